This is an optimization exercise on Yosys and OpenROAD, whose aim is small area, a short achievable clock period and few clock cycles per item, not a production implementation. At most, simulation tests tie the RTL to the original design; equivalence was not proved. Runs are listed by start time; runs that overlapped did not see each other's results, and the first one shown may already differ from the original design. Not every run is shown, and edits may drop behaviour that the tests do not exercise. No functional check of the RTL was part of runs 3 to 17, 19 to 21, 26 to 29, 35 and 36.

## run.sh

```bash
#!/bin/bash
# synth_recipe.tcl (not shown) runs the flow's synth.tcl, then flattens the netlist and writes it again
# the make line also repeats each setting of config.mk as NAME=value (left out here)
make -C /OpenROAD-flow-scripts/flow DESIGN_CONFIG=/design/flow/config.mk WORK_HOME=/design/flow/orfs CLKGATE_MAP_FILE= SYNTH_SCRIPT=/design/flow/synth_recipe.tcl finish
```

## config.mk

```make
export PLATFORM = sky130hd
export DESIGN_NAME = boholt_dec
export DESIGN_NICKNAME = boholt_dec
export VERILOG_FILES = /design/flow/design.v
export SDC_FILE = /design/flow/constraint.sdc
export NUM_CORES = 4
export LEC_CHECK = 0
export CAP_MARGIN = 20
export CORE_MARGIN = 2
export CORE_UTILIZATION = 40
export PLACE_DENSITY = 0.6
export SLEW_MARGIN = 20
```

## constraint.sdc

```tcl
create_clock -name core_clock -period 12.0 [get_ports {clk}]
set_input_delay 2.4000 -clock core_clock [delete_from_list [all_inputs] [get_ports {clk}]]
set_output_delay 2.4000 -clock core_clock [all_outputs]
set_load 0.01 [all_outputs]
```

## design.v

```verilog
module boholt_dec (
    input  wire        clk,
    input  wire        rst,
    input  wire        in_valid,
    input  wire [31:0] in_data,
    input  wire        in_last,
    output wire        in_ready,
    output reg         out_valid,
    output reg  [15:0] out_item,
    output reg         done,
    output reg  [2:0]  res_fault,
    output reg  [12:0] res_fault_pos,
    output reg         res_crc_bad,
    output reg  [12:0] res_count,
    output wire        hist_we,
    output wire [11:0] hist_waddr,
    output wire [15:0] hist_wdata,
    output wire        hist_re,
    output wire [11:0] hist_raddr,
    input  wire [15:0] hist_rdata
);
    localparam [15:0] SYNC = 16'hB0B7;
    localparam [2:0] F_NONE     = 3'd0,
                     F_ILLEGAL  = 3'd1,
                     F_DISTANCE = 3'd2,
                     F_OVERRUN  = 3'd3,
                     F_TRUNC    = 3'd4,
                     F_HEADER   = 3'd5;
    localparam [2:0] P_HDR   = 3'd0,    
                     P_CHK   = 3'd1,    
                     P_DRAIN = 3'd2,    
                     P_BODY  = 3'd3,    
                     P_CRC   = 3'd4;    
    localparam [2:0] D_TOK = 3'd0,      
                     D_RUN = 3'd1,      
                     D_MRD = 3'd2,      
                     D_MWR = 3'd3,      
                     D_END = 3'd4;      
    function [15:0] crc16_byte(input [15:0] c, input [7:0] b);
        integer i;
        reg [15:0] x;
        begin
            x = c ^ {b, 8'h00};
            for (i = 0; i < 8; i = i + 1)
                x = x[15] ? ((x << 1) ^ 16'h1021) : (x << 1);
            crc16_byte = x;
        end
    endfunction
    function [15:0] crc16_word(input [15:0] c, input [31:0] w);
        begin
            crc16_word = crc16_byte(crc16_byte(crc16_byte(crc16_byte(c,
                         w[7:0]), w[15:8]), w[23:16]), w[31:24]);
        end
    endfunction
    function [31:0] crc32_word(input [31:0] c, input [31:0] w);
        integer i;
        reg [31:0] x;
        begin
            x = c ^ w;
            for (i = 0; i < 32; i = i + 1)
                x = x[0] ? ((x >> 1) ^ 32'hEDB88320) : (x >> 1);
            crc32_word = x;
        end
    endfunction
    reg  [2:0]  phase;
    reg  [1:0]  hw;                  
    reg  [31:0] w0, w1, w2, w3;
    reg         hdr_last;            
    reg  [2:0]  dst;
    reg  [63:0] buf_q;               
    reg  [6:0]  bcnt;                
    reg  [16:0] bits_rem;            
    reg  [11:0] words_left;          
    reg  [31:0] crc;
    reg  [12:0] n;                   
    reg  [15:0] prev;                
    reg  [12:0] cnt;                 
    reg  [12:0] mdist;               
    reg  [2:0]  fault;
    reg  [12:0] fault_pos;
    wire [15:0] h_sync    = w0[15:0];
    wire [15:0] h_hcrc    = w0[31:16];
    wire [2:0]  h_stream  = w1[29:27];
    wire [13:0] h_plen    = w1[26:13];
    wire [12:0] h_count   = w1[12:0];
    wire        h_cut     = w3[26];
    wire        h_stored  = w3[24];
    wire [15:0] hcrc_calc = crc16_word(crc16_word(crc16_word(16'hFFFF, w1), w2), w3);
    wire [13:0] stored_len = {h_count + 13'd1, 1'b0} & 14'h3FFC;   
    wire hdr_bad = (h_sync != SYNC)
                || (h_hcrc != hcrc_calc)
                || (w1[31:30] != 2'b00)
                || (w3[31:29] != 3'b000)
                || (h_stream > 3'd4)
                || (h_count == 13'd0 && !h_cut)
                || (h_count > 13'd4096)
                || (!h_cut && (h_plen[1:0] != 2'b00 || h_plen > 14'd8192))
                || ( h_cut && h_plen > 14'd8708)
                || (h_stored && !h_cut && h_plen != stored_len);
    wire [12:0] max_items = (h_cut && h_count == 13'd0) ? 13'd4096 : h_count;
    wire [12:0] stored_items = (h_cut && h_plen[13:1] < h_count) ?
                               h_plen[13:1] : h_count;
    wire [6:0] avail = (bits_rem < {10'd0, bcnt}) ? bits_rem[6:0] : bcnt;
    wire       have  = (bcnt >= 7'd27) || (words_left == 12'd0);
    reg  [2:0]  k;                   
    reg  [2:0]  pre_len;
    reg  [4:0]  fld_w;
    reg  [21:0] fld;
    reg  [5:0]  tok_len;
    reg  [12:0] t_dist;
    reg  [12:0] t_len;
    always @(*) begin
        if (!buf_q[0])      k = 3'd0;
        else if (!buf_q[1]) k = 3'd1;
        else if (!buf_q[2]) k = 3'd2;
        else if (!buf_q[3]) k = 3'd3;
        else if (!buf_q[4]) k = 3'd4;
        else                k = 3'd5;
        pre_len = (k == 3'd5) ? 3'd5 : k + 3'd1;
        case (k)
            3'd0:    fld_w = 5'd16;
            3'd1:    fld_w = 5'd4;
            3'd2:    fld_w = 5'd12;
            3'd3:    fld_w = 5'd22;
            default: fld_w = 5'd0;
        endcase
        fld     = buf_q[{3'd0, pre_len} +: 22];
        tok_len = {3'd0, pre_len} + {1'b0, fld_w};
        case (k)
            3'd1:    begin t_dist = 13'd1; t_len = {9'd0, fld[3:0]} + 13'd1; end
            3'd2:    begin t_dist = 13'd1; t_len = {1'b0, fld[11:0]} + 13'd1; end
            3'd3:    begin t_dist = {1'b0, fld[11:0]} + 13'd1;
                           t_len  = {3'd0, fld[21:12]} + 13'd3; end
            default: begin t_dist = 13'd1; t_len = 13'd1; end
        endcase
    end
    wire body_take = (phase == P_BODY) && (words_left != 12'd0) &&
                     ((bcnt <= 7'd32) || (dst == D_END));
    assign in_ready = (phase == P_HDR) || (phase == P_DRAIN) || (phase == P_CRC) ||
                      body_take;
    wire acc = in_valid && in_ready;
    reg        emit;
    reg [15:0] emit_val;
    reg [5:0]  consume;
    reg [2:0]  dst_n;
    reg [2:0]  fault_n;
    reg [12:0] cnt_n;
    reg [12:0] mdist_n;
    always @(*) begin
        emit     = 1'b0;
        emit_val = prev;
        consume  = 6'd0;
        dst_n    = dst;
        fault_n  = F_NONE;
        cnt_n    = cnt;
        mdist_n   = mdist;
        if (phase == P_BODY) begin
            case (dst)
                D_TOK: begin
                    if (h_stored) begin
                        if (n == stored_items) begin
                            dst_n = D_END;
                        end else if (bcnt >= 7'd16) begin
                            emit     = 1'b1;
                            emit_val = buf_q[15:0];
                            consume  = 6'd16;
                        end
                    end else if (have) begin
                        if ({4'd0, pre_len} > avail ||
                            (k < 3'd4 && {1'b0, tok_len} > avail)) begin
                            dst_n = D_END;
                            if (!h_cut) fault_n = F_TRUNC;
                        end else if (k == 3'd5) begin
                            dst_n   = D_END;
                            fault_n = F_ILLEGAL;
                        end else if (k == 3'd4) begin
                            consume = 6'd5;
                            dst_n   = D_END;
                            if (n < max_items && !h_cut) fault_n = F_TRUNC;
                        end else if (k == 3'd0) begin
                            if (n + 13'd1 > max_items) begin
                                dst_n   = D_END;
                                fault_n = F_OVERRUN;
                            end else begin
                                emit     = 1'b1;
                                emit_val = fld[15:0];
                                consume  = tok_len;
                            end
                        end else begin
                            if (t_dist > n) begin
                                dst_n   = D_END;
                                fault_n = F_DISTANCE;
                            end else if ({1'b0, n} + {1'b0, t_len} > {1'b0, max_items}) begin
                                dst_n   = D_END;
                                fault_n = F_OVERRUN;
                            end else begin
                                consume = tok_len;
                                cnt_n   = t_len;
                                mdist_n  = t_dist;
                                dst_n   = (k == 3'd3) ? D_MRD : D_RUN;
                            end
                        end
                    end
                end
                D_RUN: begin
                    emit     = 1'b1;
                    emit_val = prev;
                    cnt_n    = cnt - 13'd1;
                    if (cnt == 13'd1) dst_n = D_TOK;
                end
                D_MRD: begin
                    dst_n = D_MWR;
                end
                D_MWR: begin
                    emit     = 1'b1;
                    emit_val = hist_rdata;
                    cnt_n    = cnt - 13'd1;
                    dst_n    = (cnt == 13'd1) ? D_TOK : D_MRD;
                end
                default: ;
            endcase
        end
    end
    assign hist_we    = emit;
    assign hist_waddr = n[11:0];
    assign hist_wdata = emit_val;
    assign hist_re    = (phase == P_BODY) && (dst == D_MRD);
    assign hist_raddr = n[11:0] - mdist[11:0];
    wire [63:0] buf_sh  = buf_q >> consume;
    wire [6:0]  bcnt_sh = bcnt - {1'b0, consume};
    wire        load    = acc && (phase == P_BODY) && (dst != D_END);
    always @(posedge clk) begin
        if (rst) begin
            phase         <= P_HDR;
            hw            <= 2'd0;
            w0            <= 32'd0;
            w1            <= 32'd0;
            w2            <= 32'd0;
            w3            <= 32'd0;
            hdr_last      <= 1'b0;
            dst           <= D_TOK;
            buf_q         <= 64'd0;
            bcnt          <= 7'd0;
            bits_rem      <= 17'd0;
            words_left    <= 12'd0;
            crc           <= 32'hFFFFFFFF;
            n             <= 13'd0;
            prev          <= 16'd0;
            cnt           <= 13'd0;
            mdist          <= 13'd0;
            fault         <= F_NONE;
            fault_pos     <= 13'd0;
            out_valid     <= 1'b0;
            out_item      <= 16'd0;
            done          <= 1'b0;
            res_fault     <= F_NONE;
            res_fault_pos <= 13'd0;
            res_crc_bad   <= 1'b0;
            res_count     <= 13'd0;
        end else begin
            out_valid <= emit;
            if (emit) out_item <= emit_val;
            done <= 1'b0;
            case (phase)
                P_HDR: begin
                    if (acc) begin
                        case (hw)
                            2'd0: w0 <= in_data;
                            2'd1: w1 <= in_data;
                            2'd2: w2 <= in_data;
                            default: begin
                                w3       <= in_data;
                                hdr_last <= in_last;
                                phase    <= P_CHK;
                            end
                        endcase
                        hw <= hw + 2'd1;
                    end
                end
                P_CHK: begin
                    if (hdr_bad) begin
                        if (hdr_last) begin
                            phase         <= P_HDR;
                            done          <= 1'b1;
                            res_fault     <= F_HEADER;
                            res_fault_pos <= 13'd0;
                            res_crc_bad   <= 1'b0;
                            res_count     <= 13'd0;
                        end else begin
                            phase <= P_DRAIN;
                        end
                    end else begin
                        phase      <= P_BODY;
                        dst        <= D_TOK;
                        buf_q      <= 64'd0;
                        bcnt       <= 7'd0;
                        bits_rem   <= {h_plen, 3'b000};
                        words_left <= h_plen[13:2] + {11'd0, (h_plen[1:0] != 2'b00)};
                        crc        <= 32'hFFFFFFFF;
                        n          <= 13'd0;
                        fault      <= F_NONE;
                        fault_pos  <= 13'd0;
                    end
                end
                P_DRAIN: begin
                    if (acc && in_last) begin
                        phase         <= P_HDR;
                        done          <= 1'b1;
                        res_fault     <= F_HEADER;
                        res_fault_pos <= 13'd0;
                        res_crc_bad   <= 1'b0;
                        res_count     <= 13'd0;
                    end
                end
                P_BODY: begin
                    if (acc) begin
                        words_left <= words_left - 12'd1;
                        crc        <= crc32_word(crc, in_data);
                    end
                    if (load)
                        buf_q <= buf_sh | ({32'd0, in_data} << bcnt_sh);
                    else
                        buf_q <= buf_sh;
                    bcnt     <= bcnt_sh + (load ? 7'd32 : 7'd0);
                    bits_rem <= bits_rem - {11'd0, consume};
                    dst  <= dst_n;
                    cnt  <= cnt_n;
                    mdist <= mdist_n;
                    if (emit) begin
                        n    <= n + 13'd1;
                        prev <= emit_val;
                    end
                    if (fault_n != F_NONE) begin
                        fault     <= fault_n;
                        fault_pos <= n;
                    end
                    if (dst == D_END && words_left == 12'd0) begin
                        if (h_cut) begin
                            phase         <= P_HDR;
                            done          <= 1'b1;
                            res_fault     <= fault;
                            res_fault_pos <= fault_pos;
                            res_crc_bad   <= 1'b0;
                            res_count     <= n;
                        end else begin
                            phase <= P_CRC;
                        end
                    end
                end
                P_CRC: begin
                    if (acc) begin
                        phase         <= P_HDR;
                        done          <= 1'b1;
                        res_fault     <= fault;
                        res_fault_pos <= fault_pos;
                        res_crc_bad   <= (in_data != ~crc);
                        res_count     <= n;
                    end
                end
                default: phase <= P_HDR;
            endcase
        end
    end
endmodule
```

==> metrics.md, run 1 <==
| Metric | Value |
|---|---|
| # resized after CTS | `0` |
| Die H | `294 microns` |
| Via/cell ratio | `5.91` |
| FF-to-FF Start | `buf_q[1]$_SDFFE_PP0P_` |
| Post-synthesis async set-or-reset flop share | `0%` |
| Clock transition at path regs | `0.06 ns` |
| Synthesized area | `0.0336 sq mm` |
| CTS Hold Buffers Added | `0` |
| Post-CTS Setup Repair Bufs | `0` |
| CP delay by family, top | `compound AO/OA/AOI/OAI gates` |
| Setup_tns | `0 ns` |
| Critical path class | `reg2reg` |
| FF+latch area | `0.00743 sq mm` |
| Core Rows | `106` |
| IO Pins | `143` |
| Worst r2r path cells | `48` |
| WL per Instance | `23.2 microns` |
| CTS Buf Count | `47` |
| Max-cap viol count | `0` |
| Hpwl dp | `89.3 mm` |
| Yosys reg bits | `371` |
| Share of cells above drive strength 1 | `7.63%` |
| Peak Freq | `90.9 MHz` |
| I/O Buffers | `142` |
| Slowest cell on crit path | `fa_1` |
| Number of global-route vias before repair | `29.6k` |
| CP max stage delay | `0.74 ns` |
| Worst setup SP type | `flop` |
| Buf/Inv on CP | `8` |
| Primary FF master, synth | `dfxtp_1` |
| RSZ-0062 raised after global routing | `false` |
| Post-Synthesis Cells | `4259` |
| Max-slew headroom | `25.3%` |
| TritonCTS Sinks | `371` |
| Placed Area | `0.0356 sq mm` |
| Die width | `294 microns` |
| Clock latency (worst-skew pair) | `0.60 ns` |
| Initial core utilization | `40.3%` |
| Hold Crit Class | `reg2reg` |
| Worst EP arrival | `11.46 ns` |
| Final hold vios | `0` |
| GR Util All Layers | `27.8%` |
| R2r setup slk | `1.00 ns` |
| FILL cells | `8354` |
| Clk root buf | `clkbuf_16` |
| Commonest non-fill, non-tap cell in the layout | `nand2_1` |
| Worst Path Required | `12.46 ns` |
| Antenna Violating Nets Remaining | `0` |
| Die area | `0.0862 sq mm` |
| Nets | `4387` |
| Final slew viol count | `0` |
| CP most frequent cell | `a21oi_1` |
| Layout Skew | `0.0173 ns` |
| Gpl congestion | `1.01` |
| Worst-margin pin slew | `1.11 ns` |
| CTS tree | `built` |
| Critical path startpoint | `buf_q[1]$_SDFFE_PP0P_` |
| Finished Cell Area | `0.0374 sq mm` |
| Pin count of the biggest net entering global routing | `103` |
| CP Capture Type | `flop` |
| CP Capture Point | `buf_q[28]$_SDFFE_PP0P_` |
| Final Cycle Share | `91.7%` |
| H-tree levels | `2` |
| Initial antenna violation count | `1` |
| Starting DRT DRC Count | `3223` |
| Outcome | `timing/DRC/antenna clean` |
| Core area | `0.0833 sq mm` |
| Worst path depth | `48` |
| Max FO, Critical Path | `20` |
| Area Overhead vs Synth | `11.4%` |
| ANT cells | `0` |
| Detailed-route DRC error count | `0` |
| Multi-input logic area | `0.0245 sq mm` |
| Ys Warns | `1` |
| Drt first pass iters | `9` |
| Total gr overflow | `0` |
| RR Endpoint | `buf_q[28]$_SDFFE_PP0P_` |
| Mapped Nets | `4451` |
| DR vias | `31.4k` |
| Routed wire length | `123 mm` |
| Seq/Total Area, Yosys | `22.1%` |
| Setup violators final | `0` |
| Distinct cells, synth | `90` |
| Synth Area per Inst | `7.88 sq um` |
| First-pass GRT wire length | `186 mm` |
| Tmin final | `11.00 ns` |
| Commonest cells after routing, fill and taps aside | `nand2_1, a21oi_1, xnor2_1` |
| EDFF count, synth | `0` |
| CTS Buffer Depth | `3` |
==> area by class of cell <==
type,instances,share of cell area [%]
multi-input cells,3438,65.4
well taps,1080,3.61
clock inverters,25,0.977
repair buffers,213,5.26
clock buffers,62,3.62
flip-flops and latches,371,19.9
inverters,124,1.25
==> routing by layer <==
layer  track usage (%)  share of wire [%]  routed length, microns
met2              43.6                 44                   54400
met4              10.5                4.1                    5020
met3              4.81                8.4                   10400
met1              38.0                 43                   53400
met5                 0             0.0057                       7
==> tightest hold or removal path, delay by kind of cell (launching register included) <==
family           cells  cell delay, ns
AND/OR/NAND/NOR      1            0.05
flip-flops           1            0.30
AO/OA/AOI/OAI        1            0.05
==> cells by family after synthesis <==
logic type               share of synthesized area [%]
AND/OR/NAND/NOR                                   17.2
AO/OA/AOI/OAI                                     19.3
XOR/XNOR                                          21.4
buffers and inverters                             5.37
flip-flops                                        22.1
multiplexers                                      9.30
adder cells (fa/ha/maj)                           5.33
==> sequential cells by signal (all words and copies together), names as in the netlist, 16 cells and up <==
signal and flops:
prev 16, w1 32, crc 32, buf_q 64, w2 32, w0 32, bits_rem 17, w3 32
==> synthesized netlist by cell type (10+ instances only) <==
cell type,count,area share [%]
xnor3_1,50,3.4
dfxtp_1,371,22
a31oi_1,53,0.99
mux4_2,13,0.87
o21a_1,16,0.36
a22oi_2,10,0.37
nor2_1,234,2.6
xor3_1,11,0.78
or3_1,18,0.34
nor4_1,35,0.65
xnor3_2,15,1.1
a222oi_1,13,0.39
o22ai_1,31,0.58
inv_1,116,1.3
o21bai_1,12,0.27
xnor2_2,19,0.92
a21boi_0,14,0.31
a22oi_1,33,0.74
nand3_1,127,1.9
nand4_1,38,0.71
buf_1,28,0.31
mux2_2,45,1.5
mux2i_1,232,6.9
nand2_1,620,6.9
buf_2,19,0.28
xor2_1,135,3.5
nor3_1,98,1.5
a211oi_1,39,0.87
xnor2_1,418,11
o31ai_1,13,0.29
a21oi_1,430,6.4
clkbuf_1,259,2.9
a21o_1,46,1.0
o211ai_1,34,0.76
o221ai_1,23,0.60
nor2b_1,31,0.58
buf_4,15,0.34
nand2b_1,28,0.52
ha_1,135,5.0
and2_1,28,0.52
a22o_1,19,0.50
a221oi_1,16,0.42
o21ai_0,177,2.6
and3_1,18,0.34
==> how the worst min path moves through the flow <==
stage | startpoint | end | slack (ns) | depth (start not counted)
global placement | res_count[0]$_SDFFE_PP0P_ | res_count[0]$_SDFFE_PP0P_ | 0.44 | 2
CTS | w0[2]$_SDFFE_PP0P_ | w0[2]$_SDFFE_PP0P_ | 0.45 | 2
finish | res_count[0]$_SDFFE_PP0P_ | res_count[0]$_SDFFE_PP0P_ | 0.45 | 2
detailed placement | w0[2]$_SDFFE_PP0P_ | w0[2]$_SDFFE_PP0P_ | 0.44 | 2
floorplan | w0[7]$_SDFFE_PP0P_ | w0[7]$_SDFFE_PP0P_ | 0.43 | 2
global route | w0[7]$_SDFFE_PP0P_ | w0[7]$_SDFFE_PP0P_ | 0.47 | 2
==> per-stage QoR <==
stage	std cells	hold slack (ns)	util, %	setup slack [ns]
2_1_floorplan	4259	0.431	-	1.49
3_3_place_gp	5225	0.438	42.8	0.860
3_5_place_dp	5226	0.442	42.8	0.781
4_1_cts	5313	0.450	44.9	0.740
5_1_grt	5313	0.473	44.9	0.173
6_report	5313	0.448	44.9	1.00
Testbench counts, summed over its fixed seeds: cycles 262,367, items 178,205.
Power of run 1 is left out: the tool's default activity adds up to more than one toggle a clock period on the data nets, which glitch-free logic cannot reach.
==> run 2: changes to the inputs <==
==> design.v (replaced) <==
module boholt_dec (
    input  wire        clk,
    input  wire        rst,
    input  wire        in_valid,
    input  wire [31:0] in_data,
    input  wire        in_last,
    output wire        in_ready,
    output reg         out_valid,
    output reg  [15:0] out_item,
    output reg         done,
    output wire [2:0]  res_fault,
    output wire [12:0] res_fault_pos,
    output wire        res_crc_bad,
    output wire [12:0] res_count,
    output wire        hist_we,
    output wire [11:0] hist_waddr,
    output wire [15:0] hist_wdata,
    output wire        hist_re,
    output wire [11:0] hist_raddr,
    input  wire [15:0] hist_rdata
);
    localparam [15:0] SYNC = 16'hB0B7;
    localparam [31:0] CRC_RESIDUE = 32'hDEBB20E3;
    localparam [2:0] F_NONE     = 3'd0,
                     F_ILLEGAL  = 3'd1,
                     F_DISTANCE = 3'd2,
                     F_OVERRUN  = 3'd3,
                     F_TRUNC    = 3'd4,
                     F_HEADER   = 3'd5;
    localparam [1:0] S_HDR   = 2'd0,    
                     S_CHK   = 2'd1,    
                     S_BODY  = 2'd2,    
                     S_DRAIN = 2'd3;    
    localparam [1:0] C_LIT  = 2'd0,
                     C_COPY = 2'd1,
                     C_END  = 2'd2;
    localparam [1:0] R_P1  = 2'd0,      
                     R_P2  = 2'd1,      
                     R_RAM = 2'd2;      
    function [15:0] crc16_16(input [15:0] c, input [15:0] d);
        integer i;
        reg [15:0] x;
        begin
            x = c ^ {d[7:0], 8'h00};
            for (i = 0; i < 8; i = i + 1)
                x = x[15] ? ((x << 1) ^ 16'h1021) : (x << 1);
            x = x ^ {d[15:8], 8'h00};
            for (i = 0; i < 8; i = i + 1)
                x = x[15] ? ((x << 1) ^ 16'h1021) : (x << 1);
            crc16_16 = x;
        end
    endfunction
    function [31:0] crc32_16(input [31:0] c, input [15:0] d);
        integer i;
        reg [31:0] x;
        begin
            x = c ^ {16'd0, d};
            for (i = 0; i < 16; i = i + 1)
                x = x[0] ? ((x >> 1) ^ 32'hEDB88320) : (x >> 1);
            crc32_16 = x;
        end
    endfunction
    reg  [1:0]  st;
    reg  [2:0]  hw;              
    reg  [1:0]  hidx;            
    reg         hhalf;           
    reg         l1;              
    reg  [31:0] s0, s1;
    reg         v0, v1;          
    reg  [4:0]  o;               
    reg         lp0, lp1;        
    reg         pay_end;         
    reg  [1:0]  ph;              
    reg  [11:0] wl;              
    reg  [1:0]  pl_lo;           
    reg         cut, stored;
    reg  [12:0] maxn;            
    reg  [12:0] n_p;             
    reg  [2:0]  fault;
    reg         crc_bad;
    reg         pdone;           
    reg         end_pending;     
    reg  [31:0] crc;             
    reg         f_w1bad, f_c0, f_plnc, f_plc, f_st, f_pz;
    reg         cmd_v;
    reg  [1:0]  cmd_t;
    reg  [1:0]  cmd_s;
    reg  [15:0] cmd_a;           
    reg  [11:0] cmd_r;           
    reg  [11:0] cp_n;            
    reg  [1:0]  cp_s;
    reg  [11:0] rptr;
    reg         rd_done;         
    reg  [15:0] prev2;
    reg  [11:0] wcnt;            
    assign res_fault     = fault;
    assign res_fault_pos = (fault == F_NONE) ? 13'd0 : n_p;
    assign res_crc_bad   = crc_bad;
    assign res_count     = n_p;
    wire cmd_ram = (cmd_t == C_COPY) && (cmd_s == R_RAM);
    wire idle    = (cp_n == 12'd0);
    wire pop     = cmd_v && idle && (!cmd_ram || rd_done);
    wire pre_rd  = cmd_v && cmd_ram && !rd_done && (cp_n[11:1] == 11'd0);
    wire cmd_free = !cmd_v || pop;
    assign hist_re    = pre_rd ||
                        (pop && cmd_ram && cmd_a[11:0] != 12'd0) ||
                        (!idle && cp_s == R_RAM && cp_n[11:1] != 11'd0);
    assign hist_raddr = pre_rd ? cmd_r : rptr;
    assign hist_we    = out_valid;
    assign hist_waddr = wcnt;
    assign hist_wdata = out_item;
    reg        emit;
    reg [1:0]  esrc;             
    always @(*) begin
        emit = 1'b0;
        esrc = cp_s;
        if (!idle) begin
            emit = 1'b1;
        end else if (pop) begin
            emit = (cmd_t != C_END);
            esrc = (cmd_t == C_LIT) ? 2'd3 : cmd_s;
        end
    end
    reg [15:0] eval;
    always @(*) begin
        case (esrc)
            R_P1:    eval = out_item;
            R_P2:    eval = prev2;
            R_RAM:   eval = hist_rdata;
            default: eval = cmd_a;
        endcase
    end
    always @(posedge clk) begin
        if (rst) begin
            cp_n      <= 12'd0;
            rd_done   <= 1'b0;
            out_valid <= 1'b0;
            done      <= 1'b0;
            wcnt      <= 12'hFFF;
        end else begin
            out_valid <= emit;
            done      <= pop && (cmd_t == C_END);
            if (emit) begin
                out_item <= eval;
                prev2    <= out_item;
                wcnt     <= wcnt + 12'd1;
            end
            if (pop && cmd_t == C_END)
                wcnt <= 12'hFFF;
            if (hist_re)
                rptr <= hist_raddr + 12'd1;
            rd_done <= pre_rd;
            if (!idle)
                cp_n <= cp_n - 12'd1;
            else if (pop && cmd_t == C_COPY) begin
                cp_n <= cmd_a[11:0];
                cp_s <= cmd_s;
            end
        end
    end
    wire [63:0] dw  = {s1, s0};
    wire [26:0] win = dw[o +: 27];
    reg  [2:0]  k;
    reg  [4:0]  tok_len;
    always @(*) begin
        if (!win[0])      k = 3'd0;
        else if (!win[1]) k = 3'd1;
        else if (!win[2]) k = 3'd2;
        else if (!win[3]) k = 3'd3;
        else if (!win[4]) k = 3'd4;
        else              k = 3'd5;
        if (stored) tok_len = 5'd16;
        else case (k)
            3'd0:    tok_len = 5'd17;
            3'd1:    tok_len = 5'd6;
            3'd2:    tok_len = 5'd15;
            3'd3:    tok_len = 5'd26;
            default: tok_len = 5'd5;
        endcase
    end
    wire [5:0] sum      = {1'b0, o} + {1'b0, tok_len};
    wire [5:0] lastbits = (pl_lo == 2'd0) ? 6'd32 : {1'b0, pl_lo, 3'b000};
    wire [6:0] avail    = lp0 ? {1'b0, lastbits} - {2'b0, o}
                              : 7'd32 - {2'b0, o} + {1'b0, lastbits};
    wire       lim_hit  = pay_end || ((lp0 || lp1) && {2'b0, tok_len} > avail);
    wire       wait_w   = !v1 && !lp0 && (sum > 6'd32);
    wire [15:0] lit_val = stored ? win[15:0] : win[16:1];
    wire [11:0] d_m1    = (k == 3'd3) ? win[15:4] : 12'd0;         
    reg  [11:0] len_m1;                                            
    always @(*) begin
        case (k)
            3'd1:    len_m1 = {8'd0, win[5:2]};
            3'd2:    len_m1 = win[14:3];
            default: len_m1 = {2'd0, win[25:16]} + 12'd2;
        endcase
    end
    wire [13:0] n_next  = {1'b0, n_p} + {2'b0, len_m1} + 14'd1;
    wire        dist_bad = (k == 3'd3) ? ({1'b0, d_m1} >= n_p) : (n_p == 13'd0);
    wire        over_cp = n_next > {1'b0, maxn};
    wire        at_max  = (n_p == maxn);
    wire parse_en = (st == S_BODY) && !pdone && cmd_free &&
                    (pay_end || (v0 && !wait_w));
    reg        p_end;            
    reg [2:0]  p_fault;
    reg        p_push;           
    reg        p_lit;
    reg        p_eat;            
    always @(*) begin
        p_end   = 1'b0;
        p_fault = F_NONE;
        p_push  = 1'b0;
        p_lit   = 1'b0;
        p_eat   = 1'b0;
        if (stored) begin
            if (at_max) p_end = 1'b1;
            else if (lim_hit) begin
                p_end = 1'b1;
                if (!cut) p_fault = F_TRUNC;
            end else begin
                p_push = 1'b1; p_lit = 1'b1; p_eat = 1'b1;
            end
        end else if (lim_hit) begin
            p_end = 1'b1;
            if (!cut) p_fault = F_TRUNC;
        end else if (k == 3'd5) begin
            p_end = 1'b1; p_fault = F_ILLEGAL;
        end else if (k == 3'd4) begin
            p_end = 1'b1; p_eat = 1'b1;
            if (!at_max && !cut) p_fault = F_TRUNC;
        end else if (k == 3'd0) begin
            if (at_max) begin p_end = 1'b1; p_fault = F_OVERRUN; end
            else begin p_push = 1'b1; p_lit = 1'b1; p_eat = 1'b1; end
        end else begin
            if (dist_bad)     begin p_end = 1'b1; p_fault = F_DISTANCE; end
            else if (over_cp) begin p_end = 1'b1; p_fault = F_OVERRUN; end
            else begin p_push = 1'b1; p_eat = 1'b1; end
        end
    end
    wire eat     = parse_en && p_eat;
    wire retire0 = eat && sum[5];                   
    wire xfer    = v1 && (pdone || !v0 || retire0 || st != S_BODY);
    wire take    = in_valid && in_ready;
    wire [13:0] h_plen  = s1[26:13];
    wire [12:0] h_count = s1[12:0];
    wire        h_cut   = s1[26];
    wire        h_stored = s1[24];
    wire hdr_bad = (s0[15:0] != SYNC) || (crc[15:0] != s0[31:16]) ||
                   f_w1bad || (s1[31:29] != 3'd0) ||
                   (f_c0 && !h_cut) ||
                   (!h_cut && f_plnc) || (h_cut && f_plc) ||
                   (h_stored && !h_cut && f_st);
    wire blk_end = (st == S_BODY) && pdone && (wl == 12'd0) && !v1 && (ph == 2'd0);
    wire chk_go  = (st == S_CHK) && (!end_pending || done);
    assign in_ready = (st == S_HDR)   ? (hw != 3'd4 && (!v1 || hhalf)) :
                      (st == S_BODY)  ? (wl != 12'd0 && !v1) :
                      (st == S_DRAIN);
    always @(posedge clk) begin
        if (rst) begin
            st          <= S_HDR;
            hw          <= 3'd0;
            v0          <= 1'b0;
            v1          <= 1'b0;
            ph          <= 2'd0;
            pdone       <= 1'b1;
            end_pending <= 1'b0;
            cmd_v       <= 1'b0;
            n_p         <= 13'd0;
            fault       <= F_NONE;
            crc_bad     <= 1'b0;
        end else begin
            if (pop) cmd_v <= 1'b0;
            if (done) end_pending <= 1'b0;
            case (st)
                S_HDR: begin
                    if (v1) begin
                        if (hidx == 2'd0) begin
                            s0        <= s1;
                            crc[15:0] <= 16'hFFFF;
                        end else
                            crc[15:0] <= crc16_16(crc[15:0], hhalf ? s1[31:16] : s1[15:0]);
                        if (hidx == 2'd1 && !hhalf) begin
                            f_w1bad <= (s1[31:30] != 2'd0) || (s1[29:27] > 3'd4) ||
                                       (h_count > 13'd4096);
                            f_c0    <= (h_count == 13'd0);
                            f_plnc  <= (h_plen[1:0] != 2'd0) || (h_plen > 14'd8192);
                            f_plc   <= (h_plen > 14'd8708);
                            f_st    <= (h_plen != {h_count[12:1] + {12'd0, h_count[0]}, 2'b00});
                            f_pz    <= (h_plen == 14'd0);
                            maxn    <= h_count;
                            wl      <= h_plen[13:2] + {11'd0, (h_plen[1:0] != 2'd0)} + 12'd1;
                            pl_lo   <= h_plen[1:0];
                        end
                        hhalf <= 1'b1;
                        if (hhalf) begin
                            v1 <= 1'b0;
                            if (hidx == 2'd3) st <= S_CHK;
                        end
                    end
                    if (take) begin
                        s1    <= in_data;
                        v1    <= 1'b1;
                        l1    <= in_last;
                        hidx  <= hw[1:0];
                        hhalf <= (hw == 3'd0);
                        hw    <= hw + 3'd1;
                    end
                end
                S_CHK: begin
                    if (chk_go) begin
                        hw <= 3'd0;
                        if (hdr_bad) begin
                            fault       <= F_HEADER;
                            n_p         <= 13'd0;
                            crc_bad     <= 1'b0;
                            cmd_v       <= 1'b1;
                            cmd_t       <= C_END;
                            end_pending <= 1'b1;
                            st          <= l1 ? S_HDR : S_DRAIN;
                        end else begin
                            st      <= S_BODY;
                            cut     <= h_cut;
                            stored  <= h_stored;
                            if (h_cut) wl <= wl - 12'd1;
                            if (h_cut && !h_stored && maxn == 13'd0) maxn <= 13'd4096;
                            n_p     <= 13'd0;
                            fault   <= F_NONE;
                            crc_bad <= 1'b0;
                            crc     <= 32'hFFFFFFFF;
                            pdone   <= 1'b0;
                            pay_end <= f_pz;
                            v0      <= 1'b0;
                            o       <= 5'd0;
                            lp0     <= 1'b0;
                            lp1     <= 1'b0;
                        end
                    end
                end
                S_DRAIN: begin
                    if (take && in_last) st <= S_HDR;
                end
                default: begin  
                    if (ph != 2'd0)
                        crc <= crc32_16(crc, ph[1] ? s0[31:16] : s0[15:0]);
                    ph <= (ph == 2'd1) ? 2'd2 : 2'd0;
                    if (parse_en) begin
                        if (p_end) begin
                            pdone <= 1'b1;
                            fault <= p_fault;
                        end
                        if (p_push) begin
                            cmd_v <= 1'b1;
                            cmd_t <= p_lit ? C_LIT : C_COPY;
                            cmd_a <= p_lit ? lit_val : {4'd0, len_m1};
                            cmd_r <= n_p[11:0] + ~d_m1;
                            cmd_s <= (k != 3'd3 || d_m1 == 12'd0) ? R_P1 :
                                     (d_m1 == 12'd1) ? R_P2 : R_RAM;
                            n_p   <= p_lit ? n_p + 13'd1 : n_next[12:0];
                        end
                        if (p_eat) o <= sum[4:0];
                        if (retire0) begin
                            v0 <= 1'b0;
                            if (lp0) pay_end <= 1'b1;
                        end
                    end
                    if (take) begin
                        s1  <= in_data;
                        v1  <= 1'b1;
                        wl  <= wl - 12'd1;
                        lp1 <= (wl == (cut ? 12'd1 : 12'd2));
                    end
                    if (xfer) begin
                        s0  <= s1;
                        v0  <= 1'b1;
                        lp0 <= lp1;
                        ph  <= 2'd1;
                        if (!take) v1 <= 1'b0;
                    end
                    if (blk_end && cmd_free) begin
                        crc_bad     <= !cut && (crc != CRC_RESIDUE);
                        cmd_v       <= 1'b1;
                        cmd_t       <= C_END;
                        end_pending <= 1'b1;
                        st          <= S_HDR;
                        v0          <= 1'b0;
                    end
                end
            endcase
        end
    end
endmodule
==> run 2 against run 1 <==
Net effect:
- synthesized cell count shrank 50%
- still clean
- die area shrank 37%
- register-to-register slack gained 2.5 ns
- sequential share of layout area grew 12 points
- routed wire length shrank 46%
==> metrics.md, run 2 <==
| Metric | Value |
|---|---|
| Worst-margin pin slew | `1.07 ns` |
| Pin count of the biggest net entering global routing | `79` |
| Seq/Total Area, Yosys | `36.8%` |
| CTS tree | `built` |
| Starting DRT DRC Count | `1482` |
| GR Util All Layers | `24.5%` |
| I/O Buffers | `142` |
| Synthesized area | `0.0211 sq mm` |
| Gpl congestion | `0.941` |
| CTS Buf Count | `34` |
| Outcome | `timing/DRC/antenna clean` |
| Critical path class | `reg2reg` |
| Distinct cells, synth | `91` |
| Via/cell ratio | `5.84` |
| Clk root buf | `clkbuf_16` |
| Hpwl dp | `49.6 mm` |
| Routed wire length | `67.1 mm` |
| Commonest non-fill, non-tap cell in the layout | `edfxtp_1` |
| EDFF count, synth | `221` |
| Post-synthesis async set-or-reset flop share | `0%` |
| Initial core utilization | `40.3%` |
| H-tree levels | `2` |
| Tmin final | `8.47 ns` |
| Die width | `234 microns` |
| Post-CTS Setup Repair Bufs | `0` |
| Layout Skew | `0.0228 ns` |
| Clock transition at path regs | `0.06 ns` |
| Largest cells by area after synthesis | `edfxtp_1, xnor2_1, mux4_2, dfxtp_1, ha_1` |
| Final slew viol count | `0` |
| Antenna Violating Nets Remaining | `0` |
| Max FO, Critical Path | `78` |
| # resized after CTS | `0` |
| TritonCTS Sinks | `277` |
| R2r setup slk | `3.53 ns` |
| Worst Path Required | `12.29 ns` |
| Primary FF master, synth | `edfxtp_1` |
| Commonest cells after routing, fill and taps aside | `edfxtp_1, xnor2_1, nand2_1` |
| Max-cap viol count | `0` |
| Share of cells above drive strength 1 | `9.57%` |
| Synth Area per Inst | `9.96 sq um` |
| Drt first pass iters | `5` |
| Clock latency (worst-skew pair) | `0.55 ns` |
| Hold Crit Class | `reg2reg` |
| Initial antenna violation count | `1` |
| Setup_tns | `0 ns` |
| Core Rows | `84` |
| Worst r2r path cells | `26` |
| Post-route insts no fill | `2913` |
| Core area | `0.0523 sq mm` |
| IO Pins | `143` |
| DR vias | `17.0k` |
| Nets | `2341` |
| WL per Instance | `23.0 microns` |
| ANT cells | `0` |
| Worst EP arrival | `8.76 ns` |
| Total gr overflow | `0` |
| Area Overhead vs Synth | `14.3%` |
| Area leader, netlist | `edfxtp_1` |
| CTS Hold Buffers Added | `0` |
| Top Registers | `crc x32, s0 x32, s1 x32` |
| First-pass GRT wire length | `101 mm` |
| Layout Utilization | `46.1%` |
| Final Cycle Share | `70.6%` |
| Max-slew headroom | `28.4%` |
| Final hold vios | `0` |
| RSZ-0062 raised after global routing | `false` |
| Setup violators final | `0` |
| CTS Buffer Depth | `3` |
| Peak Freq | `118 MHz` |
| Number of global-route vias before repair | `16.7k` |
| Hold Path Stages | `0` |
| Ys Warns | `1` |
| Worst setup SP type | `flop` |
| Placed Cells | `2852` |
| Mapped Nets | `2258` |
| Most frequent cell after synthesis | `edfxtp_1` |
| Post-synth top cells | `edfxtp_1, xnor2_1, nand2_1` |
| Detailed-route DRC error count | `0` |
| CP Capture Type | `flop` |
| CP max stage delay | `0.79 ns` |
| Worst Hold Slack | `0.482 ns` |
| Die H | `234 microns` |
| Yosys reg bits | `277` |
| Die area | `0.0546 sq mm` |
| Slowest cell on crit path | `buf_4` |
| Top-area cell type share of the netlist area | `31.5%` |
| Post-Synthesis Cells | `2118` |
run 2: changes by cell type after synthesis, moves of 70 or more:
cell,delta
nor2_1,-70
nand3_1,-73
xnor2_1,-205
a21oi_1,-341
o21ai_0,-91
mux2i_1,-139
dfxtp_1,-315
edfxtp_1,+221
clkbuf_1,-184
nand2_1,-427
run 2: worst paths after layout:
kind,to,from
max,s0[5]$_DFFE_PP_,o[1]$_SDFFCE_PP0P_
min,prev2[10]$_DFFE_PP_,out_item[10]$_DFFE_PP_
max reg2reg,s0[5]$_DFFE_PP_,o[1]$_SDFFCE_PP0P_
min reg2reg,prev2[10]$_DFFE_PP_,out_item[10]$_DFFE_PP_
run 2: logic make-up after synthesis:
logic type	after synthesis	share of synthesized area, %
AND/OR/NAND/NOR	655	15.1
AO/OA/AOI/OAI	363	11.3
XOR/XNOR	308	12.8
flip-flops	277	36.8
buffers and inverters	232	5.11
multiplexers	195	13.6
adder cells (fa/ha/maj)	88	5.36
run 2: per-stage QoR:
stage | cell area (sq um) | worst slack [ns]
after floorplan | 21100 | 3.87
after detailed placement | 23000 | 3.66
after global routing | 24100 | 2.93
final | 24100 | 3.53
after CTS | 24100 | 3.62
after global placement | 23000 | 3.75
run 2: final cells by class:
class,count,area (sq um)
clock inverter,16,199
tap,688,861
clock buffer,44,898
inverter,98,368
multi-input combinational,1609,12300
timing repair buffer,181,1720
fill,4924,28200
sequential,277,7760
run 2: worst max-delay path: cells and delay by family (launching register included):
kind,cells,cell delay (ns)
compound gates,12,3.09
xor+xnor,1,0.17
fa+ha+maj,2,0.81
buf+inv,2,1.06
flops,1,0.32
mux,2,0.91
simple gates,7,1.73
run 2: layer usage:
metal	GRT usage, %	vias up	wire length [microns]
met1	31.7	8339	28200
met2	41.7	688	32100
li1	-	7854	-
met5	0	-	0
met3	3.23	123	4430
met4	8.64	0	2320
Testbench counts for the RTL of run 2, summed over its fixed seeds: cycles 181,299, items 178,205.
Power of run 2 is not shown: the default activity estimate is doubtful for this run.
==> run 3: changes to the inputs <==
--- a/design.v
+++ b/design.v
@@ -162,5 +162,4 @@
     wire [26:0] win = dw[o +: 27];
     reg  [2:0]  k;
-    reg  [4:0]  tok_len;
     always @(*) begin
         if (!win[0])      k = 3'd0;
@@ -170,19 +169,42 @@
         else if (!win[4]) k = 3'd4;
         else              k = 3'd5;
-        if (stored) tok_len = 5'd16;
-        else case (k)
-            3'd0:    tok_len = 5'd17;
-            3'd1:    tok_len = 5'd6;
-            3'd2:    tok_len = 5'd15;
-            3'd3:    tok_len = 5'd26;
-            default: tok_len = 5'd5;
-        endcase
     end
-    wire [5:0] sum      = {1'b0, o} + {1'b0, tok_len};
+    wire [5:0] c;
+    assign c[0] = !stored && !win[0];
+    assign c[1] = !stored && win[0] && !win[1];
+    assign c[2] = !stored && win[1:0] == 2'b11 && !win[2];
+    assign c[3] = !stored && win[2:0] == 3'b111 && !win[3];
+    assign c[4] = !stored && win[3:0] == 4'b1111;
+    assign c[5] = stored;
     wire [5:0] lastbits = (pl_lo == 2'd0) ? 6'd32 : {1'b0, pl_lo, 3'b000};
     wire [6:0] avail    = lp0 ? {1'b0, lastbits} - {2'b0, o}
                               : 7'd32 - {2'b0, o} + {1'b0, lastbits};
-    wire       lim_hit  = pay_end || ((lp0 || lp1) && {2'b0, tok_len} > avail);
-    wire       wait_w   = !v1 && !lp0 && (sum > 6'd32);
+    wire       near_end = lp0 || lp1;
+    reg  [4:0] tl [0:5];
+    reg  [5:0] ge, gt, lh;       
+    reg  [4:0] o_next;
+    reg        retire_c, wait_c, lim_c;
+    integer ci;
+    always @(*) begin
+        tl[0] = 5'd17; tl[1] = 5'd6; tl[2] = 5'd15;
+        tl[3] = 5'd26; tl[4] = 5'd5; tl[5] = 5'd16;
+        o_next   = 5'd0;
+        retire_c = 1'b0;
+        wait_c   = 1'b0;
+        lim_c    = 1'b0;
+        for (ci = 0; ci < 6; ci = ci + 1) begin
+            ge[ci] = ({1'b0, o} + {1'b0, tl[ci]}) >= 6'd32;
+            gt[ci] = ({1'b0, o} + {1'b0, tl[ci]}) >  6'd32;
+            lh[ci] = {2'b0, tl[ci]} > avail;
+            if (c[ci]) begin
+                o_next   = o_next | (o + tl[ci]);
+                retire_c = retire_c | ge[ci];
+                wait_c   = wait_c | gt[ci];
+                lim_c    = lim_c | lh[ci];
+            end
+        end
+    end
+    wire       lim_hit  = pay_end || (near_end && lim_c);
+    wire       wait_w   = !v1 && !lp0 && wait_c;
     wire [15:0] lit_val = stored ? win[15:0] : win[16:1];
     wire [11:0] d_m1    = (k == 3'd3) ? win[15:4] : 12'd0;         
@@ -197,5 +219,9 @@
     wire [13:0] n_next  = {1'b0, n_p} + {2'b0, len_m1} + 14'd1;
     wire        dist_bad = (k == 3'd3) ? ({1'b0, d_m1} >= n_p) : (n_p == 13'd0);
-    wire        over_cp = n_next > {1'b0, maxn};
+    wire [13:0] room_1  = {1'b0, maxn} + {1'b1, ~n_p};                
+    wire [13:0] room_3  = {1'b0, maxn} + {1'b1, ~n_p} - 14'd2;        
+    wire [11:0] fld_len = (k == 3'd1) ? {8'd0, win[5:2]} : win[14:3];
+    wire        over_cp = (k == 3'd3) ? (room_3[13] || {3'd0, win[25:16]} > room_3[12:0])
+                                      : (room_1[13] || {1'b0, fld_len} > room_1[12:0]);
     wire        at_max  = (n_p == maxn);
     wire parse_en = (st == S_BODY) && !pdone && cmd_free &&
@@ -237,6 +263,6 @@
         end
     end
-    wire eat     = parse_en && p_eat;
-    wire retire0 = eat && sum[5];                   
+    wire eat     = parse_en;    
+    wire retire0 = eat && retire_c;                   
     wire xfer    = v1 && (pdone || !v0 || retire0 || st != S_BODY);
     wire take    = in_valid && in_ready;
@@ -269,4 +295,8 @@
             crc_bad     <= 1'b0;
         end else begin
+            if (in_ready) begin
+                s1 <= in_data;
+                l1 <= in_last;
+            end
             if (pop) cmd_v <= 1'b0;
             if (done) end_pending <= 1'b0;
@@ -298,7 +328,5 @@
                     end
                     if (take) begin
-                        s1    <= in_data;
                         v1    <= 1'b1;
-                        l1    <= in_last;
                         hidx  <= hw[1:0];
                         hhalf <= (hw == 3'd0);
@@ -343,4 +371,11 @@
                         crc <= crc32_16(crc, ph[1] ? s0[31:16] : s0[15:0]);
                     ph <= (ph == 2'd1) ? 2'd2 : 2'd0;
+                    if (cmd_free) begin
+                        cmd_t <= p_lit ? C_LIT : C_COPY;
+                        cmd_a <= p_lit ? lit_val : {4'd0, len_m1};
+                        cmd_r <= n_p[11:0] + ~d_m1;
+                        cmd_s <= (k != 3'd3 || d_m1 == 12'd0) ? R_P1 :
+                                 (d_m1 == 12'd1) ? R_P2 : R_RAM;
+                    end
                     if (parse_en) begin
                         if (p_end) begin
@@ -350,12 +385,7 @@
                         if (p_push) begin
                             cmd_v <= 1'b1;
-                            cmd_t <= p_lit ? C_LIT : C_COPY;
-                            cmd_a <= p_lit ? lit_val : {4'd0, len_m1};
-                            cmd_r <= n_p[11:0] + ~d_m1;
-                            cmd_s <= (k != 3'd3 || d_m1 == 12'd0) ? R_P1 :
-                                     (d_m1 == 12'd1) ? R_P2 : R_RAM;
                             n_p   <= p_lit ? n_p + 13'd1 : n_next[12:0];
                         end
-                        if (p_eat) o <= sum[4:0];
+                        o <= o_next;
                         if (retire0) begin
                             v0 <= 1'b0;
@@ -364,5 +394,4 @@
                     end
                     if (take) begin
-                        s1  <= in_data;
                         v1  <= 1'b1;
                         wl  <= wl - 12'd1;
==> run 3 against run 2 <==
Net effect:
- setup slack improved by 0.79 ns
- clock-buffer cell count rose by 2
- largest cell class unchanged
- clock skew rose by 0.0092 ns
- global-route usage rose by 1.1 points
- utilization fell by 0.27 points
- via count rose by 14%
- fmax rose by 10%
- first-iteration DRC count rose by 38%
- final area rose by 6.5%
- sequential share of layout area fell by 2.0 points
- highest routed layer unchanged
- still clean
- area after synthesis rose by 7.0%
==> metrics.md, run 3 <==
| Metric | Value |
|---|---|
| FILL cells | `5294` |
| Antenna Violating Nets Remaining | `0` |
| Setup_tns | `0 ns` |
| Core area | `0.0561 sq mm` |
| Seq/Total Area, Yosys | `34.4%` |
| CTS Hold Buffers Added | `0` |
| I/O Buffers | `142` |
| Post-CTS Setup Repair Bufs | `0` |
| Final Cycle Share | `64.0%` |
| Worst Hold Slack | `0.488 ns` |
| Via/cell ratio | `6.02` |
| Hold Crit Class | `reg2reg` |
| Met2 wire len | `35.6 mm` |
| Gpl congestion | `0.939` |
| EDFF count, synth | `221` |
| Final slew viol count | `0` |
| Critical path class | `reg2reg` |
| Post-synth top cells | `edfxtp_1, xnor2_1, nand2_1` |
| Die area | `0.0583 sq mm` |
| DR top layer | `met4` |
| Max-slew headroom | `23.4%` |
| Pin count of the biggest net entering global routing | `71` |
| Detailed-route DRC error count | `0` |
| Clk root buf | `clkbuf_16` |
| Post-synthesis async set-or-reset flop share | `0%` |
| Core Rows | `87` |
| Area leader, netlist | `edfxtp_1` |
| Die width | `241 microns` |
| Initial antenna violation count | `0` |
| Ys Warns | `2` |
| Total gr overflow | `0` |
| CTS tree | `built` |
| Largest cells by area after synthesis | `edfxtp_1, xnor2_1, mux4_2, ha_1, dfxtp_1` |
| Worst Path Required | `12.47 ns` |
| Worst EP arrival | `8.15 ns` |
| # resized after CTS | `0` |
| R2r setup slk | `4.32 ns` |
| Finished Cell Area | `0.0257 sq mm` |
| Commonest non-fill, non-tap cell in the layout | `edfxtp_1` |
| Synth Area per Inst | `9.45 sq um` |
| Multi-input logic area | `0.0138 sq mm` |
| Layout Utilization | `45.8%` |
| IO Pins | `143` |
| Post-Synthesis Cells | `2386` |
| GR Util All Layers | `25.5%` |
| Slowest cell on crit path | `a21oi_1` |
| CP max stage delay | `0.87 ns` |
| Area Overhead vs Synth | `13.8%` |
| H-tree levels | `2` |
| Worst-margin pin slew | `1.14 ns` |
| Routed wire length | `74.6 mm` |
| First-pass GRT wire length | `115 mm` |
| TritonCTS Sinks | `277` |
| Final hold vios | `0` |
| Outcome | `timing/DRC/antenna clean` |
| Yosys reg bits | `277` |
| Primary FF master, synth | `edfxtp_1` |
| FF+latch area | `0.00776 sq mm` |
| Met1 WL | `30.8 mm` |
| Top Registers | `crc x32, s0 x32, s1 x32` |
| Hpwl dp | `55.4 mm` |
| Mapped Nets | `2543` |
| CTS Buffer Depth | `3` |
| Drt first pass iters | `6` |
| Worst setup SP type | `flop` |
| Share of cells above drive strength 1 | `8.93%` |
| CP Cell Sequence | `buf_4 -> mux2i_1 -> mux4_2 -> a22oi_1 -> and2_1 -> nand4_2 -> nor2_1 -> ha_1 -> a2111oi_0 -> a21oi_1 -> or4_1 -> a31oi_1 -> mux2i_1 -> a31oi_1 -> nand4_1 -> a21oi_1 -> a41oi_1 -> o22ai_1` |
| CTS Buf Count | `35` |
| Clock latency (worst-skew pair) | `0.58 ns` |
| WL per Instance | `23.1 microns` |
| ANT cells | `0` |
| Tmin final | `7.68 ns` |
| Distinct cells, synth | `91` |
| RSZ-0062 raised after global routing | `false` |
| Top-area cell type share of the netlist area | `29.4%` |
| Number of global-route vias before repair | `19.3k` |
| Placed Area | `0.0245 sq mm` |
| CP Capture Type | `flop` |
| Layout Skew | `0.0320 ns` |
| Most frequent cell after synthesis | `edfxtp_1` |
| Max-cap viol count | `0` |
| Nets | `2605` |
| Synthesized area | `0.0226 sq mm` |
| Die H | `241 microns` |
| Commonest cells after routing, fill and taps aside | `edfxtp_1, xnor2_1, nand2_1` |
| Max FO, Critical Path | `70` |
| Wire length on met3 | `5.04 mm` |
| Setup violators final | `0` |
| Initial core utilization | `40.2%` |
| Clock transition at path regs | `0.06 ns` |
| DR vias | `19.4k` |
| Starting DRT DRC Count | `2040` |
| Peak Freq | `130 MHz` |
[run 3: changes by cell type after synthesis, moves of 17 or more]
cell / change
o22ai_1: +17
nand2_1: +18
ha_1: +18
o21ai_0: +25
a21oi_1: +27
nor2_1: +17
buf_2: +17
[run 3: cell families (layout without fill, tap and decap cells)]
| logic type | Yosys count | count (layout) | share of synthesized area [%] |
|---|---|---|---|
| mux | 196 | 196 | 12.1 |
| buf+inv | 249 | 338 | 4.78 |
| compound gates | 494 | 494 | 14.4 |
| fa+ha+maj | 106 | 106 | 5.97 |
| simple gates | 760 | 760 | 16.6 |
| flops | 277 | 277 | 34.4 |
| xor+xnor | 304 | 304 | 11.8 |
[run 3: final timing paths]
kind / cells past startpoint / endpoint / startpoint
setup / recovery: 18 / n_p[5]$_SDFFE_PP0P_ / o[2]$_SDFFCE_PP0P_
hold / removal: 0 / s0[27]$_DFFE_PP_ / s1[27]$_DFFE_PP_
setup reg to reg: 18 / n_p[5]$_SDFFE_PP0P_ / o[2]$_SDFFCE_PP0P_
hold reg to reg: 0 / s0[27]$_DFFE_PP_ / s1[27]$_DFFE_PP_
[run 3: per-layer routing]
layer,up-vias,GRT usage [%]
met5,-,0
met4,0,11.3
met3,169,3.92
met2,837,42.5
met1,9526,32.9
li1,8906,-
[run 3: area by class of cell]
type                            instances  area share [%]
Sequential cell                       277            30.2
Inverter                               96            1.40
Multi-Input combinational cell       1860            53.7
Tap cell                              756            3.68
Clock inverter                         18           0.746
Timing Repair Buffer                  178            6.62
Clock buffer                           46            3.65
[run 3: metrics by stage]
stage | cells | worst slack, ns
detailed placement | 3166 | 4.70
global placement | 3166 | 4.85
CTS | 3230 | 4.64
global route | 3231 | 3.90
finish | 3231 | 4.32
floorplan | 2386 | 6.28
[run 3: worst max-delay path, delay by kind of cell (launching register included)]
kind                     cells  cell delay, ns
adder cells (fa/ha/maj)      1            0.34
multiplexers                 3            1.04
buffers and inverters        1            0.78
flip-flops                   1            0.56
AND/OR/NAND/NOR              5            2.12
AO/OA/AOI/OAI                8            2.70
Power of run 3 is not shown: the default activity estimate is doubtful for this run.
==> run 4: changes to the inputs <==
--- a/config.mk
+++ b/config.mk
@@ -6,7 +6,9 @@
 export NUM_CORES = 4
 export LEC_CHECK = 0
+export ABC_CLOCK_PERIOD_IN_PS = 3000
 export CAP_MARGIN = 20
 export CORE_MARGIN = 2
 export CORE_UTILIZATION = 40
 export PLACE_DENSITY = 0.6
+export SETUP_SLACK_MARGIN = 5
 export SLEW_MARGIN = 20
==> run 4 against run 3 <==
Net effect:
- final cell count increased by 0.12%
- setup slack improved by 1.1 ns
- utilization increased by 0.16 points
- non-clock buffer count increased by 4
- sequential share of layout area decreased by 0.11 points
- synthesized cell count unchanged
- first-iteration DRC count decreased by 1.3%
- clock-buffer cell count unchanged
- die area unchanged
- final area increased by 0.35%
- global-route usage about the same
- flip-flop and latch count unchanged
==> metrics.md, run 4 <==
| Metric | Value |
|---|---|
| Outcome | `timing/DRC/antenna clean` |
| Commonest cells after routing, fill and taps aside | `edfxtp_1, xnor2_1, nand2_1` |
| Setup violators final | `0` |
| Top-area cell type share of the netlist area | `29.4%` |
| RSZ-0062 raised after global routing | `false` |
| FILL cells | `5293` |
| Detailed-route DRC error count | `0` |
| CP max stage delay | `0.60 ns` |
| Final hold vios | `0` |
| Post-synthesis async set-or-reset flop share | `0%` |
| Core Rows | `87` |
| First-pass GRT wire length | `115 mm` |
| Clock transition at path regs | `0.06 ns` |
| Synth Area per Inst | `9.45 sq um` |
| Number of global-route vias before repair | `19.3k` |
| H-tree levels | `2` |
| Layout Skew | `0.0307 ns` |
| Distinct cells, synth | `91` |
| Setup_tns | `0 ns` |
| Max FO, Critical Path | `70` |
| Clock latency (worst-skew pair) | `0.57 ns` |
| Max-slew headroom | `24.7%` |
| Antenna Violating Nets Remaining | `0` |
| Final slew viol count | `0` |
| Worst-margin pin slew | `1.12 ns` |
| Worst setup SP type | `flop` |
| Worst EP arrival | `7.07 ns` |
| Core area | `0.0561 sq mm` |
| FF-to-FF Start | `o[2]$_SDFFCE_PP0P_` |
| WL per Instance | `23.1 microns` |
| Commonest non-fill, non-tap cell in the layout | `edfxtp_1` |
| Post-synth top cells | `edfxtp_1, xnor2_1, nand2_1` |
| Layout Utilization | `46.0%` |
| Initial core utilization | `40.2%` |
| Share of cells above drive strength 1 | `9.40%` |
| Ys Warns | `2` |
| Drt first pass iters | `6` |
| CTS Buffer Depth | `3` |
| Die width | `241 microns` |
| Post-Synthesis Cells | `2386` |
| CP most frequent cell | `a31oi_1` |
| Post-route insts no fill | `3235` |
| TritonCTS Sinks | `277` |
| Nets | `2609` |
| Gpl congestion | `0.939` |
| Slowest cell on crit path | `mux4_2` |
| Primary FF master, synth | `edfxtp_1` |
| Hpwl dp | `55.4 mm` |
| I/O Buffers | `142` |
| Max-cap viol count | `0` |
| DR vias | `19.5k` |
| Synthesized area | `0.0226 sq mm` |
| Area leader, netlist | `edfxtp_1` |
| Area Overhead vs Synth | `14.2%` |
| Top Registers | `crc x32, s0 x32, s1 x32` |
| Worst Path Required | `12.48 ns` |
| Initial antenna violation count | `0` |
| Peak Freq | `152 MHz` |
| Hold Crit Class | `reg2reg` |
| Die H | `241 microns` |
| Starting DRT DRC Count | `2014` |
| Routed wire length | `74.7 mm` |
| CP delay by family, top | `compound AO/OA/AOI/OAI gates` |
| IO Pins | `143` |
| CP Capture Type | `flop` |
| Clk root buf | `clkbuf_16` |
| EDFF count, synth | `221` |
| Via/cell ratio | `6.03` |
| CP Cell Sequence | `buf_8 -> mux4_2 -> mux2_2 -> nor4_1 -> o31a_1 -> nand4_4 -> nor2_1 -> ha_1 -> a2111oi_0 -> a21oi_1 -> or4_1 -> a31oi_1 -> mux2i_1 -> a31oi_1 -> nand4_1 -> a21oi_4 -> a41oi_1 -> o22ai_1` |
| Total gr overflow | `0` |
| Largest cells by area after synthesis | `edfxtp_1, xnor2_1, mux4_2, ha_1, dfxtp_1` |
| Seq/Total Area, Yosys | `34.4%` |
| Final Cycle Share | `54.9%` |
| GR Util All Layers | `25.5%` |
| ANT cells | `0` |
| Placed Cells | `3166` |
| Critical path startpoint | `o[2]$_SDFFCE_PP0P_` |
| Tmin final | `6.58 ns` |
| Die area | `0.0583 sq mm` |
| CTS tree | `built` |
| Hold Path Origin | `s1[27]$_DFFE_PP_` |
| Buf/Inv on CP | `1` |
| Mapped Nets | `2543` |
| CTS Buf Count | `35` |
| Worst Hold Slack | `0.487 ns` |
| Yosys reg bits | `277` |
| Most frequent cell after synthesis | `edfxtp_1` |
| Pin count of the biggest net entering global routing | `71` |
| Critical path class | `reg2reg` |
## run 4: logic make-up (layout without fill, tap and decap cells)
| family | Yosys count | after routing | synth area share [%] |
|---|---|---|---|
| AND/OR/NAND/NOR | 760 | 760 | 16.6 |
| adder cells (fa/ha/maj) | 106 | 106 | 5.97 |
| multiplexers | 196 | 196 | 12.1 |
| XOR/XNOR | 304 | 304 | 11.8 |
| flip-flops | 277 | 277 | 34.4 |
| buffers and inverters | 249 | 342 | 4.78 |
| AO/OA/AOI/OAI | 494 | 494 | 14.4 |
## run 4: through the flow
step | worst slack [ns] | area [sq um]
final | 5.42 | 25800
after global routing | 5.03 | 25800
after CTS | 5.04 | 25700
after detailed placement | 4.70 | 24500
after global placement | 4.85 | 24500
after floorplan | 6.28 | 22600
## run 4: area by class of cell
type | count | area (sq um) | area share, %
clock inverters | 18 | 191 | 0.743
inverters | 96 | 360 | 1.40
clock buffers | 46 | 937 | 3.64
multi-input cells | 1860 | 13800 | 53.7
repair buffers | 182 | 1740 | 6.76
well taps | 756 | 946 | 3.67
flip-flops and latches | 277 | 7760 | 30.1
## run 4: timing repair
item	4_1_cts	5_1_grt
hold buffers	0	0
setup buffers	0	4
hold endpoints to repair	0	0
setup endpoints to repair	11	29
pin swaps	0	1
gates resized for setup	2	13
## run 4: metal layers
layer	GRT usage [%]	wire length [microns]	up-vias
met3	3.92	5040	177
met2	42.5	35500	827
met1	32.9	30700	9570
li1	-	-	8926
met5	0	0	-
met4	11.4	3400	0
## run 4: worst paths after layout
check	cells after the start	slack (ns)	endpoint
setup / recovery	18	5.42	n_p[5]$_SDFFE_PP0P_
hold / removal	0	0.49	s0[27]$_DFFE_PP_
setup reg to reg	18	5.42	n_p[5]$_SDFFE_PP0P_
hold reg to reg	0	0.49	s0[27]$_DFFE_PP_
Power of run 4 is not shown: the default activity estimate is doubtful for this run.
==> run 5: changes to the inputs <==
==> flow/run.sh (new file) <==
#!/bin/bash
set -euo pipefail
MARGIN=${MARGIN:-7.5}
sed "s/SETUP_SLACK_MARGIN=[0-9.]*/SETUP_SLACK_MARGIN=$MARGIN/" standard.sh > standard_margin.sh
bash standard_margin.sh > standard.log 2>&1
==> standard.sh (new file) <==
#!/bin/bash
# synth_recipe.tcl (not shown) runs the flow's synth.tcl, then flattens the netlist and writes it again
# the make line also repeats each setting of config.mk as NAME=value (left out here)
make -C /OpenROAD-flow-scripts/flow DESIGN_CONFIG=/design/flow/config.mk WORK_HOME=/design/flow/orfs CLKGATE_MAP_FILE= SYNTH_SCRIPT=/design/flow/synth_recipe.tcl "${@:-finish}"
--- a/config.mk
+++ b/config.mk
@@ -6,5 +6,4 @@
 export NUM_CORES = 4
 export LEC_CHECK = 0
-export ABC_CLOCK_PERIOD_IN_PS = 3000
 export CAP_MARGIN = 20
 export CORE_MARGIN = 2
removed: run.sh
==> run 5 against run 4 <==
Net effect:
- flip-flop and latch count is the same
- still clean on timing, DRC and antenna
- synthesized cell count is the same
- critical path depth shrank 9
==> metrics.md, run 5 <==
| Metric | Value |
|---|---|
| FILL cells | `5069` |
| Mapped Nets | `2543` |
| Ys Warns | `2` |
| Initial antenna violation count | `1` |
| Area leader, netlist | `edfxtp_1` |
| First-pass GRT wire length | `121 mm` |
| Distinct cells, synth | `91` |
| CP Capture Point | `hist_raddr[11]` |
| Worst-margin pin slew | `1.04 ns` |
| Final slew viol count | `0` |
| I/O Buffers | `142` |
| Worst EP arrival | `3.07 ns` |
| Final Cycle Share | `45.6%` |
| Final WS setup | `6.53 ns` |
| Area Overhead vs Synth | `27.7%` |
| DR vias | `20.5k` |
| Worst setup SP type | `flop` |
| R2r setup slk | `6.54 ns` |
| Die area | `0.0583 sq mm` |
| Die width | `241 microns` |
| Worst r2r path cells | `25` |
| Detailed-route DRC error count | `0` |
| IO Pins | `143` |
| Post-Synthesis Cells | `2386` |
| Setup_tns | `0 ns` |
| Via/cell ratio | `6.02` |
| Buf/Inv on CP | `3` |
| RSZ-0062 raised after global routing | `true` |
| Top-area cell type share of the netlist area | `29.4%` |
| Number of global-route vias before repair | `20.1k` |
| Yosys reg bits | `277` |
| Top Registers | `crc x32, s0 x32, s1 x32` |
| Worst Path Required | `9.60 ns` |
| CP max stage delay | `0.57 ns` |
| CTS Buf Count | `35` |
| Post-route insts no fill | `3408` |
| Total gr overflow | `0` |
| Hold Crit Class | `reg2reg` |
| H-tree levels | `2` |
| Placed Cells | `3165` |
| CP Cell Sequence | `or4_4 -> nor3_4 -> nor3b_4 -> nor4b_4 -> nand3_4 -> buf_12 -> buf_8 -> mux2_4 -> buf_6` |
| Core area | `0.0561 sq mm` |
| Most frequent cell after synthesis | `edfxtp_1` |
| Nets | `2782` |
| Share of cells above drive strength 1 | `21.9%` |
| Commonest non-fill, non-tap cell in the layout | `edfxtp_1` |
| Synth Area per Inst | `9.45 sq um` |
| Max-cap viol count | `0` |
| Clock transition at path regs | `0.05 ns` |
| Starting DRT DRC Count | `2331` |
| Max FO, Critical Path | `5` |
| EDFF count, synth | `221` |
| Post-synth top cells | `edfxtp_1, xnor2_1, nand2_1` |
| Largest cells by area after synthesis | `edfxtp_1, xnor2_1, mux4_2, ha_1, dfxtp_1` |
| Pin count of the biggest net entering global routing | `62` |
| CP delay by family, top | `simple AND/OR/NAND/NOR gates` |
| Outcome | `timing/DRC/antenna clean` |
| Layout Skew | `0.0333 ns` |
| Peak Freq | `183 MHz` |
| CTS Buffer Depth | `3` |
| Clock latency (worst-skew pair) | `0.57 ns` |
| Synthesized area | `0.0226 sq mm` |
| Tmin final | `5.47 ns` |
| Core Rows | `87` |
| Critical path class | `reg2out` |
| FF-to-FF Start | `o[2]$_SDFFCE_PP0P_` |
| Commonest cells after routing, fill and taps aside | `edfxtp_1, xnor2_1, nand2_1` |
| Drt first pass iters | `5` |
| RR Endpoint | `n_p[8]$_SDFFE_PP0P_` |
| CP Capture Type | `output pin` |
| Gpl congestion | `0.951` |
| CTS Hold Buffers Added | `0` |
| Clk root buf | `clkbuf_16` |
| Seq/Total Area, Yosys | `34.4%` |
| Initial core utilization | `40.2%` |
| Critical path startpoint | `cp_n[6]$_SDFFE_PP0P_` |
| TritonCTS Sinks | `277` |
| Worst path depth | `9` |
| Hpwl dp | `56.2 mm` |
| Setup violators final | `0` |
| Max-slew headroom | `30.4%` |
| Routed wire length | `81.0 mm` |
| Pre-CTS WS | `5.12 ns` |
| Antenna Violating Nets Remaining | `0` |
| ANT cells | `0` |
| Die H | `241 microns` |
| Post-synthesis async set-or-reset flop share | `0%` |
| Final hold vios | `0` |
| Primary FF master, synth | `edfxtp_1` |
| WL per Instance | `23.8 microns` |
| CTS tree | `built` |
| GR Util All Layers | `27.4%` |
| Slowest cell on crit path | `or4_4` |
[run 5: cell counts after synthesis]
No cell type changed its count.
[run 5: metal layers]
layer / GRT usage, % / wire length [microns]
met1: 35.6 / 32900
met3: 4.54 / 6320
met4: 13.4 / 4280
met5: 0 / 0
met2: 44.2 / 37500
[run 5: cells by family after synthesis]
group | synth area share, %
AO/OA/AOI/OAI | 14.4
flip-flops | 34.4
buffers and inverters | 4.78
XOR/XNOR | 11.8
adder cells (fa/ha/maj) | 5.97
multiplexers | 12.1
AND/OR/NAND/NOR | 16.6
[run 5: repair_timing]
item                       in CTS  in global routing
setup buffers                 131                 32
resized for setup             273                 53
setup endpoints to repair     139                 84
pin swaps                      59                 43
gates cloned                   14                  2
[run 5: final cells by class]
class | count | area, sq um | area share [%]
repair buffers | 353 | 3660 | 12.7
multi-input cells | 1862 | 14900 | 51.7
well taps | 756 | 946 | 3.28
clock inverters | 21 | 168 | 0.582
inverters | 96 | 392 | 1.36
flip-flops and latches | 277 | 7790 | 27.0
clock buffers | 43 | 967 | 3.36
[run 5: worst min-delay path by stage]
stage,startpoint,endpoint,depth (start not counted)
global route,out_item[2]$_DFFE_PP_,prev2[2]$_DFFE_PP_,0
CTS,cmd_s[0]$_SDFFCE_PP0P_,cp_s[0]$_DFFE_PP_,0
floorplan,s1[11]$_DFFE_PP_,s0[11]$_DFFE_PP_,0
detailed placement,cmd_s[0]$_SDFFCE_PP0P_,cp_s[0]$_DFFE_PP_,0
finish,out_item[13]$_DFFE_PP_,prev2[13]$_DFFE_PP_,0
global placement,cmd_s[0]$_SDFFCE_PP0P_,cp_s[0]$_DFFE_PP_,0
[run 5: worst reg2reg max path, stage by stage, from the launching register on]
cell	delay (ns)
edfxtp_1	0.43
buf_12	0.18
buf_16	0.15
mux2i_4	0.20
mux4_2	0.54
o2bb2ai_4	0.16
or2_4	0.25
buf_12	0.14
nor4_4	0.41
nand2_1	0.15
inv_2	0.11
ha_4	0.20
o21a_1	0.16
o21ai_1	0.12
a21oi_1	0.05
or4_1	0.53
a31oi_1	0.17
mux2i_1	0.13
a31oi_1	0.23
buf_4	0.16
nand4_1	0.14
a21oi_4	0.23
buf_6	0.13
buf_12	0.11
a41oi_1	0.12
o22ai_1	0.18
[run 5: metrics by stage]
stage,utilization (%),cell area (sq um),hold WS (ns)
after floorplan,-,23000,0.424
final,51.4,28800,0.488
after global routing,51.4,28800,0.502
after global placement,44.2,24800,0.461
after CTS,50.4,28300,0.482
after detailed placement,44.2,24800,0.468
Power of run 5 is not shown: the default activity estimate is doubtful for this run.
==> run 6: changes to the inputs <==
--- a/design.v
+++ b/design.v
@@ -32,10 +32,17 @@
                      S_BODY  = 2'd2,    
                      S_DRAIN = 2'd3;    
-    localparam [1:0] C_LIT  = 2'd0,
-                     C_COPY = 2'd1,
-                     C_END  = 2'd2;
-    localparam [1:0] R_P1  = 2'd0,      
-                     R_P2  = 2'd1,      
-                     R_RAM = 2'd2;      
+    localparam [2:0] T_LIT   = 3'd0,
+                     T_SRUN  = 3'd1,
+                     T_LRUN  = 3'd2,
+                     T_MATCH = 3'd3,
+                     T_EOB   = 3'd4,
+                     T_ILL   = 3'd5,
+                     T_STO   = 3'd6,    
+                     T_LIM   = 3'd7;    
+    localparam [2:0] C_LIT = 3'd0,
+                     C_P1  = 3'd1,      
+                     C_P2  = 3'd2,      
+                     C_RAM = 3'd3,      
+                     C_END = 3'd4;
     function [15:0] crc16_16(input [15:0] c, input [15:0] d);
         integer i;
@@ -73,4 +80,5 @@
     reg  [1:0]  ph;              
     reg  [11:0] wl;              
+    reg         wl_nz;           
     reg  [1:0]  pl_lo;           
     reg         cut, stored;
@@ -79,15 +87,22 @@
     reg  [2:0]  fault;
     reg         crc_bad;
+    reg         tdone;           
     reg         pdone;           
     reg         end_pending;     
     reg  [31:0] crc;             
     reg         f_w1bad, f_c0, f_plnc, f_plc, f_st, f_pz;
+    reg         tok_v;
+    reg  [2:0]  tok_c;
+    reg  [25:0] tok_w;           
     reg         cmd_v;
-    reg  [1:0]  cmd_t;
-    reg  [1:0]  cmd_s;
+    reg  [2:0]  cmd_k;
     reg  [15:0] cmd_a;           
     reg  [11:0] cmd_r;           
+    reg         cmd_one;         
     reg  [11:0] cp_n;            
-    reg  [1:0]  cp_s;
+    reg         e_idle;          
+    reg         e_le1;           
+    reg         cp_ram;          
+    reg         cp_p2;           
     reg  [11:0] rptr;
     reg         rd_done;         
@@ -98,34 +113,25 @@
     assign res_crc_bad   = crc_bad;
     assign res_count     = n_p;
-    wire cmd_ram = (cmd_t == C_COPY) && (cmd_s == R_RAM);
-    wire idle    = (cp_n == 12'd0);
-    wire pop     = cmd_v && idle && (!cmd_ram || rd_done);
-    wire pre_rd  = cmd_v && cmd_ram && !rd_done && (cp_n[11:1] == 11'd0);
+    wire cmd_ram  = (cmd_k == C_RAM);
+    wire pop      = cmd_v && e_idle && (!cmd_ram || rd_done);
+    wire pre_rd   = cmd_v && cmd_ram && !rd_done && e_le1;
     wire cmd_free = !cmd_v || pop;
+    wire pop_cp   = pop && (cmd_k == C_P1 || cmd_k == C_P2 || cmd_k == C_RAM);
     assign hist_re    = pre_rd ||
-                        (pop && cmd_ram && cmd_a[11:0] != 12'd0) ||
-                        (!idle && cp_s == R_RAM && cp_n[11:1] != 11'd0);
+                        (pop && cmd_ram && !cmd_one) ||
+                        (!e_idle && cp_ram && !e_le1);
     assign hist_raddr = pre_rd ? cmd_r : rptr;
     assign hist_we    = out_valid;
     assign hist_waddr = wcnt;
     assign hist_wdata = out_item;
-    reg        emit;
-    reg [1:0]  esrc;             
-    always @(*) begin
-        emit = 1'b0;
-        esrc = cp_s;
-        if (!idle) begin
-            emit = 1'b1;
-        end else if (pop) begin
-            emit = (cmd_t != C_END);
-            esrc = (cmd_t == C_LIT) ? 2'd3 : cmd_s;
-        end
-    end
+    wire emit = !e_idle || (pop && cmd_k != C_END);
     reg [15:0] eval;
     always @(*) begin
-        case (esrc)
-            R_P1:    eval = out_item;
-            R_P2:    eval = prev2;
-            R_RAM:   eval = hist_rdata;
+        if (!e_idle)
+            eval = cp_ram ? hist_rdata : cp_p2 ? prev2 : out_item;
+        else case (cmd_k)
+            C_P1:    eval = out_item;
+            C_P2:    eval = prev2;
+            C_RAM:   eval = hist_rdata;
             default: eval = cmd_a;
         endcase
@@ -134,4 +140,6 @@
         if (rst) begin
             cp_n      <= 12'd0;
+            e_idle    <= 1'b1;
+            e_le1     <= 1'b1;
             rd_done   <= 1'b0;
             out_valid <= 1'b0;
@@ -140,5 +148,5 @@
         end else begin
             out_valid <= emit;
-            done      <= pop && (cmd_t == C_END);
+            done      <= pop && (cmd_k == C_END);
             if (emit) begin
                 out_item <= eval;
@@ -146,28 +154,72 @@
                 wcnt     <= wcnt + 12'd1;
             end
-            if (pop && cmd_t == C_END)
+            if (pop && cmd_k == C_END)
                 wcnt <= 12'hFFF;
             if (hist_re)
                 rptr <= hist_raddr + 12'd1;
             rd_done <= pre_rd;
-            if (!idle)
-                cp_n <= cp_n - 12'd1;
-            else if (pop && cmd_t == C_COPY) begin
-                cp_n <= cmd_a[11:0];
-                cp_s <= cmd_s;
+            if (!e_idle) begin
+                cp_n   <= cp_n - 12'd1;
+                e_idle <= e_le1;
+                e_le1  <= (cp_n[11:2] == 10'd0) && !(cp_n[1] && cp_n[0]);
+            end else if (pop_cp) begin
+                cp_n   <= cmd_a[11:0];
+                e_idle <= cmd_one;
+                e_le1  <= (cmd_a[11:1] == 11'd0);
+                cp_ram <= cmd_ram;
+                cp_p2  <= (cmd_k == C_P2);
             end
         end
     end
-    wire [63:0] dw  = {s1, s0};
-    wire [26:0] win = dw[o +: 27];
-    reg  [2:0]  k;
+    wire [12:0] room    = maxn - n_p;                  
+    wire        at_max  = (n_p == maxn);
+    wire [11:0] d_m1    = tok_w[15:4];                 
+    reg  [11:0] len_m1;                                
+    always @(*) begin
+        case (tok_c)
+            T_SRUN:  len_m1 = {8'd0, tok_w[5:2]};
+            T_LRUN:  len_m1 = tok_w[14:3];
+            default: len_m1 = {2'd0, tok_w[25:16]} + 12'd2;
+        endcase
+    end
+    wire        over    = {1'b0, len_m1} >= room;      
+    wire        is_cp   = (tok_c == T_SRUN || tok_c == T_LRUN || tok_c == T_MATCH);
+    wire        dist_bad = (tok_c == T_MATCH) ? ({1'b0, d_m1} >= n_p) : (n_p == 13'd0);
+    wire chk_en  = (st == S_BODY) && tok_v && !pdone && cmd_free;
+    wire tok_pop = chk_en;
+    reg        k_end;
+    reg [2:0]  k_fault;
+    reg        k_push;
     always @(*) begin
-        if (!win[0])      k = 3'd0;
-        else if (!win[1]) k = 3'd1;
-        else if (!win[2]) k = 3'd2;
-        else if (!win[3]) k = 3'd3;
-        else if (!win[4]) k = 3'd4;
-        else              k = 3'd5;
+        k_end   = 1'b0;
+        k_fault = F_NONE;
+        k_push  = 1'b0;
+        if (stored && at_max) begin
+            k_end = 1'b1;
+        end else case (tok_c)
+            T_LIT, T_STO: begin
+                if (at_max) begin k_end = 1'b1; k_fault = F_OVERRUN; end
+                else k_push = 1'b1;
+            end
+            T_SRUN, T_LRUN, T_MATCH: begin
+                if (dist_bad)  begin k_end = 1'b1; k_fault = F_DISTANCE; end
+                else if (over) begin k_end = 1'b1; k_fault = F_OVERRUN; end
+                else k_push = 1'b1;
+            end
+            T_EOB: begin
+                k_end = 1'b1;
+                if (!at_max && !cut) k_fault = F_TRUNC;
+            end
+            T_ILL: begin
+                k_end = 1'b1; k_fault = F_ILLEGAL;
+            end
+            default: begin   
+                k_end = 1'b1;
+                if (!cut) k_fault = F_TRUNC;
+            end
+        endcase
     end
+    wire [63:0] dw  = {s1, s0};
+    wire [25:0] win = dw[o +: 26];
     wire [5:0] c;
     assign c[0] = !stored && !win[0];
@@ -205,65 +257,24 @@
         end
     end
-    wire       lim_hit  = pay_end || (near_end && lim_c);
-    wire       wait_w   = !v1 && !lp0 && wait_c;
-    wire [15:0] lit_val = stored ? win[15:0] : win[16:1];
-    wire [11:0] d_m1    = (k == 3'd3) ? win[15:4] : 12'd0;         
-    reg  [11:0] len_m1;                                            
+    wire lim_hit = pay_end || (near_end && lim_c);
+    wire wait_w  = !v1 && !lp0 && wait_c;
+    reg [2:0] t_cls;
     always @(*) begin
-        case (k)
-            3'd1:    len_m1 = {8'd0, win[5:2]};
-            3'd2:    len_m1 = win[14:3];
-            default: len_m1 = {2'd0, win[25:16]} + 12'd2;
-        endcase
+        if (lim_hit)   t_cls = T_LIM;
+        else if (c[5]) t_cls = T_STO;
+        else if (c[0]) t_cls = T_LIT;
+        else if (c[1]) t_cls = T_SRUN;
+        else if (c[2]) t_cls = T_LRUN;
+        else if (c[3]) t_cls = T_MATCH;
+        else if (!win[4]) t_cls = T_EOB;
+        else           t_cls = T_ILL;
     end
-    wire [13:0] n_next  = {1'b0, n_p} + {2'b0, len_m1} + 14'd1;
-    wire        dist_bad = (k == 3'd3) ? ({1'b0, d_m1} >= n_p) : (n_p == 13'd0);
-    wire [13:0] room_1  = {1'b0, maxn} + {1'b1, ~n_p};                
-    wire [13:0] room_3  = {1'b0, maxn} + {1'b1, ~n_p} - 14'd2;        
-    wire [11:0] fld_len = (k == 3'd1) ? {8'd0, win[5:2]} : win[14:3];
-    wire        over_cp = (k == 3'd3) ? (room_3[13] || {3'd0, win[25:16]} > room_3[12:0])
-                                      : (room_1[13] || {1'b0, fld_len} > room_1[12:0]);
-    wire        at_max  = (n_p == maxn);
-    wire parse_en = (st == S_BODY) && !pdone && cmd_free &&
+    wire t_last = lim_hit || (c[4] && !stored);    
+    wire tstop    = tdone || pdone;
+    wire tok_free = !tok_v || tok_pop;
+    wire ten      = (st == S_BODY) && !tstop && tok_free &&
                     (pay_end || (v0 && !wait_w));
-    reg        p_end;            
-    reg [2:0]  p_fault;
-    reg        p_push;           
-    reg        p_lit;
-    reg        p_eat;            
-    always @(*) begin
-        p_end   = 1'b0;
-        p_fault = F_NONE;
-        p_push  = 1'b0;
-        p_lit   = 1'b0;
-        p_eat   = 1'b0;
-        if (stored) begin
-            if (at_max) p_end = 1'b1;
-            else if (lim_hit) begin
-                p_end = 1'b1;
-                if (!cut) p_fault = F_TRUNC;
-            end else begin
-                p_push = 1'b1; p_lit = 1'b1; p_eat = 1'b1;
-            end
-        end else if (lim_hit) begin
-            p_end = 1'b1;
-            if (!cut) p_fault = F_TRUNC;
-        end else if (k == 3'd5) begin
-            p_end = 1'b1; p_fault = F_ILLEGAL;
-        end else if (k == 3'd4) begin
-            p_end = 1'b1; p_eat = 1'b1;
-            if (!at_max && !cut) p_fault = F_TRUNC;
-        end else if (k == 3'd0) begin
-            if (at_max) begin p_end = 1'b1; p_fault = F_OVERRUN; end
-            else begin p_push = 1'b1; p_lit = 1'b1; p_eat = 1'b1; end
-        end else begin
-            if (dist_bad)     begin p_end = 1'b1; p_fault = F_DISTANCE; end
-            else if (over_cp) begin p_end = 1'b1; p_fault = F_OVERRUN; end
-            else begin p_push = 1'b1; p_eat = 1'b1; end
-        end
-    end
-    wire eat     = parse_en;    
-    wire retire0 = eat && retire_c;                   
-    wire xfer    = v1 && (pdone || !v0 || retire0 || st != S_BODY);
+    wire retire0 = ten && retire_c;                    
+    wire xfer    = v1 && (tstop || !v0 || retire0);
     wire take    = in_valid && in_ready;
     wire [13:0] h_plen  = s1[26:13];
@@ -276,8 +287,8 @@
                    (!h_cut && f_plnc) || (h_cut && f_plc) ||
                    (h_stored && !h_cut && f_st);
-    wire blk_end = (st == S_BODY) && pdone && (wl == 12'd0) && !v1 && (ph == 2'd0);
+    wire blk_end = (st == S_BODY) && pdone && !wl_nz && !v1 && (ph == 2'd0);
     wire chk_go  = (st == S_CHK) && (!end_pending || done);
     assign in_ready = (st == S_HDR)   ? (hw != 3'd4 && (!v1 || hhalf)) :
-                      (st == S_BODY)  ? (wl != 12'd0 && !v1) :
+                      (st == S_BODY)  ? (wl_nz && !v1) :
                       (st == S_DRAIN);
     always @(posedge clk) begin
@@ -288,5 +299,7 @@
             v1          <= 1'b0;
             ph          <= 2'd0;
+            tdone       <= 1'b1;
             pdone       <= 1'b1;
+            tok_v       <= 1'b0;
             end_pending <= 1'b0;
             cmd_v       <= 1'b0;
@@ -342,5 +355,5 @@
                             crc_bad     <= 1'b0;
                             cmd_v       <= 1'b1;
-                            cmd_t       <= C_END;
+                            cmd_k       <= C_END;
                             end_pending <= 1'b1;
                             st          <= l1 ? S_HDR : S_DRAIN;
@@ -349,5 +362,6 @@
                             cut     <= h_cut;
                             stored  <= h_stored;
-                            if (h_cut) wl <= wl - 12'd1;
+                            wl      <= h_cut ? wl - 12'd1 : wl;
+                            wl_nz   <= !(h_cut && f_pz);
                             if (h_cut && !h_stored && maxn == 13'd0) maxn <= 13'd4096;
                             n_p     <= 13'd0;
@@ -355,5 +369,7 @@
                             crc_bad <= 1'b0;
                             crc     <= 32'hFFFFFFFF;
+                            tdone   <= 1'b0;
                             pdone   <= 1'b0;
+                            tok_v   <= 1'b0;
                             pay_end <= f_pz;
                             v0      <= 1'b0;
@@ -372,21 +388,30 @@
                     ph <= (ph == 2'd1) ? 2'd2 : 2'd0;
                     if (cmd_free) begin
-                        cmd_t <= p_lit ? C_LIT : C_COPY;
-                        cmd_a <= p_lit ? lit_val : {4'd0, len_m1};
-                        cmd_r <= n_p[11:0] + ~d_m1;
-                        cmd_s <= (k != 3'd3 || d_m1 == 12'd0) ? R_P1 :
-                                 (d_m1 == 12'd1) ? R_P2 : R_RAM;
+                        cmd_k   <= (tok_c == T_LIT || tok_c == T_STO) ? C_LIT :
+                                   (tok_c != T_MATCH || d_m1 == 12'd0) ? C_P1 :
+                                   (d_m1 == 12'd1) ? C_P2 : C_RAM;
+                        cmd_a   <= (tok_c == T_STO) ? tok_w[15:0] :
+                                   (tok_c == T_LIT) ? tok_w[16:1] : {4'd0, len_m1};
+                        cmd_r   <= n_p[11:0] + ~d_m1;
+                        cmd_one <= (len_m1 == 12'd0);
                     end
-                    if (parse_en) begin
-                        if (p_end) begin
+                    if (tok_pop) begin
+                        tok_v <= 1'b0;
+                        if (k_end) begin
                             pdone <= 1'b1;
-                            fault <= p_fault;
+                            fault <= k_fault;
                         end
-                        if (p_push) begin
+                        if (k_push) begin
                             cmd_v <= 1'b1;
-                            n_p   <= p_lit ? n_p + 13'd1 : n_next[12:0];
+                            n_p   <= is_cp ? n_p + {1'b0, len_m1} + 13'd1 : n_p + 13'd1;
                         end
-                        o <= o_next;
-                        if (retire0) begin
+                    end
+                    if (ten) begin
+                        tok_v <= 1'b1;
+                        tok_c <= t_cls;
+                        tok_w <= win;
+                        o     <= o_next;
+                        if (t_last) tdone <= 1'b1;
+                        if (retire_c) begin
                             v0 <= 1'b0;
                             if (lp0) pay_end <= 1'b1;
@@ -394,7 +419,8 @@
                     end
                     if (take) begin
-                        v1  <= 1'b1;
-                        wl  <= wl - 12'd1;
-                        lp1 <= (wl == (cut ? 12'd1 : 12'd2));
+                        v1    <= 1'b1;
+                        wl    <= wl - 12'd1;
+                        wl_nz <= (wl != 12'd1);
+                        lp1   <= (wl == (cut ? 12'd1 : 12'd2));
                     end
                     if (xfer) begin
@@ -408,5 +434,5 @@
                         crc_bad     <= !cut && (crc != CRC_RESIDUE);
                         cmd_v       <= 1'b1;
-                        cmd_t       <= C_END;
+                        cmd_k       <= C_END;
                         end_pending <= 1'b1;
                         st          <= S_HDR;
==> run 6 against run 5 <==
Net effect:
- sequential share of layout area is 5.1 points higher
- area after synthesis rose by 2.1%
- hold slack worse by 0.013 ns
- still clean
- utilization decreased by 3.3 points
- clock skew fell by 0.018 ns
- global-route usage fell by 3.3 points
- largest cell class unchanged
- fmax grew 21%
- critical endpoint is now hist_raddr[1]
- via count fell by 6.2%
==> metrics.md, run 6 <==
| Metric | Value |
|---|---|
| Die width | `244 microns` |
| Pin count of the biggest net entering global routing | `80` |
| Synthesized area | `0.0230 sq mm` |
| Yosys reg bits | `311` |
| Hpwl dp | `54.0 mm` |
| I/O Buffers | `142` |
| Nets | `2673` |
| Die H | `244 microns` |
| Detailed-route DRC error count | `0` |
| Hold Path Origin | `out_item[5]$_DFFE_PP_` |
| Gpl congestion | `0.955` |
| Number of global-route vias before repair | `18.8k` |
| Clock transition at path regs | `0.06 ns` |
| EDFF count, synth | `251` |
| Worst setup SP type | `flop` |
| Routed wire length | `74.0 mm` |
| Mapped Nets | `2538` |
| Clk root buf | `clkbuf_16` |
| GR Util All Layers | `24.1%` |
| Post-synth top cells | `edfxtp_1, nand2_1, xnor2_1` |
| Peak Freq | `221 MHz` |
| FF-to-FF Start | `o[1]$_SDFFCE_PP0P_` |
| Primary FF master, synth | `edfxtp_1` |
| Outcome | `timing/DRC/antenna clean` |
| Hold Crit Class | `reg2reg` |
| Synth Area per Inst | `9.63 sq um` |
| ANT cells | `0` |
| CTS Hold Buffers Added | `0` |
| Commonest cells after routing, fill and taps aside | `edfxtp_1, nand2_1, xnor2_1` |
| Final slew viol count | `0` |
| Area Overhead vs Synth | `18.3%` |
| Top-area cell type share of the netlist area | `32.7%` |
| Total gr overflow | `0` |
| Distinct cells, synth | `89` |
| Max-cap viol count | `0` |
| Final hold vios | `0` |
| Drt first pass iters | `5` |
| Post-Synthesis Cells | `2392` |
| Seq/Total Area, Yosys | `37.9%` |
| CTS Buffer Depth | `3` |
| CTS tree | `built` |
| Clock latency (worst-skew pair) | `0.58 ns` |
| Via/cell ratio | `5.81` |
| FF+latch area | `0.00876 sq mm` |
| H-tree levels | `2` |
| Core Rows | `87` |
| Initial core utilization | `40.7%` |
| Commonest non-fill, non-tap cell in the layout | `edfxtp_1` |
| Ys Warns | `2` |
| Worst r2r path cells | `10` |
| FILL cells | `5238` |
| RR Endpoint | `tok_c[1]$_SDFFCE_PP1P_` |
| Hold Path Stages | `0` |
| Hold path endpoint | `prev2[5]$_DFFE_PP_` |
| Worst-margin pin slew | `1.08 ns` |
| WL per Instance | `22.3 microns` |
| CTS Buf Count | `38` |
| Die area | `0.0595 sq mm` |
| Max FO, Critical Path | `4` |
| First-pass GRT wire length | `112 mm` |
| Final Cycle Share | `37.8%` |
| RSZ-0062 raised after global routing | `true` |
| Initial antenna violation count | `0` |
| Starting DRT DRC Count | `1677` |
| Area leader, netlist | `edfxtp_1` |
| Tmin final | `4.53 ns` |
| Max-slew headroom | `27.8%` |
| TritonCTS Sinks | `311` |
| Share of cells above drive strength 1 | `13.0%` |
| DR vias | `19.2k` |
| Critical path class | `reg2out` |
| Largest cells by area after synthesis | `edfxtp_1, xnor2_1, mux2i_1, dfxtp_1, ha_1` |
| Most frequent cell after synthesis | `edfxtp_1` |
| Top Registers | `crc x32, s0 x32, s1 x32` |
| R2r setup slk | `7.66 ns` |
| Antenna Violating Nets Remaining | `0` |
| Layout Skew | `0.0150 ns` |
| Post-synthesis async set-or-reset flop share | `0%` |
| Multi-input logic area | `0.0136 sq mm` |
| Core area | `0.0566 sq mm` |
| Setup_tns | `0 ns` |
| IO Pins | `143` |
| Setup violators final | `0` |
| Worst Path Required | `9.60 ns` |
| CP Capture Type | `output pin` |
| Worst EP arrival | `2.13 ns` |
run 6: cell count changes after synthesis, sizes merged, moves of 11 or more:
cell / before / now
nand3: 66 / 55
nand4: 32 / 20
and2: 17 / 6
xnor2: 217 / 206
a211oi: 33 / 14
mux4: 57 / 41
a21oi: 117 / 130
o21ai: 116 / 137
ha: 102 / 91
mux2i: 100 / 136
nand2: 212 / 240
edfxtp: 221 / 251
run 6: cell type report:
cell class                      instances  area share (%)
Clock buffer                           50            3.96
Clock inverter                         20           0.762
Inverter                               99            1.44
Multi-Input combinational cell       1835            49.7
Sequential cell                       311            32.2
Tap cell                              756            3.47
Timing Repair Buffer                  242            8.46
run 6: stage by stage:
stage | hold WS (ns) | setup WS [ns] | std cells | util (%) | instance area [sq um]
2_1_floorplan | 0.421 | 7.66 | 2392 | - | 23000
3_3_place_gp | 0.463 | 6.92 | 3181 | 44.3 | 25100
3_5_place_dp | 0.459 | 6.87 | 3181 | 44.3 | 25100
4_1_cts | 0.473 | 7.43 | 3283 | 47.3 | 26800
5_1_grt | 0.497 | 7.41 | 3313 | 48.1 | 27200
6_report | 0.475 | 7.47 | 3313 | 48.1 | 27200
run 6: how the worst max path moves through the flow:
stage / start / end / slack (ns)
floorplan: n_p[1]$_SDFFE_PP0P_ / n_p[10]$_SDFFE_PP0P_ / 7.66
global placement: cmd_k[0]$_SDFFCE_PP0P_ / hist_raddr[2] / 6.92
detailed placement: cmd_k[0]$_SDFFCE_PP0P_ / hist_raddr[2] / 6.87
CTS: cmd_k[2]$_SDFFCE_PN1P_ / hist_raddr[2] / 7.43
global route: cmd_k[2]$_SDFFCE_PN1P_ / hist_raddr[10] / 7.41
finish: cmd_k[2]$_SDFFCE_PN1P_ / hist_raddr[1] / 7.47
run 6: cells by family after synthesis:
family | count (synthesis) | synth area share [%]
simple gates | 741 | 15.5
compound gates | 491 | 13.6
flops | 311 | 37.9
xor+xnor | 301 | 11.9
buf+inv | 246 | 4.45
mux | 207 | 11.4
fa+ha+maj | 95 | 5.25
run 6: per-layer routing:
| layer | up-vias | routed length [microns] | track usage [%] | part of all wire (%) |
|---|---|---|---|---|
| met5 | - | 0 | 0 | 0 |
| met3 | 148 | 4410 | 3.25 | 6.0 |
| met4 | 0 | 2800 | 9.31 | 3.8 |
| met1 | 9273 | 30800 | 30.7 | 42 |
| li1 | 8993 | - | - | - |
| met2 | 829 | 36100 | 41.5 | 49 |
run 6: what timing repair did:
item / 4_1_cts / 5_1_grt
pin swaps: 4 / 8
cloned: 1 / 1
setup buffers: 31 / 29
endpoints found under the setup margin: 76 / 88
resized for setup: 117 / 59
run 6: worst max-delay path, stage by stage (launching register included):
cell	delay, ns
edfxtp_1	0.41
nand4bb_4	0.24
nor2_4	0.20
buf_8	0.17
buf_6	0.11
mux2_4	0.31
buf_6	0.12
Power of run 6 is not shown: the default activity estimate is doubtful for this run.
==> run 7: changes to the inputs <==
==> flow/run.sh (replaced) <==
#!/bin/bash
set -euo pipefail
MARGIN=${MARGIN:-8.5}
sed "s/SETUP_SLACK_MARGIN=[0-9.]*/SETUP_SLACK_MARGIN=$MARGIN/" standard.sh > standard_margin.sh
bash standard_margin.sh > standard.log 2>&1
==> run 7 against run 6 <==
Net effect:
- flip-flop and latch count unchanged
- sequential share of layout area decreased by 2.7 points
- setup slack got worse by 0.041 ns
- routed wire length increased by 11%
- final cell count increased by 5.3%
- global-route usage increased by 2.8 points
- via count increased by 7.3%
- synthesized cell count unchanged
- non-clock buffer count increased by 170
- fmax decreased by 0.90%
- area after synthesis unchanged
==> metrics.md, run 7 <==
| Metric | Value |
|---|---|
| Core area | `0.0566 sq mm` |
| Worst r2r path cells | `20` |
| Drt first pass iters | `7` |
| Max-cap viol count | `0` |
| Simple-gate share of the synthesized area | `15.5%` |
| Worst Path Required | `9.60 ns` |
| Max-slew headroom | `27.0%` |
| Worst setup SP type | `flop` |
| Max FO, Critical Path | `7` |
| CTS Buffer Depth | `3` |
| Primary FF master, synth | `edfxtp_1` |
| Top Registers | `crc x32, s0 x32, s1 x32` |
| ANT cells | `0` |
| Setup violators final | `0` |
| Post-synth top cells | `edfxtp_1, nand2_1, xnor2_1` |
| Die area | `0.0595 sq mm` |
| Largest family of logic cells by synthesized area | `simple AND/OR/NAND/NOR gates` |
| Compound-Gate Fraction of Synth Area | `13.6%` |
| Final Cycle Share | `38.1%` |
| Outcome | `timing/DRC/antenna clean` |
| Peak Freq | `219 MHz` |
| WL per Instance | `23.6 microns` |
| Worst-margin pin slew | `1.09 ns` |
| Number of global-route vias before repair | `20.0k` |
| CTS tree | `built` |
| Worst EP arrival | `2.17 ns` |
| TritonCTS Sinks | `311` |
| Hpwl dp | `54.8 mm` |
| Largest cells by area after synthesis | `edfxtp_1, xnor2_1, mux2i_1, dfxtp_1, ha_1` |
| Starting DRT DRC Count | `2073` |
| Yosys reg bits | `311` |
| Seq/Total Area, Yosys | `37.9%` |
| Final slew viol count | `0` |
| Hold Path Stages | `0` |
| CP Capture Type | `output pin` |
| FILL cells | `5044` |
| Synthesized area | `0.0230 sq mm` |
| Antenna Violating Nets Remaining | `0` |
| Nets | `2849` |
| Hold Path Origin | `hw[1]$_SDFFE_PP0P_` |
| Worst Hold Slack | `0.480 ns` |
| RR Endpoint | `n_p[11]$_SDFFE_PP0P_` |
| Via/cell ratio | `5.92` |
| Area Overhead vs Synth | `29.9%` |
| Layout Skew | `0.0200 ns` |
| Clk root buf | `clkbuf_16` |
| Layout Utilization | `52.8%` |
| CTS Buf Count | `38` |
| First-pass GRT wire length | `123 mm` |
| Xor/xnor share of the synthesized area | `11.9%` |
| CTS Hold Buffers Added | `0` |
| Hold path endpoint | `hidx[1]$_DFFE_PP_` |
| I/O Buffers | `142` |
| Post-synthesis async set-or-reset flop share | `0%` |
| Commonest non-fill, non-tap cell in the layout | `edfxtp_1` |
| Hold Crit Class | `reg2reg` |
| IO Pins | `143` |
| Pin count of the biggest net entering global routing | `68` |
| Commonest cells after routing, fill and taps aside | `edfxtp_1, nand2_1, xnor2_1` |
| Total gr overflow | `0` |
| Setup_tns | `0 ns` |
| Mapped Nets | `2538` |
| DR vias | `20.7k` |
| Distinct cells, synth | `89` |
| RSZ-0062 raised after global routing | `true` |
| Die width | `244 microns` |
| Area leader, netlist | `edfxtp_1` |
| Final hold vios | `0` |
| Clock latency (worst-skew pair) | `0.57 ns` |
| Synth Area per Inst | `9.63 sq um` |
| Critical path class | `reg2out` |
| Gpl congestion | `0.982` |
| Adder-Cell Fraction of Synth Area | `5.25%` |
| Ys Warns | `2` |
| Initial core utilization | `40.7%` |
| Top-area cell type share of the netlist area | `32.7%` |
| Post-Synthesis Cells | `2392` |
| Initial antenna violation count | `1` |
| Die H | `244 microns` |
| GR Util All Layers | `26.9%` |
| R2r setup slk | `7.78 ns` |
| Post-synthesis mux area share | `11.4%` |
| Share of cells above drive strength 1 | `26.0%` |
| FF-to-FF Start | `maxn[1]$_SDFFCE_PP0P_` |
| EDFF count, synth | `251` |
| Tmin final | `4.57 ns` |
| Core Rows | `87` |
| H-tree levels | `2` |
| Most frequent cell after synthesis | `edfxtp_1` |
| Detailed-route DRC error count | `0` |
| Clock transition at path regs | `0.06 ns` |
| Routed wire length | `82.4 mm` |
[run 7: changes by cell type in the layout (fill, tap and decap cells not counted), sizes merged, moves of 8 or more]
cell and change:
bufbuf +8, clkdlybuf4s50 -76, buf +239, clkbuf -8
[run 7: repair_timing]
action / in CTS / in global routing
setup buffers: 149 / 81
pin swaps: 38 / 49
endpoints found under the setup margin: 368 / 198
gates cloned: 16 / 1
endpoints found under the hold margin: 0 / 0
gates resized for setup: 595 / 112
[run 7: logic make-up (layout without fill, tap and decap cells)]
logic type,Yosys count,in the layout
and+or+nand+nor,741,747
xor gates and xnor gates,301,301
AOI/OAI and AO/OA,491,491
DFF,311,311
muxes,207,207
buffers and inverters,246,581
adders and majority gates,95,95
[run 7: metal layers]
layer | track usage (%) | routed length [microns]
met1 | 34.6 | 32500
met2 | 43.8 | 38500
met3 | 4.63 | 6940
met4 | 13.1 | 4420
met5 | 0 | 0
[run 7: critical path, cell delays in order, from the launching register on]
cell       delay [ns]
edfxtp_1         0.39
nand4bb_4        0.24
nor2_4           0.24
buf_12           0.17
buf_4            0.11
mux2_4           0.32
buf_6            0.13
[run 7: how the worst max path moves through the flow]
stage,start,endpoint,slack (ns),cells past startpoint
after floorplan,rst,wl[0]$_DFFE_PP_,8.13,4
after global placement,cmd_k[0]$_SDFFCE_PP0P_,hist_raddr[7],6.76,5
after detailed placement,cmd_k[0]$_SDFFCE_PP0P_,hist_raddr[7],6.72,5
after CTS,cmd_k[2]$_SDFFCE_PN1P_,hist_raddr[7],7.35,7
after global routing,cmd_k[2]$_SDFFCE_PN1P_,hist_raddr[3],7.39,7
final,cmd_k[2]$_SDFFCE_PN1P_,hist_raddr[2],7.43,6
[run 7: cell type report]
class	instances	area (sq um)	share of cell area (%)
Tap cell	756	946	3.16
Timing Repair Buffer	412	4030	13.5
Inverter	99	419	1.40
Sequential cell	311	8830	29.5
Multi-Input combinational cell	1841	14400	48.2
Clock buffer	42	976	3.26
Clock inverter	28	289	0.966
[run 7: metrics by stage]
step,std cells,cell area (sq um),setup WS (ns)
after global placement,3172,25300,6.76
after global routing,3489,29900,7.39
after floorplan,2392,23400,8.13
final,3489,29900,7.43
after detailed placement,3172,25300,6.72
after CTS,3407,28700,7.35
Power of run 7 is not shown: the default activity estimate is doubtful for this run.
==> run 8: changes to the inputs <==
--- a/design.v
+++ b/design.v
@@ -16,6 +16,6 @@
     output wire [11:0] hist_waddr,
     output wire [15:0] hist_wdata,
-    output wire        hist_re,
-    output wire [11:0] hist_raddr,
+    output reg         hist_re,
+    output reg  [11:0] hist_raddr,
     input  wire [15:0] hist_rdata
 );
@@ -105,71 +105,17 @@
     reg         cp_ram;          
     reg         cp_p2;           
-    reg  [11:0] rptr;
+    reg         pre_q;           
     reg         rd_done;         
+    reg         flt;             
     reg  [15:0] prev2;
     reg  [11:0] wcnt;            
     assign res_fault     = fault;
-    assign res_fault_pos = (fault == F_NONE) ? 13'd0 : n_p;
+    assign res_fault_pos = flt ? n_p : 13'd0;
     assign res_crc_bad   = crc_bad;
     assign res_count     = n_p;
     wire cmd_ram  = (cmd_k == C_RAM);
     wire pop      = cmd_v && e_idle && (!cmd_ram || rd_done);
-    wire pre_rd   = cmd_v && cmd_ram && !rd_done && e_le1;
     wire cmd_free = !cmd_v || pop;
     wire pop_cp   = pop && (cmd_k == C_P1 || cmd_k == C_P2 || cmd_k == C_RAM);
-    assign hist_re    = pre_rd ||
-                        (pop && cmd_ram && !cmd_one) ||
-                        (!e_idle && cp_ram && !e_le1);
-    assign hist_raddr = pre_rd ? cmd_r : rptr;
-    assign hist_we    = out_valid;
-    assign hist_waddr = wcnt;
-    assign hist_wdata = out_item;
-    wire emit = !e_idle || (pop && cmd_k != C_END);
-    reg [15:0] eval;
-    always @(*) begin
-        if (!e_idle)
-            eval = cp_ram ? hist_rdata : cp_p2 ? prev2 : out_item;
-        else case (cmd_k)
-            C_P1:    eval = out_item;
-            C_P2:    eval = prev2;
-            C_RAM:   eval = hist_rdata;
-            default: eval = cmd_a;
-        endcase
-    end
-    always @(posedge clk) begin
-        if (rst) begin
-            cp_n      <= 12'd0;
-            e_idle    <= 1'b1;
-            e_le1     <= 1'b1;
-            rd_done   <= 1'b0;
-            out_valid <= 1'b0;
-            done      <= 1'b0;
-            wcnt      <= 12'hFFF;
-        end else begin
-            out_valid <= emit;
-            done      <= pop && (cmd_k == C_END);
-            if (emit) begin
-                out_item <= eval;
-                prev2    <= out_item;
-                wcnt     <= wcnt + 12'd1;
-            end
-            if (pop && cmd_k == C_END)
-                wcnt <= 12'hFFF;
-            if (hist_re)
-                rptr <= hist_raddr + 12'd1;
-            rd_done <= pre_rd;
-            if (!e_idle) begin
-                cp_n   <= cp_n - 12'd1;
-                e_idle <= e_le1;
-                e_le1  <= (cp_n[11:2] == 10'd0) && !(cp_n[1] && cp_n[0]);
-            end else if (pop_cp) begin
-                cp_n   <= cmd_a[11:0];
-                e_idle <= cmd_one;
-                e_le1  <= (cmd_a[11:1] == 11'd0);
-                cp_ram <= cmd_ram;
-                cp_p2  <= (cmd_k == C_P2);
-            end
-        end
-    end
     wire [12:0] room    = maxn - n_p;                  
     wire        at_max  = (n_p == maxn);
@@ -184,4 +130,5 @@
     end
     wire        over    = {1'b0, len_m1} >= room;      
+    wire [11:0] cmd_r_n = n_p[11:0] + ~d_m1;           
     wire        is_cp   = (tok_c == T_SRUN || tok_c == T_LRUN || tok_c == T_MATCH);
     wire        dist_bad = (tok_c == T_MATCH) ? ({1'b0, d_m1} >= n_p) : (n_p == 13'd0);
@@ -220,4 +167,66 @@
         endcase
     end
+    wire e_le1_n   = !e_idle ? ((cp_n[11:2] == 10'd0) && !(cp_n[1] && cp_n[0])) :
+                     pop_cp  ? (cmd_a[11:1] == 11'd0) : 1'b1;
+    wire rd_first  = e_le1_n &&
+                     ((cmd_v && !pop && cmd_ram && !pre_q) ||
+                      (chk_en && tok_c == T_MATCH && d_m1[11:1] != 11'd0));
+    wire rd_second = pre_q && !cmd_one;
+    wire rd_more   = (!e_idle && cp_ram && (cp_n[11:2] != 10'd0 || cp_n[1:0] == 2'd3)) ||
+                     (pop && cmd_ram && cmd_a[11:1] != 11'd0);
+    assign hist_we    = out_valid;
+    assign hist_waddr = wcnt;
+    assign hist_wdata = out_item;
+    wire emit = !e_idle || (pop && cmd_k != C_END);
+    reg [15:0] eval;
+    always @(*) begin
+        if (!e_idle)
+            eval = cp_ram ? hist_rdata : cp_p2 ? prev2 : out_item;
+        else case (cmd_k)
+            C_P1:    eval = out_item;
+            C_P2:    eval = prev2;
+            C_RAM:   eval = hist_rdata;
+            default: eval = cmd_a;
+        endcase
+    end
+    always @(posedge clk) begin
+        if (rst) begin
+            cp_n      <= 12'd0;
+            e_idle    <= 1'b1;
+            e_le1     <= 1'b1;
+            rd_done   <= 1'b0;
+            pre_q     <= 1'b0;
+            hist_re   <= 1'b0;
+            out_valid <= 1'b0;
+            done      <= 1'b0;
+            wcnt      <= 12'hFFF;
+        end else begin
+            out_valid <= emit;
+            done      <= pop && (cmd_k == C_END);
+            if (emit) begin
+                out_item <= eval;
+                prev2    <= out_item;
+                wcnt     <= wcnt + 12'd1;
+            end
+            if (pop && cmd_k == C_END)
+                wcnt <= 12'hFFF;
+            hist_re    <= rd_first || rd_second || rd_more;
+            hist_raddr <= !rd_first ? hist_raddr + 12'd1 :
+                          cmd_free  ? cmd_r_n : cmd_r;
+            pre_q      <= rd_first;
+            rd_done    <= pre_q;
+            if (!e_idle) begin
+                cp_n   <= cp_n - 12'd1;
+                e_idle <= e_le1;
+                e_le1  <= (cp_n[11:2] == 10'd0) && !(cp_n[1] && cp_n[0]);
+            end else if (pop_cp) begin
+                cp_n   <= cmd_a[11:0];
+                e_idle <= cmd_one;
+                e_le1  <= (cmd_a[11:1] == 11'd0);
+                cp_ram <= cmd_ram;
+                cp_p2  <= (cmd_k == C_P2);
+            end
+        end
+    end
     wire [63:0] dw  = {s1, s0};
     wire [25:0] win = dw[o +: 26];
@@ -306,4 +315,5 @@
             n_p         <= 13'd0;
             fault       <= F_NONE;
+            flt         <= 1'b0;
             crc_bad     <= 1'b0;
         end else begin
@@ -352,4 +362,5 @@
                         if (hdr_bad) begin
                             fault       <= F_HEADER;
+                            flt         <= 1'b1;
                             n_p         <= 13'd0;
                             crc_bad     <= 1'b0;
@@ -367,4 +378,5 @@
                             n_p     <= 13'd0;
                             fault   <= F_NONE;
+                            flt     <= 1'b0;
                             crc_bad <= 1'b0;
                             crc     <= 32'hFFFFFFFF;
@@ -393,5 +405,5 @@
                         cmd_a   <= (tok_c == T_STO) ? tok_w[15:0] :
                                    (tok_c == T_LIT) ? tok_w[16:1] : {4'd0, len_m1};
-                        cmd_r   <= n_p[11:0] + ~d_m1;
+                        cmd_r   <= cmd_r_n;
                         cmd_one <= (len_m1 == 12'd0);
                     end
@@ -401,4 +413,5 @@
                             pdone <= 1'b1;
                             fault <= k_fault;
+                            flt   <= (k_fault != F_NONE);
                         end
                         if (k_push) begin
==> flow/run.sh (replaced) <==
#!/bin/bash
set -euo pipefail
MARGIN=${MARGIN:-8.0}
sed "s/SETUP_SLACK_MARGIN=[0-9.]*/SETUP_SLACK_MARGIN=$MARGIN/" standard.sh > standard_margin.sh
bash standard_margin.sh > standard.log 2>&1
==> run 8 against run 7 <==
Net effect:
- clock-buffer cell count shrank 2
- die area up 1.5%
- global-route usage decreased by 2.1 points
- via count decreased by 3.7%
- area after synthesis up 1.5%
- critical path type is now reg2reg
- critical endpoint is now n_p[0]$_SDFFE_PP0P_
==> metrics.md, run 8 <==
| Metric | Value |
|---|---|
| Outcome | `timing/DRC/antenna clean` |
| Placed Area | `0.0255 sq mm` |
| Worst Path Required | `12.43 ns` |
| CP delay by family, top | `compound AO/OA/AOI/OAI gates` |
| Initial core utilization | `40.5%` |
| Hold Crit Class | `reg2reg` |
| Drt first pass iters | `5` |
| Final hold vios | `0` |
| Pre-CTS WS | `7.29 ns` |
| WL per Instance | `23.0 microns` |
| Tmin final | `4.57 ns` |
| GR Util met1 | `32.5%` |
| Setup violators final | `0` |
| Routed wire length | `76.6 mm` |
| Share of cells above drive strength 1 | `16.6%` |
| Mapped Nets | `2534` |
| H-tree levels | `2` |
| CTS Buf Count | `38` |
| Worst EP arrival | `5.00 ns` |
| CTS Hold Buffers Added | `0` |
| Total gr overflow | `0` |
| Core Rows | `88` |
| IO Pins | `143` |
| Met3 Use GR | `3.31%` |
| Peak Freq | `219 MHz` |
| Hpwl dp | `54.4 mm` |
| Area leader, netlist | `edfxtp_1` |
| Die width | `246 microns` |
| CP most frequent cell | `a21oi_2` |
| Hold Path Stages | `0` |
| CP Capture Type | `flop` |
| Slowest cell on crit path | `or4_4` |
| Area Overhead vs Synth | `19.4%` |
| Detailed-route DRC error count | `0` |
| Worst r2r path cells | `22` |
| Antenna Violating Nets Remaining | `0` |
| Ys Warns | `2` |
| ANT cells | `0` |
| Primary FF master, synth | `edfxtp_1` |
| Nets | `2681` |
| Post-synthesis async set-or-reset flop share | `0%` |
| DR vias | `19.9k` |
| TritonCTS Sinks | `314` |
| I/O Buffers | `142` |
| Final slew viol count | `0` |
| Core area | `0.0577 sq mm` |
| Die H | `246 microns` |
| Distinct cells, synth | `94` |
| Final Cycle Share | `38.1%` |
| Largest cells by area after synthesis | `edfxtp_1, xnor2_1, dfxtp_1, ha_1, mux4_2` |
| Worst setup SP type | `flop` |
| CTS Buffer Depth | `3` |
| Top Registers | `crc x32, s0 x32, s1 x32` |
| M2 GR Usage | `41.1%` |
| Post-Synthesis Cells | `2388` |
| EDFF count, synth | `251` |
| Setup_tns | `0 ns` |
| RSZ-0062 raised after global routing | `true` |
| Commonest non-fill, non-tap cell in the layout | `edfxtp_1` |
| Worst-margin pin slew | `1.11 ns` |
| Layout Skew | `0.0119 ns` |
| Top-area cell type share of the netlist area | `32.2%` |
| CP Cell Sequence | `ha_4 -> nor2b_4 -> o21ai_2 -> a21oi_2 -> o21ai_2 -> a21oi_2 -> o21ai_2 -> a211o_1 -> a21oi_2 -> xnor2_2 -> ha_2 -> or4_4 -> a21oi_2 -> o21ai_1 -> o22a_1 -> a2111o_1 -> a21oi_4 -> buf_12 -> buf_8 -> o21ai_4 -> nor3_2 -> nor3_1` |
| Yosys reg bits | `314` |
| Clock latency (worst-skew pair) | `0.57 ns` |
| CTS tree | `built` |
| Worst path depth | `22` |
| Most frequent cell after synthesis | `edfxtp_1` |
| Clock transition at path regs | `0.06 ns` |
| Buf/Inv on CP | `2` |
| Global routing's busiest layer | `met2` |
| Via/cell ratio | `5.98` |
| Commonest cells after routing, fill and taps aside | `edfxtp_1, nand2_1, xnor2_1` |
| Max-slew headroom | `25.5%` |
| Synth Area per Inst | `9.79 sq um` |
| Gpl congestion | `0.993` |
| GR Util All Layers | `24.8%` |
| Final WS setup | `7.43 ns` |
| Initial antenna violation count | `1` |
| Worst Hold Slack | `0.474 ns` |
| Die area | `0.0604 sq mm` |
| Pin count of the biggest net entering global routing | `73` |
| Synthesized area | `0.0234 sq mm` |
| Finished Cell Area | `0.0279 sq mm` |
| CP max stage delay | `0.47 ns` |
| Seq/Total Area, Yosys | `37.6%` |
| Max FO, Critical Path | `6` |
| First-pass GRT wire length | `116 mm` |
| Critical path class | `reg2reg` |
| Number of global-route vias before repair | `19.0k` |
| Clk root buf | `clkbuf_16` |
| FILL cells | `5343` |
| Post-synth top cells | `edfxtp_1, nand2_1, xnor2_1` |
| Max-cap viol count | `0` |
| Starting DRT DRC Count | `1818` |
run 8: changes by cell type in the layout (fill, tap and decap cells not counted), sizes merged, moves of 8 or more:
cell           change
buf              -234
clkdlybuf4s50     +70
mux2i             -53
a21oi             +32
o21ai             -16
nor3              -15
xnor2             +15
a211oi            +11
a31oi             +11
a222oi            +10
nand2              -9
xor2               -8
run 8: per-layer routing:
| layer | routed length (microns) | up-vias |
|---|---|---|
| met2 | 36200 | 973 |
| met5 | 0 | - |
| met4 | 3370 | 0 |
| li1 | - | 9017 |
| met1 | 31300 | 9694 |
| met3 | 5740 | 209 |
run 8: area by class of cell:
type	instances	area (sq um)	area share, %
clock inverter	29	323	1.16
tap	765	957	3.43
clock buffer	40	958	3.44
timing repair buffer	253	2420	8.67
inverter	107	435	1.56
sequential	314	8850	31.7
multi-input combinational	1821	14000	50.0
run 8: worst paths after layout:
check / from / endpoint / slack, ns
worst max-delay path: maxn[1]$_SDFFCE_PP0P_ / n_p[0]$_SDFFE_PP0P_ / 7.43
worst max register to register: maxn[1]$_SDFFCE_PP0P_ / n_p[0]$_SDFFE_PP0P_ / 7.43
worst min register to register: out_item[3]$_DFFE_PP_ / prev2[3]$_DFFE_PP_ / 0.47
worst min-delay path: out_item[3]$_DFFE_PP_ / prev2[3]$_DFFE_PP_ / 0.47
run 8: metrics by stage:
stage / std cells / util [%]
CTS: 3303 / 47.8
global placement: 3179 / 44.1
global route: 3329 / 48.4
detailed placement: 3179 / 44.1
finish: 3329 / 48.4
floorplan: 2388 / -
run 8: worst reg2reg max path, cell delays in order, from the launching register on:
cell,delay (ns)
edfxtp_1,0.44
ha_4,0.30
nor2b_4,0.13
o21ai_2,0.07
a21oi_2,0.16
o21ai_2,0.09
a21oi_2,0.16
o21ai_2,0.08
a211o_1,0.33
a21oi_2,0.18
xnor2_2,0.09
ha_2,0.19
or4_4,0.47
a21oi_2,0.11
o21ai_1,0.07
o22a_1,0.24
a2111o_1,0.43
a21oi_4,0.24
buf_12,0.14
buf_8,0.10
o21ai_4,0.12
nor3_2,0.23
nor3_1,0.06
run 8: cell families (layout without fill, tap and decap cells):
group           after synthesis  after routing  synth area share (%)
flops                       314            314                  37.6
mux                         157            157                  9.66
xor+xnor                    304            304                  13.0
compound gates              521            524                  14.3
buf+inv                     256            429                  4.78
simple gates                740            740                  15.3
fa+ha+maj                    96             96                  5.21
run 8: timing repair:
action	in CTS	in global routing
gates resized for setup	140	46
setup buffers	50	24
endpoints found under the setup margin	135	97
cloned	5	1
pin swaps	37	24
Power of run 8 is not shown: the default activity estimate is doubtful for this run.
==> run 9: changes to the inputs <==
==> flow/run.sh (replaced) <==
#!/bin/bash
set -euo pipefail
MARGIN=${MARGIN:-9.0}
sed "s/SETUP_SLACK_MARGIN=[0-9.]*/SETUP_SLACK_MARGIN=$MARGIN/" standard.sh > standard_margin.sh
bash standard_margin.sh > standard.log 2>&1
==> run 9 against run 8 <==
Net effect:
- setup slack worse by 0.045 ns
- routed wire length up 11%
- utilization up 6.4 points
- clock skew up 0.015 ns
- global-route usage up 1.8 points
- fmax down 0.99%
==> metrics.md, run 9 <==
| Metric | Value |
|---|---|
| TritonCTS Sinks | `314` |
| First-pass GRT wire length | `123 mm` |
| Pin count of the biggest net entering global routing | `70` |
| Area leader, netlist | `edfxtp_1` |
| Nets | `2916` |
| Commonest cells after routing, fill and taps aside | `edfxtp_1, nand2_1, buf_4` |
| Commonest non-fill, non-tap cell in the layout | `edfxtp_1` |
| Worst setup SP type | `flop` |
| Final hold vios | `0` |
| Routed wire length | `85.2 mm` |
| RSZ-0062 raised after global routing | `true` |
| I/O Buffers | `142` |
| Gpl congestion | `0.996` |
| Largest cells by area after synthesis | `edfxtp_1, xnor2_1, dfxtp_1, ha_1, mux4_2` |
| Total gr overflow | `0` |
| CTS Buffer Depth | `3` |
| Distinct cells, synth | `94` |
| Hold Path Origin | `fault[0]$_SDFFE_PP0P_` |
| Worst Path Required | `12.49 ns` |
| Initial antenna violation count | `0` |
| Clock latency (worst-skew pair) | `0.59 ns` |
| Placed Cells | `3172` |
| Post-route insts no fill | `3567` |
| Primary FF master, synth | `edfxtp_1` |
| CTS Buf Count | `39` |
| FF-to-FF Start | `maxn[1]$_SDFFCE_PP0P_` |
| CP Capture Type | `flop` |
| FILL cells | `4980` |
| Worst r2r path cells | `20` |
| Worst-margin pin slew | `0.894 ns` |
| Mapped Nets | `2534` |
| Number of global-route vias before repair | `20.5k` |
| Clk root buf | `clkbuf_16` |
| Tmin final | `4.61 ns` |
| Hpwl dp | `55.4 mm` |
| IO Pins | `143` |
| Clock transition at path regs | `0.06 ns` |
| Antenna Violating Nets Remaining | `0` |
| WL per Instance | `23.9 microns` |
| Outcome | `timing/DRC/antenna clean` |
| Via/cell ratio | `5.95` |
| Setup_tns | `0 ns` |
| Hold Path Stages | `2` |
| H-tree levels | `2` |
| Top-area cell type share of the netlist area | `32.2%` |
| Area Overhead vs Synth | `35.2%` |
| Synth Area per Inst | `9.79 sq um` |
| CTS tree | `built` |
| Max-slew headroom | `40.4%` |
| Ys Warns | `2` |
| CTS Hold Buffers Added | `0` |
| Setup violators final | `0` |
| RR Endpoint | `n_p[8]$_SDFFE_PP0P_` |
| Post-synthesis async set-or-reset flop share | `0%` |
| Drt first pass iters | `9` |
| Starting DRT DRC Count | `1925` |
| Post-synth top cells | `edfxtp_1, nand2_1, xnor2_1` |
| Most frequent cell after synthesis | `edfxtp_1` |
| Max FO, Critical Path | `7` |
| Die width | `246 microns` |
| Core Rows | `88` |
| Peak Freq | `217 MHz` |
| Post-Synthesis Cells | `2388` |
| EDFF count, synth | `251` |
| Share of cells above drive strength 1 | `30.4%` |
| Seq/Total Area, Yosys | `37.6%` |
| R2r setup slk | `7.39 ns` |
| Top Registers | `crc x32, s0 x32, s1 x32` |
| Die area | `0.0604 sq mm` |
| Initial core utilization | `40.5%` |
| Max-cap viol count | `0` |
| Core area | `0.0577 sq mm` |
| Die H | `246 microns` |
| Worst EP arrival | `5.11 ns` |
| DR vias | `21.2k` |
| Detailed-route DRC error count | `0` |
| Hold path endpoint | `fault[0]$_SDFFE_PP0P_` |
| GR Util All Layers | `26.5%` |
| Final Cycle Share | `38.4%` |
| Layout Skew | `0.0270 ns` |
| Final slew viol count | `0` |
| Hold Crit Class | `reg2reg` |
| Yosys reg bits | `314` |
| Critical path class | `reg2reg` |
| Synthesized area | `0.0234 sq mm` |
[run 9: timing repair]
| item | CTS | global route |
|---|---|---|
| setup buffers | 191 | 107 |
| resized for setup | 681 | 116 |
| cloned | 17 | 7 |
| pin swaps | 66 | 70 |
| setup endpoints to repair | 458 | 293 |
[run 9: routing by layer]
layer	share of wire, %	vias up	track usage (%)
li1	-	9522	-
met1	38	10300	32.8
met2	47	1103	44.4
met3	8.6	296	4.95
met4	5.6	0	13.1
met5	0	-	0
[run 9: metrics by stage]
stage | hold slack [ns] | util [%] | area [sq um] | setup WS [ns]
2_1_floorplan | 0.421 | - | 24100 | 7.77
3_3_place_gp | 0.453 | 44.7 | 25800 | 7.13
3_5_place_dp | 0.459 | 44.7 | 25800 | 6.96
4_1_cts | 0.465 | 52.1 | 30000 | 7.42
5_1_grt | 0.481 | 54.8 | 31600 | 7.21
6_report | 0.461 | 54.8 | 31600 | 7.39
[run 9: cell families (layout without fill, tap and decap cells)]
group / count (synthesis) / after routing / synth area share [%]
flops: 314 / 314 / 37.6
mux: 157 / 157 / 9.66
compound gates: 521 / 525 / 14.3
xor+xnor: 304 / 304 / 13.0
simple gates: 740 / 743 / 15.3
other cells: 0 / 1 / 0
buf+inv: 256 / 662 / 4.78
fa+ha+maj: 96 / 96 / 5.21
[run 9: area by class of cell]
class                           count  area (sq um)  share of cell area, %
Tap cell                          765           957                   3.03
Sequential cell                   314          8890                   28.1
Multi-Input combinational cell   1825         15000                   47.4
Inverter                          107           552                   1.75
Antenna cell                        1          2.50                0.00792
Clock inverter                     22           191                  0.606
Timing Repair inverter              1          11.3                 0.0356
Clock buffer                       50          1040                   3.29
Timing Repair Buffer              482          4980                   15.8
[run 9: critical path, cell delays in order (launching register included)]
cell,delay [ns]
edfxtp_1,0.47
ha_4,0.31
nor2b_4,0.14
o21ai_2,0.07
a21oi_2,0.15
o21ai_2,0.08
a21oi_2,0.14
o21ai_1,0.11
a211o_1,0.31
a21oi_2,0.14
xnor2_1,0.10
ha_2,0.18
or4_4,0.51
a21oi_2,0.12
o21ai_1,0.07
o22a_1,0.24
a2111o_1,0.46
a21oi_4,0.27
o21ai_4,0.13
or3_1,0.39
a21oi_2,0.12
[run 9: how the worst max path moves through the flow]
stage                           start             endpoint  slack (ns)
2_1_floorplan                     rst      s0[0]$_DFFE_PP_        7.77
3_3_place_gp   tok_c[1]$_SDFFCE_PP1P_  n_p[7]$_SDFFE_PP0P_        7.13
3_5_place_dp   tok_c[1]$_SDFFCE_PP1P_  n_p[7]$_SDFFE_PP0P_        6.96
4_1_cts            st[0]$_SDFFE_PP0P_             in_ready        7.42
5_1_grt         maxn[0]$_SDFFCE_PP0P_  n_p[8]$_SDFFE_PP0P_        7.21
6_report        maxn[1]$_SDFFCE_PP0P_  n_p[8]$_SDFFE_PP0P_        7.39
Power of run 9 is not shown: the default activity estimate is doubtful for this run.
==> run 10: changes to the inputs <==
--- a/design.v
+++ b/design.v
@@ -83,5 +83,5 @@
     reg  [1:0]  pl_lo;           
     reg         cut, stored;
-    reg  [12:0] maxn;            
+    reg  [12:0] room;            
     reg  [12:0] n_p;             
     reg  [2:0]  fault;
@@ -118,6 +118,5 @@
     wire cmd_free = !cmd_v || pop;
     wire pop_cp   = pop && (cmd_k == C_P1 || cmd_k == C_P2 || cmd_k == C_RAM);
-    wire [12:0] room    = maxn - n_p;                  
-    wire        at_max  = (n_p == maxn);
+    wire        at_max  = (room == 13'd0);
     wire [11:0] d_m1    = tok_w[15:4];                 
     reg  [11:0] len_m1;                                
@@ -340,5 +339,5 @@
                             f_st    <= (h_plen != {h_count[12:1] + {12'd0, h_count[0]}, 2'b00});
                             f_pz    <= (h_plen == 14'd0);
-                            maxn    <= h_count;
+                            room    <= h_count;
                             wl      <= h_plen[13:2] + {11'd0, (h_plen[1:0] != 2'd0)} + 12'd1;
                             pl_lo   <= h_plen[1:0];
@@ -375,5 +374,5 @@
                             wl      <= h_cut ? wl - 12'd1 : wl;
                             wl_nz   <= !(h_cut && f_pz);
-                            if (h_cut && !h_stored && maxn == 13'd0) maxn <= 13'd4096;
+                            if (h_cut && !h_stored && room == 13'd0) room <= 13'd4096;
                             n_p     <= 13'd0;
                             fault   <= F_NONE;
@@ -418,4 +417,5 @@
                             cmd_v <= 1'b1;
                             n_p   <= is_cp ? n_p + {1'b0, len_m1} + 13'd1 : n_p + 13'd1;
+                            room  <= is_cp ? room + {1'b1, ~len_m1} : room - 13'd1;
                         end
                     end
==> flow/run.sh (replaced) <==
#!/bin/bash
set -euo pipefail
MARGIN=${MARGIN:-8.0}
sed "s/SETUP_SLACK_MARGIN=[0-9.]*/SETUP_SLACK_MARGIN=$MARGIN/" standard.sh > standard_margin.sh
bash standard_margin.sh > standard.log 2>&1
==> run 10 against run 9 <==
Net effect:
- highest routed layer is now met5
- register-to-register slack improved by 0.64 ns
- sequential share of layout area grew 4.0 points
- utilization down 6.0 points
- still clean
==> metrics.md, run 10 <==
| Metric | Value |
|---|---|
| Share of cells above drive strength 1 | `13.9%` |
| Die width | `243 microns` |
| Layout Utilization | `48.8%` |
| Final hold vios | `0` |
| Post-synthesis async set-or-reset flop share | `0%` |
| Starting DRT DRC Count | `1771` |
| Top-area cell type share of the netlist area | `33.1%` |
| Worst Path Required | `9.60 ns` |
| Worst EP arrival | `1.79 ns` |
| Commonest cells after routing, fill and taps aside | `edfxtp_1, nand2_1, xnor2_1` |
| DR vias | `19.7k` |
| Post-Synthesis Cells | `2403` |
| RSZ-0062 raised after global routing | `true` |
| Post-synth top cells | `edfxtp_1, nand2_1, xnor2_1` |
| Yosys reg bits | `314` |
| Die H | `243 microns` |
| WL per Instance | `22.8 microns` |
| Commonest non-fill, non-tap cell in the layout | `edfxtp_1` |
| Hold Crit Class | `reg2reg` |
| CP max stage delay | `0.36 ns` |
| Outcome | `timing/DRC/antenna clean` |
| Setup_tns | `0 ns` |
| Largest family of logic cells by synthesized area | `simple AND/OR/NAND/NOR gates` |
| Setup violators final | `0` |
| Worst-margin pin slew | `1.03 ns` |
| GR Util All Layers | `24.9%` |
| Compound-Gate Fraction of Synth Area | `15.0%` |
| Initial core utilization | `40.4%` |
| Slowest cell on crit path | `dfxtp_4` |
| EDFF count, synth | `251` |
| Critical path class | `reg2out` |
| Routed wire length | `76.6 mm` |
| Initial antenna violation count | `6` |
| Tmin final | `4.19 ns` |
| CTS Buf Count | `39` |
| Core Rows | `87` |
| Peak Freq | `239 MHz` |
| Core area | `0.0564 sq mm` |
| Area leader, netlist | `edfxtp_1` |
| FILL cells | `5331` |
| Synth Area per Inst | `9.48 sq um` |
| Distinct cells, synth | `98` |
| Final slew viol count | `0` |
| Max-cap viol count | `0` |
| Clock latency (worst-skew pair) | `0.57 ns` |
| H-tree levels | `2` |
| Largest cells by area after synthesis | `edfxtp_1, xnor2_1, dfxtp_1, ha_1, mux2i_1` |
| Detailed-route DRC error count | `0` |
| Adder-Cell Fraction of Synth Area | `5.35%` |
| IO Pins | `143` |
| Post-synthesis mux area share | `7.97%` |
| Final Cycle Share | `34.9%` |
| Synthesized area | `0.0228 sq mm` |
| Primary FF master, synth | `edfxtp_1` |
| CP Cell Sequence | `inv_6 -> ha_4 -> inv_8 -> nor2_4 -> a221oi_4 -> a21oi_2 -> buf_2` |
| Pin count of the biggest net entering global routing | `68` |
| Drt first pass iters | `8` |
| Area Overhead vs Synth | `20.8%` |
| Number of global-route vias before repair | `19.0k` |
| Multi-input logic area | `0.0133 sq mm` |
| Simple-gate share of the synthesized area | `16.0%` |
| CTS Hold Buffers Added | `0` |
| Xor/xnor share of the synthesized area | `12.2%` |
| CP delay by family, top | `flip-flops` |
| Via/cell ratio | `5.87` |
| Layout Skew | `0.0161 ns` |
| CP Capture Type | `output pin` |
| FF+latch area | `0.00886 sq mm` |
| Gpl congestion | `0.953` |
| Max-slew headroom | `30.9%` |
| Mapped Nets | `2549` |
| Max FO, Critical Path | `4` |
| TritonCTS Sinks | `314` |
| Clock transition at path regs | `0.06 ns` |
| Most frequent cell after synthesis | `edfxtp_1` |
| Seq/Total Area, Yosys | `38.6%` |
| Hpwl dp | `54.3 mm` |
| Ys Warns | `2` |
| Worst setup SP type | `flop` |
| I/O Buffers | `142` |
| Buf/Inv on CP | `3` |
| First-pass GRT wire length | `115 mm` |
| Total gr overflow | `0` |
| Nets | `2717` |
| Die area | `0.0589 sq mm` |
| Antenna Violating Nets Remaining | `0` |
| Clk root buf | `clkbuf_16` |
| CTS tree | `built` |
| Top Registers | `crc x32, s0 x32, s1 x32` |
| CTS Buffer Depth | `3` |
[run 10: cell types whose count changed after synthesis, moves of 15 or more]
cell      before  now
o21ai_0      114  149
mux4_2        48   17
xor2_1        69   86
nor3_1        49   65
a21oi_1      162  147
and2_1         8   23
mux2i_1       78   93
nand2b_1      33   18
[run 10: per-layer routing]
layer / up-vias / routed length (microns) / track usage, % / part of all wire, %
met5: - / 46 / 0 / 0.060
met4: 8 / 2910 / 9.09 / 3.8
met3: 200 / 5900 / 4.30 / 7.7
met2: 891 / 36400 / 42.0 / 48
met1: 9508 / 31300 / 32.0 / 41
li1: 9104 / - / - / -
[run 10: worst paths after layout]
| check | start | end | slack [ns] | depth (start not counted) |
|---|---|---|---|---|
| max | st[0]$_SDFFE_PP0P_ | in_ready | 7.81 | 7 |
| min | hw[1]$_SDFFE_PP0P_ | hidx[1]$_DFFE_PP_ | 0.46 | 0 |
| max reg2reg | o[0]$_SDFFCE_PP0P_ | s0[30]$_DFFE_PP_ | 8.03 | 13 |
| min reg2reg | hw[1]$_SDFFE_PP0P_ | hidx[1]$_DFFE_PP_ | 0.46 | 0 |
[run 10: through the flow]
stage | cells | hold slack (ns) | instance area [sq um] | worst slack (ns)
global placement | 3195 | 0.460 | 24900 | 6.84
global route | 3357 | 0.478 | 27500 | 7.76
detailed placement | 3195 | 0.465 | 24900 | 6.74
floorplan | 2403 | 0.424 | 22900 | 7.95
finish | 3359 | 0.463 | 27500 | 7.81
CTS | 3303 | 0.484 | 26800 | 7.75
[run 10: cells by family (layout without fill, tap and decap cells)]
| kind of cell | Yosys count | after routing |
|---|---|---|
| compound gates | 533 | 534 |
| xor+xnor | 295 | 295 |
| fa+ha+maj | 96 | 96 |
| buf+inv | 263 | 459 |
| flops | 314 | 314 |
| mux | 145 | 145 |
| other cells | 0 | 2 |
| simple gates | 757 | 758 |
[run 10: what timing repair did]
item                       CTS  global route
cloned                       7             6
pin swaps                   11            19
setup endpoints to repair  176           122
gates resized for setup    102            66
setup buffers               30            47
[run 10: area by class of cell]
cell class / instances / share of cell area (%)
sequential: 314 / 32.2
inverter: 119 / 1.73
clock inverter: 22 / 0.746
timing repair buffer: 269 / 9.90
multi-input combinational: 1828 / 48.3
tap: 756 / 3.44
antenna: 2 / 0.0182
clock buffer: 49 / 3.72
Power of run 10 is not shown: the default activity estimate is doubtful for this run.
==> run 11: changes to the inputs <==
--- a/design.v
+++ b/design.v
@@ -40,9 +40,4 @@
                      T_STO   = 3'd6,    
                      T_LIM   = 3'd7;    
-    localparam [2:0] C_LIT = 3'd0,
-                     C_P1  = 3'd1,      
-                     C_P2  = 3'd2,      
-                     C_RAM = 3'd3,      
-                     C_END = 3'd4;
     function [15:0] crc16_16(input [15:0] c, input [15:0] d);
         integer i;
@@ -89,5 +84,5 @@
     reg         tdone;           
     reg         pdone;           
-    reg         end_pending;     
+    reg         end_req;         
     reg  [31:0] crc;             
     reg         f_w1bad, f_c0, f_plnc, f_plc, f_st, f_pz;
@@ -95,9 +90,4 @@
     reg  [2:0]  tok_c;
     reg  [25:0] tok_w;           
-    reg         cmd_v;
-    reg  [2:0]  cmd_k;
-    reg  [15:0] cmd_a;           
-    reg  [11:0] cmd_r;           
-    reg         cmd_one;         
     reg  [11:0] cp_n;            
     reg         e_idle;          
@@ -114,8 +104,6 @@
     assign res_crc_bad   = crc_bad;
     assign res_count     = n_p;
-    wire cmd_ram  = (cmd_k == C_RAM);
-    wire pop      = cmd_v && e_idle && (!cmd_ram || rd_done);
-    wire cmd_free = !cmd_v || pop;
-    wire pop_cp   = pop && (cmd_k == C_P1 || cmd_k == C_P2 || cmd_k == C_RAM);
+    wire blk_end;                
+    wire hdr_fail;               
     wire        at_max  = (room == 13'd0);
     wire [11:0] d_m1    = tok_w[15:4];                 
@@ -128,10 +116,11 @@
         endcase
     end
+    wire        t_lit   = (tok_c == T_LIT || tok_c == T_STO);
+    wire        t_cp    = (tok_c == T_SRUN || tok_c == T_LRUN || tok_c == T_MATCH);
+    wire        t_ram   = (tok_c == T_MATCH) && (d_m1[11:1] != 11'd0);
+    wire        t_p2    = (tok_c == T_MATCH) && (d_m1 == 12'd1);
     wire        over    = {1'b0, len_m1} >= room;      
-    wire [11:0] cmd_r_n = n_p[11:0] + ~d_m1;           
-    wire        is_cp   = (tok_c == T_SRUN || tok_c == T_LRUN || tok_c == T_MATCH);
     wire        dist_bad = (tok_c == T_MATCH) ? ({1'b0, d_m1} >= n_p) : (n_p == 13'd0);
-    wire chk_en  = (st == S_BODY) && tok_v && !pdone && cmd_free;
-    wire tok_pop = chk_en;
+    wire pop = (st == S_BODY) && tok_v && !pdone && e_idle && (!t_ram || rd_done);
     reg        k_end;
     reg [2:0]  k_fault;
@@ -166,26 +155,27 @@
         endcase
     end
-    wire e_le1_n   = !e_idle ? ((cp_n[11:2] == 10'd0) && !(cp_n[1] && cp_n[0])) :
-                     pop_cp  ? (cmd_a[11:1] == 11'd0) : 1'b1;
-    wire rd_first  = e_le1_n &&
-                     ((cmd_v && !pop && cmd_ram && !pre_q) ||
-                      (chk_en && tok_c == T_MATCH && d_m1[11:1] != 11'd0));
-    wire rd_second = pre_q && !cmd_one;
-    wire rd_more   = (!e_idle && cp_ram && (cp_n[11:2] != 10'd0 || cp_n[1:0] == 2'd3)) ||
-                     (pop && cmd_ram && cmd_a[11:1] != 11'd0);
+    wire go    = pop && k_push;
+    wire go_cp = go && t_cp;
+    wire emit  = !e_idle || go;
+    wire e_le1_n   = !e_idle ? ((cp_n[11:2] == 10'd0) && !(cp_n[1] && cp_n[0])) : 1'b1;
+    wire rd_first  = e_le1_n && (st == S_BODY) && tok_v && !pdone && !pop && t_ram && !pre_q;
+    wire rd_second = pre_q;
+    wire rd_third  = pop && t_ram;
+    wire rd_more   = !e_idle && cp_ram && (cp_n[11:2] != 10'd0 || cp_n[1:0] == 2'd3);
     assign hist_we    = out_valid;
     assign hist_waddr = wcnt;
     assign hist_wdata = out_item;
-    wire emit = !e_idle || (pop && cmd_k != C_END);
     reg [15:0] eval;
     always @(*) begin
         if (!e_idle)
             eval = cp_ram ? hist_rdata : cp_p2 ? prev2 : out_item;
-        else case (cmd_k)
-            C_P1:    eval = out_item;
-            C_P2:    eval = prev2;
-            C_RAM:   eval = hist_rdata;
-            default: eval = cmd_a;
-        endcase
+        else if (t_ram)
+            eval = hist_rdata;
+        else if (t_p2)
+            eval = prev2;
+        else if (t_cp)
+            eval = out_item;
+        else
+            eval = (tok_c == T_STO) ? tok_w[15:0] : tok_w[16:1];
     end
     always @(posedge clk) begin
@@ -199,8 +189,13 @@
             out_valid <= 1'b0;
             done      <= 1'b0;
+            end_req   <= 1'b0;
             wcnt      <= 12'hFFF;
         end else begin
             out_valid <= emit;
-            done      <= pop && (cmd_k == C_END);
+            done      <= end_req && e_idle && !done;
+            if (done) begin
+                end_req <= 1'b0;
+                wcnt    <= 12'hFFF;
+            end
             if (emit) begin
                 out_item <= eval;
@@ -208,9 +203,6 @@
                 wcnt     <= wcnt + 12'd1;
             end
-            if (pop && cmd_k == C_END)
-                wcnt <= 12'hFFF;
-            hist_re    <= rd_first || rd_second || rd_more;
-            hist_raddr <= !rd_first ? hist_raddr + 12'd1 :
-                          cmd_free  ? cmd_r_n : cmd_r;
+            hist_re    <= rd_first || rd_second || rd_third || rd_more;
+            hist_raddr <= rd_first ? n_p[11:0] + ~d_m1 : hist_raddr + 12'd1;
             pre_q      <= rd_first;
             rd_done    <= pre_q;
@@ -219,11 +211,13 @@
                 e_idle <= e_le1;
                 e_le1  <= (cp_n[11:2] == 10'd0) && !(cp_n[1] && cp_n[0]);
-            end else if (pop_cp) begin
-                cp_n   <= cmd_a[11:0];
-                e_idle <= cmd_one;
-                e_le1  <= (cmd_a[11:1] == 11'd0);
-                cp_ram <= cmd_ram;
-                cp_p2  <= (cmd_k == C_P2);
+            end else if (go_cp) begin
+                cp_n   <= len_m1;
+                e_idle <= (len_m1 == 12'd0);
+                e_le1  <= (len_m1[11:1] == 11'd0);
+                cp_ram <= t_ram;
+                cp_p2  <= t_p2;
             end
+            if (blk_end || hdr_fail)
+                end_req <= 1'b1;
         end
     end
@@ -280,5 +274,5 @@
     wire t_last = lim_hit || (c[4] && !stored);    
     wire tstop    = tdone || pdone;
-    wire tok_free = !tok_v || tok_pop;
+    wire tok_free = !tok_v || pop;
     wire ten      = (st == S_BODY) && !tstop && tok_free &&
                     (pay_end || (v0 && !wait_w));
@@ -295,6 +289,7 @@
                    (!h_cut && f_plnc) || (h_cut && f_plc) ||
                    (h_stored && !h_cut && f_st);
-    wire blk_end = (st == S_BODY) && pdone && !wl_nz && !v1 && (ph == 2'd0);
-    wire chk_go  = (st == S_CHK) && (!end_pending || done);
+    assign blk_end  = (st == S_BODY) && pdone && !wl_nz && !v1 && (ph == 2'd0);
+    wire   chk_go   = (st == S_CHK) && !end_req;
+    assign hdr_fail = chk_go && hdr_bad;
     assign in_ready = (st == S_HDR)   ? (hw != 3'd4 && (!v1 || hhalf)) :
                       (st == S_BODY)  ? (wl_nz && !v1) :
@@ -310,6 +305,4 @@
             pdone       <= 1'b1;
             tok_v       <= 1'b0;
-            end_pending <= 1'b0;
-            cmd_v       <= 1'b0;
             n_p         <= 13'd0;
             fault       <= F_NONE;
@@ -321,6 +314,4 @@
                 l1 <= in_last;
             end
-            if (pop) cmd_v <= 1'b0;
-            if (done) end_pending <= 1'b0;
             case (st)
                 S_HDR: begin
@@ -364,7 +355,4 @@
                             n_p         <= 13'd0;
                             crc_bad     <= 1'b0;
-                            cmd_v       <= 1'b1;
-                            cmd_k       <= C_END;
-                            end_pending <= 1'b1;
                             st          <= l1 ? S_HDR : S_DRAIN;
                         end else begin
@@ -398,14 +386,5 @@
                         crc <= crc32_16(crc, ph[1] ? s0[31:16] : s0[15:0]);
                     ph <= (ph == 2'd1) ? 2'd2 : 2'd0;
-                    if (cmd_free) begin
-                        cmd_k   <= (tok_c == T_LIT || tok_c == T_STO) ? C_LIT :
-                                   (tok_c != T_MATCH || d_m1 == 12'd0) ? C_P1 :
-                                   (d_m1 == 12'd1) ? C_P2 : C_RAM;
-                        cmd_a   <= (tok_c == T_STO) ? tok_w[15:0] :
-                                   (tok_c == T_LIT) ? tok_w[16:1] : {4'd0, len_m1};
-                        cmd_r   <= cmd_r_n;
-                        cmd_one <= (len_m1 == 12'd0);
-                    end
-                    if (tok_pop) begin
+                    if (pop) begin
                         tok_v <= 1'b0;
                         if (k_end) begin
@@ -415,7 +394,6 @@
                         end
                         if (k_push) begin
-                            cmd_v <= 1'b1;
-                            n_p   <= is_cp ? n_p + {1'b0, len_m1} + 13'd1 : n_p + 13'd1;
-                            room  <= is_cp ? room + {1'b1, ~len_m1} : room - 13'd1;
+                            n_p  <= t_cp ? n_p + {1'b0, len_m1} + 13'd1 : n_p + 13'd1;
+                            room <= t_cp ? room + {1'b1, ~len_m1} : room - 13'd1;
                         end
                     end
@@ -444,9 +422,6 @@
                         if (!take) v1 <= 1'b0;
                     end
-                    if (blk_end && cmd_free) begin
+                    if (blk_end) begin
                         crc_bad     <= !cut && (crc != CRC_RESIDUE);
-                        cmd_v       <= 1'b1;
-                        cmd_k       <= C_END;
-                        end_pending <= 1'b1;
                         st          <= S_HDR;
                         v0          <= 1'b0;
==> run 11 against run 10 <==
Net effect:
- still clean on timing, DRC and antenna
- clock skew up 0.013 ns
- clock-buffer cell count down 4
- synthesized cell count up 0.96%
- critical path type is now reg2reg
- highest routed layer unchanged
==> metrics.md, run 11 <==
| Metric | Value |
|---|---|
| Mapped Nets | `2572` |
| Antenna Violating Nets Remaining | `0` |
| Initial antenna violation count | `1` |
| Final slew viol count | `0` |
| Setup violators final | `0` |
| Core Rows | `86` |
| Die width | `239 microns` |
| Die area | `0.0571 sq mm` |
| Die H | `239 microns` |
| GR Util All Layers | `26.8%` |
| Seq/Total Area, Yosys | `35.4%` |
| Finished Cell Area | `0.0274 sq mm` |
| Largest cells by area after synthesis | `edfxtp_1, xnor2_1, dfxtp_1, ha_1, mux2i_1` |
| Synth Area per Inst | `9.11 sq um` |
| Worst-margin pin slew | `0.978 ns` |
| Tmin final | `4.06 ns` |
| Initial core utilization | `40.3%` |
| Total gr overflow | `0` |
| CP Capture Type | `flop` |
| Area Overhead vs Synth | `23.8%` |
| Worst Hold Slack | `0.484 ns` |
| Post-synthesis async set-or-reset flop share | `0%` |
| CTS Buf Count | `35` |
| Clock latency (worst-skew pair) | `0.56 ns` |
| Commonest cells after routing, fill and taps aside | `nand2_1, edfxtp_1, xnor2_1` |
| Worst EP arrival | `4.31 ns` |
| Clk root buf | `clkbuf_16` |
| ANT cells | `0` |
| CTS Buffer Depth | `3` |
| Detailed-route DRC error count | `0` |
| Ys Warns | `2` |
| Max FO, Critical Path | `8` |
| WL per Instance | `23.5 microns` |
| Most frequent cell after synthesis | `nand2_1` |
| CP delay by family, top | `compound AO/OA/AOI/OAI gates` |
| Final hold vios | `0` |
| CP Cell Sequence | `buf_6 -> xnor2_1 -> nor2_2 -> buf_4 -> o21ai_2 -> ha_1 -> a21o_1 -> a221oi_2 -> o22ai_2 -> or3_4 -> o21a_4 -> o21a_4 -> nor2_4 -> buf_12 -> o311a_4` |
| H-tree levels | `2` |
| DR vias | `20.1k` |
| Clock transition at path regs | `0.06 ns` |
| Top Registers | `crc x32, s0 x32, s1 x32` |
| First-pass GRT wire length | `117 mm` |
| CP max stage delay | `0.45 ns` |
| Setup_tns | `0 ns` |
| Outcome | `timing/DRC/antenna clean` |
| Synthesized area | `0.0221 sq mm` |
| Share of cells above drive strength 1 | `16.3%` |
| IO Pins | `143` |
| Hold Path Stages | `0` |
| Worst path depth | `15` |
| Commonest non-fill, non-tap cell in the layout | `nand2_1` |
| Area leader, netlist | `edfxtp_1` |
| Starting DRT DRC Count | `1904` |
| CTS tree | `built` |
| Pin count of the biggest net entering global routing | `58` |
| Final Cycle Share | `33.8%` |
| Worst Path Required | `12.26 ns` |
| Distinct cells, synth | `93` |
| Peak Freq | `247 MHz` |
| Post-Synthesis Cells | `2426` |
| Hold Crit Class | `reg2reg` |
| Nets | `2764` |
| Buf/Inv on CP | `3` |
| Slowest cell on crit path | `edfxtp_1` |
| Worst setup SP type | `flop` |
| Placed Area | `0.0242 sq mm` |
| I/O Buffers | `142` |
| Layout Skew | `0.0288 ns` |
| Yosys reg bits | `281` |
| Number of global-route vias before repair | `19.6k` |
| Via/cell ratio | `6.00` |
| Hpwl dp | `54.3 mm` |
| Drt first pass iters | `7` |
| Top-area cell type share of the netlist area | `29.8%` |
| Gpl congestion | `0.954` |
| EDFF count, synth | `219` |
| CP most frequent cell | `o21a_4` |
| Worst r2r path cells | `15` |
| Routed wire length | `78.7 mm` |
| Max-slew headroom | `34.5%` |
| CTS Hold Buffers Added | `0` |
| Post-synth top cells | `nand2_1, edfxtp_1, a21oi_1, xnor2_1, nor2_1` |
| Primary FF master, synth | `edfxtp_1` |
| Max-cap viol count | `0` |
| RSZ-0062 raised after global routing | `true` |
| TritonCTS Sinks | `281` |
| Core area | `0.0549 sq mm` |
| Critical path class | `reg2reg` |
run 11: cell count changes after synthesis, sizes merged, moves of 15 or more:
| cell | change |
|---|---|
| a211oi | +16 |
| nor2b | +15 |
| nand3 | -21 |
| edfxtp | -32 |
| nand2 | +15 |
| a21oi | +40 |
| clkbuf | +15 |
| inv | -23 |
run 11: path summary, 6_finish.rpt:
kind	from	endpoint	slack (ns)
hold / removal	hw[0]$_SDFFE_PP0P_	hidx[0]$_DFFE_PP_	0.48
setup / recovery	tok_c[1]$_SDFFCE_PP1P_	out_item[14]$_DFFE_PP_	7.94
hold reg to reg	hw[0]$_SDFFE_PP0P_	hidx[0]$_DFFE_PP_	0.48
setup reg to reg	tok_c[1]$_SDFFCE_PP1P_	out_item[14]$_DFFE_PP_	7.94
run 11: cell families (layout without fill, tap and decap cells):
kind of cell / count (synthesis) / after routing / synth area share (%)
AND/OR/NAND/NOR: 755 / 755 / 16.3
AO/OA/AOI/OAI: 588 / 591 / 16.9
XOR/XNOR: 286 / 286 / 11.7
flip-flops: 281 / 281 / 35.4
buffers and inverters: 251 / 467 / 4.79
multiplexers: 171 / 171 / 9.55
adder cells (fa/ha/maj): 94 / 94 / 5.42
run 11: final cells by class:
class | instances | area [sq um]
fillers | 5085 | 27500
multi-input cells | 1897 | 13900
flip-flops and latches | 281 | 7880
repair buffers | 309 | 3100
clock buffers | 45 | 933
well taps | 704 | 881
inverters | 94 | 393
clock inverters | 19 | 239
run 11: per-stage QoR:
stage                     std cells  setup slack [ns]  util, %
after global placement         3156              6.44     44.0
final                          3349              7.94     49.9
after detailed placement       3156              6.25     44.0
after floorplan                2426              7.69        -
after CTS                      3304              7.89     48.3
after global routing           3349              7.82     49.9
run 11: layer usage:
metal  vias to the layer above  part of all wire, %  track usage [%]
met5                         -                0.020                0
met3                       194                  6.6             3.83
met2                       907                   49             46.3
met1                      9741                   40             33.3
met4                         2                  4.5             11.5
li1                       9245                    -                -
run 11: repair_timing:
action                     4_1_cts  5_1_grt
setup buffers                   76       39
gates resized for setup        129       95
gates cloned                     8        6
setup endpoints to repair      204      171
pin swaps                       27       32
Power of run 11 is not shown: the default activity estimate is doubtful for this run.
==> run 12: changes to the inputs <==
--- a/design.v
+++ b/design.v
@@ -5,5 +5,5 @@
     input  wire [31:0] in_data,
     input  wire        in_last,
-    output wire        in_ready,
+    output reg         in_ready,
     output reg         out_valid,
     output reg  [15:0] out_item,
@@ -40,4 +40,9 @@
                      T_STO   = 3'd6,    
                      T_LIM   = 3'd7;    
+    localparam [2:0] C_LIT = 3'd0,
+                     C_P1  = 3'd1,      
+                     C_P2  = 3'd2,      
+                     C_RAM = 3'd3,      
+                     C_END = 3'd4;
     function [15:0] crc16_16(input [15:0] c, input [15:0] d);
         integer i;
@@ -84,5 +89,5 @@
     reg         tdone;           
     reg         pdone;           
-    reg         end_req;         
+    reg         end_pending;     
     reg  [31:0] crc;             
     reg         f_w1bad, f_c0, f_plnc, f_plc, f_st, f_pz;
@@ -90,4 +95,9 @@
     reg  [2:0]  tok_c;
     reg  [25:0] tok_w;           
+    reg         cmd_v;
+    reg  [2:0]  cmd_k;
+    reg  [15:0] cmd_a;           
+    reg  [11:0] cmd_r;           
+    reg         cmd_one;         
     reg  [11:0] cp_n;            
     reg         e_idle;          
@@ -104,6 +114,8 @@
     assign res_crc_bad   = crc_bad;
     assign res_count     = n_p;
-    wire blk_end;                
-    wire hdr_fail;               
+    wire cmd_ram  = (cmd_k == C_RAM);
+    wire pop      = cmd_v && e_idle && (!cmd_ram || rd_done);
+    wire cmd_free = !cmd_v || pop;
+    wire pop_cp   = pop && (cmd_k == C_P1 || cmd_k == C_P2 || cmd_k == C_RAM);
     wire        at_max  = (room == 13'd0);
     wire [11:0] d_m1    = tok_w[15:4];                 
@@ -116,11 +128,10 @@
         endcase
     end
-    wire        t_lit   = (tok_c == T_LIT || tok_c == T_STO);
-    wire        t_cp    = (tok_c == T_SRUN || tok_c == T_LRUN || tok_c == T_MATCH);
-    wire        t_ram   = (tok_c == T_MATCH) && (d_m1[11:1] != 11'd0);
-    wire        t_p2    = (tok_c == T_MATCH) && (d_m1 == 12'd1);
     wire        over    = {1'b0, len_m1} >= room;      
+    wire [11:0] cmd_r_n = n_p[11:0] + ~d_m1;           
+    wire        is_cp   = (tok_c == T_SRUN || tok_c == T_LRUN || tok_c == T_MATCH);
     wire        dist_bad = (tok_c == T_MATCH) ? ({1'b0, d_m1} >= n_p) : (n_p == 13'd0);
-    wire pop = (st == S_BODY) && tok_v && !pdone && e_idle && (!t_ram || rd_done);
+    wire chk_en  = (st == S_BODY) && tok_v && !pdone && cmd_free;
+    wire tok_pop = chk_en;
     reg        k_end;
     reg [2:0]  k_fault;
@@ -155,27 +166,26 @@
         endcase
     end
-    wire go    = pop && k_push;
-    wire go_cp = go && t_cp;
-    wire emit  = !e_idle || go;
-    wire e_le1_n   = !e_idle ? ((cp_n[11:2] == 10'd0) && !(cp_n[1] && cp_n[0])) : 1'b1;
-    wire rd_first  = e_le1_n && (st == S_BODY) && tok_v && !pdone && !pop && t_ram && !pre_q;
-    wire rd_second = pre_q;
-    wire rd_third  = pop && t_ram;
-    wire rd_more   = !e_idle && cp_ram && (cp_n[11:2] != 10'd0 || cp_n[1:0] == 2'd3);
+    wire e_le1_n   = !e_idle ? ((cp_n[11:2] == 10'd0) && !(cp_n[1] && cp_n[0])) :
+                     pop_cp  ? (cmd_a[11:1] == 11'd0) : 1'b1;
+    wire rd_first  = e_le1_n &&
+                     ((cmd_v && !pop && cmd_ram && !pre_q) ||
+                      (chk_en && tok_c == T_MATCH && d_m1[11:1] != 11'd0));
+    wire rd_second = pre_q && !cmd_one;
+    wire rd_more   = (!e_idle && cp_ram && (cp_n[11:2] != 10'd0 || cp_n[1:0] == 2'd3)) ||
+                     (pop && cmd_ram && cmd_a[11:1] != 11'd0);
     assign hist_we    = out_valid;
     assign hist_waddr = wcnt;
     assign hist_wdata = out_item;
+    wire emit = !e_idle || (pop && cmd_k != C_END);
     reg [15:0] eval;
     always @(*) begin
         if (!e_idle)
             eval = cp_ram ? hist_rdata : cp_p2 ? prev2 : out_item;
-        else if (t_ram)
-            eval = hist_rdata;
-        else if (t_p2)
-            eval = prev2;
-        else if (t_cp)
-            eval = out_item;
-        else
-            eval = (tok_c == T_STO) ? tok_w[15:0] : tok_w[16:1];
+        else case (cmd_k)
+            C_P1:    eval = out_item;
+            C_P2:    eval = prev2;
+            C_RAM:   eval = hist_rdata;
+            default: eval = cmd_a;
+        endcase
     end
     always @(posedge clk) begin
@@ -189,13 +199,8 @@
             out_valid <= 1'b0;
             done      <= 1'b0;
-            end_req   <= 1'b0;
             wcnt      <= 12'hFFF;
         end else begin
             out_valid <= emit;
-            done      <= end_req && e_idle && !done;
-            if (done) begin
-                end_req <= 1'b0;
-                wcnt    <= 12'hFFF;
-            end
+            done      <= pop && (cmd_k == C_END);
             if (emit) begin
                 out_item <= eval;
@@ -203,6 +208,9 @@
                 wcnt     <= wcnt + 12'd1;
             end
-            hist_re    <= rd_first || rd_second || rd_third || rd_more;
-            hist_raddr <= rd_first ? n_p[11:0] + ~d_m1 : hist_raddr + 12'd1;
+            if (pop && cmd_k == C_END)
+                wcnt <= 12'hFFF;
+            hist_re    <= rd_first || rd_second || rd_more;
+            hist_raddr <= !rd_first ? hist_raddr + 12'd1 :
+                          cmd_free  ? cmd_r_n : cmd_r;
             pre_q      <= rd_first;
             rd_done    <= pre_q;
@@ -211,13 +219,11 @@
                 e_idle <= e_le1;
                 e_le1  <= (cp_n[11:2] == 10'd0) && !(cp_n[1] && cp_n[0]);
-            end else if (go_cp) begin
-                cp_n   <= len_m1;
-                e_idle <= (len_m1 == 12'd0);
-                e_le1  <= (len_m1[11:1] == 11'd0);
-                cp_ram <= t_ram;
-                cp_p2  <= t_p2;
+            end else if (pop_cp) begin
+                cp_n   <= cmd_a[11:0];
+                e_idle <= cmd_one;
+                e_le1  <= (cmd_a[11:1] == 11'd0);
+                cp_ram <= cmd_ram;
+                cp_p2  <= (cmd_k == C_P2);
             end
-            if (blk_end || hdr_fail)
-                end_req <= 1'b1;
         end
     end
@@ -274,5 +280,5 @@
     wire t_last = lim_hit || (c[4] && !stored);    
     wire tstop    = tdone || pdone;
-    wire tok_free = !tok_v || pop;
+    wire tok_free = !tok_v || tok_pop;
     wire ten      = (st == S_BODY) && !tstop && tok_free &&
                     (pay_end || (v0 && !wait_w));
@@ -289,13 +295,19 @@
                    (!h_cut && f_plnc) || (h_cut && f_plc) ||
                    (h_stored && !h_cut && f_st);
-    assign blk_end  = (st == S_BODY) && pdone && !wl_nz && !v1 && (ph == 2'd0);
-    wire   chk_go   = (st == S_CHK) && !end_req;
-    assign hdr_fail = chk_go && hdr_bad;
-    assign in_ready = (st == S_HDR)   ? (hw != 3'd4 && (!v1 || hhalf)) :
-                      (st == S_BODY)  ? (wl_nz && !v1) :
-                      (st == S_DRAIN);
+    wire blk_end = (st == S_BODY) && pdone && !wl_nz && !v1 && (ph == 2'd0);
+    wire chk_go  = (st == S_CHK) && (!end_pending || done);
+    reg rdy_n;
+    always @(*) begin
+        case (st)
+            S_HDR:   rdy_n = take ? (hw == 3'd0) : (hw != 3'd4);
+            S_CHK:   rdy_n = chk_go && (hdr_bad || !(h_cut && f_pz));
+            S_BODY:  rdy_n = blk_end || (!take && wl_nz && !(v1 && !xfer));
+            default: rdy_n = 1'b1;
+        endcase
+    end
     always @(posedge clk) begin
         if (rst) begin
             st          <= S_HDR;
+            in_ready    <= 1'b1;
             hw          <= 3'd0;
             v0          <= 1'b0;
@@ -305,4 +317,6 @@
             pdone       <= 1'b1;
             tok_v       <= 1'b0;
+            end_pending <= 1'b0;
+            cmd_v       <= 1'b0;
             n_p         <= 13'd0;
             fault       <= F_NONE;
@@ -310,8 +324,11 @@
             crc_bad     <= 1'b0;
         end else begin
+            in_ready <= rdy_n;
             if (in_ready) begin
                 s1 <= in_data;
                 l1 <= in_last;
             end
+            if (pop) cmd_v <= 1'b0;
+            if (done) end_pending <= 1'b0;
             case (st)
                 S_HDR: begin
@@ -355,4 +372,7 @@
                             n_p         <= 13'd0;
                             crc_bad     <= 1'b0;
+                            cmd_v       <= 1'b1;
+                            cmd_k       <= C_END;
+                            end_pending <= 1'b1;
                             st          <= l1 ? S_HDR : S_DRAIN;
                         end else begin
@@ -386,5 +406,14 @@
                         crc <= crc32_16(crc, ph[1] ? s0[31:16] : s0[15:0]);
                     ph <= (ph == 2'd1) ? 2'd2 : 2'd0;
-                    if (pop) begin
+                    if (cmd_free) begin
+                        cmd_k   <= (tok_c == T_LIT || tok_c == T_STO) ? C_LIT :
+                                   (tok_c != T_MATCH || d_m1 == 12'd0) ? C_P1 :
+                                   (d_m1 == 12'd1) ? C_P2 : C_RAM;
+                        cmd_a   <= (tok_c == T_STO) ? tok_w[15:0] :
+                                   (tok_c == T_LIT) ? tok_w[16:1] : {4'd0, len_m1};
+                        cmd_r   <= cmd_r_n;
+                        cmd_one <= (len_m1 == 12'd0);
+                    end
+                    if (tok_pop) begin
                         tok_v <= 1'b0;
                         if (k_end) begin
@@ -394,6 +423,7 @@
                         end
                         if (k_push) begin
-                            n_p  <= t_cp ? n_p + {1'b0, len_m1} + 13'd1 : n_p + 13'd1;
-                            room <= t_cp ? room + {1'b1, ~len_m1} : room - 13'd1;
+                            cmd_v <= 1'b1;
+                            n_p   <= is_cp ? n_p + {1'b0, len_m1} + 13'd1 : n_p + 13'd1;
+                            room  <= is_cp ? room + {1'b1, ~len_m1} : room - 13'd1;
                         end
                     end
@@ -422,6 +452,9 @@
                         if (!take) v1 <= 1'b0;
                     end
-                    if (blk_end) begin
+                    if (blk_end && cmd_free) begin
                         crc_bad     <= !cut && (crc != CRC_RESIDUE);
+                        cmd_v       <= 1'b1;
+                        cmd_k       <= C_END;
+                        end_pending <= 1'b1;
                         st          <= S_HDR;
                         v0          <= 1'b0;
==> run 12 against run 11 <==
Net effect:
- synthesized cell count shrank 0.16%
- setup slack better by 0.059 ns
- via count is 2.4% lower
- still clean
- hold slack worse by 0.0028 ns
- flip-flop and latch count increased by 34
==> metrics.md, run 12 <==
| Metric | Value |
|---|---|
| Outcome | `timing/DRC/antenna clean` |
| Routed wire length | `74.7 mm` |
| Max FO, Critical Path | `48` |
| I/O Buffers | `142` |
| CP Capture Type | `flop` |
| Post-synth top cells | `edfxtp_1, nand2_1, xnor2_1` |
| Commonest cells after routing, fill and taps aside | `edfxtp_1, nand2_1, xnor2_1` |
| CTS Buf Count | `38` |
| FF-to-FF Start | `o[0]$_SDFFCE_PP0P_` |
| Post-synthesis async set-or-reset flop share | `0%` |
| Seq/Total Area, Yosys | `38.0%` |
| Multi-input logic area | `0.0137 sq mm` |
| Worst-margin pin slew | `1.02 ns` |
| CTS Hold Buffers Added | `0` |
| Tmin final | `4.00 ns` |
| Core area | `0.0576 sq mm` |
| Die width | `245 microns` |
| WL per Instance | `22.4 microns` |
| Most frequent cell after synthesis | `edfxtp_1` |
| Critical path startpoint | `rst` |
| Synthesized area | `0.0232 sq mm` |
| Worst Path Required | `12.29 ns` |
| Synth Area per Inst | `9.59 sq um` |
| Clock transition at path regs | `0.06 ns` |
| Detailed-route DRC error count | `0` |
| Critical path class | `in2reg` |
| Primary FF master, synth | `edfxtp_1` |
| Post-Synthesis Cells | `2422` |
| Initial core utilization | `40.3%` |
| Placed Area | `0.0253 sq mm` |
| Distinct cells, synth | `88` |
| Area Overhead vs Synth | `18.4%` |
| Initial antenna violation count | `0` |
| Share of cells above drive strength 1 | `12.5%` |
| Setup_tns | `0 ns` |
| DR vias | `19.6k` |
| Top Registers | `crc x32, s0 x32, s1 x32` |
| Max-cap viol count | `0` |
| Ys Warns | `2` |
| Yosys reg bits | `315` |
| H-tree levels | `2` |
| Antenna Violating Nets Remaining | `0` |
| RR Endpoint | `s0[13]$_DFFE_PP_` |
| FF+latch area | `0.00887 sq mm` |
| Hold path endpoint | `prev2[12]$_DFFE_PP_` |
| Die H | `245 microns` |
| Max-slew headroom | `31.8%` |
| CTS Buffer Depth | `3` |
| EDFF count, synth | `251` |
| Via/cell ratio | `5.89` |
| Worst r2r path cells | `12` |
| Setup violators final | `0` |
| Starting DRT DRC Count | `1769` |
| Clk root buf | `clkbuf_16` |
| Mapped Nets | `2568` |
| Worst setup SP type | `primary input` |
| Hpwl dp | `53.8 mm` |
| Drt first pass iters | `7` |
| IO Pins | `143` |
| ANT cells | `0` |
| TritonCTS Sinks | `315` |
| GR Util All Layers | `24.2%` |
| Hold Crit Class | `reg2reg` |
| Nets | `2681` |
| Core Rows | `88` |
| Final slew viol count | `0` |
| Peak Freq | `250 MHz` |
| Gpl congestion | `0.989` |
| Hold Path Stages | `0` |
| Finished Cell Area | `0.0275 sq mm` |
| Hold Path Origin | `out_item[12]$_DFFE_PP_` |
| Commonest non-fill, non-tap cell in the layout | `edfxtp_1` |
| Final hold vios | `0` |
| Pin count of the biggest net entering global routing | `64` |
| Top-area cell type share of the netlist area | `32.4%` |
| Number of global-route vias before repair | `18.8k` |
| Final Cycle Share | `33.3%` |
| R2r setup slk | `8.12 ns` |
| Final WS setup | `8.00 ns` |
| Area leader, netlist | `edfxtp_1` |
| First-pass GRT wire length | `113 mm` |
| Worst EP arrival | `4.29 ns` |
| FILL cells | `5304` |
| Pre-CTS WS | `6.72 ns` |
| Layout Skew | `0.0256 ns` |
| Clock latency (worst-skew pair) | `0.58 ns` |
| Largest cells by area after synthesis | `edfxtp_1, xnor2_1, dfxtp_1, mux2i_1, ha_1` |
| Die area | `0.0600 sq mm` |
| Total gr overflow | `0` |
| CTS tree | `built` |
| RSZ-0062 raised after global routing | `true` |
## run 12: cell count changes in the layout (fill, tap and decap cells not counted), moves of 15 or more
cell      change
a21oi_1      -45
a31oi_1      +15
edfxtp_1     +32
nor2b_1      -30
o21ai_1      -18
xnor2_1      +18
a211oi_1     -16
buf_4        -64
o22a_1       +17
o21ai_0      +24
o211ai_1     +18
## run 12: critical path, stage by stage
cell,delay [ns]
buf_2,0.10
buf_4,0.29
nor2_1,0.21
o21ai_1,0.13
nand2b_1,0.23
o21bai_1,0.31
a221oi_4,0.25
buf_4,0.18
clkbuf_16,0.15
## run 12: cell type report
type,instances,share of cell area [%]
multi-input cells,1867,50.0
flip-flops and latches,315,32.3
repair buffers,222,8.02
clock buffers,43,3.56
well taps,765,3.48
inverters,91,1.30
clock inverters,26,1.39
## run 12: timing repair
item                       CTS  global route
gates cloned                 0             3
pin swaps                    4            11
setup endpoints to repair  193           168
setup buffers               21            18
resized for setup           70            59
## run 12: how the worst max path moves through the flow
stage                      endpoint  slack [ns]  depth (start not counted)
6_report          room[1]$_DFFE_PP_        8.00                          9
5_1_grt        n_p[11]$_SDFFE_PP0P_        7.94                         18
4_1_cts            res_fault_pos[8]        7.86                          3
3_5_place_dp      room[8]$_DFFE_PP_        6.72                         14
3_3_place_gp      room[8]$_DFFE_PP_        6.84                         14
2_1_floorplan    cmd_a[0]$_DFFE_PP_        7.88                          3
## run 12: metrics by stage
| stage | cells | util (%) | hold WS, ns |
|---|---|---|---|
| 2_1_floorplan | 2422 | - | 0.424 |
| 3_3_place_gp | 3218 | 44.0 | 0.456 |
| 3_5_place_dp | 3218 | 44.0 | 0.464 |
| 4_1_cts | 3308 | 47.0 | 0.485 |
| 5_1_grt | 3329 | 47.8 | 0.488 |
| 6_report | 3329 | 47.8 | 0.481 |
## run 12: cells by family (layout without fill, tap and decap cells)
group | after synthesis | in the layout | share of synthesized area (%)
compound gates | 558 | 558 | 15.4
mux | 185 | 185 | 10.0
fa+ha+maj | 94 | 94 | 5.16
simple gates | 728 | 728 | 14.8
buf+inv | 240 | 382 | 4.27
xor+xnor | 302 | 302 | 12.4
flops | 315 | 315 | 38.0
## run 12: layer usage
layer  GRT usage, %  share of wire (%)  vias to the layer above  wire length [microns]
met5              0                  0                        -                      0
met4           8.57                3.3                        0                   2480
met3           2.92                6.2                      149                   4600
met2           41.0                 48                      836                  35800
met1           31.8                 43                     9528                  31800
li1               -                  -                     9086                      -
Power of run 12 is not shown: the default activity estimate is doubtful for this run.
==> run 13: changes to the inputs <==
--- a/design.v
+++ b/design.v
@@ -40,9 +40,4 @@
                      T_STO   = 3'd6,    
                      T_LIM   = 3'd7;    
-    localparam [2:0] C_LIT = 3'd0,
-                     C_P1  = 3'd1,      
-                     C_P2  = 3'd2,      
-                     C_RAM = 3'd3,      
-                     C_END = 3'd4;
     function [15:0] crc16_16(input [15:0] c, input [15:0] d);
         integer i;
@@ -89,5 +84,5 @@
     reg         tdone;           
     reg         pdone;           
-    reg         end_pending;     
+    reg         end_req;         
     reg  [31:0] crc;             
     reg         f_w1bad, f_c0, f_plnc, f_plc, f_st, f_pz;
@@ -95,9 +90,4 @@
     reg  [2:0]  tok_c;
     reg  [25:0] tok_w;           
-    reg         cmd_v;
-    reg  [2:0]  cmd_k;
-    reg  [15:0] cmd_a;           
-    reg  [11:0] cmd_r;           
-    reg         cmd_one;         
     reg  [11:0] cp_n;            
     reg         e_idle;          
@@ -114,8 +104,6 @@
     assign res_crc_bad   = crc_bad;
     assign res_count     = n_p;
-    wire cmd_ram  = (cmd_k == C_RAM);
-    wire pop      = cmd_v && e_idle && (!cmd_ram || rd_done);
-    wire cmd_free = !cmd_v || pop;
-    wire pop_cp   = pop && (cmd_k == C_P1 || cmd_k == C_P2 || cmd_k == C_RAM);
+    wire blk_end;                
+    wire hdr_fail;               
     wire        at_max  = (room == 13'd0);
     wire [11:0] d_m1    = tok_w[15:4];                 
@@ -128,10 +116,11 @@
         endcase
     end
+    wire        t_lit   = (tok_c == T_LIT || tok_c == T_STO);
+    wire        t_cp    = (tok_c == T_SRUN || tok_c == T_LRUN || tok_c == T_MATCH);
+    wire        t_ram   = (tok_c == T_MATCH) && (d_m1[11:1] != 11'd0);
+    wire        t_p2    = (tok_c == T_MATCH) && (d_m1 == 12'd1);
     wire        over    = {1'b0, len_m1} >= room;      
-    wire [11:0] cmd_r_n = n_p[11:0] + ~d_m1;           
-    wire        is_cp   = (tok_c == T_SRUN || tok_c == T_LRUN || tok_c == T_MATCH);
     wire        dist_bad = (tok_c == T_MATCH) ? ({1'b0, d_m1} >= n_p) : (n_p == 13'd0);
-    wire chk_en  = (st == S_BODY) && tok_v && !pdone && cmd_free;
-    wire tok_pop = chk_en;
+    wire pop = (st == S_BODY) && tok_v && !pdone && e_idle && (!t_ram || rd_done);
     reg        k_end;
     reg [2:0]  k_fault;
@@ -166,26 +155,27 @@
         endcase
     end
-    wire e_le1_n   = !e_idle ? ((cp_n[11:2] == 10'd0) && !(cp_n[1] && cp_n[0])) :
-                     pop_cp  ? (cmd_a[11:1] == 11'd0) : 1'b1;
-    wire rd_first  = e_le1_n &&
-                     ((cmd_v && !pop && cmd_ram && !pre_q) ||
-                      (chk_en && tok_c == T_MATCH && d_m1[11:1] != 11'd0));
-    wire rd_second = pre_q && !cmd_one;
-    wire rd_more   = (!e_idle && cp_ram && (cp_n[11:2] != 10'd0 || cp_n[1:0] == 2'd3)) ||
-                     (pop && cmd_ram && cmd_a[11:1] != 11'd0);
+    wire go    = pop && k_push;
+    wire go_cp = go && t_cp;
+    wire emit  = !e_idle || go;
+    wire e_le1_n   = !e_idle ? ((cp_n[11:2] == 10'd0) && !(cp_n[1] && cp_n[0])) : 1'b1;
+    wire rd_first  = e_le1_n && (st == S_BODY) && tok_v && !pdone && !pop && t_ram && !pre_q;
+    wire rd_second = pre_q;
+    wire rd_third  = pop && t_ram;
+    wire rd_more   = !e_idle && cp_ram && (cp_n[11:2] != 10'd0 || cp_n[1:0] == 2'd3);
     assign hist_we    = out_valid;
     assign hist_waddr = wcnt;
     assign hist_wdata = out_item;
-    wire emit = !e_idle || (pop && cmd_k != C_END);
     reg [15:0] eval;
     always @(*) begin
         if (!e_idle)
             eval = cp_ram ? hist_rdata : cp_p2 ? prev2 : out_item;
-        else case (cmd_k)
-            C_P1:    eval = out_item;
-            C_P2:    eval = prev2;
-            C_RAM:   eval = hist_rdata;
-            default: eval = cmd_a;
-        endcase
+        else if (t_ram)
+            eval = hist_rdata;
+        else if (t_p2)
+            eval = prev2;
+        else if (t_cp)
+            eval = out_item;
+        else
+            eval = (tok_c == T_STO) ? tok_w[15:0] : tok_w[16:1];
     end
     always @(posedge clk) begin
@@ -199,8 +189,13 @@
             out_valid <= 1'b0;
             done      <= 1'b0;
+            end_req   <= 1'b0;
             wcnt      <= 12'hFFF;
         end else begin
             out_valid <= emit;
-            done      <= pop && (cmd_k == C_END);
+            done      <= end_req && e_idle && !done;
+            if (done) begin
+                end_req <= 1'b0;
+                wcnt    <= 12'hFFF;
+            end
             if (emit) begin
                 out_item <= eval;
@@ -208,9 +203,6 @@
                 wcnt     <= wcnt + 12'd1;
             end
-            if (pop && cmd_k == C_END)
-                wcnt <= 12'hFFF;
-            hist_re    <= rd_first || rd_second || rd_more;
-            hist_raddr <= !rd_first ? hist_raddr + 12'd1 :
-                          cmd_free  ? cmd_r_n : cmd_r;
+            hist_re    <= rd_first || rd_second || rd_third || rd_more;
+            hist_raddr <= rd_first ? n_p[11:0] + ~d_m1 : hist_raddr + 12'd1;
             pre_q      <= rd_first;
             rd_done    <= pre_q;
@@ -219,11 +211,13 @@
                 e_idle <= e_le1;
                 e_le1  <= (cp_n[11:2] == 10'd0) && !(cp_n[1] && cp_n[0]);
-            end else if (pop_cp) begin
-                cp_n   <= cmd_a[11:0];
-                e_idle <= cmd_one;
-                e_le1  <= (cmd_a[11:1] == 11'd0);
-                cp_ram <= cmd_ram;
-                cp_p2  <= (cmd_k == C_P2);
+            end else if (go_cp) begin
+                cp_n   <= len_m1;
+                e_idle <= (len_m1 == 12'd0);
+                e_le1  <= (len_m1[11:1] == 11'd0);
+                cp_ram <= t_ram;
+                cp_p2  <= t_p2;
             end
+            if (blk_end || hdr_fail)
+                end_req <= 1'b1;
         end
     end
@@ -280,5 +274,5 @@
     wire t_last = lim_hit || (c[4] && !stored);    
     wire tstop    = tdone || pdone;
-    wire tok_free = !tok_v || tok_pop;
+    wire tok_free = !tok_v || pop;
     wire ten      = (st == S_BODY) && !tstop && tok_free &&
                     (pay_end || (v0 && !wait_w));
@@ -295,6 +289,7 @@
                    (!h_cut && f_plnc) || (h_cut && f_plc) ||
                    (h_stored && !h_cut && f_st);
-    wire blk_end = (st == S_BODY) && pdone && !wl_nz && !v1 && (ph == 2'd0);
-    wire chk_go  = (st == S_CHK) && (!end_pending || done);
+    assign blk_end  = (st == S_BODY) && pdone && !wl_nz && !v1 && (ph == 2'd0);
+    wire   chk_go   = (st == S_CHK) && !end_req;
+    assign hdr_fail = chk_go && hdr_bad;
     reg rdy_n;
     always @(*) begin
@@ -317,6 +312,4 @@
             pdone       <= 1'b1;
             tok_v       <= 1'b0;
-            end_pending <= 1'b0;
-            cmd_v       <= 1'b0;
             n_p         <= 13'd0;
             fault       <= F_NONE;
@@ -329,6 +322,4 @@
                 l1 <= in_last;
             end
-            if (pop) cmd_v <= 1'b0;
-            if (done) end_pending <= 1'b0;
             case (st)
                 S_HDR: begin
@@ -372,7 +363,4 @@
                             n_p         <= 13'd0;
                             crc_bad     <= 1'b0;
-                            cmd_v       <= 1'b1;
-                            cmd_k       <= C_END;
-                            end_pending <= 1'b1;
                             st          <= l1 ? S_HDR : S_DRAIN;
                         end else begin
@@ -406,14 +394,5 @@
                         crc <= crc32_16(crc, ph[1] ? s0[31:16] : s0[15:0]);
                     ph <= (ph == 2'd1) ? 2'd2 : 2'd0;
-                    if (cmd_free) begin
-                        cmd_k   <= (tok_c == T_LIT || tok_c == T_STO) ? C_LIT :
-                                   (tok_c != T_MATCH || d_m1 == 12'd0) ? C_P1 :
-                                   (d_m1 == 12'd1) ? C_P2 : C_RAM;
-                        cmd_a   <= (tok_c == T_STO) ? tok_w[15:0] :
-                                   (tok_c == T_LIT) ? tok_w[16:1] : {4'd0, len_m1};
-                        cmd_r   <= cmd_r_n;
-                        cmd_one <= (len_m1 == 12'd0);
-                    end
-                    if (tok_pop) begin
+                    if (pop) begin
                         tok_v <= 1'b0;
                         if (k_end) begin
@@ -423,7 +402,6 @@
                         end
                         if (k_push) begin
-                            cmd_v <= 1'b1;
-                            n_p   <= is_cp ? n_p + {1'b0, len_m1} + 13'd1 : n_p + 13'd1;
-                            room  <= is_cp ? room + {1'b1, ~len_m1} : room - 13'd1;
+                            n_p  <= t_cp ? n_p + {1'b0, len_m1} + 13'd1 : n_p + 13'd1;
+                            room <= t_cp ? room + {1'b1, ~len_m1} : room - 13'd1;
                         end
                     end
@@ -452,9 +430,6 @@
                         if (!take) v1 <= 1'b0;
                     end
-                    if (blk_end && cmd_free) begin
+                    if (blk_end) begin
                         crc_bad     <= !cut && (crc != CRC_RESIDUE);
-                        cmd_v       <= 1'b1;
-                        cmd_k       <= C_END;
-                        end_pending <= 1'b1;
                         st          <= S_HDR;
                         v0          <= 1'b0;
==> run 13 against run 12 <==
Net effect:
- final cell count fell by 4.0%
- critical path depth is 8 lower
- global-route usage increased by 1.6 points
- fmax rose by 0.74%
- register-to-register slack hardly changed
- via count decreased by 1.4%
- die area decreased by 5.6%
- largest cell class unchanged
==> metrics.md, run 13 <==
| Metric | Value |
|---|---|
| Area Overhead vs Synth | `18.7%` |
| H-tree levels | `2` |
| Post-synth top cells | `nand2_1, edfxtp_1, xnor2_1` |
| Clk root buf | `clkbuf_16` |
| Top-area cell type share of the netlist area | `30.0%` |
| Initial core utilization | `40.5%` |
| Worst Path Required | `9.60 ns` |
| GR Util All Layers | `25.8%` |
| ANT cells | `0` |
| Setup_tns | `0 ns` |
| Layout Skew | `0.0329 ns` |
| Max FO, Critical Path | `4` |
| Tmin final | `3.97 ns` |
| Die H | `238 microns` |
| Clock transition at path regs | `0.06 ns` |
| Hpwl dp | `52.7 mm` |
| TritonCTS Sinks | `282` |
| Commonest non-fill, non-tap cell in the layout | `nand2_1` |
| Detailed-route DRC error count | `0` |
| CTS Buffer Depth | `3` |
| Initial antenna violation count | `0` |
| Final hold vios | `0` |
| EDFF count, synth | `219` |
| Number of global-route vias before repair | `18.8k` |
| Slowest cell on crit path | `clkdlybuf4s50_1` |
| Final Cycle Share | `33.1%` |
| Ys Warns | `2` |
| Nets | `2617` |
| RSZ-0062 raised after global routing | `true` |
| Distinct cells, synth | `82` |
| Synth Area per Inst | `9.35 sq um` |
| CTS tree | `built` |
| Multi-input logic area | `0.0135 sq mm` |
| Post-synthesis async set-or-reset flop share | `0%` |
| Total gr overflow | `0` |
| Worst setup SP type | `flop` |
| CTS Buf Count | `35` |
| Max-cap viol count | `0` |
| Peak Freq | `252 MHz` |
| Buf/Inv on CP | `1` |
| Post-Synthesis Cells | `2342` |
| Via/cell ratio | `6.05` |
| Synthesized area | `0.0219 sq mm` |
| FILL cells | `5117` |
| CTS Hold Buffers Added | `0` |
| Die area | `0.0567 sq mm` |
| Commonest cells after routing, fill and taps aside | `nand2_1, edfxtp_1, xnor2_1` |
| Routed wire length | `74.4 mm` |
| CP max stage delay | `0.59 ns` |
| CP delay by family, top | `buffers and inverters` |
| First-pass GRT wire length | `113 mm` |
| Antenna Violating Nets Remaining | `0` |
| Die width | `238 microns` |
| Most frequent cell after synthesis | `nand2_1` |
| Pin count of the biggest net entering global routing | `72` |
| Primary FF master, synth | `edfxtp_1` |
| CP Cell Sequence | `clkdlybuf4s50_1` |
| Worst-margin pin slew | `1.02 ns` |
| Critical path class | `reg2out` |
| Area leader, netlist | `edfxtp_1` |
| Top Registers | `crc x32, s0 x32, s1 x32` |
| Final slew viol count | `0` |
| WL per Instance | `23.3 microns` |
| Clock latency (worst-skew pair) | `0.57 ns` |
| Share of cells above drive strength 1 | `13.3%` |
| Drt first pass iters | `6` |
| FF+latch area | `0.00789 sq mm` |
| Starting DRT DRC Count | `2135` |
| Hold Crit Class | `reg2reg` |
| CP Capture Type | `output pin` |
| Largest cells by area after synthesis | `edfxtp_1, xnor2_1, dfxtp_1, ha_1, mux2i_1` |
| Seq/Total Area, Yosys | `35.8%` |
| DR vias | `19.3k` |
| Outcome | `timing/DRC/antenna clean` |
| Core Rows | `85` |
| Setup violators final | `0` |
| Core area | `0.0540 sq mm` |
| Mapped Nets | `2487` |
| Max-slew headroom | `31.9%` |
| Yosys reg bits | `282` |
| IO Pins | `143` |
| Worst EP arrival | `1.57 ns` |
| Gpl congestion | `0.961` |
| I/O Buffers | `142` |
[run 13: kinds of logic after synthesis]
| kind of cell | share of synthesized area, % |
|---|---|
| xor gates and xnor gates | 12.6 |
| buffers and inverters | 4.69 |
| and+or+nand+nor | 15.7 |
| AOI/OAI and AO/OA | 16.2 |
| muxes | 9.65 |
| adders and majority gates | 5.41 |
| DFF | 35.8 |
[run 13: metrics by stage]
stage / hold slack [ns] / utilization [%] / cell area [sq um] / std cells / setup slack, ns
floorplan: 0.421 / - / 22000 / 2342 / 7.93
global placement: 0.445 / 44.1 / 23900 / 3060 / 6.72
detailed placement: 0.452 / 44.1 / 23900 / 3060 / 6.60
CTS: 0.462 / 47.3 / 25600 / 3166 / 8.01
global route: 0.470 / 48.1 / 26000 / 3195 / 7.93
finish: 0.455 / 48.1 / 26000 / 3195 / 8.03
[run 13: final cells by class]
type	count	area share, %
Sequential cell	282	30.3
Clock inverter	20	0.587
Tap cell	696	3.35
Clock buffer	44	3.58
Timing Repair Buffer	245	9.08
Multi-Input combinational cell	1820	51.8
Inverter	88	1.29
[run 13: layer usage]
metal  up-vias  global-route usage, %  share of wire (%)
met3       191                   3.29                6.6
li1       8835                      -                  -
met5         -                      0                  0
met4         0                   11.1                4.3
met2       872                   44.0                 48
met1      9432                   32.8                 41
[run 13: what timing repair did]
item	in CTS	in global routing
gates resized for setup	91	55
setup endpoints to repair	235	172
cloned	4	3
pin swaps	9	15
setup buffers	38	25
[run 13: worst paths after layout]
| kind | startpoint | endpoint | slack [ns] | cells past startpoint |
|---|---|---|---|---|
| setup / recovery | in_ready$_SDFF_PP1_ | in_ready | 8.03 | 1 |
| hold / removal | fault[0]$_SDFFE_PP0P_ | fault[0]$_SDFFE_PP0P_ | 0.46 | 2 |
| setup reg to reg | tok_c[2]$_SDFFCE_PP1P_ | room[12]$_DFFE_PP_ | 8.11 | 18 |
| hold reg to reg | fault[0]$_SDFFE_PP0P_ | fault[0]$_SDFFE_PP0P_ | 0.46 | 2 |
Power of run 13 is not shown: the default activity estimate is doubtful for this run.
==> run 14: changes to the inputs <==
==> flow/run.sh (replaced) <==
#!/bin/bash
# The standard layout (standard.sh, with its synthesis unchanged), with
#  - each port buffered, as the standard flow does, with the smallest buffer
#    cell (timing repair resizes it where needed).
# Every tool's output goes to standard.log in this folder.
set -euo pipefail
MARGIN=8.5
sed "s/SETUP_SLACK_MARGIN=[0-9.]*/SETUP_SLACK_MARGIN=$MARGIN/" standard.sh > standard_margin.sh
export BUFFER_PORTS_ARGS="-buffer_cell sky130_fd_sc_hd__buf_1"
bash standard_margin.sh > standard.log 2>&1
==> run 14 against run 13 <==
Net effect:
- clock-buffer cell count grew 4
- sequential share of layout area fell by 1.9 points
- hold slack got worse by 0.0059 ns
- setup slack better by 0.16 ns
- utilization is 3.4 points higher
- critical endpoint is now n_p[10]$_SDFFE_PP0P_
- critical path type is now reg2reg
- non-clock buffer count is 130 higher
- first-iteration DRC count is 10% higher
- largest cell class unchanged
==> metrics.md, run 14 <==
| Metric | Value |
|---|---|
| Setup_tns | `0 ns` |
| Setup violators final | `0` |
| Peak Freq | `263 MHz` |
| Ys Warns | `2` |
| WL per Instance | `23.6 microns` |
| Critical path class | `reg2reg` |
| Nets | `2753` |
| Via/cell ratio | `6.11` |
| Hold path endpoint | `wcnt[11]$_SDFFE_PP1P_` |
| RSZ-0062 raised after global routing | `true` |
| CTS Hold Buffers Added | `0` |
| Top-area cell type share of the netlist area | `30.0%` |
| Commonest cells after routing, fill and taps aside | `nand2_1, edfxtp_1, xnor2_1` |
| Post-synth top cells | `nand2_1, edfxtp_1, xnor2_1` |
| Clock transition at path regs | `0.06 ns` |
| TritonCTS Sinks | `282` |
| Hpwl dp | `51.3 mm` |
| Number of global-route vias before repair | `19.3k` |
| Synthesized area | `0.0219 sq mm` |
| Die width | `238 microns` |
| Area Overhead vs Synth | `27.0%` |
| Final hold vios | `0` |
| Mapped Nets | `2487` |
| Top Registers | `crc x32, s0 x32, s1 x32` |
| H-tree levels | `2` |
| GR Util All Layers | `26.5%` |
| Max FO, Critical Path | `4` |
| Post-synthesis async set-or-reset flop share | `0%` |
| Die H | `238 microns` |
| Worst-margin pin slew | `1.03 ns` |
| Share of cells above drive strength 1 | `25.9%` |
| Area leader, netlist | `edfxtp_1` |
| Final Cycle Share | `31.7%` |
| Worst Path Required | `12.41 ns` |
| Layout Skew | `0.0216 ns` |
| I/O Buffers | `142` |
| Most frequent cell after synthesis | `nand2_1` |
| Distinct cells, synth | `82` |
| Synth Area per Inst | `9.35 sq um` |
| Tmin final | `3.81 ns` |
| Seq/Total Area, Yosys | `35.8%` |
| Initial antenna violation count | `1` |
| Total gr overflow | `0` |
| Post-Synthesis Cells | `2342` |
| Pin count of the biggest net entering global routing | `72` |
| Core area | `0.0540 sq mm` |
| Final slew viol count | `0` |
| Routed wire length | `78.5 mm` |
| Outcome | `timing/DRC/antenna clean` |
| Gpl congestion | `0.923` |
| Die area | `0.0567 sq mm` |
| Yosys reg bits | `282` |
| Worst EP arrival | `4.22 ns` |
| First-pass GRT wire length | `116 mm` |
| Hold Crit Class | `reg2reg` |
| Worst r2r path cells | `20` |
| Clock latency (worst-skew pair) | `0.56 ns` |
| Primary FF master, synth | `edfxtp_1` |
| CTS tree | `built` |
| CP Capture Type | `flop` |
| Hold Path Origin | `wcnt[11]$_SDFFE_PP1P_` |
| Max-slew headroom | `31.5%` |
| Initial core utilization | `40.5%` |
| RR Endpoint | `n_p[10]$_SDFFE_PP0P_` |
| Worst setup SP type | `flop` |
| DR vias | `20.4k` |
| CTS Buffer Depth | `3` |
| Drt first pass iters | `6` |
| Clk root buf | `clkbuf_16` |
| Commonest non-fill, non-tap cell in the layout | `nand2_1` |
| Starting DRT DRC Count | `2350` |
| R2r setup slk | `8.19 ns` |
| ANT cells | `0` |
| Core Rows | `85` |
| Largest cells by area after synthesis | `edfxtp_1, xnor2_1, dfxtp_1, ha_1, mux2i_1` |
| IO Pins | `143` |
| EDFF count, synth | `219` |
| Antenna Violating Nets Remaining | `0` |
| FF-to-FF Start | `tok_c[2]$_SDFFCE_PP1P_` |
| CTS Buf Count | `37` |
| Max-cap viol count | `0` |
| Hold Path Stages | `1` |
| Detailed-route DRC error count | `0` |
[run 14: cell count changes in the layout (fill, tap and decap cells not counted), sizes merged]
cell,previous run,this run
clkinv,11,15
a31o,2,3
clkdlybuf4s50,127,0
bufbuf,1,7
o21ai,127,128
inv,92,88
nand3,71,72
dlygate4sd2,14,0
nor2b,38,39
buf,101,315
clkbuf,46,101
[run 14: worst max-delay path by stage]
| stage | startpoint | to | depth (start not counted) |
|---|---|---|---|
| finish | tok_c[2]$_SDFFCE_PP1P_ | n_p[10]$_SDFFE_PP0P_ | 20 |
| global route | tok_c[1]$_SDFFCE_PP1P_ | room[12]$_DFFE_PP_ | 17 |
| CTS | flt$_SDFFE_PP0P_ | res_fault_pos[8] | 3 |
| detailed placement | tok_c[0]$_SDFFCE_PP1P_ | out_item[0]$_DFFE_PP_ | 12 |
| global placement | tok_c[0]$_SDFFCE_PP1P_ | out_item[0]$_DFFE_PP_ | 12 |
| floorplan | rst | room[0]$_DFFE_PP_ | 5 |
[run 14: cells by family (layout without fill, tap and decap cells)]
group | after synthesis | after routing | synth area share (%)
adders and majority gates | 93 | 93 | 5.41
xor gates and xnor gates | 289 | 289 | 12.6
muxes | 162 | 162 | 9.65
AOI/OAI and AO/OA | 552 | 555 | 16.2
DFF | 282 | 282 | 35.8
and+or+nand+nor | 719 | 725 | 15.7
buffers and inverters | 245 | 531 | 4.69
[run 14: metrics by stage]
stage	util, %	hold WS [ns]	setup slack, ns	area (sq um)	std cells
6_report	51.5	0.449	8.19	27800	3333
5_1_grt	51.5	0.469	8.09	27800	3333
4_1_cts	49.0	0.454	8.29	26500	3265
3_5_place_dp	42.7	0.445	6.99	23000	3050
3_3_place_gp	42.7	0.437	7.10	23000	3050
2_1_floorplan	-	0.421	8.24	22200	2342
[run 14: per-layer routing]
metal | up-vias | wire length, microns | track usage (%)
li1 | 9140 | - | -
met1 | 9919 | 31300 | 33.7
met2 | 1073 | 37400 | 44.2
met3 | 240 | 6060 | 4.37
met4 | 2 | 3680 | 11.9
met5 | - | 13 | 0
[run 14: critical path: stages, from the launching register on]
cell and delay [ns]:
edfxtp_1 0.46, buf_6 0.17, nor2_4 0.12, a21oi_2 0.09
o221ai_4 0.22, buf_4 0.16, buf_6 0.08, buf_6 0.08
buf_6 0.09, ha_4 0.13, inv_2 0.04, fa_2 0.35
a21o_1 0.17, a21oi_2 0.16, nor2b_1 0.06, o21a_1 0.19
o41a_1 0.35, and3_1 0.17, or3_1 0.31, a31oi_1 0.18
o32ai_1 0.09
[run 14: timing repair]
item / CTS / global route
gates resized for setup: 233 / 196
setup endpoints to repair: 378 / 278
setup buffers: 131 / 60
pin swaps: 66 / 81
gates cloned: 16 / 7
[run 14: final cells by class]
cell class / instances / area (sq um)
well taps: 696 / 871
clock inverters: 20 / 150
multi-input cells: 1824 / 14400
flip-flops and latches: 282 / 7920
fillers: 4835 / 26200
clock buffers: 48 / 1050
inverters: 88 / 347
repair buffers: 375 / 3060
Power of run 14 is not shown: the default activity estimate is doubtful for this run.
==> run 15: changes to the inputs <==
--- a/flow/run.sh
+++ b/flow/run.sh
@@ -7,4 +7,4 @@
 MARGIN=8.5
 sed "s/SETUP_SLACK_MARGIN=[0-9.]*/SETUP_SLACK_MARGIN=$MARGIN/" standard.sh > standard_margin.sh
-export BUFFER_PORTS_ARGS="-buffer_cell sky130_fd_sc_hd__buf_1"
+export BUFFER_PORTS_ARGS="-buffer_cell sky130_fd_sc_hd__buf_2"
 bash standard_margin.sh > standard.log 2>&1
==> run 15 against run 14 <==
Net effect:
- synthesized cell count is the same
- die area stayed put
- area after synthesis unchanged
- sequential share of layout area fell by 0.13 points
- final cell count fell by 0.21%
- via count is 1.4% lower
- still clean on timing, DRC and antenna
- non-clock buffer count fell by 2
- first-iteration DRC count down 6.0%
- critical path depth is 2 lower
- hold slack better by 0.0015 ns
- setup slack improved by 0.056 ns
- final area rose by 0.31%
==> metrics.md, run 15 <==
| Metric | Value |
|---|---|
| Die H | `238 microns` |
| Worst r2r path cells | `18` |
| Hold Path Stages | `2` |
| Top Registers | `crc x32, s0 x32, s1 x32` |
| Hold Path Origin | `fault[0]$_SDFFE_PP0P_` |
| Commonest non-fill, non-tap cell in the layout | `nand2_1` |
| Total gr overflow | `0` |
| Gpl congestion | `0.964` |
| Synthesized area | `0.0219 sq mm` |
| ANT cells | `0` |
| CTS Buf Count | `35` |
| Setup violators final | `0` |
| First-pass GRT wire length | `114 mm` |
| Ys Warns | `2` |
| Setup_tns | `0 ns` |
| Top-area cell type share of the netlist area | `30.0%` |
| Post-synthesis async set-or-reset flop share | `0%` |
| IO Pins | `143` |
| Hold path endpoint | `fault[0]$_SDFFE_PP0P_` |
| Drt first pass iters | `5` |
| Initial antenna violation count | `0` |
| Antenna Violating Nets Remaining | `0` |
| Distinct cells, synth | `82` |
| Via/cell ratio | `6.04` |
| Peak Freq | `267 MHz` |
| Area Overhead vs Synth | `27.4%` |
| Clock transition at path regs | `0.06 ns` |
| CTS Buffer Depth | `3` |
| Starting DRT DRC Count | `2209` |
| Die area | `0.0567 sq mm` |
| Worst-margin pin slew | `1.01 ns` |
| Final hold vios | `0` |
| R2r setup slk | `8.25 ns` |
| Most frequent cell after synthesis | `nand2_1` |
| H-tree levels | `2` |
| Detailed-route DRC error count | `0` |
| Post-synth top cells | `nand2_1, edfxtp_1, xnor2_1` |
| FF-to-FF Start | `tok_c[2]$_SDFFCE_PP1P_` |
| Post-Synthesis Cells | `2342` |
| Routed wire length | `77.4 mm` |
| Worst EP arrival | `4.18 ns` |
| Primary FF master, synth | `edfxtp_1` |
| Pin count of the biggest net entering global routing | `72` |
| I/O Buffers | `142` |
| CTS tree | `built` |
| Number of global-route vias before repair | `19.2k` |
| Initial core utilization | `40.5%` |
| Final Cycle Share | `31.3%` |
| Final WS setup | `8.25 ns` |
| Pre-CTS WS | `6.94 ns` |
| FILL cells | `4794` |
| Max-slew headroom | `32.4%` |
| RSZ-0062 raised after global routing | `true` |
| Core Rows | `85` |
| Placed Area | `0.0233 sq mm` |
| Share of cells above drive strength 1 | `27.9%` |
| Worst setup SP type | `flop` |
| Layout Skew | `0.0251 ns` |
| Synth Area per Inst | `9.35 sq um` |
| Max FO, Critical Path | `4` |
| DR vias | `20.1k` |
| Max-cap viol count | `0` |
| GR Util All Layers | `26.1%` |
| Critical path class | `reg2reg` |
| Yosys reg bits | `282` |
| RR Endpoint | `n_p[10]$_SDFFE_PP0P_` |
| Mapped Nets | `2487` |
| Seq/Total Area, Yosys | `35.8%` |
| Clock latency (worst-skew pair) | `0.56 ns` |
| WL per Instance | `23.3 microns` |
| Nets | `2748` |
| FF+latch area | `0.00791 sq mm` |
| Largest cells by area after synthesis | `edfxtp_1, xnor2_1, dfxtp_1, ha_1, mux2i_1` |
| Multi-input logic area | `0.0144 sq mm` |
| Final slew viol count | `0` |
| Clk root buf | `clkbuf_16` |
| Tmin final | `3.75 ns` |
| Worst Path Required | `12.43 ns` |
| Finished Cell Area | `0.0279 sq mm` |
| Core area | `0.0540 sq mm` |
| Area leader, netlist | `edfxtp_1` |
| TritonCTS Sinks | `282` |
| EDFF count, synth | `219` |
| Hold Crit Class | `reg2reg` |
| Commonest cells after routing, fill and taps aside | `nand2_1, edfxtp_1, xnor2_1` |
| CP Capture Type | `flop` |
| Die width | `238 microns` |
| Hpwl dp | `51.2 mm` |
| Outcome | `timing/DRC/antenna clean` |
[run 15: changes by cell type in the layout (fill, tap and decap cells not counted), sizes merged]
| cell | delta |
|---|---|
| buf | +49 |
| bufbuf | +1 |
| bufinv | +1 |
| clkbuf | -55 |
| clkinv | -4 |
| clkinvlp | -1 |
| inv | +3 |
| nand3 | -1 |
[run 15: how the worst max path moves through the flow]
| stage | end | slack (ns) | from |
|---|---|---|---|
| global route | room[12]$_DFFE_PP_ | 8.04 | tok_c[1]$_SDFFCE_PP1P_ |
| detailed placement | crc[19]$_SDFFCE_PP1P_ | 6.94 | rst |
| floorplan | room[0]$_DFFE_PP_ | 8.24 | rst |
| global placement | crc[27]$_SDFFCE_PP1P_ | 6.98 | rst |
| finish | n_p[10]$_SDFFE_PP0P_ | 8.25 | tok_c[2]$_SDFFCE_PP1P_ |
| CTS | n_p[10]$_SDFFE_PP0P_ | 8.25 | tok_c[2]$_SDFFCE_PP1P_ |
[run 15: final cells by class]
cell class / instances / share of cell area (%)
multi-input combinational: 1823 / 51.6
sequential: 282 / 28.3
timing repair buffer: 373 / 11.6
clock buffer: 45 / 3.45
tap: 696 / 3.12
inverter: 88 / 1.26
clock inverter: 19 / 0.605
[run 15: worst max-delay path, stage by stage, from the launching register on]
cell	delay [ns]
edfxtp_1	0.46
buf_4	0.18
nor2_2	0.11
a21oi_2	0.08
o221ai_4	0.22
buf_4	0.17
buf_6	0.09
ha_1	0.15
inv_1	0.06
fa_2	0.35
a21o_1	0.17
a21oi_2	0.15
nor2b_1	0.06
o21a_1	0.19
o41a_1	0.36
and3_1	0.22
or3_1	0.35
a31oi_1	0.18
o32ai_1	0.08
[run 15: cell families (layout without fill, tap and decap cells)]
family / count (synthesis) / after routing / synth area share (%)
adders and majority gates: 93 / 93 / 5.41
DFF: 282 / 282 / 35.8
and+or+nand+nor: 719 / 724 / 15.7
xor gates and xnor gates: 289 / 289 / 12.6
muxes: 162 / 162 / 9.65
buffers and inverters: 245 / 525 / 4.69
AOI/OAI and AO/OA: 552 / 555 / 16.2
[run 15: timing repair]
item / in CTS / in global routing
setup buffers: 132 / 54
setup endpoints to repair: 379 / 299
gates resized for setup: 230 / 123
cloned: 17 / 3
pin swaps: 73 / 83
hold buffers: 0 / 0
[run 15: per-stage QoR]
stage	utilization [%]	std cells	hold slack (ns)
after floorplan	-	2342	0.421
after global placement	43.1	3056	0.435
after detailed placement	43.1	3056	0.442
after CTS	49.6	3269	0.451
after global routing	51.7	3326	0.472
final	51.7	3326	0.451
[run 15: per-layer routing]
metal	vias up	track usage, %	share of wire [%]
met5	-	0	0
met4	0	10.8	4.2
met3	214	3.74	7.1
met2	971	44.5	48
met1	9810	33.3	40
li1	9099	-	-
Power of run 15 is not shown: the default activity estimate is doubtful for this run.
==> run 16: changes to the inputs <==
--- a/flow/run.sh
+++ b/flow/run.sh
@@ -5,6 +5,6 @@
 # Every tool's output goes to standard.log in this folder.
 set -euo pipefail
-MARGIN=8.5
+MARGIN=8.0
 sed "s/SETUP_SLACK_MARGIN=[0-9.]*/SETUP_SLACK_MARGIN=$MARGIN/" standard.sh > standard_margin.sh
-export BUFFER_PORTS_ARGS="-buffer_cell sky130_fd_sc_hd__buf_2"
+export BUFFER_PORTS_ARGS="-buffer_cell sky130_fd_sc_hd__buf_1"
 bash standard_margin.sh > standard.log 2>&1
--- a/config.mk
+++ b/config.mk
@@ -8,6 +8,6 @@
 export CAP_MARGIN = 20
 export CORE_MARGIN = 2
-export CORE_UTILIZATION = 40
-export PLACE_DENSITY = 0.6
+export CORE_UTILIZATION = 60
+export PLACE_DENSITY = 0.75
 export SETUP_SLACK_MARGIN = 5
 export SLEW_MARGIN = 20
==> run 16 against run 15 <==
Net effect:
- still clean
- utilization is 17 points higher
- hold slack improved by 0.015 ns
- sequential share of layout area rose by 3.4 points
- routed wire length fell by 10%
- non-clock buffer count decreased by 144
- fmax fell by 7.8%
- setup slack worse by 0.32 ns
- clock-buffer cell count down 1
- critical path depth is 11 lower
- critical path type is now in2reg
- critical endpoint is now wl[3]$_DFFE_PP_
==> metrics.md, run 16 <==
| Metric | Value |
|---|---|
| IO Pins | `143` |
| Top-area cell type share of the netlist area | `30.0%` |
| Commonest non-fill, non-tap cell in the layout | `nand2_1` |
| CP Cell Sequence | `clkbuf_2 -> buf_4 -> nor2_2 -> nand3_1 -> o21bai_1 -> a221oi_4 -> buf_12` |
| Initial core utilization | `61.3%` |
| Worst r2r path cells | `13` |
| Die H | `195 microns` |
| WL per Instance | `23.7 microns` |
| Core area | `0.0357 sq mm` |
| Setup violators final | `0` |
| Outcome | `timing/DRC/antenna clean` |
| Initial antenna violation count | `0` |
| Distinct cells, synth | `82` |
| CTS Buf Count | `34` |
| H-tree levels | `2` |
| CP delay by family, top | `simple AND/OR/NAND/NOR gates` |
| Worst path depth | `7` |
| Worst setup SP type | `primary input` |
| FF+latch area | `0.00784 sq mm` |
| Seq/Total Area, Yosys | `35.8%` |
| Area Overhead vs Synth | `12.7%` |
| GR Util All Layers | `35.4%` |
| Synth Area per Inst | `9.35 sq um` |
| Commonest cells after routing, fill and taps aside | `nand2_1, edfxtp_1, xnor2_1` |
| Clock transition at path regs | `0.06 ns` |
| Routed wire length | `69.6 mm` |
| Mapped Nets | `2487` |
| Multi-input logic area | `0.0134 sq mm` |
| Layout Utilization | `69.1%` |
| CP Capture Type | `flop` |
| Tmin final | `4.07 ns` |
| Total gr overflow | `0` |
| Antenna Violating Nets Remaining | `0` |
| Max-slew headroom | `32.2%` |
| Number of global-route vias before repair | `18.2k` |
| Clk root buf | `clkbuf_16` |
| Primary FF master, synth | `edfxtp_1` |
| Die area | `0.0381 sq mm` |
| Hpwl dp | `49.0 mm` |
| Worst Path Required | `12.25 ns` |
| First-pass GRT wire length | `104 mm` |
| Layout Skew | `0.0304 ns` |
| CP max stage delay | `0.50 ns` |
| CTS tree | `built` |
| Met2 wire len | `32.9 mm` |
| Worst Hold Slack | `0.466 ns` |
| Post-synth top cells | `nand2_1, edfxtp_1, xnor2_1` |
| Wire length on met3 | `6.21 mm` |
| Detailed-route DRC error count | `0` |
| RSZ-0062 raised after global routing | `true` |
| Area leader, netlist | `edfxtp_1` |
| Final Cycle Share | `33.9%` |
| Share of cells above drive strength 1 | `11.9%` |
| Die width | `195 microns` |
| Met1 WL | `26.1 mm` |
| Buf/Inv on CP | `3` |
| CTS Hold Buffers Added | `0` |
| Gpl congestion | `0.994` |
| Final slew viol count | `0` |
| DR vias | `19.4k` |
| TritonCTS Sinks | `282` |
| Clock latency (worst-skew pair) | `0.56 ns` |
| Post-synthesis async set-or-reset flop share | `0%` |
| CTS Buffer Depth | `3` |
| I/O Buffers | `142` |
| Most frequent cell after synthesis | `nand2_1` |
| Worst-margin pin slew | `1.01 ns` |
| Hold Crit Class | `reg2reg` |
| Top Registers | `crc x32, s0 x32, s1 x32` |
| Final hold vios | `0` |
| Via/cell ratio | `6.61` |
| Nets | `2600` |
| Worst EP arrival | `4.32 ns` |
| Max FO, Critical Path | `37` |
| Hold Path Stages | `1` |
| Pin count of the biggest net entering global routing | `77` |
| Setup_tns | `0 ns` |
| Starting DRT DRC Count | `2379` |
| Post-Synthesis Cells | `2342` |
| Slowest cell on crit path | `nor2_2` |
| Core Rows | `69` |
| Peak Freq | `246 MHz` |
| Ys Warns | `2` |
| ANT cells | `0` |
| Critical path class | `in2reg` |
| DR top layer | `met4` |
| Synthesized area | `0.0219 sq mm` |
| FILL cells | `2768` |
| Yosys reg bits | `282` |
| Max-cap viol count | `0` |
| EDFF count, synth | `219` |
| Largest cells by area after synthesis | `edfxtp_1, xnor2_1, dfxtp_1, ha_1, mux2i_1` |
| Drt first pass iters | `6` |
==> run 16: cell counts after synthesis <==
No cell type changed its count.
==> run 16: metrics by stage <==
step | instances | cell area (sq um) | setup WS, ns
4_1_cts | 2909 | 24200 | 8.01
6_report | 2940 | 24700 | 7.93
3_3_place_gp | 2823 | 22700 | 6.98
5_1_grt | 2940 | 24700 | 7.82
2_1_floorplan | 2342 | 22000 | 7.93
3_5_place_dp | 2823 | 22700 | 6.86
==> run 16: path summary, 6_finish.rpt <==
kind,end,slack (ns),start
setup reg to reg,s0[14]$_DFFE_PP_,8.01,o[1]$_SDFFCE_PP0P_
hold reg to reg,wcnt[11]$_SDFFE_PP1P_,0.47,wcnt[11]$_SDFFE_PP1P_
hold / removal,wcnt[11]$_SDFFE_PP1P_,0.47,wcnt[11]$_SDFFE_PP1P_
setup / recovery,wl[3]$_DFFE_PP_,7.93,rst
==> run 16: cell type report <==
class                      count  share of cell area (%)
multi-input combinational   1819                    54.3
sequential                   282                    31.8
timing repair buffer         229                    5.66
clock buffer                  44                    3.85
tap                          461                    2.34
inverter                      88                    1.37
clock inverter                16                   0.674
timing repair inverter         1                  0.0203
==> run 16: kinds of logic after synthesis <==
kind of cell             count (synthesis)  share of synthesized area, %
AO/OA/AOI/OAI                          552                          16.2
XOR/XNOR                               289                          12.6
adder cells (fa/ha/maj)                 93                          5.41
buffers and inverters                  245                          4.69
flip-flops                             282                          35.8
multiplexers                           162                          9.65
AND/OR/NAND/NOR                        719                          15.7
==> run 16: metal layers <==
| layer | GRT usage [%] | vias up |
|---|---|---|
| li1 | - | 8801 |
| met1 | 43.8 | 9098 |
| met2 | 59.2 | 1232 |
| met3 | 5.47 | 299 |
| met4 | 20.2 | 0 |
| met5 | 0 | - |
==> run 16: what timing repair did <==
item | 4_1_cts | 5_1_grt
setup buffers | 20 | 26
endpoints found under the setup margin | 205 | 164
hold endpoints to repair | 0 | 0
pin swaps | 4 | 18
resized for setup | 45 | 44
gates cloned | 6 | 3
Power of run 16 is not shown: the default activity estimate is doubtful for this run.
==> run 17: changes to the inputs <==
--- a/config.mk
+++ b/config.mk
@@ -8,6 +8,6 @@
 export CAP_MARGIN = 20
 export CORE_MARGIN = 2
-export CORE_UTILIZATION = 60
-export PLACE_DENSITY = 0.75
+export CORE_UTILIZATION = 40
+export PLACE_DENSITY = 0.6
 export SETUP_SLACK_MARGIN = 5
 export SLEW_MARGIN = 20
==> run 17 against run 16 <==
Net effect:
- largest cell class unchanged
- area after synthesis stayed put
- clock-buffer cell count decreased by 5
- fmax hardly changed
==> metrics.md, run 17 <==
| Metric | Value |
|---|---|
| Tmin final | `4.07 ns` |
| Clk root buf | `clkbuf_16` |
| Worst setup SP type | `primary input` |
| IO Pins | `143` |
| Core Rows | `85` |
| Total gr overflow | `0` |
| Setup_tns | `0 ns` |
| CTS Buf Count | `35` |
| Slowest cell on crit path | `nor2_1` |
| DR vias | `19.2k` |
| H-tree levels | `2` |
| EDFF count, synth | `219` |
| Drt first pass iters | `5` |
| Detailed-route DRC error count | `0` |
| Final Cycle Share | `33.9%` |
| Die area | `0.0567 sq mm` |
| Worst EP arrival | `4.33 ns` |
| Gpl congestion | `0.938` |
| Hold Crit Class | `reg2reg` |
| Top-area cell type share of the netlist area | `30.0%` |
| Commonest cells after routing, fill and taps aside | `nand2_1, edfxtp_1, xnor2_1` |
| Worst-margin pin slew | `1.03 ns` |
| GR Util All Layers | `25.0%` |
| Max-cap viol count | `0` |
| Seq/Total Area, Yosys | `35.8%` |
| Worst path depth | `6` |
| CP max stage delay | `0.55 ns` |
| Nets | `2602` |
| WL per Instance | `23.0 microns` |
| I/O Buffers | `142` |
| Synthesized area | `0.0219 sq mm` |
| Via/cell ratio | `6.04` |
| Clock transition at path regs | `0.06 ns` |
| Antenna Violating Nets Remaining | `0` |
| Final slew viol count | `0` |
| Primary FF master, synth | `edfxtp_1` |
| Worst r2r path cells | `19` |
| Hold Path Stages | `2` |
| Met1 WL | `29.6 mm` |
| Multi-input logic area | `0.0135 sq mm` |
| CP delay by family, top | `simple AND/OR/NAND/NOR gates` |
| Mapped Nets | `2487` |
| Initial core utilization | `40.5%` |
| First-pass GRT wire length | `110 mm` |
| Layout Skew | `0.0243 ns` |
| Top Registers | `crc x32, s0 x32, s1 x32` |
| Routed wire length | `73.0 mm` |
| Met2 wire len | `34.5 mm` |
| Area leader, netlist | `edfxtp_1` |
| CTS tree | `built` |
| Peak Freq | `246 MHz` |
| Starting DRT DRC Count | `1935` |
| Buf/Inv on CP | `2` |
| DR top layer | `met4` |
| Post-synthesis async set-or-reset flop share | `0%` |
| Initial antenna violation count | `0` |
| CP Capture Type | `flop` |
| Max FO, Critical Path | `11` |
| Die H | `238 microns` |
| Post-Synthesis Cells | `2342` |
| Synth Area per Inst | `9.35 sq um` |
| CTS Hold Buffers Added | `0` |
| Clock latency (worst-skew pair) | `0.56 ns` |
| Commonest non-fill, non-tap cell in the layout | `nand2_1` |
| CTS Buffer Depth | `3` |
| Core area | `0.0540 sq mm` |
| ANT cells | `0` |
| TritonCTS Sinks | `282` |
| Yosys reg bits | `282` |
| Outcome | `timing/DRC/antenna clean` |
| Max-slew headroom | `31.2%` |
| Critical path class | `in2reg` |
| Wire length on met3 | `5.06 mm` |
| Worst Path Required | `12.26 ns` |
| CP Cell Sequence | `clkbuf_2 -> nor2_1 -> nand3_1 -> o21bai_1 -> nor3_4 -> clkbuf_16` |
| Post-synth top cells | `nand2_1, edfxtp_1, xnor2_1` |
| Area Overhead vs Synth | `14.6%` |
| Setup violators final | `0` |
| Distinct cells, synth | `82` |
| Hpwl dp | `51.8 mm` |
| FF+latch area | `0.00785 sq mm` |
| Most frequent cell after synthesis | `nand2_1` |
| Final hold vios | `0` |
| Pin count of the biggest net entering global routing | `72` |
| Number of global-route vias before repair | `18.8k` |
| Share of cells above drive strength 1 | `12.5%` |
| Ys Warns | `2` |
| Largest cells by area after synthesis | `edfxtp_1, xnor2_1, dfxtp_1, ha_1, mux2i_1` |
| Die width | `238 microns` |
| RSZ-0062 raised after global routing | `true` |
| FILL cells | `5102` |
run 17: final timing paths:
kind / startpoint / end / slack (ns)
min: fault[0]$_SDFFE_PP0P_ / fault[0]$_SDFFE_PP0P_ / 0.45
max reg2reg: tok_c[2]$_SDFFCE_PP1P_ / room[8]$_DFFE_PP_ / 8.04
max: rst / room[8]$_DFFE_PP_ / 7.93
min reg2reg: fault[0]$_SDFFE_PP0P_ / fault[0]$_SDFFE_PP0P_ / 0.45
run 17: metal layers:
metal  global-route usage [%]  vias up
li1                         -     8792
met3                     3.53      237
met4                     12.0        0
met2                     42.1      942
met5                        0        -
met1                     31.5     9225
run 17: kinds of logic after synthesis:
logic type / Yosys count / synth area share [%]
AOI/OAI and AO/OA: 552 / 16.2
xor gates and xnor gates: 289 / 12.6
adders and majority gates: 93 / 5.41
buffers and inverters: 245 / 4.69
DFF: 282 / 35.8
muxes: 162 / 9.65
and+or+nand+nor: 719 / 15.7
run 17: worst register-to-register path, cell delays in order (launching register included):
cell and delay, ns:
edfxtp_1 0.45, buf_4 0.18, o31ai_2 0.24, nand2_1 0.08, o21ai_1 0.09, a21oi_2 0.06, buf_4 0.14, ha_1 0.28
nor2b_1 0.14, o21a_1 0.16, o21a_1 0.17, o211ai_1 0.20, a31oi_2 0.15, o41ai_4 0.21, buf_4 0.21, a21boi_2 0.08
buf_4 0.18, o21a_1 0.20, nor3_4 0.23, clkbuf_16 0.21
run 17: what timing repair did:
| action | CTS | global route |
|---|---|---|
| cloned | 4 | 5 |
| setup buffers | 22 | 25 |
| endpoints found under the setup margin | 221 | 183 |
| pin swaps | 8 | 11 |
| resized for setup | 49 | 54 |
run 17: cell type report:
class / instances / share of cell area, %
Clock buffer: 39 / 3.55
Clock inverter: 22 / 0.976
Inverter: 88 / 1.35
Multi-Input combinational cell: 1818 / 53.6
Sequential cell: 282 / 31.2
Tap cell: 696 / 3.47
Timing Repair Buffer: 232 / 5.79
run 17: per-stage QoR:
stage | util [%] | hold WS [ns] | cell area (sq um) | std cells | setup slack, ns
final | 46.5 | 0.449 | 25100 | 3177 | 7.93
after global routing | 46.5 | 0.480 | 25100 | 3177 | 7.90
after global placement | 42.5 | 0.437 | 23000 | 3060 | 6.74
after detailed placement | 42.5 | 0.446 | 23000 | 3060 | 6.60
after CTS | 45.5 | 0.454 | 24600 | 3147 | 7.94
after floorplan | - | 0.421 | 22000 | 2342 | 7.93
Power of run 17 is not shown: the default activity estimate is doubtful for this run.
==> run 18: changes to the inputs <==
--- a/design.v
+++ b/design.v
@@ -180,4 +180,32 @@
     end
     always @(posedge clk) begin
+        out_valid <= emit;
+        done      <= end_req && e_idle && !done;
+        if (done) begin
+            end_req <= 1'b0;
+            wcnt    <= 12'hFFF;
+        end
+        if (emit) begin
+            out_item <= eval;
+            prev2    <= out_item;
+            wcnt     <= wcnt + 12'd1;
+        end
+        hist_re    <= rd_first || rd_second || rd_third || rd_more;
+        hist_raddr <= rd_first ? n_p[11:0] + ~d_m1 : hist_raddr + 12'd1;
+        pre_q      <= rd_first;
+        rd_done    <= pre_q;
+        if (!e_idle) begin
+            cp_n   <= cp_n - 12'd1;
+            e_idle <= e_le1;
+            e_le1  <= (cp_n[11:2] == 10'd0) && !(cp_n[1] && cp_n[0]);
+        end else if (go_cp) begin
+            cp_n   <= len_m1;
+            e_idle <= (len_m1 == 12'd0);
+            e_le1  <= (len_m1[11:1] == 11'd0);
+            cp_ram <= t_ram;
+            cp_p2  <= t_p2;
+        end
+        if (blk_end || hdr_fail)
+            end_req <= 1'b1;
         if (rst) begin
             cp_n      <= 12'd0;
@@ -191,33 +219,4 @@
             end_req   <= 1'b0;
             wcnt      <= 12'hFFF;
-        end else begin
-            out_valid <= emit;
-            done      <= end_req && e_idle && !done;
-            if (done) begin
-                end_req <= 1'b0;
-                wcnt    <= 12'hFFF;
-            end
-            if (emit) begin
-                out_item <= eval;
-                prev2    <= out_item;
-                wcnt     <= wcnt + 12'd1;
-            end
-            hist_re    <= rd_first || rd_second || rd_third || rd_more;
-            hist_raddr <= rd_first ? n_p[11:0] + ~d_m1 : hist_raddr + 12'd1;
-            pre_q      <= rd_first;
-            rd_done    <= pre_q;
-            if (!e_idle) begin
-                cp_n   <= cp_n - 12'd1;
-                e_idle <= e_le1;
-                e_le1  <= (cp_n[11:2] == 10'd0) && !(cp_n[1] && cp_n[0]);
-            end else if (go_cp) begin
-                cp_n   <= len_m1;
-                e_idle <= (len_m1 == 12'd0);
-                e_le1  <= (len_m1[11:1] == 11'd0);
-                cp_ram <= t_ram;
-                cp_p2  <= t_p2;
-            end
-            if (blk_end || hdr_fail)
-                end_req <= 1'b1;
         end
     end
@@ -302,4 +301,124 @@
     end
     always @(posedge clk) begin
+        in_ready <= rdy_n;
+        if (in_ready) begin
+            s1 <= in_data;
+            l1 <= in_last;
+        end
+        case (st)
+            S_HDR: begin
+                if (v1) begin
+                    if (hidx == 2'd0) begin
+                        s0        <= s1;
+                        crc[15:0] <= 16'hFFFF;
+                    end else
+                        crc[15:0] <= crc16_16(crc[15:0], hhalf ? s1[31:16] : s1[15:0]);
+                    if (hidx == 2'd1 && !hhalf) begin
+                        f_w1bad <= (s1[31:30] != 2'd0) || (s1[29:27] > 3'd4) ||
+                                   (h_count > 13'd4096);
+                        f_c0    <= (h_count == 13'd0);
+                        f_plnc  <= (h_plen[1:0] != 2'd0) || (h_plen > 14'd8192);
+                        f_plc   <= (h_plen > 14'd8708);
+                        f_st    <= (h_plen != {h_count[12:1] + {12'd0, h_count[0]}, 2'b00});
+                        f_pz    <= (h_plen == 14'd0);
+                        room    <= h_count;
+                        wl      <= h_plen[13:2] + {11'd0, (h_plen[1:0] != 2'd0)} + 12'd1;
+                        pl_lo   <= h_plen[1:0];
+                    end
+                    hhalf <= 1'b1;
+                    if (hhalf) begin
+                        v1 <= 1'b0;
+                        if (hidx == 2'd3) st <= S_CHK;
+                    end
+                end
+                if (take) begin
+                    v1    <= 1'b1;
+                    hidx  <= hw[1:0];
+                    hhalf <= (hw == 3'd0);
+                    hw    <= hw + 3'd1;
+                end
+            end
+            S_CHK: begin
+                if (chk_go) begin
+                    hw <= 3'd0;
+                    if (hdr_bad) begin
+                        fault       <= F_HEADER;
+                        flt         <= 1'b1;
+                        n_p         <= 13'd0;
+                        crc_bad     <= 1'b0;
+                        st          <= l1 ? S_HDR : S_DRAIN;
+                    end else begin
+                        st      <= S_BODY;
+                        cut     <= h_cut;
+                        stored  <= h_stored;
+                        wl      <= h_cut ? wl - 12'd1 : wl;
+                        wl_nz   <= !(h_cut && f_pz);
+                        if (h_cut && !h_stored && room == 13'd0) room <= 13'd4096;
+                        n_p     <= 13'd0;
+                        fault   <= F_NONE;
+                        flt     <= 1'b0;
+                        crc_bad <= 1'b0;
+                        crc     <= 32'hFFFFFFFF;
+                        tdone   <= 1'b0;
+                        pdone   <= 1'b0;
+                        tok_v   <= 1'b0;
+                        pay_end <= f_pz;
+                        v0      <= 1'b0;
+                        o       <= 5'd0;
+                        lp0     <= 1'b0;
+                        lp1     <= 1'b0;
+                    end
+                end
+            end
+            S_DRAIN: begin
+                if (take && in_last) st <= S_HDR;
+            end
+            default: begin  
+                if (ph != 2'd0)
+                    crc <= crc32_16(crc, ph[1] ? s0[31:16] : s0[15:0]);
+                ph <= (ph == 2'd1) ? 2'd2 : 2'd0;
+                if (pop) begin
+                    tok_v <= 1'b0;
+                    if (k_end) begin
+                        pdone <= 1'b1;
+                        fault <= k_fault;
+                        flt   <= (k_fault != F_NONE);
+                    end
+                    if (k_push) begin
+                        n_p  <= t_cp ? n_p + {1'b0, len_m1} + 13'd1 : n_p + 13'd1;
+                        room <= t_cp ? room + {1'b1, ~len_m1} : room - 13'd1;
+                    end
+                end
+                if (ten) begin
+                    tok_v <= 1'b1;
+                    tok_c <= t_cls;
+                    tok_w <= win;
+                    o     <= o_next;
+                    if (t_last) tdone <= 1'b1;
+                    if (retire_c) begin
+                        v0 <= 1'b0;
+                        if (lp0) pay_end <= 1'b1;
+                    end
+                end
+                if (take) begin
+                    v1    <= 1'b1;
+                    wl    <= wl - 12'd1;
+                    wl_nz <= (wl != 12'd1);
+                    lp1   <= (wl == (cut ? 12'd1 : 12'd2));
+                end
+                if (xfer) begin
+                    s0  <= s1;
+                    v0  <= 1'b1;
+                    lp0 <= lp1;
+                    ph  <= 2'd1;
+                    if (!take) v1 <= 1'b0;
+                end
+                if (blk_end) begin
+                    crc_bad     <= !cut && (crc != CRC_RESIDUE);
+                    st          <= S_HDR;
+                    v0          <= 1'b0;
+                end
+            end
+        endcase
         if (rst) begin
             st          <= S_HDR;
@@ -312,129 +431,4 @@
             pdone       <= 1'b1;
             tok_v       <= 1'b0;
-            n_p         <= 13'd0;
-            fault       <= F_NONE;
-            flt         <= 1'b0;
-            crc_bad     <= 1'b0;
-        end else begin
-            in_ready <= rdy_n;
-            if (in_ready) begin
-                s1 <= in_data;
-                l1 <= in_last;
-            end
-            case (st)
-                S_HDR: begin
-                    if (v1) begin
-                        if (hidx == 2'd0) begin
-                            s0        <= s1;
-                            crc[15:0] <= 16'hFFFF;
-                        end else
-                            crc[15:0] <= crc16_16(crc[15:0], hhalf ? s1[31:16] : s1[15:0]);
-                        if (hidx == 2'd1 && !hhalf) begin
-                            f_w1bad <= (s1[31:30] != 2'd0) || (s1[29:27] > 3'd4) ||
-                                       (h_count > 13'd4096);
-                            f_c0    <= (h_count == 13'd0);
-                            f_plnc  <= (h_plen[1:0] != 2'd0) || (h_plen > 14'd8192);
-                            f_plc   <= (h_plen > 14'd8708);
-                            f_st    <= (h_plen != {h_count[12:1] + {12'd0, h_count[0]}, 2'b00});
-                            f_pz    <= (h_plen == 14'd0);
-                            room    <= h_count;
-                            wl      <= h_plen[13:2] + {11'd0, (h_plen[1:0] != 2'd0)} + 12'd1;
-                            pl_lo   <= h_plen[1:0];
-                        end
-                        hhalf <= 1'b1;
-                        if (hhalf) begin
-                            v1 <= 1'b0;
-                            if (hidx == 2'd3) st <= S_CHK;
-                        end
-                    end
-                    if (take) begin
-                        v1    <= 1'b1;
-                        hidx  <= hw[1:0];
-                        hhalf <= (hw == 3'd0);
-                        hw    <= hw + 3'd1;
-                    end
-                end
-                S_CHK: begin
-                    if (chk_go) begin
-                        hw <= 3'd0;
-                        if (hdr_bad) begin
-                            fault       <= F_HEADER;
-                            flt         <= 1'b1;
-                            n_p         <= 13'd0;
-                            crc_bad     <= 1'b0;
-                            st          <= l1 ? S_HDR : S_DRAIN;
-                        end else begin
-                            st      <= S_BODY;
-                            cut     <= h_cut;
-                            stored  <= h_stored;
-                            wl      <= h_cut ? wl - 12'd1 : wl;
-                            wl_nz   <= !(h_cut && f_pz);
-                            if (h_cut && !h_stored && room == 13'd0) room <= 13'd4096;
-                            n_p     <= 13'd0;
-                            fault   <= F_NONE;
-                            flt     <= 1'b0;
-                            crc_bad <= 1'b0;
-                            crc     <= 32'hFFFFFFFF;
-                            tdone   <= 1'b0;
-                            pdone   <= 1'b0;
-                            tok_v   <= 1'b0;
-                            pay_end <= f_pz;
-                            v0      <= 1'b0;
-                            o       <= 5'd0;
-                            lp0     <= 1'b0;
-                            lp1     <= 1'b0;
-                        end
-                    end
-                end
-                S_DRAIN: begin
-                    if (take && in_last) st <= S_HDR;
-                end
-                default: begin  
-                    if (ph != 2'd0)
-                        crc <= crc32_16(crc, ph[1] ? s0[31:16] : s0[15:0]);
-                    ph <= (ph == 2'd1) ? 2'd2 : 2'd0;
-                    if (pop) begin
-                        tok_v <= 1'b0;
-                        if (k_end) begin
-                            pdone <= 1'b1;
-                            fault <= k_fault;
-                            flt   <= (k_fault != F_NONE);
-                        end
-                        if (k_push) begin
-                            n_p  <= t_cp ? n_p + {1'b0, len_m1} + 13'd1 : n_p + 13'd1;
-                            room <= t_cp ? room + {1'b1, ~len_m1} : room - 13'd1;
-                        end
-                    end
-                    if (ten) begin
-                        tok_v <= 1'b1;
-                        tok_c <= t_cls;
-                        tok_w <= win;
-                        o     <= o_next;
-                        if (t_last) tdone <= 1'b1;
-                        if (retire_c) begin
-                            v0 <= 1'b0;
-                            if (lp0) pay_end <= 1'b1;
-                        end
-                    end
-                    if (take) begin
-                        v1    <= 1'b1;
-                        wl    <= wl - 12'd1;
-                        wl_nz <= (wl != 12'd1);
-                        lp1   <= (wl == (cut ? 12'd1 : 12'd2));
-                    end
-                    if (xfer) begin
-                        s0  <= s1;
-                        v0  <= 1'b1;
-                        lp0 <= lp1;
-                        ph  <= 2'd1;
-                        if (!take) v1 <= 1'b0;
-                    end
-                    if (blk_end) begin
-                        crc_bad     <= !cut && (crc != CRC_RESIDUE);
-                        st          <= S_HDR;
-                        v0          <= 1'b0;
-                    end
-                end
-            endcase
         end
     end
--- a/config.mk
+++ b/config.mk
@@ -8,6 +8,6 @@
 export CAP_MARGIN = 20
 export CORE_MARGIN = 2
-export CORE_UTILIZATION = 40
-export PLACE_DENSITY = 0.6
+export CORE_UTILIZATION = 60
+export PLACE_DENSITY = 0.75
 export SETUP_SLACK_MARGIN = 5
 export SLEW_MARGIN = 20
==> run 18 against run 17 <==
Net effect:
- non-clock buffer count decreased by 11
- routed wire length decreased by 11%
- first-iteration DRC count increased by 8.3%
- hold slack improved by 0.028 ns
- still clean
- sequential share of layout area increased by 1.4 points
- critical endpoint is now tdone$_SDFFE_PP1P_
- utilization increased by 22 points
- fmax increased by 3.6%
- clock-buffer cell count increased by 6
- synthesized cell count decreased by 1.0%
==> metrics.md, run 18 <==
| Metric | Value |
|---|---|
| Total gr overflow | `0` |
| Hold Crit Class | `reg2reg` |
| Outcome | `timing/DRC/antenna clean` |
| Share of cells above drive strength 1 | `11.0%` |
| Largest cells by area after synthesis | `edfxtp_1, xnor2_1, dfxtp_1, ha_1, nand2_1` |
| Placed Cells | `2810` |
| Global routing's busiest layer | `met2` |
| ANT cells | `0` |
| Met3 Use GR | `6.12%` |
| Die area | `0.0377 sq mm` |
| Clock transition at path regs | `0.06 ns` |
| Post-synth top cells | `nand2_1, edfxtp_1, xnor2_1` |
| Core area | `0.0356 sq mm` |
| M2 GR Usage | `55.7%` |
| Mapped Nets | `2463` |
| Max FO, Critical Path | `64` |
| GR Util met1 | `42.2%` |
| Worst Path Required | `12.40 ns` |
| Top Registers | `crc x32, s0 x32, s1 x32` |
| Worst EP arrival | `4.33 ns` |
| CTS Buf Count | `34` |
| I/O Buffers | `142` |
| Starting DRT DRC Count | `2096` |
| Setup_tns | `0 ns` |
| Critical path startpoint | `o[1]$_SDFFCE_PP0P_` |
| TritonCTS Sinks | `282` |
| Nets | `2575` |
| Via/cell ratio | `6.51` |
| Core Rows | `69` |
| Critical path class | `reg2reg` |
| Initial antenna violation count | `0` |
| FF+latch area | `0.00790 sq mm` |
| DR vias | `19.0k` |
| Final Cycle Share | `32.7%` |
| Final slew viol count | `0` |
| Clock latency (worst-skew pair) | `0.55 ns` |
| EDFF count, synth | `225` |
| Max-slew headroom | `34.9%` |
| Drt first pass iters | `6` |
| CTS Hold Buffers Added | `0` |
| Commonest non-fill, non-tap cell in the layout | `nand2_1` |
| WL per Instance | `22.3 microns` |
| Die width | `194 microns` |
| Seq/Total Area, Yosys | `36.4%` |
| Clk root buf | `clkbuf_16` |
| CP Capture Type | `flop` |
| Tmin final | `3.93 ns` |
| Max-cap viol count | `0` |
| Layout Skew | `0.0222 ns` |
| Initial core utilization | `60.9%` |
| Hold Path Origin | `out_item[2]$_DFFE_PP_` |
| Top-area cell type share of the netlist area | `31.2%` |
| Hpwl dp | `46.5 mm` |
| Post-Synthesis Cells | `2318` |
| Worst-margin pin slew | `0.977 ns` |
| Number of global-route vias before repair | `17.9k` |
| FF-to-FF Start | `o[1]$_SDFFCE_PP0P_` |
| Final hold vios | `0` |
| Die H | `194 microns` |
| Pin count of the biggest net entering global routing | `79` |
| FILL cells | `2771` |
| Yosys reg bits | `282` |
| Worst setup SP type | `flop` |
| Antenna Violating Nets Remaining | `0` |
| Post-synthesis async set-or-reset flop share | `0%` |
| Area leader, netlist | `edfxtp_1` |
| Commonest cells after routing, fill and taps aside | `nand2_1, edfxtp_1, xnor2_1` |
| CTS Buffer Depth | `3` |
| Placed Area | `0.0224 sq mm` |
| Peak Freq | `255 MHz` |
| Multi-input logic area | `0.0130 sq mm` |
| Synthesized area | `0.0217 sq mm` |
| Area Overhead vs Synth | `11.6%` |
| Detailed-route DRC error count | `0` |
| H-tree levels | `2` |
| RSZ-0062 raised after global routing | `true` |
| Routed wire length | `65.1 mm` |
| Gpl congestion | `1.01` |
| CTS tree | `built` |
| First-pass GRT wire length | `100 mm` |
| IO Pins | `143` |
| GR Util All Layers | `33.6%` |
| Most frequent cell after synthesis | `nand2_1` |
| Ys Warns | `2` |
| Distinct cells, synth | `91` |
| Finished Cell Area | `0.0242 sq mm` |
| Synth Area per Inst | `9.35 sq um` |
| Post-route insts no fill | `2916` |
| Setup violators final | `0` |
| Primary FF master, synth | `edfxtp_1` |
## run 18: metrics by stage
stage	util (%)	setup slack, ns	hold slack (ns)
floorplan	-	7.91	0.421
global placement	63.0	6.85	0.455
detailed placement	63.1	6.67	0.471
CTS	67.1	7.98	0.480
global route	68.0	7.89	0.489
finish	68.0	8.07	0.477
## run 18: logic make-up (layout without fill, tap and decap cells)
family / count (synthesis) / after routing / synth area share, %
compound gates: 536 / 537 / 15.8
xor+xnor: 291 / 291 / 12.4
fa+ha+maj: 94 / 94 / 5.52
buf+inv: 242 / 378 / 4.73
flops: 282 / 282 / 36.4
mux: 154 / 154 / 9.11
simple gates: 719 / 719 / 16.1
## run 18: critical path: stages, from the launching register on
cell	delay, ns
edfxtp_1	0.43
buf_12	0.32
mux4_1	0.65
mux2_4	0.32
mux2i_4	0.19
a21oi_4	0.13
mux2_4	0.33
o211a_1	0.26
o211ai_1	0.43
buf_4	0.23
nor2_1	0.07
a221oi_1	0.30
o31ai_1	0.11
## run 18: final timing paths
| kind | to | slack [ns] | depth (start not counted) |
|---|---|---|---|
| worst min-delay path | prev2[2]$_DFFE_PN_ | 0.48 | 0 |
| worst max-delay path | tdone$_SDFFE_PP1P_ | 8.07 | 12 |
| worst min register to register | prev2[2]$_DFFE_PN_ | 0.48 | 0 |
| worst max register to register | tdone$_SDFFE_PP1P_ | 8.07 | 12 |
## run 18: repair_timing
item / CTS / global route
setup endpoints to repair: 193 / 164
gates resized for setup: 32 / 30
pin swaps: 6 / 8
setup buffers: 19 / 22
cloned: 2 / 1
## run 18: cell type report
type                       count  area share, %
clock inverter                16          0.460
inverter                      95           1.54
multi-input combinational   1795           53.7
clock buffer                  45           4.02
timing repair inverter         1         0.0310
sequential                   282           32.7
tap                          461           2.38
timing repair buffer         221           5.20
## run 18: per-layer routing
| metal | vias up | routed length, microns |
|---|---|---|
| met3 | 288 | 5990 |
| li1 | 8671 | - |
| met4 | 0 | 3540 |
| met1 | 8914 | 24800 |
| met2 | 1106 | 30700 |
| met5 | - | 0 |
Testbench counts for the RTL of run 18, summed over its fixed seeds: cycles 183,811, items 178,205.
Power of run 18 is not shown: the default activity estimate is doubtful for this run.
==> run 19: changes to the inputs <==
--- a/design.v
+++ b/design.v
@@ -120,5 +120,10 @@
     wire        t_ram   = (tok_c == T_MATCH) && (d_m1[11:1] != 11'd0);
     wire        t_p2    = (tok_c == T_MATCH) && (d_m1 == 12'd1);
-    wire        over    = {1'b0, len_m1} >= room;      
+    wire        t_m     = (tok_c == T_MATCH);
+    wire [11:0] fld     = (tok_c == T_SRUN) ? {8'd0, tok_w[5:2]} :
+                          (tok_c == T_LRUN) ? tok_w[14:3] : {2'd0, tok_w[25:16]};
+    wire [13:0] room_c  = {1'b0, room} - (t_m ? 14'd3 : 14'd1);   
+    wire [12:0] np_c    = n_p + (t_m ? 13'd3 : 13'd1);
+    wire        over    = room_c[13] || ({1'b0, fld} > room_c[12:0]);    
     wire        dist_bad = (tok_c == T_MATCH) ? ({1'b0, d_m1} >= n_p) : (n_p == 13'd0);
     wire pop = (st == S_BODY) && tok_v && !pdone && e_idle && (!t_ram || rd_done);
@@ -385,8 +390,7 @@
                         flt   <= (k_fault != F_NONE);
                     end
-                    if (k_push) begin
-                        n_p  <= t_cp ? n_p + {1'b0, len_m1} + 13'd1 : n_p + 13'd1;
-                        room <= t_cp ? room + {1'b1, ~len_m1} : room - 13'd1;
-                    end
+                    room <= t_cp ? room_c[12:0] - {1'b0, fld} : room - 13'd1;
+                    if (k_push)
+                        n_p  <= t_cp ? np_c + {1'b0, fld} : n_p + 13'd1;
                 end
                 if (ten) begin
--- a/config.mk
+++ b/config.mk
@@ -9,4 +9,5 @@
 export CORE_MARGIN = 2
 export CORE_UTILIZATION = 60
+export CTS_BUF_LIST = sky130_fd_sc_hd__clkbuf_4 sky130_fd_sc_hd__clkbuf_8
 export PLACE_DENSITY = 0.75
 export SETUP_SLACK_MARGIN = 5
==> run 19 against run 18 <==
Net effect:
- global-route usage grew 2.3 points
- die area grew 4.1%
- final cell count grew 7.8%
- non-clock buffer count grew 50
- largest cell class unchanged
- area after synthesis grew 4.2%
- flip-flop and latch count is the same
- clock skew grew 0.028 ns
- first-iteration DRC count grew 14%
- clock-buffer cell count grew 28
- still clean
==> metrics.md, run 19 <==
| Metric | Value |
|---|---|
| Commonest cells after routing, fill and taps aside | `nand2_1, edfxtp_1, xnor2_1` |
| CP Capture Type | `flop` |
| Final slew viol count | `0` |
| Slowest cell on crit path | `edfxtp_1` |
| CP Cell Sequence | `inv_1 -> nor2_4 -> buf_4 -> a22oi_1 -> nor2_1 -> a21oi_2 -> inv_1 -> ha_1 -> nor2b_4 -> o21ai_2 -> a21oi_2 -> o21a_1 -> a21o_1 -> a41o_1 -> o31a_1 -> a21oi_4 -> buf_12 -> o32ai_4 -> buf_12 -> buf_12` |
| Largest cells by area after synthesis | `edfxtp_1, xnor2_1, dfxtp_1, ha_1, nand2_1` |
| Clock transition at path regs | `0.06 ns` |
| Core area | `0.0374 sq mm` |
| Die width | `198 microns` |
| Max FO, Critical Path | `8` |
| H-tree levels | `2` |
| Largest family of logic cells by synthesized area | `simple AND/OR/NAND/NOR gates` |
| Worst EP arrival | `4.53 ns` |
| Distinct cells, synth | `98` |
| Final WS setup | `7.84 ns` |
| Hpwl dp | `50.1 mm` |
| Post-synthesis async set-or-reset flop share | `0%` |
| Seq/Total Area, Yosys | `35.0%` |
| First-pass GRT wire length | `108 mm` |
| WL per Instance | `23.5 microns` |
| Synthesized area | `0.0226 sq mm` |
| Post-route insts no fill | `3142` |
| Top Registers | `crc x32, s0 x32, s1 x32` |
| TritonCTS Sinks | `282` |
| Starting DRT DRC Count | `2381` |
| Yosys reg bits | `282` |
| Share of cells above drive strength 1 | `16.8%` |
| Worst Hold Slack | `0.473 ns` |
| Critical path class | `reg2reg` |
| Total gr overflow | `0` |
| CP max stage delay | `0.50 ns` |
| Pre-CTS WS | `6.74 ns` |
| Final Cycle Share | `34.7%` |
| Drt first pass iters | `6` |
| Final hold vios | `0` |
| IO Pins | `143` |
| Tmin final | `4.16 ns` |
| CTS tree | `built` |
| DR vias | `20.3k` |
| Layout Skew | `0.0502 ns` |
| Top-area cell type share of the netlist area | `29.9%` |
| Primary FF master, synth | `edfxtp_1` |
| Commonest non-fill, non-tap cell in the layout | `nand2_1` |
| Post-synth top cells | `nand2_1, edfxtp_1, xnor2_1` |
| Xor/xnor share of the synthesized area | `13.8%` |
| Mapped Nets | `2560` |
| Placed Cells | `2935` |
| Antenna Violating Nets Remaining | `0` |
| Die area | `0.0392 sq mm` |
| Worst-margin pin slew | `1.08 ns` |
| Simple-gate share of the synthesized area | `16.4%` |
| Post-Synthesis Cells | `2413` |
| Post-synthesis mux area share | `9.04%` |
| CP most frequent cell | `buf_12` |
| Ys Warns | `2` |
| Adder-Cell Fraction of Synth Area | `5.52%` |
| I/O Buffers | `142` |
| CTS Buffer Depth | `3` |
| Via/cell ratio | `6.46` |
| Outcome | `timing/DRC/antenna clean` |
| Compound-Gate Fraction of Synth Area | `15.5%` |
| Setup violators final | `0` |
| GR Util All Layers | `35.9%` |
| Most frequent cell after synthesis | `nand2_1` |
| Clk root buf | `clkbuf_8` |
| Max-cap viol count | `0` |
| Pin count of the biggest net entering global routing | `76` |
| Hold Crit Class | `reg2reg` |
| Peak Freq | `240 MHz` |
| Number of global-route vias before repair | `18.8k` |
| Clock latency (worst-skew pair) | `0.68 ns` |
| Initial core utilization | `60.4%` |
| Synth Area per Inst | `9.36 sq um` |
| Max-slew headroom | `27.5%` |
| Nets | `2734` |
| Worst Path Required | `12.37 ns` |
| Worst setup SP type | `flop` |
| Gpl congestion | `1.03` |
| Detailed-route DRC error count | `0` |
| Core Rows | `71` |
| RSZ-0062 raised after global routing | `true` |
| Area Overhead vs Synth | `15.7%` |
| EDFF count, synth | `225` |
| Routed wire length | `74.0 mm` |
| Setup_tns | `0 ns` |
| Die H | `198 microns` |
| Area leader, netlist | `edfxtp_1` |
| Initial antenna violation count | `6` |
| CTS Buf Count | `51` |
[run 19: cell types whose count changed after synthesis, moves of 13 or more]
cell | before | now
mux2i_1 | 87 | 74
mux4_2 | 16 | 41
nand2_1 | 238 | 268
nand3_1 | 57 | 79
o211ai_1 | 35 | 20
xnor2_1 | 200 | 182
xor2_1 | 74 | 103
[run 19: path summary, 6_finish.rpt]
path	cells past startpoint	slack (ns)	start	end
setup reg to reg	20	7.84	tok_c[1]$_SDFFCE_PP1P_	out_item[8]$_DFFE_PP_
hold / removal	0	0.47	out_item[10]$_DFFE_PP_	prev2[10]$_DFFE_PN_
setup / recovery	20	7.84	tok_c[1]$_SDFFCE_PP1P_	out_item[8]$_DFFE_PP_
hold reg to reg	0	0.47	out_item[10]$_DFFE_PP_	prev2[10]$_DFFE_PN_
[run 19: per-stage QoR]
stage               utilization, %  cell area [sq um]
CTS                           67.4              25200
global route                  69.9              26100
floorplan                        -              22700
detailed placement            62.3              23300
finish                        69.9              26100
global placement              62.3              23300
[run 19: cell families (layout without fill, tap and decap cells)]
family,count (synthesis),in the layout
AND/OR/NAND/NOR,776,777
other,0,4
flip-flops,282,282
buffers and inverters,255,464
multiplexers,147,147
adder cells (fa/ha/maj),97,97
AO/OA/AOI/OAI,540,544
XOR/XNOR,316,316
[run 19: cell type report]
cell class,instances,area (sq um)
fillers,2866,11300
clock buffers,73,892
repair inverters,2,13.8
clock inverters,20,256
diodes,4,10.0
multi-input cells,1881,14200
well taps,511,639
flip-flops and latches,282,7900
inverters,98,385
repair buffers,271,1830
[run 19: worst max-delay path, delay by kind of cell, from the launching register on]
kind,cells,cell delay [ns]
compound gates,10,1.78
buf+inv,6,1.03
flops,1,0.50
simple gates,3,0.26
fa+ha+maj,1,0.29
[run 19: per-layer routing]
metal	share of wire (%)	GRT usage, %	up-vias	wire length (microns)
met4	5.7	18.5	4	4230
met3	11	7.82	276	7870
li1	-	-	9099	-
met2	46	58.7	1323	34000
met1	38	44.9	9588	27800
met5	0.036	0	-	27
[run 19: what timing repair did]
action                                  CTS  global route
setup buffers                            49            44
pin swaps                                23            45
endpoints found under the setup margin  181           169
cloned                                    5            11
resized for setup                        58           110
hold buffers                              0             0
Power of run 19 is not shown: the default activity estimate is doubtful for this run.
==> run 20: changes to the inputs <==
--- a/design.v
+++ b/design.v
@@ -120,10 +120,5 @@
     wire        t_ram   = (tok_c == T_MATCH) && (d_m1[11:1] != 11'd0);
     wire        t_p2    = (tok_c == T_MATCH) && (d_m1 == 12'd1);
-    wire        t_m     = (tok_c == T_MATCH);
-    wire [11:0] fld     = (tok_c == T_SRUN) ? {8'd0, tok_w[5:2]} :
-                          (tok_c == T_LRUN) ? tok_w[14:3] : {2'd0, tok_w[25:16]};
-    wire [13:0] room_c  = {1'b0, room} - (t_m ? 14'd3 : 14'd1);   
-    wire [12:0] np_c    = n_p + (t_m ? 13'd3 : 13'd1);
-    wire        over    = room_c[13] || ({1'b0, fld} > room_c[12:0]);    
+    wire        over    = {1'b0, len_m1} >= room;      
     wire        dist_bad = (tok_c == T_MATCH) ? ({1'b0, d_m1} >= n_p) : (n_p == 13'd0);
     wire pop = (st == S_BODY) && tok_v && !pdone && e_idle && (!t_ram || rd_done);
@@ -191,5 +186,5 @@
             wcnt    <= 12'hFFF;
         end
-        if (emit) begin
+        if (!e_idle || pop) begin
             out_item <= eval;
             prev2    <= out_item;
@@ -294,5 +289,5 @@
                    (h_stored && !h_cut && f_st);
     assign blk_end  = (st == S_BODY) && pdone && !wl_nz && !v1 && (ph == 2'd0);
-    wire   chk_go   = (st == S_CHK) && !end_req;
+    wire   chk_go   = (st == S_CHK) && (!end_req || done);    
     assign hdr_fail = chk_go && hdr_bad;
     reg rdy_n;
@@ -390,7 +385,8 @@
                         flt   <= (k_fault != F_NONE);
                     end
-                    room <= t_cp ? room_c[12:0] - {1'b0, fld} : room - 13'd1;
-                    if (k_push)
-                        n_p  <= t_cp ? np_c + {1'b0, fld} : n_p + 13'd1;
+                    if (k_push) begin
+                        n_p  <= t_cp ? n_p + {1'b0, len_m1} + 13'd1 : n_p + 13'd1;
+                        room <= t_cp ? room + {1'b1, ~len_m1} : room - 13'd1;
+                    end
                 end
                 if (ten) begin
--- a/flow/run.sh
+++ b/flow/run.sh
@@ -5,5 +5,5 @@
 # Every tool's output goes to standard.log in this folder.
 set -euo pipefail
-MARGIN=8.0
+MARGIN=7.5
 sed "s/SETUP_SLACK_MARGIN=[0-9.]*/SETUP_SLACK_MARGIN=$MARGIN/" standard.sh > standard_margin.sh
 export BUFFER_PORTS_ARGS="-buffer_cell sky130_fd_sc_hd__buf_1"
==> run 20 against run 19 <==
Net effect:
- still clean
- clock-buffer cell count is 2 lower
- flip-flop and latch count is the same
- non-clock buffer count is 62 lower
- die area fell by 3.8%
- critical path depth shrank 10
- register-to-register slack lost 0.16 ns
- via count decreased by 7.1%
- setup slack worse by 0.16 ns
- first-iteration DRC count decreased by 14%
- largest cell class unchanged
==> metrics.md, run 20 <==
| Metric | Value |
|---|---|
| Outcome | `timing/DRC/antenna clean` |
| Max-slew headroom | `22.4%` |
| Area Overhead vs Synth | `10.8%` |
| IO Pins | `143` |
| Top Registers | `crc x32, s0 x32, s1 x32` |
| CTS Buffer Depth | `3` |
| Largest cells by area after synthesis | `edfxtp_1, xnor2_1, dfxtp_1, ha_1, nand2_1` |
| RSZ-0062 raised after global routing | `false` |
| Initial antenna violation count | `0` |
| Worst r2r path cells | `10` |
| Max FO, Critical Path | `81` |
| Worst Path Required | `12.26 ns` |
| CTS Buf Count | `50` |
| Hold path endpoint | `s0[27]$_DFFE_PP_` |
| Via/cell ratio | `6.45` |
| Buf/Inv on CP | `2` |
| Synthesized area | `0.0217 sq mm` |
| Top-area cell type share of the netlist area | `31.1%` |
| Initial core utilization | `61.0%` |
| Clock latency (worst-skew pair) | `0.65 ns` |
| RR Endpoint | `s0[16]$_DFFE_PP_` |
| Critical path class | `reg2reg` |
| FILL cells | `2851` |
| Worst EP arrival | `4.59 ns` |
| Hpwl dp | `47.9 mm` |
| Die width | `194 microns` |
| Antenna Violating Nets Remaining | `0` |
| Post-Synthesis Cells | `2309` |
| I/O Buffers | `142` |
| Seq/Total Area, Yosys | `36.4%` |
| Clk root buf | `clkbuf_8` |
| Layout Skew | `0.0303 ns` |
| Commonest cells after routing, fill and taps aside | `nand2_1, edfxtp_1, xnor2_1` |
| CTS tree | `built` |
| Worst Hold Slack | `0.477 ns` |
| Primary FF master, synth | `edfxtp_1` |
| CP Capture Type | `flop` |
| Setup violators final | `0` |
| Post-synthesis async set-or-reset flop share | `0%` |
| TritonCTS Sinks | `282` |
| CP max stage delay | `0.53 ns` |
| Post-route insts no fill | `2923` |
| Tmin final | `4.32 ns` |
| Hold Crit Class | `reg2reg` |
| Hold Path Stages | `0` |
| Slowest cell on crit path | `mux4_2` |
| CP delay by family, top | `compound AO/OA/AOI/OAI gates` |
| H-tree levels | `2` |
| Detailed-route DRC error count | `0` |
| CTS Hold Buffers Added | `0` |
| Clock transition at path regs | `0.06 ns` |
| Hold Path Origin | `s1[27]$_DFFE_PP_` |
| Peak Freq | `231 MHz` |
| Share of cells above drive strength 1 | `11.1%` |
| Number of global-route vias before repair | `18.2k` |
| First-pass GRT wire length | `103 mm` |
| Worst setup SP type | `flop` |
| Starting DRT DRC Count | `2059` |
| Distinct cells, synth | `90` |
| Most frequent cell after synthesis | `nand2_1` |
| Worst path depth | `10` |
| Mapped Nets | `2454` |
| Area leader, netlist | `edfxtp_1` |
| Total gr overflow | `0` |
| Worst-margin pin slew | `1.16 ns` |
| Drt first pass iters | `7` |
| Ys Warns | `2` |
| Core Rows | `69` |
| Final hold vios | `0` |
| EDFF count, synth | `225` |
| R2r setup slk | `7.68 ns` |
| Setup_tns | `0 ns` |
| Die H | `194 microns` |
| Final Cycle Share | `36.0%` |
| Placed Cells | `2795` |
| Nets | `2564` |
| Die area | `0.0377 sq mm` |
| Core area | `0.0356 sq mm` |
| Routed wire length | `66.4 mm` |
| WL per Instance | `22.7 microns` |
| GR Util All Layers | `34.7%` |
| CP Cell Sequence | `clkbuf_8 -> mux2_2 -> mux4_2 -> a221oi_1 -> and2_2 -> a21o_1 -> a21oi_1 -> o211ai_1 -> o2111a_1 -> buf_4` |
| Max-cap viol count | `0` |
| Gpl congestion | `1.00` |
| Final slew viol count | `0` |
| DR vias | `18.9k` |
| FF-to-FF Start | `o[2]$_SDFFCE_PP0P_` |
| Synth Area per Inst | `9.40 sq um` |
| Commonest non-fill, non-tap cell in the layout | `nand2_1` |
| Post-synth top cells | `nand2_1, edfxtp_1, xnor2_1` |
| Yosys reg bits | `282` |
| Pin count of the biggest net entering global routing | `82` |
[run 20: cells by family after synthesis]
logic type                 Yosys count  synth area share (%)
AOI/OAI and AO/OA                  533                  15.7
xor gates and xnor gates           298                  12.9
adders and majority gates           95                  5.56
buffers and inverters              245                  4.73
DFF                                282                  36.4
muxes                              137                  8.95
and+or+nand+nor                    719                  15.7
[run 20: how the worst max path moves through the flow]
stage                                       from                     to
after global routing      tok_c[0]$_SDFFCE_PP1P_  n_p[11]$_SDFFCE_PP0P_
after global placement    tok_c[0]$_SDFFCE_PP1P_     room[12]$_DFFE_PP_
after CTS                 tok_c[2]$_SDFFCE_PP1P_  n_p[12]$_SDFFCE_PP0P_
final                         o[2]$_SDFFCE_PP0P_       s0[16]$_DFFE_PP_
after detailed placement      o[1]$_SDFFCE_PP0P_     o[1]$_SDFFCE_PP0P_
after floorplan           tok_c[1]$_SDFFCE_PP1P_     room[12]$_DFFE_PP_
[run 20: cell type report]
type                       instances  area, sq um  share of cell area [%]
multi-input combinational       1783        13000                    53.8
sequential                       282         7900                    32.8
timing repair buffer             209         1100                    4.58
clock buffer                      71          896                    3.72
tap                              461          577                    2.40
inverter                          93          365                    1.52
clock inverter                    23          265                    1.10
antenna                            1         2.50                  0.0104
[run 20: timing repair]
action	CTS	global route
setup buffers	13	17
cloned	0	3
pin swaps	1	6
setup endpoints to repair	127	79
resized for setup	16	29
[run 20: layer usage]
metal	part of all wire (%)	track usage, %	vias up	wire length, microns
li1	-	-	8649	-
met1	40	44.7	8918	26400
met2	45	55.0	1075	30000
met3	9.4	7.18	213	6210
met4	5.7	18.5	0	3760
met5	0	0	-	0
[run 20: stage by stage]
step	setup WS, ns	area, sq um	utilization, %
final	7.68	24100	67.6
after floorplan	7.73	21700	-
after global routing	7.50	24100	67.6
after CTS	7.51	23800	66.8
after global placement	6.58	22400	63.1
after detailed placement	6.48	22400	63.1
Power of run 20 is not shown: the default activity estimate is doubtful for this run.
==> run 21: changes to the inputs <==
--- a/flow/run.sh
+++ b/flow/run.sh
@@ -5,5 +5,5 @@
 # Every tool's output goes to standard.log in this folder.
 set -euo pipefail
-MARGIN=7.5
+MARGIN=8.0
 sed "s/SETUP_SLACK_MARGIN=[0-9.]*/SETUP_SLACK_MARGIN=$MARGIN/" standard.sh > standard_margin.sh
 export BUFFER_PORTS_ARGS="-buffer_cell sky130_fd_sc_hd__buf_1"
==> run 21 against run 20 <==
Net effect:
- hold slack worse by 0.014 ns
- die area unchanged
- clock-buffer cell count is 2 lower
- clock skew increased by 0.020 ns
- register-to-register slack gained 0.31 ns
- setup slack improved by 0.31 ns
- non-clock buffer count is 42 higher
- fmax rose by 7.8%
- via count increased by 2.7%
- synthesized cell count is the same
- critical path depth grew 9
- highest routed layer unchanged
==> metrics.md, run 21 <==
| Metric | Value |
|---|---|
| Post-Synthesis Cells | `2309` |
| Worst Hold Slack | `0.463 ns` |
| Top-area cell type share of the netlist area | `31.1%` |
| Max-slew headroom | `27.9%` |
| Most frequent cell after synthesis | `nand2_1` |
| Routed wire length | `69.5 mm` |
| Core area | `0.0356 sq mm` |
| Hold path endpoint | `s0[28]$_DFFE_PP_` |
| RSZ-0062 raised after global routing | `true` |
| CTS Buf Count | `51` |
| CP most frequent cell | `buf_4` |
| DR vias | `19.4k` |
| Starting DRT DRC Count | `2448` |
| CTS Buffer Depth | `3` |
| Yosys reg bits | `282` |
| Gpl congestion | `1.02` |
| CP delay by family, top | `compound AO/OA/AOI/OAI gates` |
| ANT cells | `0` |
| Synthesized area | `0.0217 sq mm` |
| Initial antenna violation count | `0` |
| Total gr overflow | `0` |
| H-tree levels | `2` |
| Placed Area | `0.0224 sq mm` |
| Die width | `194 microns` |
| Clk root buf | `clkbuf_8` |
| Share of cells above drive strength 1 | `13.8%` |
| Critical path class | `reg2reg` |
| Buf/Inv on CP | `6` |
| Antenna Violating Nets Remaining | `0` |
| Mapped Nets | `2454` |
| Largest cells by area after synthesis | `edfxtp_1, xnor2_1, dfxtp_1, ha_1, nand2_1` |
| Outcome | `timing/DRC/antenna clean` |
| WL per Instance | `23.4 microns` |
| Top Registers | `crc x32, s0 x32, s1 x32` |
| Tmin final | `4.01 ns` |
| Hold Path Origin | `s1[28]$_DFFE_PP_` |
| Worst EP arrival | `4.39 ns` |
| Max FO, Critical Path | `6` |
| R2r setup slk | `7.99 ns` |
| Setup_tns | `0 ns` |
| Hold Crit Class | `reg2reg` |
| Worst Path Required | `12.38 ns` |
| Worst-margin pin slew | `1.08 ns` |
| Slowest cell on crit path | `edfxtp_1` |
| Primary FF master, synth | `edfxtp_1` |
| Ys Warns | `2` |
| First-pass GRT wire length | `105 mm` |
| RR Endpoint | `n_p[10]$_SDFFCE_PP0P_` |
| Clock transition at path regs | `0.07 ns` |
| Hpwl dp | `48.1 mm` |
| Drt first pass iters | `8` |
| Area Overhead vs Synth | `13.6%` |
| Final Cycle Share | `33.4%` |
| CTS tree | `built` |
| Seq/Total Area, Yosys | `36.4%` |
| Synth Area per Inst | `9.40 sq um` |
| TritonCTS Sinks | `282` |
| Layout Skew | `0.0501 ns` |
| IO Pins | `143` |
| Worst setup SP type | `flop` |
| Worst r2r path cells | `19` |
| Finished Cell Area | `0.0246 sq mm` |
| Post-synth top cells | `nand2_1, edfxtp_1, xnor2_1` |
| Setup violators final | `0` |
| I/O Buffers | `142` |
| Clock latency (worst-skew pair) | `0.67 ns` |
| Hold Path Stages | `0` |
| Commonest non-fill, non-tap cell in the layout | `nand2_1` |
| Commonest cells after routing, fill and taps aside | `nand2_1, edfxtp_1, xnor2_1` |
| Post-synthesis async set-or-reset flop share | `0%` |
| CP max stage delay | `0.46 ns` |
| Die area | `0.0377 sq mm` |
| Number of global-route vias before repair | `18.5k` |
| Die H | `194 microns` |
| GR Util All Layers | `35.7%` |
| Distinct cells, synth | `90` |
| Detailed-route DRC error count | `0` |
| Final hold vios | `0` |
| Peak Freq | `249 MHz` |
| Final slew viol count | `0` |
| Via/cell ratio | `6.53` |
| Max-cap viol count | `0` |
| CP Capture Type | `flop` |
| Pin count of the biggest net entering global routing | `66` |
| Initial core utilization | `61.0%` |
| CP Cell Sequence | `buf_6 -> or2_4 -> o22ai_4 -> a21oi_4 -> inv_2 -> ha_4 -> nand2b_4 -> a21o_1 -> a21oi_2 -> o21ai_2 -> a221oi_4 -> o211ai_1 -> buf_4 -> buf_12 -> a211oi_4 -> nor3_4 -> o41ai_4 -> buf_4 -> clkbuf_16` |
| Area leader, netlist | `edfxtp_1` |
| EDFF count, synth | `225` |
| Core Rows | `69` |
| Nets | `2610` |
| FF-to-FF Start | `tok_c[2]$_SDFFCE_PP1P_` |
[run 21: worst reg2reg max path, stage by stage, from the launching register on]
cell       delay, ns
edfxtp_1        0.46
buf_6           0.18
or2_4           0.30
o22ai_4         0.15
a21oi_4         0.09
inv_2           0.10
ha_4            0.20
nand2b_4        0.13
a21o_1          0.16
a21oi_2         0.14
o21ai_2         0.09
a221oi_4        0.36
o211ai_1        0.15
buf_4           0.18
buf_12          0.13
a211oi_4        0.24
nor3_4          0.11
o41ai_4         0.25
buf_4           0.19
clkbuf_16       0.14
[run 21: kinds of logic (layout without fill, tap and decap cells)]
logic type      Yosys count  after routing  synth area share [%]
buf+inv                 245            440                  4.73
flops                   282            282                  36.4
xor+xnor                298            298                  12.9
compound gates          533            535                  15.7
fa+ha+maj                95             95                  5.56
simple gates            719            720                  15.7
mux                     137            137                  8.95
[run 21: cell type report]
class	count	area, sq um
Clock buffer	69	856
Clock inverter	26	129
Fill cell	2738	10900
Inverter	93	370
Multi-Input combinational cell	1785	13200
Sequential cell	282	7900
Tap cell	461	577
Timing Repair Buffer	251	1580
Timing Repair inverter	1	7.51
[run 21: worst max path at each step]
stage,slack (ns),endpoint,cells after the start,from
2_1_floorplan,8.04,cp_p2$_DFFE_PP_,17,tok_c[2]$_SDFFCE_PP1P_
3_3_place_gp,6.38,n_p[10]$_SDFFCE_PP0P_,15,tok_c[0]$_SDFFCE_PP1P_
3_5_place_dp,6.22,n_p[10]$_SDFFCE_PP0P_,15,tok_c[0]$_SDFFCE_PP1P_
4_1_cts,8.00,n_p[3]$_SDFFCE_PP0P_,16,tok_c[2]$_SDFFCE_PP1P_
5_1_grt,7.85,room[12]$_DFFE_PP_,18,tok_c[2]$_SDFFCE_PP1P_
6_report,7.99,n_p[10]$_SDFFCE_PP0P_,19,tok_c[2]$_SDFFCE_PP1P_
[run 21: what timing repair did]
item,in CTS,in global routing
setup buffers,43,29
gates resized for setup,63,43
pin swaps,15,20
setup endpoints to repair,163,138
gates cloned,6,2
hold buffers,0,0
[run 21: through the flow]
stage               utilization, %  instances  setup WS, ns
floorplan                        -       2309          8.04
global placement              63.1       2793          6.38
detailed placement            63.1       2793          6.22
CTS                           68.0       2937          8.00
global route                  69.3       2968          7.85
finish                        69.3       2968          7.99
[run 21: per-layer routing]
metal / global-route usage (%) / routed length [microns]
met2: 57.4 / 32100
met5: 0 / 0
met4: 21.9 / 4650
met3: 6.59 / 6620
met1: 44.7 / 26100
Power of run 21 is not shown: the default activity estimate is doubtful for this run.
==> run 22: changes to the inputs <==
--- a/design.v
+++ b/design.v
@@ -186,5 +186,5 @@
             wcnt    <= 12'hFFF;
         end
-        if (!e_idle || pop) begin
+        if (emit) begin
             out_item <= eval;
             prev2    <= out_item;
@@ -289,5 +289,5 @@
                    (h_stored && !h_cut && f_st);
     assign blk_end  = (st == S_BODY) && pdone && !wl_nz && !v1 && (ph == 2'd0);
-    wire   chk_go   = (st == S_CHK) && (!end_req || done);    
+    wire   chk_go   = (st == S_CHK) && !end_req;
     assign hdr_fail = chk_go && hdr_bad;
     reg rdy_n;
--- a/config.mk
+++ b/config.mk
@@ -8,7 +8,7 @@
 export CAP_MARGIN = 20
 export CORE_MARGIN = 2
-export CORE_UTILIZATION = 60
+export CORE_UTILIZATION = 75
 export CTS_BUF_LIST = sky130_fd_sc_hd__clkbuf_4 sky130_fd_sc_hd__clkbuf_8
-export PLACE_DENSITY = 0.75
+export PLACE_DENSITY = 0.85
 export SETUP_SLACK_MARGIN = 5
 export SLEW_MARGIN = 20
==> run 22 against run 21 <==
Net effect:
- first-iteration DRC count grew 24%
- clock-buffer cell count stayed put
- hold slack better by 0.014 ns
- fmax up 1.8%
- flip-flop and latch count is the same
- highest routed layer is now met5
==> metrics.md, run 22 <==
| Metric | Value |
|---|---|
| Outcome | `timing/DRC/antenna clean` |
| Synth Area per Inst | `9.35 sq um` |
| Max FO, Critical Path | `36` |
| Worst Path Required | `9.60 ns` |
| Gpl congestion | `1.00` |
| Drt first pass iters | `8` |
| Die H | `174 microns` |
| WL per Instance | `23.9 microns` |
| Via/cell ratio | `6.99` |
| CP max stage delay | `0.40 ns` |
| CTS Hold Buffers Added | `0` |
| Area Overhead vs Synth | `11.1%` |
| Top Registers | `crc x32, s0 x32, s1 x32` |
| Pin count of the biggest net entering global routing | `80` |
| Clock transition at path regs | `0.06 ns` |
| GR Util All Layers | `44.0%` |
| Max-cap viol count | `0` |
| Clk root buf | `clkbuf_8` |
| CP Cell Sequence | `buf_4 -> buf_1` |
| Worst EP arrival | `1.54 ns` |
| Setup violators final | `0` |
| Worst-margin pin slew | `1.03 ns` |
| Tmin final | `3.94 ns` |
| Synthesized area | `0.0217 sq mm` |
| Area leader, netlist | `edfxtp_1` |
| Max-slew headroom | `31.2%` |
| Mapped Nets | `2463` |
| Initial antenna violation count | `5` |
| Routed wire length | `68.5 mm` |
| Hold Crit Class | `reg2reg` |
| CP delay by family, top | `buffers and inverters` |
| Layout Skew | `0.0490 ns` |
| Primary FF master, synth | `edfxtp_1` |
| Largest cells by area after synthesis | `edfxtp_1, xnor2_1, dfxtp_1, ha_1, nand2_1` |
| Initial core utilization | `75.9%` |
| Slowest cell on crit path | `buf_4` |
| Finished Cell Area | `0.0241 sq mm` |
| Die width | `174 microns` |
| Total gr overflow | `0` |
| I/O Buffers | `142` |
| Peak Freq | `254 MHz` |
| Clock latency (worst-skew pair) | `0.61 ns` |
| Seq/Total Area, Yosys | `36.4%` |
| Most frequent cell after synthesis | `nand2_1` |
| Buf/Inv on CP | `2` |
| H-tree levels | `2` |
| First-pass GRT wire length | `105 mm` |
| Final Cycle Share | `32.8%` |
| Final hold vios | `0` |
| Placed Area | `0.0223 sq mm` |
| Distinct cells, synth | `91` |
| Yosys reg bits | `282` |
| Nets | `2589` |
| Starting DRT DRC Count | `3041` |
| CTS Buffer Depth | `3` |
| Ys Warns | `2` |
| IO Pins | `143` |
| Number of global-route vias before repair | `19.2k` |
| Critical path class | `reg2out` |
| Commonest non-fill, non-tap cell in the layout | `nand2_1` |
| Share of cells above drive strength 1 | `12.3%` |
| Post-synth top cells | `nand2_1, edfxtp_1, xnor2_1` |
| Worst setup SP type | `flop` |
| Commonest cells after routing, fill and taps aside | `nand2_1, edfxtp_1, xnor2_1` |
| Detailed-route DRC error count | `0` |
| Final slew viol count | `0` |
| CP Capture Type | `output pin` |
| CTS tree | `built` |
| EDFF count, synth | `225` |
| Core Rows | `62` |
| Post-synthesis async set-or-reset flop share | `0%` |
| Top-area cell type share of the netlist area | `31.2%` |
| Post-Synthesis Cells | `2318` |
| Antenna Violating Nets Remaining | `0` |
| Setup_tns | `0 ns` |
| TritonCTS Sinks | `282` |
| Core area | `0.0285 sq mm` |
| Die area | `0.0303 sq mm` |
| Hpwl dp | `47.0 mm` |
| CTS Buf Count | `47` |
| DR vias | `20.0k` |
| RSZ-0062 raised after global routing | `true` |
-- run 22: changes by cell type after synthesis, moves of 8 or more --
cell | previous run | this run
nand2_1 | 262 | 238
nor2b_1 | 33 | 41
nor4_1 | 24 | 33
mux2i_1 | 74 | 87
mux2_2 | 21 | 38
and3_1 | 25 | 17
a21oi_1 | 150 | 140
mux4_2 | 37 | 16
a21o_1 | 21 | 12
o21ai_0 | 133 | 146
nor2_1 | 142 | 162
nand3_1 | 78 | 57
-- run 22: layout make-up --
type	instances	area, sq um
inverters	95	373
repair buffers	221	1270
diodes	2	5.00
clock inverters	18	146
repair inverters	2	12.5
multi-input cells	1795	13000
clock buffers	69	862
well taps	384	480
flip-flops and latches	282	7900
fillers	1655	4460
-- run 22: path summary, 6_finish.rpt --
check	endpoint	depth (start not counted)	slack, ns	start
worst max-delay path	in_ready	2	8.06	in_ready$_SDFF_PP1_
worst min-delay path	prev2[8]$_DFFE_PN_	0	0.48	out_item[8]$_DFFE_PP_
worst max register to register	crc[19]$_SDFFCE_PP1P_	9	8.06	ph[1]$_SDFFE_PP0N_
worst min register to register	prev2[8]$_DFFE_PN_	0	0.48	out_item[8]$_DFFE_PP_
-- run 22: cells by family (layout without fill, tap and decap cells) --
group	Yosys count	in the layout	share of synthesized area (%)
adders and majority gates	94	94	5.52
muxes	154	154	9.11
DFF	282	282	36.4
and+or+nand+nor	719	719	16.1
other	0	2	0
xor gates and xnor gates	291	291	12.4
buffers and inverters	242	405	4.73
AOI/OAI and AO/OA	536	537	15.8
-- run 22: through the flow --
| stage | hold WS [ns] | setup WS (ns) | utilization (%) | instances |
|---|---|---|---|---|
| CTS | 0.479 | 8.01 | 82.9 | 2845 |
| finish | 0.477 | 8.06 | 84.4 | 2868 |
| global placement | 0.457 | 7.01 | 78.1 | 2729 |
| floorplan | 0.421 | 7.91 | - | 2318 |
| global route | 0.488 | 7.91 | 84.4 | 2867 |
| detailed placement | 0.456 | 6.85 | 78.1 | 2729 |
-- run 22: timing repair --
item                                    4_1_cts  5_1_grt
cloned                                        3        3
pin swaps                                     5       12
gates resized for setup                      31       53
setup buffers                                26       16
endpoints found under the setup margin      187      166
-- run 22: metal layers --
metal	vias to the layer above	GRT usage, %	routed length [microns]
met1	9201	53.2	23300
met2	1670	71.3	31200
met4	4	27.9	5390
met5	-	0	26
met3	466	10.3	8560
li1	8700	-	-
-- run 22: worst register-to-register path, stage by stage, from the launching register on --
cell,delay [ns]
dfxtp_1,0.30
buf_4,0.29
mux2i_1,0.24
xnor2_1,0.78
xor2_1,0.68
xnor2_2,0.34
xnor2_2,0.48
xnor2_1,0.28
xor3_1,0.23
nand2_1,0.05
Testbench counts for the RTL of run 22, summed over its fixed seeds: cycles 183,811, items 178,205.
Power of run 22 is not shown: the default activity estimate is doubtful for this run.
==> run 23: changes to the inputs <==
--- a/config.mk
+++ b/config.mk
@@ -6,9 +6,10 @@
 export NUM_CORES = 4
 export LEC_CHECK = 0
+export ABC_AREA = 1
 export CAP_MARGIN = 20
 export CORE_MARGIN = 2
-export CORE_UTILIZATION = 75
+export CORE_UTILIZATION = 60
 export CTS_BUF_LIST = sky130_fd_sc_hd__clkbuf_4 sky130_fd_sc_hd__clkbuf_8
-export PLACE_DENSITY = 0.85
+export PLACE_DENSITY = 0.75
 export SETUP_SLACK_MARGIN = 5
 export SLEW_MARGIN = 20
==> run 23 against run 22 <==
Net effect:
- flip-flop and latch count is the same
- global-route usage shrank 5.4 points
- clock-buffer cell count shrank 1
- clock skew shrank 0.018 ns
- critical endpoint is now room[12]$_DFFE_PP_
- routed wire length grew 10%
- largest cell class unchanged
- via count grew 7.5%
- hold slack lost 0.013 ns
==> metrics.md, run 23 <==
| Metric | Value |
|---|---|
| Starting DRT DRC Count | `2865` |
| Clock latency (worst-skew pair) | `0.65 ns` |
| Worst Path Required | `12.37 ns` |
| Gpl congestion | `1.04` |
| CTS Buf Count | `51` |
| Finished Cell Area | `0.0246 sq mm` |
| CP Capture Point | `room[12]$_DFFE_PP_` |
| DR vias | `21.6k` |
| Setup violators final | `0` |
| Drt first pass iters | `7` |
| Pin count of the biggest net entering global routing | `84` |
| Area leader, netlist | `edfxtp_1` |
| Yosys reg bits | `282` |
| Setup_tns | `0 ns` |
| Total gr overflow | `0` |
| Post-synthesis async set-or-reset flop share | `0%` |
| CP Capture Type | `flop` |
| Synthesized area | `0.0218 sq mm` |
| Antenna Violating Nets Remaining | `0` |
| Peak Freq | `253 MHz` |
| IO Pins | `143` |
| Core Rows | `69` |
| Top Registers | `crc x32, s0 x32, s1 x32` |
| M2 GR Usage | `62.9%` |
| Synth Area per Inst | `7.77 sq um` |
| GR Util met1 | `49.8%` |
| Core area | `0.0357 sq mm` |
| GR Util All Layers | `38.6%` |
| Die area | `0.0380 sq mm` |
| Tmin final | `3.95 ns` |
| Top-area cell type share of the netlist area | `30.9%` |
| Final hold vios | `0` |
| Commonest cells after routing, fill and taps aside | `nand2_1, inv_1, nand3_1, o21ai_0, edfxtp_1` |
| CP most frequent cell | `nand2_1` |
| Die H | `195 microns` |
| Placed Area | `0.0227 sq mm` |
| Global routing's busiest layer | `met2` |
| Critical path startpoint | `tok_c[0]$_SDFFCE_PP1P_` |
| Critical path class | `reg2reg` |
| Slowest cell on crit path | `edfxtp_1` |
| Die width | `195 microns` |
| R2r setup slk | `8.05 ns` |
| CTS Hold Buffers Added | `0` |
| RR Endpoint | `room[12]$_DFFE_PP_` |
| Initial antenna violation count | `0` |
| Number of global-route vias before repair | `20.1k` |
| Outcome | `timing/DRC/antenna clean` |
| Largest cells by area after synthesis | `edfxtp_1, nand2_1, xor2_1, o21ai_0, nand3_1` |
| H-tree levels | `2` |
| FF-to-FF Start | `tok_c[0]$_SDFFCE_PP1P_` |
| Hpwl dp | `54.7 mm` |
| Hold Crit Class | `reg2reg` |
| Clock transition at path regs | `0.06 ns` |
| Met3 Use GR | `7.08%` |
| First-pass GRT wire length | `113 mm` |
| Detailed-route DRC error count | `0` |
| Worst setup SP type | `flop` |
| WL per Instance | `21.8 microns` |
| Worst EP arrival | `4.33 ns` |
| Max FO, Critical Path | `5` |
| Seq/Total Area, Yosys | `36.1%` |
| EDFF count, synth | `225` |
| Layout Skew | `0.0307 ns` |
| Max-slew headroom | `39.0%` |
| Post-synth top cells | `nand2_1, inv_1, o21ai_0` |
| Commonest non-fill, non-tap cell in the layout | `nand2_1` |
| Initial core utilization | `61.1%` |
| Area Overhead vs Synth | `12.7%` |
| Via/cell ratio | `6.22` |
| CTS tree | `built` |
| Final slew viol count | `0` |
| Worst r2r path cells | `29` |
| Most frequent cell after synthesis | `nand2_1` |
| I/O Buffers | `142` |
| Ys Warns | `2` |
| Routed wire length | `75.6 mm` |
| CTS Buffer Depth | `3` |
| Share of cells above drive strength 1 | `9.46%` |
| Worst-margin pin slew | `0.915 ns` |
| Distinct cells, synth | `67` |
| TritonCTS Sinks | `282` |
| FILL cells | `2931` |
| Final Cycle Share | `32.9%` |
| Mapped Nets | `2955` |
| Max-cap viol count | `0` |
| Primary FF master, synth | `edfxtp_1` |
| Post-Synthesis Cells | `2810` |
| Clk root buf | `clkbuf_8` |
| CP max stage delay | `0.40 ns` |
| RSZ-0062 raised after global routing | `true` |
| Nets | `3103` |
| Hold Path Stages | `0` |
[run 23: how the worst min path moves through the flow]
stage	start	to	slack, ns
after floorplan	s1[12]$_DFFE_PP_	s0[12]$_DFFE_PP_	0.42
after global placement	hw[1]$_SDFFE_PP0P_	hidx[1]$_DFFE_PP_	0.45
after detailed placement	hw[1]$_SDFFE_PP0P_	hidx[1]$_DFFE_PP_	0.45
after CTS	tdone$_SDFFE_PP1P_	tdone$_SDFFE_PP1P_	0.47
after global routing	hw[1]$_SDFFE_PP0P_	hidx[1]$_DFFE_PP_	0.47
final	hw[1]$_SDFFE_PP0P_	hidx[1]$_DFFE_PP_	0.46
[run 23: cell families (layout without fill, tap and decap cells)]
logic type               count (synthesis)  after routing  share of synthesized area [%]
AND/OR/NAND/NOR                       1171           1172                           23.2
XOR/XNOR                               263            263                           12.2
AO/OA/AOI/OAI                          536            537                           14.1
flip-flops                             282            282                           36.1
buffers and inverters                  450            639                           8.21
other                                    0              1                              0
multiplexers                            15             15                          0.744
adder cells (fa/ha/maj)                 93             93                           5.43
[run 23: layout make-up]
| cell class | count | area, sq um | area share (%) |
|---|---|---|---|
| multi-input combinational | 2080 | 12400 | 50.6 |
| timing repair inverter | 1 | 7.51 | 0.0305 |
| timing repair buffer | 219 | 1320 | 5.35 |
| tap | 461 | 577 | 2.34 |
| clock buffer | 68 | 855 | 3.47 |
| sequential | 282 | 7900 | 32.1 |
| antenna | 1 | 2.50 | 0.0102 |
| clock inverter | 28 | 273 | 1.11 |
| inverter | 323 | 1240 | 5.04 |
[run 23: layer usage]
layer  part of all wire (%)  up-vias
met5                      0        -
met4                    5.9        0
met3                     10      281
met2                     45     1456
met1                     38     9966
li1                       -     9849
[run 23: what timing repair did]
action                                  in CTS  in global routing
gates cloned                                 4                  3
endpoints found under the setup margin     182                186
setup buffers                               21                 23
pin swaps                                    7                 10
resized for setup                           44                 49
[run 23: per-stage QoR]
step | setup slack, ns | cells | hold WS, ns | utilization (%)
after floorplan | 8.03 | 2810 | 0.424 | -
after global placement | 6.35 | 3314 | 0.453 | 63.4
after detailed placement | 6.24 | 3315 | 0.451 | 63.4
after CTS | 8.00 | 3436 | 0.466 | 67.7
after global routing | 7.75 | 3462 | 0.471 | 68.9
final | 8.05 | 3463 | 0.464 | 68.9
[run 23: critical path, delay by kind of cell, from the launching register on]
family	cells	cell delay, ns
AOI/OAI and AO/OA	7	0.79
DFF	1	0.40
buffers and inverters	5	0.53
adders and majority gates	2	0.58
and+or+nand+nor	15	1.37
Power of run 23 is not shown: the default activity estimate is doubtful for this run.
==> run 24: changes to the inputs <==
--- a/config.mk
+++ b/config.mk
@@ -6,5 +6,4 @@
 export NUM_CORES = 4
 export LEC_CHECK = 0
-export ABC_AREA = 1
 export CAP_MARGIN = 20
 export CORE_MARGIN = 2
==> run 24 against run 23 <==
Net effect:
- still clean on timing, DRC and antenna
- flip-flop and latch count unchanged
- first-iteration DRC count decreased by 17%
- setup slack improved by 0.018 ns
- hold slack improved by 0.016 ns
- final area decreased by 1.1%
- clock-buffer cell count increased by 7
- fmax increased by 0.45%
- final cell count decreased by 14%
==> metrics.md, run 24 <==
| Metric | Value |
|---|---|
| First-pass GRT wire length | `100 mm` |
| H-tree levels | `2` |
| Final WS setup | `8.06 ns` |
| WL per Instance | `22.2 microns` |
| Max FO, Critical Path | `8` |
| Primary FF master, synth | `edfxtp_1` |
| Post-Synthesis Cells | `2318` |
| Routed wire length | `65.9 mm` |
| Pre-CTS WS | `6.67 ns` |
| CP Capture Type | `output pin` |
| DR vias | `19.2k` |
| Worst EP arrival | `1.54 ns` |
| RSZ-0062 raised after global routing | `true` |
| FF+latch area | `0.00790 sq mm` |
| Hold Path Stages | `0` |
| Ys Warns | `2` |
| Post-synthesis async set-or-reset flop share | `0%` |
| Hpwl dp | `46.5 mm` |
| Detailed-route DRC error count | `0` |
| Pin count of the biggest net entering global routing | `79` |
| Initial core utilization | `60.9%` |
| Xor/xnor share of the synthesized area | `12.4%` |
| Synth Area per Inst | `9.35 sq um` |
| Outcome | `timing/DRC/antenna clean` |
| Tmin final | `3.94 ns` |
| CTS tree | `built` |
| Commonest non-fill, non-tap cell in the layout | `nand2_1` |
| Clock transition at path regs | `0.06 ns` |
| Die width | `194 microns` |
| Gpl congestion | `1.01` |
| Core Rows | `69` |
| Max-slew headroom | `34.8%` |
| Area leader, netlist | `edfxtp_1` |
| Hold Crit Class | `reg2reg` |
| Critical path class | `reg2out` |
| Total gr overflow | `0` |
| Nets | `2604` |
| Yosys reg bits | `282` |
| Final slew viol count | `0` |
| Distinct cells, synth | `91` |
| EDFF count, synth | `225` |
| Clock latency (worst-skew pair) | `0.65 ns` |
| Finished Cell Area | `0.0243 sq mm` |
| CTS Buffer Depth | `3` |
| Commonest cells after routing, fill and taps aside | `nand2_1, edfxtp_1, xnor2_1` |
| Synthesized area | `0.0217 sq mm` |
| Die area | `0.0377 sq mm` |
| Placed Area | `0.0224 sq mm` |
| Worst r2r path cells | `18` |
| Clk root buf | `clkbuf_8` |
| Starting DRT DRC Count | `2369` |
| Setup violators final | `0` |
| Worst-margin pin slew | `0.978 ns` |
| Multi-input logic area | `0.0130 sq mm` |
| Largest cells by area after synthesis | `edfxtp_1, xnor2_1, dfxtp_1, ha_1, nand2_1` |
| Worst Path Required | `9.60 ns` |
| Antenna Violating Nets Remaining | `0` |
| IO Pins | `143` |
| I/O Buffers | `142` |
| Final Cycle Share | `32.8%` |
| FILL cells | `2757` |
| Number of global-route vias before repair | `18.0k` |
| Peak Freq | `254 MHz` |
| Seq/Total Area, Yosys | `36.4%` |
| Layout Skew | `0.0330 ns` |
| GR Util All Layers | `33.8%` |
| Post-synth top cells | `nand2_1, edfxtp_1, xnor2_1` |
| Top Registers | `crc x32, s0 x32, s1 x32` |
| Setup_tns | `0 ns` |
| Post-synthesis mux area share | `9.11%` |
| Adder-Cell Fraction of Synth Area | `5.52%` |
| Share of cells above drive strength 1 | `12.7%` |
| Area Overhead vs Synth | `12.2%` |
| Core area | `0.0356 sq mm` |
| Most frequent cell after synthesis | `nand2_1` |
| Max-cap viol count | `0` |
| Die H | `194 microns` |
| Top-area cell type share of the netlist area | `31.2%` |
| TritonCTS Sinks | `282` |
| Via/cell ratio | `6.47` |
| CTS Buf Count | `50` |
| Initial antenna violation count | `2` |
| Mapped Nets | `2463` |
| Drt first pass iters | `8` |
| Largest family of logic cells by synthesized area | `simple AND/OR/NAND/NOR gates` |
| Final hold vios | `0` |
| Worst setup SP type | `flop` |
| Simple-gate share of the synthesized area | `16.1%` |
| Compound-Gate Fraction of Synth Area | `15.8%` |
==> run 24: changes by cell type after synthesis, sizes merged, moves of 26 or more <==
cell	previous run	this run
inv	317	94
mux4	0	26
xnor2	83	213
nand3	240	57
o21ai	255	147
xor2	180	77
nor2b	0	41
nand2	603	238
mux2	0	40
nand4	55	19
mux2i	15	88
==> run 24: final timing paths <==
kind | slack [ns] | startpoint | end
worst max-delay path | 8.06 | n_p[7]$_SDFFCE_PP0P_ | res_fault_pos[7]
worst min-delay path | 0.48 | out_item[10]$_DFFE_PP_ | prev2[10]$_DFFE_PN_
worst max register to register | 8.13 | tok_c[1]$_SDFFCE_PP1P_ | room[7]$_DFFE_PP_
worst min register to register | 0.48 | out_item[10]$_DFFE_PP_ | prev2[10]$_DFFE_PN_
==> run 24: kinds of logic after synthesis <==
kind of cell | after synthesis
adders and majority gates | 94
DFF | 282
AOI/OAI and AO/OA | 536
and+or+nand+nor | 719
buffers and inverters | 242
xor gates and xnor gates | 291
muxes | 154
==> run 24: layout make-up <==
| type | instances | area share [%] |
|---|---|---|
| clock inverters | 18 | 0.751 |
| multi-input cells | 1795 | 53.4 |
| flip-flops and latches | 282 | 32.5 |
| clock buffers | 75 | 3.86 |
| well taps | 461 | 2.37 |
| diodes | 1 | 0.0103 |
| repair inverters | 1 | 0.0309 |
| repair buffers | 234 | 5.57 |
| inverters | 95 | 1.53 |
==> run 24: repair_timing <==
action	CTS	global route
setup endpoints to repair	196	166
hold buffers	0	0
setup buffers	31	23
pin swaps	6	8
gates resized for setup	31	40
cloned	2	1
==> run 24: worst max-delay path, cell delays in order (launching register included) <==
cell	delay (ns)
edfxtp_1	0.58
and2_1	0.19
buf_1	0.15
==> run 24: stage by stage <==
| stage | hold slack (ns) | util, % | std cells |
|---|---|---|---|
| floorplan | 0.421 | - | 2318 |
| global placement | 0.455 | 63.0 | 2809 |
| detailed placement | 0.471 | 63.1 | 2810 |
| CTS | 0.480 | 67.4 | 2936 |
| global route | 0.490 | 68.4 | 2961 |
| finish | 0.479 | 68.4 | 2962 |
==> run 24: metal layers <==
layer / share of wire [%] / track usage, % / wire, microns / vias to the layer above
met4: 5.7 / 17.6 / 3750 / 2
met2: 47 / 55.6 / 30900 / 1136
met1: 38 / 42.2 / 24900 / 8999
met3: 9.7 / 6.73 / 6360 / 294
met5: 0.023 / 0 / 15 / -
li1: - / - / - / 8730
Power of run 24 is not shown: the default activity estimate is doubtful for this run.
==> run 25: changes to the inputs <==
--- a/config.mk
+++ b/config.mk
@@ -10,4 +10,5 @@
 export CORE_UTILIZATION = 60
 export CTS_BUF_LIST = sky130_fd_sc_hd__clkbuf_4 sky130_fd_sc_hd__clkbuf_8
+export GPL_ROUTABILITY_DRIVEN = 0
 export PLACE_DENSITY = 0.75
 export SETUP_SLACK_MARGIN = 5
==> run 25 against run 24 <==
Net effect:
- non-clock buffer count decreased by 8
- global-route usage about the same
- die area unchanged
- highest routed layer unchanged
- first-iteration DRC count decreased by 3.9%
- area after synthesis unchanged
- critical path depth increased by 16
- largest cell class unchanged
- critical path type is now reg2reg
- hold slack got worse by 0.0049 ns
- clock-buffer cell count increased by 5
- via count increased by 1.1%
- final area decreased by 0.28%
==> metrics.md, run 25 <==
| Metric | Value |
|---|---|
| Clock latency (worst-skew pair) | `0.65 ns` |
| I/O Buffers | `142` |
| Layout Skew | `0.0157 ns` |
| Core area | `0.0356 sq mm` |
| Commonest cells after routing, fill and taps aside | `nand2_1, edfxtp_1, xnor2_1` |
| Initial core utilization | `60.9%` |
| IO Pins | `143` |
| Setup violators final | `0` |
| Final Cycle Share | `33.9%` |
| TritonCTS Sinks | `282` |
| H-tree levels | `2` |
| Seq/Total Area, Yosys | `36.4%` |
| First-pass GRT wire length | `101 mm` |
| Max FO, Critical Path | `6` |
| Clk root buf | `clkbuf_8` |
| Core Rows | `69` |
| CTS Hold Buffers Added | `0` |
| Hpwl dp | `46.7 mm` |
| Worst Path Required | `12.38 ns` |
| Tmin final | `4.07 ns` |
| Via/cell ratio | `6.56` |
| Die H | `194 microns` |
| Synthesized area | `0.0217 sq mm` |
| GR Util All Layers | `33.8%` |
| Top-area cell type share of the netlist area | `31.2%` |
| Critical path class | `reg2reg` |
| Worst-margin pin slew | `1.05 ns` |
| Area Overhead vs Synth | `11.9%` |
| Commonest non-fill, non-tap cell in the layout | `nand2_1` |
| Final hold vios | `0` |
| Share of cells above drive strength 1 | `12.8%` |
| Peak Freq | `246 MHz` |
| Die width | `194 microns` |
| Most frequent cell after synthesis | `nand2_1` |
| Clock transition at path regs | `0.07 ns` |
| Pin count of the biggest net entering global routing | `79` |
| Final slew viol count | `0` |
| Total gr overflow | `0` |
| Antenna Violating Nets Remaining | `0` |
| DR vias | `19.4k` |
| Setup_tns | `0 ns` |
| Top Registers | `crc x32, s0 x32, s1 x32` |
| RSZ-0062 raised after global routing | `true` |
| CTS Buf Count | `50` |
| Yosys reg bits | `282` |
| Primary FF master, synth | `edfxtp_1` |
| Starting DRT DRC Count | `2277` |
| Worst EP arrival | `4.44 ns` |
| Post-synth top cells | `nand2_1, edfxtp_1, xnor2_1` |
| Initial antenna violation count | `2` |
| Mapped Nets | `2463` |
| CP Capture Type | `flop` |
| Nets | `2596` |
| CTS Buffer Depth | `3` |
| Hold Crit Class | `reg2reg` |
| Outcome | `timing/DRC/antenna clean` |
| Synth Area per Inst | `9.35 sq um` |
| Number of global-route vias before repair | `18.4k` |
| Detailed-route DRC error count | `0` |
| Max-slew headroom | `29.8%` |
| Routed wire length | `66.4 mm` |
| Max-cap viol count | `0` |
| Drt first pass iters | `6` |
| CTS tree | `built` |
| Worst setup SP type | `flop` |
| Largest cells by area after synthesis | `edfxtp_1, xnor2_1, dfxtp_1, ha_1, nand2_1` |
| Post-Synthesis Cells | `2318` |
| Post-synthesis async set-or-reset flop share | `0%` |
| EDFF count, synth | `225` |
| Distinct cells, synth | `91` |
| Die area | `0.0377 sq mm` |
| Area leader, netlist | `edfxtp_1` |
| Ys Warns | `2` |
| WL per Instance | `22.5 microns` |
run 25: cell counts after synthesis:
Identical to the previous run, type by type.
run 25: what timing repair did:
item	in CTS	in global routing
endpoints found under the setup margin	198	153
gates cloned	2	1
pin swaps	6	12
setup buffers	30	22
resized for setup	39	46
run 25: worst max-delay path, stage by stage (launching register included):
cell and delay [ns]:
edfxtp_1 0.51, buf_4 0.21, nand2_1 0.05, o21ai_0 0.11
nand2_1 0.20, o21ai_2 0.13, a21oi_2 0.21, nand2_1 0.13
fa_2 0.36, a21o_1 0.18, a21oi_2 0.14, o21bai_1 0.11
a21oi_2 0.18, nor2b_1 0.08, o21a_1 0.19, o31a_1 0.33
o41ai_2 0.36, mux2i_1 0.24, a31oi_1 0.05
run 25: path summary, 6_finish.rpt:
kind,from,end,slack (ns),cells after the start
worst max register to register,tok_c[1]$_SDFFCE_PP1P_,room[12]$_DFFE_PP_,7.93,18
worst min-delay path,out_item[6]$_DFFE_PP_,prev2[6]$_DFFE_PN_,0.47,0
worst min register to register,out_item[6]$_DFFE_PP_,prev2[6]$_DFFE_PN_,0.47,0
worst max-delay path,tok_c[1]$_SDFFCE_PP1P_,room[12]$_DFFE_PP_,7.93,18
run 25: final cells by class:
| class | instances | area, sq um |
|---|---|---|
| clock buffer | 80 | 963 |
| tap | 461 | 577 |
| timing repair buffer | 226 | 1300 |
| fill | 2720 | 11300 |
| antenna | 1 | 2.50 |
| sequential | 282 | 7900 |
| multi-input combinational | 1795 | 13100 |
| timing repair inverter | 1 | 7.51 |
| inverter | 95 | 364 |
| clock inverter | 12 | 87.6 |
run 25: stage by stage:
step	hold slack, ns	worst slack, ns	util [%]	area [sq um]	std cells
after floorplan	0.421	7.91	-	21700	2318
after global placement	0.455	7.06	62.9	22400	2804
after detailed placement	0.471	6.73	62.9	22400	2804
after CTS	0.479	8.01	67.1	23900	2928
after global routing	0.500	7.80	68.2	24300	2952
final	0.474	7.93	68.2	24300	2953
run 25: cell families (layout without fill, tap and decap cells):
kind of cell | Yosys count | after routing | share of synthesized area, %
DFF | 282 | 282 | 36.4
other | 0 | 1 | 0
muxes | 154 | 154 | 9.11
adders and majority gates | 94 | 94 | 5.52
xor gates and xnor gates | 291 | 291 | 12.4
buffers and inverters | 242 | 414 | 4.73
AOI/OAI and AO/OA | 536 | 537 | 15.8
and+or+nand+nor | 719 | 719 | 16.1
run 25: metal layers:
| metal | up-vias | part of all wire [%] | global-route usage (%) |
|---|---|---|---|
| met3 | 310 | 9.9 | 6.87 |
| met1 | 9122 | 37 | 42.1 |
| li1 | 8710 | - | - |
| met2 | 1235 | 47 | 54.8 |
| met4 | 3 | 6.0 | 19.7 |
| met5 | - | 0.081 | 0 |
Power of run 25 is not shown: the default activity estimate is doubtful for this run.
==> run 26: changes to the inputs <==
--- a/design.v
+++ b/design.v
@@ -83,4 +83,5 @@
     reg         crc_bad;
     reg         tdone;           
+    reg         mb;              
     reg         pdone;           
     reg         end_req;         
@@ -159,5 +160,5 @@
     wire emit  = !e_idle || go;
     wire e_le1_n   = !e_idle ? ((cp_n[11:2] == 10'd0) && !(cp_n[1] && cp_n[0])) : 1'b1;
-    wire rd_first  = e_le1_n && (st == S_BODY) && tok_v && !pdone && !pop && t_ram && !pre_q;
+    wire rd_first  = e_le1_n && (st == S_BODY) && (tok_v || mb) && !pdone && !pop && t_ram && !pre_q;
     wire rd_second = pre_q;
     wire rd_third  = pop && t_ram;
@@ -222,32 +223,37 @@
     end
     wire [63:0] dw  = {s1, s0};
-    wire [25:0] win = dw[o +: 26];
-    wire [5:0] c;
-    assign c[0] = !stored && !win[0];
-    assign c[1] = !stored && win[0] && !win[1];
-    assign c[2] = !stored && win[1:0] == 2'b11 && !win[2];
-    assign c[3] = !stored && win[2:0] == 3'b111 && !win[3];
-    assign c[4] = !stored && win[3:0] == 4'b1111;
-    assign c[5] = stored;
+    wire [16:0] win = dw[o +: 17];
+    wire       tk = !stored && !mb;
+    wire [6:0] c;
+    assign c[0] = tk && !win[0];
+    assign c[1] = tk && win[0] && !win[1];
+    assign c[2] = tk && win[1:0] == 2'b11 && !win[2];
+    assign c[3] = tk && win[2:0] == 3'b111 && !win[3];
+    assign c[4] = tk && win[3:0] == 4'b1111;
+    assign c[5] = stored && !mb;
+    assign c[6] = mb;
     wire [5:0] lastbits = (pl_lo == 2'd0) ? 6'd32 : {1'b0, pl_lo, 3'b000};
     wire [6:0] avail    = lp0 ? {1'b0, lastbits} - {2'b0, o}
                               : 7'd32 - {2'b0, o} + {1'b0, lastbits};
     wire       near_end = lp0 || lp1;
-    reg  [4:0] tl [0:5];
-    reg  [5:0] ge, gt, lh;       
+    reg  [4:0] tl [0:6];         
+    reg  [4:0] tn [0:6];         
+    reg  [6:0] ge, gt, lh;       
     reg  [4:0] o_next;
     reg        retire_c, wait_c, lim_c;
     integer ci;
     always @(*) begin
-        tl[0] = 5'd17; tl[1] = 5'd6; tl[2] = 5'd15;
-        tl[3] = 5'd26; tl[4] = 5'd5; tl[5] = 5'd16;
+        tl[0] = 5'd17; tl[1] = 5'd6; tl[2] = 5'd15; tl[3] = 5'd16;
+        tl[4] = 5'd5;  tl[5] = 5'd16; tl[6] = 5'd10;
+        tn[0] = 5'd17; tn[1] = 5'd6; tn[2] = 5'd15; tn[3] = 5'd26;
+        tn[4] = 5'd5;  tn[5] = 5'd16; tn[6] = 5'd10;
         o_next   = 5'd0;
         retire_c = 1'b0;
         wait_c   = 1'b0;
         lim_c    = 1'b0;
-        for (ci = 0; ci < 6; ci = ci + 1) begin
+        for (ci = 0; ci < 7; ci = ci + 1) begin
             ge[ci] = ({1'b0, o} + {1'b0, tl[ci]}) >= 6'd32;
-            gt[ci] = ({1'b0, o} + {1'b0, tl[ci]}) >  6'd32;
-            lh[ci] = {2'b0, tl[ci]} > avail;
+            gt[ci] = ({1'b0, o} + {1'b0, tn[ci]}) >  6'd32;
+            lh[ci] = {2'b0, tn[ci]} > avail;
             if (c[ci]) begin
                 o_next   = o_next | (o + tl[ci]);
@@ -258,5 +264,5 @@
         end
     end
-    wire lim_hit = pay_end || (near_end && lim_c);
+    wire lim_hit = !mb && (pay_end || (near_end && lim_c));
     wire wait_w  = !v1 && !lp0 && wait_c;
     reg [2:0] t_cls;
@@ -267,5 +273,5 @@
         else if (c[1]) t_cls = T_SRUN;
         else if (c[2]) t_cls = T_LRUN;
-        else if (c[3]) t_cls = T_MATCH;
+        else if (c[3] || mb) t_cls = T_MATCH;
         else if (!win[4]) t_cls = T_EOB;
         else           t_cls = T_ILL;
@@ -361,4 +367,5 @@
                         crc     <= 32'hFFFFFFFF;
                         tdone   <= 1'b0;
+                        mb      <= 1'b0;
                         pdone   <= 1'b0;
                         tok_v   <= 1'b0;
@@ -391,7 +398,14 @@
                 end
                 if (ten) begin
-                    tok_v <= 1'b1;
                     tok_c <= t_cls;
-                    tok_w <= win;
+                    if (mb) begin
+                        tok_w[25:16] <= win[9:0];
+                        tok_v <= 1'b1;
+                        mb    <= 1'b0;
+                    end else begin
+                        tok_w[16:0] <= win;
+                        if (c[3] && !lim_hit) mb <= 1'b1;
+                        else tok_v <= 1'b1;
+                    end
                     o     <= o_next;
                     if (t_last) tdone <= 1'b1;
@@ -429,4 +443,5 @@
             ph          <= 2'd0;
             tdone       <= 1'b1;
+            mb          <= 1'b0;
             pdone       <= 1'b1;
             tok_v       <= 1'b0;
--- a/config.mk
+++ b/config.mk
@@ -10,5 +10,4 @@
 export CORE_UTILIZATION = 60
 export CTS_BUF_LIST = sky130_fd_sc_hd__clkbuf_4 sky130_fd_sc_hd__clkbuf_8
-export GPL_ROUTABILITY_DRIVEN = 0
 export PLACE_DENSITY = 0.75
 export SETUP_SLACK_MARGIN = 5
==> run 26 against run 25 <==
Net effect:
- clock-buffer cell count fell by 16
- non-clock buffer count rose by 12
- clock skew rose by 0.034 ns
- synthesized cell count fell by 4.7%
- critical path depth fell by 1
- die area fell by 0.92%
- final area fell by 0.46%
- fmax rose by 1.4%
- utilization barely moved
- sequential share of layout area rose by 0.22 points
- setup slack improved by 0.057 ns
- critical path type unchanged
==> metrics.md, run 26 <==
| Metric | Value |
|---|---|
| Nets | `2514` |
| Drt first pass iters | `8` |
| Multi-input logic area | `0.0129 sq mm` |
| Finished Cell Area | `0.0241 sq mm` |
| Critical path class | `reg2reg` |
| EDFF count, synth | `225` |
| Final slew viol count | `0` |
| Detailed-route DRC error count | `0` |
| I/O Buffers | `142` |
| WL per Instance | `22.6 microns` |
| CTS Buffer Depth | `3` |
| CTS Hold Buffers Added | `0` |
| Die width | `193 microns` |
| Largest family of logic cells by synthesized area | `simple AND/OR/NAND/NOR gates` |
| Max FO, Critical Path | `8` |
| Post-synthesis async set-or-reset flop share | `0%` |
| Worst-margin pin slew | `1.11 ns` |
| Max-slew headroom | `25.8%` |
| Setup_tns | `0 ns` |
| Initial core utilization | `60.7%` |
| Via/cell ratio | `6.45` |
| Synth Area per Inst | `9.72 sq um` |
| Xor/xnor share of the synthesized area | `13.9%` |
| Hpwl dp | `45.3 mm` |
| RSZ-0062 raised after global routing | `true` |
| Simple-gate share of the synthesized area | `15.8%` |
| Outcome | `timing/DRC/antenna clean` |
| CP Capture Type | `flop` |
| Commonest cells after routing, fill and taps aside | `edfxtp_1, nand2_1, xnor2_1` |
| Placed Cells | `2703` |
| Post-synth top cells | `edfxtp_1, nand2_1, xnor2_1` |
| Core Rows | `69` |
| Adder-Cell Fraction of Synth Area | `5.57%` |
| Synthesized area | `0.0215 sq mm` |
| Number of global-route vias before repair | `17.4k` |
| Worst EP arrival | `4.38 ns` |
| Post-Synthesis Cells | `2209` |
| Placed Area | `0.0222 sq mm` |
| Initial antenna violation count | `1` |
| DR vias | `18.5k` |
| ANT cells | `0` |
| Total gr overflow | `0` |
| Worst setup SP type | `flop` |
| GR Util All Layers | `33.8%` |
| Yosys reg bits | `283` |
| Mapped Nets | `2354` |
| Die area | `0.0373 sq mm` |
| Distinct cells, synth | `91` |
| Seq/Total Area, Yosys | `36.9%` |
| Post-synthesis mux area share | `8.77%` |
| Antenna Violating Nets Remaining | `0` |
| Most frequent cell after synthesis | `edfxtp_1` |
| Peak Freq | `249 MHz` |
| Final WS setup | `7.99 ns` |
| Share of cells above drive strength 1 | `14.2%` |
| Die H | `193 microns` |
| Top Registers | `crc x32, s0 x32, s1 x32` |
| IO Pins | `143` |
| Starting DRT DRC Count | `1848` |
| H-tree levels | `2` |
| Setup violators final | `0` |
| Tmin final | `4.01 ns` |
| First-pass GRT wire length | `96.6 mm` |
| Final hold vios | `0` |
| Largest cells by area after synthesis | `edfxtp_1, xnor2_1, dfxtp_1, ha_1, mux4_2` |
| Layout Skew | `0.0494 ns` |
| Core area | `0.0354 sq mm` |
| Area leader, netlist | `edfxtp_1` |
| Commonest non-fill, non-tap cell in the layout | `edfxtp_1` |
| TritonCTS Sinks | `283` |
| Gpl congestion | `1.02` |
| Pin count of the biggest net entering global routing | `70` |
| Routed wire length | `64.8 mm` |
| Final Cycle Share | `33.4%` |
| Ys Warns | `3` |
| CTS tree | `built` |
| Clk root buf | `clkbuf_8` |
| Worst Path Required | `12.37 ns` |
| Top-area cell type share of the netlist area | `31.5%` |
| Primary FF master, synth | `edfxtp_1` |
| Post-route insts no fill | `2868` |
| Compound-Gate Fraction of Synth Area | `14.7%` |
| Hold Crit Class | `reg2reg` |
| Pre-CTS WS | `6.67 ns` |
| FILL cells | `2814` |
| FF+latch area | `0.00792 sq mm` |
| CTS Buf Count | `51` |
| Max-cap viol count | `0` |
| Area Overhead vs Synth | `12.5%` |
| Clock latency (worst-skew pair) | `0.66 ns` |
| Clock transition at path regs | `0.06 ns` |
## run 26: changes by cell type after synthesis, sizes merged, moves of 11 or more
cell,change
nand2,-22
xnor2,+13
mux4,+20
mux2,-18
clkbuf,-11
o21ai,-49
mux2i,-31
nor4,-13
o211ai,-13
## run 26: kinds of logic (layout without fill, tap and decap cells)
logic type / Yosys count / in the layout
compound gates: 482 / 482
xor+xnor: 305 / 305
fa+ha+maj: 94 / 94
buf+inv: 223 / 419
flops: 283 / 283
mux: 125 / 125
simple gates: 697 / 699
## run 26: area by class of cell
class	instances	share of cell area, %
sequential	283	32.8
clock inverter	27	0.534
inverter	89	1.42
timing repair inverter	1	0.0311
clock buffer	64	3.31
multi-input combinational	1705	53.5
tap	461	2.39
timing repair buffer	238	5.98
## run 26: path summary, 6_finish.rpt
path / from / to / slack, ns / cells past startpoint
worst max register to register: tok_c[1]$_SDFFCE_PP1P_ / room[4]$_DFFE_PP_ / 7.99 / 17
worst min-delay path: cp_n[10]$_SDFFE_PP0P_ / cp_n[10]$_SDFFE_PP0P_ / 0.48 / 2
worst max-delay path: tok_c[1]$_SDFFCE_PP1P_ / room[4]$_DFFE_PP_ / 7.99 / 17
worst min register to register: cp_n[10]$_SDFFE_PP0P_ / cp_n[10]$_SDFFE_PP0P_ / 0.48 / 2
## run 26: worst max-delay path, cell delays in order, from the launching register on
cell and delay (ns):
edfxtp_1 0.52, buf_6 0.17, nor2_2 0.06, nor2_4 0.16
buf_12 0.13, o32ai_1 0.09, a21oi_2 0.34, buf_4 0.18
ha_1 0.22, a21o_1 0.18, a21o_1 0.17, a21oi_2 0.13
o211ai_1 0.16, a211oi_2 0.34, buf_4 0.19, o21ai_4 0.08
a221oi_4 0.41, clkbuf_16 0.22
## run 26: repair_timing
item                                    4_1_cts  5_1_grt
gates cloned                                  3        6
pin swaps                                     5       16
gates resized for setup                      38       51
setup buffers                                26       38
endpoints found under the setup margin      204      180
## run 26: per-stage QoR
step	utilization (%)	hold slack, ns
floorplan	-	0.421
global placement	62.8	0.455
detailed placement	62.8	0.467
CTS	66.5	0.475
global route	68.2	0.497
finish	68.2	0.480
## run 26: routing by layer
layer / vias to the layer above / GRT usage (%) / part of all wire (%)
li1: 8369 / - / -
met1: 8824 / 42.7 / 39
met2: 1060 / 55.1 / 47
met3: 248 / 6.44 / 9.3
met4: 0 / 17.8 / 5.3
met5: - / 0 / 0
Power of run 26 is not shown: the default activity estimate is doubtful for this run.
==> run 27: changes to the inputs <==
--- a/design.v
+++ b/design.v
@@ -83,5 +83,4 @@
     reg         crc_bad;
     reg         tdone;           
-    reg         mb;              
     reg         pdone;           
     reg         end_req;         
@@ -98,9 +97,9 @@
     reg         pre_q;           
     reg         rd_done;         
-    reg         flt;             
+    reg  [12:0] fpos;            
     reg  [15:0] prev2;
     reg  [11:0] wcnt;            
     assign res_fault     = fault;
-    assign res_fault_pos = flt ? n_p : 13'd0;
+    assign res_fault_pos = fpos;
     assign res_crc_bad   = crc_bad;
     assign res_count     = n_p;
@@ -160,5 +159,5 @@
     wire emit  = !e_idle || go;
     wire e_le1_n   = !e_idle ? ((cp_n[11:2] == 10'd0) && !(cp_n[1] && cp_n[0])) : 1'b1;
-    wire rd_first  = e_le1_n && (st == S_BODY) && (tok_v || mb) && !pdone && !pop && t_ram && !pre_q;
+    wire rd_first  = e_le1_n && (st == S_BODY) && tok_v && !pdone && !pop && t_ram && !pre_q;
     wire rd_second = pre_q;
     wire rd_third  = pop && t_ram;
@@ -223,37 +222,32 @@
     end
     wire [63:0] dw  = {s1, s0};
-    wire [16:0] win = dw[o +: 17];
-    wire       tk = !stored && !mb;
-    wire [6:0] c;
-    assign c[0] = tk && !win[0];
-    assign c[1] = tk && win[0] && !win[1];
-    assign c[2] = tk && win[1:0] == 2'b11 && !win[2];
-    assign c[3] = tk && win[2:0] == 3'b111 && !win[3];
-    assign c[4] = tk && win[3:0] == 4'b1111;
-    assign c[5] = stored && !mb;
-    assign c[6] = mb;
+    wire [25:0] win = dw[o +: 26];
+    wire [5:0] c;
+    assign c[0] = !stored && !win[0];
+    assign c[1] = !stored && win[0] && !win[1];
+    assign c[2] = !stored && win[1:0] == 2'b11 && !win[2];
+    assign c[3] = !stored && win[2:0] == 3'b111 && !win[3];
+    assign c[4] = !stored && win[3:0] == 4'b1111;
+    assign c[5] = stored;
     wire [5:0] lastbits = (pl_lo == 2'd0) ? 6'd32 : {1'b0, pl_lo, 3'b000};
     wire [6:0] avail    = lp0 ? {1'b0, lastbits} - {2'b0, o}
                               : 7'd32 - {2'b0, o} + {1'b0, lastbits};
     wire       near_end = lp0 || lp1;
-    reg  [4:0] tl [0:6];         
-    reg  [4:0] tn [0:6];         
-    reg  [6:0] ge, gt, lh;       
+    reg  [4:0] tl [0:5];
+    reg  [5:0] ge, gt, lh;       
     reg  [4:0] o_next;
     reg        retire_c, wait_c, lim_c;
     integer ci;
     always @(*) begin
-        tl[0] = 5'd17; tl[1] = 5'd6; tl[2] = 5'd15; tl[3] = 5'd16;
-        tl[4] = 5'd5;  tl[5] = 5'd16; tl[6] = 5'd10;
-        tn[0] = 5'd17; tn[1] = 5'd6; tn[2] = 5'd15; tn[3] = 5'd26;
-        tn[4] = 5'd5;  tn[5] = 5'd16; tn[6] = 5'd10;
+        tl[0] = 5'd17; tl[1] = 5'd6; tl[2] = 5'd15;
+        tl[3] = 5'd26; tl[4] = 5'd5; tl[5] = 5'd16;
         o_next   = 5'd0;
         retire_c = 1'b0;
         wait_c   = 1'b0;
         lim_c    = 1'b0;
-        for (ci = 0; ci < 7; ci = ci + 1) begin
+        for (ci = 0; ci < 6; ci = ci + 1) begin
             ge[ci] = ({1'b0, o} + {1'b0, tl[ci]}) >= 6'd32;
-            gt[ci] = ({1'b0, o} + {1'b0, tn[ci]}) >  6'd32;
-            lh[ci] = {2'b0, tn[ci]} > avail;
+            gt[ci] = ({1'b0, o} + {1'b0, tl[ci]}) >  6'd32;
+            lh[ci] = {2'b0, tl[ci]} > avail;
             if (c[ci]) begin
                 o_next   = o_next | (o + tl[ci]);
@@ -264,5 +258,5 @@
         end
     end
-    wire lim_hit = !mb && (pay_end || (near_end && lim_c));
+    wire lim_hit = pay_end || (near_end && lim_c);
     wire wait_w  = !v1 && !lp0 && wait_c;
     reg [2:0] t_cls;
@@ -273,5 +267,5 @@
         else if (c[1]) t_cls = T_SRUN;
         else if (c[2]) t_cls = T_LRUN;
-        else if (c[3] || mb) t_cls = T_MATCH;
+        else if (c[3]) t_cls = T_MATCH;
         else if (!win[4]) t_cls = T_EOB;
         else           t_cls = T_ILL;
@@ -350,5 +344,5 @@
                     if (hdr_bad) begin
                         fault       <= F_HEADER;
-                        flt         <= 1'b1;
+                        fpos        <= 13'd0;
                         n_p         <= 13'd0;
                         crc_bad     <= 1'b0;
@@ -363,9 +357,8 @@
                         n_p     <= 13'd0;
                         fault   <= F_NONE;
-                        flt     <= 1'b0;
+                        fpos    <= 13'd0;
                         crc_bad <= 1'b0;
                         crc     <= 32'hFFFFFFFF;
                         tdone   <= 1'b0;
-                        mb      <= 1'b0;
                         pdone   <= 1'b0;
                         tok_v   <= 1'b0;
@@ -390,22 +383,14 @@
                         pdone <= 1'b1;
                         fault <= k_fault;
-                        flt   <= (k_fault != F_NONE);
+                        if (k_fault != F_NONE) fpos <= n_p;
                     end
-                    if (k_push) begin
+                    room <= t_cp ? room + {1'b1, ~len_m1} : room - 13'd1;
+                    if (k_push)
                         n_p  <= t_cp ? n_p + {1'b0, len_m1} + 13'd1 : n_p + 13'd1;
-                        room <= t_cp ? room + {1'b1, ~len_m1} : room - 13'd1;
-                    end
                 end
                 if (ten) begin
+                    tok_v <= 1'b1;
                     tok_c <= t_cls;
-                    if (mb) begin
-                        tok_w[25:16] <= win[9:0];
-                        tok_v <= 1'b1;
-                        mb    <= 1'b0;
-                    end else begin
-                        tok_w[16:0] <= win;
-                        if (c[3] && !lim_hit) mb <= 1'b1;
-                        else tok_v <= 1'b1;
-                    end
+                    tok_w <= win;
                     o     <= o_next;
                     if (t_last) tdone <= 1'b1;
@@ -443,5 +428,4 @@
             ph          <= 2'd0;
             tdone       <= 1'b1;
-            mb          <= 1'b0;
             pdone       <= 1'b1;
             tok_v       <= 1'b0;
--- a/config.mk
+++ b/config.mk
@@ -8,7 +8,7 @@
 export CAP_MARGIN = 20
 export CORE_MARGIN = 2
-export CORE_UTILIZATION = 60
+export CORE_UTILIZATION = 55
 export CTS_BUF_LIST = sky130_fd_sc_hd__clkbuf_4 sky130_fd_sc_hd__clkbuf_8
-export PLACE_DENSITY = 0.75
+export PLACE_DENSITY = 0.7
 export SETUP_SLACK_MARGIN = 5
 export SLEW_MARGIN = 20
==> run 27 against run 26 <==
Net effect:
- highest routed layer unchanged
- final area grew 6.1%
- fmax grew 1.4%
- via count grew 4.5%
- largest cell class unchanged
- clock-buffer cell count grew 3
- hold slack gained 0.0023 ns
- non-clock buffer count grew 7
- flip-flop and latch count grew 11
- sequential share of layout area shrank 0.54 points
- setup slack gained 0.055 ns
- register-to-register slack gained 0.06 ns
==> metrics.md, run 27 <==
| Metric | Value |
|---|---|
| Worst EP arrival | `4.33 ns` |
| Seq/Total Area, Yosys | `36.8%` |
| Die width | `206 microns` |
| Max-cap viol count | `0` |
| Initial core utilization | `56.1%` |
| Max-slew headroom | `16.2%` |
| Via/cell ratio | `6.34` |
| CTS Buffer Depth | `3` |
| Post-synth top cells | `nand2_1, edfxtp_1, xnor2_1` |
| Mapped Nets | `2474` |
| Largest cells by area after synthesis | `edfxtp_1, xnor2_1, dfxtp_1, ha_1, nand2_1` |
| Worst-margin pin slew | `1.24 ns` |
| Commonest non-fill, non-tap cell in the layout | `nand2_1` |
| GR Util All Layers | `32.5%` |
| Initial antenna violation count | `1` |
| Outcome | `timing/DRC/antenna clean` |
| Final hold vios | `0` |
| WL per Instance | `23.0 microns` |
| First-pass GRT wire length | `106 mm` |
| Worst Path Required | `12.38 ns` |
| Setup violators final | `0` |
| Die area | `0.0424 sq mm` |
| Hold Crit Class | `reg2reg` |
| RSZ-0062 raised after global routing | `true` |
| Pin count of the biggest net entering global routing | `67` |
| I/O Buffers | `142` |
| Setup_tns | `0 ns` |
| DR vias | `19.3k` |
| TritonCTS Sinks | `294` |
| Nets | `2623` |
| Ys Warns | `2` |
| Routed wire length | `70.2 mm` |
| Die H | `206 microns` |
| Most frequent cell after synthesis | `nand2_1` |
| Final slew viol count | `0` |
| IO Pins | `143` |
| Hpwl dp | `47.4 mm` |
| Share of cells above drive strength 1 | `14.5%` |
| Final Cycle Share | `33.0%` |
| Tmin final | `3.95 ns` |
| Detailed-route DRC error count | `0` |
| Peak Freq | `253 MHz` |
| CTS Buf Count | `53` |
| Critical path class | `reg2reg` |
| Synthesized area | `0.0224 sq mm` |
| Max FO, Critical Path | `12` |
| CTS Hold Buffers Added | `0` |
| Distinct cells, synth | `98` |
| Core area | `0.0400 sq mm` |
| Synth Area per Inst | `9.63 sq um` |
| EDFF count, synth | `237` |
| Top-area cell type share of the netlist area | `31.7%` |
| Total gr overflow | `0` |
| Clock transition at path regs | `0.06 ns` |
| CTS tree | `built` |
| Clock latency (worst-skew pair) | `0.69 ns` |
| Layout Skew | `0.0540 ns` |
| Antenna Violating Nets Remaining | `0` |
| Primary FF master, synth | `edfxtp_1` |
| Post-synthesis async set-or-reset flop share | `0%` |
| H-tree levels | `2` |
| Number of global-route vias before repair | `18.5k` |
| Commonest cells after routing, fill and taps aside | `nand2_1, edfxtp_1, xnor2_1` |
| CP Capture Type | `flop` |
| Starting DRT DRC Count | `2147` |
| Core Rows | `73` |
| Worst setup SP type | `flop` |
| Top Registers | `crc x32, s0 x32, s1 x32` |
| Gpl congestion | `1.02` |
| Area Overhead vs Synth | `14.2%` |
| Clk root buf | `clkbuf_8` |
| Post-Synthesis Cells | `2329` |
| Yosys reg bits | `294` |
| Drt first pass iters | `8` |
| Area leader, netlist | `edfxtp_1` |
## run 27: changes by cell type after synthesis, moves of 10 or more
cell / delta
nand2_1: +32
mux2i_1: +27
xnor2_1: -15
clkbuf_1: +14
a31oi_1: +13
edfxtp_1: +12
mux4_2: -11
nor2b_1: -11
a211oi_1: +10
and2_1: -10
nand2b_1: -10
## run 27: worst paths after layout
| kind | start | to | slack, ns | cells after the start |
|---|---|---|---|---|
| worst min-delay path | pre_q$_SDFF_PP0_ | rd_done$_SDFF_PP0_ | 0.48 | 1 |
| worst max register to register | tok_c[1]$_SDFFCE_PP1P_ | fpos[6]$_SDFFCE_PP0P_ | 8.05 | 16 |
| worst min register to register | pre_q$_SDFF_PP0_ | rd_done$_SDFF_PP0_ | 0.48 | 1 |
| worst max-delay path | tok_c[1]$_SDFFCE_PP1P_ | fpos[6]$_SDFFCE_PP0P_ | 8.05 | 16 |
## run 27: kinds of logic (layout without fill, tap and decap cells)
kind of cell	count (synthesis)	after routing	synth area share, %
xor+xnor	297	297	13.0
simple gates	722	725	15.5
mux	144	144	8.93
other cells	0	1	0
fa+ha+maj	94	94	5.33
buf+inv	255	445	4.96
compound gates	523	524	15.5
flops	294	294	36.8
## run 27: cell type report
cell class | instances | area [sq um]
clock buffer | 67 | 847
fill | 3242 | 14400
tap | 525 | 657
timing repair inverter | 2 | 13.8
clock inverter | 33 | 337
inverter | 98 | 395
timing repair buffer | 245 | 1570
multi-input combinational | 1784 | 13500
antenna | 1 | 2.50
sequential | 294 | 8260
## run 27: per-stage QoR
step	hold slack [ns]	instances	utilization, %	setup slack, ns	cell area, sq um
3_5_place_dp	0.473	2873	58.0	6.40	23200
4_1_cts	0.478	3008	62.4	7.89	24900
5_1_grt	0.491	3048	64.0	7.87	25600
2_1_floorplan	0.424	2329	-	6.23	22500
6_report	0.482	3049	64.0	8.05	25600
3_3_place_gp	0.460	2873	58.0	6.52	23200
## run 27: critical path, stage by stage, from the launching register on
cell and delay (ns):
edfxtp_1 0.46, buf_4 0.20, buf_4 0.14, buf_4 0.17
o31ai_2 0.26, a221oi_2 0.09, buf_4 0.18, ha_1 0.27
nand2_1 0.04, o21ai_1 0.15, a41o_1 0.28, a31oi_4 0.13
a21o_1 0.18, a221o_1 0.39, a311oi_4 0.38, buf_4 0.19
buf_8 0.13
## run 27: layer usage
metal	wire, microns	vias up	track usage [%]	part of all wire, %
li1	-	8846	-	-
met5	0	-	0	0
met1	27400	9227	41.3	39
met3	5790	241	6.02	8.3
met4	3950	0	17.2	5.6
met2	33000	1024	52.8	47
## run 27: repair_timing
item,CTS,global route
endpoints found under the setup margin,202,129
setup buffers,29,34
cloned,6,6
hold endpoints to repair,0,0
pin swaps,7,20
gates resized for setup,57,61
Power of run 27 is not shown: the default activity estimate is doubtful for this run.
==> run 28: changes to the inputs <==
--- a/config.mk
+++ b/config.mk
@@ -8,7 +8,7 @@
 export CAP_MARGIN = 20
 export CORE_MARGIN = 2
-export CORE_UTILIZATION = 55
+export CORE_UTILIZATION = 60
 export CTS_BUF_LIST = sky130_fd_sc_hd__clkbuf_4 sky130_fd_sc_hd__clkbuf_8
-export PLACE_DENSITY = 0.7
+export PLACE_DENSITY = 0.75
 export SETUP_SLACK_MARGIN = 5
 export SLEW_MARGIN = 20
==> run 28 against run 27 <==
Net effect:
- still clean on timing, DRC and antenna
- setup slack improved by 0.057 ns
- hold slack lost 0.016 ns
- utilization grew 4.1 points
- synthesized cell count did not move
- die area shrank 8.2%
- critical path depth is 2 lower
- flip-flop and latch count is the same
- fmax is 1.5% higher
- via count is 0.36% higher
- clock skew is 0.0094 ns lower
- largest cell class unchanged
- highest routed layer unchanged
==> metrics.md, run 28 <==
| Metric | Value |
|---|---|
| Commonest non-fill, non-tap cell in the layout | `nand2_1` |
| Setup_tns | `0 ns` |
| R2r setup slk | `8.10 ns` |
| Number of global-route vias before repair | `18.7k` |
| Hold Path Origin | `out_item[2]$_DFFE_PP_` |
| Slowest cell on crit path | `edfxtp_1` |
| Outcome | `timing/DRC/antenna clean` |
| Max-slew headroom | `19.6%` |
| TritonCTS Sinks | `294` |
| Largest cells by area after synthesis | `edfxtp_1, xnor2_1, dfxtp_1, ha_1, nand2_1` |
| Final slew viol count | `0` |
| Most frequent cell after synthesis | `nand2_1` |
| Synth Area per Inst | `9.63 sq um` |
| DR vias | `19.4k` |
| Initial core utilization | `61.1%` |
| Worst EP arrival | `4.26 ns` |
| Area Overhead vs Synth | `11.5%` |
| RSZ-0062 raised after global routing | `false` |
| Worst r2r path cells | `14` |
| FF-to-FF Start | `tok_c[2]$_SDFFCE_PP1P_` |
| CTS Hold Buffers Added | `0` |
| WL per Instance | `23.2 microns` |
| CP max stage delay | `0.49 ns` |
| H-tree levels | `2` |
| GR Util All Layers | `34.6%` |
| Worst setup SP type | `flop` |
| Worst-margin pin slew | `1.19 ns` |
| I/O Buffers | `142` |
| CP delay by family, top | `compound AO/OA/AOI/OAI gates` |
| CTS Buf Count | `51` |
| Detailed-route DRC error count | `0` |
| Seq/Total Area, Yosys | `36.8%` |
| Nets | `2596` |
| Routed wire length | `68.8 mm` |
| Die area | `0.0390 sq mm` |
| Clock latency (worst-skew pair) | `0.66 ns` |
| Clock transition at path regs | `0.07 ns` |
| Post-Synthesis Cells | `2329` |
| Hold Path Stages | `0` |
| Final hold vios | `0` |
| Layout Skew | `0.0446 ns` |
| Commonest cells after routing, fill and taps aside | `nand2_1, edfxtp_1, xnor2_1` |
| Distinct cells, synth | `98` |
| Clk root buf | `clkbuf_8` |
| Post-synthesis async set-or-reset flop share | `0%` |
| Drt first pass iters | `6` |
| Via/cell ratio | `6.55` |
| Tmin final | `3.90 ns` |
| CTS tree | `built` |
| Initial antenna violation count | `0` |
| Hold path endpoint | `prev2[2]$_DFFE_PN_` |
| Top-area cell type share of the netlist area | `31.7%` |
| Gpl congestion | `1.01` |
| Starting DRT DRC Count | `2101` |
| Worst Path Required | `12.36 ns` |
| CTS Buffer Depth | `3` |
| Max-cap viol count | `0` |
| Synthesized area | `0.0224 sq mm` |
| Mapped Nets | `2474` |
| Ys Warns | `2` |
| Primary FF master, synth | `edfxtp_1` |
| Final Cycle Share | `32.5%` |
| Buf/Inv on CP | `2` |
| Die width | `197 microns` |
| Die H | `197 microns` |
| EDFF count, synth | `237` |
| First-pass GRT wire length | `105 mm` |
| CP Cell Sequence | `buf_4 -> nor2b_4 -> a21oi_1 -> o221ai_2 -> buf_4 -> ha_1 -> a21o_1 -> a21oi_1 -> o21ai_1 -> a41o_1 -> nand3b_1 -> a21bo_4 -> nor3_4 -> o21a_4` |
| Share of cells above drive strength 1 | `13.2%` |
| Core area | `0.0367 sq mm` |
| CP Capture Type | `flop` |
| Area leader, netlist | `edfxtp_1` |
| Core Rows | `70` |
| Critical path class | `reg2reg` |
| Top Registers | `crc x32, s0 x32, s1 x32` |
| RR Endpoint | `n_p[6]$_SDFFCE_PP0P_` |
| Total gr overflow | `0` |
| Pin count of the biggest net entering global routing | `67` |
| Post-synth top cells | `nand2_1, edfxtp_1, xnor2_1` |
| Yosys reg bits | `294` |
| IO Pins | `143` |
| Peak Freq | `257 MHz` |
| Hold Crit Class | `reg2reg` |
| Setup violators final | `0` |
| Hpwl dp | `46.9 mm` |
| FILL cells | `2876` |
| Antenna Violating Nets Remaining | `0` |
| Max FO, Critical Path | `7` |
run 28: cell counts after synthesis:
No cell type changed its count.
run 28: worst max path at each step:
stage                                start  slack (ns)  depth (start not counted)                    to
floorplan               o[0]$_SDFFCE_PP0P_        6.23                         13       s0[0]$_DFFE_PP_
global placement    tok_c[1]$_SDFFCE_PP1P_        7.16                         14  wcnt[9]$_SDFFE_PP1P_
detailed placement  tok_c[1]$_SDFFCE_PP1P_        6.99                         13  wcnt[9]$_SDFFE_PP1P_
CTS                     o[0]$_SDFFCE_PP0P_        8.02                         12    o[0]$_SDFFCE_PP0P_
global route        tok_c[1]$_SDFFCE_PP1P_        7.96                         15  wcnt[7]$_SDFFE_PP1P_
finish              tok_c[2]$_SDFFCE_PP1P_        8.10                         14  n_p[6]$_SDFFCE_PP0P_
run 28: kinds of logic after synthesis:
family / after synthesis / share of synthesized area [%]
AO/OA/AOI/OAI: 523 / 15.5
XOR/XNOR: 297 / 13.0
adder cells (fa/ha/maj): 94 / 5.33
buffers and inverters: 255 / 4.96
flip-flops: 294 / 36.8
multiplexers: 144 / 8.93
AND/OR/NAND/NOR: 722 / 15.5
run 28: per-layer routing:
metal | share of wire [%] | vias to the layer above | GRT usage (%)
met3 | 8.7 | 260 | 5.96
li1 | - | 8781 | -
met4 | 6.1 | 0 | 19.1
met1 | 38 | 9212 | 43.5
met5 | 0 | - | 0
met2 | 47 | 1154 | 57.1
run 28: through the flow:
step	utilization [%]	cell area (sq um)	hold WS (ns)	setup WS (ns)	instances
6_report	68.2	25000	0.466	8.10	2961
5_1_grt	68.2	25000	0.501	7.96	2960
4_1_cts	67.1	24600	0.475	8.02	2934
3_5_place_dp	63.0	23100	0.459	6.99	2815
3_3_place_gp	63.0	23100	0.455	7.16	2815
2_1_floorplan	-	22500	0.424	6.23	2329
run 28: worst register-to-register path: cells and delay by family (launching register included):
family / cells / cell delay [ns]
AOI/OAI and AO/OA: 8 / 1.70
DFF: 1 / 0.49
adders and majority gates: 1 / 0.22
buffers and inverters: 2 / 0.38
and+or+nand+nor: 3 / 0.81
run 28: layout make-up:
| type | count | area, sq um | area share, % |
|---|---|---|---|
| antenna | 1 | 2.50 | 0.0100 |
| clock buffer | 74 | 937 | 3.75 |
| tap | 468 | 586 | 2.34 |
| timing repair buffer | 220 | 1270 | 5.08 |
| clock inverter | 20 | 178 | 0.710 |
| inverter | 98 | 397 | 1.59 |
| timing repair inverter | 2 | 11.3 | 0.0450 |
| multi-input combinational | 1784 | 13400 | 53.5 |
| sequential | 294 | 8260 | 33.0 |
run 28: timing repair:
| action | CTS | global route |
|---|---|---|
| hold endpoints to repair | 0 | 0 |
| gates cloned | 4 | 5 |
| resized for setup | 43 | 44 |
| pin swaps | 5 | 11 |
| setup endpoints to repair | 197 | 125 |
| setup buffers | 21 | 21 |
Power of run 28 is not shown: the default activity estimate is doubtful for this run.
==> run 29: changes to the inputs <==
--- a/design.v
+++ b/design.v
@@ -199,7 +199,7 @@
             e_idle <= e_le1;
             e_le1  <= (cp_n[11:2] == 10'd0) && !(cp_n[1] && cp_n[0]);
-        end else if (go_cp) begin
+        end else if (pop && t_cp) begin
             cp_n   <= len_m1;
-            e_idle <= (len_m1 == 12'd0);
+            e_idle <= !k_push || (len_m1 == 12'd0);
             e_le1  <= (len_m1[11:1] == 11'd0);
             cp_ram <= t_ram;
==> run 29 against run 28 <==
Net effect:
- critical path depth unchanged
- flip-flop and latch count stayed put
- global-route usage increased by 2.3 points
- final cell count rose by 1.0%
- routed wire length grew 6.0%
- via count grew 2.1%
- sequential share of layout area down 0.17 points
- still clean
- utilization rose by 0.69 points
- setup slack lost 0.12 ns
- clock-buffer cell count shrank 16
- synthesized cell count rose by 0.43%
- final area increased by 0.53%
==> metrics.md, run 29 <==
| Metric | Value |
|---|---|
| Clk root buf | `clkbuf_8` |
| Clock latency (worst-skew pair) | `0.68 ns` |
| Seq/Total Area, Yosys | `37.1%` |
| Share of cells above drive strength 1 | `13.4%` |
| Via/cell ratio | `6.63` |
| Die width | `197 microns` |
| CTS tree | `built` |
| Yosys reg bits | `294` |
| Top-area cell type share of the netlist area | `32.0%` |
| Worst Path Required | `12.42 ns` |
| Outcome | `timing/DRC/antenna clean` |
| Clock transition at path regs | `0.07 ns` |
| Core area | `0.0365 sq mm` |
| EDFF count, synth | `237` |
| Max-slew headroom | `20.3%` |
| GR Util All Layers | `36.9%` |
| Routed wire length | `72.9 mm` |
| Max-cap viol count | `0` |
| H-tree levels | `2` |
| Ys Warns | `2` |
| Total gr overflow | `0` |
| Initial core utilization | `60.9%` |
| Layout Skew | `0.0384 ns` |
| IO Pins | `143` |
| DR vias | `19.8k` |
| Area Overhead vs Synth | `13.1%` |
| Worst EP arrival | `4.44 ns` |
| Worst r2r path cells | `14` |
| Finished Cell Area | `0.0251 sq mm` |
| Placed Area | `0.0230 sq mm` |
| Nets | `2627` |
| Mapped Nets | `2484` |
| Die H | `197 microns` |
| Initial antenna violation count | `1` |
| Largest cells by area after synthesis | `edfxtp_1, xnor2_1, dfxtp_1, ha_1, mux2i_1` |
| Synth Area per Inst | `9.51 sq um` |
| Tmin final | `4.02 ns` |
| Detailed-route DRC error count | `0` |
| Pin count of the biggest net entering global routing | `63` |
| Gpl congestion | `0.976` |
| I/O Buffers | `142` |
| Final slew viol count | `0` |
| Max FO, Critical Path | `8` |
| Commonest non-fill, non-tap cell in the layout | `edfxtp_1` |
| Hold Path Stages | `0` |
| Hold Crit Class | `reg2reg` |
| Final Cycle Share | `33.5%` |
| Starting DRT DRC Count | `2237` |
| Setup_tns | `0 ns` |
| Post-Synthesis Cells | `2339` |
| Area leader, netlist | `edfxtp_1` |
| Drt first pass iters | `6` |
| Post-synthesis async set-or-reset flop share | `0%` |
| Commonest cells after routing, fill and taps aside | `edfxtp_1, nand2_1, xnor2_1` |
| Worst setup SP type | `flop` |
| First-pass GRT wire length | `109 mm` |
| Most frequent cell after synthesis | `edfxtp_1` |
| Distinct cells, synth | `95` |
| TritonCTS Sinks | `294` |
| Final hold vios | `0` |
| Core Rows | `70` |
| Die area | `0.0386 sq mm` |
| Post-synth top cells | `edfxtp_1, nand2_1, xnor2_1` |
| Peak Freq | `249 MHz` |
| Setup violators final | `0` |
| Number of global-route vias before repair | `18.7k` |
| CTS Buf Count | `51` |
| Hpwl dp | `50.1 mm` |
| WL per Instance | `24.4 microns` |
| Antenna Violating Nets Remaining | `0` |
| CTS Buffer Depth | `3` |
| RSZ-0062 raised after global routing | `true` |
| Critical path class | `reg2reg` |
| Top Registers | `crc x32, s0 x32, s1 x32` |
| Worst-margin pin slew | `1.19 ns` |
| CP Capture Type | `flop` |
| Synthesized area | `0.0222 sq mm` |
| Primary FF master, synth | `edfxtp_1` |
run 29: kinds of logic (layout without fill, tap and decap cells):
group	after synthesis	count (layout)	synth area share, %
AOI/OAI and AO/OA	531	532	15.6
xor gates and xnor gates	296	296	12.5
adders and majority gates	95	95	5.42
buffers and inverters	252	430	4.88
DFF	294	294	37.1
muxes	162	162	9.41
other	0	1	0
and+or+nand+nor	709	713	15.1
run 29: worst paths after layout:
path	startpoint	end	slack, ns
worst max register to register	o[0]$_SDFFCE_PP0P_	s0[24]$_DFFE_PP_	7.98
worst min-delay path	out_item[13]$_DFFE_PP_	prev2[13]$_DFFE_PN_	0.48
worst max-delay path	o[0]$_SDFFCE_PP0P_	s0[24]$_DFFE_PP_	7.98
worst min register to register	out_item[13]$_DFFE_PP_	prev2[13]$_DFFE_PN_	0.48
run 29: layout make-up:
| type | count | area, sq um |
|---|---|---|
| multi-input combinational | 1798 | 13200 |
| sequential | 294 | 8260 |
| timing repair buffer | 244 | 1600 |
| clock buffer | 58 | 754 |
| clock inverter | 35 | 319 |
| fill | 2855 | 11400 |
| inverter | 93 | 387 |
| antenna | 1 | 2.50 |
| tap | 468 | 586 |
run 29: timing repair:
action	4_1_cts	5_1_grt
setup endpoints to repair	178	90
hold endpoints to repair	0	0
setup buffers	22	32
pin swaps	4	11
resized for setup	46	60
hold buffers	0	0
gates cloned	8	5
run 29: through the flow:
step / cells / utilization, % / setup WS [ns] / hold slack, ns
after floorplan: 2339 / - / 8.01 / 0.424
after global placement: 2830 / 62.9 / 6.81 / 0.453
after detailed placement: 2830 / 62.9 / 6.78 / 0.458
after CTS: 2953 / 67.3 / 8.00 / 0.479
after global routing: 2990 / 68.8 / 7.87 / 0.497
final: 2991 / 68.9 / 7.98 / 0.479
run 29: worst max-delay path: stages (launching register included):
cell and delay [ns]:
edfxtp_1 0.43, buf_12 0.18, buf_16 0.14, mux2_4 0.32, mux2_4 0.27, a221o_1 0.38
a21oi_2 0.16, buf_4 0.15, mux2_4 0.31, o211ai_4 0.21, o21ai_4 0.08, buf_12 0.17
a2111o_1 0.46, o21a_4 0.25, and3_4 0.24
run 29: per-layer routing:
layer  up-vias  global-route usage, %  routed length, microns  share of wire (%)
met5         -                      0                      13              0.018
li1       8825                      -                       -                  -
met3       284                   6.64                    7280                 10
met2      1255                   61.0                   34200                 47
met1      9455                   46.6                   27600                 38
met4         2                   19.2                    3890                5.3
Power of run 29 is not shown: the default activity estimate is doubtful for this run.
==> run 30: changes to the inputs <==
--- a/design.v
+++ b/design.v
@@ -97,9 +97,9 @@
     reg         pre_q;           
     reg         rd_done;         
-    reg  [12:0] fpos;            
+    reg         flt;             
     reg  [15:0] prev2;
     reg  [11:0] wcnt;            
     assign res_fault     = fault;
-    assign res_fault_pos = fpos;
+    assign res_fault_pos = flt ? n_p : 13'd0;
     assign res_crc_bad   = crc_bad;
     assign res_count     = n_p;
@@ -199,7 +199,7 @@
             e_idle <= e_le1;
             e_le1  <= (cp_n[11:2] == 10'd0) && !(cp_n[1] && cp_n[0]);
-        end else if (pop && t_cp) begin
+        end else if (go_cp) begin
             cp_n   <= len_m1;
-            e_idle <= !k_push || (len_m1 == 12'd0);
+            e_idle <= (len_m1 == 12'd0);
             e_le1  <= (len_m1[11:1] == 11'd0);
             cp_ram <= t_ram;
@@ -344,5 +344,5 @@
                     if (hdr_bad) begin
                         fault       <= F_HEADER;
-                        fpos        <= 13'd0;
+                        flt         <= 1'b1;
                         n_p         <= 13'd0;
                         crc_bad     <= 1'b0;
@@ -357,5 +357,5 @@
                         n_p     <= 13'd0;
                         fault   <= F_NONE;
-                        fpos    <= 13'd0;
+                        flt     <= 1'b0;
                         crc_bad <= 1'b0;
                         crc     <= 32'hFFFFFFFF;
@@ -383,9 +383,10 @@
                         pdone <= 1'b1;
                         fault <= k_fault;
-                        if (k_fault != F_NONE) fpos <= n_p;
+                        flt   <= (k_fault != F_NONE);
                     end
-                    room <= t_cp ? room + {1'b1, ~len_m1} : room - 13'd1;
-                    if (k_push)
+                    if (k_push) begin
                         n_p  <= t_cp ? n_p + {1'b0, len_m1} + 13'd1 : n_p + 13'd1;
+                        room <= t_cp ? room + {1'b1, ~len_m1} : room - 13'd1;
+                    end
                 end
                 if (ten) begin
--- a/config.mk
+++ b/config.mk
@@ -13,2 +13,3 @@
 export SETUP_SLACK_MARGIN = 5
 export SLEW_MARGIN = 20
+export TNS_END_PERCENT = 10
==> run 30 against run 29 <==
Net effect:
- sequential share of layout area barely moved
- register-to-register slack improved by 0.02 ns
- global-route usage fell by 3.0 points
- routed wire length fell by 10%
- via count fell by 4.3%
- setup slack got worse by 0.023 ns
- die area fell by 2.5%
- first-iteration DRC count rose by 3.0%
- utilization fell by 1.3 points
- flip-flop and latch count fell by 12
- largest cell class unchanged
==> metrics.md, run 30 <==
| Metric | Value |
|---|---|
| Slowest cell on crit path | `edfxtp_1` |
| Clock transition at path regs | `0.06 ns` |
| Worst r2r path cells | `12` |
| Ys Warns | `2` |
| Commonest non-fill, non-tap cell in the layout | `nand2_1` |
| Core area | `0.0356 sq mm` |
| CP Cell Sequence | `and2_1 -> buf_1` |
| CTS Buffer Depth | `3` |
| CTS Hold Buffers Added | `0` |
| Drt first pass iters | `6` |
| Number of global-route vias before repair | `18.1k` |
| CP Capture Point | `res_fault_pos[2]` |
| First-pass GRT wire length | `101 mm` |
| Most frequent cell after synthesis | `nand2_1` |
| Final slew viol count | `0` |
| Max-slew headroom | `32.1%` |
| EDFF count, synth | `225` |
| Primary FF master, synth | `edfxtp_1` |
| Setup_tns | `0 ns` |
| FF+latch area | `0.00790 sq mm` |
| Post-synth top cells | `nand2_1, edfxtp_1, xnor2_1` |
| Gpl congestion | `1.00` |
| Clk root buf | `clkbuf_8` |
| Pin count of the biggest net entering global routing | `69` |
| Finished Cell Area | `0.0240 sq mm` |
| Area Overhead vs Synth | `10.8%` |
| IO Pins | `143` |
| Synth Area per Inst | `9.35 sq um` |
| FF-to-FF Start | `o[1]$_SDFFCE_PP0P_` |
| Die H | `194 microns` |
| Commonest cells after routing, fill and taps aside | `nand2_1, edfxtp_1, xnor2_1` |
| Setup violators final | `0` |
| Die area | `0.0377 sq mm` |
| Multi-input logic area | `0.0130 sq mm` |
| WL per Instance | `22.4 microns` |
| RR Endpoint | `in_ready$_SDFF_PP1_` |
| Starting DRT DRC Count | `2304` |
| Hold Crit Class | `reg2reg` |
| Distinct cells, synth | `91` |
| Routed wire length | `65.6 mm` |
| Critical path class | `reg2out` |
| Post-Synthesis Cells | `2318` |
| Critical path startpoint | `n_p[2]$_SDFFCE_PP0P_` |
| CP Capture Type | `output pin` |
| Nets | `2579` |
| Layout Skew | `0.0451 ns` |
| Outcome | `timing/DRC/antenna clean` |
| GR Util All Layers | `34.0%` |
| Via/cell ratio | `6.46` |
| Clock latency (worst-skew pair) | `0.67 ns` |
| FILL cells | `2813` |
| Die width | `194 microns` |
| Peak Freq | `247 MHz` |
| Layout Utilization | `67.5%` |
| Max FO, Critical Path | `9` |
| H-tree levels | `2` |
| TritonCTS Sinks | `282` |
| Top-area cell type share of the netlist area | `31.2%` |
| Max-cap viol count | `0` |
| Hpwl dp | `46.9 mm` |
| DR vias | `19.0k` |
| I/O Buffers | `142` |
| Initial antenna violation count | `1` |
| Worst Path Required | `9.60 ns` |
| Worst-margin pin slew | `1.01 ns` |
| Detailed-route DRC error count | `0` |
| R2r setup slk | `8.00 ns` |
| Final Cycle Share | `33.7%` |
| Area leader, netlist | `edfxtp_1` |
| Total gr overflow | `0` |
| CTS Buf Count | `50` |
| Synthesized area | `0.0217 sq mm` |
| Seq/Total Area, Yosys | `36.4%` |
| Top Registers | `crc x32, s0 x32, s1 x32` |
| Placed Area | `0.0224 sq mm` |
| Worst EP arrival | `1.64 ns` |
| Core Rows | `69` |
| Antenna Violating Nets Remaining | `0` |
| Final hold vios | `0` |
| CTS tree | `built` |
| Tmin final | `4.04 ns` |
| Initial core utilization | `60.9%` |
| Largest cells by area after synthesis | `edfxtp_1, xnor2_1, dfxtp_1, ha_1, nand2_1` |
| RSZ-0062 raised after global routing | `true` |
| Mapped Nets | `2463` |
| Share of cells above drive strength 1 | `11.6%` |
| Post-synthesis async set-or-reset flop share | `0%` |
| CP max stage delay | `0.65 ns` |
| Yosys reg bits | `282` |
| Worst setup SP type | `flop` |
| ANT cells | `0` |
run 30: cell count changes after synthesis, moves of 8 or more:
cell | previous run | this run
a21oi_1 | 158 | 140
a31oi_1 | 10 | 20
and2_1 | 9 | 22
clkbuf_1 | 106 | 91
edfxtp_1 | 237 | 225
mux2_1 | 9 | 0
mux2_2 | 22 | 38
mux4_1 | 0 | 10
mux4_2 | 32 | 16
nand3_1 | 70 | 57
nor3_1 | 47 | 38
nor4_1 | 25 | 33
o21ai_0 | 120 | 146
run 30: critical path, delay by kind of cell (launching register included):
kind	cells	cell delay, ns
buffers and inverters	1	0.15
AND/OR/NAND/NOR	1	0.21
flip-flops	1	0.65
run 30: layer usage:
layer	up-vias	share of wire [%]	wire length (microns)	track usage, %
met4	0	5.0	3310	16.0
met2	1056	47	30900	56.2
met1	8982	38	25100	42.7
li1	8677	-	-	-
met5	-	0	0	0
met3	249	9.7	6350	6.94
run 30: what timing repair did:
action	CTS	global route
setup endpoints to repair	196	187
pin swaps	5	6
gates resized for setup	24	27
setup buffers	16	14
cloned	2	1
run 30: layout make-up:
class / instances / share of cell area [%]
clock buffers: 73 / 3.66
clock inverters: 19 / 0.823
inverters: 95 / 1.53
multi-input cells: 1795 / 53.9
flip-flops and latches: 282 / 32.9
well taps: 461 / 2.40
repair buffers: 208 / 4.69
repair inverters: 2 / 0.0521
run 30: worst min-delay path by stage:
stage / start / to / slack (ns) / depth (start not counted)
finish: pre_q$_SDFF_PP0_ / rd_done$_SDFF_PP0_ / 0.48 / 1
floorplan: s1[23]$_DFFE_PP_ / s0[23]$_DFFE_PP_ / 0.42 / 0
global route: pre_q$_SDFF_PP0_ / rd_done$_SDFF_PP0_ / 0.49 / 1
detailed placement: out_item[11]$_DFFE_PP_ / prev2[11]$_DFFE_PN_ / 0.47 / 0
global placement: out_item[11]$_DFFE_PP_ / prev2[11]$_DFFE_PN_ / 0.45 / 0
CTS: pre_q$_SDFF_PP0_ / rd_done$_SDFF_PP0_ / 0.48 / 1
run 30: cells by family after synthesis:
group	count (synthesis)	share of synthesized area, %
compound gates	536	15.8
xor+xnor	291	12.4
fa+ha+maj	94	5.52
buf+inv	242	4.73
flops	282	36.4
mux	154	9.11
simple gates	719	16.1
run 30: per-stage QoR:
step,worst slack (ns),hold WS (ns),instances
final,7.96,0.477,2935
after global routing,7.78,0.485,2935
after CTS,7.70,0.479,2919
after detailed placement,6.71,0.466,2809
after global placement,6.96,0.455,2809
after floorplan,7.79,0.421,2318
Testbench counts for the RTL of run 30, summed over its fixed seeds: cycles 183,811, items 178,205.
Power of run 30 is not shown: the default activity estimate is doubtful for this run.
==> run 31: changes to the inputs <==
--- a/flow/run.sh
+++ b/flow/run.sh
@@ -5,5 +5,5 @@
 # Every tool's output goes to standard.log in this folder.
 set -euo pipefail
-MARGIN=8.0
+MARGIN=7.75
 sed "s/SETUP_SLACK_MARGIN=[0-9.]*/SETUP_SLACK_MARGIN=$MARGIN/" standard.sh > standard_margin.sh
 export BUFFER_PORTS_ARGS="-buffer_cell sky130_fd_sc_hd__buf_1"
--- a/config.mk
+++ b/config.mk
@@ -13,3 +13,2 @@
 export SETUP_SLACK_MARGIN = 5
 export SLEW_MARGIN = 20
-export TNS_END_PERCENT = 10
==> run 31 against run 30 <==
Net effect:
- hold slack gained 0.0031 ns
- register-to-register slack lost 0.09 ns
- clock skew shrank 0.013 ns
- sequential share of layout area is essentially flat
- critical path type is now reg2reg
- still clean on timing, DRC and antenna
- global-route usage grew 0.56 points
==> metrics.md, run 31 <==
| Metric | Value |
|---|---|
| Outcome | `timing/DRC/antenna clean` |
| WL per Instance | `22.9 microns` |
| Critical path class | `reg2reg` |
| RSZ-0062 raised after global routing | `false` |
| Max-slew headroom | `33.1%` |
| Area Overhead vs Synth | `10.9%` |
| Top Registers | `crc x32, s0 x32, s1 x32` |
| Commonest cells after routing, fill and taps aside | `nand2_1, edfxtp_1, xnor2_1` |
| Initial core utilization | `60.9%` |
| Share of cells above drive strength 1 | `11.1%` |
| Post-Synthesis Cells | `2318` |
| Post-synth top cells | `nand2_1, edfxtp_1, xnor2_1` |
| Placed Area | `0.0224 sq mm` |
| Die H | `194 microns` |
| Max FO, Critical Path | `5` |
| Max-cap viol count | `0` |
| Area leader, netlist | `edfxtp_1` |
| Hpwl dp | `47.8 mm` |
| Total gr overflow | `0` |
| DR vias | `19.1k` |
| Tmin final | `4.09 ns` |
| Hold path endpoint | `prev2[6]$_DFFE_PN_` |
| Clock transition at path regs | `0.06 ns` |
| CTS tree | `built` |
| Synth Area per Inst | `9.35 sq um` |
| Peak Freq | `245 MHz` |
| Worst EP arrival | `4.46 ns` |
| Layout Skew | `0.0317 ns` |
| Detailed-route DRC error count | `0` |
| Hold Path Stages | `0` |
| H-tree levels | `2` |
| Primary FF master, synth | `edfxtp_1` |
| Synthesized area | `0.0217 sq mm` |
| Seq/Total Area, Yosys | `36.4%` |
| Pre-CTS WS | `6.76 ns` |
| Final slew viol count | `0` |
| Die width | `194 microns` |
| CTS Hold Buffers Added | `0` |
| Worst setup SP type | `flop` |
| EDFF count, synth | `225` |
| Hold Path Origin | `out_item[6]$_DFFE_PP_` |
| I/O Buffers | `142` |
| Hold Crit Class | `reg2reg` |
| Starting DRT DRC Count | `2362` |
| Final Cycle Share | `34.0%` |
| Distinct cells, synth | `91` |
| Yosys reg bits | `282` |
| Antenna Violating Nets Remaining | `0` |
| Mapped Nets | `2463` |
| CTS Buf Count | `50` |
| Top-area cell type share of the netlist area | `31.2%` |
| Worst-margin pin slew | `1.00 ns` |
| Final WS setup | `7.91 ns` |
| Placed Cells | `2807` |
| Commonest non-fill, non-tap cell in the layout | `nand2_1` |
| Die area | `0.0377 sq mm` |
| Worst Path Required | `12.37 ns` |
| ANT cells | `0` |
| R2r setup slk | `7.91 ns` |
| Finished Cell Area | `0.0240 sq mm` |
| CTS Buffer Depth | `3` |
| Most frequent cell after synthesis | `nand2_1` |
| Ys Warns | `2` |
| Clock latency (worst-skew pair) | `0.66 ns` |
| Initial antenna violation count | `1` |
| Largest cells by area after synthesis | `edfxtp_1, xnor2_1, dfxtp_1, ha_1, nand2_1` |
| Setup_tns | `0 ns` |
| Final hold vios | `0` |
| GR Util All Layers | `34.5%` |
| TritonCTS Sinks | `282` |
| Core Rows | `69` |
| Worst r2r path cells | `16` |
| Number of global-route vias before repair | `18.3k` |
| FILL cells | `2903` |
| Via/cell ratio | `6.51` |
| Pin count of the biggest net entering global routing | `80` |
| Clk root buf | `clkbuf_8` |
| Core area | `0.0356 sq mm` |
| Routed wire length | `67.0 mm` |
| CP Capture Type | `flop` |
| Setup violators final | `0` |
| Drt first pass iters | `5` |
| IO Pins | `143` |
| Post-synthesis async set-or-reset flop share | `0%` |
| Nets | `2576` |
| Post-route insts no fill | `2933` |
| RR Endpoint | `room[12]$_DFFE_PP_` |
| Gpl congestion | `0.978` |
| FF-to-FF Start | `tok_c[1]$_SDFFCE_PP1P_` |
| First-pass GRT wire length | `102 mm` |
-- run 31: cell counts after synthesis --
No cell type changed its count.
-- run 31: cell families after synthesis --
kind of cell | count (synthesis) | share of synthesized area [%]
adder cells (fa/ha/maj) | 94 | 5.52
XOR/XNOR | 291 | 12.4
multiplexers | 154 | 9.11
AO/OA/AOI/OAI | 536 | 15.8
AND/OR/NAND/NOR | 719 | 16.1
flip-flops | 282 | 36.4
buffers and inverters | 242 | 4.73
-- run 31: repair_timing --
| action | in CTS | in global routing |
|---|---|---|
| setup buffers | 15 | 14 |
| pin swaps | 6 | 1 |
| gates resized for setup | 25 | 17 |
| cloned | 3 | 0 |
| setup endpoints to repair | 175 | 143 |
-- run 31: cell type report --
cell class / count / area [sq um] / share of cell area, %
flip-flops and latches: 282 / 7900 / 32.9
clock inverters: 22 / 254 / 1.06
repair inverters: 2 / 12.5 / 0.0521
repair buffers: 205 / 1100 / 4.58
multi-input cells: 1795 / 12900 / 53.8
inverters: 95 / 368 / 1.53
well taps: 461 / 577 / 2.40
clock buffers: 71 / 890 / 3.70
-- run 31: through the flow --
stage | util (%) | hold slack (ns)
final | 67.6 | 0.481
after global placement | 63.0 | 0.454
after CTS | 67.1 | 0.483
after detailed placement | 63.0 | 0.470
after floorplan | - | 0.421
after global routing | 67.6 | 0.494
-- run 31: layer usage --
layer	up-vias	global-route usage (%)	part of all wire (%)
met2	1088	57.8	48
met3	239	5.91	9.1
li1	8677	-	-
met5	-	0	0
met4	0	16.0	4.7
met1	9089	43.7	39
-- run 31: worst max-delay path by stage --
| stage | to | slack (ns) | cells past startpoint | start |
|---|---|---|---|---|
| 4_1_cts | room[12]$_DFFE_PP_ | 7.78 | 16 | tok_c[1]$_SDFFCE_PP1P_ |
| 3_3_place_gp | room[10]$_DFFE_PP_ | 6.91 | 16 | tok_c[1]$_SDFFCE_PP1P_ |
| 3_5_place_dp | room[10]$_DFFE_PP_ | 6.76 | 16 | tok_c[1]$_SDFFCE_PP1P_ |
| 2_1_floorplan | out_item[0]$_DFFE_PP_ | 7.79 | 17 | tok_c[1]$_SDFFCE_PP1P_ |
| 6_report | room[12]$_DFFE_PP_ | 7.91 | 16 | tok_c[1]$_SDFFCE_PP1P_ |
| 5_1_grt | room[10]$_DFFE_PP_ | 7.74 | 17 | tok_c[2]$_SDFFCE_PP1P_ |
-- run 31: critical path, cell delays in order, from the launching register on --
cell      delay, ns
edfxtp_1       0.49
buf_4          0.20
o211ai_1       0.25
o221ai_4       0.16
or2_2          0.30
ha_1           0.21
fa_1           0.42
a21o_1         0.22
a21oi_2        0.18
o21bai_1       0.09
a21oi_2        0.18
nor2b_1        0.07
o21a_1         0.19
o31a_1         0.28
o41ai_2        0.27
mux2i_1        0.24
a31oi_1        0.06
Power of run 31 is not shown: the default activity estimate is doubtful for this run.
==> run 32: changes to the inputs <==
--- a/flow/run.sh
+++ b/flow/run.sh
@@ -5,5 +5,5 @@
 # Every tool's output goes to standard.log in this folder.
 set -euo pipefail
-MARGIN=7.75
+MARGIN=8.25
 sed "s/SETUP_SLACK_MARGIN=[0-9.]*/SETUP_SLACK_MARGIN=$MARGIN/" standard.sh > standard_margin.sh
 export BUFFER_PORTS_ARGS="-buffer_cell sky130_fd_sc_hd__buf_1"
==> run 32 against run 31 <==
Net effect:
- critical path depth down 13
- utilization rose by 3.7 points
- still clean
- largest cell class unchanged
- critical endpoint is now res_fault_pos[0]
- clock skew fell by 0.0016 ns
- clock-buffer cell count increased by 2
- first-iteration DRC count is 11% higher
- non-clock buffer count up 87
- hold slack worse by 0.0028 ns
==> metrics.md, run 32 <==
| Metric | Value |
|---|---|
| Outcome | `timing/DRC/antenna clean` |
| DR vias | `19.8k` |
| Via/cell ratio | `6.56` |
| CP Cell Sequence | `buf_6 -> and2_1 -> buf_2` |
| Clk root buf | `clkbuf_8` |
| Gpl congestion | `1.06` |
| CP delay by family, top | `flip-flops` |
| Area leader, netlist | `edfxtp_1` |
| Mapped Nets | `2463` |
| Peak Freq | `257 MHz` |
| Core area | `0.0356 sq mm` |
| Final Cycle Share | `32.4%` |
| Share of cells above drive strength 1 | `16.8%` |
| H-tree levels | `2` |
| Max-slew headroom | `28.9%` |
| Tmin final | `3.88 ns` |
| Final WS setup | `8.12 ns` |
| Max FO, Critical Path | `6` |
| Worst setup SP type | `flop` |
| Clock transition at path regs | `0.07 ns` |
| Core Rows | `69` |
| Distinct cells, synth | `91` |
| Commonest cells after routing, fill and taps aside | `nand2_1, edfxtp_1, xnor2_1` |
| Ys Warns | `2` |
| Top Registers | `crc x32, s0 x32, s1 x32` |
| Post-route insts no fill | `3018` |
| Nets | `2661` |
| Number of global-route vias before repair | `18.8k` |
| Pin count of the biggest net entering global routing | `78` |
| Post-Synthesis Cells | `2318` |
| Die area | `0.0377 sq mm` |
| Slowest cell on crit path | `edfxtp_1` |
| Post-synth top cells | `nand2_1, edfxtp_1, xnor2_1` |
| Area Overhead vs Synth | `16.9%` |
| Yosys reg bits | `282` |
| Top-area cell type share of the netlist area | `31.2%` |
| Worst Path Required | `9.60 ns` |
| Hpwl dp | `46.8 mm` |
| Post-synthesis async set-or-reset flop share | `0%` |
| Placed Cells | `2806` |
| TritonCTS Sinks | `282` |
| Pre-CTS WS | `7.04 ns` |
| CTS tree | `built` |
| Die width | `194 microns` |
| Detailed-route DRC error count | `0` |
| CTS Buffer Depth | `3` |
| Commonest non-fill, non-tap cell in the layout | `nand2_1` |
| Hold Crit Class | `reg2reg` |
| Critical path class | `reg2out` |
| Buf/Inv on CP | `2` |
| Synth Area per Inst | `9.35 sq um` |
| Largest cells by area after synthesis | `edfxtp_1, xnor2_1, dfxtp_1, ha_1, nand2_1` |
| Synthesized area | `0.0217 sq mm` |
| Initial core utilization | `60.9%` |
| Starting DRT DRC Count | `2623` |
| EDFF count, synth | `225` |
| Routed wire length | `69.6 mm` |
| Layout Skew | `0.0300 ns` |
| Primary FF master, synth | `edfxtp_1` |
| Setup violators final | `0` |
| Most frequent cell after synthesis | `nand2_1` |
| Setup_tns | `0 ns` |
| Seq/Total Area, Yosys | `36.4%` |
| GR Util All Layers | `35.1%` |
| CTS Hold Buffers Added | `0` |
| WL per Instance | `23.1 microns` |
| Final hold vios | `0` |
| Max-cap viol count | `0` |
| Initial antenna violation count | `3` |
| CTS Buf Count | `49` |
| Die H | `194 microns` |
| Drt first pass iters | `8` |
| Clock latency (worst-skew pair) | `0.65 ns` |
| CP Capture Type | `output pin` |
| Final slew viol count | `0` |
| CP max stage delay | `0.42 ns` |
| Total gr overflow | `0` |
| Worst EP arrival | `1.48 ns` |
| Antenna Violating Nets Remaining | `0` |
| IO Pins | `143` |
| Worst-margin pin slew | `1.07 ns` |
| RSZ-0062 raised after global routing | `true` |
| I/O Buffers | `142` |
| First-pass GRT wire length | `104 mm` |
run 32: cell types whose count changed in the layout (fill, tap and decap cells not counted), moves of 5 or more:
cell	delta
o21ai_2	+5
and2_1	-11
buf_4	+67
and2_4	+11
buf_12	+5
o21ai_0	-8
clkbuf_8	+6
buf_1	-16
buf_6	+22
run 32: worst paths after layout:
path                                              from                  to  slack (ns)  cells after the start
worst max-delay path                     flt$_DFFE_PP_    res_fault_pos[0]        8.12                      3
worst min-delay path             out_item[7]$_DFFE_PP_  prev2[7]$_DFFE_PN_        0.48                      0
worst max register to register  tok_c[1]$_SDFFCE_PP1P_   room[2]$_DFFE_PP_        8.21                     18
worst min register to register   out_item[7]$_DFFE_PP_  prev2[7]$_DFFE_PN_        0.48                      0
run 32: routing by layer:
metal	vias to the layer above	global-route usage [%]	wire (microns)
met5	-	0	20
met4	4	19.8	4350
met3	357	6.61	7360
met2	1304	57.6	32600
met1	9286	43.6	25200
li1	8848	-	-
run 32: final cells by class:
class                      instances  area [sq um]
multi-input combinational       1795         13300
fill                            2649         10200
sequential                       282          7900
timing repair buffer             292          2060
clock buffer                      73           942
tap                              461           577
inverter                          95           375
clock inverter                    17           209
timing repair inverter             1          7.51
antenna                            2          5.00
run 32: cell families after synthesis:
logic type	count (synthesis)	share of synthesized area, %
fa+ha+maj	94	5.52
flops	282	36.4
buf+inv	242	4.73
compound gates	536	15.8
xor+xnor	291	12.4
simple gates	719	16.1
mux	154	9.11
run 32: repair_timing:
item	4_1_cts	5_1_grt
endpoints found under the setup margin	237	201
cloned	3	4
setup buffers	75	37
pin swaps	23	20
gates resized for setup	77	97
run 32: through the flow:
step	utilization [%]	cell area (sq um)	hold slack, ns
2_1_floorplan	-	21800	0.421
3_3_place_gp	63.1	22400	0.456
3_5_place_dp	63.1	22400	0.465
4_1_cts	69.0	24600	0.480
5_1_grt	71.2	25300	0.497
6_report	71.2	25300	0.478
run 32: worst register-to-register path: stages (launching register included):
cell       delay [ns]
edfxtp_1         0.43
buf_6            0.17
inv_8            0.08
nor2_4           0.05
a22oi_2          0.17
o21ai_2          0.09
a21oi_2          0.16
buf_4            0.15
ha_1             0.23
nor2b_1          0.14
o21a_1           0.15
o31a_1           0.24
o21ai_2          0.14
a21oi_2          0.09
o21ai_4          0.20
nor2b_4          0.25
o21ai_4          0.11
a221oi_4         0.44
clkbuf_16        0.22
Power of run 32 is not shown: the default activity estimate is doubtful for this run.
==> run 33: changes to the inputs <==
--- a/flow/run.sh
+++ b/flow/run.sh
@@ -5,5 +5,5 @@
 # Every tool's output goes to standard.log in this folder.
 set -euo pipefail
-MARGIN=8.25
+MARGIN=8.0
 sed "s/SETUP_SLACK_MARGIN=[0-9.]*/SETUP_SLACK_MARGIN=$MARGIN/" standard.sh > standard_margin.sh
 export BUFFER_PORTS_ARGS="-buffer_cell sky130_fd_sc_hd__buf_1"
--- a/config.mk
+++ b/config.mk
@@ -9,5 +9,7 @@
 export CORE_MARGIN = 2
 export CORE_UTILIZATION = 60
-export CTS_BUF_LIST = sky130_fd_sc_hd__clkbuf_4 sky130_fd_sc_hd__clkbuf_8
+export CTS_BUF_LIST = sky130_fd_sc_hd__clkbuf_8 sky130_fd_sc_hd__clkbuf_16
+export CTS_CLUSTER_DIAMETER = 60
+export CTS_CLUSTER_SIZE = 20
 export PLACE_DENSITY = 0.75
 export SETUP_SLACK_MARGIN = 5
==> run 33 against run 32 <==
Net effect:
- clock skew increased by 0.0048 ns
- die area unchanged
- routed wire length decreased by 6.1%
- clock-buffer cell count decreased by 44
- final cell count decreased by 3.6%
- largest cell class unchanged
==> metrics.md, run 33 <==
| Metric | Value |
|---|---|
| Via/cell ratio | `6.54` |
| Commonest cells after routing, fill and taps aside | `nand2_1, edfxtp_1, xnor2_1` |
| RSZ-0062 raised after global routing | `true` |
| FILL cells | `2781` |
| RR Endpoint | `room[12]$_DFFE_PP_` |
| CTS tree | `built` |
| Critical path class | `reg2out` |
| IO Pins | `143` |
| Synth Area per Inst | `9.35 sq um` |
| Area leader, netlist | `edfxtp_1` |
| Largest cells by area after synthesis | `edfxtp_1, xnor2_1, dfxtp_1, ha_1, nand2_1` |
| ANT cells | `0` |
| Primary FF master, synth | `edfxtp_1` |
| Peak Freq | `253 MHz` |
| Hold Path Origin | `out_item[2]$_DFFE_PP_` |
| Synthesized area | `0.0217 sq mm` |
| WL per Instance | `22.5 microns` |
| Die area | `0.0377 sq mm` |
| Worst setup SP type | `flop` |
| CP delay by family, top | `flip-flops` |
| Top Registers | `crc x32, s0 x32, s1 x32` |
| Clk root buf | `clkbuf_16` |
| DR vias | `19.0k` |
| Distinct cells, synth | `91` |
| Die width | `194 microns` |
| Seq/Total Area, Yosys | `36.4%` |
| Initial antenna violation count | `1` |
| Worst path depth | `2` |
| Top-area cell type share of the netlist area | `31.2%` |
| GR Util All Layers | `33.3%` |
| CTS Buf Count | `29` |
| Mapped Nets | `2463` |
| I/O Buffers | `142` |
| Antenna Violating Nets Remaining | `0` |
| Outcome | `timing/DRC/antenna clean` |
| Gpl congestion | `1.01` |
| Pin count of the biggest net entering global routing | `79` |
| TritonCTS Sinks | `282` |
| Number of global-route vias before repair | `17.9k` |
| Hold Path Stages | `0` |
| Total gr overflow | `0` |
| Share of cells above drive strength 1 | `11.2%` |
| Buf/Inv on CP | `1` |
| Final Cycle Share | `32.9%` |
| Clock latency (worst-skew pair) | `0.60 ns` |
| Routed wire length | `65.3 mm` |
| CP max stage delay | `0.64 ns` |
| Post-Synthesis Cells | `2318` |
| Max-cap viol count | `0` |
| Area Overhead vs Synth | `11.3%` |
| Clock transition at path regs | `0.07 ns` |
| Worst Hold Slack | `0.472 ns` |
| Final slew viol count | `0` |
| Placed Cells | `2810` |
| Commonest non-fill, non-tap cell in the layout | `nand2_1` |
| Hold Crit Class | `reg2reg` |
| Hold path endpoint | `prev2[2]$_DFFE_PN_` |
| Max FO, Critical Path | `9` |
| CTS Hold Buffers Added | `0` |
| R2r setup slk | `8.12 ns` |
| Worst Path Required | `9.60 ns` |
| Worst r2r path cells | `16` |
| Post-route insts no fill | `2908` |
| H-tree levels | `1` |
| Starting DRT DRC Count | `2170` |
| Layout Skew | `0.0348 ns` |
| Die H | `194 microns` |
| Post-synthesis async set-or-reset flop share | `0%` |
| CP Capture Type | `output pin` |
| Yosys reg bits | `282` |
| Tmin final | `3.95 ns` |
| Setup violators final | `0` |
| Post-synth top cells | `nand2_1, edfxtp_1, xnor2_1` |
| Setup_tns | `0 ns` |
| Slowest cell on crit path | `edfxtp_1` |
| Worst-margin pin slew | `1.00 ns` |
| CP Cell Sequence | `and2_1 -> buf_1` |
| Layout Utilization | `67.9%` |
| Max-slew headroom | `33.1%` |
| Hpwl dp | `46.5 mm` |
| Detailed-route DRC error count | `0` |
| CTS Buffer Depth | `3` |
| Worst EP arrival | `1.55 ns` |
| Initial core utilization | `60.9%` |
| Core Rows | `69` |
| Ys Warns | `2` |
| EDFF count, synth | `225` |
| Most frequent cell after synthesis | `nand2_1` |
| Drt first pass iters | `6` |
| First-pass GRT wire length | `99.9 mm` |
| Core area | `0.0356 sq mm` |
| Final hold vios | `0` |
| Nets | `2569` |
| FF-to-FF Start | `tok_c[1]$_SDFFCE_PP1P_` |
run 33: layout make-up:
| class | instances | area [sq um] | area share [%] |
|---|---|---|---|
| inverters | 95 | 372 | 1.54 |
| well taps | 461 | 577 | 2.39 |
| clock inverters | 25 | 277 | 1.15 |
| flip-flops and latches | 282 | 7900 | 32.7 |
| repair inverters | 1 | 7.51 | 0.0311 |
| repair buffers | 220 | 1270 | 5.25 |
| clock buffers | 29 | 726 | 3.01 |
| multi-input cells | 1795 | 13000 | 53.9 |
run 33: how the worst max path moves through the flow:
stage	end	from
floorplan	room[0]$_DFFE_PP_	tok_c[1]$_SDFFCE_PP1P_
global placement	n_p[10]$_SDFFCE_PP0P_	tok_c[1]$_SDFFCE_PP1P_
detailed placement	n_p[10]$_SDFFCE_PP0P_	tok_c[1]$_SDFFCE_PP1P_
CTS	n_p[12]$_SDFFCE_PP0P_	tok_w[17]$_DFFE_PP_
global route	n_p[12]$_SDFFCE_PP0P_	tok_w[17]$_DFFE_PP_
finish	res_fault_pos[3]	n_p[3]$_SDFFCE_PP0P_
run 33: per-layer routing:
metal  GRT usage (%)  up-vias  wire, microns
met2            55.6     1113          30800
met1            42.5     8968          25100
met4            15.8        2           3670
li1                -     8651              -
met3            5.27      283           5680
met5               0        -             15
run 33: logic make-up after synthesis:
group           count (synthesis)  share of synthesized area [%]
xor+xnor                      291                           12.4
buf+inv                       242                           4.73
fa+ha+maj                      94                           5.52
compound gates                536                           15.8
simple gates                  719                           16.1
flops                         282                           36.4
mux                           154                           9.11
run 33: what timing repair did:
action	in CTS	in global routing
setup buffers	19	20
pin swaps	5	10
resized for setup	32	42
cloned	2	2
endpoints found under the setup margin	193	176
run 33: worst reg2reg max path: stages, from the launching register on:
cell	delay [ns]
edfxtp_1	0.47
inv_2	0.12
buf_4	0.16
a22oi_2	0.15
o21ai_1	0.09
a21oi_2	0.29
ha_1	0.30
nor2b_1	0.13
o21a_1	0.16
o31a_1	0.23
o21ai_1	0.11
a21oi_1	0.09
o21ai_2	0.25
nor2b_4	0.25
o21ai_4	0.11
a221oi_4	0.47
clkbuf_16	0.23
run 33: per-stage QoR:
stage	area (sq um)	setup WS, ns
2_1_floorplan	21700	7.91
3_3_place_gp	22400	6.85
3_5_place_dp	22400	6.67
4_1_cts	23800	8.00
5_1_grt	24100	7.95
6_report	24100	8.05
Power of run 33 is not shown: the default activity estimate is doubtful for this run.
==> run 34: changes to the inputs <==
--- a/config.mk
+++ b/config.mk
@@ -9,7 +9,7 @@
 export CORE_MARGIN = 2
 export CORE_UTILIZATION = 60
-export CTS_BUF_LIST = sky130_fd_sc_hd__clkbuf_8 sky130_fd_sc_hd__clkbuf_16
+export CTS_BUF_LIST = sky130_fd_sc_hd__clkbuf_4 sky130_fd_sc_hd__clkbuf_8
 export CTS_CLUSTER_DIAMETER = 60
-export CTS_CLUSTER_SIZE = 20
+export CTS_CLUSTER_SIZE = 16
 export PLACE_DENSITY = 0.75
 export SETUP_SLACK_MARGIN = 5
==> run 34 against run 33 <==
Net effect:
- routed wire length fell by 0.38%
- flip-flop and latch count did not move
- non-clock buffer count rose by 17
- die area did not move
- area after synthesis did not move
- global-route usage fell by 0.15 points
- final area fell by 1.0%
- sequential share of layout area rose by 0.34 points
- synthesized cell count did not move
- clock-buffer cell count rose by 3
- final cell count rose by 0.69%
- largest cell class unchanged
- highest routed layer is now met4
==> metrics.md, run 34 <==
| Metric | Value |
|---|---|
| Yosys reg bits | `282` |
| Die H | `194 microns` |
| RR Endpoint | `cp_n[0]$_SDFFE_PP0P_` |
| Starting DRT DRC Count | `2155` |
| CP Capture Point | `res_fault_pos[8]` |
| Area Overhead vs Synth | `10.2%` |
| First-pass GRT wire length | `99.3 mm` |
| Setup violators final | `0` |
| Synthesized area | `0.0217 sq mm` |
| IO Pins | `143` |
| Clock transition at path regs | `0.10 ns` |
| Peak Freq | `253 MHz` |
| WL per Instance | `22.2 microns` |
| Commonest cells after routing, fill and taps aside | `nand2_1, edfxtp_1, xnor2_1` |
| CP delay by family, top | `flip-flops` |
| TritonCTS Sinks | `282` |
| CTS Buffer Depth | `3` |
| Total gr overflow | `0` |
| Pre-CTS WS | `6.67 ns` |
| RSZ-0062 raised after global routing | `true` |
| Ys Warns | `2` |
| Max FO, Critical Path | `8` |
| Gpl congestion | `1.01` |
| CP Capture Type | `output pin` |
| FF-to-FF Start | `tok_c[1]$_SDFFCE_PP1P_` |
| Antenna Violating Nets Remaining | `0` |
| Core Rows | `69` |
| Met2 wire len | `30.5 mm` |
| H-tree levels | `1` |
| Final WS setup | `8.05 ns` |
| EDFF count, synth | `225` |
| Die area | `0.0377 sq mm` |
| Final slew viol count | `0` |
| Top Registers | `crc x32, s0 x32, s1 x32` |
| Post-synthesis async set-or-reset flop share | `0%` |
| Worst r2r path cells | `19` |
| Met1 WL | `25.1 mm` |
| Max-slew headroom | `34.9%` |
| I/O Buffers | `142` |
| Final Cycle Share | `32.9%` |
| Pin count of the biggest net entering global routing | `79` |
| Core area | `0.0356 sq mm` |
| Top-area cell type share of the netlist area | `31.2%` |
| Via/cell ratio | `6.48` |
| Drt first pass iters | `7` |
| Max-cap viol count | `0` |
| Worst-margin pin slew | `0.977 ns` |
| Area leader, netlist | `edfxtp_1` |
| Most frequent cell after synthesis | `nand2_1` |
| Routed wire length | `65.1 mm` |
| Share of cells above drive strength 1 | `11.7%` |
| Synth Area per Inst | `9.35 sq um` |
| Buf/Inv on CP | `1` |
| Worst path depth | `2` |
| Number of global-route vias before repair | `17.8k` |
| CTS tree | `built` |
| Setup_tns | `0 ns` |
| Worst setup SP type | `flop` |
| Layout Skew | `0.0530 ns` |
| Worst Path Required | `9.60 ns` |
| Nets | `2587` |
| Final hold vios | `0` |
| Wire length on met3 | `5.78 mm` |
| Hold Crit Class | `reg2reg` |
| Die width | `194 microns` |
| Seq/Total Area, Yosys | `36.4%` |
| Outcome | `timing/DRC/antenna clean` |
| DR vias | `19.0k` |
| Detailed-route DRC error count | `0` |
| Initial core utilization | `60.9%` |
| Hpwl dp | `46.5 mm` |
| Mapped Nets | `2463` |
| FILL cells | `2810` |
| DR top layer | `met4` |
| Clock latency (worst-skew pair) | `0.69 ns` |
| Worst EP arrival | `1.55 ns` |
| Tmin final | `3.95 ns` |
| Slowest cell on crit path | `edfxtp_1` |
| Largest cells by area after synthesis | `edfxtp_1, xnor2_1, dfxtp_1, ha_1, nand2_1` |
| Critical path startpoint | `n_p[8]$_SDFFCE_PP0P_` |
| Post-Synthesis Cells | `2318` |
| Primary FF master, synth | `edfxtp_1` |
| Commonest non-fill, non-tap cell in the layout | `nand2_1` |
| Critical path class | `reg2out` |
| GR Util All Layers | `33.2%` |
| Distinct cells, synth | `91` |
| Post-synth top cells | `nand2_1, edfxtp_1, xnor2_1` |
| Clk root buf | `clkbuf_8` |
| CP Cell Sequence | `and2_1 -> buf_1` |
| Layout Utilization | `67.2%` |
| Initial antenna violation count | `1` |
| Placed Cells | `2810` |
| R2r setup slk | `8.15 ns` |
| CTS Buf Count | `30` |
| CP max stage delay | `0.57 ns` |
| Post-route insts no fill | `2928` |
==> run 34: changes by cell type in the layout (fill, tap and decap cells not counted), sizes merged <==
cell      change
inv           -4
bufinv        -1
clkinvlp      -2
diode         +1
clkinv        +6
buf          +19
clkbuf        +1
==> run 34: how the worst min path moves through the flow <==
stage	from	end	slack [ns]	depth (start not counted)
detailed placement	out_item[11]$_DFFE_PP_	prev2[11]$_DFFE_PN_	0.47	0
global route	out_item[2]$_DFFE_PP_	prev2[2]$_DFFE_PN_	0.50	0
finish	out_item[2]$_DFFE_PP_	prev2[2]$_DFFE_PN_	0.48	0
CTS	out_item[2]$_DFFE_PP_	prev2[2]$_DFFE_PN_	0.48	0
global placement	out_item[9]$_DFFE_PP_	prev2[9]$_DFFE_PN_	0.46	0
floorplan	s1[23]$_DFFE_PP_	s0[23]$_DFFE_PP_	0.42	0
==> run 34: through the flow <==
stage / instance area (sq um) / hold WS [ns]
4_1_cts: 23500 / 0.484
6_report: 23900 / 0.479
3_5_place_dp: 22400 / 0.471
5_1_grt: 23900 / 0.498
3_3_place_gp: 22400 / 0.455
2_1_floorplan: 21700 / 0.421
==> run 34: routing by layer <==
metal	vias to the layer above	track usage (%)
met1	8933	42.2
met2	1070	55.3
li1	8690	-
met5	-	0
met3	273	5.48
met4	0	15.8
==> run 34: repair_timing <==
action / CTS / global route
endpoints found under the setup margin: 198 / 167
resized for setup: 31 / 39
hold buffers: 0 / 0
pin swaps: 6 / 8
gates cloned: 2 / 1
endpoints found under the hold margin: 0 / 0
setup buffers: 30 / 27
==> run 34: worst register-to-register path, stage by stage (launching register included) <==
cell and delay (ns):
edfxtp_1 0.48, buf_4 0.21, nand2_1 0.06, o21ai_0 0.09, nand2_1 0.08, o21ai_1 0.07
a21oi_2 0.26, ha_1 0.30, nor2b_1 0.13, o21a_1 0.16, o31a_1 0.23, o21ai_0 0.14
a21oi_1 0.10, o21ai_2 0.24, buf_4 0.17, nand3_4 0.14, nor2_4 0.26, buf_6 0.17
mux2_2 0.33, a21oi_1 0.13
==> run 34: logic make-up after synthesis <==
family,after synthesis,synth area share (%)
flops,282,36.4
simple gates,719,16.1
buf+inv,242,4.73
fa+ha+maj,94,5.52
compound gates,536,15.8
xor+xnor,291,12.4
mux,154,9.11
==> run 34: final cells by class <==
cell class                      instances  area (sq um)  share of cell area, %
Timing Repair Buffer                  237          1370                   5.74
Antenna cell                            1          2.50                 0.0105
Clock inverter                         24           229                  0.959
Multi-Input combinational cell       1795         13000                   54.4
Clock buffer                           32           434                   1.82
Sequential cell                       282          7900                   33.1
Tap cell                              461           577                   2.41
Inverter                               95           372                   1.56
Timing Repair inverter                  1          7.51                 0.0314
Power of run 34 is not shown: the default activity estimate is doubtful for this run.
==> run 35: changes to the inputs <==
--- a/design.v
+++ b/design.v
@@ -156,5 +156,4 @@
     end
     wire go    = pop && k_push;
-    wire go_cp = go && t_cp;
     wire emit  = !e_idle || go;
     wire e_le1_n   = !e_idle ? ((cp_n[11:2] == 10'd0) && !(cp_n[1] && cp_n[0])) : 1'b1;
@@ -199,7 +198,7 @@
             e_idle <= e_le1;
             e_le1  <= (cp_n[11:2] == 10'd0) && !(cp_n[1] && cp_n[0]);
-        end else if (go_cp) begin
+        end else if (pop && t_cp) begin
             cp_n   <= len_m1;
-            e_idle <= (len_m1 == 12'd0);
+            e_idle <= !k_push || (len_m1 == 12'd0);
             e_le1  <= (len_m1[11:1] == 11'd0);
             cp_ram <= t_ram;
==> run 35 against run 34 <==
Net effect:
- via count rose by 0.19%
- sequential share of layout area shrank 0.45 points
- still clean
- area after synthesis is 0.83% higher
- global-route usage is 1.8 points higher
- fmax shrank 1.9%
- largest cell class unchanged
- flip-flop and latch count did not move
==> metrics.md, run 35 <==
| Metric | Value |
|---|---|
| Met3 Use GR | `5.57%` |
| Yosys reg bits | `282` |
| Routed wire length | `68.6 mm` |
| CTS tree | `built` |
| Tmin final | `4.03 ns` |
| GR Util met1 | `45.9%` |
| Primary FF master, synth | `edfxtp_1` |
| Total gr overflow | `0` |
| EDFF count, synth | `225` |
| Number of global-route vias before repair | `17.9k` |
| I/O Buffers | `142` |
| First-pass GRT wire length | `104 mm` |
| Final Cycle Share | `33.6%` |
| Post-synth top cells | `nand2_1, edfxtp_1, xnor2_1` |
| WL per Instance | `23.6 microns` |
| CP max stage delay | `0.48 ns` |
| Top Registers | `crc x32, s0 x32, s1 x32` |
| CP Capture Type | `flop` |
| Post-route insts no fill | `2906` |
| Share of cells above drive strength 1 | `12.6%` |
| Placed Cells | `2785` |
| Placed Area | `0.0225 sq mm` |
| Final slew viol count | `0` |
| Antenna Violating Nets Remaining | `0` |
| Starting DRT DRC Count | `2047` |
| Outcome | `timing/DRC/antenna clean` |
| Die width | `195 microns` |
| M2 GR Usage | `57.2%` |
| Final hold vios | `0` |
| RSZ-0062 raised after global routing | `true` |
| Core area | `0.0357 sq mm` |
| Area Overhead vs Synth | `10.8%` |
| Distinct cells, synth | `92` |
| Detailed-route DRC error count | `0` |
| Commonest cells after routing, fill and taps aside | `nand2_1, edfxtp_1, xnor2_1` |
| H-tree levels | `1` |
| Drt first pass iters | `7` |
| Core Rows | `69` |
| Synth Area per Inst | `9.47 sq um` |
| CTS Buf Count | `30` |
| Die area | `0.0380 sq mm` |
| Seq/Total Area, Yosys | `36.1%` |
| TritonCTS Sinks | `282` |
| Initial antenna violation count | `0` |
| Peak Freq | `248 MHz` |
| Ys Warns | `2` |
| Commonest non-fill, non-tap cell in the layout | `nand2_1` |
| Setup_tns | `0 ns` |
| Die H | `195 microns` |
| CP Cell Sequence | `buf_4 -> xnor2_1 -> nor2_4 -> nor4bb_1 -> a21o_1 -> ha_1 -> o21ai_0 -> nor3_1 -> a21oi_4 -> buf_4 -> a31oi_1 -> o32ai_1 -> o31ai_2` |
| DR vias | `19.0k` |
| Max-cap viol count | `0` |
| Worst EP arrival | `4.31 ns` |
| Worst setup SP type | `flop` |
| Worst-margin pin slew | `1.09 ns` |
| Critical path class | `reg2reg` |
| Max-slew headroom | `27.1%` |
| Max FO, Critical Path | `7` |
| Slowest cell on crit path | `edfxtp_1` |
| Largest cells by area after synthesis | `edfxtp_1, xnor2_1, dfxtp_1, ha_1, nand2_1` |
| Post-synthesis async set-or-reset flop share | `0%` |
| CTS Buffer Depth | `3` |
| GR Util All Layers | `35.0%` |
| Clock latency (worst-skew pair) | `0.66 ns` |
| Multi-input logic area | `0.0133 sq mm` |
| Clk root buf | `clkbuf_8` |
| Nets | `2566` |
| Gpl congestion | `1.03` |
| Worst Path Required | `12.29 ns` |
| Synthesized area | `0.0219 sq mm` |
| Global routing's busiest layer | `met2` |
| Post-Synthesis Cells | `2307` |
| IO Pins | `143` |
| ANT cells | `0` |
| Area leader, netlist | `edfxtp_1` |
| Finished Cell Area | `0.0242 sq mm` |
| CTS Hold Buffers Added | `0` |
| Clock transition at path regs | `0.10 ns` |
| FF+latch area | `0.00790 sq mm` |
| Setup violators final | `0` |
| Hpwl dp | `49.0 mm` |
| FILL cells | `2855` |
| Mapped Nets | `2452` |
| Top-area cell type share of the netlist area | `30.9%` |
| Layout Skew | `0.0442 ns` |
| Via/cell ratio | `6.54` |
| Pin count of the biggest net entering global routing | `76` |
| CP most frequent cell | `buf_4` |
| Most frequent cell after synthesis | `nand2_1` |
| Initial core utilization | `61.2%` |
| Hold Crit Class | `reg2reg` |
[run 35: worst paths after layout]
| kind | from | endpoint | slack (ns) | cells after the start |
|---|---|---|---|---|
| setup / recovery | tok_c[1]$_SDFFCE_PP1P_ | fault[0]$_DFFE_PP_ | 7.97 | 13 |
| hold / removal | out_item[7]$_DFFE_PP_ | prev2[7]$_DFFE_PN_ | 0.49 | 0 |
| setup reg to reg | tok_c[1]$_SDFFCE_PP1P_ | fault[0]$_DFFE_PP_ | 7.97 | 13 |
| hold reg to reg | out_item[7]$_DFFE_PP_ | prev2[7]$_DFFE_PN_ | 0.49 | 0 |
[run 35: cells by family (layout without fill, tap and decap cells)]
group | after synthesis | after routing | synth area share [%]
xor+xnor | 312 | 312 | 13.7
flops | 282 | 282 | 36.1
buf+inv | 253 | 387 | 4.82
mux | 151 | 151 | 9.03
compound gates | 519 | 520 | 15.6
fa+ha+maj | 95 | 95 | 5.52
simple gates | 695 | 698 | 15.2
[run 35: area by class of cell]
type / instances / share of cell area (%)
clock buffer: 35 / 1.89
timing repair buffer: 228 / 5.45
multi-input combinational: 1776 / 54.9
inverter: 103 / 1.63
sequential: 282 / 32.6
tap: 461 / 2.38
clock inverter: 21 / 1.15
[run 35: per-stage QoR]
step / hold slack [ns] / setup WS, ns / utilization [%]
3_3_place_gp: 0.456 / 6.76 / 63.1
4_1_cts: 0.483 / 8.01 / 66.4
3_5_place_dp: 0.465 / 6.54 / 63.1
6_report: 0.485 / 7.97 / 67.7
2_1_floorplan: 0.424 / 7.91 / -
5_1_grt: 0.503 / 7.90 / 67.7
[run 35: worst max-delay path: cells and delay by family, from the launching register on]
kind / cells / cell delay (ns)
simple gates: 3 / 1.01
compound gates: 6 / 1.39
xor+xnor: 1 / 0.23
buf+inv: 2 / 0.38
fa+ha+maj: 1 / 0.18
flops: 1 / 0.48
[run 35: timing repair]
item | 4_1_cts | 5_1_grt
pin swaps | 8 | 15
resized for setup | 43 | 43
setup endpoints to repair | 180 | 122
setup buffers | 29 | 29
cloned | 3 | 3
[run 35: metal layers]
metal	up-vias	part of all wire, %
li1	8613	-
met1	9054	38
met2	1107	46
met3	228	9.9
met4	0	5.4
met5	-	0
Power of run 35 is not shown: the default activity estimate is doubtful for this run.
==> run 36: changes to the inputs <==
==> design.v: back to that of run 26 <==
==> run 36 against run 35 <==
Net effect:
- register-to-register slack gained 0.03 ns
- sequential share of layout area grew 0.29 points
- final area shrank 0.65%
- synthesized cell count shrank 4.2%
- clock-buffer cell count grew 4
- setup slack gained 0.026 ns
- first-iteration DRC count shrank 1.7%
- largest cell class unchanged
==> metrics.md, run 36 <==
| Metric | Value |
|---|---|
| Max FO, Critical Path | `16` |
| Setup_tns | `0 ns` |
| Die width | `193 microns` |
| Max-slew headroom | `7.72%` |
| Worst Path Required | `12.33 ns` |
| Placed Area | `0.0222 sq mm` |
| Hold Path Stages | `2` |
| Final slew viol count | `0` |
| Worst EP arrival | `4.33 ns` |
| Post-Synthesis Cells | `2209` |
| Hold Crit Class | `reg2reg` |
| Layout Skew | `0.0473 ns` |
| Number of global-route vias before repair | `17.3k` |
| Post-synth top cells | `edfxtp_1, nand2_1, xnor2_1` |
| Commonest cells after routing, fill and taps aside | `edfxtp_1, nand2_1, xnor2_1` |
| Peak Freq | `250 MHz` |
| CTS Buffer Depth | `3` |
| FF+latch area | `0.00792 sq mm` |
| I/O Buffers | `142` |
| IO Pins | `143` |
| Initial antenna violation count | `1` |
| WL per Instance | `23.0 microns` |
| Multi-input logic area | `0.0130 sq mm` |
| Outcome | `timing/DRC/antenna clean` |
| CP Capture Type | `flop` |
| Most frequent cell after synthesis | `edfxtp_1` |
| Worst setup SP type | `flop` |
| Tmin final | `4.00 ns` |
| Share of cells above drive strength 1 | `13.7%` |
| Finished Cell Area | `0.0241 sq mm` |
| Synthesized area | `0.0215 sq mm` |
| Synth Area per Inst | `9.72 sq um` |
| Commonest non-fill, non-tap cell in the layout | `edfxtp_1` |
| First-pass GRT wire length | `96.7 mm` |
| GR Util All Layers | `33.8%` |
| Nets | `2494` |
| Antenna Violating Nets Remaining | `0` |
| CTS Buf Count | `34` |
| Mapped Nets | `2354` |
| Gpl congestion | `1.02` |
| Worst-margin pin slew | `1.38 ns` |
| Top-area cell type share of the netlist area | `31.5%` |
| Setup violators final | `0` |
| Post-synthesis async set-or-reset flop share | `0%` |
| Area leader, netlist | `edfxtp_1` |
| Detailed-route DRC error count | `0` |
| R2r setup slk | `8.00 ns` |
| FILL cells | `2797` |
| Placed Cells | `2703` |
| Clock latency (worst-skew pair) | `0.62 ns` |
| Pin count of the biggest net entering global routing | `70` |
| Core area | `0.0354 sq mm` |
| Via/cell ratio | `6.49` |
| Routed wire length | `65.1 mm` |
| Distinct cells, synth | `91` |
| Final hold vios | `0` |
| Final Cycle Share | `33.3%` |
| ANT cells | `0` |
| EDFF count, synth | `225` |
| Die H | `193 microns` |
| Clk root buf | `clkbuf_8` |
| Largest cells by area after synthesis | `edfxtp_1, xnor2_1, dfxtp_1, ha_1, mux4_2` |
| CTS tree | `built` |
| Primary FF master, synth | `edfxtp_1` |
| Initial core utilization | `60.7%` |
| CTS Hold Buffers Added | `0` |
| Ys Warns | `3` |
| Top Registers | `crc x32, s0 x32, s1 x32` |
| Yosys reg bits | `283` |
| RSZ-0062 raised after global routing | `true` |
| Die area | `0.0373 sq mm` |
| Area Overhead vs Synth | `12.0%` |
| Critical path class | `reg2reg` |
| Drt first pass iters | `6` |
| Starting DRT DRC Count | `2013` |
| Total gr overflow | `0` |
| Hpwl dp | `45.3 mm` |
| Core Rows | `69` |
| Post-route insts no fill | `2834` |
| H-tree levels | `2` |
| Clock transition at path regs | `0.10 ns` |
| Worst r2r path cells | `18` |
| DR vias | `18.4k` |
| Seq/Total Area, Yosys | `36.9%` |
| TritonCTS Sinks | `283` |
| Max-cap viol count | `0` |
[run 36: cell families after synthesis]
logic type / count (synthesis) / synth area share [%]
buffers and inverters: 223 / 4.43
flip-flops: 283 / 36.9
AND/OR/NAND/NOR: 697 / 15.8
XOR/XNOR: 305 / 13.9
multiplexers: 125 / 8.77
AO/OA/AOI/OAI: 482 / 14.7
adder cells (fa/ha/maj): 94 / 5.57
[run 36: metal layers]
metal | vias to the layer above | routed length [microns] | share of wire (%) | GRT usage [%]
met5 | - | 0 | 0 | 0
met1 | 8809 | 25100 | 39 | 42.6
met2 | 1036 | 30700 | 47 | 55.4
met4 | 0 | 3350 | 5.1 | 17.5
met3 | 217 | 6020 | 9.2 | 6.81
li1 | 8320 | - | - | -
[run 36: cell type report]
type                            count  share of cell area (%)
Multi-Input combinational cell   1707                    54.0
Sequential cell                   283                    32.9
Timing Repair Buffer              233                    5.92
Tap cell                          461                    2.40
Clock buffer                       39                    2.18
Inverter                           89                    1.44
Clock inverter                     21                    1.10
Timing Repair inverter              1                  0.0312
[run 36: path summary, 6_finish.rpt]
kind                                        startpoint                    end
worst min-delay path             cp_n[10]$_SDFFE_PP0P_  cp_n[10]$_SDFFE_PP0P_
worst max-delay path            tok_c[1]$_SDFFCE_PP1P_     room[12]$_DFFE_PP_
worst max register to register  tok_c[1]$_SDFFCE_PP1P_     room[12]$_DFFE_PP_
worst min register to register   cp_n[10]$_SDFFE_PP0P_  cp_n[10]$_SDFFE_PP0P_
[run 36: through the flow]
step / util [%] / hold slack [ns] / setup slack (ns)
finish: 68.0 / 0.486 / 8.00
global route: 68.0 / 0.504 / 7.82
CTS: 66.2 / 0.481 / 8.00
detailed placement: 62.8 / 0.467 / 6.67
global placement: 62.8 / 0.455 / 6.82
floorplan: - / 0.421 / 8.03
[run 36: timing repair]
| item | CTS | global route |
|---|---|---|
| pin swaps | 5 | 22 |
| gates cloned | 3 | 7 |
| resized for setup | 37 | 60 |
| endpoints found under the hold margin | 0 | 0 |
| setup buffers | 29 | 32 |
| endpoints found under the setup margin | 217 | 179 |
[run 36: critical path, cell delays in order, from the launching register on]
cell and delay, ns:
edfxtp_1 0.49, buf_6 0.15, nor2_1 0.07, nor2_4 0.16
buf_12 0.16, o32ai_1 0.10, a21oi_2 0.34, nand2_1 0.11
ha_1 0.33, a21o_1 0.18, a21oi_2 0.18, o21bai_1 0.12
a21oi_2 0.18, nor2b_1 0.07, o21a_1 0.19, o31a_1 0.28
o41a_1 0.42, nor2_1 0.14, a221oi_2 0.05
Power of run 36 is not shown: the default activity estimate is doubtful for this run.

[re-timing with driven ports]
In the flow no input, the clock included, has a driving cell. The finished layouts below were timed again as built, in two steps. Step 1, drivers: a clkbuf_16 drives clk and a buf_2 each remaining input, both assumed. Step 2 also shifts input and output timing later by t, the mid clock arrival at the registers, as if the neighbouring blocks saw the same clock. Three values: no drivers, after step 1, after step 2; two values: the first two.
run | t, ns | setup WS [ns] | worst slew at a driven data input, ns
run 1 | 0.659 | 1.001 / 1.001 / 1.001 | 0.05
run 2 | 0.593 | 3.531 / 3.531 / 3.531 | 0.07
run 3 | 0.622 | 4.324 / 4.324 / 4.324 | 0.06
run 4 | 0.621 | 5.416 / 5.372 / 5.416 | 0.06
run 5 | 0.617 | 6.526 / 6.466 / 6.545 | 0.04
run 6 | 0.629 | 7.468 / 7.404 / 7.311 | 0.05
run 7 | 0.623 | 7.426 / 7.365 / 7.783 | 0.05
run 8 | 0.621 | 7.433 / 7.433 / 7.433 | 0.04
run 9 | 0.634 | 7.387 / 7.387 / 7.387 | 0.08
run 10 | 0.617 | 7.814 / 7.754 / 7.553 | 0.05
run 11 | 0.605 | 7.944 / 7.887 / 7.641 | 0.06
run 12 | 0.623 | 8.002 / 7.975 / 7.419 | 0.05
run 13 | 0.615 | 8.032 / 7.973 / 7.589 | 0.04
run 14 | 0.606 | 8.192 / 8.192 / 7.924 | 0.04
run 15 | 0.607 | 8.249 / 8.224 / 7.889 | 0.04
run 16 | 0.600 | 7.931 / 7.964 / 7.364 | 0.04
run 17 | 0.609 | 7.934 / 7.971 / 7.362 | 0.03
run 18 | 0.589 | 8.074 / 8.033 / 8.074 | 0.04
run 19 | 0.708 | 7.835 / 7.835 / 7.670 | 0.04
run 20 | 0.687 | 7.676 / 7.676 / 7.676 | 0.05
run 21 | 0.695 | 7.990 / 7.990 / 7.990 | 0.05
run 22 | 0.635 | 8.060 / 8.009 / 8.062 | 0.05
run 23 | 0.679 | 8.047 / 8.047 / 8.038 | 0.07
run 24 | 0.683 | 8.065 / 8.018 / 8.130 | 0.04
run 25 | 0.687 | 7.934 / 7.934 / 7.934 | 0.04
run 26 | 0.687 | 7.991 / 7.991 / 7.991 | 0.04
run 27 | 0.716 | 8.046 / 8.046 / 7.927 | 0.06
run 28 | 0.698 | 8.103 / 8.057 / 7.977 | 0.04
run 29 | 0.708 | 7.980 / 7.980 / 7.928 | 0.05
run 30 | 0.702 | 7.957 / 7.906 / 8.002 | 0.04
run 31 | 0.696 | 7.915 / 7.915 / 7.890 | 0.04
run 32 | 0.683 | 8.115 / 8.062 / 8.010 | 0.04
run 33 | 0.637 | 8.048 / 7.993 / 8.122 | 0.04
run 34 | 0.709 | 8.050 / 8.002 / 8.151 | 0.04
run 35 | 0.687 | 7.974 / 7.965 / 7.930 | 0.04
run 36 | 0.655 | 8.000 / 8.000 / 7.993 | 0.04
After both steps setup and hold are still met in every run listed. The setup slack of run 12, which loses most, moves by -0.027 ns with the drivers and by -0.583 ns with both steps.
